From an optimization exercise on the open Yosys and OpenROAD flow, aimed at small area and a short achievable clock period; shortcuts taken in it are not production practice.
Only simulation tests tie the RTL to the original design; equivalence was not proved.
The runs stand in the order in which they began. Some may have run side by side, so a run need not build on the results above it, and the first need not be the original design.
Some runs may be left out. An edit can pass the tests and still lose a function that they never use.
Power is estimated from default activity; no workload was simulated.

===== design/flow/design.v =====
module lens_fpu (
    input             clk,
    input             rst,
    input             f_mv,
    input      [3:0]  f_port,
    input      [31:0] f_data,
    output reg [31:0] f_out,
    output reg [4:0]  f_fl,
    output reg        f_done
);
    localparam QNAN = 32'h7FC0_0000;
    localparam FL_NV = 0, FL_DZ = 1, FL_OF = 2, FL_UF = 3, FL_NX = 4;
    reg [31:0] b;
    reg        v1;
    reg [3:0]  op1;
    reg [31:0] x1;
    reg [31:0] y1;
    wire trig = f_mv && (f_port == 4'd4 || f_port == 4'd5 || f_port == 4'd6 ||
                         f_port >= 4'd10);
    wire        xs = x1[31];
    wire [7:0]  xe = x1[30:23];
    wire [22:0] xf = x1[22:0];
    wire        ys = y1[31] ^ (op1 == 4'd5);     
    wire [7:0]  ye = y1[30:23];
    wire [22:0] yf = y1[22:0];
    wire x_nan  = (xe == 8'hFF) && (xf != 0);
    wire y_nan  = (ye == 8'hFF) && (yf != 0);
    wire x_snan = x_nan && !xf[22];
    wire y_snan = y_nan && !yf[22];
    wire x_inf  = (xe == 8'hFF) && (xf == 0);
    wire y_inf  = (ye == 8'hFF) && (yf == 0);
    wire x_zero = (xe == 0) && (xf == 0);
    wire y_zero = (ye == 0) && (yf == 0);
    wire [23:0] xm = {xe != 0, xf};
    wire [23:0] ym = {ye != 0, yf};
    wire [9:0]  xex = (xe == 0) ? 10'd1 : {2'b00, xe};
    wire [9:0]  yex = (ye == 0) ? 10'd1 : {2'b00, ye};
    function [36:0] round_pack;     
        input        s;
        input signed [11:0] exp;
        input [47:0] sig;
        input        st;
        reg   [47:0] m;
        reg          stk;
        reg   [11:0] sh;
        reg   [7:0]  ef;
        reg   [31:0] r;
        reg          tiny, inx, rup;
        reg   [4:0]  fl;
        begin
            m    = sig;
            stk  = st;
            tiny = 1'b0;
            ef   = 8'd0;
            if (exp < 12'sd1) begin
                tiny = 1'b1;
                sh = 12'd1 - exp;
                if (sh > 12'd48) begin
                    stk = stk | (|m);
                    m   = 48'd0;
                end else begin
                    stk = stk | (|(m & ~(48'hFFFF_FFFF_FFFF << sh)));
                    m   = m >> sh;
                end
                ef = 8'd0;
            end else if (exp >= 12'sd255) begin
                ef = 8'hFF;
            end else begin
                ef = exp[7:0];
            end
            fl = 5'd0;
            if (ef == 8'hFF) begin
                r  = {s, 8'hFF, 23'd0};
                fl[FL_OF] = 1'b1;
                fl[FL_NX] = 1'b1;
            end else begin
                inx = m[23] | (|m[22:0]) | stk;
                rup = m[23] & ((|m[22:0]) | stk | m[24]);
                r = {s, ef, m[46:24]} + {31'd0, rup};
                if (r[30:23] == 8'hFF) fl[FL_OF] = 1'b1;
                fl[FL_NX] = inx;
                fl[FL_UF] = tiny & inx;
            end
            round_pack = {fl, r};
        end
    endfunction
    wire        x_big = (xex > yex) || ((xex == yex) && (xm >= ym));
    wire        ls    = x_big ? xs  : ys;
    wire        ss    = x_big ? ys  : xs;
    wire [9:0]  le    = x_big ? xex : yex;
    wire [23:0] lm    = x_big ? xm  : ym;
    wire [23:0] sm    = x_big ? ym  : xm;
    wire [9:0]  ed    = x_big ? (xex - yex) : (yex - xex);
    wire        sub_e = ls ^ ss;
    wire [73:0] sm_w  = {sm, 50'd0};
    wire [73:0] sm_sh = (ed > 10'd50) ? 74'd0 : (sm_w >> ed);
    wire        a_stk = (ed > 10'd50) ? (sm != 0) : (|sm_sh[46:0]);
    wire [27:0] al    = {1'b0, lm, 3'b000};
    wire [27:0] as_   = {1'b0, sm_sh[73:47] | {26'd0, a_stk}};
    wire [27:0] sum   = sub_e ? (al - as_) : (al + as_);
    reg  [5:0]  lz;
    integer     j;
    always @(*) begin
        lz = 6'd28;
        for (j = 0; j < 28; j = j + 1)
            if (sum[j]) lz = 6'd27 - j[5:0];
    end
    wire [47:0] add_sig = {sum, 20'd0} << lz;
    wire signed [11:0] add_exp = $signed({2'b00, le}) + 12'sd1 - $signed({6'd0, lz});
    wire [36:0] add_rp = round_pack(ls, add_exp, add_sig, 1'b0);
    wire [47:0] prod = xm * ym;
    reg  [5:0]  plz;
    integer     k;
    always @(*) begin
        plz = 6'd48;
        for (k = 0; k < 48; k = k + 1)
            if (prod[k]) plz = 6'd47 - k[5:0];
    end
    wire [47:0] mul_sig = prod << plz;
    wire signed [11:0] mul_exp = $signed({2'b00, xex}) + $signed({2'b00, yex}) - 12'sd127 + 12'sd1
                                 - $signed({6'd0, plz});
    wire [36:0] mul_rp = round_pack(xs ^ y1[31], mul_exp, mul_sig, 1'b0);
    wire        i_neg = (op1 == 4'd13) && x1[31];
    wire [31:0] i_abs = i_neg ? -x1 : x1;
    reg  [5:0]  ilz;
    integer     m2;
    always @(*) begin
        ilz = 6'd32;
        for (m2 = 0; m2 < 32; m2 = m2 + 1)
            if (i_abs[m2]) ilz = 6'd31 - m2[5:0];
    end
    wire [47:0] i_sig = {i_abs, 16'd0} << ilz;
    wire signed [11:0] i_exp = 12'sd158 - $signed({6'd0, ilz});
    wire [36:0] i_rp = round_pack(i_neg, i_exp, i_sig, 1'b0);
    wire [9:0]  t_sh   = xex;
    wire [62:0] t_big  = {39'd0, xm} << ((t_sh > 10'd150) ? (t_sh - 10'd150) : 10'd0);
    wire [23:0] t_rs   = (t_sh >= 10'd150) ? xm :
                         ((10'd150 - t_sh) > 10'd24) ? 24'd0 : (xm >> (10'd150 - t_sh));
    wire        t_frac = (t_sh >= 10'd150) ? 1'b0 :
                         ((10'd150 - t_sh) > 10'd24) ? (xm != 0) :
                         ((xm & ~(24'hFF_FFFF << (10'd150 - t_sh))) != 0);
    wire        t_ovf  = (t_sh >= 10'd158);     
    wire [31:0] t_mag  = (t_sh > 10'd150) ? t_big[31:0] : {8'd0, t_rs};
    reg  [31:0] ftoi_r;
    reg  [4:0]  ftoi_f;
    always @(*) begin
        ftoi_f = 5'd0;
        if (x_nan) begin
            ftoi_r = 32'd0;
            ftoi_f[FL_NV] = 1'b1;
        end else if (t_ovf) begin
            if (xs && t_sh == 10'd158 && xf == 23'd0) begin
                ftoi_r = 32'h8000_0000;           
            end else begin
                ftoi_r = xs ? 32'h8000_0000 : 32'h7FFF_FFFF;
                ftoi_f[FL_NV] = 1'b1;
            end
        end else begin
            ftoi_r = xs ? -t_mag : t_mag;
            ftoi_f[FL_NX] = t_frac;
        end
    end
    wire any_nan  = x_nan | y_nan;
    wire any_snan = x_snan | y_snan;
    wire both_z   = x_zero & y_zero;
    wire c_eq     = !any_nan && ((x1 == y1) || both_z);
    wire c_lt     = !any_nan && !both_z &&
                    ((xs && !y1[31]) ||
                     (!xs && !y1[31] && (x1[30:0] < y1[30:0])) ||
                     (xs && y1[31] && (x1[30:0] > y1[30:0])));
    reg [31:0] res;
    reg [4:0]  fl;
    always @(*) begin
        res = 32'd0;
        fl  = 5'd0;
        case (op1)
            4'd4, 4'd5: begin
                if (x_nan || y_nan) begin
                    res = QNAN; fl[FL_NV] = x_snan | y_snan;
                end else if (x_inf && y_inf && (xs != ys)) begin
                    res = QNAN; fl[FL_NV] = 1'b1;
                end else if (x_inf) begin
                    res = {xs, 8'hFF, 23'd0};
                end else if (y_inf) begin
                    res = {ys, 8'hFF, 23'd0};
                end else if (sum == 28'd0) begin
                    res = {(xs & ys), 31'd0};
                end else begin
                    res = add_rp[31:0]; fl = add_rp[36:32];
                end
            end
            4'd6: begin
                if (x_nan || y_nan) begin
                    res = QNAN; fl[FL_NV] = x_snan | y_snan;
                end else if ((x_inf && y_zero) || (y_inf && x_zero)) begin
                    res = QNAN; fl[FL_NV] = 1'b1;
                end else if (x_inf || y_inf) begin
                    res = {xs ^ y1[31], 8'hFF, 23'd0};
                end else if (x_zero || y_zero) begin
                    res = {xs ^ y1[31], 31'd0};
                end else begin
                    res = mul_rp[31:0]; fl = mul_rp[36:32];
                end
            end
            4'd10: begin
                res = {31'd0, c_eq}; fl[FL_NV] = any_snan;
            end
            4'd11: begin
                res = {31'd0, c_lt}; fl[FL_NV] = any_nan;
            end
            4'd12: begin
                res = {31'd0, c_lt | c_eq}; fl[FL_NV] = any_nan;
            end
            4'd13, 4'd14: begin
                if (x1 == 32'd0) res = 32'd0;
                else begin res = i_rp[31:0]; fl = i_rp[36:32]; end
            end
            4'd15: begin
                res = ftoi_r; fl = ftoi_f;
            end
            default: ;
        endcase
    end
    always @(posedge clk) begin
        if (rst) begin
            b      <= 32'd0;
            v1     <= 1'b0;
            op1    <= 4'd0;
            x1     <= 32'd0;
            y1     <= 32'd0;
            f_out  <= 32'd0;
            f_fl   <= 5'd0;
            f_done <= 1'b0;
        end else begin
            if (f_mv && f_port == 4'd0) b <= f_data;
            v1 <= trig;
            if (trig) begin
                op1 <= f_port;
                x1  <= f_data;
                y1  <= b;
            end
            f_done <= v1;
            if (v1) begin
                f_out <= res;
                f_fl  <= fl;
            end
        end
    end
endmodule

===== design/flow/run.sh =====
#!/bin/bash
# synth_recipe.tcl (not shown) runs the flow's synth.tcl, then flattens the netlist and writes it again
# the make line also repeats each setting of config.mk as NAME=value (left out here)
make -C /OpenROAD-flow-scripts/flow DESIGN_CONFIG=/design/flow/config.mk WORK_HOME=/design/flow/orfs CLKGATE_MAP_FILE= SYNTH_SCRIPT=/design/flow/synth_recipe.tcl finish

===== design/flow/config.mk =====
export PLATFORM = sky130hd
export DESIGN_NAME = lens_fpu
export DESIGN_NICKNAME = lens_fpu
export VERILOG_FILES = /design/flow/design.v
export SDC_FILE = /design/flow/constraint.sdc
export NUM_CORES = 4
export LEC_CHECK = 0
export CAP_MARGIN = 20
export CORE_MARGIN = 2
export CORE_UTILIZATION = 40
export SLEW_MARGIN = 20

===== design/flow/constraint.sdc =====
create_clock -name core_clock -period 17.0 [get_ports {clk}]
set_input_delay 3.4000 -clock core_clock [delete_from_list [all_inputs] [get_ports {clk}]]
set_output_delay 3.4000 -clock core_clock [all_outputs]
set_load 0.01 [all_outputs]

==> results of run 1 <==
power by group:
group	internal (uW)	switching, uW
sequential	330	30.6
combinational	3250	7710
clock	195	202
sequential cells by signal (all words and copies together) (netlist names):
name	cells
b	32
f_done	1
f_out	32
f_fl	4
y1	32
op1	4
v1	1
x1	32
cells by family (layout without fill, tap and decap cells):
group | after synthesis | after routing | share of synthesized area, %
multiplexers | 252 | 252 | 5.091
adder cells (fa/ha/maj) | 842 | 842 | 23.79
XOR/XNOR | 237 | 237 | 3.503
AO/OA/AOI/OAI | 2432 | 2432 | 27.21
AND/OR/NAND/NOR | 3301 | 3301 | 26.92
buffers and inverters | 1349 | 1270 | 8.852
other | 1 | 6 | 0.006284
flip-flops | 138 | 138 | 4.629
metrics by stage:
step	instance area, um^2	hold WS, ns	total power (uW)	cells	TNS (ns)
after floorplan	59680	0.4321	7060	8552	0
after global placement	63520	0.4359	10940	10360	0
after detailed placement	63540	0.4451	10710	10360	0
after CTS	64120	0.4547	11160	10400	0
after global routing	64430	0.4719	12180	10400	-0.01371
final	64440	0.4557	11720	10410	0
what timing repair did:
action,4_1_cts,5_1_grt
resized for setup,0,56
setup buffers,0,7
endpoints found under the setup margin,0,34
routing by layer:
| metal | track usage, % | wire, um |
|---|---|---|
| met5 | 0 | 47 |
| met4 | 17.49 | 16090 |
| met3 | 7.562 | 32320 |
| met2 | 58.54 | 129800 |
| met1 | 54.72 | 130200 |
worst paths after layout:
| check | end | slack, ns | cells after the start |
|---|---|---|---|
| worst max-delay path | f_out[27] | 0.78 | 58 |
| worst min-delay path | y1[18] | 0.46 | 2 |
| worst min register to register | y1[18] | 0.46 | 2 |
| worst max register to register | f_out[27] | 0.78 | 58 |
worst max-delay path, delay by kind of cell (launching register included):
family                     cells  cell delay [ns]
and+or+nand+nor               18             4.51
adders and majority gates      4             1.38
buffers and inverters          3             0.79
xor gates and xnor gates       1             0.27
DFF                            1             0.62
muxes                          2             0.79
AOI/OAI and AO/OA             30             7.63
synth_stat cells (34+ instances only):
cell type                      n  area, um^2
sky130_fd_sc_hd__buf_2        34       170.2
sky130_fd_sc_hd__xnor2_1     170        1489
sky130_fd_sc_hd__nand2b_1     75       469.2
sky130_fd_sc_hd__fa_1        488        9769
sky130_fd_sc_hd__and3_1       81       506.7
sky130_fd_sc_hd__nor2_1      709        2661
sky130_fd_sc_hd__a21oi_1     630        3153
sky130_fd_sc_hd__mux4_2       35       788.3
sky130_fd_sc_hd__ha_1        354        4429
sky130_fd_sc_hd__mux2_2       36       405.4
sky130_fd_sc_hd__o221ai_1     60       525.5
sky130_fd_sc_hd__and2_1      489        3059
sky130_fd_sc_hd__or2_2        38       237.7
sky130_fd_sc_hd__buf_1        50       187.7
sky130_fd_sc_hd__o2111ai_1    35       306.5
sky130_fd_sc_hd__o22ai_1     102       638.1
sky130_fd_sc_hd__o31ai_1      63       473.0
sky130_fd_sc_hd__a22oi_1      52       390.4
sky130_fd_sc_hd__a31oi_1     101       631.9
sky130_fd_sc_hd__nand3_1     253        1266
sky130_fd_sc_hd__o21a_1       59       442.9
sky130_fd_sc_hd__or3_1        72       450.4
sky130_fd_sc_hd__clkbuf_1    472        1772
sky130_fd_sc_hd__o21ai_0     468        2342
sky130_fd_sc_hd__mux2i_1     176        1762
sky130_fd_sc_hd__xor2_1       65       569.3
sky130_fd_sc_hd__nor3_1      232        1161
sky130_fd_sc_hd__nor4_1       78       488.0
sky130_fd_sc_hd__nand2_1    1030        3866
sky130_fd_sc_hd__nor2b_1      35       219.0
sky130_fd_sc_hd__dfxtp_1     138        2763
sky130_fd_sc_hd__a21o_1       85       638.1
sky130_fd_sc_hd__a211oi_1    118       885.9
sky130_fd_sc_hd__nand4_1      70       437.9
sky130_fd_sc_hd__inv_1       738        2770
sky130_fd_sc_hd__a221oi_1     61       534.3
sky130_fd_sc_hd__o211ai_1     96       720.7
area by class of cell:
type	instances	share of cell area [%]
Tap cell	1930	3.747
Antenna cell	5	0.01942
Clock inverter	15	0.2349
Multi-Input combinational cell	7065	80.70
Sequential cell	138	4.326
Clock buffer	17	0.6601
Timing Repair Buffer	481	5.897
Inverter	757	4.415
==> report_table.html, run 1 <==
<table>
<tr><th>Metric</th><th>Value</th></tr>
<tr><th colspan="2">STA</th></tr>
<tr><td>Post-layout min period</td><td>16.22 ns</td></tr>
<tr><td>Tightest Pin Transition</td><td>1.310 ns</td></tr>
<tr><td>Fraction of the cycle the final worst path needs</td><td>95.41%</td></tr>
<tr><td>Post-layout worst setup margin</td><td>0.7807 ns</td></tr>
<tr><td>Max-slew violation total from the final report</td><td>0</td></tr>
<tr><td>Final-report hold violation count</td><td>0</td></tr>
<tr><td>FMAX</td><td>61.65 MHz</td></tr>
<tr><td>Total of endpoints with negative setup slack in the final report</td><td>0</td></tr>
<tr><td>Relative slew slack</td><td>12.16%</td></tr>
<tr><td>Layout Skew</td><td>0.02438 ns</td></tr>
<tr><th colspan="2">Worst setup path</th></tr>
<tr><td>Master of the slowest instance on the critical path</td><td>sky130_fd_sc_hd__o311ai_1</td></tr>
<tr><td>Startpoint-to-endpoint class of the critical path</td><td>reg2reg</td></tr>
<tr><td>Worst-path maximum fanout</td><td>16</td></tr>
<tr><td>Worst reg2reg startpoint</td><td>y1[1]</td></tr>
<tr><td>Endpoint kind of the worst setup timing path</td><td>flip-flop</td></tr>
<tr><td>Data required time at the worst endpoint</td><td>17.34 ns</td></tr>
<tr><td>Setup crit start</td><td>y1[1]</td></tr>
<tr><td>Worst endpoint data arrival time</td><td>16.56 ns</td></tr>
<tr><td>Element type at the critical path start</td><td>flip-flop</td></tr>
<tr><td>Slowest Stage Delay on Critical Path</td><td>0.74 ns</td></tr>
<tr><th colspan="2">Power and ir drop</th></tr>
<tr><td>Worst vdd rail ir drop</td><td>463.8 uV</td></tr>
<tr><td>Total power per unit cell area</td><td>181.8 nW/um^2</td></tr>
<tr><td>Reported leakage power</td><td>0.02593 uW</td></tr>
<tr><th colspan="2">Logic synthesis</th></tr>
<tr><td>Fraction of synthesis flops using an asynchronous set or reset pin</td><td>0%</td></tr>
<tr><td>Seq/Total Area, Yosys</td><td>4.629%</td></tr>
<tr><td>Number of enable flip-flop cells after synthesis</td><td>0</td></tr>
<tr><td>Synthesized netlist net count</td><td>9433</td></tr>
<tr><td>Synthesized flop and latch total</td><td>138</td></tr>
<tr><td>Average instance area after synthesis</td><td>6.978 um^2</td></tr>
<tr><td>Top FF cell, synth</td><td>sky130_fd_sc_hd__dfxtp_1</td></tr>
<tr><td>Area of the mapped netlist</td><td>59680 um^2</td></tr>
<tr><td>Unique cell type count in the Yosys netlist</td><td>125</td></tr>
<tr><td>Post-synthesis instance total</td><td>8552</td></tr>
<tr><td>Number of warning messages in the yosys log</td><td>1</td></tr>
<tr><th colspan="2">Floorplan</th></tr>
<tr><td>Overall die area</td><td>152300 um^2</td></tr>
<tr><td>Row count</td><td>141</td></tr>
<tr><td>Area of the core</td><td>148000 um^2</td></tr>
<tr><td>Ports placed on the boundary</td><td>77</td></tr>
<tr><td>Die X-Extent</td><td>390.3 um</td></tr>
<tr><td>Starting density of the core</td><td>40.32%</td></tr>
<tr><td>Die span in y</td><td>390.3 um</td></tr>
<tr><th colspan="2">Clock network</th></tr>
<tr><td>H-tree lvl count</td><td>4</td></tr>
<tr><td>Clk Latency, worst-skew pair</td><td>0.51 ns</td></tr>
<tr><td>Clock transition at the registers of the reported paths</td><td>0.07 ns</td></tr>
<tr><td>CTS root buffer</td><td>sky130_fd_sc_hd__clkbuf_16</td></tr>
<tr><td>CTS buffer count</td><td>17</td></tr>
<tr><td>TritonCTS clock tree</td><td>done</td></tr>
<tr><td>Hold buffer count at CTS</td><td>0</td></tr>
<tr><td>Buffer levels on the longest clock path</td><td>2</td></tr>
<tr><td>Clock Sink Count</td><td>138</td></tr>
<tr><th colspan="2">Route</th></tr>
<tr><td>Total detailed-routing wirelength</td><td>308500 um</td></tr>
<tr><td>Average wire per cell in the routed design</td><td>29.64 um</td></tr>
<tr><td>Overall via count from detail_route</td><td>69030</td></tr>
<tr><td>Routed vias/inst</td><td>6.633</td></tr>
<tr><td>Number of optimization iterations in the first detailed-route pass</td><td>8</td></tr>
<tr><td>DRC errors left</td><td>0</td></tr>
<tr><td>DRC violation total after the first TritonRoute iteration</td><td>9141</td></tr>
<tr><td>Antenna violation net count after detailed routing</td><td>0</td></tr>
<tr><th colspan="2">Place</th></tr>
<tr><td>Worst setup timing slack at the placement stage</td><td>0.4621 ns</td></tr>
<tr><td>Gpl congestion</td><td>1.039</td></tr>
<tr><td># port buffers</td><td>75</td></tr>
<tr><td>Detailed Place HPWL</td><td>241300 um</td></tr>
<tr><th colspan="2">Run</th></tr>
<tr><td>Number of maximum-capacitance violations</td><td>0</td></tr>
<tr><th colspan="2">Global route</th></tr>
<tr><td>Vias in the first global route</td><td>65860</td></tr>
<tr><td>Number of antenna violations at the first check in global routing</td><td>8</td></tr>
<tr><td>First-pass GRT wire length</td><td>451400 um</td></tr>
<tr><td>Global-route usage over all layers</td><td>39.28%</td></tr>
<tr><td>Pin count of the biggest net entering global routing</td><td>70</td></tr>
<tr><td>Global route total overflow</td><td>0</td></tr>
<tr><th colspan="2">Final layout</th></tr>
<tr><td>Top library cells by usage in the layout, fill and taps aside</td><td>sky130_fd_sc_hd__nand2_1 (1028), sky130_fd_sc_hd__inv_1 (737), sky130_fd_sc_hd__nor2_1 (700), sky130_fd_sc_hd__a21oi_1 (626)</td></tr>
<tr><td>Final-layout fill cell count</td><td>15560</td></tr>
<tr><td>Relative area change from synthesis to final layout</td><td>7.984%</td></tr>
<tr><td>Commonest non-fill, non-tap cell in the layout</td><td>sky130_fd_sc_hd__nand2_1</td></tr>
<tr><td>FF+latch area</td><td>2788 um^2</td></tr>
<tr><td>Total number of nets in the final design</td><td>9341</td></tr>
<tr><td>Footprint of the multi-input gates</td><td>52000 um^2</td></tr>
<tr><td>Layout cell share with drive strength beyond 1</td><td>8.675%</td></tr>
<tr><td>Post-layout utilization of the core</td><td>43.54%</td></tr>
<tr><th colspan="2">Worst hold path</th></tr>
<tr><td>Hold Crit Start</td><td>b[18]</td></tr>
<tr><td>Worst hold path type</td><td>reg2reg</td></tr>
<tr><th colspan="2">Outcome</th></tr>
<tr><td>Run status</td><td>finished clean</td></tr>
</table>
==> inputs of run 2 (changes only) <==
==> design/flow/design.v (replaced) <==
module lens_fpu (
    input             clk,
    input             rst,
    input             f_mv,
    input      [3:0]  f_port,
    input      [31:0] f_data,
    output reg [31:0] f_out,
    output reg [4:0]  f_fl,
    output reg        f_done
);
    reg [31:0] b;
    reg        v0;
    reg [3:0]  op0;
    reg [31:0] x0;
    wire trig = f_mv && (f_port == 4'd4 || f_port == 4'd5 || f_port == 4'd6 ||
                         f_port >= 4'd10);
    always @(posedge clk) begin
        if (rst) begin
            b  <= 32'd0;
            v0 <= 1'b0;
        end else begin
            if (f_mv && f_port == 4'd0) b <= f_data;
            v0 <= trig;
        end
        op0 <= f_port;
        x0  <= f_data;
    end
    wire is_as   = (op0 == 4'd4) || (op0 == 4'd5);
    wire is_mul  = (op0 == 4'd6);
    wire is_eq   = (op0 == 4'd10);
    wire is_lt   = (op0 == 4'd11);
    wire is_le   = (op0 == 4'd12);
    wire is_itof = (op0 == 4'd13) || (op0 == 4'd14);
    wire is_ftoi = (op0 == 4'd15);
    wire        xs = x0[31];
    wire [7:0]  xe = x0[30:23];
    wire [22:0] xf = x0[22:0];
    wire        ys = b[31];
    wire        yse = b[31] ^ (op0 == 4'd5);    
    wire [7:0]  ye = b[30:23];
    wire [22:0] yf = b[22:0];
    wire xe_z = (xe == 8'd0);
    wire ye_z = (ye == 8'd0);
    wire xe_f = (xe == 8'hFF);
    wire ye_f = (ye == 8'hFF);
    wire xf_z = (xf == 23'd0);
    wire yf_z = (yf == 23'd0);
    wire x_nan  = xe_f && !xf_z;
    wire y_nan  = ye_f && !yf_z;
    wire x_snan = x_nan && !xf[22];
    wire y_snan = y_nan && !yf[22];
    wire x_inf  = xe_f && xf_z;
    wire y_inf  = ye_f && yf_z;
    wire x_zero = xe_z && xf_z;
    wire y_zero = ye_z && yf_z;
    wire any_nan  = x_nan | y_nan;
    wire any_snan = x_snan | y_snan;
    wire [23:0] xm = {!xe_z, xf};
    wire [23:0] ym = {!ye_z, yf};
    wire [7:0]  xex = {xe[7:1], xe[0] | xe_z};    
    wire [7:0]  yex = {ye[7:1], ye[0] | ye_z};
    wire x_ge  = (x0[30:0] >= b[30:0]);
    wire m_eq  = (x0[30:0] == b[30:0]);
    wire        sub_e = xs ^ yse;
    wire [8:0]  d_xy  = {1'b0, xex} - {1'b0, yex};
    wire [8:0]  d_yx  = {1'b0, yex} - {1'b0, xex};
    wire [7:0]  ed    = x_ge ? d_xy[7:0] : d_yx[7:0];
    wire [23:0] lm    = x_ge ? xm : ym;
    wire [23:0] sm    = x_ge ? ym : xm;
    wire [7:0]  le    = x_ge ? xex : yex;
    wire        ls    = x_ge ? xs : yse;
    wire        ed_big = (ed > 8'd26);
    wire [4:0]  eds   = ed[4:0];
    wire [26:0] sm_w  = {sm, 3'b000};
    wire [26:0] sm_sh = ed_big ? 27'd0 : (sm_w >> eds);
    wire        a_stk = ed_big ? (sm != 24'd0) : ((sm_w & ~(27'h7FF_FFFF << eds)) != 27'd0);
    wire [27:0] al    = {1'b0, lm, 3'b000};
    wire [27:0] as_   = {1'b0, sm_sh[26:1], sm_sh[0] | a_stk};
    wire [28:0] sum_c = {al, 1'b1} + {as_ ^ {28{sub_e}}, sub_e};
    wire [27:0] sum   = sum_c[28:1];
    wire [47:0] pra, prb;
    lens_fpu_mul24 u_mul (.x(xm), .y(ym), .ra(pra), .rb(prb));
    wire [47:0] prod = pra + prb;
    wire [8:0]  ez   = {1'b0, xex} + {1'b0, yex};
    wire signed [9:0] eb_mul = $signed({1'b0, ez}) - 10'sd126;
    wire        m_tiny = (eb_mul <= 10'sd0);
    wire signed [9:0] eb_m31 = eb_mul + 10'sd31;
    wire [6:0]  t_mul = eb_m31[9] ? 7'd0 : eb_m31[6:0];
    wire        i_neg = (op0 == 4'd13) && x0[31];
    wire [31:0] i_abs = i_neg ? -x0 : x0;
    wire [6:0]  t_fi  = (xe >= 8'd127) ? (xe[6:0] + 7'd2) : 7'd0;     
    wire        fi_ovf = (xe >= 8'd158);
    wire both_z = x_zero & y_zero;
    wire c_eq = !any_nan && m_eq && ((xs == ys) || x_zero);
    wire c_lt = !any_nan && !both_z &&
                ((xs && !ys) || (!xs && !ys && !x_ge) || (xs && ys && x_ge && !m_eq));
    reg        sp, sp_nv, sp_s, sp_e, sp_q, sp_m, sp_b0;
    always @(*) begin
        sp = 1'b0; sp_nv = 1'b0; sp_s = 1'b0; sp_e = 1'b0; sp_q = 1'b0; sp_m = 1'b0; sp_b0 = 1'b0;
        if (is_as) begin
            if (any_nan) begin
                sp = 1'b1; sp_e = 1'b1; sp_q = 1'b1; sp_nv = any_snan;
            end else if (x_inf && y_inf && sub_e) begin
                sp = 1'b1; sp_e = 1'b1; sp_q = 1'b1; sp_nv = 1'b1;
            end else if (x_inf) begin
                sp = 1'b1; sp_e = 1'b1; sp_s = xs;
            end else if (y_inf) begin
                sp = 1'b1; sp_e = 1'b1; sp_s = yse;
            end else if (m_eq && (sub_e || x_zero)) begin
                sp = 1'b1; sp_s = xs & yse;
            end
        end else if (is_mul) begin
            if (any_nan) begin
                sp = 1'b1; sp_e = 1'b1; sp_q = 1'b1; sp_nv = any_snan;
            end else if ((x_inf && y_zero) || (y_inf && x_zero)) begin
                sp = 1'b1; sp_e = 1'b1; sp_q = 1'b1; sp_nv = 1'b1;
            end else if (x_inf || y_inf) begin
                sp = 1'b1; sp_e = 1'b1; sp_s = xs ^ ys;
            end else if (x_zero || y_zero) begin
                sp = 1'b1; sp_s = xs ^ ys;
            end
        end else if (is_eq) begin
            sp = 1'b1; sp_b0 = c_eq; sp_nv = any_snan;
        end else if (is_lt) begin
            sp = 1'b1; sp_b0 = c_lt; sp_nv = any_nan;
        end else if (is_le) begin
            sp = 1'b1; sp_b0 = c_lt | c_eq; sp_nv = any_nan;
        end else if (is_itof) begin
            sp = (x0 == 32'd0);
        end else begin   
            if (x_nan) begin
                sp = 1'b1; sp_nv = 1'b1;
            end else if (fi_ovf) begin
                sp = 1'b1; sp_s = xs;
                sp_e = !xs; sp_q = !xs; sp_m = !xs; sp_b0 = !xs;
                sp_nv = !(xs && xe == 8'd158 && xf_z);
            end
        end
    end
    reg  [47:0] v_n;
    reg  [9:0]  eb_n;
    reg         s_n, fix_n, int_n;
    reg  [6:0]  t_n;
    always @(*) begin
        v_n = {xm, 24'd0}; eb_n = 10'd158; s_n = xs; fix_n = 1'b1; int_n = 1'b1; t_n = t_fi;
        if (is_mul) begin
            v_n = prod; eb_n = eb_mul; s_n = xs ^ ys; fix_n = m_tiny; int_n = 1'b0; t_n = t_mul;
        end else if (is_as) begin
            v_n = {sum, 20'd0}; eb_n = {2'b00, le} + 10'd1; s_n = ls; fix_n = 1'b0; int_n = 1'b0;
        end else if (is_itof) begin
            v_n = {i_abs, 16'd0}; eb_n = 10'd158; s_n = i_neg; fix_n = 1'b0; int_n = 1'b0;
        end
    end
    wire        sen_n  = !fix_n && !eb_n[9] && (eb_n <= 10'd48);
    wire [9:0]  senp10 = 10'd48 - eb_n;
    wire [5:0]  senp_n = senp10[5:0];
    reg        v1;
    reg [47:0] v1_v;
    reg [9:0]  v1_eb;
    reg        v1_s, v1_fix, v1_int, v1_sen;
    reg [6:0]  v1_t;
    reg [5:0]  v1_senp;
    reg        v1_sp, v1_nv, v1_ss, v1_se, v1_sq, v1_sm, v1_sb0;
    always @(posedge clk) begin
        if (rst) v1 <= 1'b0;
        else     v1 <= v0;
        v1_v    <= v_n;
        v1_eb   <= eb_n;
        v1_s    <= s_n;
        v1_fix  <= fix_n;
        v1_int  <= int_n;
        v1_t    <= t_n;
        v1_sen  <= sen_n;
        v1_senp <= senp_n;
        v1_sp   <= sp;
        v1_nv   <= sp_nv;
        v1_ss   <= sp_s;
        v1_se   <= sp_e;
        v1_sq   <= sp_q;
        v1_sm   <= sp_m;
        v1_sb0  <= sp_b0;
    end
    wire [47:0] sen_bit = v1_sen ? (48'd1 << v1_senp) : 48'd0;
    wire [47:0] vl = v1_v | sen_bit;
    reg  [5:0]  lz;
    integer     j;
    always @(*) begin
        lz = 6'd47;
        for (j = 0; j < 48; j = j + 1)
            if (vl[j]) lz = 6'd47 - j[5:0];
    end
    reg  [5:0]  tz;
    integer     k;
    always @(*) begin
        tz = 6'd63;
        for (k = 47; k >= 0; k = k - 1)
            if (v1_v[k]) tz = k[5:0];
    end
    wire [6:0]  t   = v1_fix ? v1_t : {lz[5], !lz[5], lz[4:0]};     
    wire [79:0] g   = {32'd0, v1_v} << t;
    wire [31:0] w   = g[79:48];
    wire [7:0]  tzt = {2'b00, tz} + {1'b0, t};
    wire        st  = (tzt < 8'd55);      
    wire        ifr = (tzt < 8'd48);      
    wire [9:0]  e   = v1_eb - {4'd0, lz};
    wire        ovf0 = w[31] && (e[8] || e[7:0] == 8'hFF);
    wire [7:0]  ef  = w[31] ? e[7:0] : 8'd0;
    wire        g_b = w[7];
    wire        rup = g_b & (st | w[8]);
    wire [30:0] rr  = {ef, w[30:8]} + {30'd0, rup};
    wire        ovf = ovf0 || (rr[30:23] == 8'hFF);
    wire        inx = g_b | st;
    reg  [31:0] res;
    reg  [4:0]  fl;
    always @(*) begin
        fl = 5'd0;
        if (v1_sp) begin
            res   = {v1_ss, {8{v1_se}}, v1_sq, {21{v1_sm}}, v1_sb0};
            fl[0] = v1_nv;
        end else if (v1_int) begin
            res   = v1_s ? -w : w;
            fl[4] = ifr;
        end else if (ovf) begin
            res   = {v1_s, 8'hFF, 23'd0};
            fl[2] = 1'b1;
            fl[4] = 1'b1;
        end else begin
            res   = {v1_s, rr};
            fl[3] = !w[31] & inx;
            fl[4] = inx;
        end
    end
    always @(posedge clk) begin
        if (rst) f_done <= 1'b0;
        else     f_done <= v1;
        f_out <= res;
        f_fl  <= fl;
    end
endmodule
module lens_fpu_mul24 (
    input  [23:0] x,
    input  [23:0] y,
    output [47:0] ra,
    output [47:0] rb
);
    wire [25:0] yy = {2'b00, y};
    wire one0 = yy[0] ^ 1'b0;
    wire two0 = (yy[1] & ~yy[0] & ~1'b0) | (~yy[1] & yy[0] & 1'b0);
    wire neg0 = yy[1];
    wire p0_0 = ((one0 & x[0])) ^ neg0;
    wire p0_1 = ((one0 & x[1]) | (two0 & x[0])) ^ neg0;
    wire p0_2 = ((one0 & x[2]) | (two0 & x[1])) ^ neg0;
    wire p0_3 = ((one0 & x[3]) | (two0 & x[2])) ^ neg0;
    wire p0_4 = ((one0 & x[4]) | (two0 & x[3])) ^ neg0;
    wire p0_5 = ((one0 & x[5]) | (two0 & x[4])) ^ neg0;
    wire p0_6 = ((one0 & x[6]) | (two0 & x[5])) ^ neg0;
    wire p0_7 = ((one0 & x[7]) | (two0 & x[6])) ^ neg0;
    wire p0_8 = ((one0 & x[8]) | (two0 & x[7])) ^ neg0;
    wire p0_9 = ((one0 & x[9]) | (two0 & x[8])) ^ neg0;
    wire p0_10 = ((one0 & x[10]) | (two0 & x[9])) ^ neg0;
    wire p0_11 = ((one0 & x[11]) | (two0 & x[10])) ^ neg0;
    wire p0_12 = ((one0 & x[12]) | (two0 & x[11])) ^ neg0;
    wire p0_13 = ((one0 & x[13]) | (two0 & x[12])) ^ neg0;
    wire p0_14 = ((one0 & x[14]) | (two0 & x[13])) ^ neg0;
    wire p0_15 = ((one0 & x[15]) | (two0 & x[14])) ^ neg0;
    wire p0_16 = ((one0 & x[16]) | (two0 & x[15])) ^ neg0;
    wire p0_17 = ((one0 & x[17]) | (two0 & x[16])) ^ neg0;
    wire p0_18 = ((one0 & x[18]) | (two0 & x[17])) ^ neg0;
    wire p0_19 = ((one0 & x[19]) | (two0 & x[18])) ^ neg0;
    wire p0_20 = ((one0 & x[20]) | (two0 & x[19])) ^ neg0;
    wire p0_21 = ((one0 & x[21]) | (two0 & x[20])) ^ neg0;
    wire p0_22 = ((one0 & x[22]) | (two0 & x[21])) ^ neg0;
    wire p0_23 = ((one0 & x[23]) | (two0 & x[22])) ^ neg0;
    wire p0_24 = ((two0 & x[23])) ^ neg0;
    wire ns0 = ~neg0;
    wire one1 = yy[2] ^ yy[1];
    wire two1 = (yy[3] & ~yy[2] & ~yy[1]) | (~yy[3] & yy[2] & yy[1]);
    wire neg1 = yy[3];
    wire p1_0 = ((one1 & x[0])) ^ neg1;
    wire p1_1 = ((one1 & x[1]) | (two1 & x[0])) ^ neg1;
    wire p1_2 = ((one1 & x[2]) | (two1 & x[1])) ^ neg1;
    wire p1_3 = ((one1 & x[3]) | (two1 & x[2])) ^ neg1;
    wire p1_4 = ((one1 & x[4]) | (two1 & x[3])) ^ neg1;
    wire p1_5 = ((one1 & x[5]) | (two1 & x[4])) ^ neg1;
    wire p1_6 = ((one1 & x[6]) | (two1 & x[5])) ^ neg1;
    wire p1_7 = ((one1 & x[7]) | (two1 & x[6])) ^ neg1;
    wire p1_8 = ((one1 & x[8]) | (two1 & x[7])) ^ neg1;
    wire p1_9 = ((one1 & x[9]) | (two1 & x[8])) ^ neg1;
    wire p1_10 = ((one1 & x[10]) | (two1 & x[9])) ^ neg1;
    wire p1_11 = ((one1 & x[11]) | (two1 & x[10])) ^ neg1;
    wire p1_12 = ((one1 & x[12]) | (two1 & x[11])) ^ neg1;
    wire p1_13 = ((one1 & x[13]) | (two1 & x[12])) ^ neg1;
    wire p1_14 = ((one1 & x[14]) | (two1 & x[13])) ^ neg1;
    wire p1_15 = ((one1 & x[15]) | (two1 & x[14])) ^ neg1;
    wire p1_16 = ((one1 & x[16]) | (two1 & x[15])) ^ neg1;
    wire p1_17 = ((one1 & x[17]) | (two1 & x[16])) ^ neg1;
    wire p1_18 = ((one1 & x[18]) | (two1 & x[17])) ^ neg1;
    wire p1_19 = ((one1 & x[19]) | (two1 & x[18])) ^ neg1;
    wire p1_20 = ((one1 & x[20]) | (two1 & x[19])) ^ neg1;
    wire p1_21 = ((one1 & x[21]) | (two1 & x[20])) ^ neg1;
    wire p1_22 = ((one1 & x[22]) | (two1 & x[21])) ^ neg1;
    wire p1_23 = ((one1 & x[23]) | (two1 & x[22])) ^ neg1;
    wire p1_24 = ((two1 & x[23])) ^ neg1;
    wire ns1 = ~neg1;
    wire one2 = yy[4] ^ yy[3];
    wire two2 = (yy[5] & ~yy[4] & ~yy[3]) | (~yy[5] & yy[4] & yy[3]);
    wire neg2 = yy[5];
    wire p2_0 = ((one2 & x[0])) ^ neg2;
    wire p2_1 = ((one2 & x[1]) | (two2 & x[0])) ^ neg2;
    wire p2_2 = ((one2 & x[2]) | (two2 & x[1])) ^ neg2;
    wire p2_3 = ((one2 & x[3]) | (two2 & x[2])) ^ neg2;
    wire p2_4 = ((one2 & x[4]) | (two2 & x[3])) ^ neg2;
    wire p2_5 = ((one2 & x[5]) | (two2 & x[4])) ^ neg2;
    wire p2_6 = ((one2 & x[6]) | (two2 & x[5])) ^ neg2;
    wire p2_7 = ((one2 & x[7]) | (two2 & x[6])) ^ neg2;
    wire p2_8 = ((one2 & x[8]) | (two2 & x[7])) ^ neg2;
    wire p2_9 = ((one2 & x[9]) | (two2 & x[8])) ^ neg2;
    wire p2_10 = ((one2 & x[10]) | (two2 & x[9])) ^ neg2;
    wire p2_11 = ((one2 & x[11]) | (two2 & x[10])) ^ neg2;
    wire p2_12 = ((one2 & x[12]) | (two2 & x[11])) ^ neg2;
    wire p2_13 = ((one2 & x[13]) | (two2 & x[12])) ^ neg2;
    wire p2_14 = ((one2 & x[14]) | (two2 & x[13])) ^ neg2;
    wire p2_15 = ((one2 & x[15]) | (two2 & x[14])) ^ neg2;
    wire p2_16 = ((one2 & x[16]) | (two2 & x[15])) ^ neg2;
    wire p2_17 = ((one2 & x[17]) | (two2 & x[16])) ^ neg2;
    wire p2_18 = ((one2 & x[18]) | (two2 & x[17])) ^ neg2;
    wire p2_19 = ((one2 & x[19]) | (two2 & x[18])) ^ neg2;
    wire p2_20 = ((one2 & x[20]) | (two2 & x[19])) ^ neg2;
    wire p2_21 = ((one2 & x[21]) | (two2 & x[20])) ^ neg2;
    wire p2_22 = ((one2 & x[22]) | (two2 & x[21])) ^ neg2;
    wire p2_23 = ((one2 & x[23]) | (two2 & x[22])) ^ neg2;
    wire p2_24 = ((two2 & x[23])) ^ neg2;
    wire ns2 = ~neg2;
    wire one3 = yy[6] ^ yy[5];
    wire two3 = (yy[7] & ~yy[6] & ~yy[5]) | (~yy[7] & yy[6] & yy[5]);
    wire neg3 = yy[7];
    wire p3_0 = ((one3 & x[0])) ^ neg3;
    wire p3_1 = ((one3 & x[1]) | (two3 & x[0])) ^ neg3;
    wire p3_2 = ((one3 & x[2]) | (two3 & x[1])) ^ neg3;
    wire p3_3 = ((one3 & x[3]) | (two3 & x[2])) ^ neg3;
    wire p3_4 = ((one3 & x[4]) | (two3 & x[3])) ^ neg3;
    wire p3_5 = ((one3 & x[5]) | (two3 & x[4])) ^ neg3;
    wire p3_6 = ((one3 & x[6]) | (two3 & x[5])) ^ neg3;
    wire p3_7 = ((one3 & x[7]) | (two3 & x[6])) ^ neg3;
    wire p3_8 = ((one3 & x[8]) | (two3 & x[7])) ^ neg3;
    wire p3_9 = ((one3 & x[9]) | (two3 & x[8])) ^ neg3;
    wire p3_10 = ((one3 & x[10]) | (two3 & x[9])) ^ neg3;
    wire p3_11 = ((one3 & x[11]) | (two3 & x[10])) ^ neg3;
    wire p3_12 = ((one3 & x[12]) | (two3 & x[11])) ^ neg3;
    wire p3_13 = ((one3 & x[13]) | (two3 & x[12])) ^ neg3;
    wire p3_14 = ((one3 & x[14]) | (two3 & x[13])) ^ neg3;
    wire p3_15 = ((one3 & x[15]) | (two3 & x[14])) ^ neg3;
    wire p3_16 = ((one3 & x[16]) | (two3 & x[15])) ^ neg3;
    wire p3_17 = ((one3 & x[17]) | (two3 & x[16])) ^ neg3;
    wire p3_18 = ((one3 & x[18]) | (two3 & x[17])) ^ neg3;
    wire p3_19 = ((one3 & x[19]) | (two3 & x[18])) ^ neg3;
    wire p3_20 = ((one3 & x[20]) | (two3 & x[19])) ^ neg3;
    wire p3_21 = ((one3 & x[21]) | (two3 & x[20])) ^ neg3;
    wire p3_22 = ((one3 & x[22]) | (two3 & x[21])) ^ neg3;
    wire p3_23 = ((one3 & x[23]) | (two3 & x[22])) ^ neg3;
    wire p3_24 = ((two3 & x[23])) ^ neg3;
    wire ns3 = ~neg3;
    wire one4 = yy[8] ^ yy[7];
    wire two4 = (yy[9] & ~yy[8] & ~yy[7]) | (~yy[9] & yy[8] & yy[7]);
    wire neg4 = yy[9];
    wire p4_0 = ((one4 & x[0])) ^ neg4;
    wire p4_1 = ((one4 & x[1]) | (two4 & x[0])) ^ neg4;
    wire p4_2 = ((one4 & x[2]) | (two4 & x[1])) ^ neg4;
    wire p4_3 = ((one4 & x[3]) | (two4 & x[2])) ^ neg4;
    wire p4_4 = ((one4 & x[4]) | (two4 & x[3])) ^ neg4;
    wire p4_5 = ((one4 & x[5]) | (two4 & x[4])) ^ neg4;
    wire p4_6 = ((one4 & x[6]) | (two4 & x[5])) ^ neg4;
    wire p4_7 = ((one4 & x[7]) | (two4 & x[6])) ^ neg4;
    wire p4_8 = ((one4 & x[8]) | (two4 & x[7])) ^ neg4;
    wire p4_9 = ((one4 & x[9]) | (two4 & x[8])) ^ neg4;
    wire p4_10 = ((one4 & x[10]) | (two4 & x[9])) ^ neg4;
    wire p4_11 = ((one4 & x[11]) | (two4 & x[10])) ^ neg4;
    wire p4_12 = ((one4 & x[12]) | (two4 & x[11])) ^ neg4;
    wire p4_13 = ((one4 & x[13]) | (two4 & x[12])) ^ neg4;
    wire p4_14 = ((one4 & x[14]) | (two4 & x[13])) ^ neg4;
    wire p4_15 = ((one4 & x[15]) | (two4 & x[14])) ^ neg4;
    wire p4_16 = ((one4 & x[16]) | (two4 & x[15])) ^ neg4;
    wire p4_17 = ((one4 & x[17]) | (two4 & x[16])) ^ neg4;
    wire p4_18 = ((one4 & x[18]) | (two4 & x[17])) ^ neg4;
    wire p4_19 = ((one4 & x[19]) | (two4 & x[18])) ^ neg4;
    wire p4_20 = ((one4 & x[20]) | (two4 & x[19])) ^ neg4;
    wire p4_21 = ((one4 & x[21]) | (two4 & x[20])) ^ neg4;
    wire p4_22 = ((one4 & x[22]) | (two4 & x[21])) ^ neg4;
    wire p4_23 = ((one4 & x[23]) | (two4 & x[22])) ^ neg4;
    wire p4_24 = ((two4 & x[23])) ^ neg4;
    wire ns4 = ~neg4;
    wire one5 = yy[10] ^ yy[9];
    wire two5 = (yy[11] & ~yy[10] & ~yy[9]) | (~yy[11] & yy[10] & yy[9]);
    wire neg5 = yy[11];
    wire p5_0 = ((one5 & x[0])) ^ neg5;
    wire p5_1 = ((one5 & x[1]) | (two5 & x[0])) ^ neg5;
    wire p5_2 = ((one5 & x[2]) | (two5 & x[1])) ^ neg5;
    wire p5_3 = ((one5 & x[3]) | (two5 & x[2])) ^ neg5;
    wire p5_4 = ((one5 & x[4]) | (two5 & x[3])) ^ neg5;
    wire p5_5 = ((one5 & x[5]) | (two5 & x[4])) ^ neg5;
    wire p5_6 = ((one5 & x[6]) | (two5 & x[5])) ^ neg5;
    wire p5_7 = ((one5 & x[7]) | (two5 & x[6])) ^ neg5;
    wire p5_8 = ((one5 & x[8]) | (two5 & x[7])) ^ neg5;
    wire p5_9 = ((one5 & x[9]) | (two5 & x[8])) ^ neg5;
    wire p5_10 = ((one5 & x[10]) | (two5 & x[9])) ^ neg5;
    wire p5_11 = ((one5 & x[11]) | (two5 & x[10])) ^ neg5;
    wire p5_12 = ((one5 & x[12]) | (two5 & x[11])) ^ neg5;
    wire p5_13 = ((one5 & x[13]) | (two5 & x[12])) ^ neg5;
    wire p5_14 = ((one5 & x[14]) | (two5 & x[13])) ^ neg5;
    wire p5_15 = ((one5 & x[15]) | (two5 & x[14])) ^ neg5;
    wire p5_16 = ((one5 & x[16]) | (two5 & x[15])) ^ neg5;
    wire p5_17 = ((one5 & x[17]) | (two5 & x[16])) ^ neg5;
    wire p5_18 = ((one5 & x[18]) | (two5 & x[17])) ^ neg5;
    wire p5_19 = ((one5 & x[19]) | (two5 & x[18])) ^ neg5;
    wire p5_20 = ((one5 & x[20]) | (two5 & x[19])) ^ neg5;
    wire p5_21 = ((one5 & x[21]) | (two5 & x[20])) ^ neg5;
    wire p5_22 = ((one5 & x[22]) | (two5 & x[21])) ^ neg5;
    wire p5_23 = ((one5 & x[23]) | (two5 & x[22])) ^ neg5;
    wire p5_24 = ((two5 & x[23])) ^ neg5;
    wire ns5 = ~neg5;
    wire one6 = yy[12] ^ yy[11];
    wire two6 = (yy[13] & ~yy[12] & ~yy[11]) | (~yy[13] & yy[12] & yy[11]);
    wire neg6 = yy[13];
    wire p6_0 = ((one6 & x[0])) ^ neg6;
    wire p6_1 = ((one6 & x[1]) | (two6 & x[0])) ^ neg6;
    wire p6_2 = ((one6 & x[2]) | (two6 & x[1])) ^ neg6;
    wire p6_3 = ((one6 & x[3]) | (two6 & x[2])) ^ neg6;
    wire p6_4 = ((one6 & x[4]) | (two6 & x[3])) ^ neg6;
    wire p6_5 = ((one6 & x[5]) | (two6 & x[4])) ^ neg6;
    wire p6_6 = ((one6 & x[6]) | (two6 & x[5])) ^ neg6;
    wire p6_7 = ((one6 & x[7]) | (two6 & x[6])) ^ neg6;
    wire p6_8 = ((one6 & x[8]) | (two6 & x[7])) ^ neg6;
    wire p6_9 = ((one6 & x[9]) | (two6 & x[8])) ^ neg6;
    wire p6_10 = ((one6 & x[10]) | (two6 & x[9])) ^ neg6;
    wire p6_11 = ((one6 & x[11]) | (two6 & x[10])) ^ neg6;
    wire p6_12 = ((one6 & x[12]) | (two6 & x[11])) ^ neg6;
    wire p6_13 = ((one6 & x[13]) | (two6 & x[12])) ^ neg6;
    wire p6_14 = ((one6 & x[14]) | (two6 & x[13])) ^ neg6;
    wire p6_15 = ((one6 & x[15]) | (two6 & x[14])) ^ neg6;
    wire p6_16 = ((one6 & x[16]) | (two6 & x[15])) ^ neg6;
    wire p6_17 = ((one6 & x[17]) | (two6 & x[16])) ^ neg6;
    wire p6_18 = ((one6 & x[18]) | (two6 & x[17])) ^ neg6;
    wire p6_19 = ((one6 & x[19]) | (two6 & x[18])) ^ neg6;
    wire p6_20 = ((one6 & x[20]) | (two6 & x[19])) ^ neg6;
    wire p6_21 = ((one6 & x[21]) | (two6 & x[20])) ^ neg6;
    wire p6_22 = ((one6 & x[22]) | (two6 & x[21])) ^ neg6;
    wire p6_23 = ((one6 & x[23]) | (two6 & x[22])) ^ neg6;
    wire p6_24 = ((two6 & x[23])) ^ neg6;
    wire ns6 = ~neg6;
    wire one7 = yy[14] ^ yy[13];
    wire two7 = (yy[15] & ~yy[14] & ~yy[13]) | (~yy[15] & yy[14] & yy[13]);
    wire neg7 = yy[15];
    wire p7_0 = ((one7 & x[0])) ^ neg7;
    wire p7_1 = ((one7 & x[1]) | (two7 & x[0])) ^ neg7;
    wire p7_2 = ((one7 & x[2]) | (two7 & x[1])) ^ neg7;
    wire p7_3 = ((one7 & x[3]) | (two7 & x[2])) ^ neg7;
    wire p7_4 = ((one7 & x[4]) | (two7 & x[3])) ^ neg7;
    wire p7_5 = ((one7 & x[5]) | (two7 & x[4])) ^ neg7;
    wire p7_6 = ((one7 & x[6]) | (two7 & x[5])) ^ neg7;
    wire p7_7 = ((one7 & x[7]) | (two7 & x[6])) ^ neg7;
    wire p7_8 = ((one7 & x[8]) | (two7 & x[7])) ^ neg7;
    wire p7_9 = ((one7 & x[9]) | (two7 & x[8])) ^ neg7;
    wire p7_10 = ((one7 & x[10]) | (two7 & x[9])) ^ neg7;
    wire p7_11 = ((one7 & x[11]) | (two7 & x[10])) ^ neg7;
    wire p7_12 = ((one7 & x[12]) | (two7 & x[11])) ^ neg7;
    wire p7_13 = ((one7 & x[13]) | (two7 & x[12])) ^ neg7;
    wire p7_14 = ((one7 & x[14]) | (two7 & x[13])) ^ neg7;
    wire p7_15 = ((one7 & x[15]) | (two7 & x[14])) ^ neg7;
    wire p7_16 = ((one7 & x[16]) | (two7 & x[15])) ^ neg7;
    wire p7_17 = ((one7 & x[17]) | (two7 & x[16])) ^ neg7;
    wire p7_18 = ((one7 & x[18]) | (two7 & x[17])) ^ neg7;
    wire p7_19 = ((one7 & x[19]) | (two7 & x[18])) ^ neg7;
    wire p7_20 = ((one7 & x[20]) | (two7 & x[19])) ^ neg7;
    wire p7_21 = ((one7 & x[21]) | (two7 & x[20])) ^ neg7;
    wire p7_22 = ((one7 & x[22]) | (two7 & x[21])) ^ neg7;
    wire p7_23 = ((one7 & x[23]) | (two7 & x[22])) ^ neg7;
    wire p7_24 = ((two7 & x[23])) ^ neg7;
    wire ns7 = ~neg7;
    wire one8 = yy[16] ^ yy[15];
    wire two8 = (yy[17] & ~yy[16] & ~yy[15]) | (~yy[17] & yy[16] & yy[15]);
    wire neg8 = yy[17];
    wire p8_0 = ((one8 & x[0])) ^ neg8;
    wire p8_1 = ((one8 & x[1]) | (two8 & x[0])) ^ neg8;
    wire p8_2 = ((one8 & x[2]) | (two8 & x[1])) ^ neg8;
    wire p8_3 = ((one8 & x[3]) | (two8 & x[2])) ^ neg8;
    wire p8_4 = ((one8 & x[4]) | (two8 & x[3])) ^ neg8;
    wire p8_5 = ((one8 & x[5]) | (two8 & x[4])) ^ neg8;
    wire p8_6 = ((one8 & x[6]) | (two8 & x[5])) ^ neg8;
    wire p8_7 = ((one8 & x[7]) | (two8 & x[6])) ^ neg8;
    wire p8_8 = ((one8 & x[8]) | (two8 & x[7])) ^ neg8;
    wire p8_9 = ((one8 & x[9]) | (two8 & x[8])) ^ neg8;
    wire p8_10 = ((one8 & x[10]) | (two8 & x[9])) ^ neg8;
    wire p8_11 = ((one8 & x[11]) | (two8 & x[10])) ^ neg8;
    wire p8_12 = ((one8 & x[12]) | (two8 & x[11])) ^ neg8;
    wire p8_13 = ((one8 & x[13]) | (two8 & x[12])) ^ neg8;
    wire p8_14 = ((one8 & x[14]) | (two8 & x[13])) ^ neg8;
    wire p8_15 = ((one8 & x[15]) | (two8 & x[14])) ^ neg8;
    wire p8_16 = ((one8 & x[16]) | (two8 & x[15])) ^ neg8;
    wire p8_17 = ((one8 & x[17]) | (two8 & x[16])) ^ neg8;
    wire p8_18 = ((one8 & x[18]) | (two8 & x[17])) ^ neg8;
    wire p8_19 = ((one8 & x[19]) | (two8 & x[18])) ^ neg8;
    wire p8_20 = ((one8 & x[20]) | (two8 & x[19])) ^ neg8;
    wire p8_21 = ((one8 & x[21]) | (two8 & x[20])) ^ neg8;
    wire p8_22 = ((one8 & x[22]) | (two8 & x[21])) ^ neg8;
    wire p8_23 = ((one8 & x[23]) | (two8 & x[22])) ^ neg8;
    wire p8_24 = ((two8 & x[23])) ^ neg8;
    wire ns8 = ~neg8;
    wire one9 = yy[18] ^ yy[17];
    wire two9 = (yy[19] & ~yy[18] & ~yy[17]) | (~yy[19] & yy[18] & yy[17]);
    wire neg9 = yy[19];
    wire p9_0 = ((one9 & x[0])) ^ neg9;
    wire p9_1 = ((one9 & x[1]) | (two9 & x[0])) ^ neg9;
    wire p9_2 = ((one9 & x[2]) | (two9 & x[1])) ^ neg9;
    wire p9_3 = ((one9 & x[3]) | (two9 & x[2])) ^ neg9;
    wire p9_4 = ((one9 & x[4]) | (two9 & x[3])) ^ neg9;
    wire p9_5 = ((one9 & x[5]) | (two9 & x[4])) ^ neg9;
    wire p9_6 = ((one9 & x[6]) | (two9 & x[5])) ^ neg9;
    wire p9_7 = ((one9 & x[7]) | (two9 & x[6])) ^ neg9;
    wire p9_8 = ((one9 & x[8]) | (two9 & x[7])) ^ neg9;
    wire p9_9 = ((one9 & x[9]) | (two9 & x[8])) ^ neg9;
    wire p9_10 = ((one9 & x[10]) | (two9 & x[9])) ^ neg9;
    wire p9_11 = ((one9 & x[11]) | (two9 & x[10])) ^ neg9;
    wire p9_12 = ((one9 & x[12]) | (two9 & x[11])) ^ neg9;
    wire p9_13 = ((one9 & x[13]) | (two9 & x[12])) ^ neg9;
    wire p9_14 = ((one9 & x[14]) | (two9 & x[13])) ^ neg9;
    wire p9_15 = ((one9 & x[15]) | (two9 & x[14])) ^ neg9;
    wire p9_16 = ((one9 & x[16]) | (two9 & x[15])) ^ neg9;
    wire p9_17 = ((one9 & x[17]) | (two9 & x[16])) ^ neg9;
    wire p9_18 = ((one9 & x[18]) | (two9 & x[17])) ^ neg9;
    wire p9_19 = ((one9 & x[19]) | (two9 & x[18])) ^ neg9;
    wire p9_20 = ((one9 & x[20]) | (two9 & x[19])) ^ neg9;
    wire p9_21 = ((one9 & x[21]) | (two9 & x[20])) ^ neg9;
    wire p9_22 = ((one9 & x[22]) | (two9 & x[21])) ^ neg9;
    wire p9_23 = ((one9 & x[23]) | (two9 & x[22])) ^ neg9;
    wire p9_24 = ((two9 & x[23])) ^ neg9;
    wire ns9 = ~neg9;
    wire one10 = yy[20] ^ yy[19];
    wire two10 = (yy[21] & ~yy[20] & ~yy[19]) | (~yy[21] & yy[20] & yy[19]);
    wire neg10 = yy[21];
    wire p10_0 = ((one10 & x[0])) ^ neg10;
    wire p10_1 = ((one10 & x[1]) | (two10 & x[0])) ^ neg10;
    wire p10_2 = ((one10 & x[2]) | (two10 & x[1])) ^ neg10;
    wire p10_3 = ((one10 & x[3]) | (two10 & x[2])) ^ neg10;
    wire p10_4 = ((one10 & x[4]) | (two10 & x[3])) ^ neg10;
    wire p10_5 = ((one10 & x[5]) | (two10 & x[4])) ^ neg10;
    wire p10_6 = ((one10 & x[6]) | (two10 & x[5])) ^ neg10;
    wire p10_7 = ((one10 & x[7]) | (two10 & x[6])) ^ neg10;
    wire p10_8 = ((one10 & x[8]) | (two10 & x[7])) ^ neg10;
    wire p10_9 = ((one10 & x[9]) | (two10 & x[8])) ^ neg10;
    wire p10_10 = ((one10 & x[10]) | (two10 & x[9])) ^ neg10;
    wire p10_11 = ((one10 & x[11]) | (two10 & x[10])) ^ neg10;
    wire p10_12 = ((one10 & x[12]) | (two10 & x[11])) ^ neg10;
    wire p10_13 = ((one10 & x[13]) | (two10 & x[12])) ^ neg10;
    wire p10_14 = ((one10 & x[14]) | (two10 & x[13])) ^ neg10;
    wire p10_15 = ((one10 & x[15]) | (two10 & x[14])) ^ neg10;
    wire p10_16 = ((one10 & x[16]) | (two10 & x[15])) ^ neg10;
    wire p10_17 = ((one10 & x[17]) | (two10 & x[16])) ^ neg10;
    wire p10_18 = ((one10 & x[18]) | (two10 & x[17])) ^ neg10;
    wire p10_19 = ((one10 & x[19]) | (two10 & x[18])) ^ neg10;
    wire p10_20 = ((one10 & x[20]) | (two10 & x[19])) ^ neg10;
    wire p10_21 = ((one10 & x[21]) | (two10 & x[20])) ^ neg10;
    wire p10_22 = ((one10 & x[22]) | (two10 & x[21])) ^ neg10;
    wire p10_23 = ((one10 & x[23]) | (two10 & x[22])) ^ neg10;
    wire p10_24 = ((two10 & x[23])) ^ neg10;
    wire ns10 = ~neg10;
    wire one11 = yy[22] ^ yy[21];
    wire two11 = (yy[23] & ~yy[22] & ~yy[21]) | (~yy[23] & yy[22] & yy[21]);
    wire neg11 = yy[23];
    wire p11_0 = ((one11 & x[0])) ^ neg11;
    wire p11_1 = ((one11 & x[1]) | (two11 & x[0])) ^ neg11;
    wire p11_2 = ((one11 & x[2]) | (two11 & x[1])) ^ neg11;
    wire p11_3 = ((one11 & x[3]) | (two11 & x[2])) ^ neg11;
    wire p11_4 = ((one11 & x[4]) | (two11 & x[3])) ^ neg11;
    wire p11_5 = ((one11 & x[5]) | (two11 & x[4])) ^ neg11;
    wire p11_6 = ((one11 & x[6]) | (two11 & x[5])) ^ neg11;
    wire p11_7 = ((one11 & x[7]) | (two11 & x[6])) ^ neg11;
    wire p11_8 = ((one11 & x[8]) | (two11 & x[7])) ^ neg11;
    wire p11_9 = ((one11 & x[9]) | (two11 & x[8])) ^ neg11;
    wire p11_10 = ((one11 & x[10]) | (two11 & x[9])) ^ neg11;
    wire p11_11 = ((one11 & x[11]) | (two11 & x[10])) ^ neg11;
    wire p11_12 = ((one11 & x[12]) | (two11 & x[11])) ^ neg11;
    wire p11_13 = ((one11 & x[13]) | (two11 & x[12])) ^ neg11;
    wire p11_14 = ((one11 & x[14]) | (two11 & x[13])) ^ neg11;
    wire p11_15 = ((one11 & x[15]) | (two11 & x[14])) ^ neg11;
    wire p11_16 = ((one11 & x[16]) | (two11 & x[15])) ^ neg11;
    wire p11_17 = ((one11 & x[17]) | (two11 & x[16])) ^ neg11;
    wire p11_18 = ((one11 & x[18]) | (two11 & x[17])) ^ neg11;
    wire p11_19 = ((one11 & x[19]) | (two11 & x[18])) ^ neg11;
    wire p11_20 = ((one11 & x[20]) | (two11 & x[19])) ^ neg11;
    wire p11_21 = ((one11 & x[21]) | (two11 & x[20])) ^ neg11;
    wire p11_22 = ((one11 & x[22]) | (two11 & x[21])) ^ neg11;
    wire p11_23 = ((one11 & x[23]) | (two11 & x[22])) ^ neg11;
    wire p11_24 = ((two11 & x[23])) ^ neg11;
    wire ns11 = ~neg11;
    wire one12 = yy[24] ^ yy[23];
    wire two12 = (yy[25] & ~yy[24] & ~yy[23]) | (~yy[25] & yy[24] & yy[23]);
    wire neg12 = yy[25];
    wire p12_0 = ((one12 & x[0])) ^ neg12;
    wire p12_1 = ((one12 & x[1]) | (two12 & x[0])) ^ neg12;
    wire p12_2 = ((one12 & x[2]) | (two12 & x[1])) ^ neg12;
    wire p12_3 = ((one12 & x[3]) | (two12 & x[2])) ^ neg12;
    wire p12_4 = ((one12 & x[4]) | (two12 & x[3])) ^ neg12;
    wire p12_5 = ((one12 & x[5]) | (two12 & x[4])) ^ neg12;
    wire p12_6 = ((one12 & x[6]) | (two12 & x[5])) ^ neg12;
    wire p12_7 = ((one12 & x[7]) | (two12 & x[6])) ^ neg12;
    wire p12_8 = ((one12 & x[8]) | (two12 & x[7])) ^ neg12;
    wire p12_9 = ((one12 & x[9]) | (two12 & x[8])) ^ neg12;
    wire p12_10 = ((one12 & x[10]) | (two12 & x[9])) ^ neg12;
    wire p12_11 = ((one12 & x[11]) | (two12 & x[10])) ^ neg12;
    wire p12_12 = ((one12 & x[12]) | (two12 & x[11])) ^ neg12;
    wire p12_13 = ((one12 & x[13]) | (two12 & x[12])) ^ neg12;
    wire p12_14 = ((one12 & x[14]) | (two12 & x[13])) ^ neg12;
    wire p12_15 = ((one12 & x[15]) | (two12 & x[14])) ^ neg12;
    wire p12_16 = ((one12 & x[16]) | (two12 & x[15])) ^ neg12;
    wire p12_17 = ((one12 & x[17]) | (two12 & x[16])) ^ neg12;
    wire p12_18 = ((one12 & x[18]) | (two12 & x[17])) ^ neg12;
    wire p12_19 = ((one12 & x[19]) | (two12 & x[18])) ^ neg12;
    wire p12_20 = ((one12 & x[20]) | (two12 & x[19])) ^ neg12;
    wire p12_21 = ((one12 & x[21]) | (two12 & x[20])) ^ neg12;
    wire p12_22 = ((one12 & x[22]) | (two12 & x[21])) ^ neg12;
    wire p12_23 = ((one12 & x[23]) | (two12 & x[22])) ^ neg12;
    wire s1 = p0_24 ^ p1_22;
    wire c2 = p0_24 & p1_22;
    wire s3 = ns0 ^ p1_23 ^ p2_21;
    wire c4 = (ns0 & p1_23) | (p2_21 & (ns0 ^ p1_23));
    wire s5 = p1_24 ^ p2_22;
    wire c6 = p1_24 & p2_22;
    wire s7 = p0_16 ^ p1_14;
    wire c8 = p0_16 & p1_14;
    wire s9 = p0_17 ^ p1_15;
    wire c10 = p0_17 & p1_15;
    wire s11 = p0_18 ^ p1_16 ^ p2_14;
    wire c12 = (p0_18 & p1_16) | (p2_14 & (p0_18 ^ p1_16));
    wire s13 = p3_12 ^ p4_10;
    wire c14 = p3_12 & p4_10;
    wire s15 = p0_19 ^ p1_17 ^ p2_15;
    wire c16 = (p0_19 & p1_17) | (p2_15 & (p0_19 ^ p1_17));
    wire s17 = p3_13 ^ p4_11;
    wire c18 = p3_13 & p4_11;
    wire s19 = p0_20 ^ p1_18 ^ p2_16;
    wire c20 = (p0_20 & p1_18) | (p2_16 & (p0_20 ^ p1_18));
    wire s21 = p3_14 ^ p4_12 ^ p5_10;
    wire c22 = (p3_14 & p4_12) | (p5_10 & (p3_14 ^ p4_12));
    wire s23 = p6_8 ^ p7_6;
    wire c24 = p6_8 & p7_6;
    wire s25 = p0_21 ^ p1_19 ^ p2_17;
    wire c26 = (p0_21 & p1_19) | (p2_17 & (p0_21 ^ p1_19));
    wire s27 = p3_15 ^ p4_13 ^ p5_11;
    wire c28 = (p3_15 & p4_13) | (p5_11 & (p3_15 ^ p4_13));
    wire s29 = p6_9 ^ p7_7;
    wire c30 = p6_9 & p7_7;
    wire s31 = p0_22 ^ p1_20 ^ p2_18;
    wire c32 = (p0_22 & p1_20) | (p2_18 & (p0_22 ^ p1_20));
    wire s33 = p3_16 ^ p4_14 ^ p5_12;
    wire c34 = (p3_16 & p4_14) | (p5_12 & (p3_16 ^ p4_14));
    wire s35 = p6_10 ^ p7_8 ^ p8_6;
    wire c36 = (p6_10 & p7_8) | (p8_6 & (p6_10 ^ p7_8));
    wire s37 = p9_4 ^ p10_2;
    wire c38 = p9_4 & p10_2;
    wire s39 = p0_23 ^ p1_21 ^ p2_19;
    wire c40 = (p0_23 & p1_21) | (p2_19 & (p0_23 ^ p1_21));
    wire s41 = p3_17 ^ p4_15 ^ p5_13;
    wire c42 = (p3_17 & p4_15) | (p5_13 & (p3_17 ^ p4_15));
    wire s43 = p6_11 ^ p7_9 ^ p8_7;
    wire c44 = (p6_11 & p7_9) | (p8_7 & (p6_11 ^ p7_9));
    wire s45 = p9_5 ^ p10_3;
    wire c46 = p9_5 & p10_3;
    wire s47 = p2_20 ^ p3_18 ^ p4_16;
    wire c48 = (p2_20 & p3_18) | (p4_16 & (p2_20 ^ p3_18));
    wire s49 = p5_14 ^ p6_12 ^ p7_10;
    wire c50 = (p5_14 & p6_12) | (p7_10 & (p5_14 ^ p6_12));
    wire s51 = p8_8 ^ p9_6 ^ p10_4;
    wire c52 = (p8_8 & p9_6) | (p10_4 & (p8_8 ^ p9_6));
    wire s53 = p11_2 ^ p12_0 ^ neg12;
    wire c54 = (p11_2 & p12_0) | (neg12 & (p11_2 ^ p12_0));
    wire s55 = p3_19 ^ p4_17 ^ p5_15;
    wire c56 = (p3_19 & p4_17) | (p5_15 & (p3_19 ^ p4_17));
    wire s57 = p6_13 ^ p7_11 ^ p8_9;
    wire c58 = (p6_13 & p7_11) | (p8_9 & (p6_13 ^ p7_11));
    wire s59 = p9_7 ^ p10_5 ^ p11_3;
    wire c60 = (p9_7 & p10_5) | (p11_3 & (p9_7 ^ p10_5));
    wire s61 = p12_1 ^ 1'b1 ^ c2;
    wire c62 = (p12_1 & 1'b1) | (c2 & (p12_1 ^ 1'b1));
    wire s63 = p3_20 ^ p4_18 ^ p5_16;
    wire c64 = (p3_20 & p4_18) | (p5_16 & (p3_20 ^ p4_18));
    wire s65 = p6_14 ^ p7_12 ^ p8_10;
    wire c66 = (p6_14 & p7_12) | (p8_10 & (p6_14 ^ p7_12));
    wire s67 = p9_8 ^ p10_6 ^ p11_4;
    wire c68 = (p9_8 & p10_6) | (p11_4 & (p9_8 ^ p10_6));
    wire s69 = p12_2 ^ 1'b1 ^ c4;
    wire c70 = (p12_2 & 1'b1) | (c4 & (p12_2 ^ 1'b1));
    wire s71 = ns1 ^ p2_23 ^ p3_21;
    wire c72 = (ns1 & p2_23) | (p3_21 & (ns1 ^ p2_23));
    wire s73 = p4_19 ^ p5_17 ^ p6_15;
    wire c74 = (p4_19 & p5_17) | (p6_15 & (p4_19 ^ p5_17));
    wire s75 = p7_13 ^ p8_11 ^ p9_9;
    wire c76 = (p7_13 & p8_11) | (p9_9 & (p7_13 ^ p8_11));
    wire s77 = p10_7 ^ p11_5 ^ p12_3;
    wire c78 = (p10_7 & p11_5) | (p12_3 & (p10_7 ^ p11_5));
    wire s79 = p2_24 ^ p3_22 ^ p4_20;
    wire c80 = (p2_24 & p3_22) | (p4_20 & (p2_24 ^ p3_22));
    wire s81 = p5_18 ^ p6_16 ^ p7_14;
    wire c82 = (p5_18 & p6_16) | (p7_14 & (p5_18 ^ p6_16));
    wire s83 = p8_12 ^ p9_10 ^ p10_8;
    wire c84 = (p8_12 & p9_10) | (p10_8 & (p8_12 ^ p9_10));
    wire s85 = p11_6 ^ p12_4;
    wire c86 = p11_6 & p12_4;
    wire s87 = ns2 ^ p3_23 ^ p4_21;
    wire c88 = (ns2 & p3_23) | (p4_21 & (ns2 ^ p3_23));
    wire s89 = p5_19 ^ p6_17 ^ p7_15;
    wire c90 = (p5_19 & p6_17) | (p7_15 & (p5_19 ^ p6_17));
    wire s91 = p8_13 ^ p9_11 ^ p10_9;
    wire c92 = (p8_13 & p9_11) | (p10_9 & (p8_13 ^ p9_11));
    wire s93 = p3_24 ^ p4_22 ^ p5_20;
    wire c94 = (p3_24 & p4_22) | (p5_20 & (p3_24 ^ p4_22));
    wire s95 = p6_18 ^ p7_16 ^ p8_14;
    wire c96 = (p6_18 & p7_16) | (p8_14 & (p6_18 ^ p7_16));
    wire s97 = p9_12 ^ p10_10;
    wire c98 = p9_12 & p10_10;
    wire s99 = ns3 ^ p4_23 ^ p5_21;
    wire c100 = (ns3 & p4_23) | (p5_21 & (ns3 ^ p4_23));
    wire s101 = p6_19 ^ p7_17 ^ p8_15;
    wire c102 = (p6_19 & p7_17) | (p8_15 & (p6_19 ^ p7_17));
    wire s103 = p4_24 ^ p5_22 ^ p6_20;
    wire c104 = (p4_24 & p5_22) | (p6_20 & (p4_24 ^ p5_22));
    wire s105 = p7_18 ^ p8_16;
    wire c106 = p7_18 & p8_16;
    wire s107 = ns4 ^ p5_23 ^ p6_21;
    wire c108 = (ns4 & p5_23) | (p6_21 & (ns4 ^ p5_23));
    wire s109 = p5_24 ^ p6_22;
    wire c110 = p5_24 & p6_22;
    wire s111 = p0_10 ^ p1_8;
    wire c112 = p0_10 & p1_8;
    wire s113 = p0_11 ^ p1_9;
    wire c114 = p0_11 & p1_9;
    wire s115 = p0_12 ^ p1_10 ^ p2_8;
    wire c116 = (p0_12 & p1_10) | (p2_8 & (p0_12 ^ p1_10));
    wire s117 = p3_6 ^ p4_4;
    wire c118 = p3_6 & p4_4;
    wire s119 = p0_13 ^ p1_11 ^ p2_9;
    wire c120 = (p0_13 & p1_11) | (p2_9 & (p0_13 ^ p1_11));
    wire s121 = p3_7 ^ p4_5;
    wire c122 = p3_7 & p4_5;
    wire s123 = p0_14 ^ p1_12 ^ p2_10;
    wire c124 = (p0_14 & p1_12) | (p2_10 & (p0_14 ^ p1_12));
    wire s125 = p3_8 ^ p4_6 ^ p5_4;
    wire c126 = (p3_8 & p4_6) | (p5_4 & (p3_8 ^ p4_6));
    wire s127 = p6_2 ^ p7_0;
    wire c128 = p6_2 & p7_0;
    wire s129 = p0_15 ^ p1_13 ^ p2_11;
    wire c130 = (p0_15 & p1_13) | (p2_11 & (p0_15 ^ p1_13));
    wire s131 = p3_9 ^ p4_7 ^ p5_5;
    wire c132 = (p3_9 & p4_7) | (p5_5 & (p3_9 ^ p4_7));
    wire s133 = p6_3 ^ p7_1;
    wire c134 = p6_3 & p7_1;
    wire s135 = p2_12 ^ p3_10 ^ p4_8;
    wire c136 = (p2_12 & p3_10) | (p4_8 & (p2_12 ^ p3_10));
    wire s137 = p5_6 ^ p6_4 ^ p7_2;
    wire c138 = (p5_6 & p6_4) | (p7_2 & (p5_6 ^ p6_4));
    wire s139 = p8_0 ^ neg8 ^ s7;
    wire c140 = (p8_0 & neg8) | (s7 & (p8_0 ^ neg8));
    wire s141 = p2_13 ^ p3_11 ^ p4_9;
    wire c142 = (p2_13 & p3_11) | (p4_9 & (p2_13 ^ p3_11));
    wire s143 = p5_7 ^ p6_5 ^ p7_3;
    wire c144 = (p5_7 & p6_5) | (p7_3 & (p5_7 ^ p6_5));
    wire s145 = p8_1 ^ c8 ^ s9;
    wire c146 = (p8_1 & c8) | (s9 & (p8_1 ^ c8));
    wire s147 = p5_8 ^ p6_6 ^ p7_4;
    wire c148 = (p5_8 & p6_6) | (p7_4 & (p5_8 ^ p6_6));
    wire s149 = p8_2 ^ p9_0 ^ neg9;
    wire c150 = (p8_2 & p9_0) | (neg9 & (p8_2 ^ p9_0));
    wire s151 = c10 ^ s11 ^ s13;
    wire c152 = (c10 & s11) | (s13 & (c10 ^ s11));
    wire s153 = p5_9 ^ p6_7 ^ p7_5;
    wire c154 = (p5_9 & p6_7) | (p7_5 & (p5_9 ^ p6_7));
    wire s155 = p8_3 ^ p9_1 ^ c12;
    wire c156 = (p8_3 & p9_1) | (c12 & (p8_3 ^ p9_1));
    wire s157 = c14 ^ s15 ^ s17;
    wire c158 = (c14 & s15) | (s17 & (c14 ^ s15));
    wire s159 = p8_4 ^ p9_2 ^ p10_0;
    wire c160 = (p8_4 & p9_2) | (p10_0 & (p8_4 ^ p9_2));
    wire s161 = neg10 ^ c16 ^ c18;
    wire c162 = (neg10 & c16) | (c18 & (neg10 ^ c16));
    wire s163 = s19 ^ s21 ^ s23;
    wire c164 = (s19 & s21) | (s23 & (s19 ^ s21));
    wire s165 = p8_5 ^ p9_3 ^ p10_1;
    wire c166 = (p8_5 & p9_3) | (p10_1 & (p8_5 ^ p9_3));
    wire s167 = c20 ^ c22 ^ c24;
    wire c168 = (c20 & c22) | (c24 & (c20 ^ c22));
    wire s169 = s25 ^ s27 ^ s29;
    wire c170 = (s25 & s27) | (s29 & (s25 ^ s27));
    wire s171 = p11_0 ^ neg11 ^ c26;
    wire c172 = (p11_0 & neg11) | (c26 & (p11_0 ^ neg11));
    wire s173 = c28 ^ c30 ^ s31;
    wire c174 = (c28 & c30) | (s31 & (c28 ^ c30));
    wire s175 = s33 ^ s35 ^ s37;
    wire c176 = (s33 & s35) | (s37 & (s33 ^ s35));
    wire s177 = p11_1 ^ c32 ^ c34;
    wire c178 = (p11_1 & c32) | (c34 & (p11_1 ^ c32));
    wire s179 = c36 ^ c38 ^ s39;
    wire c180 = (c36 & c38) | (s39 & (c36 ^ c38));
    wire s181 = s41 ^ s43 ^ s45;
    wire c182 = (s41 & s43) | (s45 & (s41 ^ s43));
    wire s183 = s1 ^ c40 ^ c42;
    wire c184 = (s1 & c40) | (c42 & (s1 ^ c40));
    wire s185 = c44 ^ c46 ^ s47;
    wire c186 = (c44 & c46) | (s47 & (c44 ^ c46));
    wire s187 = s49 ^ s51 ^ s53;
    wire c188 = (s49 & s51) | (s53 & (s49 ^ s51));
    wire s189 = s3 ^ c48 ^ c50;
    wire c190 = (s3 & c48) | (c50 & (s3 ^ c48));
    wire s191 = c52 ^ c54 ^ s55;
    wire c192 = (c52 & c54) | (s55 & (c52 ^ c54));
    wire s193 = s57 ^ s59 ^ s61;
    wire c194 = (s57 & s59) | (s61 & (s57 ^ s59));
    wire s195 = s5 ^ c56 ^ c58;
    wire c196 = (s5 & c56) | (c58 & (s5 ^ c56));
    wire s197 = c60 ^ c62 ^ s63;
    wire c198 = (c60 & c62) | (s63 & (c60 ^ c62));
    wire s199 = s65 ^ s67 ^ s69;
    wire c200 = (s65 & s67) | (s69 & (s65 ^ s67));
    wire s201 = c6 ^ c64 ^ c66;
    wire c202 = (c6 & c64) | (c66 & (c6 ^ c64));
    wire s203 = c68 ^ c70 ^ s71;
    wire c204 = (c68 & c70) | (s71 & (c68 ^ c70));
    wire s205 = s73 ^ s75 ^ s77;
    wire c206 = (s73 & s75) | (s77 & (s73 ^ s75));
    wire s207 = 1'b1 ^ c72 ^ c74;
    wire c208 = (1'b1 & c72) | (c74 & (1'b1 ^ c72));
    wire s209 = c76 ^ c78 ^ s79;
    wire c210 = (c76 & c78) | (s79 & (c76 ^ c78));
    wire s211 = s81 ^ s83 ^ s85;
    wire c212 = (s81 & s83) | (s85 & (s81 ^ s83));
    wire s213 = p11_7 ^ p12_5 ^ c80;
    wire c214 = (p11_7 & p12_5) | (c80 & (p11_7 ^ p12_5));
    wire s215 = c82 ^ c84 ^ c86;
    wire c216 = (c82 & c84) | (c86 & (c82 ^ c84));
    wire s217 = s87 ^ s89 ^ s91;
    wire c218 = (s87 & s89) | (s91 & (s87 ^ s89));
    wire s219 = p11_8 ^ p12_6 ^ 1'b1;
    wire c220 = (p11_8 & p12_6) | (1'b1 & (p11_8 ^ p12_6));
    wire s221 = c88 ^ c90 ^ c92;
    wire c222 = (c88 & c90) | (c92 & (c88 ^ c90));
    wire s223 = s93 ^ s95 ^ s97;
    wire c224 = (s93 & s95) | (s97 & (s93 ^ s95));
    wire s225 = p9_13 ^ p10_11 ^ p11_9;
    wire c226 = (p9_13 & p10_11) | (p11_9 & (p9_13 ^ p10_11));
    wire s227 = p12_7 ^ c94 ^ c96;
    wire c228 = (p12_7 & c94) | (c96 & (p12_7 ^ c94));
    wire s229 = c98 ^ s99 ^ s101;
    wire c230 = (c98 & s99) | (s101 & (c98 ^ s99));
    wire s231 = p9_14 ^ p10_12 ^ p11_10;
    wire c232 = (p9_14 & p10_12) | (p11_10 & (p9_14 ^ p10_12));
    wire s233 = p12_8 ^ 1'b1 ^ c100;
    wire c234 = (p12_8 & 1'b1) | (c100 & (p12_8 ^ 1'b1));
    wire s235 = c102 ^ s103 ^ s105;
    wire c236 = (c102 & s103) | (s105 & (c102 ^ s103));
    wire s237 = p7_19 ^ p8_17 ^ p9_15;
    wire c238 = (p7_19 & p8_17) | (p9_15 & (p7_19 ^ p8_17));
    wire s239 = p10_13 ^ p11_11 ^ p12_9;
    wire c240 = (p10_13 & p11_11) | (p12_9 & (p10_13 ^ p11_11));
    wire s241 = c104 ^ c106 ^ s107;
    wire c242 = (c104 & c106) | (s107 & (c104 ^ c106));
    wire s243 = p7_20 ^ p8_18 ^ p9_16;
    wire c244 = (p7_20 & p8_18) | (p9_16 & (p7_20 ^ p8_18));
    wire s245 = p10_14 ^ p11_12 ^ p12_10;
    wire c246 = (p10_14 & p11_12) | (p12_10 & (p10_14 ^ p11_12));
    wire s247 = 1'b1 ^ c108 ^ s109;
    wire c248 = (1'b1 & c108) | (s109 & (1'b1 ^ c108));
    wire s249 = ns5 ^ p6_23 ^ p7_21;
    wire c250 = (ns5 & p6_23) | (p7_21 & (ns5 ^ p6_23));
    wire s251 = p8_19 ^ p9_17 ^ p10_15;
    wire c252 = (p8_19 & p9_17) | (p10_15 & (p8_19 ^ p9_17));
    wire s253 = p11_13 ^ p12_11 ^ c110;
    wire c254 = (p11_13 & p12_11) | (c110 & (p11_13 ^ p12_11));
    wire s255 = p6_24 ^ p7_22 ^ p8_20;
    wire c256 = (p6_24 & p7_22) | (p8_20 & (p6_24 ^ p7_22));
    wire s257 = p9_18 ^ p10_16 ^ p11_14;
    wire c258 = (p9_18 & p10_16) | (p11_14 & (p9_18 ^ p10_16));
    wire s259 = p12_12 ^ 1'b1;
    wire c260 = p12_12 & 1'b1;
    wire s261 = ns6 ^ p7_23 ^ p8_21;
    wire c262 = (ns6 & p7_23) | (p8_21 & (ns6 ^ p7_23));
    wire s263 = p9_19 ^ p10_17 ^ p11_15;
    wire c264 = (p9_19 & p10_17) | (p11_15 & (p9_19 ^ p10_17));
    wire s265 = p7_24 ^ p8_22 ^ p9_20;
    wire c266 = (p7_24 & p8_22) | (p9_20 & (p7_24 ^ p8_22));
    wire s267 = p10_18 ^ p11_16;
    wire c268 = p10_18 & p11_16;
    wire s269 = ns7 ^ p8_23 ^ p9_21;
    wire c270 = (ns7 & p8_23) | (p9_21 & (ns7 ^ p8_23));
    wire s271 = p8_24 ^ p9_22;
    wire c272 = p8_24 & p9_22;
    wire s273 = p0_6 ^ p1_4;
    wire c274 = p0_6 & p1_4;
    wire s275 = p0_7 ^ p1_5;
    wire c276 = p0_7 & p1_5;
    wire s277 = p0_8 ^ p1_6 ^ p2_4;
    wire c278 = (p0_8 & p1_6) | (p2_4 & (p0_8 ^ p1_6));
    wire s279 = p3_2 ^ p4_0;
    wire c280 = p3_2 & p4_0;
    wire s281 = p0_9 ^ p1_7 ^ p2_5;
    wire c282 = (p0_9 & p1_7) | (p2_5 & (p0_9 ^ p1_7));
    wire s283 = p3_3 ^ p4_1;
    wire c284 = p3_3 & p4_1;
    wire s285 = p2_6 ^ p3_4 ^ p4_2;
    wire c286 = (p2_6 & p3_4) | (p4_2 & (p2_6 ^ p3_4));
    wire s287 = p5_0 ^ neg5 ^ s111;
    wire c288 = (p5_0 & neg5) | (s111 & (p5_0 ^ neg5));
    wire s289 = p2_7 ^ p3_5 ^ p4_3;
    wire c290 = (p2_7 & p3_5) | (p4_3 & (p2_7 ^ p3_5));
    wire s291 = p5_1 ^ c112 ^ s113;
    wire c292 = (p5_1 & c112) | (s113 & (p5_1 ^ c112));
    wire s293 = p5_2 ^ p6_0 ^ neg6;
    wire c294 = (p5_2 & p6_0) | (neg6 & (p5_2 ^ p6_0));
    wire s295 = c114 ^ s115 ^ s117;
    wire c296 = (c114 & s115) | (s117 & (c114 ^ s115));
    wire s297 = p5_3 ^ p6_1 ^ c116;
    wire c298 = (p5_3 & p6_1) | (c116 & (p5_3 ^ p6_1));
    wire s299 = c118 ^ s119 ^ s121;
    wire c300 = (c118 & s119) | (s121 & (c118 ^ s119));
    wire s301 = neg7 ^ c120 ^ c122;
    wire c302 = (neg7 & c120) | (c122 & (neg7 ^ c120));
    wire s303 = s123 ^ s125 ^ s127;
    wire c304 = (s123 & s125) | (s127 & (s123 ^ s125));
    wire s305 = c124 ^ c126 ^ c128;
    wire c306 = (c124 & c126) | (c128 & (c124 ^ c126));
    wire s307 = s129 ^ s131 ^ s133;
    wire c308 = (s129 & s131) | (s133 & (s129 ^ s131));
    wire s309 = c130 ^ c132 ^ c134;
    wire c310 = (c130 & c132) | (c134 & (c130 ^ c132));
    wire s311 = s135 ^ s137 ^ s139;
    wire c312 = (s135 & s137) | (s139 & (s135 ^ s137));
    wire s313 = c136 ^ c138 ^ c140;
    wire c314 = (c136 & c138) | (c140 & (c136 ^ c138));
    wire s315 = s141 ^ s143 ^ s145;
    wire c316 = (s141 & s143) | (s145 & (s141 ^ s143));
    wire s317 = c142 ^ c144 ^ c146;
    wire c318 = (c142 & c144) | (c146 & (c142 ^ c144));
    wire s319 = s147 ^ s149 ^ s151;
    wire c320 = (s147 & s149) | (s151 & (s147 ^ s149));
    wire s321 = c148 ^ c150 ^ c152;
    wire c322 = (c148 & c150) | (c152 & (c148 ^ c150));
    wire s323 = s153 ^ s155 ^ s157;
    wire c324 = (s153 & s155) | (s157 & (s153 ^ s155));
    wire s325 = c154 ^ c156 ^ c158;
    wire c326 = (c154 & c156) | (c158 & (c154 ^ c156));
    wire s327 = s159 ^ s161 ^ s163;
    wire c328 = (s159 & s161) | (s163 & (s159 ^ s161));
    wire s329 = c160 ^ c162 ^ c164;
    wire c330 = (c160 & c162) | (c164 & (c160 ^ c162));
    wire s331 = s165 ^ s167 ^ s169;
    wire c332 = (s165 & s167) | (s169 & (s165 ^ s167));
    wire s333 = c166 ^ c168 ^ c170;
    wire c334 = (c166 & c168) | (c170 & (c166 ^ c168));
    wire s335 = s171 ^ s173 ^ s175;
    wire c336 = (s171 & s173) | (s175 & (s171 ^ s173));
    wire s337 = c172 ^ c174 ^ c176;
    wire c338 = (c172 & c174) | (c176 & (c172 ^ c174));
    wire s339 = s177 ^ s179 ^ s181;
    wire c340 = (s177 & s179) | (s181 & (s177 ^ s179));
    wire s341 = c178 ^ c180 ^ c182;
    wire c342 = (c178 & c180) | (c182 & (c178 ^ c180));
    wire s343 = s183 ^ s185 ^ s187;
    wire c344 = (s183 & s185) | (s187 & (s183 ^ s185));
    wire s345 = c184 ^ c186 ^ c188;
    wire c346 = (c184 & c186) | (c188 & (c184 ^ c186));
    wire s347 = s189 ^ s191 ^ s193;
    wire c348 = (s189 & s191) | (s193 & (s189 ^ s191));
    wire s349 = c190 ^ c192 ^ c194;
    wire c350 = (c190 & c192) | (c194 & (c190 ^ c192));
    wire s351 = s195 ^ s197 ^ s199;
    wire c352 = (s195 & s197) | (s199 & (s195 ^ s197));
    wire s353 = c196 ^ c198 ^ c200;
    wire c354 = (c196 & c198) | (c200 & (c196 ^ c198));
    wire s355 = s201 ^ s203 ^ s205;
    wire c356 = (s201 & s203) | (s205 & (s201 ^ s203));
    wire s357 = c202 ^ c204 ^ c206;
    wire c358 = (c202 & c204) | (c206 & (c202 ^ c204));
    wire s359 = s207 ^ s209 ^ s211;
    wire c360 = (s207 & s209) | (s211 & (s207 ^ s209));
    wire s361 = c208 ^ c210 ^ c212;
    wire c362 = (c208 & c210) | (c212 & (c208 ^ c210));
    wire s363 = s213 ^ s215 ^ s217;
    wire c364 = (s213 & s215) | (s217 & (s213 ^ s215));
    wire s365 = c214 ^ c216 ^ c218;
    wire c366 = (c214 & c216) | (c218 & (c214 ^ c216));
    wire s367 = s219 ^ s221 ^ s223;
    wire c368 = (s219 & s221) | (s223 & (s219 ^ s221));
    wire s369 = c220 ^ c222 ^ c224;
    wire c370 = (c220 & c222) | (c224 & (c220 ^ c222));
    wire s371 = s225 ^ s227 ^ s229;
    wire c372 = (s225 & s227) | (s229 & (s225 ^ s227));
    wire s373 = c226 ^ c228 ^ c230;
    wire c374 = (c226 & c228) | (c230 & (c226 ^ c228));
    wire s375 = s231 ^ s233 ^ s235;
    wire c376 = (s231 & s233) | (s235 & (s231 ^ s233));
    wire s377 = c232 ^ c234 ^ c236;
    wire c378 = (c232 & c234) | (c236 & (c232 ^ c234));
    wire s379 = s237 ^ s239 ^ s241;
    wire c380 = (s237 & s239) | (s241 & (s237 ^ s239));
    wire s381 = c238 ^ c240 ^ c242;
    wire c382 = (c238 & c240) | (c242 & (c238 ^ c240));
    wire s383 = s243 ^ s245 ^ s247;
    wire c384 = (s243 & s245) | (s247 & (s243 ^ s245));
    wire s385 = c244 ^ c246 ^ c248;
    wire c386 = (c244 & c246) | (c248 & (c244 ^ c246));
    wire s387 = s249 ^ s251 ^ s253;
    wire c388 = (s249 & s251) | (s253 & (s249 ^ s251));
    wire s389 = c250 ^ c252 ^ c254;
    wire c390 = (c250 & c252) | (c254 & (c250 ^ c252));
    wire s391 = s255 ^ s257 ^ s259;
    wire c392 = (s255 & s257) | (s259 & (s255 ^ s257));
    wire s393 = p12_13 ^ c256 ^ c258;
    wire c394 = (p12_13 & c256) | (c258 & (p12_13 ^ c256));
    wire s395 = c260 ^ s261 ^ s263;
    wire c396 = (c260 & s261) | (s263 & (c260 ^ s261));
    wire s397 = p12_14 ^ 1'b1 ^ c262;
    wire c398 = (p12_14 & 1'b1) | (c262 & (p12_14 ^ 1'b1));
    wire s399 = c264 ^ s265 ^ s267;
    wire c400 = (c264 & s265) | (s267 & (c264 ^ s265));
    wire s401 = p10_19 ^ p11_17 ^ p12_15;
    wire c402 = (p10_19 & p11_17) | (p12_15 & (p10_19 ^ p11_17));
    wire s403 = c266 ^ c268 ^ s269;
    wire c404 = (c266 & c268) | (s269 & (c266 ^ c268));
    wire s405 = p10_20 ^ p11_18 ^ p12_16;
    wire c406 = (p10_20 & p11_18) | (p12_16 & (p10_20 ^ p11_18));
    wire s407 = 1'b1 ^ c270 ^ s271;
    wire c408 = (1'b1 & c270) | (s271 & (1'b1 ^ c270));
    wire s409 = ns8 ^ p9_23 ^ p10_21;
    wire c410 = (ns8 & p9_23) | (p10_21 & (ns8 ^ p9_23));
    wire s411 = p11_19 ^ p12_17 ^ c272;
    wire c412 = (p11_19 & p12_17) | (c272 & (p11_19 ^ p12_17));
    wire s413 = p9_24 ^ p10_22 ^ p11_20;
    wire c414 = (p9_24 & p10_22) | (p11_20 & (p9_24 ^ p10_22));
    wire s415 = p12_18 ^ 1'b1;
    wire c416 = p12_18 & 1'b1;
    wire s417 = ns9 ^ p10_23 ^ p11_21;
    wire c418 = (ns9 & p10_23) | (p11_21 & (ns9 ^ p10_23));
    wire s419 = p10_24 ^ p11_22;
    wire c420 = p10_24 & p11_22;
    wire s421 = p0_4 ^ p1_2;
    wire c422 = p0_4 & p1_2;
    wire s423 = p0_5 ^ p1_3;
    wire c424 = p0_5 & p1_3;
    wire s425 = p2_2 ^ p3_0 ^ neg3;
    wire c426 = (p2_2 & p3_0) | (neg3 & (p2_2 ^ p3_0));
    wire s427 = p2_3 ^ p3_1 ^ c274;
    wire c428 = (p2_3 & p3_1) | (c274 & (p2_3 ^ p3_1));
    wire s429 = neg4 ^ c276 ^ s277;
    wire c430 = (neg4 & c276) | (s277 & (neg4 ^ c276));
    wire s431 = c278 ^ c280 ^ s281;
    wire c432 = (c278 & c280) | (s281 & (c278 ^ c280));
    wire s433 = c282 ^ c284 ^ s285;
    wire c434 = (c282 & c284) | (s285 & (c282 ^ c284));
    wire s435 = c286 ^ c288 ^ s289;
    wire c436 = (c286 & c288) | (s289 & (c286 ^ c288));
    wire s437 = c290 ^ c292 ^ s293;
    wire c438 = (c290 & c292) | (s293 & (c290 ^ c292));
    wire s439 = c294 ^ c296 ^ s297;
    wire c440 = (c294 & c296) | (s297 & (c294 ^ c296));
    wire s441 = c298 ^ c300 ^ s301;
    wire c442 = (c298 & c300) | (s301 & (c298 ^ c300));
    wire s443 = c302 ^ c304 ^ s305;
    wire c444 = (c302 & c304) | (s305 & (c302 ^ c304));
    wire s445 = c306 ^ c308 ^ s309;
    wire c446 = (c306 & c308) | (s309 & (c306 ^ c308));
    wire s447 = c310 ^ c312 ^ s313;
    wire c448 = (c310 & c312) | (s313 & (c310 ^ c312));
    wire s449 = c314 ^ c316 ^ s317;
    wire c450 = (c314 & c316) | (s317 & (c314 ^ c316));
    wire s451 = c318 ^ c320 ^ s321;
    wire c452 = (c318 & c320) | (s321 & (c318 ^ c320));
    wire s453 = c322 ^ c324 ^ s325;
    wire c454 = (c322 & c324) | (s325 & (c322 ^ c324));
    wire s455 = c326 ^ c328 ^ s329;
    wire c456 = (c326 & c328) | (s329 & (c326 ^ c328));
    wire s457 = c330 ^ c332 ^ s333;
    wire c458 = (c330 & c332) | (s333 & (c330 ^ c332));
    wire s459 = c334 ^ c336 ^ s337;
    wire c460 = (c334 & c336) | (s337 & (c334 ^ c336));
    wire s461 = c338 ^ c340 ^ s341;
    wire c462 = (c338 & c340) | (s341 & (c338 ^ c340));
    wire s463 = c342 ^ c344 ^ s345;
    wire c464 = (c342 & c344) | (s345 & (c342 ^ c344));
    wire s465 = c346 ^ c348 ^ s349;
    wire c466 = (c346 & c348) | (s349 & (c346 ^ c348));
    wire s467 = c350 ^ c352 ^ s353;
    wire c468 = (c350 & c352) | (s353 & (c350 ^ c352));
    wire s469 = c354 ^ c356 ^ s357;
    wire c470 = (c354 & c356) | (s357 & (c354 ^ c356));
    wire s471 = c358 ^ c360 ^ s361;
    wire c472 = (c358 & c360) | (s361 & (c358 ^ c360));
    wire s473 = c362 ^ c364 ^ s365;
    wire c474 = (c362 & c364) | (s365 & (c362 ^ c364));
    wire s475 = c366 ^ c368 ^ s369;
    wire c476 = (c366 & c368) | (s369 & (c366 ^ c368));
    wire s477 = c370 ^ c372 ^ s373;
    wire c478 = (c370 & c372) | (s373 & (c370 ^ c372));
    wire s479 = c374 ^ c376 ^ s377;
    wire c480 = (c374 & c376) | (s377 & (c374 ^ c376));
    wire s481 = c378 ^ c380 ^ s381;
    wire c482 = (c378 & c380) | (s381 & (c378 ^ c380));
    wire s483 = c382 ^ c384 ^ s385;
    wire c484 = (c382 & c384) | (s385 & (c382 ^ c384));
    wire s485 = c386 ^ c388 ^ s389;
    wire c486 = (c386 & c388) | (s389 & (c386 ^ c388));
    wire s487 = c390 ^ c392 ^ s393;
    wire c488 = (c390 & c392) | (s393 & (c390 ^ c392));
    wire s489 = c394 ^ c396 ^ s397;
    wire c490 = (c394 & c396) | (s397 & (c394 ^ c396));
    wire s491 = c398 ^ c400 ^ s401;
    wire c492 = (c398 & c400) | (s401 & (c398 ^ c400));
    wire s493 = c402 ^ c404 ^ s405;
    wire c494 = (c402 & c404) | (s405 & (c402 ^ c404));
    wire s495 = c406 ^ c408 ^ s409;
    wire c496 = (c406 & c408) | (s409 & (c406 ^ c408));
    wire s497 = c410 ^ c412 ^ s413;
    wire c498 = (c410 & c412) | (s413 & (c410 ^ c412));
    wire s499 = p12_19 ^ c414 ^ c416;
    wire c500 = (p12_19 & c414) | (c416 & (p12_19 ^ c414));
    wire s501 = p12_20 ^ 1'b1 ^ c418;
    wire c502 = (p12_20 & 1'b1) | (c418 & (p12_20 ^ 1'b1));
    wire s503 = ns10 ^ p11_23 ^ p12_21;
    wire c504 = (ns10 & p11_23) | (p12_21 & (ns10 ^ p11_23));
    wire s505 = p11_24 ^ p12_22;
    wire c506 = p11_24 & p12_22;
    wire s507 = p0_2 ^ p1_0;
    wire c508 = p0_2 & p1_0;
    wire s509 = p0_3 ^ p1_1;
    wire c510 = p0_3 & p1_1;
    wire s511 = p2_0 ^ neg2 ^ s421;
    wire c512 = (p2_0 & neg2) | (s421 & (p2_0 ^ neg2));
    wire s513 = p2_1 ^ c422 ^ s423;
    wire c514 = (p2_1 & c422) | (s423 & (p2_1 ^ c422));
    wire s515 = s273 ^ c424 ^ s425;
    wire c516 = (s273 & c424) | (s425 & (s273 ^ c424));
    wire s517 = s275 ^ c426 ^ s427;
    wire c518 = (s275 & c426) | (s427 & (s275 ^ c426));
    wire s519 = s279 ^ c428 ^ s429;
    wire c520 = (s279 & c428) | (s429 & (s279 ^ c428));
    wire s521 = s283 ^ c430 ^ s431;
    wire c522 = (s283 & c430) | (s431 & (s283 ^ c430));
    wire s523 = s287 ^ c432 ^ s433;
    wire c524 = (s287 & c432) | (s433 & (s287 ^ c432));
    wire s525 = s291 ^ c434 ^ s435;
    wire c526 = (s291 & c434) | (s435 & (s291 ^ c434));
    wire s527 = s295 ^ c436 ^ s437;
    wire c528 = (s295 & c436) | (s437 & (s295 ^ c436));
    wire s529 = s299 ^ c438 ^ s439;
    wire c530 = (s299 & c438) | (s439 & (s299 ^ c438));
    wire s531 = s303 ^ c440 ^ s441;
    wire c532 = (s303 & c440) | (s441 & (s303 ^ c440));
    wire s533 = s307 ^ c442 ^ s443;
    wire c534 = (s307 & c442) | (s443 & (s307 ^ c442));
    wire s535 = s311 ^ c444 ^ s445;
    wire c536 = (s311 & c444) | (s445 & (s311 ^ c444));
    wire s537 = s315 ^ c446 ^ s447;
    wire c538 = (s315 & c446) | (s447 & (s315 ^ c446));
    wire s539 = s319 ^ c448 ^ s449;
    wire c540 = (s319 & c448) | (s449 & (s319 ^ c448));
    wire s541 = s323 ^ c450 ^ s451;
    wire c542 = (s323 & c450) | (s451 & (s323 ^ c450));
    wire s543 = s327 ^ c452 ^ s453;
    wire c544 = (s327 & c452) | (s453 & (s327 ^ c452));
    wire s545 = s331 ^ c454 ^ s455;
    wire c546 = (s331 & c454) | (s455 & (s331 ^ c454));
    wire s547 = s335 ^ c456 ^ s457;
    wire c548 = (s335 & c456) | (s457 & (s335 ^ c456));
    wire s549 = s339 ^ c458 ^ s459;
    wire c550 = (s339 & c458) | (s459 & (s339 ^ c458));
    wire s551 = s343 ^ c460 ^ s461;
    wire c552 = (s343 & c460) | (s461 & (s343 ^ c460));
    wire s553 = s347 ^ c462 ^ s463;
    wire c554 = (s347 & c462) | (s463 & (s347 ^ c462));
    wire s555 = s351 ^ c464 ^ s465;
    wire c556 = (s351 & c464) | (s465 & (s351 ^ c464));
    wire s557 = s355 ^ c466 ^ s467;
    wire c558 = (s355 & c466) | (s467 & (s355 ^ c466));
    wire s559 = s359 ^ c468 ^ s469;
    wire c560 = (s359 & c468) | (s469 & (s359 ^ c468));
    wire s561 = s363 ^ c470 ^ s471;
    wire c562 = (s363 & c470) | (s471 & (s363 ^ c470));
    wire s563 = s367 ^ c472 ^ s473;
    wire c564 = (s367 & c472) | (s473 & (s367 ^ c472));
    wire s565 = s371 ^ c474 ^ s475;
    wire c566 = (s371 & c474) | (s475 & (s371 ^ c474));
    wire s567 = s375 ^ c476 ^ s477;
    wire c568 = (s375 & c476) | (s477 & (s375 ^ c476));
    wire s569 = s379 ^ c478 ^ s479;
    wire c570 = (s379 & c478) | (s479 & (s379 ^ c478));
    wire s571 = s383 ^ c480 ^ s481;
    wire c572 = (s383 & c480) | (s481 & (s383 ^ c480));
    wire s573 = s387 ^ c482 ^ s483;
    wire c574 = (s387 & c482) | (s483 & (s387 ^ c482));
    wire s575 = s391 ^ c484 ^ s485;
    wire c576 = (s391 & c484) | (s485 & (s391 ^ c484));
    wire s577 = s395 ^ c486 ^ s487;
    wire c578 = (s395 & c486) | (s487 & (s395 ^ c486));
    wire s579 = s399 ^ c488 ^ s489;
    wire c580 = (s399 & c488) | (s489 & (s399 ^ c488));
    wire s581 = s403 ^ c490 ^ s491;
    wire c582 = (s403 & c490) | (s491 & (s403 ^ c490));
    wire s583 = s407 ^ c492 ^ s493;
    wire c584 = (s407 & c492) | (s493 & (s407 ^ c492));
    wire s585 = s411 ^ c494 ^ s495;
    wire c586 = (s411 & c494) | (s495 & (s411 ^ c494));
    wire s587 = s415 ^ c496 ^ s497;
    wire c588 = (s415 & c496) | (s497 & (s415 ^ c496));
    wire s589 = s417 ^ c498 ^ s499;
    wire c590 = (s417 & c498) | (s499 & (s417 ^ c498));
    wire s591 = s419 ^ c500 ^ s501;
    wire c592 = (s419 & c500) | (s501 & (s419 ^ c500));
    wire s593 = c420 ^ c502 ^ s503;
    wire c594 = (c420 & c502) | (s503 & (c420 ^ c502));
    wire s595 = 1'b1 ^ c504 ^ s505;
    wire c596 = (1'b1 & c504) | (s505 & (1'b1 ^ c504));
    wire s597 = ns11 ^ p12_23 ^ c506;
    wire c598 = (ns11 & p12_23) | (c506 & (ns11 ^ p12_23));
    assign ra[0] = p0_0;
    assign rb[0] = neg0;
    assign ra[1] = p0_1;
    assign rb[1] = 1'b0;
    assign ra[2] = neg1;
    assign rb[2] = s507;
    assign ra[3] = c508;
    assign rb[3] = s509;
    assign ra[4] = c510;
    assign rb[4] = s511;
    assign ra[5] = c512;
    assign rb[5] = s513;
    assign ra[6] = c514;
    assign rb[6] = s515;
    assign ra[7] = c516;
    assign rb[7] = s517;
    assign ra[8] = c518;
    assign rb[8] = s519;
    assign ra[9] = c520;
    assign rb[9] = s521;
    assign ra[10] = c522;
    assign rb[10] = s523;
    assign ra[11] = c524;
    assign rb[11] = s525;
    assign ra[12] = c526;
    assign rb[12] = s527;
    assign ra[13] = c528;
    assign rb[13] = s529;
    assign ra[14] = c530;
    assign rb[14] = s531;
    assign ra[15] = c532;
    assign rb[15] = s533;
    assign ra[16] = c534;
    assign rb[16] = s535;
    assign ra[17] = c536;
    assign rb[17] = s537;
    assign ra[18] = c538;
    assign rb[18] = s539;
    assign ra[19] = c540;
    assign rb[19] = s541;
    assign ra[20] = c542;
    assign rb[20] = s543;
    assign ra[21] = c544;
    assign rb[21] = s545;
    assign ra[22] = c546;
    assign rb[22] = s547;
    assign ra[23] = c548;
    assign rb[23] = s549;
    assign ra[24] = c550;
    assign rb[24] = s551;
    assign ra[25] = c552;
    assign rb[25] = s553;
    assign ra[26] = c554;
    assign rb[26] = s555;
    assign ra[27] = c556;
    assign rb[27] = s557;
    assign ra[28] = c558;
    assign rb[28] = s559;
    assign ra[29] = c560;
    assign rb[29] = s561;
    assign ra[30] = c562;
    assign rb[30] = s563;
    assign ra[31] = c564;
    assign rb[31] = s565;
    assign ra[32] = c566;
    assign rb[32] = s567;
    assign ra[33] = c568;
    assign rb[33] = s569;
    assign ra[34] = c570;
    assign rb[34] = s571;
    assign ra[35] = c572;
    assign rb[35] = s573;
    assign ra[36] = c574;
    assign rb[36] = s575;
    assign ra[37] = c576;
    assign rb[37] = s577;
    assign ra[38] = c578;
    assign rb[38] = s579;
    assign ra[39] = c580;
    assign rb[39] = s581;
    assign ra[40] = c582;
    assign rb[40] = s583;
    assign ra[41] = c584;
    assign rb[41] = s585;
    assign ra[42] = c586;
    assign rb[42] = s587;
    assign ra[43] = c588;
    assign rb[43] = s589;
    assign ra[44] = c590;
    assign rb[44] = s591;
    assign ra[45] = c592;
    assign rb[45] = s593;
    assign ra[46] = c594;
    assign rb[46] = s595;
    assign ra[47] = c596;
    assign rb[47] = s597;
endmodule
==> run 2 against run 1 <==
Still clean. Worst hold slack worse by 0.015 ns. Sequential share of layout area increased by 3.7 points. Global-route usage down 4.3 points. Die area shrank 22%. Design area fell by 25%. Utilization is 1.9 points lower. Setup slack gained 6.9 ns. Critical path depth down 30. Largest cell class unchanged. Highest routed layer is now met4.
==> report_table.html, run 2 <==
<table>
<tr><th>Metric</th><th>Value</th></tr>
<tr><th colspan="2">Outcome</th></tr>
<tr><td>Run status</td><td>finished clean</td></tr>
<tr><th colspan="2">Final layout</th></tr>
<tr><td>Post-layout utilization of the core</td><td>41.64% (-1.9 points)</td></tr>
<tr><td>Footprint of the multi-input gates</td><td>38290 um^2 (-26%)</td></tr>
<tr><td>Layout cell share with drive strength beyond 1</td><td>5.958% (-2.7 points)</td></tr>
<tr><td>Top library cells by usage in the layout, fill and taps aside</td><td>sky130_fd_sc_hd__a21oi_1 (1078), sky130_fd_sc_hd__nand2_1 (904), sky130_fd_sc_hd__o21ai_0 (782), sky130_fd_sc_hd__nor2_1 (403), sky130_fd_sc_hd__nand3_1 (364)</td></tr>
<tr><td>Relative area change from synthesis to final layout</td><td>3.596%</td></tr>
<tr><td>Total number of nets in the final design</td><td>7169 (-23%)</td></tr>
<tr><td>Max FFs per register</td><td>48</td></tr>
<tr><td>Count of inserted antenna diode cells</td><td>0 (-5)</td></tr>
<tr><td>Register with the most flip-flops</td><td>v1_v</td></tr>
<tr><td>Final-layout fill cell count</td><td>12340 (-21%)</td></tr>
<tr><td>FF+latch area</td><td>3857 um^2 (+38%)</td></tr>
<tr><td>Finished Layout Cells</td><td>8221 (-21%)</td></tr>
<tr><td>Commonest non-fill, non-tap cell in the layout</td><td>sky130_fd_sc_hd__a21oi_1</td></tr>
<tr><th colspan="2">Logic synthesis</th></tr>
<tr><td>Post-synthesis instance total</td><td>7195 (-16%)</td></tr>
<tr><td>Number of warning messages in the yosys log</td><td>1 (unchanged)</td></tr>
<tr><td>Top FF cell, synth</td><td>sky130_fd_sc_hd__dfxtp_1</td></tr>
<tr><td>Synthesized flop and latch total</td><td>187 (+36%)</td></tr>
<tr><td>Biggest area consumer among synthesized cells</td><td>sky130_fd_sc_hd__a21oi_1</td></tr>
<tr><td>Number of enable flip-flop cells after synthesis</td><td>0 (unchanged)</td></tr>
<tr><td>Most frequent cells after synthesis</td><td>sky130_fd_sc_hd__a21oi_1 (1079), sky130_fd_sc_hd__nand2_1 (906), sky130_fd_sc_hd__o21ai_0 (783)</td></tr>
<tr><td>Area of the mapped netlist</td><td>46510 um^2 (-22%)</td></tr>
<tr><td>Seq/Total Area, Yosys</td><td>8.048% (+3.4 points)</td></tr>
<tr><td>Synthesized netlist net count</td><td>7680 (-19%)</td></tr>
<tr><td>Fraction of synthesis flops using an asynchronous set or reset pin</td><td>0% (unchanged)</td></tr>
<tr><td>Average instance area after synthesis</td><td>6.465 um^2 (-7.4%)</td></tr>
<tr><td>Area fraction of the dominant cell type after synthesis</td><td>11.61% (-4.8 points)</td></tr>
<tr><td>Largest cells by area after synthesis</td><td>sky130_fd_sc_hd__a21oi_1 (12%), sky130_fd_sc_hd__fa_1 (11%), sky130_fd_sc_hd__o21ai_0 (8.4%)</td></tr>
<tr><td>Most frequent cell after synthesis</td><td>sky130_fd_sc_hd__a21oi_1</td></tr>
<tr><td>Unique cell type count in the Yosys netlist</td><td>116 (-7.2%)</td></tr>
<tr><th colspan="2">Floorplan</th></tr>
<tr><td>Die X-Extent</td><td>345.0 um (-12%)</td></tr>
<tr><td>Ports placed on the boundary</td><td>77 (unchanged)</td></tr>
<tr><td>Die span in y</td><td>345.0 um (-12%)</td></tr>
<tr><td>Starting density of the core</td><td>40.19% (-0.13 points)</td></tr>
<tr><td>Area of the core</td><td>115700 um^2 (-22%)</td></tr>
<tr><td>Overall die area</td><td>119000 um^2 (-22%)</td></tr>
<tr><td>Row count</td><td>125 (-11%)</td></tr>
<tr><th colspan="2">Run</th></tr>
<tr><td>Number of maximum-capacitance violations</td><td>0 (unchanged)</td></tr>
<tr><th colspan="2">Worst setup path</th></tr>
<tr><td>Worst endpoint data arrival time</td><td>9.69 ns (-6.87 ns)</td></tr>
<tr><td>Data required time at the worst endpoint</td><td>17.40 ns (+0.06 ns)</td></tr>
<tr><td>Bufs and invs on worst path</td><td>3 (unchanged)</td></tr>
<tr><td>Startpoint-to-endpoint class of the critical path</td><td>reg2reg</td></tr>
<tr><td>FF-to-FF setup slack</td><td>7.71 ns (+6.93 ns)</td></tr>
<tr><td>CP dominant cell by count</td><td>sky130_fd_sc_hd__a31oi_1</td></tr>
<tr><td>Endpoint kind of the worst setup timing path</td><td>flip-flop</td></tr>
<tr><td>Master of the slowest instance on the critical path</td><td>sky130_fd_sc_hd__a2111oi_0</td></tr>
<tr><td>Worst-path maximum fanout</td><td>60 (+44)</td></tr>
<tr><td>Element type at the critical path start</td><td>flip-flop</td></tr>
<tr><td>Slowest Stage Delay on Critical Path</td><td>0.85 ns (+0.11 ns)</td></tr>
<tr><td>Top delay family on crit path</td><td>compound AO/OA/AOI/OAI gates</td></tr>
<tr><th colspan="2">Clock network</th></tr>
<tr><td>Post-CTS Setup Bufs</td><td>0 (unchanged)</td></tr>
<tr><td>Hold buffer count at CTS</td><td>0 (unchanged)</td></tr>
<tr><td>Clk Latency, worst-skew pair</td><td>0.55 ns (+0.04 ns)</td></tr>
<tr><td>Buffer levels on the longest clock path</td><td>2 (unchanged)</td></tr>
<tr><td>CTS buffer count</td><td>17 (unchanged)</td></tr>
<tr><td>CTS root buffer</td><td>sky130_fd_sc_hd__clkbuf_16</td></tr>
<tr><td>Clock transition at the registers of the reported paths</td><td>0.09 ns (+0.02 ns)</td></tr>
<tr><td>H-tree lvl count</td><td>4 (unchanged)</td></tr>
<tr><td>Post_cts resized</td><td>0 (unchanged)</td></tr>
<tr><td>Clock Sink Count</td><td>187 (+36%)</td></tr>
<tr><td>TritonCTS clock tree</td><td>done</td></tr>
<tr><th colspan="2">Place</th></tr>
<tr><td># port buffers</td><td>75 (unchanged)</td></tr>
<tr><td>Number of placed instances with taps included</td><td>8188 (-21%)</td></tr>
<tr><td>Detailed Place HPWL</td><td>153900 um (-36%)</td></tr>
<tr><td>Gpl congestion</td><td>1.039 (about the same)</td></tr>
<tr><th colspan="2">Global route</th></tr>
<tr><td>Number of antenna violations at the first check in global routing</td><td>2 (-6)</td></tr>
<tr><td>First-pass GRT wire length</td><td>323500 um (-28%)</td></tr>
<tr><td>Pin count of the biggest net entering global routing</td><td>126 (+80%)</td></tr>
<tr><td>Global route total overflow</td><td>0 (unchanged)</td></tr>
<tr><td>Vias in the first global route</td><td>50090 (-24%)</td></tr>
<tr><td>Global-route usage over all layers</td><td>35.03% (-4.3 points)</td></tr>
<tr><th colspan="2">STA</th></tr>
<tr><td>Total of endpoints with negative setup slack in the final report</td><td>0 (unchanged)</td></tr>
<tr><td>Setup repair after global routing missed its margin</td><td>no</td></tr>
<tr><td>Layout Skew</td><td>0.02729 ns (+0.002910 ns)</td></tr>
<tr><td>Worst-case hold slack</td><td>0.4411 ns (-0.01460 ns)</td></tr>
<tr><td>Fraction of the cycle the final worst path needs</td><td>54.65% (-41 points)</td></tr>
<tr><td>Relative slew slack</td><td>20.99% (+8.8 points)</td></tr>
<tr><td>Sum of negative setup slack</td><td>0 ns (unchanged)</td></tr>
<tr><td>Post-layout min period</td><td>9.291 ns (-6.929 ns)</td></tr>
<tr><td>Final-report hold violation count</td><td>0 (unchanged)</td></tr>
<tr><td>FMAX</td><td>107.6 MHz (+75%)</td></tr>
<tr><td>Tightest Pin Transition</td><td>1.173 ns (-0.1369 ns)</td></tr>
<tr><td>Max-slew violation total from the final report</td><td>0 (unchanged)</td></tr>
<tr><th colspan="2">Power and ir drop</th></tr>
<tr><td>Power Total</td><td>2814 uW (-76%)</td></tr>
<tr><td>Reported leakage power</td><td>0.01761 uW (-32%)</td></tr>
<tr><td>Internal power of the cells</td><td>1303 uW (-65%)</td></tr>
<tr><td>Total power per unit cell area</td><td>58.40 nW/um^2 (-68%)</td></tr>
<tr><td>Worst vdd rail ir drop</td><td>90.82 uV (-80%)</td></tr>
<tr><td>Proportion of power drawn by flip-flops and latches</td><td>20.1% (+17 points)</td></tr>
<tr><td>Switch share</td><td>53.71% (-14 points)</td></tr>
<tr><td>Share of total power in combinational logic</td><td>64.2% (-29 points)</td></tr>
<tr><td>Clock power frac</td><td>15.7% (+12 points)</td></tr>
<tr><td>Net Switching</td><td>1512 uW (-81%)</td></tr>
<tr><th colspan="2">Route</th></tr>
<tr><td>Antenna violation net count after detailed routing</td><td>0 (unchanged)</td></tr>
<tr><td>Total detailed-routing wirelength</td><td>216500 um (-30%)</td></tr>
<tr><td>Routed vias/inst</td><td>6.655 (+0.34%)</td></tr>
<tr><td>Overall via count from detail_route</td><td>54710 (-21%)</td></tr>
<tr><td>Average wire per cell in the routed design</td><td>26.33 um (-11%)</td></tr>
<tr><td>DRC violation total after the first TritonRoute iteration</td><td>7985 (-13%)</td></tr>
<tr><td>Number of optimization iterations in the first detailed-route pass</td><td>9 (+1)</td></tr>
<tr><td>DRC errors left</td><td>0 (unchanged)</td></tr>
<tr><th colspan="2">Worst hold path</th></tr>
<tr><td>Worst hold path type</td><td>reg2reg</td></tr>
</table>
==> run 2: cell types whose count changed in the layout (fill, tap and decap cells not counted), sizes merged, moves of 237 or more <==
cell   change
and2     -461
a21oi    +445
inv      -387
o21ai    +306
nor2     -304
fa       -237
==> run 2: worst paths after layout <==
kind              from  endpoint  cells past startpoint
setup / recovery  b[3]  v1_v[46]                     28
setup reg to reg  b[3]  v1_v[46]                     28
hold reg to reg     v1    f_done                      1
hold / removal      v1    f_done                      1
==> run 2: metal layers <==
metal  vias to the layer above  global-route usage (%)  part of all wire (%)  routed length, um
met5                         -                       0                     0                  0
met4                         0                   15.74                   4.5               9801
met3                       516                   6.500                    11              24070
met2                      3451                   52.69                    42              91820
met1                     26020                   48.51                    42              90780
li1                      24720                       -                     -                  -
==> run 2: metrics by stage <==
stage,instance area (um^2),setup WS [ns]
after floorplan,46510,9.198
after global placement,47540,8.033
after detailed placement,47540,8.080
after CTS,48150,7.991
after global routing,48190,6.748
final,48190,7.709
==> run 2: cells by family (layout without fill, tap and decap cells) <==
family | after synthesis | in the layout | share of synthesized area (%)
flops | 187 | 187 | 8.048
xor+xnor | 250 | 250 | 4.707
fa+ha+maj | 446 | 446 | 16.05
buf+inv | 1164 | 666 | 9.810
mux | 154 | 154 | 4.215
compound gates | 2805 | 2805 | 35.51
other cells | 1 | 1 | 0.008062
simple gates | 2188 | 2188 | 21.65
==> run 2: layout make-up <==
cell class | count | share of cell area, %
clock buffers | 17 | 0.8828
clock inverters | 15 | 0.3791
inverters | 384 | 2.991
multi-input cells | 5844 | 79.45
flip-flops and latches | 187 | 8.005
well taps | 1524 | 3.957
repair buffers | 250 | 4.334
==> run 2: power by group through the flow <==
| stage | Clock, uW | Combinational (uW) | Sequential, uW |
|---|---|---|---|
| 2_1_floorplan | 0 | 1170 | 526 |
| 3_3_place_gp | 0 | 1740 | 572 |
| 3_5_place_dp | 0 | 1730 | 571 |
| 4_1_cts | 451 | 1740 | 562 |
| 5_1_grt | 465 | 1920 | 570 |
| 6_report | 442 | 1810 | 566 |
==> inputs of run 3 (changes only) <==
--- a/design/flow/config.mk
+++ b/design/flow/config.mk
@@ -6,4 +6,5 @@
 export NUM_CORES = 4
 export LEC_CHECK = 0
+export ABC_CLOCK_PERIOD_IN_PS = 4000
 export CAP_MARGIN = 20
 export CORE_MARGIN = 2
==> run 3 against run 2 <==
Maximum frequency did not move. Clock skew did not move. Non-clock buffer count did not move. Sequential power barely moved. Die area did not move. Global-route usage did not move. Highest routed layer unchanged. Setup slack did not move. First-iteration DRC count did not move. Critical path depth did not move. Still clean. Via count did not move.
==> report_table.html, run 3 <==
<table>
<tr><th>Metric</th><th>Value</th></tr>
<tr><th colspan="2">Power and ir drop</th></tr>
<tr><td>Power Total</td><td>2814 uW (unchanged)</td></tr>
<tr><td>Worst vdd rail ir drop</td><td>90.82 uV (unchanged)</td></tr>
<tr><td>Total power per unit cell area</td><td>58.40 nW/um^2 (unchanged)</td></tr>
<tr><td>Reported leakage power</td><td>0.01761 uW (unchanged)</td></tr>
<tr><th colspan="2">Place</th></tr>
<tr><td>Gpl congestion</td><td>1.039 (unchanged)</td></tr>
<tr><td>Detailed Place HPWL</td><td>153900 um (unchanged)</td></tr>
<tr><td># port buffers</td><td>75 (unchanged)</td></tr>
<tr><td>Worst setup timing slack at the placement stage</td><td>8.080 ns (unchanged)</td></tr>
<tr><th colspan="2">Worst setup path</th></tr>
<tr><td>CP dominant cell by count</td><td>sky130_fd_sc_hd__a31oi_1</td></tr>
<tr><td>Startpoint-to-endpoint class of the critical path</td><td>reg2reg</td></tr>
<tr><td>Worst reg2reg startpoint</td><td>b[3]</td></tr>
<tr><td>Worst-path maximum fanout</td><td>60 (unchanged)</td></tr>
<tr><td>Endpoint kind of the worst setup timing path</td><td>flip-flop</td></tr>
<tr><td>Slowest Stage Delay on Critical Path</td><td>0.85 ns (about the same)</td></tr>
<tr><td>Data required time at the worst endpoint</td><td>17.40 ns (about the same)</td></tr>
<tr><td>Terminus of the critical flop-to-flop path</td><td>v1_v[46]</td></tr>
<tr><td>Master of the slowest instance on the critical path</td><td>sky130_fd_sc_hd__a2111oi_0</td></tr>
<tr><td>Worst endpoint data arrival time</td><td>9.69 ns (about the same)</td></tr>
<tr><td>Element type at the critical path start</td><td>flip-flop</td></tr>
<tr><td>Setup crit start</td><td>b[3]</td></tr>
<tr><td>CP Capture Point</td><td>v1_v[46]</td></tr>
<tr><td>FF-to-FF setup slack</td><td>7.71 ns (about the same)</td></tr>
<tr><td>Logic depth of the worst register-to-register path</td><td>28 (unchanged)</td></tr>
<tr><th colspan="2">Floorplan</th></tr>
<tr><td>Area of the core</td><td>115700 um^2 (unchanged)</td></tr>
<tr><td>Die X-Extent</td><td>345.0 um (unchanged)</td></tr>
<tr><td>Starting density of the core</td><td>40.19% (unchanged)</td></tr>
<tr><td>Ports placed on the boundary</td><td>77 (unchanged)</td></tr>
<tr><td>Row count</td><td>125 (unchanged)</td></tr>
<tr><td>Die span in y</td><td>345.0 um (unchanged)</td></tr>
<tr><td>Overall die area</td><td>119000 um^2 (unchanged)</td></tr>
<tr><th colspan="2">Outcome</th></tr>
<tr><td>Run status</td><td>finished clean</td></tr>
<tr><th colspan="2">Final layout</th></tr>
<tr><td>Relative area change from synthesis to final layout</td><td>3.596% (unchanged)</td></tr>
<tr><td>Register with the most flip-flops</td><td>v1_v</td></tr>
<tr><td>Total number of nets in the final design</td><td>7169 (unchanged)</td></tr>
<tr><td>Layout cell share with drive strength beyond 1</td><td>5.958% (unchanged)</td></tr>
<tr><td>Top library cells by usage in the layout, fill and taps aside</td><td>sky130_fd_sc_hd__a21oi_1 (1078), sky130_fd_sc_hd__nand2_1 (904), sky130_fd_sc_hd__o21ai_0 (782), sky130_fd_sc_hd__nor2_1 (403), sky130_fd_sc_hd__nand3_1 (364)</td></tr>
<tr><td>Post-layout utilization of the core</td><td>41.64% (unchanged)</td></tr>
<tr><td>Max FFs per register</td><td>48 (unchanged)</td></tr>
<tr><td>Commonest non-fill, non-tap cell in the layout</td><td>sky130_fd_sc_hd__a21oi_1</td></tr>
<tr><td>Count of inserted antenna diode cells</td><td>0 (unchanged)</td></tr>
<tr><th colspan="2">Route</th></tr>
<tr><td>DRC errors left</td><td>0 (unchanged)</td></tr>
<tr><td>Number of optimization iterations in the first detailed-route pass</td><td>9 (unchanged)</td></tr>
<tr><td>Antenna violation net count after detailed routing</td><td>0 (unchanged)</td></tr>
<tr><td>Overall via count from detail_route</td><td>54710 (unchanged)</td></tr>
<tr><td>Routed vias/inst</td><td>6.655 (unchanged)</td></tr>
<tr><td>DRC violation total after the first TritonRoute iteration</td><td>7985 (unchanged)</td></tr>
<tr><td>Total detailed-routing wirelength</td><td>216500 um (unchanged)</td></tr>
<tr><td>Average wire per cell in the routed design</td><td>26.33 um (unchanged)</td></tr>
<tr><th colspan="2">Clock network</th></tr>
<tr><td>Clock transition at the registers of the reported paths</td><td>0.09 ns (about the same)</td></tr>
<tr><td>H-tree lvl count</td><td>4 (unchanged)</td></tr>
<tr><td>Clk Latency, worst-skew pair</td><td>0.55 ns (about the same)</td></tr>
<tr><td>CTS buffer count</td><td>17 (unchanged)</td></tr>
<tr><td>TritonCTS clock tree</td><td>done</td></tr>
<tr><td>Clock Sink Count</td><td>187 (unchanged)</td></tr>
<tr><td>CTS root buffer</td><td>sky130_fd_sc_hd__clkbuf_16</td></tr>
<tr><td>Buffer levels on the longest clock path</td><td>2 (unchanged)</td></tr>
<tr><td>Post_cts resized</td><td>0 (unchanged)</td></tr>
<tr><td>Post-CTS Setup Bufs</td><td>0 (unchanged)</td></tr>
<tr><td>Hold buffer count at CTS</td><td>0 (unchanged)</td></tr>
<tr><th colspan="2">Global route</th></tr>
<tr><td>Vias in the first global route</td><td>50090 (unchanged)</td></tr>
<tr><td>Pin count of the biggest net entering global routing</td><td>126 (unchanged)</td></tr>
<tr><td>Global route total overflow</td><td>0 (unchanged)</td></tr>
<tr><td>Global-route usage over all layers</td><td>35.03% (unchanged)</td></tr>
<tr><td>Number of antenna violations at the first check in global routing</td><td>2 (unchanged)</td></tr>
<tr><td>First-pass GRT wire length</td><td>323500 um (unchanged)</td></tr>
<tr><th colspan="2">Logic synthesis</th></tr>
<tr><td>Biggest area consumer among synthesized cells</td><td>sky130_fd_sc_hd__a21oi_1</td></tr>
<tr><td>Average instance area after synthesis</td><td>6.465 um^2 (unchanged)</td></tr>
<tr><td>Most frequent cells after synthesis</td><td>sky130_fd_sc_hd__a21oi_1 (1079), sky130_fd_sc_hd__nand2_1 (906), sky130_fd_sc_hd__o21ai_0 (783)</td></tr>
<tr><td>Area fraction of the dominant cell type after synthesis</td><td>11.61% (unchanged)</td></tr>
<tr><td>Synthesized netlist net count</td><td>7680 (unchanged)</td></tr>
<tr><td>Fraction of synthesis flops using an asynchronous set or reset pin</td><td>0% (unchanged)</td></tr>
<tr><td>Number of enable flip-flop cells after synthesis</td><td>0 (unchanged)</td></tr>
<tr><td>Seq/Total Area, Yosys</td><td>8.048% (unchanged)</td></tr>
<tr><td>Unique cell type count in the Yosys netlist</td><td>116 (unchanged)</td></tr>
<tr><td>Post-synthesis instance total</td><td>7195 (unchanged)</td></tr>
<tr><td>Most frequent cell after synthesis</td><td>sky130_fd_sc_hd__a21oi_1</td></tr>
<tr><td>Number of warning messages in the yosys log</td><td>1 (unchanged)</td></tr>
<tr><td>Synthesized flop and latch total</td><td>187 (unchanged)</td></tr>
<tr><td>Top FF cell, synth</td><td>sky130_fd_sc_hd__dfxtp_1</td></tr>
<tr><td>Largest cells by area after synthesis</td><td>sky130_fd_sc_hd__a21oi_1 (12%), sky130_fd_sc_hd__fa_1 (11%), sky130_fd_sc_hd__o21ai_0 (8.4%)</td></tr>
<tr><td>Area of the mapped netlist</td><td>46510 um^2 (unchanged)</td></tr>
<tr><th colspan="2">STA</th></tr>
<tr><td>Post-layout min period</td><td>9.291 ns (unchanged)</td></tr>
<tr><td>Layout Skew</td><td>0.02729 ns (unchanged)</td></tr>
<tr><td>Final-report hold violation count</td><td>0 (unchanged)</td></tr>
<tr><td>Sum of negative setup slack</td><td>0 ns (unchanged)</td></tr>
<tr><td>FMAX</td><td>107.6 MHz (unchanged)</td></tr>
<tr><td>Relative slew slack</td><td>20.99% (unchanged)</td></tr>
<tr><td>Post-layout worst setup margin</td><td>7.709 ns (unchanged)</td></tr>
<tr><td>Fraction of the cycle the final worst path needs</td><td>54.65% (unchanged)</td></tr>
<tr><td>Tightest Pin Transition</td><td>1.173 ns (unchanged)</td></tr>
<tr><td>Max-slew violation total from the final report</td><td>0 (unchanged)</td></tr>
<tr><td>Total of endpoints with negative setup slack in the final report</td><td>0 (unchanged)</td></tr>
<tr><td>Setup repair after global routing missed its margin</td><td>no</td></tr>
<tr><th colspan="2">Run</th></tr>
<tr><td>Number of maximum-capacitance violations</td><td>0 (unchanged)</td></tr>
<tr><th colspan="2">Worst hold path</th></tr>
<tr><td>Worst hold path type</td><td>reg2reg</td></tr>
<tr><td>Min-Delay Path Depth</td><td>1 (unchanged)</td></tr>
</table>
## run 3: critical path: cells and delay by family (launching register included)
family | cells | cell delay [ns]
AOI/OAI and AO/OA | 15 | 3.96
muxes | 2 | 0.33
and+or+nand+nor | 6 | 2.11
adders and majority gates | 2 | 0.51
DFF | 1 | 0.71
buffers and inverters | 3 | 1.46
## run 3: cell families after synthesis
| family | share of synthesized area, % |
|---|---|
| mux | 4.215 |
| fa+ha+maj | 16.05 |
| simple gates | 21.65 |
| xor+xnor | 4.707 |
| other cells | 0.008062 |
| compound gates | 35.51 |
| flops | 8.048 |
| buf+inv | 9.810 |
## run 3: where the power goes
part / switching [uW] / internal, uW / total [uW] / leakage [uW]
logic: 1190 / 620 / 1810 / 0.0158
clock network: 241 / 201 / 442 / 0.000296
registers: 84.5 / 481 / 566 / 0.00157
total: 1510 / 1300 / 2810 / 0.0176
## run 3: worst min-delay path by stage
stage,start,to,slack [ns]
after floorplan,v1_ss,f_out[31],0.41
after global placement,v0,v1,0.42
after detailed placement,v0,v1,0.42
after CTS,v0,v1,0.44
after global routing,v0,v1,0.46
final,v1,f_done,0.44
## run 3: layout make-up
class                           count  area, um^2
Clock buffer                       17       425.4
Clock inverter                     15       182.7
Inverter                          384        1441
Multi-Input combinational cell   5844       38290
Timing Repair Buffer              250        2088
Fill cell                       12340       67550
Tap cell                         1524        1907
Sequential cell                   187        3857
## run 3: metal layers
layer | GRT usage [%] | share of wire (%)
met3 | 6.500 | 11
met1 | 48.51 | 42
met4 | 15.74 | 4.5
met5 | 0 | 0
met2 | 52.69 | 42
## run 3: stage by stage
step | area (um^2) | cells | hold slack, ns
after floorplan | 46510 | 7195 | 0.4077
after global placement | 47540 | 8188 | 0.4171
after detailed placement | 47540 | 8188 | 0.4247
after CTS | 48150 | 8220 | 0.4420
after global routing | 48190 | 8221 | 0.4583
final | 48190 | 8221 | 0.4411
==> inputs of run 4 (changes only) <==
--- a/design/flow/design.v
+++ b/design/flow/design.v
@@ -32,5 +32,4 @@
     wire is_le   = (op0 == 4'd12);
     wire is_itof = (op0 == 4'd13) || (op0 == 4'd14);
-    wire is_ftoi = (op0 == 4'd15);
     wire        xs = x0[31];
     wire [7:0]  xe = x0[30:23];
@@ -77,9 +76,6 @@
     wire [27:0] al    = {1'b0, lm, 3'b000};
     wire [27:0] as_   = {1'b0, sm_sh[26:1], sm_sh[0] | a_stk};
-    wire [28:0] sum_c = {al, 1'b1} + {as_ ^ {28{sub_e}}, sub_e};
-    wire [27:0] sum   = sum_c[28:1];
     wire [47:0] pra, prb;
     lens_fpu_mul24 u_mul (.x(xm), .y(ym), .ra(pra), .rb(prb));
-    wire [47:0] prod = pra + prb;
     wire [8:0]  ez   = {1'b0, xex} + {1'b0, yex};
     wire signed [9:0] eb_mul = $signed({1'b0, ez}) - 10'sd126;
@@ -88,5 +84,4 @@
     wire [6:0]  t_mul = eb_m31[9] ? 7'd0 : eb_m31[6:0];
     wire        i_neg = (op0 == 4'd13) && x0[31];
-    wire [31:0] i_abs = i_neg ? -x0 : x0;
     wire [6:0]  t_fi  = (xe >= 8'd127) ? (xe[6:0] + 7'd2) : 7'd0;     
     wire        fi_ovf = (xe >= 8'd158);
@@ -138,93 +133,167 @@
         end
     end
-    reg  [47:0] v_n;
+    reg  [47:0] ra_n, rb_n;
+    reg         ci_n;
     reg  [9:0]  eb_n;
     reg         s_n, fix_n, int_n;
     reg  [6:0]  t_n;
     always @(*) begin
-        v_n = {xm, 24'd0}; eb_n = 10'd158; s_n = xs; fix_n = 1'b1; int_n = 1'b1; t_n = t_fi;
+        ra_n = {xm, 24'd0}; rb_n = 48'd0; ci_n = 1'b0;
+        eb_n = 10'd158; s_n = xs; fix_n = 1'b1; int_n = 1'b1; t_n = t_fi;
         if (is_mul) begin
-            v_n = prod; eb_n = eb_mul; s_n = xs ^ ys; fix_n = m_tiny; int_n = 1'b0; t_n = t_mul;
+            ra_n = pra; rb_n = prb;
+            eb_n = eb_mul; s_n = xs ^ ys; fix_n = m_tiny; int_n = 1'b0; t_n = t_mul;
         end else if (is_as) begin
-            v_n = {sum, 20'd0}; eb_n = {2'b00, le} + 10'd1; s_n = ls; fix_n = 1'b0; int_n = 1'b0;
+            ra_n = {al, 20'd0}; rb_n = {as_ ^ {28{sub_e}}, {20{sub_e}}}; ci_n = sub_e;
+            eb_n = {2'b00, le} + 10'd1; s_n = ls; fix_n = 1'b0; int_n = 1'b0;
         end else if (is_itof) begin
-            v_n = {i_abs, 16'd0}; eb_n = 10'd158; s_n = i_neg; fix_n = 1'b0; int_n = 1'b0;
+            ra_n = {x0 ^ {32{i_neg}}, 16'd0}; rb_n = {31'd0, i_neg, 16'd0};
+            eb_n = 10'd158; s_n = i_neg; fix_n = 1'b0; int_n = 1'b0;
         end
     end
     wire        sen_n  = !fix_n && !eb_n[9] && (eb_n <= 10'd48);
     wire [9:0]  senp10 = 10'd48 - eb_n;
-    wire [5:0]  senp_n = senp10[5:0];
     reg        v1;
-    reg [47:0] v1_v;
-    reg [9:0]  v1_eb;
-    reg        v1_s, v1_fix, v1_int, v1_sen;
-    reg [6:0]  v1_t;
-    reg [5:0]  v1_senp;
-    reg        v1_sp, v1_nv, v1_ss, v1_se, v1_sq, v1_sm, v1_sb0;
+    reg [47:0] r1_a, r1_b;
+    reg        r1_ci;
+    reg [9:0]  r1_eb;
+    reg        r1_s, r1_fix, r1_int, r1_sen;
+    reg [6:0]  r1_t;
+    reg [5:0]  r1_senp;
+    reg [6:0]  r1_sp;      
     always @(posedge clk) begin
         if (rst) v1 <= 1'b0;
         else     v1 <= v0;
-        v1_v    <= v_n;
-        v1_eb   <= eb_n;
-        v1_s    <= s_n;
-        v1_fix  <= fix_n;
-        v1_int  <= int_n;
-        v1_t    <= t_n;
-        v1_sen  <= sen_n;
-        v1_senp <= senp_n;
-        v1_sp   <= sp;
-        v1_nv   <= sp_nv;
-        v1_ss   <= sp_s;
-        v1_se   <= sp_e;
-        v1_sq   <= sp_q;
-        v1_sm   <= sp_m;
-        v1_sb0  <= sp_b0;
+        r1_a    <= ra_n;
+        r1_b    <= rb_n;
+        r1_ci   <= ci_n;
+        r1_eb   <= eb_n;
+        r1_s    <= s_n;
+        r1_fix  <= fix_n;
+        r1_int  <= int_n;
+        r1_t    <= t_n;
+        r1_sen  <= sen_n;
+        r1_senp <= senp10[5:0];
+        r1_sp   <= {sp, sp_nv, sp_s, sp_e, sp_q, sp_m, sp_b0};
     end
-    wire [47:0] sen_bit = v1_sen ? (48'd1 << v1_senp) : 48'd0;
-    wire [47:0] vl = v1_v | sen_bit;
+    wire [48:0] vc = {r1_a, 1'b1} + {r1_b, r1_ci};
+    wire [47:0] v  = vc[48:1];
+    wire [47:0] sen_bit = r1_sen ? (48'd1 << r1_senp) : 48'd0;
+    wire [63:0] vl = {v | sen_bit, 16'hFFFF};
     reg  [5:0]  lz;
-    integer     j;
+    reg  [31:0] z1v; reg [31:0] z1p;
+    reg  [15:0] z2v; reg [31:0] z2p;
+    reg  [7:0]  z3v; reg [23:0] z3p;
+    reg  [3:0]  z4v; reg [15:0] z4p;
+    reg  [1:0]  z5v; reg [9:0]  z5p;
+    integer     q;
     always @(*) begin
-        lz = 6'd47;
-        for (j = 0; j < 48; j = j + 1)
-            if (vl[j]) lz = 6'd47 - j[5:0];
+        for (q = 0; q < 32; q = q + 1) begin
+            z1v[q] = vl[2*q+1] | vl[2*q];
+            z1p[q] = !vl[2*q+1];
+        end
+        for (q = 0; q < 16; q = q + 1) begin
+            z2v[q] = z1v[2*q+1] | z1v[2*q];
+            z2p[2*q+:2] = z1v[2*q+1] ? {1'b0, z1p[2*q+1]} : {1'b1, z1p[2*q]};
+        end
+        for (q = 0; q < 8; q = q + 1) begin
+            z3v[q] = z2v[2*q+1] | z2v[2*q];
+            z3p[3*q+:3] = z2v[2*q+1] ? {1'b0, z2p[2*(2*q+1)+:2]} : {1'b1, z2p[2*(2*q)+:2]};
+        end
+        for (q = 0; q < 4; q = q + 1) begin
+            z4v[q] = z3v[2*q+1] | z3v[2*q];
+            z4p[4*q+:4] = z3v[2*q+1] ? {1'b0, z3p[3*(2*q+1)+:3]} : {1'b1, z3p[3*(2*q)+:3]};
+        end
+        for (q = 0; q < 2; q = q + 1) begin
+            z5v[q] = z4v[2*q+1] | z4v[2*q];
+            z5p[5*q+:5] = z4v[2*q+1] ? {1'b0, z4p[4*(2*q+1)+:4]} : {1'b1, z4p[4*(2*q)+:4]};
+        end
+        lz = z5v[1] ? {1'b0, z5p[9:5]} : {1'b1, z5p[4:0]};
     end
+    wire [63:0] vr;
+    genvar gi;
+    generate for (gi = 0; gi < 64; gi = gi + 1) begin : g_rev
+        if (gi < 48) assign vr[63-gi] = v[gi];
+        else         assign vr[63-gi] = 1'b0;
+    end endgenerate
     reg  [5:0]  tz;
-    integer     k;
+    reg  [31:0] y1v; reg [31:0] y1p;
+    reg  [15:0] y2v; reg [31:0] y2p;
+    reg  [7:0]  y3v; reg [23:0] y3p;
+    reg  [3:0]  y4v; reg [15:0] y4p;
+    reg  [1:0]  y5v; reg [9:0]  y5p;
     always @(*) begin
-        tz = 6'd63;
-        for (k = 47; k >= 0; k = k - 1)
-            if (v1_v[k]) tz = k[5:0];
+        for (q = 0; q < 32; q = q + 1) begin
+            y1v[q] = vr[2*q+1] | vr[2*q];
+            y1p[q] = !vr[2*q+1];
+        end
+        for (q = 0; q < 16; q = q + 1) begin
+            y2v[q] = y1v[2*q+1] | y1v[2*q];
+            y2p[2*q+:2] = y1v[2*q+1] ? {1'b0, y1p[2*q+1]} : {1'b1, y1p[2*q]};
+        end
+        for (q = 0; q < 8; q = q + 1) begin
+            y3v[q] = y2v[2*q+1] | y2v[2*q];
+            y3p[3*q+:3] = y2v[2*q+1] ? {1'b0, y2p[2*(2*q+1)+:2]} : {1'b1, y2p[2*(2*q)+:2]};
+        end
+        for (q = 0; q < 4; q = q + 1) begin
+            y4v[q] = y3v[2*q+1] | y3v[2*q];
+            y4p[4*q+:4] = y3v[2*q+1] ? {1'b0, y3p[3*(2*q+1)+:3]} : {1'b1, y3p[3*(2*q)+:3]};
+        end
+        for (q = 0; q < 2; q = q + 1) begin
+            y5v[q] = y4v[2*q+1] | y4v[2*q];
+            y5p[5*q+:5] = y4v[2*q+1] ? {1'b0, y4p[4*(2*q+1)+:4]} : {1'b1, y4p[4*(2*q)+:4]};
+        end
+        tz = (y5v == 2'b00) ? 6'd63 : y5v[1] ? {1'b0, y5p[9:5]} : {1'b1, y5p[4:0]};
     end
-    wire [6:0]  t   = v1_fix ? v1_t : {lz[5], !lz[5], lz[4:0]};     
-    wire [79:0] g   = {32'd0, v1_v} << t;
-    wire [31:0] w   = g[79:48];
+    wire [6:0]  t   = r1_fix ? r1_t : {lz[5], !lz[5], lz[4:0]};     
     wire [7:0]  tzt = {2'b00, tz} + {1'b0, t};
-    wire        st  = (tzt < 8'd55);      
-    wire        ifr = (tzt < 8'd48);      
-    wire [9:0]  e   = v1_eb - {4'd0, lz};
-    wire        ovf0 = w[31] && (e[8] || e[7:0] == 8'hFF);
-    wire [7:0]  ef  = w[31] ? e[7:0] : 8'd0;
+    wire        st_n  = (tzt < 8'd55);      
+    wire        ifr_n = (tzt < 8'd48);      
+    wire [9:0]  e   = r1_eb - {4'd0, lz};
+    wire        ovf0_n = (e[8] || e[7:0] == 8'hFF);
+    reg        v2;
+    reg [47:0] r2_v;
+    reg [6:0]  r2_t;
+    reg [7:0]  r2_e;
+    reg        r2_ovf0, r2_st, r2_ifr, r2_s, r2_int;
+    reg [6:0]  r2_sp;
+    always @(posedge clk) begin
+        if (rst) v2 <= 1'b0;
+        else     v2 <= v1;
+        r2_v    <= v;
+        r2_t    <= t;
+        r2_e    <= e[7:0];
+        r2_ovf0 <= ovf0_n;
+        r2_st   <= st_n;
+        r2_ifr  <= ifr_n;
+        r2_s    <= r1_s;
+        r2_int  <= r1_int;
+        r2_sp   <= r1_sp;
+    end
+    wire [79:0] g   = {32'd0, r2_v} << r2_t;
+    wire [31:0] w   = g[79:48];
+    wire        ovf0 = w[31] && r2_ovf0;
+    wire [7:0]  ef  = w[31] ? r2_e : 8'd0;
     wire        g_b = w[7];
-    wire        rup = g_b & (st | w[8]);
+    wire        rup = g_b & (r2_st | w[8]);
     wire [30:0] rr  = {ef, w[30:8]} + {30'd0, rup};
     wire        ovf = ovf0 || (rr[30:23] == 8'hFF);
-    wire        inx = g_b | st;
+    wire        inx = g_b | r2_st;
     reg  [31:0] res;
     reg  [4:0]  fl;
     always @(*) begin
         fl = 5'd0;
-        if (v1_sp) begin
-            res   = {v1_ss, {8{v1_se}}, v1_sq, {21{v1_sm}}, v1_sb0};
-            fl[0] = v1_nv;
-        end else if (v1_int) begin
-            res   = v1_s ? -w : w;
-            fl[4] = ifr;
+        if (r2_sp[6]) begin
+            res   = {r2_sp[4], {8{r2_sp[3]}}, r2_sp[2], {21{r2_sp[1]}}, r2_sp[0]};
+            fl[0] = r2_sp[5];
+        end else if (r2_int) begin
+            res   = r2_s ? -w : w;
+            fl[4] = r2_ifr;
         end else if (ovf) begin
-            res   = {v1_s, 8'hFF, 23'd0};
+            res   = {r2_s, 8'hFF, 23'd0};
             fl[2] = 1'b1;
             fl[4] = 1'b1;
         end else begin
-            res   = {v1_s, rr};
+            res   = {r2_s, rr};
             fl[3] = !w[31] & inx;
             fl[4] = inx;
@@ -233,5 +302,5 @@
     always @(posedge clk) begin
         if (rst) f_done <= 1'b0;
-        else     f_done <= v1;
+        else     f_done <= v2;
         f_out <= res;
         f_fl  <= fl;
--- a/design/flow/config.mk
+++ b/design/flow/config.mk
@@ -6,5 +6,5 @@
 export NUM_CORES = 4
 export LEC_CHECK = 0
-export ABC_CLOCK_PERIOD_IN_PS = 4000
+export ABC_AREA = 1
 export CAP_MARGIN = 20
 export CORE_MARGIN = 2
==> run 4 against run 3 <==
Die area decreased by 20%. Highest routed layer is now met5. Still clean on timing, DRC and antenna. Clock skew up 0.0051 ns. Sequential share of layout area increased by 7.5 points. Synthesized cell count fell by 23%.
==> report_table.html, run 4 <==
<table>
<tr><th>Metric</th><th>Value</th></tr>
<tr><th colspan="2">Outcome</th></tr>
<tr><td>Run status</td><td>finished clean</td></tr>
<tr><th colspan="2">Final layout</th></tr>
<tr><td>Relative area change from synthesis to final layout</td><td>8.095%</td></tr>
<tr><td>Layout cell share with drive strength beyond 1</td><td>5.781% (-0.18 points)</td></tr>
<tr><td>Leading registers by flop count</td><td>r1_a: 48 flops, r1_b: 48 flops, r2_v: 48 flops</td></tr>
<tr><td>Total number of nets in the final design</td><td>5880 (-18%)</td></tr>
<tr><td>Finished Layout Cells</td><td>6693 (-19%)</td></tr>
<tr><td>Top library cells by usage in the layout, fill and taps aside</td><td>sky130_fd_sc_hd__nand2_1 (1096), sky130_fd_sc_hd__inv_1 (630), sky130_fd_sc_hd__nand3_1 (570), sky130_fd_sc_hd__nor2_1 (446), sky130_fd_sc_hd__xor2_1 (342)</td></tr>
<tr><td>Commonest non-fill, non-tap cell in the layout</td><td>sky130_fd_sc_hd__nand2_1</td></tr>
<tr><th colspan="2">Global route</th></tr>
<tr><td>Met1 Resource Use GR</td><td>41.18% (-7.3 points)</td></tr>
<tr><td>Met2 Track Usage GR</td><td>51.08% (-1.6 points)</td></tr>
<tr><td>Pin count of the biggest net entering global routing</td><td>81 (-36%)</td></tr>
<tr><td>Met3 usage</td><td>5.636% (-0.86 points)</td></tr>
<tr><td>Vias in the first global route</td><td>37120 (-26%)</td></tr>
<tr><td>First-pass GRT wire length</td><td>231300 um (-28%)</td></tr>
<tr><td>Global route total overflow</td><td>0 (unchanged)</td></tr>
<tr><td>Most used routing layer</td><td>met2</td></tr>
<tr><td>Global-route usage over all layers</td><td>31.98% (-3.1 points)</td></tr>
<tr><td>Number of antenna violations at the first check in global routing</td><td>3 (+1)</td></tr>
<tr><th colspan="2">Floorplan</th></tr>
<tr><td>Ports placed on the boundary</td><td>77 (unchanged)</td></tr>
<tr><td>Starting density of the core</td><td>40.49% (+0.30 points)</td></tr>
<tr><td>Die X-Extent</td><td>309.3 um (-10%)</td></tr>
<tr><td>Row count</td><td>111 (-11%)</td></tr>
<tr><td>Area of the core</td><td>92080 um^2 (-20%)</td></tr>
<tr><td>Die span in y</td><td>309.3 um (-10%)</td></tr>
<tr><td>Overall die area</td><td>95660 um^2 (-20%)</td></tr>
<tr><th colspan="2">Clock network</th></tr>
<tr><td>Hold buffer count at CTS</td><td>0 (unchanged)</td></tr>
<tr><td>TritonCTS clock tree</td><td>done</td></tr>
<tr><td>H-tree lvl count</td><td>2 (-2)</td></tr>
<tr><td>Clock Sink Count</td><td>312 (+67%)</td></tr>
<tr><td>Post-CTS Setup Bufs</td><td>0 (unchanged)</td></tr>
<tr><td>CTS root buffer</td><td>sky130_fd_sc_hd__clkbuf_16</td></tr>
<tr><td>Clock transition at the registers of the reported paths</td><td>0.06 ns (-0.03 ns)</td></tr>
<tr><td>Buffer levels on the longest clock path</td><td>3 (+1)</td></tr>
<tr><td>CTS buffer count</td><td>38 (+21)</td></tr>
<tr><td>Post_cts resized</td><td>0 (unchanged)</td></tr>
<tr><td>Clk Latency, worst-skew pair</td><td>0.62 ns (+0.07 ns)</td></tr>
<tr><th colspan="2">Logic synthesis</th></tr>
<tr><td>Area fraction of the dominant cell type after synthesis</td><td>16.75% (+5.1 points)</td></tr>
<tr><td>Biggest area consumer among synthesized cells</td><td>sky130_fd_sc_hd__dfxtp_1</td></tr>
<tr><td>Seq/Total Area, Yosys</td><td>16.75% (+8.7 points)</td></tr>
<tr><td>Most frequent cell after synthesis</td><td>sky130_fd_sc_hd__nand2_1</td></tr>
<tr><td>Synthesized netlist net count</td><td>5995 (-22%)</td></tr>
<tr><td>Fraction of synthesis flops using an asynchronous set or reset pin</td><td>0% (unchanged)</td></tr>
<tr><td>Post-synthesis instance total</td><td>5534 (-23%)</td></tr>
<tr><td>Area of the mapped netlist</td><td>37280 um^2 (-20%)</td></tr>
<tr><td>Post-synthesis mux area share</td><td>0.08055% (-4.1 points)</td></tr>
<tr><td>Simple-gate share of the synthesized area</td><td>28.11% (+6.5 points)</td></tr>
<tr><td>Dominant combinational cell family by area after synthesis</td><td>simple AND/OR/NAND/NOR gates</td></tr>
<tr><td>Top FF cell, synth</td><td>sky130_fd_sc_hd__dfxtp_1</td></tr>
<tr><td>Most frequent cells after synthesis</td><td>sky130_fd_sc_hd__nand2_1 (1097), sky130_fd_sc_hd__inv_1 (631), sky130_fd_sc_hd__nand3_1 (571)</td></tr>
<tr><td>Average instance area after synthesis</td><td>6.737 um^2 (+4.2%)</td></tr>
<tr><td>Adder and majority cell fraction of the synthesized area</td><td>19.24% (+3.2 points)</td></tr>
<tr><td>Number of enable flip-flop cells after synthesis</td><td>0 (unchanged)</td></tr>
<tr><td>Xor/xnor share of the synthesized area</td><td>8.857% (+4.1 points)</td></tr>
<tr><td>Largest cells by area after synthesis</td><td>sky130_fd_sc_hd__dfxtp_1 (17%), sky130_fd_sc_hd__fa_1 (14%), sky130_fd_sc_hd__nand2_1 (11%)</td></tr>
<tr><td>Synthesized flop and latch total</td><td>312 (+67%)</td></tr>
<tr><td>Number of warning messages in the yosys log</td><td>1 (unchanged)</td></tr>
<tr><td>Unique cell type count in the Yosys netlist</td><td>67 (-42%)</td></tr>
<tr><td>Fraction of the mapped netlist area in compound gates</td><td>16.30% (-19 points)</td></tr>
<tr><th colspan="2">Worst setup path</th></tr>
<tr><td>Data required time at the worst endpoint</td><td>17.43 ns (+0.03 ns)</td></tr>
<tr><td>Worst-path maximum fanout</td><td>80 (+33%)</td></tr>
<tr><td>Setup crit start</td><td>b[15]</td></tr>
<tr><td>Endpoint kind of the worst setup timing path</td><td>flip-flop</td></tr>
<tr><td>Element type at the critical path start</td><td>flip-flop</td></tr>
<tr><td>Startpoint-to-endpoint class of the critical path</td><td>reg2reg</td></tr>
<tr><td>Logic depth of the worst register-to-register path</td><td>18 (-36%)</td></tr>
<tr><td>Worst endpoint data arrival time</td><td>6.98 ns (-2.71 ns)</td></tr>
<tr><td>Worst reg2reg startpoint</td><td>b[15]</td></tr>
<tr><th colspan="2">STA</th></tr>
<tr><td>Layout Skew</td><td>0.03243 ns (+0.005138 ns)</td></tr>
<tr><td>Sum of negative setup slack</td><td>0 ns (unchanged)</td></tr>
<tr><td>Final-report hold violation count</td><td>0 (unchanged)</td></tr>
<tr><td>Post-layout min period</td><td>6.544 ns (-2.747 ns)</td></tr>
<tr><td>Total of endpoints with negative setup slack in the final report</td><td>0 (unchanged)</td></tr>
<tr><td>Post-layout worst setup margin</td><td>10.46 ns (+2.747 ns)</td></tr>
<tr><td>Setup repair after global routing missed its margin</td><td>no</td></tr>
<tr><td>Fraction of the cycle the final worst path needs</td><td>38.49% (-16 points)</td></tr>
<tr><td>FMAX</td><td>152.8 MHz (+42%)</td></tr>
<tr><td>Tightest Pin Transition</td><td>1.088 ns (-0.08484 ns)</td></tr>
<tr><td>Worst-case hold slack</td><td>0.3171 ns (-0.1239 ns)</td></tr>
<tr><td>Max-slew violation total from the final report</td><td>0 (unchanged)</td></tr>
<tr><td>Relative slew slack</td><td>26.70% (+5.7 points)</td></tr>
<tr><th colspan="2">Worst hold path</th></tr>
<tr><td>Hold Crit Start</td><td>r1_int</td></tr>
<tr><td>Min-Delay Path Depth</td><td>0 (-1)</td></tr>
<tr><td>Worst hold path type</td><td>reg2reg</td></tr>
<tr><th colspan="2">Run</th></tr>
<tr><td>Number of maximum-capacitance violations</td><td>0 (unchanged)</td></tr>
<tr><th colspan="2">Route</th></tr>
<tr><td>DRC errors left</td><td>0 (unchanged)</td></tr>
<tr><td>DRC violation total after the first TritonRoute iteration</td><td>4463 (-44%)</td></tr>
<tr><td>Antenna violation net count after detailed routing</td><td>0 (unchanged)</td></tr>
<tr><td>Overall via count from detail_route</td><td>38860 (-29%)</td></tr>
<tr><td>Total detailed-routing wirelength</td><td>155100 um (-28%)</td></tr>
<tr><td>Number of optimization iterations in the first detailed-route pass</td><td>7 (-2)</td></tr>
<tr><td>Routed vias/inst</td><td>5.807 (-13%)</td></tr>
<tr><td>Average wire per cell in the routed design</td><td>23.17 um (-12%)</td></tr>
<tr><th colspan="2">Place</th></tr>
<tr><td>Worst setup timing slack at the placement stage</td><td>10.24 ns (+2.156 ns)</td></tr>
<tr><td># port buffers</td><td>75 (unchanged)</td></tr>
<tr><td>Detailed Place HPWL</td><td>120000 um (-22%)</td></tr>
<tr><td>Number of placed instances with taps included</td><td>6622 (-19%)</td></tr>
<tr><td>Gpl congestion</td><td>1.029 (-0.91%)</td></tr>
<tr><th colspan="2">Power and ir drop</th></tr>
<tr><td>Worst vdd rail ir drop</td><td>72.75 uV (-20%)</td></tr>
<tr><td>Total power per unit cell area</td><td>97.29 nW/um^2 (+67%)</td></tr>
<tr><td>Reported leakage power</td><td>0.01969 uW (+12%)</td></tr>
</table>
[run 4: cell count changes in the layout (fill, tap and decap cells not counted), sizes merged, moves of 93 or more]
cell	change
a21oi	-817
o21ai	-487
inv	+295
xor2	+277
nand2	+232
nand3	+229
xnor2	-150
dfxtp	+125
mux2i	-98
buf	-93
[run 4: critical path: stages (launching register included)]
cell and delay [ns]:
sky130_fd_sc_hd__dfxtp_2 0.93, sky130_fd_sc_hd__inv_1 0.34, sky130_fd_sc_hd__ha_1 0.44, sky130_fd_sc_hd__nand4_1 0.10, sky130_fd_sc_hd__nor4_1 0.38, sky130_fd_sc_hd__nand3_1 0.45, sky130_fd_sc_hd__nand3_4 0.53, sky130_fd_sc_hd__buf_4 0.71
sky130_fd_sc_hd__inv_1 0.38, sky130_fd_sc_hd__nand2_1 0.16, sky130_fd_sc_hd__nand2_2 0.38, sky130_fd_sc_hd__inv_1 0.55, sky130_fd_sc_hd__nand3_1 0.15, sky130_fd_sc_hd__nand2_2 0.29, sky130_fd_sc_hd__nor2_4 0.14, sky130_fd_sc_hd__inv_1 0.10
sky130_fd_sc_hd__nor2_1 0.06, sky130_fd_sc_hd__nand2_1 0.07, sky130_fd_sc_hd__o211ai_1 0.10
[run 4: final timing paths]
| path | to | slack (ns) |
|---|---|---|
| max | r1_b[39] | 10.46 |
| min | r2_int | 0.32 |
| min reg2reg | r2_int | 0.32 |
| max reg2reg | r1_b[39] | 10.46 |
[run 4: cell type report]
type,instances,area (um^2)
sequential,312,6256
inverter,685,2575
multi-input combinational,4226,27130
timing repair buffer,156,1354
clock buffer,46,1052
clock inverter,24,377.9
fill,9703,51780
antenna,1,2.502
tap,1243,1555
[run 4: kinds of logic after synthesis]
family                   count (synthesis)
multiplexers                             3
XOR/XNOR                               377
buffers and inverters                  996
AND/OR/NAND/NOR                       2383
AO/OA/AOI/OAI                         1040
flip-flops                             312
adder cells (fa/ha/maj)                422
other                                    1
[run 4: power breakdown]
| part | switching (uW) | internal (uW) |
|---|---|---|
| registers | 70.2 | 832 |
| clock network | 361 | 570 |
| logic | 1410 | 681 |
[run 4: metal layers]
metal	routed length (um)	part of all wire (%)
met1	63070	41
met4	9544	6.2
met3	13370	8.6
met2	69110	45
met5	12	0.0077
[run 4: per-stage QoR]
| stage | util (%) | instance area, um^2 | power (uW) |
|---|---|---|---|
| floorplan | - | 37280 | 2205 |
| global placement | 42.21 | 38860 | 2946 |
| detailed placement | 42.21 | 38860 | 2951 |
| CTS | 43.76 | 40290 | 3890 |
| global route | 43.77 | 40300 | 4161 |
| finish | 43.77 | 40300 | 3921 |
==> inputs of run 5 (changes only) <==
--- a/design/flow/config.mk
+++ b/design/flow/config.mk
@@ -9,4 +9,4 @@
 export CAP_MARGIN = 20
 export CORE_MARGIN = 2
-export CORE_UTILIZATION = 40
+export CORE_UTILIZATION = 65
 export SLEW_MARGIN = 20
==> run 5 against run 4 <==
Critical path depth unchanged. Synthesized area stayed put. Sequential share of layout area up 0.36 points. Synthesized cell count did not move. Clock power is 12% lower. Clock skew is 0.010 ns lower. Routed wire length fell by 4.5%. Flip-flop and latch count unchanged. Still clean. Utilization grew 26 points. Count of clock-buffer cells in the layout down 1. Combinational power rose by 3%. Global-route usage increased by 17 points.
==> report_table.html, run 5 <==
<table>
<tr><th>Metric</th><th>Value</th></tr>
<tr><th colspan="2">Logic synthesis</th></tr>
<tr><td>Synthesized netlist net count</td><td>5995 (unchanged)</td></tr>
<tr><td>Average instance area after synthesis</td><td>6.737 um^2 (unchanged)</td></tr>
<tr><td>Post-synthesis instance total</td><td>5534 (unchanged)</td></tr>
<tr><td>Largest cells by area after synthesis</td><td>sky130_fd_sc_hd__dfxtp_1 (17%), sky130_fd_sc_hd__fa_1 (14%), sky130_fd_sc_hd__nand2_1 (11%)</td></tr>
<tr><td>Biggest area consumer among synthesized cells</td><td>sky130_fd_sc_hd__dfxtp_1</td></tr>
<tr><td>Number of warning messages in the yosys log</td><td>1 (unchanged)</td></tr>
<tr><td>Area of the mapped netlist</td><td>37280 um^2 (unchanged)</td></tr>
<tr><td>Number of enable flip-flop cells after synthesis</td><td>0 (unchanged)</td></tr>
<tr><td>Fraction of synthesis flops using an asynchronous set or reset pin</td><td>0% (unchanged)</td></tr>
<tr><td>Most frequent cells after synthesis</td><td>sky130_fd_sc_hd__nand2_1 (1097), sky130_fd_sc_hd__inv_1 (631), sky130_fd_sc_hd__nand3_1 (571)</td></tr>
<tr><td>Area fraction of the dominant cell type after synthesis</td><td>16.75% (unchanged)</td></tr>
<tr><td>Most frequent cell after synthesis</td><td>sky130_fd_sc_hd__nand2_1</td></tr>
<tr><td>Seq/Total Area, Yosys</td><td>16.75% (unchanged)</td></tr>
<tr><td>Unique cell type count in the Yosys netlist</td><td>67 (unchanged)</td></tr>
<tr><td>Top FF cell, synth</td><td>sky130_fd_sc_hd__dfxtp_1</td></tr>
<tr><td>Synthesized flop and latch total</td><td>312 (unchanged)</td></tr>
<tr><th colspan="2">Route</th></tr>
<tr><td>DRC errors left</td><td>0 (unchanged)</td></tr>
<tr><td>Number of optimization iterations in the first detailed-route pass</td><td>8 (+1)</td></tr>
<tr><td>Routed vias/inst</td><td>6.589 (+13%)</td></tr>
<tr><td>DRC violation total after the first TritonRoute iteration</td><td>5722 (+28%)</td></tr>
<tr><td>Average wire per cell in the routed design</td><td>23.91 um (+3.2%)</td></tr>
<tr><td>Overall via count from detail_route</td><td>40810 (+5.0%)</td></tr>
<tr><td>Antenna violation net count after detailed routing</td><td>0 (unchanged)</td></tr>
<tr><td>Total detailed-routing wirelength</td><td>148100 um (-4.5%)</td></tr>
<tr><th colspan="2">Worst hold path</th></tr>
<tr><td>Hold Crit Start</td><td>r1_int</td></tr>
<tr><td>Min-Delay Path Depth</td><td>0 (unchanged)</td></tr>
<tr><td>Worst min-delay path endpoint</td><td>r2_int</td></tr>
<tr><td>Worst hold path type</td><td>reg2reg</td></tr>
<tr><th colspan="2">STA</th></tr>
<tr><td>Layout Skew</td><td>0.02199 ns (-0.01044 ns)</td></tr>
<tr><td>Setup repair after global routing missed its margin</td><td>no</td></tr>
<tr><td>Fraction of the cycle the final worst path needs</td><td>37.44% (-1.1 points)</td></tr>
<tr><td>Max-slew violation total from the final report</td><td>0 (unchanged)</td></tr>
<tr><td>Sum of negative setup slack</td><td>0 ns (unchanged)</td></tr>
<tr><td>Tightest Pin Transition</td><td>1.162 ns (+0.07447 ns)</td></tr>
<tr><td>FMAX</td><td>157.1 MHz (+2.8%)</td></tr>
<tr><td>Final-report hold violation count</td><td>0 (unchanged)</td></tr>
<tr><td>Post-layout min period</td><td>6.365 ns (-0.1796 ns)</td></tr>
<tr><td>Relative slew slack</td><td>21.69% (-5.0 points)</td></tr>
<tr><td>Total of endpoints with negative setup slack in the final report</td><td>0 (unchanged)</td></tr>
<tr><th colspan="2">Worst setup path</th></tr>
<tr><td>Element type at the critical path start</td><td>flip-flop</td></tr>
<tr><td>Slowest Stage Delay on Critical Path</td><td>0.95 ns (+0.02 ns)</td></tr>
<tr><td>Startpoint-to-endpoint class of the critical path</td><td>reg2reg</td></tr>
<tr><td>Terminus of the critical flop-to-flop path</td><td>r1_b[26]</td></tr>
<tr><td>Master of the slowest instance on the critical path</td><td>sky130_fd_sc_hd__dfxtp_2</td></tr>
<tr><td>Data required time at the worst endpoint</td><td>17.44 ns (about the same)</td></tr>
<tr><td>Worst-path maximum fanout</td><td>82 (+2.5%)</td></tr>
<tr><td>Logic depth of the worst register-to-register path</td><td>18 (unchanged)</td></tr>
<tr><td>Endpoint kind of the worst setup timing path</td><td>flip-flop</td></tr>
<tr><td>Worst reg2reg startpoint</td><td>b[9]</td></tr>
<tr><td>CP dominant cell by count</td><td>sky130_fd_sc_hd__nand2_1</td></tr>
<tr><td>Worst endpoint data arrival time</td><td>6.81 ns (-0.17 ns)</td></tr>
<tr><td>FF-to-FF setup slack</td><td>10.64 ns (+0.18 ns)</td></tr>
<tr><td>Critical path cell sequence</td><td>inv_1 -&gt; ha_1 -&gt; nand4_1 -&gt; nor4_1 -&gt; nand3_1 -&gt; nand3_4 -&gt; buf_4 -&gt; inv_1 -&gt; nand2_1 -&gt; nand2_1 -&gt; nand2_1 -&gt; clkinv_1 -&gt; nand3_1 -&gt; o21ai_0 -&gt; o21ai_0 -&gt; nand2_1 -&gt; nand2_1 -&gt; nand3_1</td></tr>
<tr><th colspan="2">Clock network</th></tr>
<tr><td>Buffer levels on the longest clock path</td><td>3 (unchanged)</td></tr>
<tr><td>Clock Sink Count</td><td>312 (unchanged)</td></tr>
<tr><td>Clock transition at the registers of the reported paths</td><td>0.07 ns (about the same)</td></tr>
<tr><td>Clk Latency, worst-skew pair</td><td>0.58 ns (-0.04 ns)</td></tr>
<tr><td>Post_cts resized</td><td>0 (unchanged)</td></tr>
<tr><td>CTS root buffer</td><td>sky130_fd_sc_hd__clkbuf_16</td></tr>
<tr><td>Post-CTS Setup Bufs</td><td>0 (unchanged)</td></tr>
<tr><td>H-tree lvl count</td><td>2 (unchanged)</td></tr>
<tr><td>Hold buffer count at CTS</td><td>0 (unchanged)</td></tr>
<tr><td>TritonCTS clock tree</td><td>done</td></tr>
<tr><td>CTS buffer count</td><td>37 (-2.6%)</td></tr>
<tr><th colspan="2">Place</th></tr>
<tr><td>Cell area reported after detailed placement</td><td>38130 um^2 (-1.9%)</td></tr>
<tr><td># port buffers</td><td>75 (unchanged)</td></tr>
<tr><td>Detailed Place HPWL</td><td>110500 um (-7.9%)</td></tr>
<tr><td>Gpl congestion</td><td>1.100 (+6.9%)</td></tr>
<tr><th colspan="2">Final layout</th></tr>
<tr><td>Top library cells by usage in the layout, fill and taps aside</td><td>sky130_fd_sc_hd__nand2_1 (1097), sky130_fd_sc_hd__inv_1 (631), sky130_fd_sc_hd__nand3_1 (570), sky130_fd_sc_hd__nor2_1 (447), sky130_fd_sc_hd__xor2_1 (342)</td></tr>
<tr><td>FF+latch area</td><td>6252 um^2 (about the same)</td></tr>
<tr><td>Commonest non-fill, non-tap cell in the layout</td><td>sky130_fd_sc_hd__nand2_1</td></tr>
<tr><td>Final non-filler cell area</td><td>39360 um^2 (-2.3%)</td></tr>
<tr><td>Layout cell share with drive strength beyond 1</td><td>5.267% (-0.51 points)</td></tr>
<tr><td>Relative area change from synthesis to final layout</td><td>5.578%</td></tr>
<tr><td>Leading registers by flop count</td><td>r1_a: 48 flops, r1_b: 48 flops, r2_v: 48 flops</td></tr>
<tr><td>Post-layout utilization of the core</td><td>69.67% (+26 points)</td></tr>
<tr><td>Total number of nets in the final design</td><td>5864 (-0.27%)</td></tr>
<tr><td>Final-layout fill cell count</td><td>4870 (-50%)</td></tr>
<tr><td>Footprint of the multi-input gates</td><td>27110 um^2 (about the same)</td></tr>
<tr><th colspan="2">Power and ir drop</th></tr>
<tr><td>Power Total</td><td>3880 uW (-1.0%)</td></tr>
<tr><td>Worst vdd rail ir drop</td><td>118.4 uV (+63%)</td></tr>
<tr><td>Reported leakage power</td><td>0.01950 uW (-0.96%)</td></tr>
<tr><td>Total power per unit cell area</td><td>98.59 nW/um^2 (+1.3%)</td></tr>
<tr><th colspan="2">Global route</th></tr>
<tr><td>Global-route usage over all layers</td><td>48.98% (+17 points)</td></tr>
<tr><td>Pin count of the biggest net entering global routing</td><td>83 (+2.5%)</td></tr>
<tr><td>Number of antenna violations at the first check in global routing</td><td>7 (+4)</td></tr>
<tr><td>First-pass GRT wire length</td><td>223700 um (-3.3%)</td></tr>
<tr><td>Vias in the first global route</td><td>38740 (+4.4%)</td></tr>
<tr><td>Global route total overflow</td><td>0 (unchanged)</td></tr>
<tr><th colspan="2">Floorplan</th></tr>
<tr><td>Overall die area</td><td>59290 um^2 (-38%)</td></tr>
<tr><td>Die span in y</td><td>243.5 um (-21%)</td></tr>
<tr><td>Area of the core</td><td>56500 um^2 (-39%)</td></tr>
<tr><td>Row count</td><td>87 (-22%)</td></tr>
<tr><td>Die X-Extent</td><td>243.5 um (-21%)</td></tr>
<tr><td>Ports placed on the boundary</td><td>77 (unchanged)</td></tr>
<tr><td>Starting density of the core</td><td>65.99% (+26 points)</td></tr>
<tr><th colspan="2">Outcome</th></tr>
<tr><td>Run status</td><td>finished clean</td></tr>
<tr><th colspan="2">Run</th></tr>
<tr><td>Number of maximum-capacitance violations</td><td>0 (unchanged)</td></tr>
</table>
-- run 5: cell type report --
cell class                 instances  share of cell area [%]
multi-input combinational       4226                   68.89
clock buffer                      45                   2.530
antenna                            8                 0.05086
inverter                         685                   6.542
timing repair buffer             141                   3.153
clock inverter                    21                  0.5499
sequential                       312                   15.88
tap                              756                   2.403
-- run 5: kinds of logic (layout without fill, tap and decap cells) --
group / count (synthesis) / count (layout) / synth area share [%]
AOI/OAI and AO/OA: 1040 / 1040 / 16.30
DFF: 312 / 312 / 16.75
muxes: 3 / 3 / 0.08055
and+or+nand+nor: 2383 / 2383 / 28.11
other: 1 / 9 / 0.01006
xor gates and xnor gates: 377 / 377 / 8.857
adders and majority gates: 422 / 422 / 19.24
buffers and inverters: 996 / 892 / 10.65
-- run 5: power by group --
group | internal [uW] | leakage, uW | switching [uW]
clock network | 458 | 0.000585 | 357
registers | 832 | 0.00258 | 75.8
logic | 689 | 0.0163 | 1470
total | 1980 | 0.0195 | 1900
-- run 5: worst max path at each step --
stage          depth (start not counted)       end  slack [ns]  startpoint
2_1_floorplan                         17  r1_a[29]       12.48       b[24]
3_3_place_gp                          18  r1_b[26]       11.03        b[9]
3_5_place_dp                          18  r1_b[26]       10.91        b[9]
4_1_cts                               18  r1_b[26]       10.89        b[9]
5_1_grt                               20  r1_b[20]       10.23        b[9]
6_report                              18  r1_b[26]       10.64        b[9]
-- run 5: worst max-delay path: cells and delay by family, from the launching register on --
family | cells | cell delay (ns)
DFF | 1 | 0.95
and+or+nand+nor | 11 | 2.62
AOI/OAI and AO/OA | 2 | 0.46
adders and majority gates | 1 | 0.41
buffers and inverters | 4 | 1.76
-- run 5: stage by stage --
step / std cells / hold slack [ns] / setup WS, ns
2_1_floorplan: 5534 / 0.3096 / 12.48
3_3_place_gp: 6120 / 0.3106 / 11.03
3_5_place_dp: 6120 / 0.3138 / 10.91
4_1_cts: 6186 / 0.3171 / 10.89
5_1_grt: 6186 / 0.3228 / 10.23
6_report: 6194 / 0.3138 / 10.64
-- run 5: routing by layer --
layer | wire, um | GRT usage (%)
met3 | 19970 | 14.25
met5 | 0 | 0.3268
met1 | 50740 | 58.44
met4 | 15750 | 41.12
met2 | 61670 | 72.78
==> inputs of run 6 (changes only) <==
==> design/flow/design.v (replaced) <==
module lens_fpu (
    input             clk,
    input             rst,
    input             f_mv,
    input      [3:0]  f_port,
    input      [31:0] f_data,
    output reg [31:0] f_out,
    output reg [4:0]  f_fl,
    output reg        f_done
);
    reg [31:0] b;
    reg [12:0] b_one, b_two, b_neg;    
    reg        v0;
    reg [3:0]  op0;
    reg [31:0] x0;
    reg        x0h;        
    wire trig = f_mv && (f_port == 4'd4 || f_port == 4'd5 || f_port == 4'd6 ||
                         f_port >= 4'd10);
    wire [25:0] bm_in = {2'b00, f_data[30:23] != 8'd0, f_data[22:0]};
    reg  [12:0] bo_in, bt_in, bn_in;
    integer     bi;
    always @(*) begin
        for (bi = 0; bi < 13; bi = bi + 1) begin
            bo_in[bi] = bm_in[2*bi] ^ ((bi == 0) ? 1'b0 : bm_in[2*bi-1]);
            bt_in[bi] = (bm_in[2*bi+1] & !bm_in[2*bi] & !((bi == 0) ? 1'b0 : bm_in[2*bi-1])) |
                        (!bm_in[2*bi+1] & bm_in[2*bi] & ((bi == 0) ? 1'b0 : bm_in[2*bi-1]));
            bn_in[bi] = bm_in[2*bi+1];
        end
    end
    always @(posedge clk) begin
        if (rst) begin
            b     <= 32'd0;
            b_one <= 13'd0;
            b_two <= 13'd0;
            b_neg <= 13'd0;
            v0    <= 1'b0;
        end else begin
            if (f_mv && f_port == 4'd0) begin
                b     <= f_data;
                b_one <= bo_in;
                b_two <= bt_in;
                b_neg <= bn_in;
            end
            v0 <= trig;
        end
        op0 <= f_port;
        x0  <= f_data;
        x0h <= (f_data[30:23] != 8'd0);
    end
    wire is_as   = (op0 == 4'd4) || (op0 == 4'd5);
    wire is_mul  = (op0 == 4'd6);
    wire is_eq   = (op0 == 4'd10);
    wire is_lt   = (op0 == 4'd11);
    wire is_le   = (op0 == 4'd12);
    wire is_itof = (op0 == 4'd13) || (op0 == 4'd14);
    wire        xs = x0[31];
    wire [7:0]  xe = x0[30:23];
    wire [22:0] xf = x0[22:0];
    wire        ys = b[31];
    wire        yse = b[31] ^ (op0 == 4'd5);    
    wire [7:0]  ye = b[30:23];
    wire [22:0] yf = b[22:0];
    wire xe_z = !x0h;
    wire ye_z = (ye == 8'd0);
    wire xe_f = (xe == 8'hFF);
    wire ye_f = (ye == 8'hFF);
    wire xf_z = (xf == 23'd0);
    wire yf_z = (yf == 23'd0);
    wire x_nan  = xe_f && !xf_z;
    wire y_nan  = ye_f && !yf_z;
    wire x_snan = x_nan && !xf[22];
    wire y_snan = y_nan && !yf[22];
    wire x_inf  = xe_f && xf_z;
    wire y_inf  = ye_f && yf_z;
    wire x_zero = xe_z && xf_z;
    wire y_zero = ye_z && yf_z;
    wire any_nan  = x_nan | y_nan;
    wire any_snan = x_snan | y_snan;
    wire [23:0] xm = {!xe_z, xf};
    wire [23:0] ym = {!ye_z, yf};
    wire [7:0]  xex = {xe[7:1], xe[0] | xe_z};    
    wire [7:0]  yex = {ye[7:1], ye[0] | ye_z};
    wire x_ge  = (x0[30:0] >= b[30:0]);
    wire m_eq  = (x0[30:0] == b[30:0]);
    wire        sub_e = xs ^ yse;
    wire [8:0]  d_xy  = {1'b0, xex} - {1'b0, yex};
    wire [8:0]  d_yx  = {1'b0, yex} - {1'b0, xex};
    wire [7:0]  ed    = x_ge ? d_xy[7:0] : d_yx[7:0];
    wire [23:0] lm    = x_ge ? xm : ym;
    wire [23:0] sm    = x_ge ? ym : xm;
    wire [7:0]  le    = x_ge ? xex : yex;
    wire        ls    = x_ge ? xs : yse;
    wire        ed_big = (ed > 8'd26);
    wire [4:0]  eds   = ed[4:0];
    wire [26:0] sm_w  = {sm, 3'b000};
    wire [26:0] sm_sh = ed_big ? 27'd0 : (sm_w >> eds);
    wire        a_stk = ed_big ? (sm != 24'd0) : ((sm_w & ~(27'h7FF_FFFF << eds)) != 27'd0);
    wire [27:0] al    = {1'b0, lm, 3'b000};
    wire [27:0] as_   = {1'b0, sm_sh[26:1], sm_sh[0] | a_stk};
    wire [47:0] pra, prb;
    lens_fpu_mul24 u_mul (.x(xm), .one(b_one), .two(b_two), .neg(b_neg), .ra(pra), .rb(prb));
    wire [8:0]  ez   = {1'b0, xex} + {1'b0, yex};
    wire signed [9:0] eb_mul = $signed({1'b0, ez}) - 10'sd126;
    wire        m_tiny = (eb_mul <= 10'sd0);
    wire signed [9:0] eb_m31 = eb_mul + 10'sd31;
    wire [6:0]  t_mul = eb_m31[9] ? 7'd0 : eb_m31[6:0];
    wire        i_neg = (op0 == 4'd13) && x0[31];
    wire [6:0]  t_fi  = (xe >= 8'd127) ? (xe[6:0] + 7'd2) : 7'd0;     
    wire        fi_ovf = (xe >= 8'd158);
    wire [4:0]  tzx, tzy;
    lens_fpu_tz24 u_tzx (.a(xm), .tz(tzx));
    lens_fpu_tz24 u_tzy (.a(ym), .tz(tzy));
    wire [5:0]  tzs = {1'b0, tzx} + (is_mul ? {1'b0, tzy} : 6'd0);
    wire both_z = x_zero & y_zero;
    wire c_eq = !any_nan && m_eq && ((xs == ys) || x_zero);
    wire c_lt = !any_nan && !both_z &&
                ((xs && !ys) || (!xs && !ys && !x_ge) || (xs && ys && x_ge && !m_eq));
    reg        sp, sp_nv, sp_s, sp_e, sp_q, sp_m, sp_b0;
    always @(*) begin
        sp = 1'b0; sp_nv = 1'b0; sp_s = 1'b0; sp_e = 1'b0; sp_q = 1'b0; sp_m = 1'b0; sp_b0 = 1'b0;
        if (is_as) begin
            if (any_nan) begin
                sp = 1'b1; sp_e = 1'b1; sp_q = 1'b1; sp_nv = any_snan;
            end else if (x_inf && y_inf && sub_e) begin
                sp = 1'b1; sp_e = 1'b1; sp_q = 1'b1; sp_nv = 1'b1;
            end else if (x_inf) begin
                sp = 1'b1; sp_e = 1'b1; sp_s = xs;
            end else if (y_inf) begin
                sp = 1'b1; sp_e = 1'b1; sp_s = yse;
            end else if (m_eq && (sub_e || x_zero)) begin
                sp = 1'b1; sp_s = xs & yse;
            end
        end else if (is_mul) begin
            if (any_nan) begin
                sp = 1'b1; sp_e = 1'b1; sp_q = 1'b1; sp_nv = any_snan;
            end else if ((x_inf && y_zero) || (y_inf && x_zero)) begin
                sp = 1'b1; sp_e = 1'b1; sp_q = 1'b1; sp_nv = 1'b1;
            end else if (x_inf || y_inf) begin
                sp = 1'b1; sp_e = 1'b1; sp_s = xs ^ ys;
            end else if (x_zero || y_zero) begin
                sp = 1'b1; sp_s = xs ^ ys;
            end
        end else if (is_eq) begin
            sp = 1'b1; sp_b0 = c_eq; sp_nv = any_snan;
        end else if (is_lt) begin
            sp = 1'b1; sp_b0 = c_lt; sp_nv = any_nan;
        end else if (is_le) begin
            sp = 1'b1; sp_b0 = c_lt | c_eq; sp_nv = any_nan;
        end else if (is_itof) begin
            sp = (x0 == 32'd0);
        end else begin   
            if (x_nan) begin
                sp = 1'b1; sp_nv = 1'b1;
            end else if (fi_ovf) begin
                sp = 1'b1; sp_s = xs;
                sp_e = !xs; sp_q = !xs; sp_m = !xs; sp_b0 = !xs;
                sp_nv = !(xs && xe == 8'd158 && xf_z);
            end
        end
    end
    reg  [47:0] ra_n, rb_n;
    reg         ci_n;
    reg  [9:0]  eb_n;
    reg         s_n, fix_n, int_n;
    reg  [6:0]  t_n;
    always @(*) begin
        ra_n = {xm, 24'd0}; rb_n = 48'd0; ci_n = 1'b0;
        eb_n = 10'd158; s_n = xs; fix_n = 1'b1; int_n = 1'b1; t_n = t_fi;
        if (is_mul) begin
            ra_n = pra; rb_n = prb;
            eb_n = eb_mul; s_n = xs ^ ys; fix_n = m_tiny; int_n = 1'b0; t_n = t_mul;
        end else if (is_as) begin
            ra_n = {al, 20'd0}; rb_n = {as_ ^ {28{sub_e}}, {20{sub_e}}}; ci_n = sub_e;
            eb_n = {2'b00, le} + 10'd1; s_n = ls; fix_n = 1'b0; int_n = 1'b0;
        end else if (is_itof) begin
            ra_n = {x0 ^ {32{i_neg}}, 16'd0}; rb_n = {31'd0, i_neg, 16'd0};
            eb_n = 10'd158; s_n = i_neg; fix_n = 1'b0; int_n = 1'b0;
        end
    end
    wire        sen_n  = !fix_n && !eb_n[9] && (eb_n <= 10'd48);
    wire [9:0]  senp10 = 10'd48 - eb_n;
    reg        v1;
    reg [47:0] r1_a, r1_b;
    reg        r1_ci;
    reg [9:0]  r1_eb;
    reg        r1_s, r1_fix, r1_int, r1_sen;
    reg [6:0]  r1_t;
    reg [5:0]  r1_senp;
    reg [5:0]  r1_tzs;     
    reg [6:0]  r1_sp;      
    always @(posedge clk) begin
        if (rst) v1 <= 1'b0;
        else     v1 <= v0;
        r1_a    <= ra_n;
        r1_b    <= rb_n;
        r1_ci   <= ci_n;
        r1_eb   <= eb_n;
        r1_s    <= s_n;
        r1_fix  <= fix_n;
        r1_int  <= int_n;
        r1_t    <= t_n;
        r1_sen  <= sen_n;
        r1_senp <= senp10[5:0];
        r1_tzs  <= tzs;
        r1_sp   <= {sp, sp_nv, sp_s, sp_e, sp_q, sp_m, sp_b0};
    end
    wire [48:0] vc = {r1_a, 1'b1} + {r1_b, r1_ci};
    wire [47:0] v  = vc[48:1];
    wire [47:0] sen_bit = r1_sen ? (48'd1 << r1_senp) : 48'd0;
    wire [63:0] vl = {v | sen_bit, 16'hFFFF};
    reg  [5:0]  lz;
    reg  [31:0] z1v; reg [31:0] z1p;
    reg  [15:0] z2v; reg [31:0] z2p;
    reg  [7:0]  z3v; reg [23:0] z3p;
    reg  [3:0]  z4v; reg [15:0] z4p;
    reg  [1:0]  z5v; reg [9:0]  z5p;
    integer     q;
    always @(*) begin
        for (q = 0; q < 32; q = q + 1) begin
            z1v[q] = vl[2*q+1] | vl[2*q];
            z1p[q] = !vl[2*q+1];
        end
        for (q = 0; q < 16; q = q + 1) begin
            z2v[q] = z1v[2*q+1] | z1v[2*q];
            z2p[2*q+:2] = z1v[2*q+1] ? {1'b0, z1p[2*q+1]} : {1'b1, z1p[2*q]};
        end
        for (q = 0; q < 8; q = q + 1) begin
            z3v[q] = z2v[2*q+1] | z2v[2*q];
            z3p[3*q+:3] = z2v[2*q+1] ? {1'b0, z2p[2*(2*q+1)+:2]} : {1'b1, z2p[2*(2*q)+:2]};
        end
        for (q = 0; q < 4; q = q + 1) begin
            z4v[q] = z3v[2*q+1] | z3v[2*q];
            z4p[4*q+:4] = z3v[2*q+1] ? {1'b0, z3p[3*(2*q+1)+:3]} : {1'b1, z3p[3*(2*q)+:3]};
        end
        for (q = 0; q < 2; q = q + 1) begin
            z5v[q] = z4v[2*q+1] | z4v[2*q];
            z5p[5*q+:5] = z4v[2*q+1] ? {1'b0, z4p[4*(2*q+1)+:4]} : {1'b1, z4p[4*(2*q)+:4]};
        end
        lz = z5v[1] ? {1'b0, z5p[9:5]} : {1'b1, z5p[4:0]};
    end
    reg  [47:0] hp0, hp1, hp2, hp3, hp4, hi_any;
    integer     h;
    always @(*) begin
        hp0 = vl[63:16];
        for (h = 0; h < 48; h = h + 1) hp1[h]    = hp0[h] | ((h + 1 < 48) ? hp0[h+1] : 1'b0);
        for (h = 0; h < 48; h = h + 1) hp2[h]    = hp1[h] | ((h + 2 < 48) ? hp1[h+2] : 1'b0);
        for (h = 0; h < 48; h = h + 1) hp3[h]    = hp2[h] | ((h + 4 < 48) ? hp2[h+4] : 1'b0);
        for (h = 0; h < 48; h = h + 1) hp4[h]    = hp3[h] | ((h + 8 < 48) ? hp3[h+8] : 1'b0);
        for (h = 0; h < 48; h = h + 1) hi_any[h] = hp4[h] | ((h + 16 < 48) ? hp4[h+16] : 1'b0) |
                                                   ((h + 32 < 48) ? hp4[h+32] : 1'b0);
    end
    reg         st_p;
    always @(*) begin
        st_p = 1'b0;
        for (h = 0; h < 23; h = h + 1)
            st_p = st_p | (v[h] & hi_any[h+25]);
    end
    wire [6:0]  t    = r1_fix ? r1_t : {lz[5], !lz[5], lz[4:0]};     
    wire [6:0]  tzt  = {1'b0, r1_tzs} + r1_t;
    wire        fst  = (tzt < (r1_int ? 7'd24 : 7'd55));
    wire        st_n = r1_fix ? fst : st_p;
    wire        ifr_n = fst;
    reg        v2;
    reg [47:0] r2_v;
    reg [6:0]  r2_t;
    reg [9:0]  r2_eb;
    reg [5:0]  r2_lz;
    reg        r2_st, r2_ifr, r2_s, r2_int;
    reg [6:0]  r2_sp;
    always @(posedge clk) begin
        if (rst) v2 <= 1'b0;
        else     v2 <= v1;
        r2_v    <= v;
        r2_t    <= t;
        r2_eb   <= r1_eb;
        r2_lz   <= lz;
        r2_st   <= st_n;
        r2_ifr  <= ifr_n;
        r2_s    <= r1_s;
        r2_int  <= r1_int;
        r2_sp   <= r1_sp;
    end
    wire [79:0] g   = {32'd0, r2_v} << r2_t;
    wire [31:0] w   = g[79:48];
    wire [9:0]  e   = r2_eb - {4'd0, r2_lz};
    wire        ovf0 = w[31] && (e[8] || e[7:0] == 8'hFF);
    wire [7:0]  ef  = w[31] ? e[7:0] : 8'd0;
    wire        g_b = w[7];
    wire        rup = g_b & (r2_st | w[8]);
    wire [30:0] rr  = {ef, w[30:8]} + {30'd0, rup};
    wire        ovf = ovf0 || (rr[30:23] == 8'hFF);
    wire        inx = g_b | r2_st;
    reg  [31:0] res;
    reg  [4:0]  fl;
    always @(*) begin
        fl = 5'd0;
        if (r2_sp[6]) begin
            res   = {r2_sp[4], {8{r2_sp[3]}}, r2_sp[2], {21{r2_sp[1]}}, r2_sp[0]};
            fl[0] = r2_sp[5];
        end else if (r2_int) begin
            res   = r2_s ? -w : w;
            fl[4] = r2_ifr;
        end else if (ovf) begin
            res   = {r2_s, 8'hFF, 23'd0};
            fl[2] = 1'b1;
            fl[4] = 1'b1;
        end else begin
            res   = {r2_s, rr};
            fl[3] = !w[31] & inx;
            fl[4] = inx;
        end
    end
    always @(posedge clk) begin
        if (rst) f_done <= 1'b0;
        else     f_done <= v2;
        f_out <= res;
        f_fl  <= fl;
    end
endmodule
module lens_fpu_tz24 (
    input  [23:0] a,
    output [4:0]  tz
);
    wire [31:0] p = {8'hFF, a};
    reg  [15:0] v1; reg [15:0] p1;
    reg  [7:0]  v2; reg [15:0] p2;
    reg  [3:0]  v3; reg [11:0] p3;
    reg  [1:0]  v4; reg [7:0]  p4;
    reg  [4:0]  r;
    integer q;
    always @(*) begin
        for (q = 0; q < 16; q = q + 1) begin
            v1[q] = p[2*q] | p[2*q+1];
            p1[q] = !p[2*q];
        end
        for (q = 0; q < 8; q = q + 1) begin
            v2[q] = v1[2*q] | v1[2*q+1];
            p2[2*q+:2] = v1[2*q] ? {1'b0, p1[2*q]} : {1'b1, p1[2*q+1]};
        end
        for (q = 0; q < 4; q = q + 1) begin
            v3[q] = v2[2*q] | v2[2*q+1];
            p3[3*q+:3] = v2[2*q] ? {1'b0, p2[2*(2*q)+:2]} : {1'b1, p2[2*(2*q+1)+:2]};
        end
        for (q = 0; q < 2; q = q + 1) begin
            v4[q] = v3[2*q] | v3[2*q+1];
            p4[4*q+:4] = v3[2*q] ? {1'b0, p3[3*(2*q)+:3]} : {1'b1, p3[3*(2*q+1)+:3]};
        end
        r = v4[0] ? {1'b0, p4[3:0]} : {1'b1, p4[7:4]};
    end
    assign tz = r;
endmodule
module lens_fpu_mul24 (
    input  [23:0] x,
    input  [12:0] one,
    input  [12:0] two,
    input  [12:0] neg,
    output [47:0] ra,
    output [47:0] rb
);
    wire one0 = one[0];
    wire two0 = two[0];
    wire neg0 = neg[0];
    wire p0_0 = ((one0 & x[0])) ^ neg0;
    wire p0_1 = ((one0 & x[1]) | (two0 & x[0])) ^ neg0;
    wire p0_2 = ((one0 & x[2]) | (two0 & x[1])) ^ neg0;
    wire p0_3 = ((one0 & x[3]) | (two0 & x[2])) ^ neg0;
    wire p0_4 = ((one0 & x[4]) | (two0 & x[3])) ^ neg0;
    wire p0_5 = ((one0 & x[5]) | (two0 & x[4])) ^ neg0;
    wire p0_6 = ((one0 & x[6]) | (two0 & x[5])) ^ neg0;
    wire p0_7 = ((one0 & x[7]) | (two0 & x[6])) ^ neg0;
    wire p0_8 = ((one0 & x[8]) | (two0 & x[7])) ^ neg0;
    wire p0_9 = ((one0 & x[9]) | (two0 & x[8])) ^ neg0;
    wire p0_10 = ((one0 & x[10]) | (two0 & x[9])) ^ neg0;
    wire p0_11 = ((one0 & x[11]) | (two0 & x[10])) ^ neg0;
    wire p0_12 = ((one0 & x[12]) | (two0 & x[11])) ^ neg0;
    wire p0_13 = ((one0 & x[13]) | (two0 & x[12])) ^ neg0;
    wire p0_14 = ((one0 & x[14]) | (two0 & x[13])) ^ neg0;
    wire p0_15 = ((one0 & x[15]) | (two0 & x[14])) ^ neg0;
    wire p0_16 = ((one0 & x[16]) | (two0 & x[15])) ^ neg0;
    wire p0_17 = ((one0 & x[17]) | (two0 & x[16])) ^ neg0;
    wire p0_18 = ((one0 & x[18]) | (two0 & x[17])) ^ neg0;
    wire p0_19 = ((one0 & x[19]) | (two0 & x[18])) ^ neg0;
    wire p0_20 = ((one0 & x[20]) | (two0 & x[19])) ^ neg0;
    wire p0_21 = ((one0 & x[21]) | (two0 & x[20])) ^ neg0;
    wire p0_22 = ((one0 & x[22]) | (two0 & x[21])) ^ neg0;
    wire p0_23 = ((one0 & x[23]) | (two0 & x[22])) ^ neg0;
    wire p0_24 = ((two0 & x[23])) ^ neg0;
    wire ns0 = ~neg0;
    wire one1 = one[1];
    wire two1 = two[1];
    wire neg1 = neg[1];
    wire p1_0 = ((one1 & x[0])) ^ neg1;
    wire p1_1 = ((one1 & x[1]) | (two1 & x[0])) ^ neg1;
    wire p1_2 = ((one1 & x[2]) | (two1 & x[1])) ^ neg1;
    wire p1_3 = ((one1 & x[3]) | (two1 & x[2])) ^ neg1;
    wire p1_4 = ((one1 & x[4]) | (two1 & x[3])) ^ neg1;
    wire p1_5 = ((one1 & x[5]) | (two1 & x[4])) ^ neg1;
    wire p1_6 = ((one1 & x[6]) | (two1 & x[5])) ^ neg1;
    wire p1_7 = ((one1 & x[7]) | (two1 & x[6])) ^ neg1;
    wire p1_8 = ((one1 & x[8]) | (two1 & x[7])) ^ neg1;
    wire p1_9 = ((one1 & x[9]) | (two1 & x[8])) ^ neg1;
    wire p1_10 = ((one1 & x[10]) | (two1 & x[9])) ^ neg1;
    wire p1_11 = ((one1 & x[11]) | (two1 & x[10])) ^ neg1;
    wire p1_12 = ((one1 & x[12]) | (two1 & x[11])) ^ neg1;
    wire p1_13 = ((one1 & x[13]) | (two1 & x[12])) ^ neg1;
    wire p1_14 = ((one1 & x[14]) | (two1 & x[13])) ^ neg1;
    wire p1_15 = ((one1 & x[15]) | (two1 & x[14])) ^ neg1;
    wire p1_16 = ((one1 & x[16]) | (two1 & x[15])) ^ neg1;
    wire p1_17 = ((one1 & x[17]) | (two1 & x[16])) ^ neg1;
    wire p1_18 = ((one1 & x[18]) | (two1 & x[17])) ^ neg1;
    wire p1_19 = ((one1 & x[19]) | (two1 & x[18])) ^ neg1;
    wire p1_20 = ((one1 & x[20]) | (two1 & x[19])) ^ neg1;
    wire p1_21 = ((one1 & x[21]) | (two1 & x[20])) ^ neg1;
    wire p1_22 = ((one1 & x[22]) | (two1 & x[21])) ^ neg1;
    wire p1_23 = ((one1 & x[23]) | (two1 & x[22])) ^ neg1;
    wire p1_24 = ((two1 & x[23])) ^ neg1;
    wire ns1 = ~neg1;
    wire one2 = one[2];
    wire two2 = two[2];
    wire neg2 = neg[2];
    wire p2_0 = ((one2 & x[0])) ^ neg2;
    wire p2_1 = ((one2 & x[1]) | (two2 & x[0])) ^ neg2;
    wire p2_2 = ((one2 & x[2]) | (two2 & x[1])) ^ neg2;
    wire p2_3 = ((one2 & x[3]) | (two2 & x[2])) ^ neg2;
    wire p2_4 = ((one2 & x[4]) | (two2 & x[3])) ^ neg2;
    wire p2_5 = ((one2 & x[5]) | (two2 & x[4])) ^ neg2;
    wire p2_6 = ((one2 & x[6]) | (two2 & x[5])) ^ neg2;
    wire p2_7 = ((one2 & x[7]) | (two2 & x[6])) ^ neg2;
    wire p2_8 = ((one2 & x[8]) | (two2 & x[7])) ^ neg2;
    wire p2_9 = ((one2 & x[9]) | (two2 & x[8])) ^ neg2;
    wire p2_10 = ((one2 & x[10]) | (two2 & x[9])) ^ neg2;
    wire p2_11 = ((one2 & x[11]) | (two2 & x[10])) ^ neg2;
    wire p2_12 = ((one2 & x[12]) | (two2 & x[11])) ^ neg2;
    wire p2_13 = ((one2 & x[13]) | (two2 & x[12])) ^ neg2;
    wire p2_14 = ((one2 & x[14]) | (two2 & x[13])) ^ neg2;
    wire p2_15 = ((one2 & x[15]) | (two2 & x[14])) ^ neg2;
    wire p2_16 = ((one2 & x[16]) | (two2 & x[15])) ^ neg2;
    wire p2_17 = ((one2 & x[17]) | (two2 & x[16])) ^ neg2;
    wire p2_18 = ((one2 & x[18]) | (two2 & x[17])) ^ neg2;
    wire p2_19 = ((one2 & x[19]) | (two2 & x[18])) ^ neg2;
    wire p2_20 = ((one2 & x[20]) | (two2 & x[19])) ^ neg2;
    wire p2_21 = ((one2 & x[21]) | (two2 & x[20])) ^ neg2;
    wire p2_22 = ((one2 & x[22]) | (two2 & x[21])) ^ neg2;
    wire p2_23 = ((one2 & x[23]) | (two2 & x[22])) ^ neg2;
    wire p2_24 = ((two2 & x[23])) ^ neg2;
    wire ns2 = ~neg2;
    wire one3 = one[3];
    wire two3 = two[3];
    wire neg3 = neg[3];
    wire p3_0 = ((one3 & x[0])) ^ neg3;
    wire p3_1 = ((one3 & x[1]) | (two3 & x[0])) ^ neg3;
    wire p3_2 = ((one3 & x[2]) | (two3 & x[1])) ^ neg3;
    wire p3_3 = ((one3 & x[3]) | (two3 & x[2])) ^ neg3;
    wire p3_4 = ((one3 & x[4]) | (two3 & x[3])) ^ neg3;
    wire p3_5 = ((one3 & x[5]) | (two3 & x[4])) ^ neg3;
    wire p3_6 = ((one3 & x[6]) | (two3 & x[5])) ^ neg3;
    wire p3_7 = ((one3 & x[7]) | (two3 & x[6])) ^ neg3;
    wire p3_8 = ((one3 & x[8]) | (two3 & x[7])) ^ neg3;
    wire p3_9 = ((one3 & x[9]) | (two3 & x[8])) ^ neg3;
    wire p3_10 = ((one3 & x[10]) | (two3 & x[9])) ^ neg3;
    wire p3_11 = ((one3 & x[11]) | (two3 & x[10])) ^ neg3;
    wire p3_12 = ((one3 & x[12]) | (two3 & x[11])) ^ neg3;
    wire p3_13 = ((one3 & x[13]) | (two3 & x[12])) ^ neg3;
    wire p3_14 = ((one3 & x[14]) | (two3 & x[13])) ^ neg3;
    wire p3_15 = ((one3 & x[15]) | (two3 & x[14])) ^ neg3;
    wire p3_16 = ((one3 & x[16]) | (two3 & x[15])) ^ neg3;
    wire p3_17 = ((one3 & x[17]) | (two3 & x[16])) ^ neg3;
    wire p3_18 = ((one3 & x[18]) | (two3 & x[17])) ^ neg3;
    wire p3_19 = ((one3 & x[19]) | (two3 & x[18])) ^ neg3;
    wire p3_20 = ((one3 & x[20]) | (two3 & x[19])) ^ neg3;
    wire p3_21 = ((one3 & x[21]) | (two3 & x[20])) ^ neg3;
    wire p3_22 = ((one3 & x[22]) | (two3 & x[21])) ^ neg3;
    wire p3_23 = ((one3 & x[23]) | (two3 & x[22])) ^ neg3;
    wire p3_24 = ((two3 & x[23])) ^ neg3;
    wire ns3 = ~neg3;
    wire one4 = one[4];
    wire two4 = two[4];
    wire neg4 = neg[4];
    wire p4_0 = ((one4 & x[0])) ^ neg4;
    wire p4_1 = ((one4 & x[1]) | (two4 & x[0])) ^ neg4;
    wire p4_2 = ((one4 & x[2]) | (two4 & x[1])) ^ neg4;
    wire p4_3 = ((one4 & x[3]) | (two4 & x[2])) ^ neg4;
    wire p4_4 = ((one4 & x[4]) | (two4 & x[3])) ^ neg4;
    wire p4_5 = ((one4 & x[5]) | (two4 & x[4])) ^ neg4;
    wire p4_6 = ((one4 & x[6]) | (two4 & x[5])) ^ neg4;
    wire p4_7 = ((one4 & x[7]) | (two4 & x[6])) ^ neg4;
    wire p4_8 = ((one4 & x[8]) | (two4 & x[7])) ^ neg4;
    wire p4_9 = ((one4 & x[9]) | (two4 & x[8])) ^ neg4;
    wire p4_10 = ((one4 & x[10]) | (two4 & x[9])) ^ neg4;
    wire p4_11 = ((one4 & x[11]) | (two4 & x[10])) ^ neg4;
    wire p4_12 = ((one4 & x[12]) | (two4 & x[11])) ^ neg4;
    wire p4_13 = ((one4 & x[13]) | (two4 & x[12])) ^ neg4;
    wire p4_14 = ((one4 & x[14]) | (two4 & x[13])) ^ neg4;
    wire p4_15 = ((one4 & x[15]) | (two4 & x[14])) ^ neg4;
    wire p4_16 = ((one4 & x[16]) | (two4 & x[15])) ^ neg4;
    wire p4_17 = ((one4 & x[17]) | (two4 & x[16])) ^ neg4;
    wire p4_18 = ((one4 & x[18]) | (two4 & x[17])) ^ neg4;
    wire p4_19 = ((one4 & x[19]) | (two4 & x[18])) ^ neg4;
    wire p4_20 = ((one4 & x[20]) | (two4 & x[19])) ^ neg4;
    wire p4_21 = ((one4 & x[21]) | (two4 & x[20])) ^ neg4;
    wire p4_22 = ((one4 & x[22]) | (two4 & x[21])) ^ neg4;
    wire p4_23 = ((one4 & x[23]) | (two4 & x[22])) ^ neg4;
    wire p4_24 = ((two4 & x[23])) ^ neg4;
    wire ns4 = ~neg4;
    wire one5 = one[5];
    wire two5 = two[5];
    wire neg5 = neg[5];
    wire p5_0 = ((one5 & x[0])) ^ neg5;
    wire p5_1 = ((one5 & x[1]) | (two5 & x[0])) ^ neg5;
    wire p5_2 = ((one5 & x[2]) | (two5 & x[1])) ^ neg5;
    wire p5_3 = ((one5 & x[3]) | (two5 & x[2])) ^ neg5;
    wire p5_4 = ((one5 & x[4]) | (two5 & x[3])) ^ neg5;
    wire p5_5 = ((one5 & x[5]) | (two5 & x[4])) ^ neg5;
    wire p5_6 = ((one5 & x[6]) | (two5 & x[5])) ^ neg5;
    wire p5_7 = ((one5 & x[7]) | (two5 & x[6])) ^ neg5;
    wire p5_8 = ((one5 & x[8]) | (two5 & x[7])) ^ neg5;
    wire p5_9 = ((one5 & x[9]) | (two5 & x[8])) ^ neg5;
    wire p5_10 = ((one5 & x[10]) | (two5 & x[9])) ^ neg5;
    wire p5_11 = ((one5 & x[11]) | (two5 & x[10])) ^ neg5;
    wire p5_12 = ((one5 & x[12]) | (two5 & x[11])) ^ neg5;
    wire p5_13 = ((one5 & x[13]) | (two5 & x[12])) ^ neg5;
    wire p5_14 = ((one5 & x[14]) | (two5 & x[13])) ^ neg5;
    wire p5_15 = ((one5 & x[15]) | (two5 & x[14])) ^ neg5;
    wire p5_16 = ((one5 & x[16]) | (two5 & x[15])) ^ neg5;
    wire p5_17 = ((one5 & x[17]) | (two5 & x[16])) ^ neg5;
    wire p5_18 = ((one5 & x[18]) | (two5 & x[17])) ^ neg5;
    wire p5_19 = ((one5 & x[19]) | (two5 & x[18])) ^ neg5;
    wire p5_20 = ((one5 & x[20]) | (two5 & x[19])) ^ neg5;
    wire p5_21 = ((one5 & x[21]) | (two5 & x[20])) ^ neg5;
    wire p5_22 = ((one5 & x[22]) | (two5 & x[21])) ^ neg5;
    wire p5_23 = ((one5 & x[23]) | (two5 & x[22])) ^ neg5;
    wire p5_24 = ((two5 & x[23])) ^ neg5;
    wire ns5 = ~neg5;
    wire one6 = one[6];
    wire two6 = two[6];
    wire neg6 = neg[6];
    wire p6_0 = ((one6 & x[0])) ^ neg6;
    wire p6_1 = ((one6 & x[1]) | (two6 & x[0])) ^ neg6;
    wire p6_2 = ((one6 & x[2]) | (two6 & x[1])) ^ neg6;
    wire p6_3 = ((one6 & x[3]) | (two6 & x[2])) ^ neg6;
    wire p6_4 = ((one6 & x[4]) | (two6 & x[3])) ^ neg6;
    wire p6_5 = ((one6 & x[5]) | (two6 & x[4])) ^ neg6;
    wire p6_6 = ((one6 & x[6]) | (two6 & x[5])) ^ neg6;
    wire p6_7 = ((one6 & x[7]) | (two6 & x[6])) ^ neg6;
    wire p6_8 = ((one6 & x[8]) | (two6 & x[7])) ^ neg6;
    wire p6_9 = ((one6 & x[9]) | (two6 & x[8])) ^ neg6;
    wire p6_10 = ((one6 & x[10]) | (two6 & x[9])) ^ neg6;
    wire p6_11 = ((one6 & x[11]) | (two6 & x[10])) ^ neg6;
    wire p6_12 = ((one6 & x[12]) | (two6 & x[11])) ^ neg6;
    wire p6_13 = ((one6 & x[13]) | (two6 & x[12])) ^ neg6;
    wire p6_14 = ((one6 & x[14]) | (two6 & x[13])) ^ neg6;
    wire p6_15 = ((one6 & x[15]) | (two6 & x[14])) ^ neg6;
    wire p6_16 = ((one6 & x[16]) | (two6 & x[15])) ^ neg6;
    wire p6_17 = ((one6 & x[17]) | (two6 & x[16])) ^ neg6;
    wire p6_18 = ((one6 & x[18]) | (two6 & x[17])) ^ neg6;
    wire p6_19 = ((one6 & x[19]) | (two6 & x[18])) ^ neg6;
    wire p6_20 = ((one6 & x[20]) | (two6 & x[19])) ^ neg6;
    wire p6_21 = ((one6 & x[21]) | (two6 & x[20])) ^ neg6;
    wire p6_22 = ((one6 & x[22]) | (two6 & x[21])) ^ neg6;
    wire p6_23 = ((one6 & x[23]) | (two6 & x[22])) ^ neg6;
    wire p6_24 = ((two6 & x[23])) ^ neg6;
    wire ns6 = ~neg6;
    wire one7 = one[7];
    wire two7 = two[7];
    wire neg7 = neg[7];
    wire p7_0 = ((one7 & x[0])) ^ neg7;
    wire p7_1 = ((one7 & x[1]) | (two7 & x[0])) ^ neg7;
    wire p7_2 = ((one7 & x[2]) | (two7 & x[1])) ^ neg7;
    wire p7_3 = ((one7 & x[3]) | (two7 & x[2])) ^ neg7;
    wire p7_4 = ((one7 & x[4]) | (two7 & x[3])) ^ neg7;
    wire p7_5 = ((one7 & x[5]) | (two7 & x[4])) ^ neg7;
    wire p7_6 = ((one7 & x[6]) | (two7 & x[5])) ^ neg7;
    wire p7_7 = ((one7 & x[7]) | (two7 & x[6])) ^ neg7;
    wire p7_8 = ((one7 & x[8]) | (two7 & x[7])) ^ neg7;
    wire p7_9 = ((one7 & x[9]) | (two7 & x[8])) ^ neg7;
    wire p7_10 = ((one7 & x[10]) | (two7 & x[9])) ^ neg7;
    wire p7_11 = ((one7 & x[11]) | (two7 & x[10])) ^ neg7;
    wire p7_12 = ((one7 & x[12]) | (two7 & x[11])) ^ neg7;
    wire p7_13 = ((one7 & x[13]) | (two7 & x[12])) ^ neg7;
    wire p7_14 = ((one7 & x[14]) | (two7 & x[13])) ^ neg7;
    wire p7_15 = ((one7 & x[15]) | (two7 & x[14])) ^ neg7;
    wire p7_16 = ((one7 & x[16]) | (two7 & x[15])) ^ neg7;
    wire p7_17 = ((one7 & x[17]) | (two7 & x[16])) ^ neg7;
    wire p7_18 = ((one7 & x[18]) | (two7 & x[17])) ^ neg7;
    wire p7_19 = ((one7 & x[19]) | (two7 & x[18])) ^ neg7;
    wire p7_20 = ((one7 & x[20]) | (two7 & x[19])) ^ neg7;
    wire p7_21 = ((one7 & x[21]) | (two7 & x[20])) ^ neg7;
    wire p7_22 = ((one7 & x[22]) | (two7 & x[21])) ^ neg7;
    wire p7_23 = ((one7 & x[23]) | (two7 & x[22])) ^ neg7;
    wire p7_24 = ((two7 & x[23])) ^ neg7;
    wire ns7 = ~neg7;
    wire one8 = one[8];
    wire two8 = two[8];
    wire neg8 = neg[8];
    wire p8_0 = ((one8 & x[0])) ^ neg8;
    wire p8_1 = ((one8 & x[1]) | (two8 & x[0])) ^ neg8;
    wire p8_2 = ((one8 & x[2]) | (two8 & x[1])) ^ neg8;
    wire p8_3 = ((one8 & x[3]) | (two8 & x[2])) ^ neg8;
    wire p8_4 = ((one8 & x[4]) | (two8 & x[3])) ^ neg8;
    wire p8_5 = ((one8 & x[5]) | (two8 & x[4])) ^ neg8;
    wire p8_6 = ((one8 & x[6]) | (two8 & x[5])) ^ neg8;
    wire p8_7 = ((one8 & x[7]) | (two8 & x[6])) ^ neg8;
    wire p8_8 = ((one8 & x[8]) | (two8 & x[7])) ^ neg8;
    wire p8_9 = ((one8 & x[9]) | (two8 & x[8])) ^ neg8;
    wire p8_10 = ((one8 & x[10]) | (two8 & x[9])) ^ neg8;
    wire p8_11 = ((one8 & x[11]) | (two8 & x[10])) ^ neg8;
    wire p8_12 = ((one8 & x[12]) | (two8 & x[11])) ^ neg8;
    wire p8_13 = ((one8 & x[13]) | (two8 & x[12])) ^ neg8;
    wire p8_14 = ((one8 & x[14]) | (two8 & x[13])) ^ neg8;
    wire p8_15 = ((one8 & x[15]) | (two8 & x[14])) ^ neg8;
    wire p8_16 = ((one8 & x[16]) | (two8 & x[15])) ^ neg8;
    wire p8_17 = ((one8 & x[17]) | (two8 & x[16])) ^ neg8;
    wire p8_18 = ((one8 & x[18]) | (two8 & x[17])) ^ neg8;
    wire p8_19 = ((one8 & x[19]) | (two8 & x[18])) ^ neg8;
    wire p8_20 = ((one8 & x[20]) | (two8 & x[19])) ^ neg8;
    wire p8_21 = ((one8 & x[21]) | (two8 & x[20])) ^ neg8;
    wire p8_22 = ((one8 & x[22]) | (two8 & x[21])) ^ neg8;
    wire p8_23 = ((one8 & x[23]) | (two8 & x[22])) ^ neg8;
    wire p8_24 = ((two8 & x[23])) ^ neg8;
    wire ns8 = ~neg8;
    wire one9 = one[9];
    wire two9 = two[9];
    wire neg9 = neg[9];
    wire p9_0 = ((one9 & x[0])) ^ neg9;
    wire p9_1 = ((one9 & x[1]) | (two9 & x[0])) ^ neg9;
    wire p9_2 = ((one9 & x[2]) | (two9 & x[1])) ^ neg9;
    wire p9_3 = ((one9 & x[3]) | (two9 & x[2])) ^ neg9;
    wire p9_4 = ((one9 & x[4]) | (two9 & x[3])) ^ neg9;
    wire p9_5 = ((one9 & x[5]) | (two9 & x[4])) ^ neg9;
    wire p9_6 = ((one9 & x[6]) | (two9 & x[5])) ^ neg9;
    wire p9_7 = ((one9 & x[7]) | (two9 & x[6])) ^ neg9;
    wire p9_8 = ((one9 & x[8]) | (two9 & x[7])) ^ neg9;
    wire p9_9 = ((one9 & x[9]) | (two9 & x[8])) ^ neg9;
    wire p9_10 = ((one9 & x[10]) | (two9 & x[9])) ^ neg9;
    wire p9_11 = ((one9 & x[11]) | (two9 & x[10])) ^ neg9;
    wire p9_12 = ((one9 & x[12]) | (two9 & x[11])) ^ neg9;
    wire p9_13 = ((one9 & x[13]) | (two9 & x[12])) ^ neg9;
    wire p9_14 = ((one9 & x[14]) | (two9 & x[13])) ^ neg9;
    wire p9_15 = ((one9 & x[15]) | (two9 & x[14])) ^ neg9;
    wire p9_16 = ((one9 & x[16]) | (two9 & x[15])) ^ neg9;
    wire p9_17 = ((one9 & x[17]) | (two9 & x[16])) ^ neg9;
    wire p9_18 = ((one9 & x[18]) | (two9 & x[17])) ^ neg9;
    wire p9_19 = ((one9 & x[19]) | (two9 & x[18])) ^ neg9;
    wire p9_20 = ((one9 & x[20]) | (two9 & x[19])) ^ neg9;
    wire p9_21 = ((one9 & x[21]) | (two9 & x[20])) ^ neg9;
    wire p9_22 = ((one9 & x[22]) | (two9 & x[21])) ^ neg9;
    wire p9_23 = ((one9 & x[23]) | (two9 & x[22])) ^ neg9;
    wire p9_24 = ((two9 & x[23])) ^ neg9;
    wire ns9 = ~neg9;
    wire one10 = one[10];
    wire two10 = two[10];
    wire neg10 = neg[10];
    wire p10_0 = ((one10 & x[0])) ^ neg10;
    wire p10_1 = ((one10 & x[1]) | (two10 & x[0])) ^ neg10;
    wire p10_2 = ((one10 & x[2]) | (two10 & x[1])) ^ neg10;
    wire p10_3 = ((one10 & x[3]) | (two10 & x[2])) ^ neg10;
    wire p10_4 = ((one10 & x[4]) | (two10 & x[3])) ^ neg10;
    wire p10_5 = ((one10 & x[5]) | (two10 & x[4])) ^ neg10;
    wire p10_6 = ((one10 & x[6]) | (two10 & x[5])) ^ neg10;
    wire p10_7 = ((one10 & x[7]) | (two10 & x[6])) ^ neg10;
    wire p10_8 = ((one10 & x[8]) | (two10 & x[7])) ^ neg10;
    wire p10_9 = ((one10 & x[9]) | (two10 & x[8])) ^ neg10;
    wire p10_10 = ((one10 & x[10]) | (two10 & x[9])) ^ neg10;
    wire p10_11 = ((one10 & x[11]) | (two10 & x[10])) ^ neg10;
    wire p10_12 = ((one10 & x[12]) | (two10 & x[11])) ^ neg10;
    wire p10_13 = ((one10 & x[13]) | (two10 & x[12])) ^ neg10;
    wire p10_14 = ((one10 & x[14]) | (two10 & x[13])) ^ neg10;
    wire p10_15 = ((one10 & x[15]) | (two10 & x[14])) ^ neg10;
    wire p10_16 = ((one10 & x[16]) | (two10 & x[15])) ^ neg10;
    wire p10_17 = ((one10 & x[17]) | (two10 & x[16])) ^ neg10;
    wire p10_18 = ((one10 & x[18]) | (two10 & x[17])) ^ neg10;
    wire p10_19 = ((one10 & x[19]) | (two10 & x[18])) ^ neg10;
    wire p10_20 = ((one10 & x[20]) | (two10 & x[19])) ^ neg10;
    wire p10_21 = ((one10 & x[21]) | (two10 & x[20])) ^ neg10;
    wire p10_22 = ((one10 & x[22]) | (two10 & x[21])) ^ neg10;
    wire p10_23 = ((one10 & x[23]) | (two10 & x[22])) ^ neg10;
    wire p10_24 = ((two10 & x[23])) ^ neg10;
    wire ns10 = ~neg10;
    wire one11 = one[11];
    wire two11 = two[11];
    wire neg11 = neg[11];
    wire p11_0 = ((one11 & x[0])) ^ neg11;
    wire p11_1 = ((one11 & x[1]) | (two11 & x[0])) ^ neg11;
    wire p11_2 = ((one11 & x[2]) | (two11 & x[1])) ^ neg11;
    wire p11_3 = ((one11 & x[3]) | (two11 & x[2])) ^ neg11;
    wire p11_4 = ((one11 & x[4]) | (two11 & x[3])) ^ neg11;
    wire p11_5 = ((one11 & x[5]) | (two11 & x[4])) ^ neg11;
    wire p11_6 = ((one11 & x[6]) | (two11 & x[5])) ^ neg11;
    wire p11_7 = ((one11 & x[7]) | (two11 & x[6])) ^ neg11;
    wire p11_8 = ((one11 & x[8]) | (two11 & x[7])) ^ neg11;
    wire p11_9 = ((one11 & x[9]) | (two11 & x[8])) ^ neg11;
    wire p11_10 = ((one11 & x[10]) | (two11 & x[9])) ^ neg11;
    wire p11_11 = ((one11 & x[11]) | (two11 & x[10])) ^ neg11;
    wire p11_12 = ((one11 & x[12]) | (two11 & x[11])) ^ neg11;
    wire p11_13 = ((one11 & x[13]) | (two11 & x[12])) ^ neg11;
    wire p11_14 = ((one11 & x[14]) | (two11 & x[13])) ^ neg11;
    wire p11_15 = ((one11 & x[15]) | (two11 & x[14])) ^ neg11;
    wire p11_16 = ((one11 & x[16]) | (two11 & x[15])) ^ neg11;
    wire p11_17 = ((one11 & x[17]) | (two11 & x[16])) ^ neg11;
    wire p11_18 = ((one11 & x[18]) | (two11 & x[17])) ^ neg11;
    wire p11_19 = ((one11 & x[19]) | (two11 & x[18])) ^ neg11;
    wire p11_20 = ((one11 & x[20]) | (two11 & x[19])) ^ neg11;
    wire p11_21 = ((one11 & x[21]) | (two11 & x[20])) ^ neg11;
    wire p11_22 = ((one11 & x[22]) | (two11 & x[21])) ^ neg11;
    wire p11_23 = ((one11 & x[23]) | (two11 & x[22])) ^ neg11;
    wire p11_24 = ((two11 & x[23])) ^ neg11;
    wire ns11 = ~neg11;
    wire one12 = one[12];
    wire p12_0 = one12 & x[0];
    wire p12_1 = one12 & x[1];
    wire p12_2 = one12 & x[2];
    wire p12_3 = one12 & x[3];
    wire p12_4 = one12 & x[4];
    wire p12_5 = one12 & x[5];
    wire p12_6 = one12 & x[6];
    wire p12_7 = one12 & x[7];
    wire p12_8 = one12 & x[8];
    wire p12_9 = one12 & x[9];
    wire p12_10 = one12 & x[10];
    wire p12_11 = one12 & x[11];
    wire p12_12 = one12 & x[12];
    wire p12_13 = one12 & x[13];
    wire p12_14 = one12 & x[14];
    wire p12_15 = one12 & x[15];
    wire p12_16 = one12 & x[16];
    wire p12_17 = one12 & x[17];
    wire p12_18 = one12 & x[18];
    wire p12_19 = one12 & x[19];
    wire p12_20 = one12 & x[20];
    wire p12_21 = one12 & x[21];
    wire p12_22 = one12 & x[22];
    wire p12_23 = one12 & x[23];
    wire s1 = p0_16 ^ p1_14;
    wire c2 = p0_16 & p1_14;
    wire s3 = p0_17 ^ p1_15;
    wire c4 = p0_17 & p1_15;
    wire s5 = p0_18 ^ p1_16 ^ p2_14;
    wire c6 = (p0_18 & p1_16) | (p2_14 & (p0_18 ^ p1_16));
    wire s7 = p3_12 ^ p4_10;
    wire c8 = p3_12 & p4_10;
    wire s9 = p0_19 ^ p1_17 ^ p2_15;
    wire c10 = (p0_19 & p1_17) | (p2_15 & (p0_19 ^ p1_17));
    wire s11 = p3_13 ^ p4_11;
    wire c12 = p3_13 & p4_11;
    wire s13 = p0_20 ^ p1_18 ^ p2_16;
    wire c14 = (p0_20 & p1_18) | (p2_16 & (p0_20 ^ p1_18));
    wire s15 = p3_14 ^ p4_12 ^ p5_10;
    wire c16 = (p3_14 & p4_12) | (p5_10 & (p3_14 ^ p4_12));
    wire s17 = p6_8 ^ p7_6;
    wire c18 = p6_8 & p7_6;
    wire s19 = p0_21 ^ p1_19 ^ p2_17;
    wire c20 = (p0_21 & p1_19) | (p2_17 & (p0_21 ^ p1_19));
    wire s21 = p3_15 ^ p4_13 ^ p5_11;
    wire c22 = (p3_15 & p4_13) | (p5_11 & (p3_15 ^ p4_13));
    wire s23 = p6_9 ^ p7_7;
    wire c24 = p6_9 & p7_7;
    wire s25 = p0_22 ^ p1_20 ^ p2_18;
    wire c26 = (p0_22 & p1_20) | (p2_18 & (p0_22 ^ p1_20));
    wire s27 = p3_16 ^ p4_14 ^ p5_12;
    wire c28 = (p3_16 & p4_14) | (p5_12 & (p3_16 ^ p4_14));
    wire s29 = p6_10 ^ p7_8 ^ p8_6;
    wire c30 = (p6_10 & p7_8) | (p8_6 & (p6_10 ^ p7_8));
    wire s31 = p9_4 ^ p10_2;
    wire c32 = p9_4 & p10_2;
    wire s33 = p0_23 ^ p1_21 ^ p2_19;
    wire c34 = (p0_23 & p1_21) | (p2_19 & (p0_23 ^ p1_21));
    wire s35 = p3_17 ^ p4_15 ^ p5_13;
    wire c36 = (p3_17 & p4_15) | (p5_13 & (p3_17 ^ p4_15));
    wire s37 = p6_11 ^ p7_9 ^ p8_7;
    wire c38 = (p6_11 & p7_9) | (p8_7 & (p6_11 ^ p7_9));
    wire s39 = p9_5 ^ p10_3;
    wire c40 = p9_5 & p10_3;
    wire s41 = p0_24 ^ p1_22 ^ p2_20;
    wire c42 = (p0_24 & p1_22) | (p2_20 & (p0_24 ^ p1_22));
    wire s43 = p3_18 ^ p4_16 ^ p5_14;
    wire c44 = (p3_18 & p4_16) | (p5_14 & (p3_18 ^ p4_16));
    wire s45 = p6_12 ^ p7_10 ^ p8_8;
    wire c46 = (p6_12 & p7_10) | (p8_8 & (p6_12 ^ p7_10));
    wire s47 = p9_6 ^ p10_4 ^ p11_2;
    wire c48 = (p9_6 & p10_4) | (p11_2 & (p9_6 ^ p10_4));
    wire s49 = neg0 ^ p1_23 ^ p2_21;
    wire c50 = (neg0 & p1_23) | (p2_21 & (neg0 ^ p1_23));
    wire s51 = p3_19 ^ p4_17 ^ p5_15;
    wire c52 = (p3_19 & p4_17) | (p5_15 & (p3_19 ^ p4_17));
    wire s53 = p6_13 ^ p7_11 ^ p8_9;
    wire c54 = (p6_13 & p7_11) | (p8_9 & (p6_13 ^ p7_11));
    wire s55 = p9_7 ^ p10_5 ^ p11_3;
    wire c56 = (p9_7 & p10_5) | (p11_3 & (p9_7 ^ p10_5));
    wire s57 = neg0 ^ p1_24 ^ p2_22;
    wire c58 = (neg0 & p1_24) | (p2_22 & (neg0 ^ p1_24));
    wire s59 = p3_20 ^ p4_18 ^ p5_16;
    wire c60 = (p3_20 & p4_18) | (p5_16 & (p3_20 ^ p4_18));
    wire s61 = p6_14 ^ p7_12 ^ p8_10;
    wire c62 = (p6_14 & p7_12) | (p8_10 & (p6_14 ^ p7_12));
    wire s63 = p9_8 ^ p10_6 ^ p11_4;
    wire c64 = (p9_8 & p10_6) | (p11_4 & (p9_8 ^ p10_6));
    wire s65 = ns0 ^ ns1 ^ p2_23;
    wire c66 = (ns0 & ns1) | (p2_23 & (ns0 ^ ns1));
    wire s67 = p3_21 ^ p4_19 ^ p5_17;
    wire c68 = (p3_21 & p4_19) | (p5_17 & (p3_21 ^ p4_19));
    wire s69 = p6_15 ^ p7_13 ^ p8_11;
    wire c70 = (p6_15 & p7_13) | (p8_11 & (p6_15 ^ p7_13));
    wire s71 = p9_9 ^ p10_7 ^ p11_5;
    wire c72 = (p9_9 & p10_7) | (p11_5 & (p9_9 ^ p10_7));
    wire s73 = 1'b1 ^ p2_24 ^ p3_22;
    wire c74 = (1'b1 & p2_24) | (p3_22 & (1'b1 ^ p2_24));
    wire s75 = p4_20 ^ p5_18 ^ p6_16;
    wire c76 = (p4_20 & p5_18) | (p6_16 & (p4_20 ^ p5_18));
    wire s77 = p7_14 ^ p8_12 ^ p9_10;
    wire c78 = (p7_14 & p8_12) | (p9_10 & (p7_14 ^ p8_12));
    wire s79 = p10_8 ^ p11_6;
    wire c80 = p10_8 & p11_6;
    wire s81 = ns2 ^ p3_23 ^ p4_21;
    wire c82 = (ns2 & p3_23) | (p4_21 & (ns2 ^ p3_23));
    wire s83 = p5_19 ^ p6_17 ^ p7_15;
    wire c84 = (p5_19 & p6_17) | (p7_15 & (p5_19 ^ p6_17));
    wire s85 = p8_13 ^ p9_11 ^ p10_9;
    wire c86 = (p8_13 & p9_11) | (p10_9 & (p8_13 ^ p9_11));
    wire s87 = 1'b1 ^ p3_24 ^ p4_22;
    wire c88 = (1'b1 & p3_24) | (p4_22 & (1'b1 ^ p3_24));
    wire s89 = p5_20 ^ p6_18 ^ p7_16;
    wire c90 = (p5_20 & p6_18) | (p7_16 & (p5_20 ^ p6_18));
    wire s91 = p8_14 ^ p9_12;
    wire c92 = p8_14 & p9_12;
    wire s93 = ns3 ^ p4_23 ^ p5_21;
    wire c94 = (ns3 & p4_23) | (p5_21 & (ns3 ^ p4_23));
    wire s95 = p6_19 ^ p7_17 ^ p8_15;
    wire c96 = (p6_19 & p7_17) | (p8_15 & (p6_19 ^ p7_17));
    wire s97 = 1'b1 ^ p4_24 ^ p5_22;
    wire c98 = (1'b1 & p4_24) | (p5_22 & (1'b1 ^ p4_24));
    wire s99 = p6_20 ^ p7_18;
    wire c100 = p6_20 & p7_18;
    wire s101 = ns4 ^ p5_23 ^ p6_21;
    wire c102 = (ns4 & p5_23) | (p6_21 & (ns4 ^ p5_23));
    wire s103 = 1'b1 ^ p5_24;
    wire c104 = 1'b1 & p5_24;
    wire s105 = p0_10 ^ p1_8;
    wire c106 = p0_10 & p1_8;
    wire s107 = p0_11 ^ p1_9;
    wire c108 = p0_11 & p1_9;
    wire s109 = p0_12 ^ p1_10 ^ p2_8;
    wire c110 = (p0_12 & p1_10) | (p2_8 & (p0_12 ^ p1_10));
    wire s111 = p3_6 ^ p4_4;
    wire c112 = p3_6 & p4_4;
    wire s113 = p0_13 ^ p1_11 ^ p2_9;
    wire c114 = (p0_13 & p1_11) | (p2_9 & (p0_13 ^ p1_11));
    wire s115 = p3_7 ^ p4_5;
    wire c116 = p3_7 & p4_5;
    wire s117 = p0_14 ^ p1_12 ^ p2_10;
    wire c118 = (p0_14 & p1_12) | (p2_10 & (p0_14 ^ p1_12));
    wire s119 = p3_8 ^ p4_6 ^ p5_4;
    wire c120 = (p3_8 & p4_6) | (p5_4 & (p3_8 ^ p4_6));
    wire s121 = p6_2 ^ p7_0;
    wire c122 = p6_2 & p7_0;
    wire s123 = p0_15 ^ p1_13 ^ p2_11;
    wire c124 = (p0_15 & p1_13) | (p2_11 & (p0_15 ^ p1_13));
    wire s125 = p3_9 ^ p4_7 ^ p5_5;
    wire c126 = (p3_9 & p4_7) | (p5_5 & (p3_9 ^ p4_7));
    wire s127 = p6_3 ^ p7_1;
    wire c128 = p6_3 & p7_1;
    wire s129 = p2_12 ^ p3_10 ^ p4_8;
    wire c130 = (p2_12 & p3_10) | (p4_8 & (p2_12 ^ p3_10));
    wire s131 = p5_6 ^ p6_4 ^ p7_2;
    wire c132 = (p5_6 & p6_4) | (p7_2 & (p5_6 ^ p6_4));
    wire s133 = p8_0 ^ neg8 ^ s1;
    wire c134 = (p8_0 & neg8) | (s1 & (p8_0 ^ neg8));
    wire s135 = p2_13 ^ p3_11 ^ p4_9;
    wire c136 = (p2_13 & p3_11) | (p4_9 & (p2_13 ^ p3_11));
    wire s137 = p5_7 ^ p6_5 ^ p7_3;
    wire c138 = (p5_7 & p6_5) | (p7_3 & (p5_7 ^ p6_5));
    wire s139 = p8_1 ^ c2 ^ s3;
    wire c140 = (p8_1 & c2) | (s3 & (p8_1 ^ c2));
    wire s141 = p5_8 ^ p6_6 ^ p7_4;
    wire c142 = (p5_8 & p6_6) | (p7_4 & (p5_8 ^ p6_6));
    wire s143 = p8_2 ^ p9_0 ^ neg9;
    wire c144 = (p8_2 & p9_0) | (neg9 & (p8_2 ^ p9_0));
    wire s145 = c4 ^ s5 ^ s7;
    wire c146 = (c4 & s5) | (s7 & (c4 ^ s5));
    wire s147 = p5_9 ^ p6_7 ^ p7_5;
    wire c148 = (p5_9 & p6_7) | (p7_5 & (p5_9 ^ p6_7));
    wire s149 = p8_3 ^ p9_1 ^ c6;
    wire c150 = (p8_3 & p9_1) | (c6 & (p8_3 ^ p9_1));
    wire s151 = c8 ^ s9 ^ s11;
    wire c152 = (c8 & s9) | (s11 & (c8 ^ s9));
    wire s153 = p8_4 ^ p9_2 ^ p10_0;
    wire c154 = (p8_4 & p9_2) | (p10_0 & (p8_4 ^ p9_2));
    wire s155 = neg10 ^ c10 ^ c12;
    wire c156 = (neg10 & c10) | (c12 & (neg10 ^ c10));
    wire s157 = s13 ^ s15 ^ s17;
    wire c158 = (s13 & s15) | (s17 & (s13 ^ s15));
    wire s159 = p8_5 ^ p9_3 ^ p10_1;
    wire c160 = (p8_5 & p9_3) | (p10_1 & (p8_5 ^ p9_3));
    wire s161 = c14 ^ c16 ^ c18;
    wire c162 = (c14 & c16) | (c18 & (c14 ^ c16));
    wire s163 = s19 ^ s21 ^ s23;
    wire c164 = (s19 & s21) | (s23 & (s19 ^ s21));
    wire s165 = p11_0 ^ neg11 ^ c20;
    wire c166 = (p11_0 & neg11) | (c20 & (p11_0 ^ neg11));
    wire s167 = c22 ^ c24 ^ s25;
    wire c168 = (c22 & c24) | (s25 & (c22 ^ c24));
    wire s169 = s27 ^ s29 ^ s31;
    wire c170 = (s27 & s29) | (s31 & (s27 ^ s29));
    wire s171 = p11_1 ^ c26 ^ c28;
    wire c172 = (p11_1 & c26) | (c28 & (p11_1 ^ c26));
    wire s173 = c30 ^ c32 ^ s33;
    wire c174 = (c30 & c32) | (s33 & (c30 ^ c32));
    wire s175 = s35 ^ s37 ^ s39;
    wire c176 = (s35 & s37) | (s39 & (s35 ^ s37));
    wire s177 = p12_0 ^ c34 ^ c36;
    wire c178 = (p12_0 & c34) | (c36 & (p12_0 ^ c34));
    wire s179 = c38 ^ c40 ^ s41;
    wire c180 = (c38 & c40) | (s41 & (c38 ^ c40));
    wire s181 = s43 ^ s45 ^ s47;
    wire c182 = (s43 & s45) | (s47 & (s43 ^ s45));
    wire s183 = p12_1 ^ c42 ^ c44;
    wire c184 = (p12_1 & c42) | (c44 & (p12_1 ^ c42));
    wire s185 = c46 ^ c48 ^ s49;
    wire c186 = (c46 & c48) | (s49 & (c46 ^ c48));
    wire s187 = s51 ^ s53 ^ s55;
    wire c188 = (s51 & s53) | (s55 & (s51 ^ s53));
    wire s189 = p12_2 ^ c50 ^ c52;
    wire c190 = (p12_2 & c50) | (c52 & (p12_2 ^ c50));
    wire s191 = c54 ^ c56 ^ s57;
    wire c192 = (c54 & c56) | (s57 & (c54 ^ c56));
    wire s193 = s59 ^ s61 ^ s63;
    wire c194 = (s59 & s61) | (s63 & (s59 ^ s61));
    wire s195 = p12_3 ^ c58 ^ c60;
    wire c196 = (p12_3 & c58) | (c60 & (p12_3 ^ c58));
    wire s197 = c62 ^ c64 ^ s65;
    wire c198 = (c62 & c64) | (s65 & (c62 ^ c64));
    wire s199 = s67 ^ s69 ^ s71;
    wire c200 = (s67 & s69) | (s71 & (s67 ^ s69));
    wire s201 = p12_4 ^ c66 ^ c68;
    wire c202 = (p12_4 & c66) | (c68 & (p12_4 ^ c66));
    wire s203 = c70 ^ c72 ^ s73;
    wire c204 = (c70 & c72) | (s73 & (c70 ^ c72));
    wire s205 = s75 ^ s77 ^ s79;
    wire c206 = (s75 & s77) | (s79 & (s75 ^ s77));
    wire s207 = p11_7 ^ p12_5 ^ c74;
    wire c208 = (p11_7 & p12_5) | (c74 & (p11_7 ^ p12_5));
    wire s209 = c76 ^ c78 ^ c80;
    wire c210 = (c76 & c78) | (c80 & (c76 ^ c78));
    wire s211 = s81 ^ s83 ^ s85;
    wire c212 = (s81 & s83) | (s85 & (s81 ^ s83));
    wire s213 = p10_10 ^ p11_8 ^ p12_6;
    wire c214 = (p10_10 & p11_8) | (p12_6 & (p10_10 ^ p11_8));
    wire s215 = c82 ^ c84 ^ c86;
    wire c216 = (c82 & c84) | (c86 & (c82 ^ c84));
    wire s217 = s87 ^ s89 ^ s91;
    wire c218 = (s87 & s89) | (s91 & (s87 ^ s89));
    wire s219 = p9_13 ^ p10_11 ^ p11_9;
    wire c220 = (p9_13 & p10_11) | (p11_9 & (p9_13 ^ p10_11));
    wire s221 = p12_7 ^ c88 ^ c90;
    wire c222 = (p12_7 & c88) | (c90 & (p12_7 ^ c88));
    wire s223 = c92 ^ s93 ^ s95;
    wire c224 = (c92 & s93) | (s95 & (c92 ^ s93));
    wire s225 = p8_16 ^ p9_14 ^ p10_12;
    wire c226 = (p8_16 & p9_14) | (p10_12 & (p8_16 ^ p9_14));
    wire s227 = p11_10 ^ p12_8 ^ c94;
    wire c228 = (p11_10 & p12_8) | (c94 & (p11_10 ^ p12_8));
    wire s229 = c96 ^ s97 ^ s99;
    wire c230 = (c96 & s97) | (s99 & (c96 ^ s97));
    wire s231 = p7_19 ^ p8_17 ^ p9_15;
    wire c232 = (p7_19 & p8_17) | (p9_15 & (p7_19 ^ p8_17));
    wire s233 = p10_13 ^ p11_11 ^ p12_9;
    wire c234 = (p10_13 & p11_11) | (p12_9 & (p10_13 ^ p11_11));
    wire s235 = c98 ^ c100 ^ s101;
    wire c236 = (c98 & c100) | (s101 & (c98 ^ c100));
    wire s237 = p6_22 ^ p7_20 ^ p8_18;
    wire c238 = (p6_22 & p7_20) | (p8_18 & (p6_22 ^ p7_20));
    wire s239 = p9_16 ^ p10_14 ^ p11_12;
    wire c240 = (p9_16 & p10_14) | (p11_12 & (p9_16 ^ p10_14));
    wire s241 = p12_10 ^ c102 ^ s103;
    wire c242 = (p12_10 & c102) | (s103 & (p12_10 ^ c102));
    wire s243 = ns5 ^ p6_23 ^ p7_21;
    wire c244 = (ns5 & p6_23) | (p7_21 & (ns5 ^ p6_23));
    wire s245 = p8_19 ^ p9_17 ^ p10_15;
    wire c246 = (p8_19 & p9_17) | (p10_15 & (p8_19 ^ p9_17));
    wire s247 = p11_13 ^ p12_11 ^ c104;
    wire c248 = (p11_13 & p12_11) | (c104 & (p11_13 ^ p12_11));
    wire s249 = 1'b1 ^ p6_24 ^ p7_22;
    wire c250 = (1'b1 & p6_24) | (p7_22 & (1'b1 ^ p6_24));
    wire s251 = p8_20 ^ p9_18 ^ p10_16;
    wire c252 = (p8_20 & p9_18) | (p10_16 & (p8_20 ^ p9_18));
    wire s253 = p11_14 ^ p12_12;
    wire c254 = p11_14 & p12_12;
    wire s255 = ns6 ^ p7_23 ^ p8_21;
    wire c256 = (ns6 & p7_23) | (p8_21 & (ns6 ^ p7_23));
    wire s257 = p9_19 ^ p10_17 ^ p11_15;
    wire c258 = (p9_19 & p10_17) | (p11_15 & (p9_19 ^ p10_17));
    wire s259 = 1'b1 ^ p7_24 ^ p8_22;
    wire c260 = (1'b1 & p7_24) | (p8_22 & (1'b1 ^ p7_24));
    wire s261 = p9_20 ^ p10_18;
    wire c262 = p9_20 & p10_18;
    wire s263 = ns7 ^ p8_23 ^ p9_21;
    wire c264 = (ns7 & p8_23) | (p9_21 & (ns7 ^ p8_23));
    wire s265 = 1'b1 ^ p8_24;
    wire c266 = 1'b1 & p8_24;
    wire s267 = p0_6 ^ p1_4;
    wire c268 = p0_6 & p1_4;
    wire s269 = p0_7 ^ p1_5;
    wire c270 = p0_7 & p1_5;
    wire s271 = p0_8 ^ p1_6 ^ p2_4;
    wire c272 = (p0_8 & p1_6) | (p2_4 & (p0_8 ^ p1_6));
    wire s273 = p3_2 ^ p4_0;
    wire c274 = p3_2 & p4_0;
    wire s275 = p0_9 ^ p1_7 ^ p2_5;
    wire c276 = (p0_9 & p1_7) | (p2_5 & (p0_9 ^ p1_7));
    wire s277 = p3_3 ^ p4_1;
    wire c278 = p3_3 & p4_1;
    wire s279 = p2_6 ^ p3_4 ^ p4_2;
    wire c280 = (p2_6 & p3_4) | (p4_2 & (p2_6 ^ p3_4));
    wire s281 = p5_0 ^ neg5 ^ s105;
    wire c282 = (p5_0 & neg5) | (s105 & (p5_0 ^ neg5));
    wire s283 = p2_7 ^ p3_5 ^ p4_3;
    wire c284 = (p2_7 & p3_5) | (p4_3 & (p2_7 ^ p3_5));
    wire s285 = p5_1 ^ c106 ^ s107;
    wire c286 = (p5_1 & c106) | (s107 & (p5_1 ^ c106));
    wire s287 = p5_2 ^ p6_0 ^ neg6;
    wire c288 = (p5_2 & p6_0) | (neg6 & (p5_2 ^ p6_0));
    wire s289 = c108 ^ s109 ^ s111;
    wire c290 = (c108 & s109) | (s111 & (c108 ^ s109));
    wire s291 = p5_3 ^ p6_1 ^ c110;
    wire c292 = (p5_3 & p6_1) | (c110 & (p5_3 ^ p6_1));
    wire s293 = c112 ^ s113 ^ s115;
    wire c294 = (c112 & s113) | (s115 & (c112 ^ s113));
    wire s295 = neg7 ^ c114 ^ c116;
    wire c296 = (neg7 & c114) | (c116 & (neg7 ^ c114));
    wire s297 = s117 ^ s119 ^ s121;
    wire c298 = (s117 & s119) | (s121 & (s117 ^ s119));
    wire s299 = c118 ^ c120 ^ c122;
    wire c300 = (c118 & c120) | (c122 & (c118 ^ c120));
    wire s301 = s123 ^ s125 ^ s127;
    wire c302 = (s123 & s125) | (s127 & (s123 ^ s125));
    wire s303 = c124 ^ c126 ^ c128;
    wire c304 = (c124 & c126) | (c128 & (c124 ^ c126));
    wire s305 = s129 ^ s131 ^ s133;
    wire c306 = (s129 & s131) | (s133 & (s129 ^ s131));
    wire s307 = c130 ^ c132 ^ c134;
    wire c308 = (c130 & c132) | (c134 & (c130 ^ c132));
    wire s309 = s135 ^ s137 ^ s139;
    wire c310 = (s135 & s137) | (s139 & (s135 ^ s137));
    wire s311 = c136 ^ c138 ^ c140;
    wire c312 = (c136 & c138) | (c140 & (c136 ^ c138));
    wire s313 = s141 ^ s143 ^ s145;
    wire c314 = (s141 & s143) | (s145 & (s141 ^ s143));
    wire s315 = c142 ^ c144 ^ c146;
    wire c316 = (c142 & c144) | (c146 & (c142 ^ c144));
    wire s317 = s147 ^ s149 ^ s151;
    wire c318 = (s147 & s149) | (s151 & (s147 ^ s149));
    wire s319 = c148 ^ c150 ^ c152;
    wire c320 = (c148 & c150) | (c152 & (c148 ^ c150));
    wire s321 = s153 ^ s155 ^ s157;
    wire c322 = (s153 & s155) | (s157 & (s153 ^ s155));
    wire s323 = c154 ^ c156 ^ c158;
    wire c324 = (c154 & c156) | (c158 & (c154 ^ c156));
    wire s325 = s159 ^ s161 ^ s163;
    wire c326 = (s159 & s161) | (s163 & (s159 ^ s161));
    wire s327 = c160 ^ c162 ^ c164;
    wire c328 = (c160 & c162) | (c164 & (c160 ^ c162));
    wire s329 = s165 ^ s167 ^ s169;
    wire c330 = (s165 & s167) | (s169 & (s165 ^ s167));
    wire s331 = c166 ^ c168 ^ c170;
    wire c332 = (c166 & c168) | (c170 & (c166 ^ c168));
    wire s333 = s171 ^ s173 ^ s175;
    wire c334 = (s171 & s173) | (s175 & (s171 ^ s173));
    wire s335 = c172 ^ c174 ^ c176;
    wire c336 = (c172 & c174) | (c176 & (c172 ^ c174));
    wire s337 = s177 ^ s179 ^ s181;
    wire c338 = (s177 & s179) | (s181 & (s177 ^ s179));
    wire s339 = c178 ^ c180 ^ c182;
    wire c340 = (c178 & c180) | (c182 & (c178 ^ c180));
    wire s341 = s183 ^ s185 ^ s187;
    wire c342 = (s183 & s185) | (s187 & (s183 ^ s185));
    wire s343 = c184 ^ c186 ^ c188;
    wire c344 = (c184 & c186) | (c188 & (c184 ^ c186));
    wire s345 = s189 ^ s191 ^ s193;
    wire c346 = (s189 & s191) | (s193 & (s189 ^ s191));
    wire s347 = c190 ^ c192 ^ c194;
    wire c348 = (c190 & c192) | (c194 & (c190 ^ c192));
    wire s349 = s195 ^ s197 ^ s199;
    wire c350 = (s195 & s197) | (s199 & (s195 ^ s197));
    wire s351 = c196 ^ c198 ^ c200;
    wire c352 = (c196 & c198) | (c200 & (c196 ^ c198));
    wire s353 = s201 ^ s203 ^ s205;
    wire c354 = (s201 & s203) | (s205 & (s201 ^ s203));
    wire s355 = c202 ^ c204 ^ c206;
    wire c356 = (c202 & c204) | (c206 & (c202 ^ c204));
    wire s357 = s207 ^ s209 ^ s211;
    wire c358 = (s207 & s209) | (s211 & (s207 ^ s209));
    wire s359 = c208 ^ c210 ^ c212;
    wire c360 = (c208 & c210) | (c212 & (c208 ^ c210));
    wire s361 = s213 ^ s215 ^ s217;
    wire c362 = (s213 & s215) | (s217 & (s213 ^ s215));
    wire s363 = c214 ^ c216 ^ c218;
    wire c364 = (c214 & c216) | (c218 & (c214 ^ c216));
    wire s365 = s219 ^ s221 ^ s223;
    wire c366 = (s219 & s221) | (s223 & (s219 ^ s221));
    wire s367 = c220 ^ c222 ^ c224;
    wire c368 = (c220 & c222) | (c224 & (c220 ^ c222));
    wire s369 = s225 ^ s227 ^ s229;
    wire c370 = (s225 & s227) | (s229 & (s225 ^ s227));
    wire s371 = c226 ^ c228 ^ c230;
    wire c372 = (c226 & c228) | (c230 & (c226 ^ c228));
    wire s373 = s231 ^ s233 ^ s235;
    wire c374 = (s231 & s233) | (s235 & (s231 ^ s233));
    wire s375 = c232 ^ c234 ^ c236;
    wire c376 = (c232 & c234) | (c236 & (c232 ^ c234));
    wire s377 = s237 ^ s239 ^ s241;
    wire c378 = (s237 & s239) | (s241 & (s237 ^ s239));
    wire s379 = c238 ^ c240 ^ c242;
    wire c380 = (c238 & c240) | (c242 & (c238 ^ c240));
    wire s381 = s243 ^ s245 ^ s247;
    wire c382 = (s243 & s245) | (s247 & (s243 ^ s245));
    wire s383 = c244 ^ c246 ^ c248;
    wire c384 = (c244 & c246) | (c248 & (c244 ^ c246));
    wire s385 = s249 ^ s251 ^ s253;
    wire c386 = (s249 & s251) | (s253 & (s249 ^ s251));
    wire s387 = p12_13 ^ c250 ^ c252;
    wire c388 = (p12_13 & c250) | (c252 & (p12_13 ^ c250));
    wire s389 = c254 ^ s255 ^ s257;
    wire c390 = (c254 & s255) | (s257 & (c254 ^ s255));
    wire s391 = p11_16 ^ p12_14 ^ c256;
    wire c392 = (p11_16 & p12_14) | (c256 & (p11_16 ^ p12_14));
    wire s393 = c258 ^ s259 ^ s261;
    wire c394 = (c258 & s259) | (s261 & (c258 ^ s259));
    wire s395 = p10_19 ^ p11_17 ^ p12_15;
    wire c396 = (p10_19 & p11_17) | (p12_15 & (p10_19 ^ p11_17));
    wire s397 = c260 ^ c262 ^ s263;
    wire c398 = (c260 & c262) | (s263 & (c260 ^ c262));
    wire s399 = p9_22 ^ p10_20 ^ p11_18;
    wire c400 = (p9_22 & p10_20) | (p11_18 & (p9_22 ^ p10_20));
    wire s401 = p12_16 ^ c264 ^ s265;
    wire c402 = (p12_16 & c264) | (s265 & (p12_16 ^ c264));
    wire s403 = ns8 ^ p9_23 ^ p10_21;
    wire c404 = (ns8 & p9_23) | (p10_21 & (ns8 ^ p9_23));
    wire s405 = p11_19 ^ p12_17 ^ c266;
    wire c406 = (p11_19 & p12_17) | (c266 & (p11_19 ^ p12_17));
    wire s407 = 1'b1 ^ p9_24 ^ p10_22;
    wire c408 = (1'b1 & p9_24) | (p10_22 & (1'b1 ^ p9_24));
    wire s409 = p11_20 ^ p12_18;
    wire c410 = p11_20 & p12_18;
    wire s411 = ns9 ^ p10_23 ^ p11_21;
    wire c412 = (ns9 & p10_23) | (p11_21 & (ns9 ^ p10_23));
    wire s413 = 1'b1 ^ p10_24;
    wire c414 = 1'b1 & p10_24;
    wire s415 = p0_4 ^ p1_2;
    wire c416 = p0_4 & p1_2;
    wire s417 = p0_5 ^ p1_3;
    wire c418 = p0_5 & p1_3;
    wire s419 = p2_2 ^ p3_0 ^ neg3;
    wire c420 = (p2_2 & p3_0) | (neg3 & (p2_2 ^ p3_0));
    wire s421 = p2_3 ^ p3_1 ^ c268;
    wire c422 = (p2_3 & p3_1) | (c268 & (p2_3 ^ p3_1));
    wire s423 = neg4 ^ c270 ^ s271;
    wire c424 = (neg4 & c270) | (s271 & (neg4 ^ c270));
    wire s425 = c272 ^ c274 ^ s275;
    wire c426 = (c272 & c274) | (s275 & (c272 ^ c274));
    wire s427 = c276 ^ c278 ^ s279;
    wire c428 = (c276 & c278) | (s279 & (c276 ^ c278));
    wire s429 = c280 ^ c282 ^ s283;
    wire c430 = (c280 & c282) | (s283 & (c280 ^ c282));
    wire s431 = c284 ^ c286 ^ s287;
    wire c432 = (c284 & c286) | (s287 & (c284 ^ c286));
    wire s433 = c288 ^ c290 ^ s291;
    wire c434 = (c288 & c290) | (s291 & (c288 ^ c290));
    wire s435 = c292 ^ c294 ^ s295;
    wire c436 = (c292 & c294) | (s295 & (c292 ^ c294));
    wire s437 = c296 ^ c298 ^ s299;
    wire c438 = (c296 & c298) | (s299 & (c296 ^ c298));
    wire s439 = c300 ^ c302 ^ s303;
    wire c440 = (c300 & c302) | (s303 & (c300 ^ c302));
    wire s441 = c304 ^ c306 ^ s307;
    wire c442 = (c304 & c306) | (s307 & (c304 ^ c306));
    wire s443 = c308 ^ c310 ^ s311;
    wire c444 = (c308 & c310) | (s311 & (c308 ^ c310));
    wire s445 = c312 ^ c314 ^ s315;
    wire c446 = (c312 & c314) | (s315 & (c312 ^ c314));
    wire s447 = c316 ^ c318 ^ s319;
    wire c448 = (c316 & c318) | (s319 & (c316 ^ c318));
    wire s449 = c320 ^ c322 ^ s323;
    wire c450 = (c320 & c322) | (s323 & (c320 ^ c322));
    wire s451 = c324 ^ c326 ^ s327;
    wire c452 = (c324 & c326) | (s327 & (c324 ^ c326));
    wire s453 = c328 ^ c330 ^ s331;
    wire c454 = (c328 & c330) | (s331 & (c328 ^ c330));
    wire s455 = c332 ^ c334 ^ s335;
    wire c456 = (c332 & c334) | (s335 & (c332 ^ c334));
    wire s457 = c336 ^ c338 ^ s339;
    wire c458 = (c336 & c338) | (s339 & (c336 ^ c338));
    wire s459 = c340 ^ c342 ^ s343;
    wire c460 = (c340 & c342) | (s343 & (c340 ^ c342));
    wire s461 = c344 ^ c346 ^ s347;
    wire c462 = (c344 & c346) | (s347 & (c344 ^ c346));
    wire s463 = c348 ^ c350 ^ s351;
    wire c464 = (c348 & c350) | (s351 & (c348 ^ c350));
    wire s465 = c352 ^ c354 ^ s355;
    wire c466 = (c352 & c354) | (s355 & (c352 ^ c354));
    wire s467 = c356 ^ c358 ^ s359;
    wire c468 = (c356 & c358) | (s359 & (c356 ^ c358));
    wire s469 = c360 ^ c362 ^ s363;
    wire c470 = (c360 & c362) | (s363 & (c360 ^ c362));
    wire s471 = c364 ^ c366 ^ s367;
    wire c472 = (c364 & c366) | (s367 & (c364 ^ c366));
    wire s473 = c368 ^ c370 ^ s371;
    wire c474 = (c368 & c370) | (s371 & (c368 ^ c370));
    wire s475 = c372 ^ c374 ^ s375;
    wire c476 = (c372 & c374) | (s375 & (c372 ^ c374));
    wire s477 = c376 ^ c378 ^ s379;
    wire c478 = (c376 & c378) | (s379 & (c376 ^ c378));
    wire s479 = c380 ^ c382 ^ s383;
    wire c480 = (c380 & c382) | (s383 & (c380 ^ c382));
    wire s481 = c384 ^ c386 ^ s387;
    wire c482 = (c384 & c386) | (s387 & (c384 ^ c386));
    wire s483 = c388 ^ c390 ^ s391;
    wire c484 = (c388 & c390) | (s391 & (c388 ^ c390));
    wire s485 = c392 ^ c394 ^ s395;
    wire c486 = (c392 & c394) | (s395 & (c392 ^ c394));
    wire s487 = c396 ^ c398 ^ s399;
    wire c488 = (c396 & c398) | (s399 & (c396 ^ c398));
    wire s489 = c400 ^ c402 ^ s403;
    wire c490 = (c400 & c402) | (s403 & (c400 ^ c402));
    wire s491 = c404 ^ c406 ^ s407;
    wire c492 = (c404 & c406) | (s407 & (c404 ^ c406));
    wire s493 = p12_19 ^ c408 ^ c410;
    wire c494 = (p12_19 & c408) | (c410 & (p12_19 ^ c408));
    wire s495 = p11_22 ^ p12_20 ^ c412;
    wire c496 = (p11_22 & p12_20) | (c412 & (p11_22 ^ p12_20));
    wire s497 = ns10 ^ p11_23 ^ p12_21;
    wire c498 = (ns10 & p11_23) | (p12_21 & (ns10 ^ p11_23));
    wire s499 = 1'b1 ^ p11_24;
    wire c500 = 1'b1 & p11_24;
    wire s501 = p0_2 ^ p1_0;
    wire c502 = p0_2 & p1_0;
    wire s503 = p0_3 ^ p1_1;
    wire c504 = p0_3 & p1_1;
    wire s505 = p2_0 ^ neg2 ^ s415;
    wire c506 = (p2_0 & neg2) | (s415 & (p2_0 ^ neg2));
    wire s507 = p2_1 ^ c416 ^ s417;
    wire c508 = (p2_1 & c416) | (s417 & (p2_1 ^ c416));
    wire s509 = s267 ^ c418 ^ s419;
    wire c510 = (s267 & c418) | (s419 & (s267 ^ c418));
    wire s511 = s269 ^ c420 ^ s421;
    wire c512 = (s269 & c420) | (s421 & (s269 ^ c420));
    wire s513 = s273 ^ c422 ^ s423;
    wire c514 = (s273 & c422) | (s423 & (s273 ^ c422));
    wire s515 = s277 ^ c424 ^ s425;
    wire c516 = (s277 & c424) | (s425 & (s277 ^ c424));
    wire s517 = s281 ^ c426 ^ s427;
    wire c518 = (s281 & c426) | (s427 & (s281 ^ c426));
    wire s519 = s285 ^ c428 ^ s429;
    wire c520 = (s285 & c428) | (s429 & (s285 ^ c428));
    wire s521 = s289 ^ c430 ^ s431;
    wire c522 = (s289 & c430) | (s431 & (s289 ^ c430));
    wire s523 = s293 ^ c432 ^ s433;
    wire c524 = (s293 & c432) | (s433 & (s293 ^ c432));
    wire s525 = s297 ^ c434 ^ s435;
    wire c526 = (s297 & c434) | (s435 & (s297 ^ c434));
    wire s527 = s301 ^ c436 ^ s437;
    wire c528 = (s301 & c436) | (s437 & (s301 ^ c436));
    wire s529 = s305 ^ c438 ^ s439;
    wire c530 = (s305 & c438) | (s439 & (s305 ^ c438));
    wire s531 = s309 ^ c440 ^ s441;
    wire c532 = (s309 & c440) | (s441 & (s309 ^ c440));
    wire s533 = s313 ^ c442 ^ s443;
    wire c534 = (s313 & c442) | (s443 & (s313 ^ c442));
    wire s535 = s317 ^ c444 ^ s445;
    wire c536 = (s317 & c444) | (s445 & (s317 ^ c444));
    wire s537 = s321 ^ c446 ^ s447;
    wire c538 = (s321 & c446) | (s447 & (s321 ^ c446));
    wire s539 = s325 ^ c448 ^ s449;
    wire c540 = (s325 & c448) | (s449 & (s325 ^ c448));
    wire s541 = s329 ^ c450 ^ s451;
    wire c542 = (s329 & c450) | (s451 & (s329 ^ c450));
    wire s543 = s333 ^ c452 ^ s453;
    wire c544 = (s333 & c452) | (s453 & (s333 ^ c452));
    wire s545 = s337 ^ c454 ^ s455;
    wire c546 = (s337 & c454) | (s455 & (s337 ^ c454));
    wire s547 = s341 ^ c456 ^ s457;
    wire c548 = (s341 & c456) | (s457 & (s341 ^ c456));
    wire s549 = s345 ^ c458 ^ s459;
    wire c550 = (s345 & c458) | (s459 & (s345 ^ c458));
    wire s551 = s349 ^ c460 ^ s461;
    wire c552 = (s349 & c460) | (s461 & (s349 ^ c460));
    wire s553 = s353 ^ c462 ^ s463;
    wire c554 = (s353 & c462) | (s463 & (s353 ^ c462));
    wire s555 = s357 ^ c464 ^ s465;
    wire c556 = (s357 & c464) | (s465 & (s357 ^ c464));
    wire s557 = s361 ^ c466 ^ s467;
    wire c558 = (s361 & c466) | (s467 & (s361 ^ c466));
    wire s559 = s365 ^ c468 ^ s469;
    wire c560 = (s365 & c468) | (s469 & (s365 ^ c468));
    wire s561 = s369 ^ c470 ^ s471;
    wire c562 = (s369 & c470) | (s471 & (s369 ^ c470));
    wire s563 = s373 ^ c472 ^ s473;
    wire c564 = (s373 & c472) | (s473 & (s373 ^ c472));
    wire s565 = s377 ^ c474 ^ s475;
    wire c566 = (s377 & c474) | (s475 & (s377 ^ c474));
    wire s567 = s381 ^ c476 ^ s477;
    wire c568 = (s381 & c476) | (s477 & (s381 ^ c476));
    wire s569 = s385 ^ c478 ^ s479;
    wire c570 = (s385 & c478) | (s479 & (s385 ^ c478));
    wire s571 = s389 ^ c480 ^ s481;
    wire c572 = (s389 & c480) | (s481 & (s389 ^ c480));
    wire s573 = s393 ^ c482 ^ s483;
    wire c574 = (s393 & c482) | (s483 & (s393 ^ c482));
    wire s575 = s397 ^ c484 ^ s485;
    wire c576 = (s397 & c484) | (s485 & (s397 ^ c484));
    wire s577 = s401 ^ c486 ^ s487;
    wire c578 = (s401 & c486) | (s487 & (s401 ^ c486));
    wire s579 = s405 ^ c488 ^ s489;
    wire c580 = (s405 & c488) | (s489 & (s405 ^ c488));
    wire s581 = s409 ^ c490 ^ s491;
    wire c582 = (s409 & c490) | (s491 & (s409 ^ c490));
    wire s583 = s411 ^ c492 ^ s493;
    wire c584 = (s411 & c492) | (s493 & (s411 ^ c492));
    wire s585 = s413 ^ c494 ^ s495;
    wire c586 = (s413 & c494) | (s495 & (s413 ^ c494));
    wire s587 = c414 ^ c496 ^ s497;
    wire c588 = (c414 & c496) | (s497 & (c414 ^ c496));
    wire s589 = p12_22 ^ c498 ^ s499;
    wire c590 = (p12_22 & c498) | (s499 & (p12_22 ^ c498));
    wire s591 = ns11 ^ p12_23 ^ c500;
    wire c592 = (ns11 & p12_23) | (c500 & (ns11 ^ p12_23));
    assign ra[0] = p0_0;
    assign rb[0] = neg0;
    assign ra[1] = p0_1;
    assign rb[1] = 1'b0;
    assign ra[2] = neg1;
    assign rb[2] = s501;
    assign ra[3] = c502;
    assign rb[3] = s503;
    assign ra[4] = c504;
    assign rb[4] = s505;
    assign ra[5] = c506;
    assign rb[5] = s507;
    assign ra[6] = c508;
    assign rb[6] = s509;
    assign ra[7] = c510;
    assign rb[7] = s511;
    assign ra[8] = c512;
    assign rb[8] = s513;
    assign ra[9] = c514;
    assign rb[9] = s515;
    assign ra[10] = c516;
    assign rb[10] = s517;
    assign ra[11] = c518;
    assign rb[11] = s519;
    assign ra[12] = c520;
    assign rb[12] = s521;
    assign ra[13] = c522;
    assign rb[13] = s523;
    assign ra[14] = c524;
    assign rb[14] = s525;
    assign ra[15] = c526;
    assign rb[15] = s527;
    assign ra[16] = c528;
    assign rb[16] = s529;
    assign ra[17] = c530;
    assign rb[17] = s531;
    assign ra[18] = c532;
    assign rb[18] = s533;
    assign ra[19] = c534;
    assign rb[19] = s535;
    assign ra[20] = c536;
    assign rb[20] = s537;
    assign ra[21] = c538;
    assign rb[21] = s539;
    assign ra[22] = c540;
    assign rb[22] = s541;
    assign ra[23] = c542;
    assign rb[23] = s543;
    assign ra[24] = c544;
    assign rb[24] = s545;
    assign ra[25] = c546;
    assign rb[25] = s547;
    assign ra[26] = c548;
    assign rb[26] = s549;
    assign ra[27] = c550;
    assign rb[27] = s551;
    assign ra[28] = c552;
    assign rb[28] = s553;
    assign ra[29] = c554;
    assign rb[29] = s555;
    assign ra[30] = c556;
    assign rb[30] = s557;
    assign ra[31] = c558;
    assign rb[31] = s559;
    assign ra[32] = c560;
    assign rb[32] = s561;
    assign ra[33] = c562;
    assign rb[33] = s563;
    assign ra[34] = c564;
    assign rb[34] = s565;
    assign ra[35] = c566;
    assign rb[35] = s567;
    assign ra[36] = c568;
    assign rb[36] = s569;
    assign ra[37] = c570;
    assign rb[37] = s571;
    assign ra[38] = c572;
    assign rb[38] = s573;
    assign ra[39] = c574;
    assign rb[39] = s575;
    assign ra[40] = c576;
    assign rb[40] = s577;
    assign ra[41] = c578;
    assign rb[41] = s579;
    assign ra[42] = c580;
    assign rb[42] = s581;
    assign ra[43] = c582;
    assign rb[43] = s583;
    assign ra[44] = c584;
    assign rb[44] = s585;
    assign ra[45] = c586;
    assign rb[45] = s587;
    assign ra[46] = c588;
    assign rb[46] = s589;
    assign ra[47] = c590;
    assign rb[47] = s591;
endmodule
--- a/design/flow/config.mk
+++ b/design/flow/config.mk
@@ -9,4 +9,4 @@
 export CAP_MARGIN = 20
 export CORE_MARGIN = 2
-export CORE_UTILIZATION = 65
+export CORE_UTILIZATION = 40
 export SLEW_MARGIN = 20
==> run 6 against run 5 <==
Register-to-register slack improved by 0.58 ns. Maximum frequency rose by 10%. Utilization fell by 26 points. Non-clock buffer count rose by 21. Design area rose by 7.6%. Final cell count rose by 13%. Sequential share of layout area rose by 0.63 points. First-iteration DRC count fell by 27%. Clock skew rose by 0.018 ns. Global-route usage fell by 17 points. Power fell by 8.2%. Critical path type unchanged.
==> report_table.html, run 6 <==
<table>
<tr><th>Metric</th><th>Value</th></tr>
<tr><th colspan="2">Route</th></tr>
<tr><td>Overall via count from detail_route</td><td>40610 (-0.49%)</td></tr>
<tr><td>Antenna violation net count after detailed routing</td><td>0 (unchanged)</td></tr>
<tr><td>DRC violation total after the first TritonRoute iteration</td><td>4186 (-27%)</td></tr>
<tr><td>Average wire per cell in the routed design</td><td>23.10 um (-3.4%)</td></tr>
<tr><td>Number of optimization iterations in the first detailed-route pass</td><td>6 (-2)</td></tr>
<tr><td>Routed vias/inst</td><td>5.809 (-12%)</td></tr>
<tr><td>DRC errors left</td><td>0 (unchanged)</td></tr>
<tr><td>Total detailed-routing wirelength</td><td>161500 um (+9.0%)</td></tr>
<tr><th colspan="2">Floorplan</th></tr>
<tr><td>Ports placed on the boundary</td><td>77 (unchanged)</td></tr>
<tr><td>Area of the core</td><td>96990 um^2 (+72%)</td></tr>
<tr><td>Row count</td><td>114 (+31%)</td></tr>
<tr><td>Overall die area</td><td>100600 um^2 (+70%)</td></tr>
<tr><td>Starting density of the core</td><td>40.43% (-26 points)</td></tr>
<tr><td>Die span in y</td><td>317.1 um (+30%)</td></tr>
<tr><td>Die X-Extent</td><td>317.1 um (+30%)</td></tr>
<tr><th colspan="2">STA</th></tr>
<tr><td>Relative slew slack</td><td>20.98% (-0.71 points)</td></tr>
<tr><td>Final-report hold violation count</td><td>0 (unchanged)</td></tr>
<tr><td>Layout Skew</td><td>0.04046 ns (+0.01847 ns)</td></tr>
<tr><td>Post-layout min period</td><td>5.784 ns (-0.5801 ns)</td></tr>
<tr><td>Max-slew violation total from the final report</td><td>0 (unchanged)</td></tr>
<tr><td>Sum of negative setup slack</td><td>0 ns (unchanged)</td></tr>
<tr><td>Fraction of the cycle the final worst path needs</td><td>34.03% (-3.4 points)</td></tr>
<tr><td>Tightest Pin Transition</td><td>1.184 ns (+0.02157 ns)</td></tr>
<tr><td>Setup repair after global routing missed its margin</td><td>no</td></tr>
<tr><td>FMAX</td><td>172.9 MHz (+10%)</td></tr>
<tr><td>Total of endpoints with negative setup slack in the final report</td><td>0 (unchanged)</td></tr>
<tr><th colspan="2">Clock network</th></tr>
<tr><td>TritonCTS clock tree</td><td>done</td></tr>
<tr><td>Clock transition at the registers of the reported paths</td><td>0.06 ns (about the same)</td></tr>
<tr><td>H-tree lvl count</td><td>2 (unchanged)</td></tr>
<tr><td>Clk Latency, worst-skew pair</td><td>0.62 ns (+0.04 ns)</td></tr>
<tr><td>Hold buffer count at CTS</td><td>0 (unchanged)</td></tr>
<tr><td>CTS buffer count</td><td>42 (+14%)</td></tr>
<tr><td>Buffer levels on the longest clock path</td><td>3 (unchanged)</td></tr>
<tr><td>Clock Sink Count</td><td>349 (+12%)</td></tr>
<tr><td>Post_cts resized</td><td>0 (unchanged)</td></tr>
<tr><td>Post-CTS Setup Bufs</td><td>0 (unchanged)</td></tr>
<tr><td>CTS root buffer</td><td>sky130_fd_sc_hd__clkbuf_16</td></tr>
<tr><th colspan="2">Final layout</th></tr>
<tr><td>Commonest non-fill, non-tap cell in the layout</td><td>sky130_fd_sc_hd__nand2_1</td></tr>
<tr><td>Relative area change from synthesis to final layout</td><td>7.953%</td></tr>
<tr><td>Leading registers by flop count</td><td>r1_a: 48 flops, r1_b: 48 flops, r2_v: 48 flops</td></tr>
<tr><td>Finished Layout Cells</td><td>6991 (+13%)</td></tr>
<tr><td>Total number of nets in the final design</td><td>6147 (+4.8%)</td></tr>
<tr><td>Final-layout fill cell count</td><td>10290 (+110%)</td></tr>
<tr><td>Post-layout utilization of the core</td><td>43.65% (-26 points)</td></tr>
<tr><td>Top library cells by usage in the layout, fill and taps aside</td><td>sky130_fd_sc_hd__nand2_1 (1227), sky130_fd_sc_hd__inv_1 (666), sky130_fd_sc_hd__nand3_1 (580), sky130_fd_sc_hd__xor2_1 (358), sky130_fd_sc_hd__nor2_1 (350)</td></tr>
<tr><td>Layout cell share with drive strength beyond 1</td><td>5.950% (+0.68 points)</td></tr>
<tr><td>FF+latch area</td><td>6993 um^2 (+12%)</td></tr>
<tr><td>Footprint of the multi-input gates</td><td>28130 um^2 (+3.7%)</td></tr>
<tr><th colspan="2">Logic synthesis</th></tr>
<tr><td>Synthesized netlist net count</td><td>6257 (+4.4%)</td></tr>
<tr><td>Largest cells by area after synthesis</td><td>sky130_fd_sc_hd__dfxtp_1 (18%), sky130_fd_sc_hd__fa_1 (13%), sky130_fd_sc_hd__nand2_1 (12%)</td></tr>
<tr><td>Average instance area after synthesis</td><td>6.772 um^2 (+0.53%)</td></tr>
<tr><td>Number of warning messages in the yosys log</td><td>2 (+1)</td></tr>
<tr><td>Biggest area consumer among synthesized cells</td><td>sky130_fd_sc_hd__dfxtp_1</td></tr>
<tr><td>Number of enable flip-flop cells after synthesis</td><td>0 (unchanged)</td></tr>
<tr><td>Fraction of synthesis flops using an asynchronous set or reset pin</td><td>0% (unchanged)</td></tr>
<tr><td>Post-synthesis instance total</td><td>5791 (+4.6%)</td></tr>
<tr><td>Area of the mapped netlist</td><td>39220 um^2 (+5.2%)</td></tr>
<tr><td>Unique cell type count in the Yosys netlist</td><td>63 (-6.0%)</td></tr>
<tr><td>Synthesized flop and latch total</td><td>349 (+12%)</td></tr>
<tr><td>Most frequent cell after synthesis</td><td>sky130_fd_sc_hd__nand2_1</td></tr>
<tr><td>Top FF cell, synth</td><td>sky130_fd_sc_hd__dfxtp_1</td></tr>
<tr><td>Most frequent cells after synthesis</td><td>sky130_fd_sc_hd__nand2_1 (1227), sky130_fd_sc_hd__inv_1 (668), sky130_fd_sc_hd__nand3_1 (580)</td></tr>
<tr><td>Area fraction of the dominant cell type after synthesis</td><td>17.81% (+1.1 points)</td></tr>
<tr><td>Seq/Total Area, Yosys</td><td>17.81% (+1.1 points)</td></tr>
<tr><th colspan="2">Place</th></tr>
<tr><td>Detailed Place HPWL</td><td>122300 um (+11%)</td></tr>
<tr><td>Number of placed instances with taps included</td><td>6912 (+13%)</td></tr>
<tr><td># port buffers</td><td>75 (unchanged)</td></tr>
<tr><td>Gpl congestion</td><td>0.9925 (-9.7%)</td></tr>
<tr><th colspan="2">Global route</th></tr>
<tr><td>Global-route usage over all layers</td><td>31.70% (-17 points)</td></tr>
<tr><td>Vias in the first global route</td><td>38940 (+0.52%)</td></tr>
<tr><td>Pin count of the biggest net entering global routing</td><td>92 (+11%)</td></tr>
<tr><td>Global route total overflow</td><td>0 (unchanged)</td></tr>
<tr><td>First-pass GRT wire length</td><td>242600 um (+8.5%)</td></tr>
<tr><td>Number of antenna violations at the first check in global routing</td><td>5 (-2)</td></tr>
<tr><th colspan="2">Power and ir drop</th></tr>
<tr><td>Net Switching</td><td>1576 uW (-17%)</td></tr>
<tr><td>Switch share</td><td>44.24% (-4.8 points)</td></tr>
<tr><td>Worst vdd rail ir drop</td><td>70.81 uV (-40%)</td></tr>
<tr><td>Internal power of the cells</td><td>1987 uW (+0.45%)</td></tr>
<tr><td>Reported leakage power</td><td>0.02084 uW (+6.9%)</td></tr>
<tr><td>Clock power frac</td><td>27.1% (+6.1 points)</td></tr>
<tr><td>Total power per unit cell area</td><td>84.17 nW/um^2 (-15%)</td></tr>
<tr><td>Share of total power in combinational logic</td><td>45.8% (-9.8 points)</td></tr>
<tr><td>Power Total</td><td>3563 uW (-8.2%)</td></tr>
<tr><td>Proportion of power drawn by flip-flops and latches</td><td>27.2% (+3.8 points)</td></tr>
<tr><th colspan="2">Worst setup path</th></tr>
<tr><td>Startpoint-to-endpoint class of the critical path</td><td>reg2reg</td></tr>
<tr><td>Element type at the critical path start</td><td>flip-flop</td></tr>
<tr><td>Worst-path maximum fanout</td><td>36 (-56%)</td></tr>
<tr><td>Endpoint kind of the worst setup timing path</td><td>flip-flop</td></tr>
<tr><td>Worst endpoint data arrival time</td><td>6.25 ns (-0.56 ns)</td></tr>
<tr><td>Data required time at the worst endpoint</td><td>17.47 ns (+0.03 ns)</td></tr>
<tr><th colspan="2">Outcome</th></tr>
<tr><td>Run status</td><td>finished clean</td></tr>
<tr><th colspan="2">Worst hold path</th></tr>
<tr><td>Worst hold path type</td><td>reg2reg</td></tr>
<tr><th colspan="2">Run</th></tr>
<tr><td>Number of maximum-capacitance violations</td><td>0 (unchanged)</td></tr>
</table>
## run 6: cell types whose count changed after synthesis, moves of 22 or more
cell | previous run | this run
sky130_fd_sc_hd__nor2_1 | 450 | 354
sky130_fd_sc_hd__nand2_1 | 1097 | 1227
sky130_fd_sc_hd__o21ai_1 | 46 | 24
sky130_fd_sc_hd__dfxtp_1 | 312 | 349
sky130_fd_sc_hd__o21ai_0 | 269 | 327
sky130_fd_sc_hd__a21oi_1 | 261 | 291
sky130_fd_sc_hd__a211oi_1 | 34 | 7
sky130_fd_sc_hd__inv_1 | 631 | 668
sky130_fd_sc_hd__buf_1 | 47 | 70
## run 6: power groups by stage
stage	clock network, uW	registers, uW	logic (uW)
4_1_cts	983	968	1590
5_1_grt	1010	975	1790
2_1_floorplan	0	964	1060
3_3_place_gp	0	984	1580
6_report	964	969	1630
3_5_place_dp	0	985	1590
## run 6: critical path, stage by stage (launching register included)
cell and delay [ns]:
sky130_fd_sc_hd__dfxtp_1 0.32, sky130_fd_sc_hd__buf_4 0.46, sky130_fd_sc_hd__clkinv_1 0.61, sky130_fd_sc_hd__ha_1 0.50
sky130_fd_sc_hd__nand2_1 0.11, sky130_fd_sc_hd__o21ai_0 0.18, sky130_fd_sc_hd__a21oi_1 0.06, sky130_fd_sc_hd__o21ai_0 0.26
sky130_fd_sc_hd__nand2_1 0.26, sky130_fd_sc_hd__nand3_4 0.38, sky130_fd_sc_hd__nand2_1 0.09, sky130_fd_sc_hd__nand2_1 0.77
sky130_fd_sc_hd__inv_2 0.47, sky130_fd_sc_hd__nand3_1 0.22, sky130_fd_sc_hd__o21ai_0 0.20, sky130_fd_sc_hd__or2_2 0.36
sky130_fd_sc_hd__nand3_1 0.11, sky130_fd_sc_hd__nand2_1 0.07, sky130_fd_sc_hd__inv_1 0.07, sky130_fd_sc_hd__nand2_1 0.05
sky130_fd_sc_hd__nand2_1 0.07, sky130_fd_sc_hd__nand3_1 0.06
## run 6: routing by layer
layer	wire length, um	GRT usage (%)	vias up	part of all wire, %
li1	-	-	18940	-
met1	66410	41.25	19210	41
met2	72170	50.91	2004	45
met3	13520	4.937	451	8.4
met4	9261	16.22	8	5.7
met5	106	0	-	0.066
## run 6: kinds of logic after synthesis
family / Yosys count / synth area share, %
AND/OR/NAND/NOR: 2471 / 28.13
AO/OA/AOI/OAI: 1112 / 16.37
buffers and inverters: 1045 / 10.51
adder cells (fa/ha/maj): 427 / 18.54
XOR/XNOR: 383 / 8.553
flip-flops: 349 / 17.81
multiplexers: 3 / 0.07976
other: 1 / 0.009562
## run 6: cell type report
type / count / area share (%)
clock buffers: 54 / 2.805
flip-flops and latches: 349 / 16.52
inverters: 729 / 6.478
multi-input cells: 4397 / 66.43
well taps: 1276 / 3.771
clock inverters: 23 / 0.6561
diodes: 1 / 0.005911
repair buffers: 162 / 3.334
## run 6: worst paths after layout
check / start / end / slack, ns / cells after the start
setup / recovery: b[5] / r1_b[26] / 11.22 / 21
hold / removal: r1_sp[4] / r2_sp[4] / 0.32 / 0
setup reg to reg: b[5] / r1_b[26] / 11.22 / 21
hold reg to reg: r1_sp[4] / r2_sp[4] / 0.32 / 0
## run 6: metrics by stage
step | cell area [um^2] | setup WS (ns) | hold slack (ns)
after global placement | 40860 | 10.89 | 0.3106
after detailed placement | 40860 | 10.87 | 0.3121
after CTS | 42320 | 11.39 | 0.3196
after floorplan | 39220 | 12.16 | 0.3096
final | 42340 | 11.22 | 0.3185
after global routing | 42340 | 10.97 | 0.3204
==> inputs of run 7 (changes only) <==
==> design/flow/flow/run.sh (new file) <==
#!/bin/bash
# The standard layout, with timing repair aiming for setup slack of at least
# SETUP_SLACK_MARGIN ns at the design's clock period, so that repair_timing
# sizes and buffers the longest paths. Make's output goes to flow_make.log.
set -euo pipefail
bash standard.sh SETUP_SLACK_MARGIN=12 finish > flow_make.log 2>&1
==> design/flow/standard.sh (new file) <==
#!/bin/bash
# synth_recipe.tcl (not shown) runs the flow's synth.tcl, then flattens the netlist and writes it again
# the make line also repeats each setting of config.mk as NAME=value (left out here)
make -C /OpenROAD-flow-scripts/flow DESIGN_CONFIG=/design/flow/config.mk WORK_HOME=/design/flow/orfs CLKGATE_MAP_FILE= SYNTH_SCRIPT=/design/flow/synth_recipe.tcl "${@:-finish}"
removed: design/flow/run.sh
==> run 7 against run 6 <==
Utilization increased by 0.27 points. Sequential share of layout area decreased by 0.095 points. Highest routed layer unchanged. Setup slack improved by 0.82 ns. Register-to-register slack improved by 0.82 ns. Still clean. Worst hold slack about the same. Clock power about the same.
==> report_table.html, run 7 <==
<table>
<tr><th>Metric</th><th>Value</th></tr>
<tr><th colspan="2">Final layout</th></tr>
<tr><td>Top library cells by usage in the layout, fill and taps aside</td><td>sky130_fd_sc_hd__nand2_1 (1225), sky130_fd_sc_hd__inv_1 (664), sky130_fd_sc_hd__nand3_1 (580), sky130_fd_sc_hd__xor2_1 (358), sky130_fd_sc_hd__nor2_1 (349)</td></tr>
<tr><td>Commonest non-fill, non-tap cell in the layout</td><td>sky130_fd_sc_hd__nand2_1</td></tr>
<tr><td>Leading registers by flop count</td><td>r1_a: 48 flops, r1_b: 48 flops, r2_v: 48 flops</td></tr>
<tr><td>Total number of nets in the final design</td><td>6156 (+0.15%)</td></tr>
<tr><td>Relative area change from synthesis to final layout</td><td>8.617%</td></tr>
<tr><td>Post-layout utilization of the core</td><td>43.92% (+0.27 points)</td></tr>
<tr><td>Layout cell share with drive strength beyond 1</td><td>6.413% (+0.46 points)</td></tr>
<tr><th colspan="2">STA</th></tr>
<tr><td>Tightest Pin Transition</td><td>1.172 ns (-0.01195 ns)</td></tr>
<tr><td>Worst-case hold slack</td><td>0.3185 ns (+0.00002500 ns)</td></tr>
<tr><td>Relative slew slack</td><td>21.78% (+0.80 points)</td></tr>
<tr><td>Sum of negative setup slack</td><td>0 ns (unchanged)</td></tr>
<tr><td>Layout Skew</td><td>0.03729 ns (-0.003169 ns)</td></tr>
<tr><td>Post-layout worst setup margin</td><td>12.04 ns (+0.8229 ns)</td></tr>
<tr><td>Setup repair after global routing missed its margin</td><td>no</td></tr>
<tr><td>Final-report hold violation count</td><td>0 (unchanged)</td></tr>
<tr><td>Max-slew violation total from the final report</td><td>0 (unchanged)</td></tr>
<tr><td>Post-layout min period</td><td>4.961 ns (-0.8229 ns)</td></tr>
<tr><td>Fraction of the cycle the final worst path needs</td><td>29.19% (-4.8 points)</td></tr>
<tr><td>Total of endpoints with negative setup slack in the final report</td><td>0 (unchanged)</td></tr>
<tr><td>FMAX</td><td>201.6 MHz (+17%)</td></tr>
<tr><th colspan="2">Global route</th></tr>
<tr><td>Global route total overflow</td><td>0 (unchanged)</td></tr>
<tr><td>First-pass GRT wire length</td><td>242600 um (about the same)</td></tr>
<tr><td>Global-route usage over all layers</td><td>31.71% (about the same)</td></tr>
<tr><td>Pin count of the biggest net entering global routing</td><td>92 (unchanged)</td></tr>
<tr><td>Vias in the first global route</td><td>38950 (+0.023%)</td></tr>
<tr><td>Number of antenna violations at the first check in global routing</td><td>5 (unchanged)</td></tr>
<tr><th colspan="2">Power and ir drop</th></tr>
<tr><td>Worst vdd rail ir drop</td><td>70.86 uV (about the same)</td></tr>
<tr><td>Total power per unit cell area</td><td>83.93 nW/um^2 (-0.28%)</td></tr>
<tr><td>Reported leakage power</td><td>0.02089 uW (+0.25%)</td></tr>
<tr><th colspan="2">Worst setup path</th></tr>
<tr><td>FF-to-FF setup slack</td><td>12.04 ns (+0.82 ns)</td></tr>
<tr><td>Element type at the critical path start</td><td>flip-flop</td></tr>
<tr><td>Bufs and invs on worst path</td><td>1 (-3)</td></tr>
<tr><td>Worst-path maximum fanout</td><td>12 (-67%)</td></tr>
<tr><td>Startpoint-to-endpoint class of the critical path</td><td>reg2reg</td></tr>
<tr><td>Slowest Stage Delay on Critical Path</td><td>0.68 ns (-0.09 ns)</td></tr>
<tr><td>Logic depth of the worst register-to-register path</td><td>10 (-52%)</td></tr>
<tr><td>Critical path cell sequence</td><td>clkinvlp_4 -&gt; o22ai_1 -&gt; xor2_1 -&gt; fa_1 -&gt; fa_1 -&gt; fa_1 -&gt; fa_1 -&gt; fa_1 -&gt; a221oi_1 -&gt; nand2_1</td></tr>
<tr><td>Endpoint kind of the worst setup timing path</td><td>flip-flop</td></tr>
<tr><td>Worst reg2reg startpoint</td><td>b_one[4]</td></tr>
<tr><td>Worst endpoint data arrival time</td><td>5.41 ns (-0.84 ns)</td></tr>
<tr><td>Master of the slowest instance on the critical path</td><td>sky130_fd_sc_hd__dfxtp_1</td></tr>
<tr><td>Terminus of the critical flop-to-flop path</td><td>r1_a[24]</td></tr>
<tr><td>Data required time at the worst endpoint</td><td>17.45 ns (-0.02 ns)</td></tr>
<tr><td>Top delay family on crit path</td><td>adder cells</td></tr>
<tr><td>CP dominant cell by count</td><td>sky130_fd_sc_hd__fa_1</td></tr>
<tr><th colspan="2">Clock network</th></tr>
<tr><td>CTS root buffer</td><td>sky130_fd_sc_hd__clkbuf_16</td></tr>
<tr><td>H-tree lvl count</td><td>2 (unchanged)</td></tr>
<tr><td>Clock Sink Count</td><td>349 (unchanged)</td></tr>
<tr><td>Buffer levels on the longest clock path</td><td>3 (unchanged)</td></tr>
<tr><td>TritonCTS clock tree</td><td>done</td></tr>
<tr><td>Clock transition at the registers of the reported paths</td><td>0.10 ns (+0.04 ns)</td></tr>
<tr><td>Clk Latency, worst-skew pair</td><td>0.61 ns (about the same)</td></tr>
<tr><td>CTS buffer count</td><td>42 (unchanged)</td></tr>
<tr><th colspan="2">Route</th></tr>
<tr><td>Antenna violation net count after detailed routing</td><td>0 (unchanged)</td></tr>
<tr><td>Routed vias/inst</td><td>5.812 (about the same)</td></tr>
<tr><td>DRC violation total after the first TritonRoute iteration</td><td>4181 (-0.12%)</td></tr>
<tr><td>Average wire per cell in the routed design</td><td>23.24 um (+0.63%)</td></tr>
<tr><td>Total detailed-routing wirelength</td><td>162700 um (+0.77%)</td></tr>
<tr><td>Overall via count from detail_route</td><td>40690 (+0.20%)</td></tr>
<tr><td>Number of optimization iterations in the first detailed-route pass</td><td>8 (+2)</td></tr>
<tr><td>DRC errors left</td><td>0 (unchanged)</td></tr>
<tr><th colspan="2">Logic synthesis</th></tr>
<tr><td>Post-synthesis instance total</td><td>5791 (unchanged)</td></tr>
<tr><td>Average instance area after synthesis</td><td>6.772 um^2 (unchanged)</td></tr>
<tr><td>Area fraction of the dominant cell type after synthesis</td><td>17.81% (unchanged)</td></tr>
<tr><td>Top FF cell, synth</td><td>sky130_fd_sc_hd__dfxtp_1</td></tr>
<tr><td>Synthesized netlist net count</td><td>6257 (unchanged)</td></tr>
<tr><td>Number of enable flip-flop cells after synthesis</td><td>0 (unchanged)</td></tr>
<tr><td>Seq/Total Area, Yosys</td><td>17.81% (unchanged)</td></tr>
<tr><td>Synthesized flop and latch total</td><td>349 (unchanged)</td></tr>
<tr><td>Biggest area consumer among synthesized cells</td><td>sky130_fd_sc_hd__dfxtp_1</td></tr>
<tr><td>Most frequent cell after synthesis</td><td>sky130_fd_sc_hd__nand2_1</td></tr>
<tr><td>Number of warning messages in the yosys log</td><td>2 (unchanged)</td></tr>
<tr><td>Largest cells by area after synthesis</td><td>sky130_fd_sc_hd__dfxtp_1 (18%), sky130_fd_sc_hd__fa_1 (13%), sky130_fd_sc_hd__nand2_1 (12%)</td></tr>
<tr><td>Most frequent cells after synthesis</td><td>sky130_fd_sc_hd__nand2_1 (1227), sky130_fd_sc_hd__inv_1 (668), sky130_fd_sc_hd__nand3_1 (580)</td></tr>
<tr><td>Fraction of synthesis flops using an asynchronous set or reset pin</td><td>0% (unchanged)</td></tr>
<tr><td>Area of the mapped netlist</td><td>39220 um^2 (unchanged)</td></tr>
<tr><td>Unique cell type count in the Yosys netlist</td><td>63 (unchanged)</td></tr>
<tr><th colspan="2">Floorplan</th></tr>
<tr><td>Ports placed on the boundary</td><td>77 (unchanged)</td></tr>
<tr><td>Overall die area</td><td>100600 um^2 (unchanged)</td></tr>
<tr><td>Starting density of the core</td><td>40.43% (unchanged)</td></tr>
<tr><td>Area of the core</td><td>96990 um^2 (unchanged)</td></tr>
<tr><td>Die X-Extent</td><td>317.1 um (unchanged)</td></tr>
<tr><td>Die span in y</td><td>317.1 um (unchanged)</td></tr>
<tr><td>Row count</td><td>114 (unchanged)</td></tr>
<tr><th colspan="2">Worst hold path</th></tr>
<tr><td>Hold Crit Start</td><td>r1_sp[4]</td></tr>
<tr><td>Min-Delay Path Depth</td><td>0 (unchanged)</td></tr>
<tr><td>Worst hold path type</td><td>reg2reg</td></tr>
<tr><td>Worst min-delay path endpoint</td><td>r2_sp[4]</td></tr>
<tr><th colspan="2">Outcome</th></tr>
<tr><td>Run status</td><td>finished clean</td></tr>
<tr><th colspan="2">Place</th></tr>
<tr><td># port buffers</td><td>75 (unchanged)</td></tr>
<tr><td>Worst setup timing slack at the placement stage</td><td>10.87 ns (unchanged)</td></tr>
<tr><td>Gpl congestion</td><td>0.9925 (unchanged)</td></tr>
<tr><td>Detailed Place HPWL</td><td>122300 um (unchanged)</td></tr>
<tr><th colspan="2">Run</th></tr>
<tr><td>Number of maximum-capacitance violations</td><td>0 (unchanged)</td></tr>
</table>
-- run 7: changes by cell type in the layout (fill, tap and decap cells not counted), moves of 3 or more --
cell                         previous run  this run
sky130_fd_sc_hd__clkinv_2               7        11
sky130_fd_sc_hd__inv_2                 30        27
sky130_fd_sc_hd__buf_12                 0         4
sky130_fd_sc_hd__clkinvlp_4             2         9
sky130_fd_sc_hd__buf_4                 86        82
sky130_fd_sc_hd__clkinv_1              31        22
sky130_fd_sc_hd__buf_6                  0         5
-- run 7: layout make-up --
cell class              instances  area (um^2)
fillers                     10280        54390
multi-input cells            4398        28180
flip-flops and latches        349         6995
inverters                     729         2800
well taps                    1276         1597
repair buffers                168         1541
clock buffers                  54         1187
clock inverters                23        277.8
repair inverters                2        10.01
diodes                          2        5.005
-- run 7: how the worst max path moves through the flow --
stage | slack (ns) | startpoint | cells after the start | endpoint
4_1_cts | 11.98 | b[11] | 18 | r1_b[26]
6_report | 12.04 | b_one[4] | 10 | r1_a[24]
3_5_place_dp | 10.87 | f_port[1] | 8 | b_two[11]
3_3_place_gp | 10.89 | f_port[1] | 8 | b_two[11]
2_1_floorplan | 12.16 | f_port[0] | 7 | b_two[3]
5_1_grt | 11.99 | f_port[1] | 8 | b_two[11]
-- run 7: timing repair --
item	4_1_cts	5_1_grt
gates resized for setup	13	43
pin swaps	0	2
setup endpoints to repair	102	68
cloned	0	4
hold buffers	0	0
endpoints found under the hold margin	0	0
setup buffers	0	6
-- run 7: stage by stage --
stage | area (um^2) | std cells | total power (uW)
2_1_floorplan | 39220 | 5791 | 2027
3_3_place_gp | 40860 | 6912 | 2567
3_5_place_dp | 40860 | 6912 | 2573
4_1_cts | 42360 | 6989 | 3544
5_1_grt | 42590 | 6999 | 3785
6_report | 42600 | 7001 | 3575
-- run 7: cells by family (layout without fill, tap and decap cells) --
kind of cell / Yosys count / count (layout) / synth area share (%)
multiplexers: 3 / 3 / 0.07976
buffers and inverters: 1045 / 976 / 10.51
AO/OA/AOI/OAI: 1112 / 1112 / 16.37
other: 1 / 3 / 0.009562
AND/OR/NAND/NOR: 2471 / 2472 / 28.13
flip-flops: 349 / 349 / 17.81
XOR/XNOR: 383 / 383 / 8.553
adder cells (fa/ha/maj): 427 / 427 / 18.54
-- run 7: where the power goes --
group          total [uW]  internal (uW)  switching [uW]
clock network         964            563             401
registers             970            903            66.7
logic                1640            527            1110
-- run 7: per-layer routing --
metal | part of all wire [%] | track usage [%] | routed length (um)
met5 | 0.031 | 0 | 50
met4 | 5.9 | 16.19 | 9598
met3 | 8.3 | 4.858 | 13560
met2 | 45 | 50.92 | 72650
met1 | 41 | 41.33 | 66860
==> inputs of run 8 (changes only) <==
--- a/design/flow/design.v
+++ b/design/flow/design.v
@@ -12,5 +12,5 @@
     reg [12:0] b_one, b_two, b_neg;    
     reg        v0;
-    reg [3:0]  op0;
+    reg        o_as, o_sub, o_mul, o_eq, o_lt, o_le, o_itof, o_its, o_ftoi;
     reg [31:0] x0;
     reg        x0h;        
@@ -44,19 +44,27 @@
             v0 <= trig;
         end
-        op0 <= f_port;
+        o_as   <= (f_port == 4'd4) || (f_port == 4'd5);
+        o_sub  <= (f_port == 4'd5);
+        o_mul  <= (f_port == 4'd6);
+        o_eq   <= (f_port == 4'd10);
+        o_lt   <= (f_port == 4'd11);
+        o_le   <= (f_port == 4'd12);
+        o_itof <= (f_port == 4'd13) || (f_port == 4'd14);
+        o_its  <= (f_port == 4'd13);
+        o_ftoi <= (f_port == 4'd15);
         x0  <= f_data;
         x0h <= (f_data[30:23] != 8'd0);
     end
-    wire is_as   = (op0 == 4'd4) || (op0 == 4'd5);
-    wire is_mul  = (op0 == 4'd6);
-    wire is_eq   = (op0 == 4'd10);
-    wire is_lt   = (op0 == 4'd11);
-    wire is_le   = (op0 == 4'd12);
-    wire is_itof = (op0 == 4'd13) || (op0 == 4'd14);
+    wire is_as   = o_as;
+    wire is_mul  = o_mul;
+    wire is_eq   = o_eq;
+    wire is_lt   = o_lt;
+    wire is_le   = o_le;
+    wire is_itof = o_itof;
     wire        xs = x0[31];
     wire [7:0]  xe = x0[30:23];
     wire [22:0] xf = x0[22:0];
     wire        ys = b[31];
-    wire        yse = b[31] ^ (op0 == 4'd5);    
+    wire        yse = b[31] ^ o_sub;    
     wire [7:0]  ye = b[30:23];
     wire [22:0] yf = b[22:0];
@@ -86,18 +94,21 @@
     wire [8:0]  d_xy  = {1'b0, xex} - {1'b0, yex};
     wire [8:0]  d_yx  = {1'b0, yex} - {1'b0, xex};
-    wire [7:0]  ed    = x_ge ? d_xy[7:0] : d_yx[7:0];
+    wire        e_ge  = !d_xy[8];
+    wire        e_eq  = (xex == yex);
+    wire [7:0]  ed    = e_ge ? d_xy[7:0] : d_yx[7:0];
     wire [23:0] lm    = x_ge ? xm : ym;
-    wire [23:0] sm    = x_ge ? ym : xm;
-    wire [7:0]  le    = x_ge ? xex : yex;
+    wire [23:0] sm    = e_ge ? ym : xm;
+    wire [7:0]  le    = e_ge ? xex : yex;
     wire        ls    = x_ge ? xs : yse;
     wire        ed_big = (ed > 8'd26);
     wire [4:0]  eds   = ed[4:0];
     wire [26:0] sm_w  = {sm, 3'b000};
-    wire [26:0] sm_sh = ed_big ? 27'd0 : (sm_w >> eds);
+    wire [26:0] sm_s0 = ed_big ? 27'd0 : (sm_w >> eds);
     wire        a_stk = ed_big ? (sm != 24'd0) : ((sm_w & ~(27'h7FF_FFFF << eds)) != 27'd0);
+    wire [26:0] sm_sh = (e_eq && !x_ge) ? {xm, 3'b000} : sm_s0;
     wire [27:0] al    = {1'b0, lm, 3'b000};
-    wire [27:0] as_   = {1'b0, sm_sh[26:1], sm_sh[0] | a_stk};
-    wire [47:0] pra, prb;
-    lens_fpu_mul24 u_mul (.x(xm), .one(b_one), .two(b_two), .neg(b_neg), .ra(pra), .rb(prb));
+    wire [27:0] as_   = {1'b0, sm_sh[26:1], sm_sh[0] | (a_stk && !e_eq)};
+    wire [47:0] pra, prb, prc;
+    lens_fpu_mul24 u_mul (.x(xm), .one(b_one), .two(b_two), .neg(b_neg), .ra(pra), .rb(prb), .rc(prc));
     wire [8:0]  ez   = {1'b0, xex} + {1'b0, yex};
     wire signed [9:0] eb_mul = $signed({1'b0, ez}) - 10'sd126;
@@ -105,5 +116,5 @@
     wire signed [9:0] eb_m31 = eb_mul + 10'sd31;
     wire [6:0]  t_mul = eb_m31[9] ? 7'd0 : eb_m31[6:0];
-    wire        i_neg = (op0 == 4'd13) && x0[31];
+    wire        i_neg = o_its && x0[31];
     wire [6:0]  t_fi  = (xe >= 8'd127) ? (xe[6:0] + 7'd2) : 7'd0;     
     wire        fi_ovf = (xe >= 8'd158);
@@ -159,5 +170,5 @@
         end
     end
-    reg  [47:0] ra_n, rb_n;
+    reg  [47:0] ra_n, rb_n, rc_n;
     reg         ci_n;
     reg  [9:0]  eb_n;
@@ -165,8 +176,8 @@
     reg  [6:0]  t_n;
     always @(*) begin
-        ra_n = {xm, 24'd0}; rb_n = 48'd0; ci_n = 1'b0;
+        ra_n = {xm, 24'd0}; rb_n = 48'd0; rc_n = 48'd0; ci_n = 1'b0;
         eb_n = 10'd158; s_n = xs; fix_n = 1'b1; int_n = 1'b1; t_n = t_fi;
         if (is_mul) begin
-            ra_n = pra; rb_n = prb;
+            ra_n = pra; rb_n = prb; rc_n = prc;
             eb_n = eb_mul; s_n = xs ^ ys; fix_n = m_tiny; int_n = 1'b0; t_n = t_mul;
         end else if (is_as) begin
@@ -181,5 +192,5 @@
     wire [9:0]  senp10 = 10'd48 - eb_n;
     reg        v1;
-    reg [47:0] r1_a, r1_b;
+    reg [47:0] r1_a, r1_b, r1_c;
     reg        r1_ci;
     reg [9:0]  r1_eb;
@@ -194,4 +205,5 @@
         r1_a    <= ra_n;
         r1_b    <= rb_n;
+        r1_c    <= rc_n;
         r1_ci   <= ci_n;
         r1_eb   <= eb_n;
@@ -205,6 +217,7 @@
         r1_sp   <= {sp, sp_nv, sp_s, sp_e, sp_q, sp_m, sp_b0};
     end
-    wire [48:0] vc = {r1_a, 1'b1} + {r1_b, r1_ci};
-    wire [47:0] v  = vc[48:1];
+    wire [47:0] cs_s = r1_a ^ r1_b ^ r1_c;
+    wire [47:0] cs_c = (r1_a & r1_b) | (r1_c & (r1_a ^ r1_b));
+    wire [47:0] v  = cs_s + {cs_c[46:0], r1_ci};
     wire [47:0] sen_bit = r1_sen ? (48'd1 << r1_senp) : 48'd0;
     wire [63:0] vl = {v | sen_bit, 16'hFFFF};
@@ -356,5 +369,6 @@
     input  [12:0] neg,
     output [47:0] ra,
-    output [47:0] rb
+    output [47:0] rb,
+    output [47:0] rc
 );
     wire one0 = one[0];
@@ -1231,191 +1245,147 @@
     wire s499 = 1'b1 ^ p11_24;
     wire c500 = 1'b1 & p11_24;
-    wire s501 = p0_2 ^ p1_0;
-    wire c502 = p0_2 & p1_0;
-    wire s503 = p0_3 ^ p1_1;
-    wire c504 = p0_3 & p1_1;
-    wire s505 = p2_0 ^ neg2 ^ s415;
-    wire c506 = (p2_0 & neg2) | (s415 & (p2_0 ^ neg2));
-    wire s507 = p2_1 ^ c416 ^ s417;
-    wire c508 = (p2_1 & c416) | (s417 & (p2_1 ^ c416));
-    wire s509 = s267 ^ c418 ^ s419;
-    wire c510 = (s267 & c418) | (s419 & (s267 ^ c418));
-    wire s511 = s269 ^ c420 ^ s421;
-    wire c512 = (s269 & c420) | (s421 & (s269 ^ c420));
-    wire s513 = s273 ^ c422 ^ s423;
-    wire c514 = (s273 & c422) | (s423 & (s273 ^ c422));
-    wire s515 = s277 ^ c424 ^ s425;
-    wire c516 = (s277 & c424) | (s425 & (s277 ^ c424));
-    wire s517 = s281 ^ c426 ^ s427;
-    wire c518 = (s281 & c426) | (s427 & (s281 ^ c426));
-    wire s519 = s285 ^ c428 ^ s429;
-    wire c520 = (s285 & c428) | (s429 & (s285 ^ c428));
-    wire s521 = s289 ^ c430 ^ s431;
-    wire c522 = (s289 & c430) | (s431 & (s289 ^ c430));
-    wire s523 = s293 ^ c432 ^ s433;
-    wire c524 = (s293 & c432) | (s433 & (s293 ^ c432));
-    wire s525 = s297 ^ c434 ^ s435;
-    wire c526 = (s297 & c434) | (s435 & (s297 ^ c434));
-    wire s527 = s301 ^ c436 ^ s437;
-    wire c528 = (s301 & c436) | (s437 & (s301 ^ c436));
-    wire s529 = s305 ^ c438 ^ s439;
-    wire c530 = (s305 & c438) | (s439 & (s305 ^ c438));
-    wire s531 = s309 ^ c440 ^ s441;
-    wire c532 = (s309 & c440) | (s441 & (s309 ^ c440));
-    wire s533 = s313 ^ c442 ^ s443;
-    wire c534 = (s313 & c442) | (s443 & (s313 ^ c442));
-    wire s535 = s317 ^ c444 ^ s445;
-    wire c536 = (s317 & c444) | (s445 & (s317 ^ c444));
-    wire s537 = s321 ^ c446 ^ s447;
-    wire c538 = (s321 & c446) | (s447 & (s321 ^ c446));
-    wire s539 = s325 ^ c448 ^ s449;
-    wire c540 = (s325 & c448) | (s449 & (s325 ^ c448));
-    wire s541 = s329 ^ c450 ^ s451;
-    wire c542 = (s329 & c450) | (s451 & (s329 ^ c450));
-    wire s543 = s333 ^ c452 ^ s453;
-    wire c544 = (s333 & c452) | (s453 & (s333 ^ c452));
-    wire s545 = s337 ^ c454 ^ s455;
-    wire c546 = (s337 & c454) | (s455 & (s337 ^ c454));
-    wire s547 = s341 ^ c456 ^ s457;
-    wire c548 = (s341 & c456) | (s457 & (s341 ^ c456));
-    wire s549 = s345 ^ c458 ^ s459;
-    wire c550 = (s345 & c458) | (s459 & (s345 ^ c458));
-    wire s551 = s349 ^ c460 ^ s461;
-    wire c552 = (s349 & c460) | (s461 & (s349 ^ c460));
-    wire s553 = s353 ^ c462 ^ s463;
-    wire c554 = (s353 & c462) | (s463 & (s353 ^ c462));
-    wire s555 = s357 ^ c464 ^ s465;
-    wire c556 = (s357 & c464) | (s465 & (s357 ^ c464));
-    wire s557 = s361 ^ c466 ^ s467;
-    wire c558 = (s361 & c466) | (s467 & (s361 ^ c466));
-    wire s559 = s365 ^ c468 ^ s469;
-    wire c560 = (s365 & c468) | (s469 & (s365 ^ c468));
-    wire s561 = s369 ^ c470 ^ s471;
-    wire c562 = (s369 & c470) | (s471 & (s369 ^ c470));
-    wire s563 = s373 ^ c472 ^ s473;
-    wire c564 = (s373 & c472) | (s473 & (s373 ^ c472));
-    wire s565 = s377 ^ c474 ^ s475;
-    wire c566 = (s377 & c474) | (s475 & (s377 ^ c474));
-    wire s567 = s381 ^ c476 ^ s477;
-    wire c568 = (s381 & c476) | (s477 & (s381 ^ c476));
-    wire s569 = s385 ^ c478 ^ s479;
-    wire c570 = (s385 & c478) | (s479 & (s385 ^ c478));
-    wire s571 = s389 ^ c480 ^ s481;
-    wire c572 = (s389 & c480) | (s481 & (s389 ^ c480));
-    wire s573 = s393 ^ c482 ^ s483;
-    wire c574 = (s393 & c482) | (s483 & (s393 ^ c482));
-    wire s575 = s397 ^ c484 ^ s485;
-    wire c576 = (s397 & c484) | (s485 & (s397 ^ c484));
-    wire s577 = s401 ^ c486 ^ s487;
-    wire c578 = (s401 & c486) | (s487 & (s401 ^ c486));
-    wire s579 = s405 ^ c488 ^ s489;
-    wire c580 = (s405 & c488) | (s489 & (s405 ^ c488));
-    wire s581 = s409 ^ c490 ^ s491;
-    wire c582 = (s409 & c490) | (s491 & (s409 ^ c490));
-    wire s583 = s411 ^ c492 ^ s493;
-    wire c584 = (s411 & c492) | (s493 & (s411 ^ c492));
-    wire s585 = s413 ^ c494 ^ s495;
-    wire c586 = (s413 & c494) | (s495 & (s413 ^ c494));
-    wire s587 = c414 ^ c496 ^ s497;
-    wire c588 = (c414 & c496) | (s497 & (c414 ^ c496));
-    wire s589 = p12_22 ^ c498 ^ s499;
-    wire c590 = (p12_22 & c498) | (s499 & (p12_22 ^ c498));
-    wire s591 = ns11 ^ p12_23 ^ c500;
-    wire c592 = (ns11 & p12_23) | (c500 & (ns11 ^ p12_23));
     assign ra[0] = p0_0;
     assign rb[0] = neg0;
+    assign rc[0] = 1'b0;
     assign ra[1] = p0_1;
     assign rb[1] = 1'b0;
-    assign ra[2] = neg1;
-    assign rb[2] = s501;
-    assign ra[3] = c502;
-    assign rb[3] = s503;
-    assign ra[4] = c504;
-    assign rb[4] = s505;
-    assign ra[5] = c506;
-    assign rb[5] = s507;
-    assign ra[6] = c508;
-    assign rb[6] = s509;
-    assign ra[7] = c510;
-    assign rb[7] = s511;
-    assign ra[8] = c512;
-    assign rb[8] = s513;
-    assign ra[9] = c514;
-    assign rb[9] = s515;
-    assign ra[10] = c516;
-    assign rb[10] = s517;
-    assign ra[11] = c518;
-    assign rb[11] = s519;
-    assign ra[12] = c520;
-    assign rb[12] = s521;
-    assign ra[13] = c522;
-    assign rb[13] = s523;
-    assign ra[14] = c524;
-    assign rb[14] = s525;
-    assign ra[15] = c526;
-    assign rb[15] = s527;
-    assign ra[16] = c528;
-    assign rb[16] = s529;
-    assign ra[17] = c530;
-    assign rb[17] = s531;
-    assign ra[18] = c532;
-    assign rb[18] = s533;
-    assign ra[19] = c534;
-    assign rb[19] = s535;
-    assign ra[20] = c536;
-    assign rb[20] = s537;
-    assign ra[21] = c538;
-    assign rb[21] = s539;
-    assign ra[22] = c540;
-    assign rb[22] = s541;
-    assign ra[23] = c542;
-    assign rb[23] = s543;
-    assign ra[24] = c544;
-    assign rb[24] = s545;
-    assign ra[25] = c546;
-    assign rb[25] = s547;
-    assign ra[26] = c548;
-    assign rb[26] = s549;
-    assign ra[27] = c550;
-    assign rb[27] = s551;
-    assign ra[28] = c552;
-    assign rb[28] = s553;
-    assign ra[29] = c554;
-    assign rb[29] = s555;
-    assign ra[30] = c556;
-    assign rb[30] = s557;
-    assign ra[31] = c558;
-    assign rb[31] = s559;
-    assign ra[32] = c560;
-    assign rb[32] = s561;
-    assign ra[33] = c562;
-    assign rb[33] = s563;
-    assign ra[34] = c564;
-    assign rb[34] = s565;
-    assign ra[35] = c566;
-    assign rb[35] = s567;
-    assign ra[36] = c568;
-    assign rb[36] = s569;
-    assign ra[37] = c570;
-    assign rb[37] = s571;
-    assign ra[38] = c572;
-    assign rb[38] = s573;
-    assign ra[39] = c574;
-    assign rb[39] = s575;
-    assign ra[40] = c576;
-    assign rb[40] = s577;
-    assign ra[41] = c578;
-    assign rb[41] = s579;
-    assign ra[42] = c580;
-    assign rb[42] = s581;
-    assign ra[43] = c582;
-    assign rb[43] = s583;
-    assign ra[44] = c584;
-    assign rb[44] = s585;
-    assign ra[45] = c586;
-    assign rb[45] = s587;
-    assign ra[46] = c588;
-    assign rb[46] = s589;
-    assign ra[47] = c590;
-    assign rb[47] = s591;
+    assign rc[1] = 1'b0;
+    assign ra[2] = p0_2;
+    assign rb[2] = p1_0;
+    assign rc[2] = neg1;
+    assign ra[3] = p0_3;
+    assign rb[3] = p1_1;
+    assign rc[3] = 1'b0;
+    assign ra[4] = p2_0;
+    assign rb[4] = neg2;
+    assign rc[4] = s415;
+    assign ra[5] = p2_1;
+    assign rb[5] = c416;
+    assign rc[5] = s417;
+    assign ra[6] = s267;
+    assign rb[6] = c418;
+    assign rc[6] = s419;
+    assign ra[7] = s269;
+    assign rb[7] = c420;
+    assign rc[7] = s421;
+    assign ra[8] = s273;
+    assign rb[8] = c422;
+    assign rc[8] = s423;
+    assign ra[9] = s277;
+    assign rb[9] = c424;
+    assign rc[9] = s425;
+    assign ra[10] = s281;
+    assign rb[10] = c426;
+    assign rc[10] = s427;
+    assign ra[11] = s285;
+    assign rb[11] = c428;
+    assign rc[11] = s429;
+    assign ra[12] = s289;
+    assign rb[12] = c430;
+    assign rc[12] = s431;
+    assign ra[13] = s293;
+    assign rb[13] = c432;
+    assign rc[13] = s433;
+    assign ra[14] = s297;
+    assign rb[14] = c434;
+    assign rc[14] = s435;
+    assign ra[15] = s301;
+    assign rb[15] = c436;
+    assign rc[15] = s437;
+    assign ra[16] = s305;
+    assign rb[16] = c438;
+    assign rc[16] = s439;
+    assign ra[17] = s309;
+    assign rb[17] = c440;
+    assign rc[17] = s441;
+    assign ra[18] = s313;
+    assign rb[18] = c442;
+    assign rc[18] = s443;
+    assign ra[19] = s317;
+    assign rb[19] = c444;
+    assign rc[19] = s445;
+    assign ra[20] = s321;
+    assign rb[20] = c446;
+    assign rc[20] = s447;
+    assign ra[21] = s325;
+    assign rb[21] = c448;
+    assign rc[21] = s449;
+    assign ra[22] = s329;
+    assign rb[22] = c450;
+    assign rc[22] = s451;
+    assign ra[23] = s333;
+    assign rb[23] = c452;
+    assign rc[23] = s453;
+    assign ra[24] = s337;
+    assign rb[24] = c454;
+    assign rc[24] = s455;
+    assign ra[25] = s341;
+    assign rb[25] = c456;
+    assign rc[25] = s457;
+    assign ra[26] = s345;
+    assign rb[26] = c458;
+    assign rc[26] = s459;
+    assign ra[27] = s349;
+    assign rb[27] = c460;
+    assign rc[27] = s461;
+    assign ra[28] = s353;
+    assign rb[28] = c462;
+    assign rc[28] = s463;
+    assign ra[29] = s357;
+    assign rb[29] = c464;
+    assign rc[29] = s465;
+    assign ra[30] = s361;
+    assign rb[30] = c466;
+    assign rc[30] = s467;
+    assign ra[31] = s365;
+    assign rb[31] = c468;
+    assign rc[31] = s469;
+    assign ra[32] = s369;
+    assign rb[32] = c470;
+    assign rc[32] = s471;
+    assign ra[33] = s373;
+    assign rb[33] = c472;
+    assign rc[33] = s473;
+    assign ra[34] = s377;
+    assign rb[34] = c474;
+    assign rc[34] = s475;
+    assign ra[35] = s381;
+    assign rb[35] = c476;
+    assign rc[35] = s477;
+    assign ra[36] = s385;
+    assign rb[36] = c478;
+    assign rc[36] = s479;
+    assign ra[37] = s389;
+    assign rb[37] = c480;
+    assign rc[37] = s481;
+    assign ra[38] = s393;
+    assign rb[38] = c482;
+    assign rc[38] = s483;
+    assign ra[39] = s397;
+    assign rb[39] = c484;
+    assign rc[39] = s485;
+    assign ra[40] = s401;
+    assign rb[40] = c486;
+    assign rc[40] = s487;
+    assign ra[41] = s405;
+    assign rb[41] = c488;
+    assign rc[41] = s489;
+    assign ra[42] = s409;
+    assign rb[42] = c490;
+    assign rc[42] = s491;
+    assign ra[43] = s411;
+    assign rb[43] = c492;
+    assign rc[43] = s493;
+    assign ra[44] = s413;
+    assign rb[44] = c494;
+    assign rc[44] = s495;
+    assign ra[45] = c414;
+    assign rb[45] = c496;
+    assign rc[45] = s497;
+    assign ra[46] = p12_22;
+    assign rb[46] = c498;
+    assign rc[46] = s499;
+    assign ra[47] = ns11;
+    assign rb[47] = p12_23;
+    assign rc[47] = c500;
 endmodule
--- a/design/flow/flow/run.sh
+++ b/design/flow/flow/run.sh
@@ -4,3 +4,3 @@
 # sizes and buffers the longest paths. Make's output goes to flow_make.log.
 set -euo pipefail
-bash standard.sh SETUP_SLACK_MARGIN=12 finish > flow_make.log 2>&1
+bash standard.sh SETUP_SLACK_MARGIN=12.5 finish > flow_make.log 2>&1
==> run 8 against run 7 <==
Routed wire length grew 7.7%. Combinational power shrank 3%. Die area grew 2.9%. Synthesized area grew 3.0%. Final cell count grew 2.0%. Synthesized cell count grew 1.1%. Worst hold slack gained 0.0055 ns. Critical path type is now reg2out. Critical endpoint is now f_done. Largest cell class unchanged.
==> report_table.html, run 8 <==
<table>
<tr><th>Metric</th><th>Value</th></tr>
<tr><th colspan="2">Outcome</th></tr>
<tr><td>Run status</td><td>finished clean</td></tr>
<tr><th colspan="2">Place</th></tr>
<tr><td>Gpl congestion</td><td>0.9908 (-0.17%)</td></tr>
<tr><td>Cell area reported after detailed placement</td><td>42010 um^2 (+2.8%)</td></tr>
<tr><td>Detailed Place HPWL</td><td>128200 um (+4.8%)</td></tr>
<tr><td># port buffers</td><td>75 (unchanged)</td></tr>
<tr><th colspan="2">Global route</th></tr>
<tr><td>Number of antenna violations at the first check in global routing</td><td>5 (unchanged)</td></tr>
<tr><td>Global route total overflow</td><td>0 (unchanged)</td></tr>
<tr><td>Global-route usage over all layers</td><td>32.60% (+0.89 points)</td></tr>
<tr><td>First-pass GRT wire length</td><td>254800 um (+5.0%)</td></tr>
<tr><td>Vias in the first global route</td><td>39530 (+1.5%)</td></tr>
<tr><td>Pin count of the biggest net entering global routing</td><td>91 (-1.1%)</td></tr>
<tr><th colspan="2">Worst setup path</th></tr>
<tr><td>Slowest Stage Delay on Critical Path</td><td>0.32 ns (-0.36 ns)</td></tr>
<tr><td>Endpoint kind of the worst setup timing path</td><td>primary output</td></tr>
<tr><td>Master of the slowest instance on the critical path</td><td>sky130_fd_sc_hd__dfxtp_1</td></tr>
<tr><td>Element type at the critical path start</td><td>flip-flop</td></tr>
<tr><td>Setup crit start</td><td>f_done</td></tr>
<tr><td>Worst reg2reg startpoint</td><td>x0[17]</td></tr>
<tr><td>Top delay family on crit path</td><td>flip-flops</td></tr>
<tr><td>Critical path cell sequence</td><td>buf_6</td></tr>
<tr><td>Worst endpoint data arrival time</td><td>1.10 ns (-4.31 ns)</td></tr>
<tr><td>Data required time at the worst endpoint</td><td>13.60 ns (-3.85 ns)</td></tr>
<tr><td>Startpoint-to-endpoint class of the critical path</td><td>reg2out</td></tr>
<tr><td>Bufs and invs on worst path</td><td>1 (unchanged)</td></tr>
<tr><td>Worst-path maximum fanout</td><td>1 (-11)</td></tr>
<tr><th colspan="2">Final layout</th></tr>
<tr><td>Final non-filler cell area</td><td>45120 um^2 (+5.9%)</td></tr>
<tr><td>Top library cells by usage in the layout, fill and taps aside</td><td>sky130_fd_sc_hd__nand2_1 (1231), sky130_fd_sc_hd__inv_1 (619), sky130_fd_sc_hd__nand3_1 (537), sky130_fd_sc_hd__nor2_1 (375), sky130_fd_sc_hd__dfxtp_1 (372)</td></tr>
<tr><td>Layout cell share with drive strength beyond 1</td><td>9.947% (+3.5 points)</td></tr>
<tr><td>Relative area change from synthesis to final layout</td><td>11.76%</td></tr>
<tr><td>Leading registers by flop count</td><td>r1_a: 48 flops, r1_b: 48 flops, r2_v: 48 flops</td></tr>
<tr><td>FF+latch area</td><td>8008 um^2 (+14%)</td></tr>
<tr><td>Total number of nets in the final design</td><td>6270 (+1.9%)</td></tr>
<tr><td>Footprint of the multi-input gates</td><td>28960 um^2 (+2.7%)</td></tr>
<tr><td>Final-layout fill cell count</td><td>10410 (+1.3%)</td></tr>
<tr><td>Commonest non-fill, non-tap cell in the layout</td><td>sky130_fd_sc_hd__nand2_1</td></tr>
<tr><td>Count of inserted antenna diode cells</td><td>0 (-2)</td></tr>
<tr><th colspan="2">Clock network</th></tr>
<tr><td>CTS root buffer</td><td>sky130_fd_sc_hd__clkbuf_16</td></tr>
<tr><td>TritonCTS clock tree</td><td>done</td></tr>
<tr><td>CTS buffer count</td><td>49 (+17%)</td></tr>
<tr><td>Clock transition at the registers of the reported paths</td><td>0.07 ns (-0.03 ns)</td></tr>
<tr><td>Buffer levels on the longest clock path</td><td>3 (unchanged)</td></tr>
<tr><td>Clock Sink Count</td><td>398 (+14%)</td></tr>
<tr><td>Clk Latency, worst-skew pair</td><td>0.68 ns (+0.07 ns)</td></tr>
<tr><td>H-tree lvl count</td><td>2 (unchanged)</td></tr>
<tr><th colspan="2">Floorplan</th></tr>
<tr><td>Area of the core</td><td>100100 um^2 (+3.3%)</td></tr>
<tr><td>Row count</td><td>116 (+1.8%)</td></tr>
<tr><td>Overall die area</td><td>103500 um^2 (+2.9%)</td></tr>
<tr><td>Ports placed on the boundary</td><td>77 (unchanged)</td></tr>
<tr><td>Starting density of the core</td><td>40.32% (-0.12 points)</td></tr>
<tr><td>Die span in y</td><td>321.7 um (+1.4%)</td></tr>
<tr><td>Die X-Extent</td><td>321.7 um (+1.4%)</td></tr>
<tr><th colspan="2">Logic synthesis</th></tr>
<tr><td>Post-synthesis instance total</td><td>5857 (+1.1%)</td></tr>
<tr><td>Unique cell type count in the Yosys netlist</td><td>67 (+6.3%)</td></tr>
<tr><td>Largest cells by area after synthesis</td><td>sky130_fd_sc_hd__dfxtp_1 (20%), sky130_fd_sc_hd__fa_1 (13%), sky130_fd_sc_hd__nand2_1 (12%)</td></tr>
<tr><td>Average instance area after synthesis</td><td>6.894 um^2 (+1.8%)</td></tr>
<tr><td>Synthesized flop and latch total</td><td>398 (+14%)</td></tr>
<tr><td>Most frequent cells after synthesis</td><td>sky130_fd_sc_hd__nand2_1 (1245), sky130_fd_sc_hd__inv_1 (633), sky130_fd_sc_hd__nand3_1 (540)</td></tr>
<tr><td>Most frequent cell after synthesis</td><td>sky130_fd_sc_hd__nand2_1</td></tr>
<tr><td>Area fraction of the dominant cell type after synthesis</td><td>19.73% (+1.9 points)</td></tr>
<tr><td>Area of the mapped netlist</td><td>40380 um^2 (+3.0%)</td></tr>
<tr><td>Seq/Total Area, Yosys</td><td>19.73% (+1.9 points)</td></tr>
<tr><td>Top FF cell, synth</td><td>sky130_fd_sc_hd__dfxtp_1</td></tr>
<tr><td>Synthesized netlist net count</td><td>6327 (+1.1%)</td></tr>
<tr><td>Number of warning messages in the yosys log</td><td>2 (unchanged)</td></tr>
<tr><td>Fraction of synthesis flops using an asynchronous set or reset pin</td><td>0% (unchanged)</td></tr>
<tr><td>Number of enable flip-flop cells after synthesis</td><td>0 (unchanged)</td></tr>
<tr><td>Biggest area consumer among synthesized cells</td><td>sky130_fd_sc_hd__dfxtp_1</td></tr>
<tr><th colspan="2">Route</th></tr>
<tr><td>DRC errors left</td><td>0 (unchanged)</td></tr>
<tr><td>Number of optimization iterations in the first detailed-route pass</td><td>8 (unchanged)</td></tr>
<tr><td>Average wire per cell in the routed design</td><td>24.56 um (+5.7%)</td></tr>
<tr><td>DRC violation total after the first TritonRoute iteration</td><td>5596 (+34%)</td></tr>
<tr><td>Routed vias/inst</td><td>5.911 (+1.7%)</td></tr>
<tr><td>Total detailed-routing wirelength</td><td>175300 um (+7.7%)</td></tr>
<tr><td>Antenna violation net count after detailed routing</td><td>0 (unchanged)</td></tr>
<tr><td>Overall via count from detail_route</td><td>42200 (+3.7%)</td></tr>
<tr><th colspan="2">Worst hold path</th></tr>
<tr><td>Hold Crit Start</td><td>r1_eb[7]</td></tr>
<tr><td>Worst hold path type</td><td>reg2reg</td></tr>
<tr><th colspan="2">STA</th></tr>
<tr><td>Layout Skew</td><td>0.05710 ns (+0.01980 ns)</td></tr>
<tr><td>Fraction of the cycle the final worst path needs</td><td>26.50% (-2.7 points)</td></tr>
<tr><td>Total of endpoints with negative setup slack in the final report</td><td>0 (unchanged)</td></tr>
<tr><td>Post-layout min period</td><td>4.505 ns (-0.4569 ns)</td></tr>
<tr><td>Final-report hold violation count</td><td>0 (unchanged)</td></tr>
<tr><td>Max-slew violation total from the final report</td><td>0 (unchanged)</td></tr>
<tr><td>Setup repair after global routing missed its margin</td><td>yes</td></tr>
<tr><td>Tightest Pin Transition</td><td>1.192 ns (+0.01977 ns)</td></tr>
<tr><td>FMAX</td><td>222.0 MHz (+10%)</td></tr>
<tr><td>Relative slew slack</td><td>20.06% (-1.7 points)</td></tr>
<tr><td>Sum of negative setup slack</td><td>0 ns (unchanged)</td></tr>
<tr><th colspan="2">Run</th></tr>
<tr><td>Number of maximum-capacitance violations</td><td>0 (unchanged)</td></tr>
<tr><th colspan="2">Power and ir drop</th></tr>
<tr><td>Worst vdd rail ir drop</td><td>76.06 uV (+7.3%)</td></tr>
<tr><td>Total power per unit cell area</td><td>84.60 nW/um^2 (+0.79%)</td></tr>
<tr><td>Reported leakage power</td><td>0.02221 uW (+6.3%)</td></tr>
</table>
run 8: cell types whose count changed after synthesis, sizes merged, moves of 16 or more:
cell	change
o21ai	+61
a21oi	-16
dfxtp	+49
nor2	+31
nand3	-48
inv	-44
a221oi	-21
nand4	-20
nand2	+25
run 8: timing repair:
item	CTS	global route
gates cloned	6	14
setup buffers	15	22
endpoints found under the setup margin	153	162
resized for setup	224	203
pin swaps	4	18
hold buffers	0	0
run 8: area by class of cell:
type                       count  share of cell area (%)
clock buffer                  60                   2.986
clock inverter                32                  0.9344
inverter                     683                   5.865
multi-input combinational   4455                   64.18
sequential                   398                   17.75
tap                         1298                   3.599
timing repair buffer         210                   4.642
timing repair inverter         3                 0.04991
run 8: worst register-to-register path: cells and delay by family (launching register included):
kind	cells	cell delay [ns]
flip-flops	1	0.59
buffers and inverters	3	1.13
XOR/XNOR	1	0.24
AO/OA/AOI/OAI	1	0.26
adder cells (fa/ha/maj)	4	2.02
AND/OR/NAND/NOR	1	0.11
run 8: layer usage:
metal,track usage (%),routed length [um]
met5,0,40
met4,16.25,10270
met3,6.313,17380
met2,50.48,75350
met1,43.26,72280
run 8: metrics by stage:
stage	std cells	util (%)	hold slack [ns]	total power, uW	worst slack (ns)
after CTS	7103	43.99	0.3227	3712	12.46
final	7139	45.06	0.3240	3817	12.50
after global routing	7139	45.06	0.3252	4007	12.46
after floorplan	5857	-	0.3096	2075	12.52
after detailed placement	6990	41.95	0.3121	2559	11.26
after global placement	6990	41.95	0.3101	2560	11.24
run 8: final timing paths:
check / to / slack (ns) / depth (start not counted)
worst max-delay path: f_done / 12.50 / 1
worst max register to register: r1_c[31] / 12.54 / 10
worst min-delay path: r2_eb[7] / 0.32 / 0
worst min register to register: r2_eb[7] / 0.32 / 0
run 8: kinds of logic (layout without fill, tap and decap cells):
logic type      Yosys count  count (layout)  synth area share (%)
buf+inv                1008             988                 9.861
flops                   398             398                 19.73
simple gates           2473            2477                 27.13
other cells               1               1              0.009288
fa+ha+maj               431             431                 18.17
xor+xnor                376             376                 8.156
compound gates         1160            1160                 16.68
mux                      10              10                0.2541
run 8: power by group:
group	total [uW]	leakage, uW	internal [uW]	switching (uW)
Clock	1140	0.000856	656	487
Sequential	1080	0.00328	1020	67.5
Combinational	1590	0.0181	512	1080
Total	3820	0.0222	2190	1630
==> inputs of run 9 (changes only) <==
--- a/design/flow/design.v
+++ b/design/flow/design.v
@@ -10,4 +10,5 @@
 );
     reg [31:0] b;
+    reg        bh;                     
     reg [12:0] b_one, b_two, b_neg;    
     reg        v0;
@@ -17,5 +18,6 @@
     wire trig = f_mv && (f_port == 4'd4 || f_port == 4'd5 || f_port == 4'd6 ||
                          f_port >= 4'd10);
-    wire [25:0] bm_in = {2'b00, f_data[30:23] != 8'd0, f_data[22:0]};
+    reg        st0;
+    wire [25:0] bm_in = {2'b00, x0h, x0[22:0]};
     reg  [12:0] bo_in, bt_in, bn_in;
     integer     bi;
@@ -28,19 +30,28 @@
         end
     end
+    reg        rst0;
     always @(posedge clk) begin
-        if (rst) begin
+        rst0 <= rst;
+        if (rst0) begin
             b     <= 32'd0;
+            bh    <= 1'b0;
             b_one <= 13'd0;
             b_two <= 13'd0;
             b_neg <= 13'd0;
-            v0    <= 1'b0;
+        end else if (st0) begin
+            b     <= x0;
+            bh    <= x0h;
+            b_one <= bo_in;
+            b_two <= bt_in;
+            b_neg <= bn_in;
+        end
+    end
+    always @(posedge clk) begin
+        if (rst) begin
+            v0  <= 1'b0;
+            st0 <= 1'b0;
         end else begin
-            if (f_mv && f_port == 4'd0) begin
-                b     <= f_data;
-                b_one <= bo_in;
-                b_two <= bt_in;
-                b_neg <= bn_in;
-            end
-            v0 <= trig;
+            v0  <= trig;
+            st0 <= f_mv && f_port == 4'd0;
         end
         o_as   <= (f_port == 4'd4) || (f_port == 4'd5);
@@ -70,5 +81,5 @@
     wire [22:0] yf = b[22:0];
     wire xe_z = !x0h;
-    wire ye_z = (ye == 8'd0);
+    wire ye_z = !bh;
     wire xe_f = (xe == 8'hFF);
     wire ye_f = (ye == 8'hFF);
==> design/flow/flow/run.sh (replaced) <==
#!/bin/bash
# The standard layout, with two changes: timing repair aims for setup slack
# of at least SETUP_SLACK_MARGIN ns at the design's clock period, so that
# repair_timing sizes and buffers the longest paths; and the port buffers are
# buf_4 cells; repair may also change a cell's footprint. Make's output goes to flow_make.log (each tool's own log is
# under orfs/logs).
set -euo pipefail
bash standard.sh SETUP_SLACK_MARGIN=12.5 MATCH_CELL_FOOTPRINT=0 "BUFFER_PORTS_ARGS=-buffer_cell sky130_fd_sc_hd__buf_4" finish > flow_make.log 2>&1
--- a/design/flow/config.mk
+++ b/design/flow/config.mk
@@ -9,4 +9,4 @@
 export CAP_MARGIN = 20
 export CORE_MARGIN = 2
-export CORE_UTILIZATION = 40
+export CORE_UTILIZATION = 45
 export SLEW_MARGIN = 20
==> run 9 against run 8 <==
Count of clock-buffer cells in the layout stayed put. Setup slack got worse by 0.048 ns. Flip-flop and latch count grew 2. Utilization grew 5.1 points. Routed wire length grew 5.3%. Combinational power down 19%. Via count is 0.74% higher. Synthesized cell count is 0.51% higher. Critical path type unchanged.
==> report_table.html, run 9 <==
<table>
<tr><th>Metric</th><th>Value</th></tr>
<tr><th colspan="2">Global route</th></tr>
<tr><td>Vias in the first global route</td><td>40800 (+3.2%)</td></tr>
<tr><td>First-pass GRT wire length</td><td>268300 um (+5.3%)</td></tr>
<tr><td>Global-route usage over all layers</td><td>39.36% (+6.8 points)</td></tr>
<tr><td>Number of antenna violations at the first check in global routing</td><td>1 (-4)</td></tr>
<tr><td>Global route total overflow</td><td>0 (unchanged)</td></tr>
<tr><td>Pin count of the biggest net entering global routing</td><td>77 (-15%)</td></tr>
<tr><th colspan="2">Worst setup path</th></tr>
<tr><td>Worst-path maximum fanout</td><td>1 (unchanged)</td></tr>
<tr><td>Logic depth of the worst register-to-register path</td><td>12 (+2)</td></tr>
<tr><td>Worst endpoint data arrival time</td><td>1.15 ns (+0.05 ns)</td></tr>
<tr><td>FF-to-FF setup slack</td><td>12.49 ns (-0.05 ns)</td></tr>
<tr><td>Endpoint kind of the worst setup timing path</td><td>primary output</td></tr>
<tr><td>Worst reg2reg startpoint</td><td>x0[16]</td></tr>
<tr><td>Startpoint-to-endpoint class of the critical path</td><td>reg2out</td></tr>
<tr><td>Data required time at the worst endpoint</td><td>13.60 ns (about the same)</td></tr>
<tr><td>Top delay family on crit path</td><td>flip-flops</td></tr>
<tr><td>Terminus of the critical flop-to-flop path</td><td>r1_c[32]</td></tr>
<tr><td>Master of the slowest instance on the critical path</td><td>sky130_fd_sc_hd__dfxtp_4</td></tr>
<tr><td>Critical path cell sequence</td><td>buf_6</td></tr>
<tr><td>Bufs and invs on worst path</td><td>1 (unchanged)</td></tr>
<tr><td>Element type at the critical path start</td><td>flip-flop</td></tr>
<tr><td>Slowest Stage Delay on Critical Path</td><td>0.37 ns (+0.05 ns)</td></tr>
<tr><th colspan="2">Power and ir drop</th></tr>
<tr><td>Total power per unit cell area</td><td>78.50 nW/um^2 (-7.2%)</td></tr>
<tr><td>Proportion of power drawn by flip-flops and latches</td><td>31.0% (+2.6 points)</td></tr>
<tr><td>Reported leakage power</td><td>0.02200 uW (-0.96%)</td></tr>
<tr><td>Worst vdd rail ir drop</td><td>71.48 uV (-6.0%)</td></tr>
<tr><td>Share of total power in combinational logic</td><td>36.7% (-4.9 points)</td></tr>
<tr><td>Net Switching</td><td>1434 uW (-12%)</td></tr>
<tr><td>Clock power frac</td><td>32.2% (+2.2 points)</td></tr>
<tr><td>Internal power of the cells</td><td>2051 uW (-6.2%)</td></tr>
<tr><td>Switch share</td><td>41.15% (-1.6 points)</td></tr>
<tr><th colspan="2">STA</th></tr>
<tr><td>Setup repair after global routing missed its margin</td><td>yes</td></tr>
<tr><td>Fraction of the cycle the final worst path needs</td><td>26.78% (+0.28 points)</td></tr>
<tr><td>Sum of negative setup slack</td><td>0 ns (unchanged)</td></tr>
<tr><td>Max-slew violation total from the final report</td><td>0 (unchanged)</td></tr>
<tr><td>Relative slew slack</td><td>16.73% (-3.3 points)</td></tr>
<tr><td>FMAX</td><td>219.6 MHz (-1.1%)</td></tr>
<tr><td>Post-layout min period</td><td>4.553 ns (+0.04830 ns)</td></tr>
<tr><td>Worst-case hold slack</td><td>0.3257 ns (+0.001639 ns)</td></tr>
<tr><td>Post-layout worst setup margin</td><td>12.45 ns (-0.04830 ns)</td></tr>
<tr><td>Tightest Pin Transition</td><td>1.248 ns (+0.05588 ns)</td></tr>
<tr><td>Total of endpoints with negative setup slack in the final report</td><td>0 (unchanged)</td></tr>
<tr><td>Final-report hold violation count</td><td>0 (unchanged)</td></tr>
<tr><td>Layout Skew</td><td>0.06157 ns (+0.004473 ns)</td></tr>
<tr><th colspan="2">Logic synthesis</th></tr>
<tr><td>Synthesized netlist net count</td><td>6356 (+0.46%)</td></tr>
<tr><td>Simple-gate share of the synthesized area</td><td>26.83% (-0.31 points)</td></tr>
<tr><td>Adder and majority cell fraction of the synthesized area</td><td>18.18% (about the same)</td></tr>
<tr><td>Fraction of the mapped netlist area in compound gates</td><td>16.43% (-0.25 points)</td></tr>
<tr><td>Number of warning messages in the yosys log</td><td>2 (unchanged)</td></tr>
<tr><td>Most frequent cell after synthesis</td><td>sky130_fd_sc_hd__nand2_1</td></tr>
<tr><td>Fraction of synthesis flops using an asynchronous set or reset pin</td><td>0% (unchanged)</td></tr>
<tr><td>Synthesized flop and latch total</td><td>400 (+0.50%)</td></tr>
<tr><td>Top FF cell, synth</td><td>sky130_fd_sc_hd__dfxtp_1</td></tr>
<tr><td>Dominant combinational cell family by area after synthesis</td><td>simple AND/OR/NAND/NOR gates</td></tr>
<tr><td>Biggest area consumer among synthesized cells</td><td>sky130_fd_sc_hd__dfxtp_1</td></tr>
<tr><td>Post-synthesis mux area share</td><td>0.3043% (+0.050 points)</td></tr>
<tr><td>Most frequent cells after synthesis</td><td>sky130_fd_sc_hd__nand2_1 (1307), sky130_fd_sc_hd__inv_1 (660), sky130_fd_sc_hd__nand3_1 (569)</td></tr>
<tr><td>Area of the mapped netlist</td><td>40290 um^2 (-0.22%)</td></tr>
<tr><td>Area fraction of the dominant cell type after synthesis</td><td>19.88% (+0.14 points)</td></tr>
<tr><td>Seq/Total Area, Yosys</td><td>19.88% (+0.14 points)</td></tr>
<tr><td>Number of enable flip-flop cells after synthesis</td><td>0 (unchanged)</td></tr>
<tr><td>Xor/xnor share of the synthesized area</td><td>8.109% (-0.047 points)</td></tr>
<tr><td>Post-synthesis instance total</td><td>5887 (+0.51%)</td></tr>
<tr><td>Average instance area after synthesis</td><td>6.844 um^2 (-0.73%)</td></tr>
<tr><td>Largest cells by area after synthesis</td><td>sky130_fd_sc_hd__dfxtp_1 (20%), sky130_fd_sc_hd__fa_1 (13%), sky130_fd_sc_hd__nand2_1 (12%)</td></tr>
<tr><td>Unique cell type count in the Yosys netlist</td><td>66 (-1.5%)</td></tr>
<tr><th colspan="2">Worst hold path</th></tr>
<tr><td>Min-Delay Path Depth</td><td>0 (unchanged)</td></tr>
<tr><td>Worst hold path type</td><td>reg2reg</td></tr>
<tr><td>Worst min-delay path endpoint</td><td>r2_sp[2]</td></tr>
<tr><td>Hold Crit Start</td><td>r1_sp[2]</td></tr>
<tr><th colspan="2">Route</th></tr>
<tr><td>DRC errors left</td><td>0 (unchanged)</td></tr>
<tr><td>Overall via count from detail_route</td><td>42510 (+0.74%)</td></tr>
<tr><td>Routed vias/inst</td><td>6.063 (+2.6%)</td></tr>
<tr><td>Average wire per cell in the routed design</td><td>26.32 um (+7.2%)</td></tr>
<tr><td>Antenna violation net count after detailed routing</td><td>0 (unchanged)</td></tr>
<tr><td>Total detailed-routing wirelength</td><td>184600 um (+5.3%)</td></tr>
<tr><td>DRC violation total after the first TritonRoute iteration</td><td>5026 (-10%)</td></tr>
<tr><td>Number of optimization iterations in the first detailed-route pass</td><td>6 (-2)</td></tr>
<tr><th colspan="2">Final layout</th></tr>
<tr><td>Commonest non-fill, non-tap cell in the layout</td><td>sky130_fd_sc_hd__nand2_1</td></tr>
<tr><td>Footprint of the multi-input gates</td><td>28610 um^2 (-1.2%)</td></tr>
<tr><td>Post-layout utilization of the core</td><td>50.16% (+5.1 points)</td></tr>
<tr><td>Relative area change from synthesis to final layout</td><td>10.21%</td></tr>
<tr><td>Total number of nets in the final design</td><td>6272 (+0.032%)</td></tr>
<tr><td>Leading registers by flop count</td><td>r1_a: 48 flops, r1_b: 48 flops, r2_v: 48 flops</td></tr>
<tr><td>FF+latch area</td><td>8083 um^2 (+0.94%)</td></tr>
<tr><td>Top library cells by usage in the layout, fill and taps aside</td><td>sky130_fd_sc_hd__nand2_1 (1295), sky130_fd_sc_hd__inv_1 (645), sky130_fd_sc_hd__nand3_1 (566), sky130_fd_sc_hd__nor2_1 (359), sky130_fd_sc_hd__dfxtp_1 (346)</td></tr>
<tr><td>Final-layout fill cell count</td><td>9021 (-13%)</td></tr>
<tr><td>Final non-filler cell area</td><td>44400 um^2 (-1.6%)</td></tr>
<tr><td>Layout cell share with drive strength beyond 1</td><td>10.04% (+0.098 points)</td></tr>
<tr><th colspan="2">Clock network</th></tr>
<tr><td>CTS buffer count</td><td>50 (+2.0%)</td></tr>
<tr><td>Hold buffer count at CTS</td><td>0 (unchanged)</td></tr>
<tr><td>CTS root buffer</td><td>sky130_fd_sc_hd__clkbuf_16</td></tr>
<tr><td>Clk Latency, worst-skew pair</td><td>0.67 ns (about the same)</td></tr>
<tr><td>Clock Sink Count</td><td>400 (+0.50%)</td></tr>
<tr><td>TritonCTS clock tree</td><td>done</td></tr>
<tr><td>Clock transition at the registers of the reported paths</td><td>0.07 ns (about the same)</td></tr>
<tr><td>H-tree lvl count</td><td>2 (unchanged)</td></tr>
<tr><td>Buffer levels on the longest clock path</td><td>3 (unchanged)</td></tr>
<tr><th colspan="2">Place</th></tr>
<tr><td>Gpl congestion</td><td>1.021 (+3.0%)</td></tr>
<tr><td>Cell area reported after detailed placement</td><td>41480 um^2 (-1.3%)</td></tr>
<tr><td>Worst setup timing slack at the placement stage</td><td>11.08 ns (-0.1785 ns)</td></tr>
<tr><td># port buffers</td><td>75 (unchanged)</td></tr>
<tr><td>Detailed Place HPWL</td><td>137700 um (+7.4%)</td></tr>
<tr><th colspan="2">Floorplan</th></tr>
<tr><td>Overall die area</td><td>91940 um^2 (-11%)</td></tr>
<tr><td>Die span in y</td><td>303.2 um (-5.7%)</td></tr>
<tr><td>Starting density of the core</td><td>45.52% (+5.2 points)</td></tr>
<tr><td>Row count</td><td>109 (-6.0%)</td></tr>
<tr><td>Ports placed on the boundary</td><td>77 (unchanged)</td></tr>
<tr><td>Area of the core</td><td>88510 um^2 (-12%)</td></tr>
<tr><td>Die X-Extent</td><td>303.2 um (-5.7%)</td></tr>
<tr><th colspan="2">Outcome</th></tr>
<tr><td>Run status</td><td>finished clean</td></tr>
<tr><th colspan="2">Run</th></tr>
<tr><td>Number of maximum-capacitance violations</td><td>0 (unchanged)</td></tr>
</table>
## run 9: changes by cell type in the layout (fill, tap and decap cells not counted), sizes merged, moves of 11 or more
cell and delta:
buf +52, nand2 +48, clkdlybuf4s50 -34, inv +20, nand3 +12, o21ai -37, nand3b -11, clkinv -14
nor2 -13
## run 9: kinds of logic after synthesis
family | after synthesis
AOI/OAI and AO/OA | 1129
adders and majority gates | 430
other | 1
xor gates and xnor gates | 373
muxes | 12
DFF | 400
and+or+nand+nor | 2504
buffers and inverters | 1038
## run 9: worst reg2reg max path, cell delays in order, from the launching register on
cell and delay, ns:
sky130_fd_sc_hd__dfxtp_1 0.86, sky130_fd_sc_hd__inv_1 0.53, sky130_fd_sc_hd__buf_4 0.42, sky130_fd_sc_hd__o22ai_1 0.26
sky130_fd_sc_hd__xor2_1 0.13, sky130_fd_sc_hd__fa_1 0.53, sky130_fd_sc_hd__inv_1 0.07, sky130_fd_sc_hd__fa_1 0.50
sky130_fd_sc_hd__inv_1 0.06, sky130_fd_sc_hd__fa_1 0.38, sky130_fd_sc_hd__fa_1 0.58, sky130_fd_sc_hd__nand2_1 0.08
sky130_fd_sc_hd__inv_1 0.08
## run 9: per-stage QoR
step	total power (uW)	instances
after floorplan	1856	5887
after global placement	2271	6870
after detailed placement	2265	6870
after CTS	3421	6974
after global routing	3646	7009
final	3485	7012
## run 9: power by group through the flow
stage | logic (uW) | clock network [uW] | registers [uW]
global route | 1380 | 1180 | 1090
finish | 1280 | 1120 | 1080
global placement | 1180 | 0 | 1090
floorplan | 787 | 0 | 1070
CTS | 1210 | 1140 | 1080
detailed placement | 1170 | 0 | 1090
## run 9: worst max path at each step
stage / startpoint / to / slack (ns) / cells after the start
4_1_cts: f_out[23] / f_out[23] / 12.42 / 1
2_1_floorplan: f_port[3] / v0 / 13.12 / 5
3_5_place_dp: x0h / r1_b[20] / 11.08 / 24
3_3_place_gp: x0h / r1_b[20] / 11.09 / 24
6_report: f_out[23] / f_out[23] / 12.45 / 1
5_1_grt: f_out[23] / f_out[23] / 12.43 / 1
## run 9: per-layer routing
metal  track usage, %  wire length [um]  vias up
li1                 -                 -    19250
met2            61.89             80670     2611
met4            22.57             12950        0
met1            49.06             71440    19990
met5                0                 0        -
met3            9.895             19490      666
## run 9: final cells by class
class	count	area share [%]
multi-input combinational	4450	64.45
sequential	400	18.20
inverter	688	5.980
timing repair buffer	211	4.151
tap	1165	3.283
clock buffer	60	3.063
clock inverter	33	0.8200
timing repair inverter	2	0.03382
antenna	3	0.01691
## run 9: repair_timing
action,4_1_cts,5_1_grt
setup buffers,9,32
cloned,2,3
pin swaps,2,18
endpoints found under the setup margin,111,115
gates resized for setup,128,135
==> inputs of run 10 (changes only) <==
==> design/flow/flow/run.sh (replaced) <==
#!/bin/bash
# The standard layout, with two changes: timing repair aims for setup slack
# of at least SETUP_SLACK_MARGIN ns at the design's clock period, so that
# repair_timing sizes and buffers the longest paths; and the port buffers are
# buf_2 cells; repair may also change a cell's footprint. Make's output goes to flow_make.log (each tool's own log is
# under orfs/logs).
set -euo pipefail
bash standard.sh SETUP_SLACK_MARGIN=12.6 MATCH_CELL_FOOTPRINT=0 "BUFFER_PORTS_ARGS=-buffer_cell sky130_fd_sc_hd__buf_2" finish > flow_make.log 2>&1
--- a/design/flow/config.mk
+++ b/design/flow/config.mk
@@ -9,4 +9,4 @@
 export CAP_MARGIN = 20
 export CORE_MARGIN = 2
-export CORE_UTILIZATION = 45
+export CORE_UTILIZATION = 40
 export SLEW_MARGIN = 20
==> run 10 against run 9 <==
Still clean. Flip-flop and latch count unchanged. Clock skew shrank 0.027 ns. Setup slack improved by 0.046 ns. Worst hold slack about the same. Global-route usage fell by 5.1 points. Highest routed layer is now met5.
==> report_table.html, run 10 <==
<table>
<tr><th>Metric</th><th>Value</th></tr>
<tr><th colspan="2">Logic synthesis</th></tr>
<tr><td>Top FF cell, synth</td><td>sky130_fd_sc_hd__dfxtp_1</td></tr>
<tr><td>Number of enable flip-flop cells after synthesis</td><td>0 (unchanged)</td></tr>
<tr><td>Fraction of synthesis flops using an asynchronous set or reset pin</td><td>0% (unchanged)</td></tr>
<tr><td>Synthesized flop and latch total</td><td>400 (unchanged)</td></tr>
<tr><td>Area fraction of the dominant cell type after synthesis</td><td>19.88% (unchanged)</td></tr>
<tr><td>Unique cell type count in the Yosys netlist</td><td>66 (unchanged)</td></tr>
<tr><td>Most frequent cells after synthesis</td><td>sky130_fd_sc_hd__nand2_1 (1307), sky130_fd_sc_hd__inv_1 (660), sky130_fd_sc_hd__nand3_1 (569)</td></tr>
<tr><td>Largest cells by area after synthesis</td><td>sky130_fd_sc_hd__dfxtp_1 (20%), sky130_fd_sc_hd__fa_1 (13%), sky130_fd_sc_hd__nand2_1 (12%)</td></tr>
<tr><td>Seq/Total Area, Yosys</td><td>19.88% (unchanged)</td></tr>
<tr><td>Synthesized netlist net count</td><td>6356 (unchanged)</td></tr>
<tr><td>Average instance area after synthesis</td><td>6.844 um^2 (unchanged)</td></tr>
<tr><td>Post-synthesis instance total</td><td>5887 (unchanged)</td></tr>
<tr><td>Area of the mapped netlist</td><td>40290 um^2 (unchanged)</td></tr>
<tr><td>Number of warning messages in the yosys log</td><td>2 (unchanged)</td></tr>
<tr><td>Most frequent cell after synthesis</td><td>sky130_fd_sc_hd__nand2_1</td></tr>
<tr><td>Biggest area consumer among synthesized cells</td><td>sky130_fd_sc_hd__dfxtp_1</td></tr>
<tr><th colspan="2">Power and ir drop</th></tr>
<tr><td>Net Switching</td><td>1405 uW (-2.1%)</td></tr>
<tr><td>Switch share</td><td>41.16% (about the same)</td></tr>
<tr><td>Share of total power in combinational logic</td><td>36.9% (+0.2 points)</td></tr>
<tr><td>Internal power of the cells</td><td>2008 uW (-2.1%)</td></tr>
<tr><td>Reported leakage power</td><td>0.02198 uW (about the same)</td></tr>
<tr><td>Power Total</td><td>3413 uW (-2.1%)</td></tr>
<tr><td>Worst vdd rail ir drop</td><td>108.7 uV (+52%)</td></tr>
<tr><td>Total power per unit cell area</td><td>76.62 nW/um^2 (-2.4%)</td></tr>
<tr><td>Proportion of power drawn by flip-flops and latches</td><td>31.4% (+0.4 points)</td></tr>
<tr><td>Clock power frac</td><td>31.7% (-0.5 points)</td></tr>
<tr><th colspan="2">Worst setup path</th></tr>
<tr><td>Terminus of the critical flop-to-flop path</td><td>r1_b[20]</td></tr>
<tr><td>Startpoint-to-endpoint class of the critical path</td><td>reg2out</td></tr>
<tr><td>Top delay family on crit path</td><td>flip-flops</td></tr>
<tr><td>Master of the slowest instance on the critical path</td><td>sky130_fd_sc_hd__dfxtp_2</td></tr>
<tr><td>Endpoint kind of the worst setup timing path</td><td>primary output</td></tr>
<tr><td>Number of cells on the critical path</td><td>1 (unchanged)</td></tr>
<tr><td>FF-to-FF setup slack</td><td>12.60 ns (+0.11 ns)</td></tr>
<tr><td>Worst endpoint data arrival time</td><td>1.11 ns (-0.04 ns)</td></tr>
<tr><td>Data required time at the worst endpoint</td><td>13.60 ns (about the same)</td></tr>
<tr><td>Logic depth of the worst register-to-register path</td><td>11 (-1)</td></tr>
<tr><td>Setup crit start</td><td>f_out[23]</td></tr>
<tr><td>CP Capture Point</td><td>f_out[23]</td></tr>
<tr><td>Worst-path maximum fanout</td><td>1 (unchanged)</td></tr>
<tr><td>Element type at the critical path start</td><td>flip-flop</td></tr>
<tr><td>Bufs and invs on worst path</td><td>1 (unchanged)</td></tr>
<tr><td>Critical path cell sequence</td><td>buf_6</td></tr>
<tr><td>Worst reg2reg startpoint</td><td>x0[16]</td></tr>
<tr><td>Slowest Stage Delay on Critical Path</td><td>0.35 ns (-0.02 ns)</td></tr>
<tr><th colspan="2">Clock network</th></tr>
<tr><td>Hold buffer count at CTS</td><td>0 (unchanged)</td></tr>
<tr><td>CTS root buffer</td><td>sky130_fd_sc_hd__clkbuf_16</td></tr>
<tr><td>Buffer levels on the longest clock path</td><td>3 (unchanged)</td></tr>
<tr><td>Clock transition at the registers of the reported paths</td><td>0.06 ns (about the same)</td></tr>
<tr><td>Clk Latency, worst-skew pair</td><td>0.67 ns (about the same)</td></tr>
<tr><td>TritonCTS clock tree</td><td>done</td></tr>
<tr><td>H-tree lvl count</td><td>2 (unchanged)</td></tr>
<tr><td>CTS buffer count</td><td>49 (-2.0%)</td></tr>
<tr><td>Clock Sink Count</td><td>400 (unchanged)</td></tr>
<tr><th colspan="2">Route</th></tr>
<tr><td>DRC violation total after the first TritonRoute iteration</td><td>5219 (+3.8%)</td></tr>
<tr><td>Overall via count from detail_route</td><td>42240 (-0.65%)</td></tr>
<tr><td>Antenna violation net count after detailed routing</td><td>0 (unchanged)</td></tr>
<tr><td>DRC errors left</td><td>0 (unchanged)</td></tr>
<tr><td>Average wire per cell in the routed design</td><td>25.47 um (-3.2%)</td></tr>
<tr><td>Number of optimization iterations in the first detailed-route pass</td><td>8 (+2)</td></tr>
<tr><td>Routed vias/inst</td><td>5.904 (-2.6%)</td></tr>
<tr><td>Total detailed-routing wirelength</td><td>182200 um (-1.3%)</td></tr>
<tr><th colspan="2">Global route</th></tr>
<tr><td>Number of antenna violations at the first check in global routing</td><td>8 (+7)</td></tr>
<tr><td>First-pass GRT wire length</td><td>264700 um (-1.3%)</td></tr>
<tr><td>Vias in the first global route</td><td>40710 (-0.21%)</td></tr>
<tr><td>Global-route usage over all layers</td><td>34.25% (-5.1 points)</td></tr>
<tr><td>Pin count of the biggest net entering global routing</td><td>77 (unchanged)</td></tr>
<tr><td>Global route total overflow</td><td>0 (unchanged)</td></tr>
<tr><th colspan="2">Final layout</th></tr>
<tr><td>Relative area change from synthesis to final layout</td><td>10.57%</td></tr>
<tr><td>Leading registers by flop count</td><td>r1_a: 48 flops, r1_b: 48 flops, r2_v: 48 flops</td></tr>
<tr><td>Top library cells by usage in the layout, fill and taps aside</td><td>sky130_fd_sc_hd__nand2_1 (1293), sky130_fd_sc_hd__inv_1 (639), sky130_fd_sc_hd__nand3_1 (561), sky130_fd_sc_hd__dfxtp_1 (361), sky130_fd_sc_hd__nor2_1 (359)</td></tr>
<tr><td>Post-layout utilization of the core</td><td>44.55% (-5.6 points)</td></tr>
<tr><td>Footprint of the multi-input gates</td><td>28710 um^2 (+0.32%)</td></tr>
<tr><td>Total number of nets in the final design</td><td>6284 (+0.19%)</td></tr>
<tr><td>Layout cell share with drive strength beyond 1</td><td>10.61% (+0.56 points)</td></tr>
<tr><td>Commonest non-fill, non-tap cell in the layout</td><td>sky130_fd_sc_hd__nand2_1</td></tr>
<tr><td>Final-layout fill cell count</td><td>10450 (+16%)</td></tr>
<tr><td>FF+latch area</td><td>8069 um^2 (-0.17%)</td></tr>
<tr><th colspan="2">STA</th></tr>
<tr><td>Relative slew slack</td><td>20.28% (+3.5 points)</td></tr>
<tr><td>Post-layout min period</td><td>4.507 ns (-0.04600 ns)</td></tr>
<tr><td>Layout Skew</td><td>0.03506 ns (-0.02651 ns)</td></tr>
<tr><td>Sum of negative setup slack</td><td>0 ns (unchanged)</td></tr>
<tr><td>Final-report hold violation count</td><td>0 (unchanged)</td></tr>
<tr><td>Total of endpoints with negative setup slack in the final report</td><td>0 (unchanged)</td></tr>
<tr><td>FMAX</td><td>221.9 MHz (+1.0%)</td></tr>
<tr><td>Fraction of the cycle the final worst path needs</td><td>26.51% (-0.27 points)</td></tr>
<tr><td>Max-slew violation total from the final report</td><td>0 (unchanged)</td></tr>
<tr><td>Tightest Pin Transition</td><td>1.195 ns (-0.05314 ns)</td></tr>
<tr><td>Setup repair after global routing missed its margin</td><td>yes</td></tr>
<tr><td>Worst-case hold slack</td><td>0.3260 ns (+0.0003220 ns)</td></tr>
<tr><th colspan="2">Worst hold path</th></tr>
<tr><td>Worst hold path type</td><td>reg2reg</td></tr>
<tr><th colspan="2">Place</th></tr>
<tr><td>Gpl congestion</td><td>1.038 (+1.7%)</td></tr>
<tr><td>Detailed Place HPWL</td><td>134800 um (-2.1%)</td></tr>
<tr><td># port buffers</td><td>75 (unchanged)</td></tr>
<tr><th colspan="2">Floorplan</th></tr>
<tr><td>Starting density of the core</td><td>40.29% (-5.2 points)</td></tr>
<tr><td>Overall die area</td><td>103300 um^2 (+12%)</td></tr>
<tr><td>Area of the core</td><td>100000 um^2 (+13%)</td></tr>
<tr><td>Die X-Extent</td><td>321.4 um (+6.0%)</td></tr>
<tr><td>Die span in y</td><td>321.4 um (+6.0%)</td></tr>
<tr><td>Row count</td><td>116 (+6.4%)</td></tr>
<tr><td>Ports placed on the boundary</td><td>77 (unchanged)</td></tr>
<tr><th colspan="2">Run</th></tr>
<tr><td>Number of maximum-capacitance violations</td><td>0 (unchanged)</td></tr>
<tr><th colspan="2">Outcome</th></tr>
<tr><td>Run status</td><td>finished clean</td></tr>
</table>
==> run 10: cell counts after synthesis <==
No cell type changed its count.
==> run 10: worst min path at each step <==
stage,to,from,slack (ns),cells after the start
detailed placement,r2_sp[6],r1_sp[6],0.31,0
global route,r2_sp[6],r1_sp[6],0.33,0
CTS,r2_sp[6],r1_sp[6],0.33,0
global placement,r2_sp[6],r1_sp[6],0.31,0
floorplan,r2_eb[1],r1_eb[1],0.31,0
finish,r2_sp[6],r1_sp[6],0.33,0
==> run 10: repair_timing <==
action | 4_1_cts | 5_1_grt
setup buffers | 28 | 21
endpoints found under the setup margin | 127 | 116
pin swaps | 12 | 13
gates cloned | 3 | 7
resized for setup | 138 | 156
==> run 10: stage by stage <==
step / worst slack [ns] / area [um^2] / instances
2_1_floorplan: 13.12 / 40290 / 5887
3_3_place_gp: 10.91 / 41440 / 7001
3_5_place_dp: 10.78 / 41440 / 7001
4_1_cts: 12.45 / 43750 / 7122
5_1_grt: 12.37 / 44540 / 7152
6_report: 12.49 / 44550 / 7154
==> run 10: kinds of logic after synthesis <==
family          count (synthesis)  share of synthesized area [%]
compound gates               1129                          16.43
xor+xnor                      373                          8.109
fa+ha+maj                     430                          18.18
buf+inv                      1038                          10.26
flops                         400                          19.88
mux                            12                         0.3044
other cells                     1                       0.009308
simple gates                 2504                          26.83
==> run 10: power by group through the flow <==
| stage | Clock [uW] | Combinational, uW | Sequential (uW) |
|---|---|---|---|
| detailed placement | 0 | 1150 | 1080 |
| CTS | 1100 | 1190 | 1070 |
| global route | 1140 | 1360 | 1080 |
| global placement | 0 | 1150 | 1080 |
| finish | 1080 | 1260 | 1070 |
| floorplan | 0 | 787 | 1070 |
==> run 10: layout make-up <==
type,instances,area share [%]
Timing Repair Buffer,223,4.033
Clock inverter,29,0.6825
Antenna cell,2,0.01124
Inverter,688,6.028
Sequential cell,400,18.11
Clock buffer,61,3.011
Timing Repair inverter,2,0.03371
Tap cell,1298,3.646
Multi-Input combinational cell,4451,64.44
==> run 10: layer usage <==
metal / vias up / GRT usage, % / part of all wire [%]
li1: 19310 / - / -
met1: 19860 / 43.04 / 40
met2: 2411 / 53.45 / 43
met3: 652 / 7.436 / 9.9
met4: 4 / 21.28 / 7.3
met5: - / 0 / 0.016
==> inputs of run 11 (changes only) <==
--- a/design/flow/design.v
+++ b/design/flow/design.v
@@ -200,13 +200,10 @@
         end
     end
-    wire        sen_n  = !fix_n && !eb_n[9] && (eb_n <= 10'd48);
-    wire [9:0]  senp10 = 10'd48 - eb_n;
     reg        v1;
     reg [47:0] r1_a, r1_b, r1_c;
     reg        r1_ci;
     reg [9:0]  r1_eb;
-    reg        r1_s, r1_fix, r1_int, r1_sen;
+    reg        r1_s, r1_fix, r1_int;
     reg [6:0]  r1_t;
-    reg [5:0]  r1_senp;
     reg [5:0]  r1_tzs;     
     reg [6:0]  r1_sp;      
@@ -223,6 +220,4 @@
         r1_int  <= int_n;
         r1_t    <= t_n;
-        r1_sen  <= sen_n;
-        r1_senp <= senp10[5:0];
         r1_tzs  <= tzs;
         r1_sp   <= {sp, sp_nv, sp_s, sp_e, sp_q, sp_m, sp_b0};
@@ -231,5 +226,7 @@
     wire [47:0] cs_c = (r1_a & r1_b) | (r1_c & (r1_a ^ r1_b));
     wire [47:0] v  = cs_s + {cs_c[46:0], r1_ci};
-    wire [47:0] sen_bit = r1_sen ? (48'd1 << r1_senp) : 48'd0;
+    wire        sen     = !r1_eb[9] && (r1_eb <= 10'd48);
+    wire [9:0]  senp    = 10'd48 - r1_eb;
+    wire [47:0] sen_bit = sen ? (48'd1 << senp[5:0]) : 48'd0;
     wire [63:0] vl = {v | sen_bit, 16'hFFFF};
     reg  [5:0]  lz;
==> run 11 against run 10 <==
Still clean. Count of clock-buffer cells in the layout increased by 4. Clock skew down 0.0080 ns. Non-clock buffer count fell by 11. Power increased by 2.4%. Synthesized area shrank 1.3%. Synthesized cell count down 0.82%.
==> report_table.html, run 11 <==
<table>
<tr><th>Metric</th><th>Value</th></tr>
<tr><th colspan="2">Outcome</th></tr>
<tr><td>Run status</td><td>finished clean</td></tr>
<tr><th colspan="2">Logic synthesis</th></tr>
<tr><td>Unique cell type count in the Yosys netlist</td><td>63 (-4.5%)</td></tr>
<tr><td>Fraction of synthesis flops using an asynchronous set or reset pin</td><td>0% (unchanged)</td></tr>
<tr><td>Synthesized flop and latch total</td><td>395 (-1.3%)</td></tr>
<tr><td>Post-synthesis instance total</td><td>5839 (-0.82%)</td></tr>
<tr><td>Area fraction of the dominant cell type after synthesis</td><td>19.89% (about the same)</td></tr>
<tr><td>Largest cells by area after synthesis</td><td>sky130_fd_sc_hd__dfxtp_1 (20%), sky130_fd_sc_hd__fa_1 (13%), sky130_fd_sc_hd__nand2_1 (12%)</td></tr>
<tr><td>Most frequent cells after synthesis</td><td>sky130_fd_sc_hd__nand2_1 (1236), sky130_fd_sc_hd__inv_1 (647), sky130_fd_sc_hd__nand3_1 (560)</td></tr>
<tr><td>Top FF cell, synth</td><td>sky130_fd_sc_hd__dfxtp_1</td></tr>
<tr><td>Area of the mapped netlist</td><td>39760 um^2 (-1.3%)</td></tr>
<tr><td>Average instance area after synthesis</td><td>6.810 um^2 (-0.49%)</td></tr>
<tr><td>Biggest area consumer among synthesized cells</td><td>sky130_fd_sc_hd__dfxtp_1</td></tr>
<tr><td>Seq/Total Area, Yosys</td><td>19.89% (about the same)</td></tr>
<tr><td>Number of warning messages in the yosys log</td><td>2 (unchanged)</td></tr>
<tr><td>Synthesized netlist net count</td><td>6309 (-0.74%)</td></tr>
<tr><td>Most frequent cell after synthesis</td><td>sky130_fd_sc_hd__nand2_1</td></tr>
<tr><td>Number of enable flip-flop cells after synthesis</td><td>0 (unchanged)</td></tr>
<tr><th colspan="2">Worst setup path</th></tr>
<tr><td>Terminus of the critical flop-to-flop path</td><td>r1_b[21]</td></tr>
<tr><td>Worst-path maximum fanout</td><td>1 (unchanged)</td></tr>
<tr><td>Master of the slowest instance on the critical path</td><td>sky130_fd_sc_hd__dfxtp_2</td></tr>
<tr><td>Worst reg2reg startpoint</td><td>b_one[2]</td></tr>
<tr><td>Startpoint-to-endpoint class of the critical path</td><td>reg2out</td></tr>
<tr><td>Data required time at the worst endpoint</td><td>13.60 ns (about the same)</td></tr>
<tr><td>Bufs and invs on worst path</td><td>1 (unchanged)</td></tr>
<tr><td>Endpoint kind of the worst setup timing path</td><td>primary output</td></tr>
<tr><td>FF-to-FF setup slack</td><td>12.67 ns (+0.07 ns)</td></tr>
<tr><td>Slowest Stage Delay on Critical Path</td><td>0.32 ns (-0.03 ns)</td></tr>
<tr><td>Top delay family on crit path</td><td>flip-flops</td></tr>
<tr><td>Worst endpoint data arrival time</td><td>1.10 ns (about the same)</td></tr>
<tr><td>Logic depth of the worst register-to-register path</td><td>11 (unchanged)</td></tr>
<tr><td>Critical path cell sequence</td><td>buf_6</td></tr>
<tr><td>Element type at the critical path start</td><td>flip-flop</td></tr>
<tr><th colspan="2">Power and ir drop</th></tr>
<tr><td>Switch share</td><td>40.58% (-0.58 points)</td></tr>
<tr><td>Power Total</td><td>3496 uW (+2.4%)</td></tr>
<tr><td>Clock power frac</td><td>33.7% (+2.0 points)</td></tr>
<tr><td>Share of total power in combinational logic</td><td>36.2% (-0.7 points)</td></tr>
<tr><td>Reported leakage power</td><td>0.02152 uW (-2.1%)</td></tr>
<tr><td>Total power per unit cell area</td><td>78.95 nW/um^2 (+3.0%)</td></tr>
<tr><td>Internal power of the cells</td><td>2077 uW (+3.4%)</td></tr>
<tr><td>Net Switching</td><td>1419 uW (+0.99%)</td></tr>
<tr><td>Worst vdd rail ir drop</td><td>73.25 uV (-33%)</td></tr>
<tr><td>Proportion of power drawn by flip-flops and latches</td><td>30.1% (-1.3 points)</td></tr>
<tr><th colspan="2">Route</th></tr>
<tr><td>DRC errors left</td><td>0 (unchanged)</td></tr>
<tr><td>Antenna violation net count after detailed routing</td><td>0 (unchanged)</td></tr>
<tr><td>Routed vias/inst</td><td>5.882 (-0.37%)</td></tr>
<tr><td>Average wire per cell in the routed design</td><td>24.46 um (-4.0%)</td></tr>
<tr><td>Overall via count from detail_route</td><td>41750 (-1.2%)</td></tr>
<tr><td>Number of optimization iterations in the first detailed-route pass</td><td>6 (-2)</td></tr>
<tr><td>Total detailed-routing wirelength</td><td>173600 um (-4.7%)</td></tr>
<tr><td>DRC violation total after the first TritonRoute iteration</td><td>4945 (-5.3%)</td></tr>
<tr><th colspan="2">Clock network</th></tr>
<tr><td>Clock transition at the registers of the reported paths</td><td>0.06 ns (about the same)</td></tr>
<tr><td>CTS buffer count</td><td>52 (+6.1%)</td></tr>
<tr><td>Clock Sink Count</td><td>395 (-1.3%)</td></tr>
<tr><td>CTS root buffer</td><td>sky130_fd_sc_hd__clkbuf_16</td></tr>
<tr><td>TritonCTS clock tree</td><td>done</td></tr>
<tr><td>Clk Latency, worst-skew pair</td><td>0.67 ns (about the same)</td></tr>
<tr><td>Buffer levels on the longest clock path</td><td>3 (unchanged)</td></tr>
<tr><td>H-tree lvl count</td><td>2 (unchanged)</td></tr>
<tr><th colspan="2">Final layout</th></tr>
<tr><td>Top library cells by usage in the layout, fill and taps aside</td><td>sky130_fd_sc_hd__nand2_1 (1222), sky130_fd_sc_hd__inv_1 (636), sky130_fd_sc_hd__nand3_1 (558), sky130_fd_sc_hd__nor2_1 (390), sky130_fd_sc_hd__dfxtp_1 (354)</td></tr>
<tr><td>Leading registers by flop count</td><td>r1_a: 48 flops, r1_b: 48 flops, r2_v: 48 flops</td></tr>
<tr><td>Layout cell share with drive strength beyond 1</td><td>9.812% (-0.80 points)</td></tr>
<tr><td>Commonest non-fill, non-tap cell in the layout</td><td>sky130_fd_sc_hd__nand2_1</td></tr>
<tr><td>Final-layout fill cell count</td><td>10170 (-2.7%)</td></tr>
<tr><td>Total number of nets in the final design</td><td>6236 (-0.76%)</td></tr>
<tr><td>Relative area change from synthesis to final layout</td><td>11.37%</td></tr>
<tr><td>Finished Layout Cells</td><td>7097 (-0.80%)</td></tr>
<tr><td>Post-layout utilization of the core</td><td>44.99% (+0.45 points)</td></tr>
<tr><th colspan="2">STA</th></tr>
<tr><td>Max-slew violation total from the final report</td><td>0 (unchanged)</td></tr>
<tr><td>Total of endpoints with negative setup slack in the final report</td><td>0 (unchanged)</td></tr>
<tr><td>Setup repair after global routing missed its margin</td><td>yes</td></tr>
<tr><td>Tightest Pin Transition</td><td>1.173 ns (-0.02183 ns)</td></tr>
<tr><td>Layout Skew</td><td>0.02702 ns (-0.008040 ns)</td></tr>
<tr><td>Post-layout min period</td><td>4.496 ns (-0.01060 ns)</td></tr>
<tr><td>Relative slew slack</td><td>21.73% (+1.5 points)</td></tr>
<tr><td>Final-report hold violation count</td><td>0 (unchanged)</td></tr>
<tr><td>Sum of negative setup slack</td><td>0 ns (unchanged)</td></tr>
<tr><td>Fraction of the cycle the final worst path needs</td><td>26.45% (-0.062 points)</td></tr>
<tr><td>FMAX</td><td>222.4 MHz (+0.23%)</td></tr>
<tr><td>Worst-case hold slack</td><td>0.3202 ns (-0.005842 ns)</td></tr>
<tr><th colspan="2">Floorplan</th></tr>
<tr><td>Die span in y</td><td>319.3 um (-0.65%)</td></tr>
<tr><td>Area of the core</td><td>98420 um^2 (-1.6%)</td></tr>
<tr><td>Starting density of the core</td><td>40.40% (+0.11 points)</td></tr>
<tr><td>Ports placed on the boundary</td><td>77 (unchanged)</td></tr>
<tr><td>Die X-Extent</td><td>319.3 um (-0.65%)</td></tr>
<tr><td>Row count</td><td>115 (-0.86%)</td></tr>
<tr><td>Overall die area</td><td>101900 um^2 (-1.3%)</td></tr>
<tr><th colspan="2">Global route</th></tr>
<tr><td>First-pass GRT wire length</td><td>256400 um (-3.1%)</td></tr>
<tr><td>Pin count of the biggest net entering global routing</td><td>63 (-18%)</td></tr>
<tr><td>Vias in the first global route</td><td>39950 (-1.9%)</td></tr>
<tr><td>Global-route usage over all layers</td><td>33.06% (-1.2 points)</td></tr>
<tr><td>Global route total overflow</td><td>0 (unchanged)</td></tr>
<tr><td>Number of antenna violations at the first check in global routing</td><td>1 (-7)</td></tr>
<tr><th colspan="2">Worst hold path</th></tr>
<tr><td>Hold Crit Start</td><td>r1_sp[1]</td></tr>
<tr><td>Worst hold path type</td><td>reg2reg</td></tr>
<tr><td>Worst min-delay path endpoint</td><td>r2_sp[1]</td></tr>
<tr><td>Min-Delay Path Depth</td><td>0 (unchanged)</td></tr>
<tr><th colspan="2">Place</th></tr>
<tr><td># port buffers</td><td>75 (unchanged)</td></tr>
<tr><td>Number of placed instances with taps included</td><td>6953 (-0.69%)</td></tr>
<tr><td>Gpl congestion</td><td>0.9990 (-3.8%)</td></tr>
<tr><td>Detailed Place HPWL</td><td>126700 um (-6.0%)</td></tr>
<tr><th colspan="2">Run</th></tr>
<tr><td>Number of maximum-capacitance violations</td><td>0 (unchanged)</td></tr>
</table>
run 11: cell count changes after synthesis, moves of 13 or more:
| cell | delta |
|---|---|
| sky130_fd_sc_hd__nor2_1 | +41 |
| sky130_fd_sc_hd__nand2_1 | -71 |
| sky130_fd_sc_hd__nand3_2 | -13 |
| sky130_fd_sc_hd__nand2_2 | -19 |
| sky130_fd_sc_hd__o21ai_2 | -13 |
| sky130_fd_sc_hd__o211ai_1 | -21 |
| sky130_fd_sc_hd__inv_1 | -13 |
| sky130_fd_sc_hd__o21ai_1 | +17 |
| sky130_fd_sc_hd__buf_1 | +13 |
| sky130_fd_sc_hd__nand4_1 | +15 |
run 11: cell families after synthesis:
kind of cell / after synthesis / share of synthesized area, %
multiplexers: 6 / 0.1542
XOR/XNOR: 378 / 8.326
adder cells (fa/ha/maj): 431 / 18.45
flip-flops: 395 / 19.89
buffers and inverters: 1033 / 10.04
AND/OR/NAND/NOR: 2464 / 26.56
AO/OA/AOI/OAI: 1131 / 16.57
other: 1 / 0.009431
run 11: power groups by stage:
stage | Sequential [uW] | Clock, uW | Combinational (uW)
6_report | 1050 | 1180 | 1260
5_1_grt | 1060 | 1230 | 1380
2_1_floorplan | 1060 | 0 | 789
3_5_place_dp | 1070 | 0 | 1160
4_1_cts | 1050 | 1190 | 1180
3_3_place_gp | 1070 | 0 | 1160
run 11: repair_timing:
item                                    in CTS  in global routing
gates cloned                                 3                  4
pin swaps                                    4                 19
endpoints found under the setup margin     136                137
setup buffers                               13                 26
hold buffers                                 0                  0
resized for setup                          105                206
run 11: worst max path at each step:
stage | from | endpoint | slack [ns] | cells after the start
2_1_floorplan | f_port[3] | v0 | 13.12 | 5
3_3_place_gp | b_one[12] | r1_b[26] | 10.88 | 20
3_5_place_dp | b_one[12] | r1_b[26] | 10.85 | 20
4_1_cts | f_out[5] | f_out[5] | 12.47 | 1
5_1_grt | f_out[6] | f_out[6] | 12.46 | 1
6_report | f_out[22] | f_out[22] | 12.50 | 1
run 11: layout make-up:
class                      instances  area (um^2)  share of cell area (%)
antenna                            1        2.502                0.005651
clock buffer                      65         1410                   3.184
clock inverter                    32        396.6                  0.8957
inverter                         690         2679                   6.049
multi-input combinational       4413        28570                   64.52
sequential                       395         7979                   18.02
tap                             1287         1610                   3.636
timing repair buffer             212         1623                   3.665
timing repair inverter             2        12.51                 0.02825
run 11: stage by stage:
stage	area, um^2	setup WS [ns]
detailed placement	41070	10.85
finish	44280	12.50
floorplan	39760	13.12
CTS	43280	12.47
global placement	41070	10.88
global route	44280	12.46
run 11: metal layers:
layer / global-route usage (%) / vias up / routed length (um)
li1: - / 19190 / -
met1: 42.22 / 19780 / 69360
met2: 52.02 / 2302 / 77050
met3: 7.836 / 482 / 17430
met4: 16.73 / 0 / 9748
met5: 0 / - / 0
==> inputs of run 12 (changes only) <==
--- a/design/flow/design.v
+++ b/design/flow/design.v
@@ -120,6 +120,6 @@
     wire [27:0] al    = {1'b0, lm, 3'b000};
     wire [27:0] as_   = {1'b0, sm_sh[26:1], sm_sh[0] | (a_stk && !e_eq)};
-    wire [47:0] pra, prb, prc;
-    lens_fpu_mul24 u_mul (.x(xm), .one(b_one), .two(b_two), .neg(b_neg), .ra(pra), .rb(prb), .rc(prc));
+    wire [47:0] pra, prb;
+    lens_fpu_mul24 u_mul (.x(xm), .one(b_one), .two(b_two), .neg(b_neg), .ra(pra), .rb(prb));
     wire [8:0]  ez   = {1'b0, xex} + {1'b0, yex};
     wire signed [9:0] eb_mul = $signed({1'b0, ez}) - 10'sd126;
@@ -181,5 +181,5 @@
         end
     end
-    reg  [47:0] ra_n, rb_n, rc_n;
+    reg  [47:0] ra_n, rb_n;
     reg         ci_n;
     reg  [9:0]  eb_n;
@@ -187,8 +187,8 @@
     reg  [6:0]  t_n;
     always @(*) begin
-        ra_n = {xm, 24'd0}; rb_n = 48'd0; rc_n = 48'd0; ci_n = 1'b0;
+        ra_n = {xm, 24'd0}; rb_n = 48'd0; ci_n = 1'b0;
         eb_n = 10'd158; s_n = xs; fix_n = 1'b1; int_n = 1'b1; t_n = t_fi;
         if (is_mul) begin
-            ra_n = pra; rb_n = prb; rc_n = prc;
+            ra_n = pra; rb_n = prb;
             eb_n = eb_mul; s_n = xs ^ ys; fix_n = m_tiny; int_n = 1'b0; t_n = t_mul;
         end else if (is_as) begin
@@ -201,5 +201,5 @@
     end
     reg        v1;
-    reg [47:0] r1_a, r1_b, r1_c;
+    reg [47:0] r1_a, r1_b;
     reg        r1_ci;
     reg [9:0]  r1_eb;
@@ -213,5 +213,4 @@
         r1_a    <= ra_n;
         r1_b    <= rb_n;
-        r1_c    <= rc_n;
         r1_ci   <= ci_n;
         r1_eb   <= eb_n;
@@ -223,7 +222,6 @@
         r1_sp   <= {sp, sp_nv, sp_s, sp_e, sp_q, sp_m, sp_b0};
     end
-    wire [47:0] cs_s = r1_a ^ r1_b ^ r1_c;
-    wire [47:0] cs_c = (r1_a & r1_b) | (r1_c & (r1_a ^ r1_b));
-    wire [47:0] v  = cs_s + {cs_c[46:0], r1_ci};
+    wire [48:0] vc = {r1_a, 1'b1} + {r1_b, r1_ci};
+    wire [47:0] v  = vc[48:1];
     wire        sen     = !r1_eb[9] && (r1_eb <= 10'd48);
     wire [9:0]  senp    = 10'd48 - r1_eb;
@@ -377,6 +375,5 @@
     input  [12:0] neg,
     output [47:0] ra,
-    output [47:0] rb,
-    output [47:0] rc
+    output [47:0] rb
 );
     wire one0 = one[0];
@@ -1253,147 +1250,191 @@
     wire s499 = 1'b1 ^ p11_24;
     wire c500 = 1'b1 & p11_24;
+    wire s501 = p0_2 ^ p1_0;
+    wire c502 = p0_2 & p1_0;
+    wire s503 = p0_3 ^ p1_1;
+    wire c504 = p0_3 & p1_1;
+    wire s505 = p2_0 ^ neg2 ^ s415;
+    wire c506 = (p2_0 & neg2) | (s415 & (p2_0 ^ neg2));
+    wire s507 = p2_1 ^ c416 ^ s417;
+    wire c508 = (p2_1 & c416) | (s417 & (p2_1 ^ c416));
+    wire s509 = s267 ^ c418 ^ s419;
+    wire c510 = (s267 & c418) | (s419 & (s267 ^ c418));
+    wire s511 = s269 ^ c420 ^ s421;
+    wire c512 = (s269 & c420) | (s421 & (s269 ^ c420));
+    wire s513 = s273 ^ c422 ^ s423;
+    wire c514 = (s273 & c422) | (s423 & (s273 ^ c422));
+    wire s515 = s277 ^ c424 ^ s425;
+    wire c516 = (s277 & c424) | (s425 & (s277 ^ c424));
+    wire s517 = s281 ^ c426 ^ s427;
+    wire c518 = (s281 & c426) | (s427 & (s281 ^ c426));
+    wire s519 = s285 ^ c428 ^ s429;
+    wire c520 = (s285 & c428) | (s429 & (s285 ^ c428));
+    wire s521 = s289 ^ c430 ^ s431;
+    wire c522 = (s289 & c430) | (s431 & (s289 ^ c430));
+    wire s523 = s293 ^ c432 ^ s433;
+    wire c524 = (s293 & c432) | (s433 & (s293 ^ c432));
+    wire s525 = s297 ^ c434 ^ s435;
+    wire c526 = (s297 & c434) | (s435 & (s297 ^ c434));
+    wire s527 = s301 ^ c436 ^ s437;
+    wire c528 = (s301 & c436) | (s437 & (s301 ^ c436));
+    wire s529 = s305 ^ c438 ^ s439;
+    wire c530 = (s305 & c438) | (s439 & (s305 ^ c438));
+    wire s531 = s309 ^ c440 ^ s441;
+    wire c532 = (s309 & c440) | (s441 & (s309 ^ c440));
+    wire s533 = s313 ^ c442 ^ s443;
+    wire c534 = (s313 & c442) | (s443 & (s313 ^ c442));
+    wire s535 = s317 ^ c444 ^ s445;
+    wire c536 = (s317 & c444) | (s445 & (s317 ^ c444));
+    wire s537 = s321 ^ c446 ^ s447;
+    wire c538 = (s321 & c446) | (s447 & (s321 ^ c446));
+    wire s539 = s325 ^ c448 ^ s449;
+    wire c540 = (s325 & c448) | (s449 & (s325 ^ c448));
+    wire s541 = s329 ^ c450 ^ s451;
+    wire c542 = (s329 & c450) | (s451 & (s329 ^ c450));
+    wire s543 = s333 ^ c452 ^ s453;
+    wire c544 = (s333 & c452) | (s453 & (s333 ^ c452));
+    wire s545 = s337 ^ c454 ^ s455;
+    wire c546 = (s337 & c454) | (s455 & (s337 ^ c454));
+    wire s547 = s341 ^ c456 ^ s457;
+    wire c548 = (s341 & c456) | (s457 & (s341 ^ c456));
+    wire s549 = s345 ^ c458 ^ s459;
+    wire c550 = (s345 & c458) | (s459 & (s345 ^ c458));
+    wire s551 = s349 ^ c460 ^ s461;
+    wire c552 = (s349 & c460) | (s461 & (s349 ^ c460));
+    wire s553 = s353 ^ c462 ^ s463;
+    wire c554 = (s353 & c462) | (s463 & (s353 ^ c462));
+    wire s555 = s357 ^ c464 ^ s465;
+    wire c556 = (s357 & c464) | (s465 & (s357 ^ c464));
+    wire s557 = s361 ^ c466 ^ s467;
+    wire c558 = (s361 & c466) | (s467 & (s361 ^ c466));
+    wire s559 = s365 ^ c468 ^ s469;
+    wire c560 = (s365 & c468) | (s469 & (s365 ^ c468));
+    wire s561 = s369 ^ c470 ^ s471;
+    wire c562 = (s369 & c470) | (s471 & (s369 ^ c470));
+    wire s563 = s373 ^ c472 ^ s473;
+    wire c564 = (s373 & c472) | (s473 & (s373 ^ c472));
+    wire s565 = s377 ^ c474 ^ s475;
+    wire c566 = (s377 & c474) | (s475 & (s377 ^ c474));
+    wire s567 = s381 ^ c476 ^ s477;
+    wire c568 = (s381 & c476) | (s477 & (s381 ^ c476));
+    wire s569 = s385 ^ c478 ^ s479;
+    wire c570 = (s385 & c478) | (s479 & (s385 ^ c478));
+    wire s571 = s389 ^ c480 ^ s481;
+    wire c572 = (s389 & c480) | (s481 & (s389 ^ c480));
+    wire s573 = s393 ^ c482 ^ s483;
+    wire c574 = (s393 & c482) | (s483 & (s393 ^ c482));
+    wire s575 = s397 ^ c484 ^ s485;
+    wire c576 = (s397 & c484) | (s485 & (s397 ^ c484));
+    wire s577 = s401 ^ c486 ^ s487;
+    wire c578 = (s401 & c486) | (s487 & (s401 ^ c486));
+    wire s579 = s405 ^ c488 ^ s489;
+    wire c580 = (s405 & c488) | (s489 & (s405 ^ c488));
+    wire s581 = s409 ^ c490 ^ s491;
+    wire c582 = (s409 & c490) | (s491 & (s409 ^ c490));
+    wire s583 = s411 ^ c492 ^ s493;
+    wire c584 = (s411 & c492) | (s493 & (s411 ^ c492));
+    wire s585 = s413 ^ c494 ^ s495;
+    wire c586 = (s413 & c494) | (s495 & (s413 ^ c494));
+    wire s587 = c414 ^ c496 ^ s497;
+    wire c588 = (c414 & c496) | (s497 & (c414 ^ c496));
+    wire s589 = p12_22 ^ c498 ^ s499;
+    wire c590 = (p12_22 & c498) | (s499 & (p12_22 ^ c498));
+    wire s591 = ns11 ^ p12_23 ^ c500;
+    wire c592 = (ns11 & p12_23) | (c500 & (ns11 ^ p12_23));
     assign ra[0] = p0_0;
     assign rb[0] = neg0;
-    assign rc[0] = 1'b0;
     assign ra[1] = p0_1;
     assign rb[1] = 1'b0;
-    assign rc[1] = 1'b0;
-    assign ra[2] = p0_2;
-    assign rb[2] = p1_0;
-    assign rc[2] = neg1;
-    assign ra[3] = p0_3;
-    assign rb[3] = p1_1;
-    assign rc[3] = 1'b0;
-    assign ra[4] = p2_0;
-    assign rb[4] = neg2;
-    assign rc[4] = s415;
-    assign ra[5] = p2_1;
-    assign rb[5] = c416;
-    assign rc[5] = s417;
-    assign ra[6] = s267;
-    assign rb[6] = c418;
-    assign rc[6] = s419;
-    assign ra[7] = s269;
-    assign rb[7] = c420;
-    assign rc[7] = s421;
-    assign ra[8] = s273;
-    assign rb[8] = c422;
-    assign rc[8] = s423;
-    assign ra[9] = s277;
-    assign rb[9] = c424;
-    assign rc[9] = s425;
-    assign ra[10] = s281;
-    assign rb[10] = c426;
-    assign rc[10] = s427;
-    assign ra[11] = s285;
-    assign rb[11] = c428;
-    assign rc[11] = s429;
-    assign ra[12] = s289;
-    assign rb[12] = c430;
-    assign rc[12] = s431;
-    assign ra[13] = s293;
-    assign rb[13] = c432;
-    assign rc[13] = s433;
-    assign ra[14] = s297;
-    assign rb[14] = c434;
-    assign rc[14] = s435;
-    assign ra[15] = s301;
-    assign rb[15] = c436;
-    assign rc[15] = s437;
-    assign ra[16] = s305;
-    assign rb[16] = c438;
-    assign rc[16] = s439;
-    assign ra[17] = s309;
-    assign rb[17] = c440;
-    assign rc[17] = s441;
-    assign ra[18] = s313;
-    assign rb[18] = c442;
-    assign rc[18] = s443;
-    assign ra[19] = s317;
-    assign rb[19] = c444;
-    assign rc[19] = s445;
-    assign ra[20] = s321;
-    assign rb[20] = c446;
-    assign rc[20] = s447;
-    assign ra[21] = s325;
-    assign rb[21] = c448;
-    assign rc[21] = s449;
-    assign ra[22] = s329;
-    assign rb[22] = c450;
-    assign rc[22] = s451;
-    assign ra[23] = s333;
-    assign rb[23] = c452;
-    assign rc[23] = s453;
-    assign ra[24] = s337;
-    assign rb[24] = c454;
-    assign rc[24] = s455;
-    assign ra[25] = s341;
-    assign rb[25] = c456;
-    assign rc[25] = s457;
-    assign ra[26] = s345;
-    assign rb[26] = c458;
-    assign rc[26] = s459;
-    assign ra[27] = s349;
-    assign rb[27] = c460;
-    assign rc[27] = s461;
-    assign ra[28] = s353;
-    assign rb[28] = c462;
-    assign rc[28] = s463;
-    assign ra[29] = s357;
-    assign rb[29] = c464;
-    assign rc[29] = s465;
-    assign ra[30] = s361;
-    assign rb[30] = c466;
-    assign rc[30] = s467;
-    assign ra[31] = s365;
-    assign rb[31] = c468;
-    assign rc[31] = s469;
-    assign ra[32] = s369;
-    assign rb[32] = c470;
-    assign rc[32] = s471;
-    assign ra[33] = s373;
-    assign rb[33] = c472;
-    assign rc[33] = s473;
-    assign ra[34] = s377;
-    assign rb[34] = c474;
-    assign rc[34] = s475;
-    assign ra[35] = s381;
-    assign rb[35] = c476;
-    assign rc[35] = s477;
-    assign ra[36] = s385;
-    assign rb[36] = c478;
-    assign rc[36] = s479;
-    assign ra[37] = s389;
-    assign rb[37] = c480;
-    assign rc[37] = s481;
-    assign ra[38] = s393;
-    assign rb[38] = c482;
-    assign rc[38] = s483;
-    assign ra[39] = s397;
-    assign rb[39] = c484;
-    assign rc[39] = s485;
-    assign ra[40] = s401;
-    assign rb[40] = c486;
-    assign rc[40] = s487;
-    assign ra[41] = s405;
-    assign rb[41] = c488;
-    assign rc[41] = s489;
-    assign ra[42] = s409;
-    assign rb[42] = c490;
-    assign rc[42] = s491;
-    assign ra[43] = s411;
-    assign rb[43] = c492;
-    assign rc[43] = s493;
-    assign ra[44] = s413;
-    assign rb[44] = c494;
-    assign rc[44] = s495;
-    assign ra[45] = c414;
-    assign rb[45] = c496;
-    assign rc[45] = s497;
-    assign ra[46] = p12_22;
-    assign rb[46] = c498;
-    assign rc[46] = s499;
-    assign ra[47] = ns11;
-    assign rb[47] = p12_23;
-    assign rc[47] = c500;
+    assign ra[2] = neg1;
+    assign rb[2] = s501;
+    assign ra[3] = c502;
+    assign rb[3] = s503;
+    assign ra[4] = c504;
+    assign rb[4] = s505;
+    assign ra[5] = c506;
+    assign rb[5] = s507;
+    assign ra[6] = c508;
+    assign rb[6] = s509;
+    assign ra[7] = c510;
+    assign rb[7] = s511;
+    assign ra[8] = c512;
+    assign rb[8] = s513;
+    assign ra[9] = c514;
+    assign rb[9] = s515;
+    assign ra[10] = c516;
+    assign rb[10] = s517;
+    assign ra[11] = c518;
+    assign rb[11] = s519;
+    assign ra[12] = c520;
+    assign rb[12] = s521;
+    assign ra[13] = c522;
+    assign rb[13] = s523;
+    assign ra[14] = c524;
+    assign rb[14] = s525;
+    assign ra[15] = c526;
+    assign rb[15] = s527;
+    assign ra[16] = c528;
+    assign rb[16] = s529;
+    assign ra[17] = c530;
+    assign rb[17] = s531;
+    assign ra[18] = c532;
+    assign rb[18] = s533;
+    assign ra[19] = c534;
+    assign rb[19] = s535;
+    assign ra[20] = c536;
+    assign rb[20] = s537;
+    assign ra[21] = c538;
+    assign rb[21] = s539;
+    assign ra[22] = c540;
+    assign rb[22] = s541;
+    assign ra[23] = c542;
+    assign rb[23] = s543;
+    assign ra[24] = c544;
+    assign rb[24] = s545;
+    assign ra[25] = c546;
+    assign rb[25] = s547;
+    assign ra[26] = c548;
+    assign rb[26] = s549;
+    assign ra[27] = c550;
+    assign rb[27] = s551;
+    assign ra[28] = c552;
+    assign rb[28] = s553;
+    assign ra[29] = c554;
+    assign rb[29] = s555;
+    assign ra[30] = c556;
+    assign rb[30] = s557;
+    assign ra[31] = c558;
+    assign rb[31] = s559;
+    assign ra[32] = c560;
+    assign rb[32] = s561;
+    assign ra[33] = c562;
+    assign rb[33] = s563;
+    assign ra[34] = c564;
+    assign rb[34] = s565;
+    assign ra[35] = c566;
+    assign rb[35] = s567;
+    assign ra[36] = c568;
+    assign rb[36] = s569;
+    assign ra[37] = c570;
+    assign rb[37] = s571;
+    assign ra[38] = c572;
+    assign rb[38] = s573;
+    assign ra[39] = c574;
+    assign rb[39] = s575;
+    assign ra[40] = c576;
+    assign rb[40] = s577;
+    assign ra[41] = c578;
+    assign rb[41] = s579;
+    assign ra[42] = c580;
+    assign rb[42] = s581;
+    assign ra[43] = c582;
+    assign rb[43] = s583;
+    assign ra[44] = c584;
+    assign rb[44] = s585;
+    assign ra[45] = c586;
+    assign rb[45] = s587;
+    assign ra[46] = c588;
+    assign rb[46] = s589;
+    assign ra[47] = c590;
+    assign rb[47] = s591;
 endmodule
==> run 12 against run 11 <==
Still clean on timing, DRC and antenna. Via count is 1.2% lower. Non-clock buffer count is 25 higher. Synthesized area is 2.9% lower. Final cell count is 1.7% lower.
==> report_table.html, run 12 <==
<table>
<tr><th>Metric</th><th>Value</th></tr>
<tr><th colspan="2">Logic synthesis</th></tr>
<tr><td>Unique cell type count in the Yosys netlist</td><td>68 (+7.9%)</td></tr>
<tr><td>Fraction of synthesis flops using an asynchronous set or reset pin</td><td>0% (unchanged)</td></tr>
<tr><td>Top FF cell, synth</td><td>sky130_fd_sc_hd__dfxtp_1</td></tr>
<tr><td>Most frequent cell after synthesis</td><td>sky130_fd_sc_hd__nand2_1</td></tr>
<tr><td>Biggest area consumer among synthesized cells</td><td>sky130_fd_sc_hd__dfxtp_1</td></tr>
<tr><td>Area of the mapped netlist</td><td>38600 um^2 (-2.9%)</td></tr>
<tr><td>Synthesized flop and latch total</td><td>350 (-11%)</td></tr>
<tr><td>Number of warning messages in the yosys log</td><td>2 (unchanged)</td></tr>
<tr><td>Number of enable flip-flop cells after synthesis</td><td>0 (unchanged)</td></tr>
<tr><td>Average instance area after synthesis</td><td>6.764 um^2 (-0.67%)</td></tr>
<tr><td>Area fraction of the dominant cell type after synthesis</td><td>18.15% (-1.7 points)</td></tr>
<tr><td>Largest cells by area after synthesis</td><td>sky130_fd_sc_hd__dfxtp_1 (18%), sky130_fd_sc_hd__fa_1 (13%), sky130_fd_sc_hd__nand2_1 (12%)</td></tr>
<tr><td>Seq/Total Area, Yosys</td><td>18.15% (-1.7 points)</td></tr>
<tr><td>Post-synthesis instance total</td><td>5706 (-2.3%)</td></tr>
<tr><td>Most frequent cells after synthesis</td><td>sky130_fd_sc_hd__nand2_1 (1226), sky130_fd_sc_hd__inv_1 (658), sky130_fd_sc_hd__nand3_1 (554)</td></tr>
<tr><td>Synthesized netlist net count</td><td>6173 (-2.2%)</td></tr>
<tr><th colspan="2">Clock network</th></tr>
<tr><td>CTS root buffer</td><td>sky130_fd_sc_hd__clkbuf_16</td></tr>
<tr><td>Clock transition at the registers of the reported paths</td><td>0.06 ns (about the same)</td></tr>
<tr><td>CTS buffer count</td><td>44 (-15%)</td></tr>
<tr><td>Clock Sink Count</td><td>350 (-11%)</td></tr>
<tr><td>TritonCTS clock tree</td><td>done</td></tr>
<tr><td>Hold buffer count at CTS</td><td>0 (unchanged)</td></tr>
<tr><td>Clk Latency, worst-skew pair</td><td>0.65 ns (-0.02 ns)</td></tr>
<tr><td>Buffer levels on the longest clock path</td><td>3 (unchanged)</td></tr>
<tr><td>H-tree lvl count</td><td>2 (unchanged)</td></tr>
<tr><th colspan="2">STA</th></tr>
<tr><td>Layout Skew</td><td>0.05529 ns (+0.02827 ns)</td></tr>
<tr><td>Total of endpoints with negative setup slack in the final report</td><td>0 (unchanged)</td></tr>
<tr><td>Fraction of the cycle the final worst path needs</td><td>26.34% (-0.11 points)</td></tr>
<tr><td>Post-layout min period</td><td>4.478 ns (-0.01850 ns)</td></tr>
<tr><td>Max-slew violation total from the final report</td><td>0 (unchanged)</td></tr>
<tr><td>Sum of negative setup slack</td><td>0 ns (unchanged)</td></tr>
<tr><td>FMAX</td><td>223.3 MHz (+0.41%)</td></tr>
<tr><td>Final-report hold violation count</td><td>0 (unchanged)</td></tr>
<tr><td>Tightest Pin Transition</td><td>1.428 ns (+0.2553 ns)</td></tr>
<tr><td>Setup repair after global routing missed its margin</td><td>yes</td></tr>
<tr><td>Post-layout worst setup margin</td><td>12.52 ns (+0.01850 ns)</td></tr>
<tr><td>Relative slew slack</td><td>4.800% (-17 points)</td></tr>
<tr><th colspan="2">Final layout</th></tr>
<tr><td>Relative area change from synthesis to final layout</td><td>11.08%</td></tr>
<tr><td>Commonest non-fill, non-tap cell in the layout</td><td>sky130_fd_sc_hd__nand2_1</td></tr>
<tr><td>Total number of nets in the final design</td><td>6135 (-1.6%)</td></tr>
<tr><td>Post-layout utilization of the core</td><td>44.99% (about the same)</td></tr>
<tr><td>Layout cell share with drive strength beyond 1</td><td>9.502% (-0.31 points)</td></tr>
<tr><td>Final non-filler cell area</td><td>42870 um^2 (-3.2%)</td></tr>
<tr><td>Top library cells by usage in the layout, fill and taps aside</td><td>sky130_fd_sc_hd__nand2_1 (1215), sky130_fd_sc_hd__inv_1 (627), sky130_fd_sc_hd__nand3_1 (551), sky130_fd_sc_hd__nor2_1 (381), sky130_fd_sc_hd__xor2_1 (363)</td></tr>
<tr><td>Leading registers by flop count</td><td>r1_a: 48 flops, r1_b: 48 flops, r2_v: 48 flops</td></tr>
<tr><th colspan="2">Place</th></tr>
<tr><td># port buffers</td><td>75 (unchanged)</td></tr>
<tr><td>Cell area reported after detailed placement</td><td>39900 um^2 (-2.8%)</td></tr>
<tr><td>Worst setup timing slack at the placement stage</td><td>11.28 ns (+0.4241 ns)</td></tr>
<tr><td>Gpl congestion</td><td>1.035 (+3.6%)</td></tr>
<tr><td>Detailed Place HPWL</td><td>125900 um (-0.65%)</td></tr>
<tr><th colspan="2">Route</th></tr>
<tr><td>Overall via count from detail_route</td><td>41240 (-1.2%)</td></tr>
<tr><td>Routed metal-1 wirelength</td><td>71580 um (+3.2%)</td></tr>
<tr><td>DRC violation total after the first TritonRoute iteration</td><td>5212 (+5.4%)</td></tr>
<tr><td>Antenna violation net count after detailed routing</td><td>0 (unchanged)</td></tr>
<tr><td>Amount of wire on met3 after detailed routing</td><td>18980 um (+8.9%)</td></tr>
<tr><td>DRC errors left</td><td>0 (unchanged)</td></tr>
<tr><td>DR WL met2</td><td>72080 um (-6.4%)</td></tr>
<tr><td>Routed vias/inst</td><td>5.914 (+0.54%)</td></tr>
<tr><td>Average wire per cell in the routed design</td><td>24.56 um (+0.40%)</td></tr>
<tr><td>Total detailed-routing wirelength</td><td>171200 um (-1.4%)</td></tr>
<tr><td>Max layer used</td><td>met5</td></tr>
<tr><td>Number of optimization iterations in the first detailed-route pass</td><td>6 (unchanged)</td></tr>
<tr><th colspan="2">Outcome</th></tr>
<tr><td>Run status</td><td>finished clean</td></tr>
<tr><th colspan="2">Worst setup path</th></tr>
<tr><td>Critical path cell sequence</td><td>buf_2</td></tr>
<tr><td>Slowest Stage Delay on Critical Path</td><td>0.31 ns (about the same)</td></tr>
<tr><td>Top delay family on crit path</td><td>flip-flops</td></tr>
<tr><td>Startpoint-to-endpoint class of the critical path</td><td>reg2out</td></tr>
<tr><td>Element type at the critical path start</td><td>flip-flop</td></tr>
<tr><td>Master of the slowest instance on the critical path</td><td>sky130_fd_sc_hd__dfxtp_1</td></tr>
<tr><td>Worst-path maximum fanout</td><td>1 (unchanged)</td></tr>
<tr><td>Worst endpoint data arrival time</td><td>1.08 ns (-0.02 ns)</td></tr>
<tr><td>Endpoint kind of the worst setup timing path</td><td>primary output</td></tr>
<tr><td>Data required time at the worst endpoint</td><td>13.60 ns (about the same)</td></tr>
<tr><td>Bufs and invs on worst path</td><td>1 (unchanged)</td></tr>
<tr><th colspan="2">Global route</th></tr>
<tr><td>Number of antenna violations at the first check in global routing</td><td>8 (+7)</td></tr>
<tr><td>First-pass GRT wire length</td><td>250200 um (-2.4%)</td></tr>
<tr><td>Global-route usage over all layers</td><td>33.45% (+0.39 points)</td></tr>
<tr><td>Pin count of the biggest net entering global routing</td><td>65 (+3.2%)</td></tr>
<tr><td>Vias in the first global route</td><td>38880 (-2.7%)</td></tr>
<tr><td>Global route total overflow</td><td>0 (unchanged)</td></tr>
<tr><th colspan="2">Floorplan</th></tr>
<tr><td>Area of the core</td><td>95290 um^2 (-3.2%)</td></tr>
<tr><td>Starting density of the core</td><td>40.50% (+0.10 points)</td></tr>
<tr><td>Ports placed on the boundary</td><td>77 (unchanged)</td></tr>
<tr><td>Row count</td><td>113 (-1.7%)</td></tr>
<tr><td>Overall die area</td><td>98990 um^2 (-2.9%)</td></tr>
<tr><td>Die X-Extent</td><td>314.6 um (-1.5%)</td></tr>
<tr><td>Die span in y</td><td>314.6 um (-1.5%)</td></tr>
<tr><th colspan="2">Run</th></tr>
<tr><td>Number of maximum-capacitance violations</td><td>0 (unchanged)</td></tr>
<tr><th colspan="2">Power and ir drop</th></tr>
<tr><td>Worst vdd rail ir drop</td><td>73.76 uV (+0.70%)</td></tr>
<tr><td>Reported leakage power</td><td>0.02081 uW (-3.3%)</td></tr>
<tr><td>Power Total</td><td>3188 uW (-8.8%)</td></tr>
<tr><td>Total power per unit cell area</td><td>74.36 nW/um^2 (-5.8%)</td></tr>
<tr><th colspan="2">Worst hold path</th></tr>
<tr><td>Worst hold path type</td><td>reg2reg</td></tr>
</table>
-- run 12: final timing paths --
path / from / depth (start not counted) / slack [ns] / to
min reg2reg: r1_sp[2] / 0 / 0.33 / r2_sp[2]
max: f_out[24] / 1 / 12.52 / f_out[24]
min: r1_sp[2] / 0 / 0.33 / r2_sp[2]
max reg2reg: x0[15] / 11 / 12.64 / r1_b[22]
-- run 12: area by class of cell --
type	instances	area (um^2)
antenna	4	10.01
multi-input combinational	4338	27890
inverter	685	2746
tap	1265	1583
clock inverter	31	379.1
fill	10030	52420
timing repair inverter	12	67.56
clock buffer	51	1187
sequential	350	7063
timing repair buffer	237	1948
-- run 12: per-layer routing --
layer  global-route usage [%]  vias up
li1                         -    18760
met1                    45.82    19570
met2                    50.31     2443
met3                    7.174      461
met4                    14.91        8
met5                   0.9188        -
-- run 12: report_power, final --
part / switching (uW) / total [uW] / internal, uW
sequential: 50.4 / 943 / 893
combinational: 852 / 1230 / 376
clock: 451 / 1020 / 565
-- run 12: through the flow --
step	hold slack, ns	cells
floorplan	0.3096	5706
global route	0.3350	6969
detailed placement	0.3135	6810
CTS	0.3295	6914
finish	0.3273	6973
global placement	0.3124	6810
-- run 12: timing repair --
action                     4_1_cts  5_1_grt
gates cloned                     3       14
resized for setup               93      151
setup buffers                   19       41
setup endpoints to repair      131      119
pin swaps                        0        9
-- run 12: kinds of logic after synthesis --
logic type	count (synthesis)	synth area share [%]
simple gates	2391	26.60
compound gates	1114	16.86
buf+inv	1020	10.33
fa+ha+maj	428	18.87
xor+xnor	392	8.915
flops	350	18.15
mux	10	0.2626
other cells	1	0.009716
==> inputs of run 13 (changes only) <==
==> design/flow/design.v: back to that of run 11 <==
--- a/design/flow/config.mk
+++ b/design/flow/config.mk
@@ -7,6 +7,6 @@
 export LEC_CHECK = 0
 export ABC_AREA = 1
-export CAP_MARGIN = 20
+export CAP_MARGIN = 0
 export CORE_MARGIN = 2
 export CORE_UTILIZATION = 40
-export SLEW_MARGIN = 20
+export SLEW_MARGIN = 0
==> run 13 against run 12 <==
Die area grew 3.0%. Sequential share of layout area grew 1.5 points. Via count grew 1.2%. Sequential power grew 11%. Register-to-register slack gained 0.03 ns. Non-clock buffer count shrank 25. Largest power group unchanged. Power grew 9.6%. Highest routed layer is now met4. Synthesized cell count grew 2.3%. Combinational power is essentially flat.
==> report_table.html, run 13 <==
<table>
<tr><th>Metric</th><th>Value</th></tr>
<tr><th colspan="2">STA</th></tr>
<tr><td>Tightest Pin Transition</td><td>1.223 ns (-0.2054 ns)</td></tr>
<tr><td>Relative slew slack</td><td>18.41% (+14 points)</td></tr>
<tr><td>Max-slew violation total from the final report</td><td>0 (unchanged)</td></tr>
<tr><td>Worst-case hold slack</td><td>0.3202 ns (-0.007053 ns)</td></tr>
<tr><td>Setup repair after global routing missed its margin</td><td>yes</td></tr>
<tr><td>Post-layout min period</td><td>4.494 ns (+0.01620 ns)</td></tr>
<tr><td>Layout Skew</td><td>0.02654 ns (-0.02875 ns)</td></tr>
<tr><td>Final-report hold violation count</td><td>0 (unchanged)</td></tr>
<tr><td>Total of endpoints with negative setup slack in the final report</td><td>0 (unchanged)</td></tr>
<tr><td>FMAX</td><td>222.5 MHz (-0.36%)</td></tr>
<tr><td>Fraction of the cycle the final worst path needs</td><td>26.44% (+0.095 points)</td></tr>
<tr><td>Sum of negative setup slack</td><td>0 ns (unchanged)</td></tr>
<tr><th colspan="2">Floorplan</th></tr>
<tr><td>Starting density of the core</td><td>40.40% (-0.10 points)</td></tr>
<tr><td>Ports placed on the boundary</td><td>77 (unchanged)</td></tr>
<tr><td>Area of the core</td><td>98420 um^2 (+3.3%)</td></tr>
<tr><td>Overall die area</td><td>101900 um^2 (+3.0%)</td></tr>
<tr><td>Die X-Extent</td><td>319.3 um (+1.5%)</td></tr>
<tr><td>Row count</td><td>115 (+1.8%)</td></tr>
<tr><td>Die span in y</td><td>319.3 um (+1.5%)</td></tr>
<tr><th colspan="2">Logic synthesis</th></tr>
<tr><td>Number of warning messages in the yosys log</td><td>2 (unchanged)</td></tr>
<tr><td>Area of the mapped netlist</td><td>39760 um^2 (+3.0%)</td></tr>
<tr><td>Largest cells by area after synthesis</td><td>sky130_fd_sc_hd__dfxtp_1 (20%), sky130_fd_sc_hd__fa_1 (13%), sky130_fd_sc_hd__nand2_1 (12%)</td></tr>
<tr><td>Post-synthesis instance total</td><td>5839 (+2.3%)</td></tr>
<tr><td>Most frequent cells after synthesis</td><td>sky130_fd_sc_hd__nand2_1 (1236), sky130_fd_sc_hd__inv_1 (647), sky130_fd_sc_hd__nand3_1 (560)</td></tr>
<tr><td>Seq/Total Area, Yosys</td><td>19.89% (+1.7 points)</td></tr>
<tr><td>Unique cell type count in the Yosys netlist</td><td>63 (-7.4%)</td></tr>
<tr><td>Fraction of synthesis flops using an asynchronous set or reset pin</td><td>0% (unchanged)</td></tr>
<tr><td>Number of enable flip-flop cells after synthesis</td><td>0 (unchanged)</td></tr>
<tr><td>Top FF cell, synth</td><td>sky130_fd_sc_hd__dfxtp_1</td></tr>
<tr><td>Most frequent cell after synthesis</td><td>sky130_fd_sc_hd__nand2_1</td></tr>
<tr><td>Area fraction of the dominant cell type after synthesis</td><td>19.89% (+1.7 points)</td></tr>
<tr><td>Synthesized flop and latch total</td><td>395 (+13%)</td></tr>
<tr><td>Biggest area consumer among synthesized cells</td><td>sky130_fd_sc_hd__dfxtp_1</td></tr>
<tr><td>Synthesized netlist net count</td><td>6309 (+2.2%)</td></tr>
<tr><td>Average instance area after synthesis</td><td>6.810 um^2 (+0.68%)</td></tr>
<tr><th colspan="2">Clock network</th></tr>
<tr><td>Buffer levels on the longest clock path</td><td>3 (unchanged)</td></tr>
<tr><td>Clock transition at the registers of the reported paths</td><td>0.06 ns (about the same)</td></tr>
<tr><td>Clock Sink Count</td><td>395 (+13%)</td></tr>
<tr><td>CTS root buffer</td><td>sky130_fd_sc_hd__clkbuf_16</td></tr>
<tr><td>H-tree lvl count</td><td>2 (unchanged)</td></tr>
<tr><td>TritonCTS clock tree</td><td>done</td></tr>
<tr><td>Clk Latency, worst-skew pair</td><td>0.66 ns (about the same)</td></tr>
<tr><td>CTS buffer count</td><td>52 (+18%)</td></tr>
<tr><th colspan="2">Route</th></tr>
<tr><td>Total detailed-routing wirelength</td><td>173600 um (+1.4%)</td></tr>
<tr><td>Overall via count from detail_route</td><td>41730 (+1.2%)</td></tr>
<tr><td>DRC errors left</td><td>0 (unchanged)</td></tr>
<tr><td>DRC violation total after the first TritonRoute iteration</td><td>4909 (-5.8%)</td></tr>
<tr><td>Routed vias/inst</td><td>5.880 (-0.58%)</td></tr>
<tr><td>Number of optimization iterations in the first detailed-route pass</td><td>6 (unchanged)</td></tr>
<tr><td>Antenna violation net count after detailed routing</td><td>0 (unchanged)</td></tr>
<tr><td>Average wire per cell in the routed design</td><td>24.46 um (-0.41%)</td></tr>
<tr><th colspan="2">Worst hold path</th></tr>
<tr><td>Min-Delay Path Depth</td><td>0 (unchanged)</td></tr>
<tr><td>Hold Crit Start</td><td>r1_sp[1]</td></tr>
<tr><td>Worst hold path type</td><td>reg2reg</td></tr>
<tr><td>Worst min-delay path endpoint</td><td>r2_sp[1]</td></tr>
<tr><th colspan="2">Final layout</th></tr>
<tr><td>Leading registers by flop count</td><td>r1_a: 48 flops, r1_b: 48 flops, r2_v: 48 flops</td></tr>
<tr><td>Top library cells by usage in the layout, fill and taps aside</td><td>sky130_fd_sc_hd__nand2_1 (1222), sky130_fd_sc_hd__inv_1 (637), sky130_fd_sc_hd__nand3_1 (557), sky130_fd_sc_hd__nor2_1 (390), sky130_fd_sc_hd__dfxtp_1 (354)</td></tr>
<tr><td>Finished Layout Cells</td><td>7097 (+1.8%)</td></tr>
<tr><td>Layout cell share with drive strength beyond 1</td><td>9.812% (+0.31 points)</td></tr>
<tr><td>Total number of nets in the final design</td><td>6236 (+1.6%)</td></tr>
<tr><td>Commonest non-fill, non-tap cell in the layout</td><td>sky130_fd_sc_hd__nand2_1</td></tr>
<tr><td>Relative area change from synthesis to final layout</td><td>11.36%</td></tr>
<tr><th colspan="2">Worst setup path</th></tr>
<tr><td>Setup crit start</td><td>f_out[22]</td></tr>
<tr><td>Worst reg2reg startpoint</td><td>b_one[2]</td></tr>
<tr><td>FF-to-FF setup slack</td><td>12.67 ns (+0.03 ns)</td></tr>
<tr><td>Top delay family on crit path</td><td>flip-flops</td></tr>
<tr><td>Worst endpoint data arrival time</td><td>1.09 ns (about the same)</td></tr>
<tr><td>Master of the slowest instance on the critical path</td><td>sky130_fd_sc_hd__dfxtp_2</td></tr>
<tr><td>Critical path cell sequence</td><td>buf_6</td></tr>
<tr><td>Terminus of the critical flop-to-flop path</td><td>r1_b[21]</td></tr>
<tr><td>Bufs and invs on worst path</td><td>1 (unchanged)</td></tr>
<tr><td>Endpoint kind of the worst setup timing path</td><td>primary output</td></tr>
<tr><td>Slowest Stage Delay on Critical Path</td><td>0.32 ns (about the same)</td></tr>
<tr><td>Element type at the critical path start</td><td>flip-flop</td></tr>
<tr><td>Data required time at the worst endpoint</td><td>13.60 ns (about the same)</td></tr>
<tr><td>Logic depth of the worst register-to-register path</td><td>11 (unchanged)</td></tr>
<tr><td>Number of cells on the critical path</td><td>1 (unchanged)</td></tr>
<tr><td>Startpoint-to-endpoint class of the critical path</td><td>reg2out</td></tr>
<tr><td>Worst-path maximum fanout</td><td>1 (unchanged)</td></tr>
<tr><th colspan="2">Outcome</th></tr>
<tr><td>Run status</td><td>finished clean</td></tr>
<tr><th colspan="2">Global route</th></tr>
<tr><td>Vias in the first global route</td><td>39950 (+2.8%)</td></tr>
<tr><td>Global-route usage over all layers</td><td>33.06% (-0.39 points)</td></tr>
<tr><td>Global route total overflow</td><td>0 (unchanged)</td></tr>
<tr><td>Pin count of the biggest net entering global routing</td><td>63 (-3.1%)</td></tr>
<tr><td>Number of antenna violations at the first check in global routing</td><td>1 (-7)</td></tr>
<tr><td>First-pass GRT wire length</td><td>256400 um (+2.5%)</td></tr>
<tr><th colspan="2">Place</th></tr>
<tr><td>Detailed Place HPWL</td><td>126700 um (+0.65%)</td></tr>
<tr><td>Gpl congestion</td><td>0.9990 (-3.4%)</td></tr>
<tr><td>Number of placed instances with taps included</td><td>6953 (+2.1%)</td></tr>
<tr><td># port buffers</td><td>75 (unchanged)</td></tr>
<tr><th colspan="2">Power and ir drop</th></tr>
<tr><td>Worst vdd rail ir drop</td><td>72.74 uV (-1.4%)</td></tr>
<tr><td>Reported leakage power</td><td>0.02152 uW (+3.4%)</td></tr>
<tr><td>Power Total</td><td>3495 uW (+9.6%)</td></tr>
<tr><td>Total power per unit cell area</td><td>78.93 nW/um^2 (+6.1%)</td></tr>
<tr><th colspan="2">Run</th></tr>
<tr><td>Number of maximum-capacitance violations</td><td>0 (unchanged)</td></tr>
</table>
run 13: cell types whose count changed in the layout (fill, tap and decap cells not counted), moves of 15 or more:
cell	delta
sky130_fd_sc_hd__clkinvlp_4	-19
sky130_fd_sc_hd__o21ai_1	+15
sky130_fd_sc_hd__a21oi_1	-27
sky130_fd_sc_hd__ha_1	-30
sky130_fd_sc_hd__nor2_2	+20
sky130_fd_sc_hd__buf_6	-18
sky130_fd_sc_hd__nor3_1	+20
sky130_fd_sc_hd__ha_4	+18
sky130_fd_sc_hd__a21oi_2	+16
sky130_fd_sc_hd__dfxtp_1	+41
run 13: worst max path at each step:
stage                 to  slack [ns]
2_1_floorplan         v0       13.12
3_3_place_gp    r1_b[26]       10.88
3_5_place_dp    r1_b[26]       10.85
4_1_cts         f_out[5]       12.47
5_1_grt         f_out[6]       12.46
6_report       f_out[22]       12.51
run 13: worst register-to-register path: cells and delay by family (launching register included):
family          cells  cell delay, ns
compound gates      2            0.65
xor+xnor            1            0.14
buf+inv             3            0.91
simple gates        1            0.33
flops               1            0.35
fa+ha+maj           4            1.80
run 13: final cells by class:
cell class | instances | area (um^2)
Antenna cell | 1 | 2.502
Clock buffer | 65 | 1410
Clock inverter | 32 | 396.6
Fill cell | 10170 | 54140
Inverter | 690 | 2675
Multi-Input combinational cell | 4413 | 28570
Sequential cell | 395 | 7979
Tap cell | 1287 | 1610
Timing Repair Buffer | 212 | 1623
Timing Repair inverter | 2 | 12.51
run 13: timing repair:
action | in CTS | in global routing
pin swaps | 4 | 19
gates resized for setup | 105 | 206
setup buffers | 13 | 26
hold buffers | 0 | 0
gates cloned | 3 | 4
setup endpoints to repair | 136 | 109
run 13: power breakdown:
| part | total, uW | switching [uW] | internal [uW] |
|---|---|---|---|
| Combinational | 1260 | 873 | 390 |
| Sequential | 1050 | 53.1 | 999 |
| Clock | 1180 | 491 | 688 |
| Total | 3500 | 1420 | 2080 |
run 13: per-layer routing:
layer | vias to the layer above | wire length [um] | GRT usage (%)
met5 | - | 0 | 0
met4 | 0 | 10140 | 16.73
met3 | 514 | 17700 | 7.836
met2 | 2351 | 76380 | 52.02
met1 | 19690 | 69370 | 42.22
li1 | 19180 | - | -
run 13: through the flow:
| stage | worst slack (ns) | area [um^2] | utilization (%) |
|---|---|---|---|
| 6_report | 12.51 | 44280 | 44.99 |
| 5_1_grt | 12.46 | 44280 | 44.99 |
| 3_5_place_dp | 10.85 | 41070 | 41.73 |
| 2_1_floorplan | 13.12 | 39760 | - |
| 3_3_place_gp | 10.88 | 41070 | 41.73 |
| 4_1_cts | 12.47 | 43280 | 43.97 |
run 13: cell families (layout without fill, tap and decap cells):
| family | after synthesis | count (layout) | synth area share, % |
|---|---|---|---|
| XOR/XNOR | 378 | 378 | 8.326 |
| buffers and inverters | 1033 | 1001 | 10.04 |
| multiplexers | 6 | 6 | 0.1542 |
| other | 1 | 2 | 0.009431 |
| AND/OR/NAND/NOR | 2464 | 2466 | 26.56 |
| adder cells (fa/ha/maj) | 431 | 431 | 18.45 |
| flip-flops | 395 | 395 | 19.89 |
| AO/OA/AOI/OAI | 1131 | 1131 | 16.57 |
==> inputs of run 14 (changes only) <==
==> design/flow/design.v: back to that of run 12 <==
--- a/design/flow/flow/run.sh
+++ b/design/flow/flow/run.sh
@@ -6,3 +6,3 @@
 # under orfs/logs).
 set -euo pipefail
-bash standard.sh SETUP_SLACK_MARGIN=12.6 MATCH_CELL_FOOTPRINT=0 "BUFFER_PORTS_ARGS=-buffer_cell sky130_fd_sc_hd__buf_2" finish > flow_make.log 2>&1
+bash standard.sh SETUP_SLACK_MARGIN=12.52 MATCH_CELL_FOOTPRINT=0 "BUFFER_PORTS_ARGS=-buffer_cell sky130_fd_sc_hd__buf_2" finish > flow_make.log 2>&1
--- a/design/flow/config.mk
+++ b/design/flow/config.mk
@@ -7,6 +7,6 @@
 export LEC_CHECK = 0
 export ABC_AREA = 1
-export CAP_MARGIN = 0
+export CAP_MARGIN = 20
 export CORE_MARGIN = 2
 export CORE_UTILIZATION = 40
-export SLEW_MARGIN = 0
+export SLEW_MARGIN = 20
==> run 14 against run 13 <==
Still clean on timing, DRC and antenna. Count of clock-buffer cells in the layout fell by 14. Power fell by 9.0%. Routed wire length fell by 1.6%. Flip-flop and latch count fell by 45. Sequential share of layout area fell by 1.5 points. Synthesized cell count fell by 2.3%. Critical path depth rose by 9. Global-route usage rose by 0.20 points. Sequential power fell by about 10%. Design area fell by 3.7%. Critical endpoint is now r1_b[22]. Largest power group unchanged.
==> report_table.html, run 14 <==
<table>
<tr><th>Metric</th><th>Value</th></tr>
<tr><th colspan="2">Logic synthesis</th></tr>
<tr><td>Most frequent cells after synthesis</td><td>sky130_fd_sc_hd__nand2_1 (1226), sky130_fd_sc_hd__inv_1 (658), sky130_fd_sc_hd__nand3_1 (554)</td></tr>
<tr><td>Most frequent cell after synthesis</td><td>sky130_fd_sc_hd__nand2_1</td></tr>
<tr><td>Synthesized flop and latch total</td><td>350 (-11%)</td></tr>
<tr><td>Seq/Total Area, Yosys</td><td>18.15% (-1.7 points)</td></tr>
<tr><td>Number of warning messages in the yosys log</td><td>2 (unchanged)</td></tr>
<tr><td>Average instance area after synthesis</td><td>6.764 um^2 (-0.67%)</td></tr>
<tr><td>Top FF cell, synth</td><td>sky130_fd_sc_hd__dfxtp_1</td></tr>
<tr><td>Largest cells by area after synthesis</td><td>sky130_fd_sc_hd__dfxtp_1 (18%), sky130_fd_sc_hd__fa_1 (13%), sky130_fd_sc_hd__nand2_1 (12%)</td></tr>
<tr><td>Unique cell type count in the Yosys netlist</td><td>68 (+7.9%)</td></tr>
<tr><td>Area of the mapped netlist</td><td>38600 um^2 (-2.9%)</td></tr>
<tr><td>Post-synthesis instance total</td><td>5706 (-2.3%)</td></tr>
<tr><td>Number of enable flip-flop cells after synthesis</td><td>0 (unchanged)</td></tr>
<tr><td>Fraction of synthesis flops using an asynchronous set or reset pin</td><td>0% (unchanged)</td></tr>
<tr><td>Biggest area consumer among synthesized cells</td><td>sky130_fd_sc_hd__dfxtp_1</td></tr>
<tr><td>Synthesized netlist net count</td><td>6173 (-2.2%)</td></tr>
<tr><td>Area fraction of the dominant cell type after synthesis</td><td>18.15% (-1.7 points)</td></tr>
<tr><th colspan="2">Power and ir drop</th></tr>
<tr><td>Power Total</td><td>3180 uW (-9.0%)</td></tr>
<tr><td>Reported leakage power</td><td>0.02075 uW (-3.6%)</td></tr>
<tr><td>Worst vdd rail ir drop</td><td>73.12 uV (+0.52%)</td></tr>
<tr><td>Total power per unit cell area</td><td>74.56 nW/um^2 (-5.5%)</td></tr>
<tr><th colspan="2">STA</th></tr>
<tr><td>Tightest Pin Transition</td><td>1.233 ns (+0.01032 ns)</td></tr>
<tr><td>Setup repair after global routing missed its margin</td><td>yes</td></tr>
<tr><td>FMAX</td><td>222.5 MHz (about the same)</td></tr>
<tr><td>Relative slew slack</td><td>17.81% (-0.60 points)</td></tr>
<tr><td>Fraction of the cycle the final worst path needs</td><td>26.44% (about the same)</td></tr>
<tr><td>Layout Skew</td><td>0.05263 ns (+0.02609 ns)</td></tr>
<tr><td>Max-slew violation total from the final report</td><td>0 (unchanged)</td></tr>
<tr><td>Post-layout min period</td><td>4.495 ns (+0.001300 ns)</td></tr>
<tr><td>Sum of negative setup slack</td><td>0 ns (unchanged)</td></tr>
<tr><td>Final-report hold violation count</td><td>0 (unchanged)</td></tr>
<tr><td>Total of endpoints with negative setup slack in the final report</td><td>0 (unchanged)</td></tr>
<tr><th colspan="2">Clock network</th></tr>
<tr><td>H-tree lvl count</td><td>2 (unchanged)</td></tr>
<tr><td>Hold buffer count at CTS</td><td>0 (unchanged)</td></tr>
<tr><td>Clock Sink Count</td><td>350 (-11%)</td></tr>
<tr><td>CTS root buffer</td><td>sky130_fd_sc_hd__clkbuf_16</td></tr>
<tr><td>Clock transition at the registers of the reported paths</td><td>0.07 ns (about the same)</td></tr>
<tr><td>TritonCTS clock tree</td><td>done</td></tr>
<tr><td>CTS buffer count</td><td>44 (-15%)</td></tr>
<tr><td>Buffer levels on the longest clock path</td><td>3 (unchanged)</td></tr>
<tr><td>Clk Latency, worst-skew pair</td><td>0.64 ns (-0.02 ns)</td></tr>
<tr><th colspan="2">Place</th></tr>
<tr><td># port buffers</td><td>75 (unchanged)</td></tr>
<tr><td>Detailed Place HPWL</td><td>125900 um (-0.65%)</td></tr>
<tr><td>Gpl congestion</td><td>1.035 (+3.6%)</td></tr>
<tr><th colspan="2">Worst setup path</th></tr>
<tr><td>FF-to-FF setup slack</td><td>12.50 ns (-0.17 ns)</td></tr>
<tr><td>Terminus of the critical flop-to-flop path</td><td>r1_b[22]</td></tr>
<tr><td>Worst-path maximum fanout</td><td>12 (+11)</td></tr>
<tr><td>Critical path cell sequence</td><td>clkinvlp_4 -&gt; o22ai_1 -&gt; xor2_1 -&gt; fa_1 -&gt; fa_1 -&gt; fa_1 -&gt; fa_1 -&gt; fa_1 -&gt; nand2_1 -&gt; nand3_1</td></tr>
<tr><td>Element type at the critical path start</td><td>flip-flop</td></tr>
<tr><td>Endpoint kind of the worst setup timing path</td><td>flip-flop</td></tr>
<tr><td>Worst reg2reg startpoint</td><td>b_two[2]</td></tr>
<tr><td>Data required time at the worst endpoint</td><td>17.52 ns (+3.92 ns)</td></tr>
<tr><td>Startpoint-to-endpoint class of the critical path</td><td>reg2reg</td></tr>
<tr><td>Slowest Stage Delay on Critical Path</td><td>0.58 ns (+0.26 ns)</td></tr>
<tr><td>Worst endpoint data arrival time</td><td>5.02 ns (+3.93 ns)</td></tr>
<tr><td>Logic depth of the worst register-to-register path</td><td>10 (-1)</td></tr>
<tr><td>Bufs and invs on worst path</td><td>1 (unchanged)</td></tr>
<tr><td>Top delay family on crit path</td><td>adder cells</td></tr>
<tr><td>Master of the slowest instance on the critical path</td><td>sky130_fd_sc_hd__dfxtp_1</td></tr>
<tr><td>CP dominant cell by count</td><td>sky130_fd_sc_hd__fa_1</td></tr>
<tr><th colspan="2">Final layout</th></tr>
<tr><td>Relative area change from synthesis to final layout</td><td>10.49%</td></tr>
<tr><td>Top library cells by usage in the layout, fill and taps aside</td><td>sky130_fd_sc_hd__nand2_1 (1218), sky130_fd_sc_hd__inv_1 (630), sky130_fd_sc_hd__nand3_1 (552), sky130_fd_sc_hd__nor2_1 (382), sky130_fd_sc_hd__xor2_1 (363)</td></tr>
<tr><td>Final-layout fill cell count</td><td>10060 (-1.1%)</td></tr>
<tr><td>Commonest non-fill, non-tap cell in the layout</td><td>sky130_fd_sc_hd__nand2_1</td></tr>
<tr><td>Layout cell share with drive strength beyond 1</td><td>8.909% (-0.90 points)</td></tr>
<tr><td>Total number of nets in the final design</td><td>6122 (-1.8%)</td></tr>
<tr><td>Leading registers by flop count</td><td>r1_a: 48 flops, r1_b: 48 flops, r2_v: 48 flops</td></tr>
<tr><th colspan="2">Floorplan</th></tr>
<tr><td>Starting density of the core</td><td>40.50% (+0.10 points)</td></tr>
<tr><td>Die X-Extent</td><td>314.6 um (-1.5%)</td></tr>
<tr><td>Ports placed on the boundary</td><td>77 (unchanged)</td></tr>
<tr><td>Die span in y</td><td>314.6 um (-1.5%)</td></tr>
<tr><td>Overall die area</td><td>98990 um^2 (-2.9%)</td></tr>
<tr><td>Area of the core</td><td>95290 um^2 (-3.2%)</td></tr>
<tr><td>Row count</td><td>113 (-1.7%)</td></tr>
<tr><th colspan="2">Global route</th></tr>
<tr><td>Vias in the first global route</td><td>38810 (-2.9%)</td></tr>
<tr><td>Global-route usage over all layers</td><td>33.26% (+0.20 points)</td></tr>
<tr><td>Global route total overflow</td><td>0 (unchanged)</td></tr>
<tr><td>First-pass GRT wire length</td><td>249000 um (-2.9%)</td></tr>
<tr><td>Number of antenna violations at the first check in global routing</td><td>6 (+5)</td></tr>
<tr><td>Pin count of the biggest net entering global routing</td><td>65 (+3.2%)</td></tr>
<tr><th colspan="2">Route</th></tr>
<tr><td>DRC violation total after the first TritonRoute iteration</td><td>5345 (+8.9%)</td></tr>
<tr><td>Overall via count from detail_route</td><td>41160 (-1.4%)</td></tr>
<tr><td>Average wire per cell in the routed design</td><td>24.53 um (+0.30%)</td></tr>
<tr><td>Routed vias/inst</td><td>5.915 (+0.60%)</td></tr>
<tr><td>Number of optimization iterations in the first detailed-route pass</td><td>6 (unchanged)</td></tr>
<tr><td>DRC errors left</td><td>0 (unchanged)</td></tr>
<tr><td>Total detailed-routing wirelength</td><td>170700 um (-1.6%)</td></tr>
<tr><td>Antenna violation net count after detailed routing</td><td>0 (unchanged)</td></tr>
<tr><th colspan="2">Worst hold path</th></tr>
<tr><td>Hold Crit Start</td><td>r1_sp[6]</td></tr>
<tr><td>Worst hold path type</td><td>reg2reg</td></tr>
<tr><td>Min-Delay Path Depth</td><td>0 (unchanged)</td></tr>
<tr><td>Worst min-delay path endpoint</td><td>r2_sp[6]</td></tr>
<tr><th colspan="2">Outcome</th></tr>
<tr><td>Run status</td><td>finished clean</td></tr>
<tr><th colspan="2">Run</th></tr>
<tr><td>Number of maximum-capacitance violations</td><td>0 (unchanged)</td></tr>
</table>
[run 14: cell types whose count changed after synthesis, sizes merged, moves of 7 or more]
cell / delta
a21oi: +10
buf: -15
clkbuf: +7
clkinv: -7
dfxtp: -45
nand4: -7
nor2: -33
nor3: -19
o211ai: +14
o21ai: -13
o31ai: -12
xor2: +12
[run 14: worst max path at each step]
| stage | startpoint | endpoint | slack (ns) | cells after the start |
|---|---|---|---|---|
| final | b_two[2] | r1_b[22] | 12.50 | 10 |
| after global routing | f_done | f_done | 12.49 | 1 |
| after CTS | f_out[24] | f_out[24] | 12.49 | 1 |
| after detailed placement | x0h | r1_b[27] | 11.28 | 23 |
| after global placement | x0h | r1_b[27] | 11.26 | 23 |
| after floorplan | b[1] | r1_b[24] | 12.99 | 12 |
[run 14: report_power, final]
group          switching [uW]  internal (uW)  leakage [uW]
combinational             849            372        0.0171
sequential               49.8            892       0.00289
clock                     451            565      0.000748
total                    1350           1830        0.0207
[run 14: timing repair]
action                                  CTS  global route
cloned                                    0            14
endpoints found under the setup margin  114           111
setup buffers                             9            41
pin swaps                                 0             3
resized for setup                        66           140
[run 14: cells by family (layout without fill, tap and decap cells)]
family,after synthesis,after routing,share of synthesized area [%]
simple gates,2391,2392,26.60
compound gates,1114,1114,16.86
fa+ha+maj,428,428,18.87
flops,350,350,18.15
xor+xnor,392,392,8.915
buf+inv,1020,1004,10.33
mux,10,10,0.2626
other cells,1,4,0.009716
[run 14: metal layers]
metal / vias up / GRT usage [%] / share of wire [%]
met5: - / 0.9188 / 0.088
met3: 454 / 7.082 / 11
met1: 19650 / 45.51 / 42
li1: 18740 / - / -
met4: 8 / 14.79 / 5.0
met2: 2314 / 50.11 / 42
[run 14: final cells by class]
class                           count  area (um^2)  area share, %
Timing Repair Buffer              227         1842          4.319
Timing Repair inverter             10        57.56         0.1350
Clock buffer                       51         1187          2.784
Sequential cell                   350         7059          16.55
Antenna cell                        3        7.507        0.01760
Multi-Input combinational cell   4337        27810          65.21
Tap cell                         1265         1583          3.712
Clock inverter                     31        379.1         0.8890
Inverter                          685         2723          6.384
[run 14: worst reg2reg max path: stages, from the launching register on]
cell                         delay [ns]
sky130_fd_sc_hd__dfxtp_1           0.58
sky130_fd_sc_hd__clkinvlp_4        0.45
sky130_fd_sc_hd__o22ai_1           0.30
sky130_fd_sc_hd__xor2_1            0.21
sky130_fd_sc_hd__fa_1              0.49
sky130_fd_sc_hd__fa_1              0.51
sky130_fd_sc_hd__fa_1              0.42
sky130_fd_sc_hd__fa_1              0.56
sky130_fd_sc_hd__fa_1              0.42
sky130_fd_sc_hd__nand2_1           0.31
sky130_fd_sc_hd__nand3_1           0.13
[run 14: per-stage QoR]
step	hold slack, ns	cells	setup WS [ns]	cell area, um^2	util (%)
after floorplan	0.3096	5706	12.99	38600	-
after global placement	0.3124	6810	11.26	39900	41.88
after detailed placement	0.3135	6810	11.28	39900	41.88
after CTS	0.3295	6901	12.49	41730	43.79
after global routing	0.3350	6956	12.49	42640	44.74
final	0.3280	6959	12.50	42640	44.75
==> inputs of run 15 (changes only) <==
--- a/design/flow/config.mk
+++ b/design/flow/config.mk
@@ -9,4 +9,4 @@
 export CAP_MARGIN = 20
 export CORE_MARGIN = 2
-export CORE_UTILIZATION = 40
+export CORE_UTILIZATION = 45
 export SLEW_MARGIN = 20
==> run 15 against run 14 <==
Synthesized area did not move. Synthesized cell count is the same. First-iteration DRC count shrank 9.1%. Power is 1.1% higher. Critical path type unchanged. Largest cell class unchanged. Maximum frequency rose by 0.53%. Clock power barely moved. Via count about the same. Still clean. Setup slack improved by 0.024 ns. Count of clock-buffer cells in the layout grew 3. Combinational power about the same. Die area decreased by 11%. Sequential share of layout area hardly changed.
==> report_table.html, run 15 <==
<table>
<tr><th>Metric</th><th>Value</th></tr>
<tr><th colspan="2">Clock network</th></tr>
<tr><td>Clock Sink Count</td><td>350 (unchanged)</td></tr>
<tr><td>TritonCTS clock tree</td><td>done</td></tr>
<tr><td>H-tree lvl count</td><td>2 (unchanged)</td></tr>
<tr><td>CTS root buffer</td><td>sky130_fd_sc_hd__clkbuf_16</td></tr>
<tr><td>CTS buffer count</td><td>43 (-2.3%)</td></tr>
<tr><td>Clk Latency, worst-skew pair</td><td>0.62 ns (-0.02 ns)</td></tr>
<tr><td>Buffer levels on the longest clock path</td><td>3 (unchanged)</td></tr>
<tr><td>Clock transition at the registers of the reported paths</td><td>0.06 ns (about the same)</td></tr>
<tr><td>Hold buffer count at CTS</td><td>0 (unchanged)</td></tr>
<tr><th colspan="2">Logic synthesis</th></tr>
<tr><td>Area fraction of the dominant cell type after synthesis</td><td>18.15% (unchanged)</td></tr>
<tr><td>Unique cell type count in the Yosys netlist</td><td>68 (unchanged)</td></tr>
<tr><td>Fraction of synthesis flops using an asynchronous set or reset pin</td><td>0% (unchanged)</td></tr>
<tr><td>Synthesized flop and latch total</td><td>350 (unchanged)</td></tr>
<tr><td>Number of warning messages in the yosys log</td><td>2 (unchanged)</td></tr>
<tr><td>Most frequent cell after synthesis</td><td>sky130_fd_sc_hd__nand2_1</td></tr>
<tr><td>Biggest area consumer among synthesized cells</td><td>sky130_fd_sc_hd__dfxtp_1</td></tr>
<tr><td>Average instance area after synthesis</td><td>6.764 um^2 (unchanged)</td></tr>
<tr><td>Seq/Total Area, Yosys</td><td>18.15% (unchanged)</td></tr>
<tr><td>Synthesized netlist net count</td><td>6173 (unchanged)</td></tr>
<tr><td>Number of enable flip-flop cells after synthesis</td><td>0 (unchanged)</td></tr>
<tr><td>Most frequent cells after synthesis</td><td>sky130_fd_sc_hd__nand2_1 (1226), sky130_fd_sc_hd__inv_1 (658), sky130_fd_sc_hd__nand3_1 (554)</td></tr>
<tr><td>Largest cells by area after synthesis</td><td>sky130_fd_sc_hd__dfxtp_1 (18%), sky130_fd_sc_hd__fa_1 (13%), sky130_fd_sc_hd__nand2_1 (12%)</td></tr>
<tr><td>Post-synthesis instance total</td><td>5706 (unchanged)</td></tr>
<tr><td>Top FF cell, synth</td><td>sky130_fd_sc_hd__dfxtp_1</td></tr>
<tr><td>Area of the mapped netlist</td><td>38600 um^2 (unchanged)</td></tr>
<tr><th colspan="2">Power and ir drop</th></tr>
<tr><td>Reported leakage power</td><td>0.02086 uW (+0.52%)</td></tr>
<tr><td>Total power per unit cell area</td><td>75.21 nW/um^2 (+0.87%)</td></tr>
<tr><td>Proportion of power drawn by flip-flops and latches</td><td>29.5% (about the same)</td></tr>
<tr><td>Internal power of the cells</td><td>1903 uW (+4.0%)</td></tr>
<tr><td>Switch share</td><td>40.84% (-1.6 points)</td></tr>
<tr><td>Net Switching</td><td>1313 uW (-2.7%)</td></tr>
<tr><td>Worst vdd rail ir drop</td><td>97.30 uV (+33%)</td></tr>
<tr><td>Clock power frac</td><td>32.7% (+0.7 points)</td></tr>
<tr><td>Share of total power in combinational logic</td><td>37.8% (-0.6 points)</td></tr>
<tr><td>Power Total</td><td>3216 uW (+1.1%)</td></tr>
<tr><th colspan="2">STA</th></tr>
<tr><td>Max-slew violation total from the final report</td><td>0 (unchanged)</td></tr>
<tr><td>Sum of negative setup slack</td><td>0 ns (unchanged)</td></tr>
<tr><td>Tightest Pin Transition</td><td>1.374 ns (+0.1407 ns)</td></tr>
<tr><td>Total of endpoints with negative setup slack in the final report</td><td>0 (unchanged)</td></tr>
<tr><td>Relative slew slack</td><td>8.429% (-9.4 points)</td></tr>
<tr><td>Fraction of the cycle the final worst path needs</td><td>26.30% (-0.14 points)</td></tr>
<tr><td>Layout Skew</td><td>0.02829 ns (-0.02434 ns)</td></tr>
<tr><td>FMAX</td><td>223.6 MHz (+0.53%)</td></tr>
<tr><td>Final-report hold violation count</td><td>0 (unchanged)</td></tr>
<tr><td>Setup repair after global routing missed its margin</td><td>yes</td></tr>
<tr><td>Post-layout min period</td><td>4.472 ns (-0.02360 ns)</td></tr>
<tr><th colspan="2">Route</th></tr>
<tr><td>Routed vias/inst</td><td>6.012 (+1.6%)</td></tr>
<tr><td>Number of optimization iterations in the first detailed-route pass</td><td>8 (+2)</td></tr>
<tr><td>Antenna violation net count after detailed routing</td><td>0 (unchanged)</td></tr>
<tr><td>Overall via count from detail_route</td><td>41200 (+0.087%)</td></tr>
<tr><td>Total detailed-routing wirelength</td><td>174100 um (+2.0%)</td></tr>
<tr><td>DRC errors left</td><td>0 (unchanged)</td></tr>
<tr><td>Average wire per cell in the routed design</td><td>25.40 um (+3.6%)</td></tr>
<tr><td>DRC violation total after the first TritonRoute iteration</td><td>4856 (-9.1%)</td></tr>
<tr><th colspan="2">Global route</th></tr>
<tr><td>Global-route usage over all layers</td><td>37.80% (+4.5 points)</td></tr>
<tr><td>First-pass GRT wire length</td><td>253700 um (+1.9%)</td></tr>
<tr><td>Number of antenna violations at the first check in global routing</td><td>7 (+1)</td></tr>
<tr><td>Global route total overflow</td><td>0 (unchanged)</td></tr>
<tr><td>Pin count of the biggest net entering global routing</td><td>72 (+11%)</td></tr>
<tr><td>Vias in the first global route</td><td>39140 (+0.85%)</td></tr>
<tr><th colspan="2">Final layout</th></tr>
<tr><td>Commonest non-fill, non-tap cell in the layout</td><td>sky130_fd_sc_hd__nand2_1</td></tr>
<tr><td>Layout cell share with drive strength beyond 1</td><td>9.566% (+0.66 points)</td></tr>
<tr><td>Relative area change from synthesis to final layout</td><td>10.79%</td></tr>
<tr><td>Total number of nets in the final design</td><td>6141 (+0.31%)</td></tr>
<tr><td>FF+latch area</td><td>7071 um^2 (+0.16%)</td></tr>
<tr><td>Top library cells by usage in the layout, fill and taps aside</td><td>sky130_fd_sc_hd__nand2_1 (1214), sky130_fd_sc_hd__inv_1 (625), sky130_fd_sc_hd__nand3_1 (551), sky130_fd_sc_hd__nor2_1 (380), sky130_fd_sc_hd__xor2_1 (363)</td></tr>
<tr><td>Final-layout fill cell count</td><td>8858 (-12%)</td></tr>
<tr><td>Leading registers by flop count</td><td>r1_a: 48 flops, r1_b: 48 flops, r2_v: 48 flops</td></tr>
<tr><td>Footprint of the multi-input gates</td><td>27910 um^2 (+0.38%)</td></tr>
<tr><th colspan="2">Floorplan</th></tr>
<tr><td>Die X-Extent</td><td>296.9 um (-5.6%)</td></tr>
<tr><td>Overall die area</td><td>88130 um^2 (-11%)</td></tr>
<tr><td>Starting density of the core</td><td>45.33% (+4.8 points)</td></tr>
<tr><td>Ports placed on the boundary</td><td>77 (unchanged)</td></tr>
<tr><td>Area of the core</td><td>85150 um^2 (-11%)</td></tr>
<tr><td>Row count</td><td>107 (-5.3%)</td></tr>
<tr><td>Die span in y</td><td>296.9 um (-5.6%)</td></tr>
<tr><th colspan="2">Place</th></tr>
<tr><td>Detailed Place HPWL</td><td>128000 um (+1.7%)</td></tr>
<tr><td>Gpl congestion</td><td>1.025 (-0.94%)</td></tr>
<tr><td># port buffers</td><td>75 (unchanged)</td></tr>
<tr><th colspan="2">Worst setup path</th></tr>
<tr><td>Worst reg2reg startpoint</td><td>b_one[8]</td></tr>
<tr><td>Setup crit start</td><td>b_one[8]</td></tr>
<tr><td>Startpoint-to-endpoint class of the critical path</td><td>reg2reg</td></tr>
<tr><td>Endpoint kind of the worst setup timing path</td><td>flip-flop</td></tr>
<tr><td>Worst-path maximum fanout</td><td>11 (-1)</td></tr>
<tr><td>Element type at the critical path start</td><td>flip-flop</td></tr>
<tr><td>Worst endpoint data arrival time</td><td>4.96 ns (-0.06 ns)</td></tr>
<tr><td>Data required time at the worst endpoint</td><td>17.49 ns (-0.03 ns)</td></tr>
<tr><th colspan="2">Run</th></tr>
<tr><td>Number of maximum-capacitance violations</td><td>0 (unchanged)</td></tr>
<tr><th colspan="2">Outcome</th></tr>
<tr><td>Run status</td><td>finished clean</td></tr>
<tr><th colspan="2">Worst hold path</th></tr>
<tr><td>Hold Crit Start</td><td>r1_sp[6]</td></tr>
<tr><td>Worst hold path type</td><td>reg2reg</td></tr>
</table>
[run 15: cell types whose count changed in the layout (fill, tap and decap cells not counted), sizes merged]
cell and change:
buf +11, inv -8, clkbuf +6, bufinv +5
clkinvlp +3, clkinv -2, diode -2, nand2 +2
[run 15: stage by stage]
| stage | setup WS [ns] | util, % | std cells | hold slack, ns | instance area [um^2] |
|---|---|---|---|---|---|
| finish | 12.53 | 50.22 | 6853 | 0.3265 | 42760 |
| global route | 12.45 | 50.22 | 6852 | 0.3335 | 42760 |
| detailed placement | 10.77 | 46.66 | 6682 | 0.3121 | 39730 |
| global placement | 10.78 | 46.61 | 6680 | 0.3110 | 39690 |
| floorplan | 12.99 | - | 5706 | 0.3096 | 38600 |
| CTS | 12.50 | 49.06 | 6789 | 0.3262 | 41770 |
[run 15: layout make-up]
class	count	share of cell area [%]
repair buffers	241	4.559
clock inverters	25	0.8603
diodes	1	0.005852
well taps	1144	3.347
clock buffers	54	2.853
inverters	685	6.370
multi-input cells	4339	65.28
flip-flops and latches	350	16.53
repair inverters	14	0.1931
[run 15: worst max-delay path, cell delays in order, from the launching register on]
cell	delay [ns]
sky130_fd_sc_hd__dfxtp_1	0.55
sky130_fd_sc_hd__clkinvlp_2	0.82
sky130_fd_sc_hd__o22ai_1	0.45
sky130_fd_sc_hd__xor2_1	0.24
sky130_fd_sc_hd__fa_1	0.44
sky130_fd_sc_hd__fa_1	0.44
sky130_fd_sc_hd__fa_1	0.54
sky130_fd_sc_hd__fa_1	0.42
sky130_fd_sc_hd__nand2_1	0.31
sky130_fd_sc_hd__nand3_1	0.12
[run 15: cell families after synthesis]
kind of cell,count (synthesis),share of synthesized area (%)
mux,10,0.2626
flops,350,18.15
xor+xnor,392,8.915
buf+inv,1020,10.33
fa+ha+maj,428,18.87
other cells,1,0.009716
simple gates,2391,26.60
compound gates,1114,16.86
[run 15: final timing paths]
kind | depth (start not counted) | slack (ns) | to
max | 9 | 12.53 | r1_b[20]
min | 0 | 0.33 | r2_sp[6]
max reg2reg | 9 | 12.53 | r1_b[20]
min reg2reg | 0 | 0.33 | r2_sp[6]
[run 15: routing by layer]
layer / GRT usage [%] / routed length, um / vias up
met2: 58.41 / 74770 / 2368
met5: 0.5411 / 230 / -
met1: 50.49 / 70540 / 19560
met4: 16.96 / 9466 / 14
met3: 8.200 / 19080 / 474
li1: - / - / 18790
[run 15: power groups by stage]
stage | Clock [uW] | Sequential [uW] | Combinational [uW]
6_report | 1050 | 949 | 1220
5_1_grt | 1090 | 954 | 1330
4_1_cts | 1060 | 945 | 1150
3_5_place_dp | 0 | 961 | 1120
3_3_place_gp | 0 | 960 | 1120
2_1_floorplan | 0 | 945 | 769
[run 15: what timing repair did]
action	in CTS	in global routing
pin swaps	2	8
setup buffers	22	47
cloned	6	16
gates resized for setup	91	131
endpoints found under the setup margin	92	97

static timing again, ports no longer ideal:
The flow's constraints put no driver on any port. The routed layouts listed below were extracted and timed again, unchanged, in two steps. Step 1 (the two cells are an assumption about what drives the block):
set clk [get_ports {clk}]
set_driving_cell -lib_cell sky130_fd_sc_hd__clkbuf_16 $clk
set_driving_cell -lib_cell sky130_fd_sc_hd__buf_2 [delete_from_list [all_inputs] $clk]
Step 2 also shifts input and output timing later by t, the mid clock arrival at the registers, as if the neighbouring blocks saw the same clock. Three values: ideal, step 1, step 2; two values: the first two.
run	t, ns	setup slack, ns	hold slack, ns
run 1	0.565	0.781 / 0.780 / 0.780	0.456 / 0.456 / 0.456
run 2	0.611	7.709 / 7.709 / 7.709	0.441 / 0.441 / 0.441
run 3	0.611	7.709 / 7.709 / 7.709	0.441 / 0.441 / 0.441
run 4	0.669	10.456 / 10.456 / 10.456	0.317 / 0.317 / 0.317
run 5	0.631	10.636 / 10.636 / 10.636	0.314 / 0.314 / 0.314
run 6	0.671	11.216 / 11.216 / 10.840	0.318 / 0.318 / 0.318
run 7	0.671	12.039 / 12.039 / 11.483	0.318 / 0.318 / 0.318
run 8	0.730	12.495 / 12.419 / 11.961	0.324 / 0.324 / 0.324
run 9	0.712	12.447 / 12.378 / 12.485	0.326 / 0.326 / 0.326
run 10	0.720	12.493 / 12.425 / 12.604	0.326 / 0.326 / 0.326
run 11	0.720	12.504 / 12.437 / 12.658	0.320 / 0.320 / 0.320
run 12	0.690	12.522 / 12.451 / 12.638	0.327 / 0.327 / 0.327
run 13	0.717	12.506 / 12.439 / 12.659	0.320 / 0.320 / 0.320
run 14	0.690	12.505 / 12.451 / 12.505	0.328 / 0.328 / 0.328
run 15	0.676	12.528 / 12.489 / 12.528	0.327 / 0.327 / 0.327
After both steps setup and hold are still met in every run listed. The setup slack of run 7, which loses most, moves by 0.000 ns with the drivers and by -0.556 ns with both steps.
